From an optimization exercise on the open Yosys and OpenROAD flow, aimed at small area and a short achievable clock period; shortcuts taken in it are not production practice. RTL that was checked went through simulation tests only; none was proved equivalent to the original. The runs stand in the order in which they began. Some may have run side by side, so a run need not build on the results above it, and the first need not be the original design. The series may have gaps, and a smaller design here may also do less where the tests do not look. Function not checked in runs 2 to 8, 11 to 13 and 25: the RTL went through the layout flow alone.

### flow/run.sh
#!/bin/bash
# synth_recipe.tcl (not shown) runs the flow's synth.tcl, then flattens the netlist and writes it again
# the make line also repeats each setting of config.mk as NAME=value (left out here)
make -C /OpenROAD-flow-scripts/flow DESIGN_CONFIG=/design/flow/config.mk WORK_HOME=/design/flow/orfs CLKGATE_MAP_FILE= SYNTH_SCRIPT=/design/flow/synth_recipe.tcl finish
### flow/config.mk
export PLATFORM = sky130hd
export DESIGN_NAME = ecc80_codec
export DESIGN_NICKNAME = ecc80_codec
export VERILOG_FILES = /design/flow/design.v
export SDC_FILE = /design/flow/constraint.sdc
export NUM_CORES = 4
export LEC_CHECK = 0
export CAP_MARGIN = 20
export CORE_MARGIN = 2
export CORE_UTILIZATION = 40
export PLACE_DENSITY = 0.6
export SLEW_MARGIN = 20
### flow/constraint.sdc
create_clock -name core_clock -period 22.0 [get_ports {clk}]
set_input_delay 4.4000 -clock core_clock [delete_from_list [all_inputs] [get_ports {clk}]]
set_output_delay 4.4000 -clock core_clock [all_outputs]
set_load 0.01 [all_outputs]
### flow/design.v
module ecc80_codec (
    input  wire        clk,
    input  wire        rst,
    input  wire        enc_valid_i,
    input  wire [63:0] enc_data_i,
    output reg         enc_valid_o,
    output reg  [15:0] enc_check_o,
    input  wire        dec_valid_i,
    input  wire [79:0] dec_cw_i,
    output reg         dec_valid_o,
    output reg  [63:0] dec_data_o,
    output reg  [15:0] dec_check_o,
    output reg  [1:0]  dec_err_o
);
    localparam [15:0] GEN      = 16'hC599;   
    localparam [15:0] CHK_MASK = 16'h9935;
    localparam [7:0]  GF_POLY  = 8'h89;      
    function [6:0] gf_mul;
        input [6:0] a;
        input [6:0] b;
        reg   [13:0] p;
        integer i;
        begin
            p = 14'd0;
            for (i = 0; i < 7; i = i + 1)
                if (b[i]) p = p ^ ({7'd0, a} << i);
            for (i = 13; i >= 7; i = i - 1)
                if (p[i]) p = p ^ ({6'd0, GF_POLY} << (i - 7));
            gf_mul = p[6:0];
        end
    endfunction
    function [6:0] gf_alpha_pow;
        input integer n;
        integer i;
        reg [7:0] v;
        begin
            v = 8'd1;
            for (i = 0; i < (n % 127); i = i + 1) begin
                v = v << 1;
                if (v[7]) v = v ^ GF_POLY;
            end
            gf_alpha_pow = v[6:0];
        end
    endfunction
    function [6:0] gf_inv;
        input [6:0] a;
        begin
            case (a)
                7'd0: gf_inv = 7'd0;
                7'd1: gf_inv = 7'd1;
                7'd2: gf_inv = 7'd68;
                7'd3: gf_inv = 7'd120;
                7'd4: gf_inv = 7'd34;
                7'd5: gf_inv = 7'd40;
                7'd6: gf_inv = 7'd60;
                7'd7: gf_inv = 7'd94;
                7'd8: gf_inv = 7'd17;
                7'd9: gf_inv = 7'd77;
                7'd10: gf_inv = 7'd20;
                7'd11: gf_inv = 7'd117;
                7'd12: gf_inv = 7'd30;
                7'd13: gf_inv = 7'd86;
                7'd14: gf_inv = 7'd47;
                7'd15: gf_inv = 7'd24;
                7'd16: gf_inv = 7'd76;
                7'd17: gf_inv = 7'd8;
                7'd18: gf_inv = 7'd98;
                7'd19: gf_inv = 7'd64;
                7'd20: gf_inv = 7'd10;
                7'd21: gf_inv = 7'd116;
                7'd22: gf_inv = 7'd126;
                7'd23: gf_inv = 7'd50;
                7'd24: gf_inv = 7'd15;
                7'd25: gf_inv = 7'd46;
                7'd26: gf_inv = 7'd43;
                7'd27: gf_inv = 7'd59;
                7'd28: gf_inv = 7'd83;
                7'd29: gf_inv = 7'd84;
                7'd30: gf_inv = 7'd12;
                7'd31: gf_inv = 7'd87;
                7'd32: gf_inv = 7'd38;
                7'd33: gf_inv = 7'd74;
                7'd34: gf_inv = 7'd4;
                7'd35: gf_inv = 7'd41;
                7'd36: gf_inv = 7'd49;
                7'd37: gf_inv = 7'd66;
                7'd38: gf_inv = 7'd32;
                7'd39: gf_inv = 7'd75;
                7'd40: gf_inv = 7'd5;
                7'd41: gf_inv = 7'd35;
                7'd42: gf_inv = 7'd58;
                7'd43: gf_inv = 7'd26;
                7'd44: gf_inv = 7'd63;
                7'd45: gf_inv = 7'd110;
                7'd46: gf_inv = 7'd25;
                7'd47: gf_inv = 7'd14;
                7'd48: gf_inv = 7'd67;
                7'd49: gf_inv = 7'd36;
                7'd50: gf_inv = 7'd23;
                7'd51: gf_inv = 7'd127;
                7'd52: gf_inv = 7'd81;
                7'd53: gf_inv = 7'd71;
                7'd54: gf_inv = 7'd89;
                7'd55: gf_inv = 7'd90;
                7'd56: gf_inv = 7'd109;
                7'd57: gf_inv = 7'd105;
                7'd58: gf_inv = 7'd42;
                7'd59: gf_inv = 7'd27;
                7'd60: gf_inv = 7'd6;
                7'd61: gf_inv = 7'd95;
                7'd62: gf_inv = 7'd111;
                7'd63: gf_inv = 7'd44;
                7'd64: gf_inv = 7'd19;
                7'd65: gf_inv = 7'd99;
                7'd66: gf_inv = 7'd37;
                7'd67: gf_inv = 7'd48;
                7'd68: gf_inv = 7'd2;
                7'd69: gf_inv = 7'd121;
                7'd70: gf_inv = 7'd80;
                7'd71: gf_inv = 7'd53;
                7'd72: gf_inv = 7'd92;
                7'd73: gf_inv = 7'd118;
                7'd74: gf_inv = 7'd33;
                7'd75: gf_inv = 7'd39;
                7'd76: gf_inv = 7'd16;
                7'd77: gf_inv = 7'd9;
                7'd78: gf_inv = 7'd97;
                7'd79: gf_inv = 7'd100;
                7'd80: gf_inv = 7'd70;
                7'd81: gf_inv = 7'd52;
                7'd82: gf_inv = 7'd85;
                7'd83: gf_inv = 7'd28;
                7'd84: gf_inv = 7'd29;
                7'd85: gf_inv = 7'd82;
                7'd86: gf_inv = 7'd13;
                7'd87: gf_inv = 7'd31;
                7'd88: gf_inv = 7'd91;
                7'd89: gf_inv = 7'd54;
                7'd90: gf_inv = 7'd55;
                7'd91: gf_inv = 7'd88;
                7'd92: gf_inv = 7'd72;
                7'd93: gf_inv = 7'd119;
                7'd94: gf_inv = 7'd7;
                7'd95: gf_inv = 7'd61;
                7'd96: gf_inv = 7'd101;
                7'd97: gf_inv = 7'd78;
                7'd98: gf_inv = 7'd18;
                7'd99: gf_inv = 7'd65;
                7'd100: gf_inv = 7'd79;
                7'd101: gf_inv = 7'd96;
                7'd102: gf_inv = 7'd123;
                7'd103: gf_inv = 7'd106;
                7'd104: gf_inv = 7'd108;
                7'd105: gf_inv = 7'd57;
                7'd106: gf_inv = 7'd103;
                7'd107: gf_inv = 7'd122;
                7'd108: gf_inv = 7'd104;
                7'd109: gf_inv = 7'd56;
                7'd110: gf_inv = 7'd45;
                7'd111: gf_inv = 7'd62;
                7'd112: gf_inv = 7'd114;
                7'd113: gf_inv = 7'd125;
                7'd114: gf_inv = 7'd112;
                7'd115: gf_inv = 7'd124;
                7'd116: gf_inv = 7'd21;
                7'd117: gf_inv = 7'd11;
                7'd118: gf_inv = 7'd73;
                7'd119: gf_inv = 7'd93;
                7'd120: gf_inv = 7'd3;
                7'd121: gf_inv = 7'd69;
                7'd122: gf_inv = 7'd107;
                7'd123: gf_inv = 7'd102;
                7'd124: gf_inv = 7'd115;
                7'd125: gf_inv = 7'd113;
                7'd126: gf_inv = 7'd22;
                7'd127: gf_inv = 7'd51;
                default: gf_inv = 7'd0;
            endcase
        end
    endfunction
    function [14:0] core_check;
        input [63:0] d;
        reg   [14:0] r;
        reg          fb;
        integer i;
        begin
            r = 15'd0;
            for (i = 63; i >= 0; i = i - 1) begin
                fb = d[i] ^ r[14];
                r  = {r[13:0], 1'b0};
                if (fb) r = r ^ GEN[14:0];
            end
            core_check = r;
        end
    endfunction
    wire [14:0] enc_core  = core_check(enc_data_i);
    wire [15:0] enc_check = {^enc_core, enc_core} ^ CHK_MASK;
    always @(posedge clk) begin
        if (rst) enc_valid_o <= 1'b0;
        else     enc_valid_o <= enc_valid_i;
        if (enc_valid_i) enc_check_o <= enc_check;
    end
    wire [79:0] raw = dec_cw_i ^ {CHK_MASK, 64'd0};
    wire [78:0] core = {raw[63:0], raw[78:64]};
    reg        s0;
    reg  [6:0] s1, s3;
    integer j;
    always @(*) begin
        s0 = 1'b0;
        s1 = 7'd0;
        s3 = 7'd0;
        for (j = 0; j < 79; j = j + 1) begin
            s0 = s0 ^ core[j];
            if (core[j]) begin
                s1 = s1 ^ gf_alpha_pow(j);
                s3 = s3 ^ gf_alpha_pow(3 * j);
            end
        end
    end
    wire [6:0] s1_sq   = gf_mul(s1, s1);
    wire [6:0] s1_cube = gf_mul(s1_sq, s1);
    wire [6:0] sig2    = s0 ? 7'd0 : (s1_sq ^ gf_mul(s3, gf_inv(s1)));
    reg [78:0] flip;
    reg [6:0]  nroots;
    integer k;
    always @(*) begin
        nroots = 7'd0;
        for (k = 0; k < 79; k = k + 1) begin
            flip[k] = ((7'd1 ^ gf_mul(s1, gf_alpha_pow(127 - k))
                             ^ gf_mul(sig2, gf_alpha_pow(254 - 2 * k))) == 7'd0);
            nroots = nroots + {6'd0, flip[k]};
        end
    end
    wire core_clean = !s0 && (s1 == 7'd0) && (s3 == 7'd0);
    wire core_one   =  s0 && (s1 != 7'd0) && (s3 == s1_cube) && (nroots == 7'd1);
    wire core_two   = !s0 && (s1 != 7'd0) && (sig2 != 7'd0) && (nroots == 7'd2);
    wire core_ok    = core_clean || core_one || core_two;
    wire [78:0] core_fix = core_clean ? core : (core ^ flip);
    wire [14:0] chk_fix  = core_fix[14:0];
    wire [63:0] dat_fix  = core_fix[78:15];
    wire        p15      = ^chk_fix;
    wire        p15_bad  = p15 ^ raw[79];
    wire [1:0]  core_n   = core_clean ? 2'd0 : (core_one ? 2'd1 : 2'd2);
    wire [2:0]  total_n  = {1'b0, core_n} + {2'd0, p15_bad};
    wire        correct  = core_ok && (total_n <= 3'd2);
    always @(posedge clk) begin
        if (rst) dec_valid_o <= 1'b0;
        else     dec_valid_o <= dec_valid_i;
        if (dec_valid_i) begin
            if (correct) begin
                dec_data_o  <= dat_fix;
                dec_check_o <= {p15, chk_fix} ^ CHK_MASK;
                dec_err_o   <= total_n[1:0];
            end else begin
                dec_data_o  <= dec_cw_i[63:0];
                dec_check_o <= dec_cw_i[79:64];
                dec_err_o   <= 2'd3;
            end
        end
    end
endmodule
==> results of run 1 <==
## path summary, 6_finish.rpt
path              cells after the start         from             end
setup / recovery                     52  dec_cw_i[0]  dec_data_o[32]
hold / removal                        1  dec_valid_i  dec_data_o[45]
## cell families (layout without fill, tap and decap cells)
logic type	count (synthesis)	count (layout)	share of synthesized area [%]
buf+inv	289	585	4.16
mux	26	26	0.933
flops	100	100	10.1
simple gates	777	777	13.0
fa+ha+maj	113	113	6.49
other cells	0	2	0
xor+xnor	1789	1789	58.4
compound gates	286	286	6.90
## worst max-delay path, delay by kind of cell
| family | cells | cell delay [ps] |
|---|---|---|
| buffers and inverters | 9 | 2620 |
| adders and majority gates | 12 | 5690 |
| xor gates and xnor gates | 13 | 4520 |
| and+or+nand+nor | 10 | 1770 |
| muxes | 2 | 400 |
| AOI/OAI and AO/OA | 6 | 1760 |
## cells in the final DEF (no fill, tap or decap), drive strengths merged, types with 14 or more instances in the layout
| cell type | synthesis | final |
|---|---|---|
| or3 | 42 | 42 |
| a21oi | 62 | 62 |
| nand3 | 93 | 93 |
| fa | 68 | 68 |
| a211oi | 15 | 15 |
| inv | 93 | 96 |
| mux2i | 22 | 22 |
| buf | 96 | 228 |
| nor4 | 16 | 16 |
| xor2 | 364 | 364 |
| a2111oi | 23 | 23 |
| clkdlybuf4s50 | 0 | 246 |
| xnor3 | 85 | 85 |
| nand3b | 15 | 15 |
| nand4 | 22 | 22 |
| nor2b | 14 | 14 |
| o21ai | 52 | 52 |
| xnor2 | 1325 | 1325 |
| xor3 | 15 | 15 |
| nand2 | 200 | 200 |
| edfxtp | 98 | 98 |
| and2 | 14 | 14 |
| ha | 45 | 45 |
| nor3 | 92 | 92 |
| nand2b | 21 | 21 |
| nor2 | 177 | 177 |
| and3 | 33 | 33 |
| o211ai | 15 | 15 |
## per-layer routing
layer | vias up | part of all wire (%) | wire (µm)
met2 | 1903 | 41 | 59400
met3 | 518 | 12 | 17900
li1 | 11700 | - | -
met4 | 4 | 7.7 | 11100
met1 | 13100 | 39 | 55500
met5 | - | 0.017 | 24
## sequential cells by signal, summed over array words and instances, names as in the netlist
signal,count
dec_check_o,16
dec_data_o,64
dec_err_o,2
dec_valid_o,1
enc_check_o,16
enc_valid_o,1
## per-stage QoR
step | cell area [µm²] | hold WS [ps] | std cells
6_report | 34700 | 4470 | 4637
3_5_place_dp | 34400 | 4850 | 4619
2_1_floorplan | 29600 | 4470 | 3380
4_1_cts | 34700 | 4460 | 4635
5_1_grt | 34700 | 4480 | 4635
3_3_place_gp | 34400 | 4840 | 4619
## final cells by class
class	instances	area (µm²)	share of cell area [%]
inverters	95	358	1.03
multi-input cells	2991	25600	73.9
clock inverters	6	63.8	0.184
well taps	959	1200	3.46
clock buffers	10	239	0.689
diodes	2	5.00	0.0144
flip-flops and latches	100	2980	8.59
repair buffers	474	4210	12.1
==> summary.txt, run 1 <==
top-count cell post-synth=xnor2_1; maximum fanout along the worst path=47; Final Critical Period=21150 ps; total number of vias=27.2k; Inserted Clock Buffers=9; Top cell by count, worst path=fa_1; Netlist cell types=98; post-CTS resize count=0; setup slack after layout=849 ps; crit path launch type=primary input; GP Congestion=1.10; Fin Setup TNS=0 ps; Final Setup Violations=0; post-CTS repair timing setup buffer count=0; worst min path class=primary input to register; CP Capture Type=register; CTS max path bufs=2; Net Count, Synth=3641; asr flop ratio synth=0%; H-tree depth=3; Detailed Route Iter0 Violations=3612; Setup CP Type=primary input to register; RSZ-0062 raised after global routing=false; slowest CP cell=clkdlybuf4s50_1; share of the synthesized area in the top cell type=38.5%; actual slew at the worst max-slew pin=1260 ps; M2 GR Usage=54.6%; Worst EP required=22120 ps; Seq/Total Area, Yosys=10.1%; fin crit share=96.1%; fmax=0.0473 GHz; # port buffers=247; Layout Utilization=47.4%; pin count of the biggest net entering global routing=61; CTS Hold Bufs=0; routed wire length per instance=31.0 µm; Root Buffer=clkbuf_16; fill count=7126; worst path arrival time=21270 ps; # clock sinks=100; outcome=timing/DRC/antenna clean; YS warnings=1; first-pass GRT wire length=202000 µm; number of global-route vias before repair=26.0k; grt met3 use=11.6%; Post-DP HPWL=115000 µm; core area=73200 µm²; cells after synthesis=3380; Cell Rows=99; post-layout net count=3932; DRT Pass-1 Iters=8; total grt overflow=0; antenna violations before repair=5; highest cell delay on the worst timing path=840 ps; number of max-cap violations=0; IO Pins=248; Post-synth top cells=xnor2_1 (1301), xor2_1 (363), nand2_1 (200); DRT antenna net count=0; Fin. Hold Viols=0; Main synth FF type=edfxtp_1; dpl ws=554 ps; post-route DRC violation count=0; Slew headroom=15.8%; Post-synth EDFFs=98; global routing usage on met1=46.5%; most used routing layer=met2; Syn Area/Cell=8.77 µm²; proportion of layout cells with a drive suffix above 1=9.44%; Synth Register Bits=100; total wire length=144000 µm; cell taking the most area after synthesis=xnor2_1; die outline height=276 µm; die width=276 µm; Final Max Slew Viols=0; post-synthesis cell area=29600 µm²; Tot GR Track Use=36.8%; Via density=5.87; clock-pin slew on the worst setup and hold paths=80 ps; top cells by area, synth=xnor2_1 (38%), xor2_1 (11%), edfxtp_1 (9.9%); Die Area=76300 µm²; TritonCTS clock tree=built; Syn-to-layout area delta=17.1%; initial core utilization=40.5%
Power of run 1 is not shown: default switching activity piles up to over one toggle a cycle in this logic, so the estimate is an artifact.
==> run 2: changes to the inputs <==
==> flow/design.v (replaced) <==
module ecc80_codec (
    input  wire        clk,
    input  wire        rst,
    input  wire        enc_valid_i,
    input  wire [63:0] enc_data_i,
    output reg         enc_valid_o,
    output reg  [15:0] enc_check_o,
    input  wire        dec_valid_i,
    input  wire [79:0] dec_cw_i,
    output reg         dec_valid_o,
    output reg  [63:0] dec_data_o,
    output reg  [15:0] dec_check_o,
    output reg  [1:0]  dec_err_o
);
    wire [15:0] enc_chk;
    reg        enc_v1;
    reg [63:0] enc_d;
    always @(posedge clk) begin
        enc_v1      <= enc_valid_i & ~rst;
        enc_valid_o <= enc_v1 & ~rst;
        enc_d       <= enc_data_i;
        enc_check_o <= enc_chk;
    end
    assign enc_chk[0] = ~(enc_d[0] ^ enc_d[1] ^ enc_d[2] ^ enc_d[3] ^ enc_d[4] ^ enc_d[6] ^ enc_d[7] ^ enc_d[9] ^ enc_d[10] ^ enc_d[11] ^ enc_d[12] ^ enc_d[14] ^ enc_d[17] ^ enc_d[19] ^ enc_d[20] ^ enc_d[21] ^ enc_d[27] ^ enc_d[29] ^ enc_d[33] ^ enc_d[37] ^ enc_d[38] ^ enc_d[43] ^ enc_d[45] ^ enc_d[48] ^ enc_d[49] ^ enc_d[51] ^ enc_d[52] ^ enc_d[57] ^ enc_d[58] ^ enc_d[61] ^ enc_d[62] ^ enc_d[63]);
    assign enc_chk[1] = (enc_d[1] ^ enc_d[2] ^ enc_d[3] ^ enc_d[4] ^ enc_d[5] ^ enc_d[7] ^ enc_d[8] ^ enc_d[10] ^ enc_d[11] ^ enc_d[12] ^ enc_d[13] ^ enc_d[15] ^ enc_d[18] ^ enc_d[20] ^ enc_d[21] ^ enc_d[22] ^ enc_d[28] ^ enc_d[30] ^ enc_d[34] ^ enc_d[38] ^ enc_d[39] ^ enc_d[44] ^ enc_d[46] ^ enc_d[49] ^ enc_d[50] ^ enc_d[52] ^ enc_d[53] ^ enc_d[58] ^ enc_d[59] ^ enc_d[62] ^ enc_d[63]);
    assign enc_chk[2] = ~(enc_d[2] ^ enc_d[3] ^ enc_d[4] ^ enc_d[5] ^ enc_d[6] ^ enc_d[8] ^ enc_d[9] ^ enc_d[11] ^ enc_d[12] ^ enc_d[13] ^ enc_d[14] ^ enc_d[16] ^ enc_d[19] ^ enc_d[21] ^ enc_d[22] ^ enc_d[23] ^ enc_d[29] ^ enc_d[31] ^ enc_d[35] ^ enc_d[39] ^ enc_d[40] ^ enc_d[45] ^ enc_d[47] ^ enc_d[50] ^ enc_d[51] ^ enc_d[53] ^ enc_d[54] ^ enc_d[59] ^ enc_d[60] ^ enc_d[63]);
    assign enc_chk[3] = (enc_d[0] ^ enc_d[1] ^ enc_d[2] ^ enc_d[5] ^ enc_d[11] ^ enc_d[13] ^ enc_d[15] ^ enc_d[19] ^ enc_d[21] ^ enc_d[22] ^ enc_d[23] ^ enc_d[24] ^ enc_d[27] ^ enc_d[29] ^ enc_d[30] ^ enc_d[32] ^ enc_d[33] ^ enc_d[36] ^ enc_d[37] ^ enc_d[38] ^ enc_d[40] ^ enc_d[41] ^ enc_d[43] ^ enc_d[45] ^ enc_d[46] ^ enc_d[49] ^ enc_d[54] ^ enc_d[55] ^ enc_d[57] ^ enc_d[58] ^ enc_d[60] ^ enc_d[62] ^ enc_d[63]);
    assign enc_chk[4] = ~(enc_d[0] ^ enc_d[4] ^ enc_d[7] ^ enc_d[9] ^ enc_d[10] ^ enc_d[11] ^ enc_d[16] ^ enc_d[17] ^ enc_d[19] ^ enc_d[21] ^ enc_d[22] ^ enc_d[23] ^ enc_d[24] ^ enc_d[25] ^ enc_d[27] ^ enc_d[28] ^ enc_d[29] ^ enc_d[30] ^ enc_d[31] ^ enc_d[34] ^ enc_d[39] ^ enc_d[41] ^ enc_d[42] ^ enc_d[43] ^ enc_d[44] ^ enc_d[45] ^ enc_d[46] ^ enc_d[47] ^ enc_d[48] ^ enc_d[49] ^ enc_d[50] ^ enc_d[51] ^ enc_d[52] ^ enc_d[55] ^ enc_d[56] ^ enc_d[57] ^ enc_d[59] ^ enc_d[62]);
    assign enc_chk[5] = ~(enc_d[1] ^ enc_d[5] ^ enc_d[8] ^ enc_d[10] ^ enc_d[11] ^ enc_d[12] ^ enc_d[17] ^ enc_d[18] ^ enc_d[20] ^ enc_d[22] ^ enc_d[23] ^ enc_d[24] ^ enc_d[25] ^ enc_d[26] ^ enc_d[28] ^ enc_d[29] ^ enc_d[30] ^ enc_d[31] ^ enc_d[32] ^ enc_d[35] ^ enc_d[40] ^ enc_d[42] ^ enc_d[43] ^ enc_d[44] ^ enc_d[45] ^ enc_d[46] ^ enc_d[47] ^ enc_d[48] ^ enc_d[49] ^ enc_d[50] ^ enc_d[51] ^ enc_d[52] ^ enc_d[53] ^ enc_d[56] ^ enc_d[57] ^ enc_d[58] ^ enc_d[60] ^ enc_d[63]);
    assign enc_chk[6] = (enc_d[2] ^ enc_d[6] ^ enc_d[9] ^ enc_d[11] ^ enc_d[12] ^ enc_d[13] ^ enc_d[18] ^ enc_d[19] ^ enc_d[21] ^ enc_d[23] ^ enc_d[24] ^ enc_d[25] ^ enc_d[26] ^ enc_d[27] ^ enc_d[29] ^ enc_d[30] ^ enc_d[31] ^ enc_d[32] ^ enc_d[33] ^ enc_d[36] ^ enc_d[41] ^ enc_d[43] ^ enc_d[44] ^ enc_d[45] ^ enc_d[46] ^ enc_d[47] ^ enc_d[48] ^ enc_d[49] ^ enc_d[50] ^ enc_d[51] ^ enc_d[52] ^ enc_d[53] ^ enc_d[54] ^ enc_d[57] ^ enc_d[58] ^ enc_d[59] ^ enc_d[61]);
    assign enc_chk[7] = (enc_d[0] ^ enc_d[1] ^ enc_d[2] ^ enc_d[4] ^ enc_d[6] ^ enc_d[9] ^ enc_d[11] ^ enc_d[13] ^ enc_d[17] ^ enc_d[21] ^ enc_d[22] ^ enc_d[24] ^ enc_d[25] ^ enc_d[26] ^ enc_d[28] ^ enc_d[29] ^ enc_d[30] ^ enc_d[31] ^ enc_d[32] ^ enc_d[34] ^ enc_d[38] ^ enc_d[42] ^ enc_d[43] ^ enc_d[44] ^ enc_d[46] ^ enc_d[47] ^ enc_d[50] ^ enc_d[53] ^ enc_d[54] ^ enc_d[55] ^ enc_d[57] ^ enc_d[59] ^ enc_d[60] ^ enc_d[61] ^ enc_d[63]);
    assign enc_chk[8] = ~(enc_d[0] ^ enc_d[4] ^ enc_d[5] ^ enc_d[6] ^ enc_d[9] ^ enc_d[11] ^ enc_d[17] ^ enc_d[18] ^ enc_d[19] ^ enc_d[20] ^ enc_d[21] ^ enc_d[22] ^ enc_d[23] ^ enc_d[25] ^ enc_d[26] ^ enc_d[30] ^ enc_d[31] ^ enc_d[32] ^ enc_d[35] ^ enc_d[37] ^ enc_d[38] ^ enc_d[39] ^ enc_d[44] ^ enc_d[47] ^ enc_d[49] ^ enc_d[52] ^ enc_d[54] ^ enc_d[55] ^ enc_d[56] ^ enc_d[57] ^ enc_d[60] ^ enc_d[63]);
    assign enc_chk[9] = (enc_d[1] ^ enc_d[5] ^ enc_d[6] ^ enc_d[7] ^ enc_d[10] ^ enc_d[12] ^ enc_d[18] ^ enc_d[19] ^ enc_d[20] ^ enc_d[21] ^ enc_d[22] ^ enc_d[23] ^ enc_d[24] ^ enc_d[26] ^ enc_d[27] ^ enc_d[31] ^ enc_d[32] ^ enc_d[33] ^ enc_d[36] ^ enc_d[38] ^ enc_d[39] ^ enc_d[40] ^ enc_d[45] ^ enc_d[48] ^ enc_d[50] ^ enc_d[53] ^ enc_d[55] ^ enc_d[56] ^ enc_d[57] ^ enc_d[58] ^ enc_d[61]);
    assign enc_chk[10] = (enc_d[0] ^ enc_d[1] ^ enc_d[3] ^ enc_d[4] ^ enc_d[8] ^ enc_d[9] ^ enc_d[10] ^ enc_d[12] ^ enc_d[13] ^ enc_d[14] ^ enc_d[17] ^ enc_d[22] ^ enc_d[23] ^ enc_d[24] ^ enc_d[25] ^ enc_d[28] ^ enc_d[29] ^ enc_d[32] ^ enc_d[34] ^ enc_d[38] ^ enc_d[39] ^ enc_d[40] ^ enc_d[41] ^ enc_d[43] ^ enc_d[45] ^ enc_d[46] ^ enc_d[48] ^ enc_d[52] ^ enc_d[54] ^ enc_d[56] ^ enc_d[59] ^ enc_d[61] ^ enc_d[63]);
    assign enc_chk[11] = ~(enc_d[1] ^ enc_d[2] ^ enc_d[4] ^ enc_d[5] ^ enc_d[9] ^ enc_d[10] ^ enc_d[11] ^ enc_d[13] ^ enc_d[14] ^ enc_d[15] ^ enc_d[18] ^ enc_d[23] ^ enc_d[24] ^ enc_d[25] ^ enc_d[26] ^ enc_d[29] ^ enc_d[30] ^ enc_d[33] ^ enc_d[35] ^ enc_d[39] ^ enc_d[40] ^ enc_d[41] ^ enc_d[42] ^ enc_d[44] ^ enc_d[46] ^ enc_d[47] ^ enc_d[49] ^ enc_d[53] ^ enc_d[55] ^ enc_d[57] ^ enc_d[60] ^ enc_d[62]);
    assign enc_chk[12] = ~(enc_d[2] ^ enc_d[3] ^ enc_d[5] ^ enc_d[6] ^ enc_d[10] ^ enc_d[11] ^ enc_d[12] ^ enc_d[14] ^ enc_d[15] ^ enc_d[16] ^ enc_d[19] ^ enc_d[24] ^ enc_d[25] ^ enc_d[26] ^ enc_d[27] ^ enc_d[30] ^ enc_d[31] ^ enc_d[34] ^ enc_d[36] ^ enc_d[40] ^ enc_d[41] ^ enc_d[42] ^ enc_d[43] ^ enc_d[45] ^ enc_d[47] ^ enc_d[48] ^ enc_d[50] ^ enc_d[54] ^ enc_d[56] ^ enc_d[58] ^ enc_d[61] ^ enc_d[63]);
    assign enc_chk[13] = (enc_d[3] ^ enc_d[4] ^ enc_d[6] ^ enc_d[7] ^ enc_d[11] ^ enc_d[12] ^ enc_d[13] ^ enc_d[15] ^ enc_d[16] ^ enc_d[17] ^ enc_d[20] ^ enc_d[25] ^ enc_d[26] ^ enc_d[27] ^ enc_d[28] ^ enc_d[31] ^ enc_d[32] ^ enc_d[35] ^ enc_d[37] ^ enc_d[41] ^ enc_d[42] ^ enc_d[43] ^ enc_d[44] ^ enc_d[46] ^ enc_d[48] ^ enc_d[49] ^ enc_d[51] ^ enc_d[55] ^ enc_d[57] ^ enc_d[59] ^ enc_d[62]);
    assign enc_chk[14] = (enc_d[0] ^ enc_d[1] ^ enc_d[2] ^ enc_d[3] ^ enc_d[5] ^ enc_d[6] ^ enc_d[8] ^ enc_d[9] ^ enc_d[10] ^ enc_d[11] ^ enc_d[13] ^ enc_d[16] ^ enc_d[18] ^ enc_d[19] ^ enc_d[20] ^ enc_d[26] ^ enc_d[28] ^ enc_d[32] ^ enc_d[36] ^ enc_d[37] ^ enc_d[42] ^ enc_d[44] ^ enc_d[47] ^ enc_d[48] ^ enc_d[50] ^ enc_d[51] ^ enc_d[56] ^ enc_d[57] ^ enc_d[60] ^ enc_d[61] ^ enc_d[62]);
    assign enc_chk[15] = ~(enc_d[0] ^ enc_d[1] ^ enc_d[2] ^ enc_d[3] ^ enc_d[4] ^ enc_d[5] ^ enc_d[6] ^ enc_d[7] ^ enc_d[8] ^ enc_d[9] ^ enc_d[10] ^ enc_d[11] ^ enc_d[12] ^ enc_d[13] ^ enc_d[14] ^ enc_d[15] ^ enc_d[16] ^ enc_d[17] ^ enc_d[18] ^ enc_d[19] ^ enc_d[20] ^ enc_d[21] ^ enc_d[22] ^ enc_d[23] ^ enc_d[24] ^ enc_d[25] ^ enc_d[26] ^ enc_d[27] ^ enc_d[28] ^ enc_d[29] ^ enc_d[30] ^ enc_d[31] ^ enc_d[32] ^ enc_d[33] ^ enc_d[34] ^ enc_d[35] ^ enc_d[36] ^ enc_d[37] ^ enc_d[38] ^ enc_d[39] ^ enc_d[40] ^ enc_d[41] ^ enc_d[42] ^ enc_d[43] ^ enc_d[44] ^ enc_d[45] ^ enc_d[46] ^ enc_d[47] ^ enc_d[48] ^ enc_d[49] ^ enc_d[50] ^ enc_d[51] ^ enc_d[52] ^ enc_d[53] ^ enc_d[54] ^ enc_d[55] ^ enc_d[56] ^ enc_d[57] ^ enc_d[58] ^ enc_d[59] ^ enc_d[60] ^ enc_d[61] ^ enc_d[62] ^ enc_d[63]);
    wire [79:0] flip;
    wire [1:0]  err;
    reg        dec_v1;
    reg [79:0] r;
    always @(posedge clk) begin
        dec_v1      <= dec_valid_i & ~rst;
        dec_valid_o <= dec_v1 & ~rst;
        r           <= dec_cw_i;
        {dec_check_o, dec_data_o} <= r ^ flip;
        dec_err_o   <= err;
    end
    wire [79:0] raw = r ^ 80'h99350000000000000000;
    wire sp = raw[0] ^ raw[1] ^ raw[2] ^ raw[3] ^ raw[4] ^ raw[5] ^ raw[6] ^ raw[7] ^ raw[8] ^ raw[9] ^ raw[10] ^ raw[11] ^ raw[12] ^ raw[13] ^ raw[14] ^ raw[15] ^ raw[16] ^ raw[17] ^ raw[18] ^ raw[19] ^ raw[20] ^ raw[21] ^ raw[22] ^ raw[23] ^ raw[24] ^ raw[25] ^ raw[26] ^ raw[27] ^ raw[28] ^ raw[29] ^ raw[30] ^ raw[31] ^ raw[32] ^ raw[33] ^ raw[34] ^ raw[35] ^ raw[36] ^ raw[37] ^ raw[38] ^ raw[39] ^ raw[40] ^ raw[41] ^ raw[42] ^ raw[43] ^ raw[44] ^ raw[45] ^ raw[46] ^ raw[47] ^ raw[48] ^ raw[49] ^ raw[50] ^ raw[51] ^ raw[52] ^ raw[53] ^ raw[54] ^ raw[55] ^ raw[56] ^ raw[57] ^ raw[58] ^ raw[59] ^ raw[60] ^ raw[61] ^ raw[62] ^ raw[63] ^ raw[64] ^ raw[65] ^ raw[66] ^ raw[67] ^ raw[68] ^ raw[69] ^ raw[70] ^ raw[71] ^ raw[72] ^ raw[73] ^ raw[74] ^ raw[75] ^ raw[76] ^ raw[77] ^ raw[78];
    wire t  = raw[64] ^ raw[65] ^ raw[66] ^ raw[67] ^ raw[68] ^ raw[69] ^ raw[70] ^ raw[71] ^ raw[72] ^ raw[73] ^ raw[74] ^ raw[75] ^ raw[76] ^ raw[77] ^ raw[78] ^ raw[79];
    wire [6:0] s1, s3;
    assign s1[0] = raw[0] ^ raw[4] ^ raw[6] ^ raw[7] ^ raw[8] ^ raw[10] ^ raw[12] ^ raw[13] ^ raw[15] ^ raw[16] ^ raw[22] ^ raw[23] ^ raw[26] ^ raw[27] ^ raw[29] ^ raw[31] ^ raw[34] ^ raw[35] ^ raw[36] ^ raw[39] ^ raw[40] ^ raw[41] ^ raw[42] ^ raw[44] ^ raw[45] ^ raw[47] ^ raw[52] ^ raw[54] ^ raw[56] ^ raw[58] ^ raw[59] ^ raw[60] ^ raw[61] ^ raw[62] ^ raw[64] ^ raw[71] ^ raw[75] ^ raw[78];
    assign s1[1] = raw[0] ^ raw[1] ^ raw[5] ^ raw[7] ^ raw[8] ^ raw[9] ^ raw[11] ^ raw[13] ^ raw[14] ^ raw[16] ^ raw[17] ^ raw[23] ^ raw[24] ^ raw[27] ^ raw[28] ^ raw[30] ^ raw[32] ^ raw[35] ^ raw[36] ^ raw[37] ^ raw[40] ^ raw[41] ^ raw[42] ^ raw[43] ^ raw[45] ^ raw[46] ^ raw[48] ^ raw[53] ^ raw[55] ^ raw[57] ^ raw[59] ^ raw[60] ^ raw[61] ^ raw[62] ^ raw[63] ^ raw[65] ^ raw[72] ^ raw[76];
    assign s1[2] = raw[1] ^ raw[2] ^ raw[6] ^ raw[8] ^ raw[9] ^ raw[10] ^ raw[12] ^ raw[14] ^ raw[15] ^ raw[17] ^ raw[18] ^ raw[24] ^ raw[25] ^ raw[28] ^ raw[29] ^ raw[31] ^ raw[33] ^ raw[36] ^ raw[37] ^ raw[38] ^ raw[41] ^ raw[42] ^ raw[43] ^ raw[44] ^ raw[46] ^ raw[47] ^ raw[49] ^ raw[54] ^ raw[56] ^ raw[58] ^ raw[60] ^ raw[61] ^ raw[62] ^ raw[63] ^ raw[66] ^ raw[73] ^ raw[77];
    assign s1[3] = raw[0] ^ raw[2] ^ raw[3] ^ raw[4] ^ raw[6] ^ raw[8] ^ raw[9] ^ raw[11] ^ raw[12] ^ raw[18] ^ raw[19] ^ raw[22] ^ raw[23] ^ raw[25] ^ raw[27] ^ raw[30] ^ raw[31] ^ raw[32] ^ raw[35] ^ raw[36] ^ raw[37] ^ raw[38] ^ raw[40] ^ raw[41] ^ raw[43] ^ raw[48] ^ raw[50] ^ raw[52] ^ raw[54] ^ raw[55] ^ raw[56] ^ raw[57] ^ raw[58] ^ raw[60] ^ raw[63] ^ raw[67] ^ raw[71] ^ raw[74] ^ raw[75];
    assign s1[4] = raw[1] ^ raw[3] ^ raw[4] ^ raw[5] ^ raw[7] ^ raw[9] ^ raw[10] ^ raw[12] ^ raw[13] ^ raw[19] ^ raw[20] ^ raw[23] ^ raw[24] ^ raw[26] ^ raw[28] ^ raw[31] ^ raw[32] ^ raw[33] ^ raw[36] ^ raw[37] ^ raw[38] ^ raw[39] ^ raw[41] ^ raw[42] ^ raw[44] ^ raw[49] ^ raw[51] ^ raw[53] ^ raw[55] ^ raw[56] ^ raw[57] ^ raw[58] ^ raw[59] ^ raw[61] ^ raw[68] ^ raw[72] ^ raw[75] ^ raw[76];
    assign s1[5] = raw[2] ^ raw[4] ^ raw[5] ^ raw[6] ^ raw[8] ^ raw[10] ^ raw[11] ^ raw[13] ^ raw[14] ^ raw[20] ^ raw[21] ^ raw[24] ^ raw[25] ^ raw[27] ^ raw[29] ^ raw[32] ^ raw[33] ^ raw[34] ^ raw[37] ^ raw[38] ^ raw[39] ^ raw[40] ^ raw[42] ^ raw[43] ^ raw[45] ^ raw[50] ^ raw[52] ^ raw[54] ^ raw[56] ^ raw[57] ^ raw[58] ^ raw[59] ^ raw[60] ^ raw[62] ^ raw[69] ^ raw[73] ^ raw[76] ^ raw[77];
    assign s1[6] = raw[3] ^ raw[5] ^ raw[6] ^ raw[7] ^ raw[9] ^ raw[11] ^ raw[12] ^ raw[14] ^ raw[15] ^ raw[21] ^ raw[22] ^ raw[25] ^ raw[26] ^ raw[28] ^ raw[30] ^ raw[33] ^ raw[34] ^ raw[35] ^ raw[38] ^ raw[39] ^ raw[40] ^ raw[41] ^ raw[43] ^ raw[44] ^ raw[46] ^ raw[51] ^ raw[53] ^ raw[55] ^ raw[57] ^ raw[58] ^ raw[59] ^ raw[60] ^ raw[61] ^ raw[63] ^ raw[70] ^ raw[74] ^ raw[77] ^ raw[78];
    assign s3[0] = raw[2] ^ raw[3] ^ raw[4] ^ raw[5] ^ raw[8] ^ raw[10] ^ raw[13] ^ raw[16] ^ raw[18] ^ raw[19] ^ raw[21] ^ raw[23] ^ raw[25] ^ raw[31] ^ raw[32] ^ raw[35] ^ raw[40] ^ raw[41] ^ raw[42] ^ raw[44] ^ raw[46] ^ raw[47] ^ raw[48] ^ raw[51] ^ raw[52] ^ raw[53] ^ raw[57] ^ raw[58] ^ raw[60] ^ raw[61] ^ raw[64] ^ raw[69] ^ raw[71] ^ raw[73] ^ raw[74] ^ raw[78];
    assign s3[1] = raw[0] ^ raw[2] ^ raw[4] ^ raw[5] ^ raw[6] ^ raw[9] ^ raw[10] ^ raw[11] ^ raw[15] ^ raw[16] ^ raw[18] ^ raw[19] ^ raw[22] ^ raw[23] ^ raw[30] ^ raw[34] ^ raw[35] ^ raw[36] ^ raw[37] ^ raw[38] ^ raw[40] ^ raw[43] ^ raw[44] ^ raw[46] ^ raw[50] ^ raw[52] ^ raw[53] ^ raw[54] ^ raw[55] ^ raw[57] ^ raw[58] ^ raw[60] ^ raw[61] ^ raw[62] ^ raw[68] ^ raw[69] ^ raw[72] ^ raw[77] ^ raw[78];
    assign s3[2] = raw[1] ^ raw[2] ^ raw[4] ^ raw[8] ^ raw[10] ^ raw[11] ^ raw[12] ^ raw[13] ^ raw[15] ^ raw[16] ^ raw[18] ^ raw[19] ^ raw[20] ^ raw[22] ^ raw[23] ^ raw[24] ^ raw[25] ^ raw[26] ^ raw[27] ^ raw[28] ^ raw[33] ^ raw[35] ^ raw[37] ^ raw[38] ^ raw[42] ^ raw[45] ^ raw[46] ^ raw[47] ^ raw[48] ^ raw[51] ^ raw[53] ^ raw[56] ^ raw[59] ^ raw[61] ^ raw[62] ^ raw[67] ^ raw[71] ^ raw[72] ^ raw[73] ^ raw[74] ^ raw[75] ^ raw[77];
    assign s3[3] = raw[0] ^ raw[2] ^ raw[6] ^ raw[8] ^ raw[9] ^ raw[10] ^ raw[11] ^ raw[13] ^ raw[14] ^ raw[16] ^ raw[17] ^ raw[18] ^ raw[20] ^ raw[21] ^ raw[22] ^ raw[23] ^ raw[24] ^ raw[25] ^ raw[26] ^ raw[31] ^ raw[33] ^ raw[35] ^ raw[36] ^ raw[40] ^ raw[43] ^ raw[44] ^ raw[45] ^ raw[46] ^ raw[49] ^ raw[51] ^ raw[54] ^ raw[57] ^ raw[59] ^ raw[60] ^ raw[62] ^ raw[65] ^ raw[69] ^ raw[70] ^ raw[71] ^ raw[72] ^ raw[73] ^ raw[75] ^ raw[78];
    assign s3[4] = raw[1] ^ raw[2] ^ raw[3] ^ raw[4] ^ raw[7] ^ raw[9] ^ raw[12] ^ raw[15] ^ raw[17] ^ raw[18] ^ raw[20] ^ raw[22] ^ raw[24] ^ raw[30] ^ raw[31] ^ raw[34] ^ raw[39] ^ raw[40] ^ raw[41] ^ raw[43] ^ raw[45] ^ raw[46] ^ raw[47] ^ raw[50] ^ raw[51] ^ raw[52] ^ raw[56] ^ raw[57] ^ raw[59] ^ raw[60] ^ raw[63] ^ raw[68] ^ raw[70] ^ raw[72] ^ raw[73] ^ raw[77];
    assign s3[5] = raw[1] ^ raw[3] ^ raw[4] ^ raw[5] ^ raw[8] ^ raw[9] ^ raw[10] ^ raw[14] ^ raw[15] ^ raw[17] ^ raw[18] ^ raw[21] ^ raw[22] ^ raw[29] ^ raw[33] ^ raw[34] ^ raw[35] ^ raw[36] ^ raw[37] ^ raw[39] ^ raw[42] ^ raw[43] ^ raw[45] ^ raw[49] ^ raw[51] ^ raw[52] ^ raw[53] ^ raw[54] ^ raw[56] ^ raw[57] ^ raw[59] ^ raw[60] ^ raw[61] ^ raw[63] ^ raw[67] ^ raw[68] ^ raw[71] ^ raw[76] ^ raw[77] ^ raw[78];
    assign s3[6] = raw[0] ^ raw[1] ^ raw[3] ^ raw[7] ^ raw[9] ^ raw[10] ^ raw[11] ^ raw[12] ^ raw[14] ^ raw[15] ^ raw[17] ^ raw[18] ^ raw[19] ^ raw[21] ^ raw[22] ^ raw[23] ^ raw[24] ^ raw[25] ^ raw[26] ^ raw[27] ^ raw[32] ^ raw[34] ^ raw[36] ^ raw[37] ^ raw[41] ^ raw[44] ^ raw[45] ^ raw[46] ^ raw[47] ^ raw[50] ^ raw[52] ^ raw[55] ^ raw[58] ^ raw[60] ^ raw[61] ^ raw[63] ^ raw[66] ^ raw[70] ^ raw[71] ^ raw[72] ^ raw[73] ^ raw[74] ^ raw[76];
    reg [6:0] f;
    always @(*) begin
        case (s1)
            7'd0: f = 7'd0;
            7'd1: f = 7'd1;
            7'd2: f = 7'd17;
            7'd3: f = 7'd24;
            7'd4: f = 7'd19;
            7'd5: f = 7'd82;
            7'd6: f = 7'd3;
            7'd7: f = 7'd122;
            7'd8: f = 7'd49;
            7'd9: f = 7'd56;
            7'd10: f = 7'd40;
            7'd11: f = 7'd33;
            7'd12: f = 7'd51;
            7'd13: f = 7'd4;
            7'd14: f = 7'd45;
            7'd15: f = 7'd71;
            7'd16: f = 7'd23;
            7'd17: f = 7'd36;
            7'd18: f = 7'd7;
            7'd19: f = 7'd88;
            7'd20: f = 7'd5;
            7'd21: f = 7'd44;
            7'd22: f = 7'd21;
            7'd23: f = 7'd96;
            7'd24: f = 7'd53;
            7'd25: f = 7'd30;
            7'd26: f = 7'd68;
            7'd27: f = 7'd100;
            7'd28: f = 7'd80;
            7'd29: f = 7'd46;
            7'd30: f = 7'd127;
            7'd31: f = 7'd103;
            7'd32: f = 7'd117;
            7'd33: f = 7'd18;
            7'd34: f = 7'd64;
            7'd35: f = 7'd115;
            7'd36: f = 7'd119;
            7'd37: f = 7'd38;
            7'd38: f = 7'd11;
            7'd39: f = 7'd47;
            7'd40: f = 7'd85;
            7'd41: f = 7'd124;
            7'd42: f = 7'd65;
            7'd43: f = 7'd2;
            7'd44: f = 7'd87;
            7'd45: f = 7'd58;
            7'd46: f = 7'd12;
            7'd47: f = 7'd110;
            7'd48: f = 7'd83;
            7'd49: f = 7'd93;
            7'd50: f = 7'd101;
            7'd51: f = 7'd86;
            7'd52: f = 7'd76;
            7'd53: f = 7'd62;
            7'd54: f = 7'd72;
            7'd55: f = 7'd66;
            7'd56: f = 7'd10;
            7'd57: f = 7'd90;
            7'd58: f = 7'd99;
            7'd59: f = 7'd79;
            7'd60: f = 7'd120;
            7'd61: f = 7'd81;
            7'd62: f = 7'd123;
            7'd63: f = 7'd31;
            7'd64: f = 7'd91;
            7'd65: f = 7'd26;
            7'd66: f = 7'd32;
            7'd67: f = 7'd28;
            7'd68: f = 7'd8;
            7'd69: f = 7'd73;
            7'd70: f = 7'd61;
            7'd71: f = 7'd111;
            7'd72: f = 7'd121;
            7'd73: f = 7'd22;
            7'd74: f = 7'd98;
            7'd75: f = 7'd14;
            7'd76: f = 7'd50;
            7'd77: f = 7'd109;
            7'd78: f = 7'd114;
            7'd79: f = 7'd54;
            7'd80: f = 7'd95;
            7'd81: f = 7'd16;
            7'd82: f = 7'd75;
            7'd83: f = 7'd70;
            7'd84: f = 7'd25;
            7'd85: f = 7'd39;
            7'd86: f = 7'd34;
            7'd87: f = 7'd106;
            7'd88: f = 7'd125;
            7'd89: f = 7'd92;
            7'd90: f = 7'd37;
            7'd91: f = 7'd113;
            7'd92: f = 7'd69;
            7'd93: f = 7'd29;
            7'd94: f = 7'd107;
            7'd95: f = 7'd52;
            7'd96: f = 7'd57;
            7'd97: f = 7'd112;
            7'd98: f = 7'd94;
            7'd99: f = 7'd43;
            7'd100: f = 7'd89;
            7'd101: f = 7'd105;
            7'd102: f = 7'd108;
            7'd103: f = 7'd78;
            7'd104: f = 7'd77;
            7'd105: f = 7'd55;
            7'd106: f = 7'd97;
            7'd107: f = 7'd59;
            7'd108: f = 7'd9;
            7'd109: f = 7'd20;
            7'd110: f = 7'd42;
            7'd111: f = 7'd102;
            7'd112: f = 7'd35;
            7'd113: f = 7'd67;
            7'd114: f = 7'd41;
            7'd115: f = 7'd6;
            7'd116: f = 7'd63;
            7'd117: f = 7'd74;
            7'd118: f = 7'd126;
            7'd119: f = 7'd84;
            7'd120: f = 7'd15;
            7'd121: f = 7'd118;
            7'd122: f = 7'd27;
            7'd123: f = 7'd104;
            7'd124: f = 7'd60;
            7'd125: f = 7'd48;
            7'd126: f = 7'd116;
            7'd127: f = 7'd13;
            default: f = 7'd0;
        endcase
    end
    function [6:0] gf_mul;
        input [6:0] a;
        input [6:0] b;
        reg   [12:0] p;
        integer i;
        begin
            p = 13'd0;
            for (i = 0; i < 7; i = i + 1)
                if (b[i]) p = p ^ ({6'd0, a} << i);
            for (i = 12; i >= 7; i = i - 1)
                if (p[i]) p = p ^ (13'h89 << (i - 7));
            gf_mul = p[6:0];
        end
    endfunction
    wire [6:0] wv = gf_mul(s3, f);
    wire [6:0] y;
    assign y[0] = 1'b0;
    assign y[1] = wv[2] ^ wv[3] ^ wv[4] ^ wv[6];
    assign y[2] = wv[3] ^ wv[4] ^ wv[6];
    assign y[3] = wv[5] ^ wv[6];
    assign y[4] = wv[1] ^ wv[2] ^ wv[4];
    assign y[5] = wv[3] ^ wv[5] ^ wv[6];
    assign y[6] = wv[3] ^ wv[6];
    wire [6:0] x1 = gf_mul(s1, y);
    wire [6:0] x2 = x1 ^ s1;
    function pos_ok;
        input [6:0] x;
        begin
            case (x)
                7'd1, 7'd2, 7'd3, 7'd4, 7'd5, 7'd6, 7'd8, 7'd9, 7'd10, 7'd11, 7'd12, 7'd16, 7'd18, 7'd20, 7'd22, 7'd24, 7'd25, 7'd27, 7'd29, 7'd31, 7'd32, 7'd35, 7'd36, 7'd37, 7'd39, 7'd40, 7'd41, 7'd43, 7'd44, 7'd45, 7'd47, 7'd48, 7'd50, 7'd51, 7'd53, 7'd54, 7'd55, 7'd57, 7'd58, 7'd61, 7'd62, 7'd64, 7'd65, 7'd69, 7'd70, 7'd72, 7'd73, 7'd74, 7'd75, 7'd78, 7'd80, 7'd81, 7'd82, 7'd83, 7'd85, 7'd86, 7'd87, 7'd88, 7'd90, 7'd93, 7'd94, 7'd95, 7'd96, 7'd97, 7'd100, 7'd102, 7'd106, 7'd107, 7'd108, 7'd109, 7'd110, 7'd111, 7'd113, 7'd114, 7'd115, 7'd116, 7'd122, 7'd124, 7'd125: pos_ok = 1'b1;
                default: pos_ok = 1'b0;
            endcase
        end
    endfunction
    function pos_chk;
        input [6:0] x;
        begin
            case (x)
                7'd1, 7'd2, 7'd4, 7'd8, 7'd9, 7'd16, 7'd18, 7'd25, 7'd32, 7'd36, 7'd50, 7'd64, 7'd65, 7'd72, 7'd100: pos_chk = 1'b1;
                default: pos_chk = 1'b0;
            endcase
        end
    endfunction
    wire s1z  = (s1 == 7'd0);
    wire s3z  = (s3 == 7'd0);
    wire ok1  = pos_ok(x1);
    wire ok2  = pos_ok(x2);
    wire ch1  = pos_chk(x1);
    wire ch2  = pos_chk(x2);
    wire one  = sp & (wv == 7'd1) & ok2;
    wire two  = ~sp & ~s1z & wv[0] & ok1 & ok2 & (t == (ch1 ^ ch2));
    wire none = ~sp & s1z & s3z;
    wire e79  = (none & t) | (one & (t ^ ch2));
    wire fix  = one | two;
    assign err = none ? {1'b0, t} : one ? {t ^ ch2, ~(t ^ ch2)} : two ? 2'd2 : 2'd3;
    assign flip[79] = e79;
    assign flip[64] = fix & ((x1 == 7'd1) | (x2 == 7'd1));
    assign flip[65] = fix & ((x1 == 7'd2) | (x2 == 7'd2));
    assign flip[66] = fix & ((x1 == 7'd4) | (x2 == 7'd4));
    assign flip[67] = fix & ((x1 == 7'd8) | (x2 == 7'd8));
    assign flip[68] = fix & ((x1 == 7'd16) | (x2 == 7'd16));
    assign flip[69] = fix & ((x1 == 7'd32) | (x2 == 7'd32));
    assign flip[70] = fix & ((x1 == 7'd64) | (x2 == 7'd64));
    assign flip[71] = fix & ((x1 == 7'd9) | (x2 == 7'd9));
    assign flip[72] = fix & ((x1 == 7'd18) | (x2 == 7'd18));
    assign flip[73] = fix & ((x1 == 7'd36) | (x2 == 7'd36));
    assign flip[74] = fix & ((x1 == 7'd72) | (x2 == 7'd72));
    assign flip[75] = fix & ((x1 == 7'd25) | (x2 == 7'd25));
    assign flip[76] = fix & ((x1 == 7'd50) | (x2 == 7'd50));
    assign flip[77] = fix & ((x1 == 7'd100) | (x2 == 7'd100));
    assign flip[78] = fix & ((x1 == 7'd65) | (x2 == 7'd65));
    assign flip[0] = fix & ((x1 == 7'd11) | (x2 == 7'd11));
    assign flip[1] = fix & ((x1 == 7'd22) | (x2 == 7'd22));
    assign flip[2] = fix & ((x1 == 7'd44) | (x2 == 7'd44));
    assign flip[3] = fix & ((x1 == 7'd88) | (x2 == 7'd88));
    assign flip[4] = fix & ((x1 == 7'd57) | (x2 == 7'd57));
    assign flip[5] = fix & ((x1 == 7'd114) | (x2 == 7'd114));
    assign flip[6] = fix & ((x1 == 7'd109) | (x2 == 7'd109));
    assign flip[7] = fix & ((x1 == 7'd83) | (x2 == 7'd83));
    assign flip[8] = fix & ((x1 == 7'd47) | (x2 == 7'd47));
    assign flip[9] = fix & ((x1 == 7'd94) | (x2 == 7'd94));
    assign flip[10] = fix & ((x1 == 7'd53) | (x2 == 7'd53));
    assign flip[11] = fix & ((x1 == 7'd106) | (x2 == 7'd106));
    assign flip[12] = fix & ((x1 == 7'd93) | (x2 == 7'd93));
    assign flip[13] = fix & ((x1 == 7'd51) | (x2 == 7'd51));
    assign flip[14] = fix & ((x1 == 7'd102) | (x2 == 7'd102));
    assign flip[15] = fix & ((x1 == 7'd69) | (x2 == 7'd69));
    assign flip[16] = fix & ((x1 == 7'd3) | (x2 == 7'd3));
    assign flip[17] = fix & ((x1 == 7'd6) | (x2 == 7'd6));
    assign flip[18] = fix & ((x1 == 7'd12) | (x2 == 7'd12));
    assign flip[19] = fix & ((x1 == 7'd24) | (x2 == 7'd24));
    assign flip[20] = fix & ((x1 == 7'd48) | (x2 == 7'd48));
    assign flip[21] = fix & ((x1 == 7'd96) | (x2 == 7'd96));
    assign flip[22] = fix & ((x1 == 7'd73) | (x2 == 7'd73));
    assign flip[23] = fix & ((x1 == 7'd27) | (x2 == 7'd27));
    assign flip[24] = fix & ((x1 == 7'd54) | (x2 == 7'd54));
    assign flip[25] = fix & ((x1 == 7'd108) | (x2 == 7'd108));
    assign flip[26] = fix & ((x1 == 7'd81) | (x2 == 7'd81));
    assign flip[27] = fix & ((x1 == 7'd43) | (x2 == 7'd43));
    assign flip[28] = fix & ((x1 == 7'd86) | (x2 == 7'd86));
    assign flip[29] = fix & ((x1 == 7'd37) | (x2 == 7'd37));
    assign flip[30] = fix & ((x1 == 7'd74) | (x2 == 7'd74));
    assign flip[31] = fix & ((x1 == 7'd29) | (x2 == 7'd29));
    assign flip[32] = fix & ((x1 == 7'd58) | (x2 == 7'd58));
    assign flip[33] = fix & ((x1 == 7'd116) | (x2 == 7'd116));
    assign flip[34] = fix & ((x1 == 7'd97) | (x2 == 7'd97));
    assign flip[35] = fix & ((x1 == 7'd75) | (x2 == 7'd75));
    assign flip[36] = fix & ((x1 == 7'd31) | (x2 == 7'd31));
    assign flip[37] = fix & ((x1 == 7'd62) | (x2 == 7'd62));
    assign flip[38] = fix & ((x1 == 7'd124) | (x2 == 7'd124));
    assign flip[39] = fix & ((x1 == 7'd113) | (x2 == 7'd113));
    assign flip[40] = fix & ((x1 == 7'd107) | (x2 == 7'd107));
    assign flip[41] = fix & ((x1 == 7'd95) | (x2 == 7'd95));
    assign flip[42] = fix & ((x1 == 7'd55) | (x2 == 7'd55));
    assign flip[43] = fix & ((x1 == 7'd110) | (x2 == 7'd110));
    assign flip[44] = fix & ((x1 == 7'd85) | (x2 == 7'd85));
    assign flip[45] = fix & ((x1 == 7'd35) | (x2 == 7'd35));
    assign flip[46] = fix & ((x1 == 7'd70) | (x2 == 7'd70));
    assign flip[47] = fix & ((x1 == 7'd5) | (x2 == 7'd5));
    assign flip[48] = fix & ((x1 == 7'd10) | (x2 == 7'd10));
    assign flip[49] = fix & ((x1 == 7'd20) | (x2 == 7'd20));
    assign flip[50] = fix & ((x1 == 7'd40) | (x2 == 7'd40));
    assign flip[51] = fix & ((x1 == 7'd80) | (x2 == 7'd80));
    assign flip[52] = fix & ((x1 == 7'd41) | (x2 == 7'd41));
    assign flip[53] = fix & ((x1 == 7'd82) | (x2 == 7'd82));
    assign flip[54] = fix & ((x1 == 7'd45) | (x2 == 7'd45));
    assign flip[55] = fix & ((x1 == 7'd90) | (x2 == 7'd90));
    assign flip[56] = fix & ((x1 == 7'd61) | (x2 == 7'd61));
    assign flip[57] = fix & ((x1 == 7'd122) | (x2 == 7'd122));
    assign flip[58] = fix & ((x1 == 7'd125) | (x2 == 7'd125));
    assign flip[59] = fix & ((x1 == 7'd115) | (x2 == 7'd115));
    assign flip[60] = fix & ((x1 == 7'd111) | (x2 == 7'd111));
    assign flip[61] = fix & ((x1 == 7'd87) | (x2 == 7'd87));
    assign flip[62] = fix & ((x1 == 7'd39) | (x2 == 7'd39));
    assign flip[63] = fix & ((x1 == 7'd78) | (x2 == 7'd78));
endmodule
==> summary.txt, run 2 <==
outcome=timing/DRC/antenna clean; die outline height=210 µm (-24%); die width=210 µm (-24%); commonest non-fill, non-tap cell in the layout=xnor2_1; core area=41900 µm² (-43%); CTS Hold Bufs=0 (unchanged); Final Critical Period=12370 ps (-8790 ps); initial core utilization=40.4% (-0.10 points); fmax=0.0809 GHz (+71%); Top delay family on crit path=XOR/XNOR gates; highest cell delay on the worst timing path=810 ps (-30 ps); clk_skew=15.1 ps; IO Pins=248 (unchanged); post-CTS resize count=0 (unchanged); DRT Pass-1 Iters=5 (-3); Final Setup Violations=0 (unchanged); clock-pin slew on the worst setup and hold paths=60 ps (-20 ps); GP Congestion=0.947 (-14%); proportion of layout cells with a drive suffix above 1=6.47% (-3.0 points); Seq/Total Area, Yosys=29.1% (+19 points); Slew headroom=30.0% (+14 points); CTS max path bufs=3 (+1); Worst EP required=22440 ps (+320 ps); R2R setup slack=9630 ps; worst min path class=register to register; routed wire length per instance=24.3 µm (-22%); pin count of the biggest net entering global routing=65 (+6.6%); number of max-cap violations=0 (unchanged); post-synthesis mux area share=1.73% (+0.80 points); Top cell by count, worst path=xnor2_1; actual slew at the worst max-slew pin=1050 ps (-212 ps); YS warnings=1 (unchanged); Largest Register=r; cell taking the most area after synthesis=dfxtp_1; main combinational cell family by area after synthesis=XOR/XNOR gates; Fin Setup TNS=0 ps (unchanged); XOR/XNOR share of the synthesized area=42.7% (-16 points); Syn-to-layout area delta=22.9%; crit path launch type=register; RSZ-0062 raised after global routing=false; worst path arrival time=12810 ps (-8460 ps); TritonCTS clock tree=built; Post-synth top cells=xnor2_1 (506), dfxtp_1 (246), xor2_1 (140); Die Area=43900 µm² (-42%); first-pass GRT wire length=90500 µm (-55%); H-tree depth=1 (-2); non-filler cells, final=2516 (-46%); R2R depth=34; simple-gate share of the synthesized area=10.3% (-2.8 points); Syn Area/Cell=9.60 µm² (+9.4%); CP Capture Type=register; number of global-route vias before repair=14.0k (-46%); post-route DRC violation count=0 (unchanged); # clock sinks=246 (+150%); total grt overflow=0 (unchanged); asr flop ratio synth=0% (unchanged); # port buffers=247 (unchanged); Setup CP Type=register to register; post-synthesis compound-gate area fraction=11.2% (+4.3 points); Inst Count DP=2465 (-47%); Diodes inserted=0 (-2); cells after synthesis=1761 (-48%); Cell Rows=75 (-24%); most frequent cells in the layout=xnor2_1 (506), clkdlybuf4s50_1 (247), dfxtp_1 (246); DRT antenna net count=0 (unchanged); top-count cell post-synth=xnor2_1; post-synthesis cell area=16900 µm² (-43%); Netlist cell types=84 (-14%); Hold Crit Depth=1 (unchanged); total wire length=61300 µm (-57%); Tot GR Track Use=27.4% (-9.5 points); fin crit share=56.2% (-40 points); worst r2r src=r[8]; Setup crit end=dec_data_o[52]; maximum fanout along the worst path=64 (+36%); max reg flops=80 (+25%); Net Count, Synth=1928 (-47%); post-CTS repair timing setup buffer count=0 (unchanged); Inserted Clock Buffers=28 (+19); Final Max Slew Viols=0 (unchanged); share of the synthesized area in the top cell type=29.1% (-9.3 points); Synth Register Bits=246 (+150%); adder-cell area share of the yosys netlist=1.41% (-5.1 points); Post-synth EDFFs=0 (-100%); Detailed Route Iter0 Violations=1166 (-68%); top cells by area, synth=dfxtp_1 (29%), xnor2_1 (26%), xor2_1 (7.3%); Fin. Hold Viols=0 (unchanged); Main synth FF type=dfxtp_1; slowest CP cell=a32oi_1; Worst path depth=34 (-35%); Clk Latency, worst-skew pair=580 ps; total number of vias=13.8k (-49%); Via density=5.47 (-6.8%); reg2reg end=dec_data_o[52]; post-layout net count=2123 (-46%); crit path from=r[8]; Buf/Inv on CP=4 (-5); Post-DP HPWL=47600 µm (-59%); Root Buffer=clkbuf_16; antenna violations before repair=0 (-5)
==> run 2: through the flow <==
step / util, % / setup WS [ps] / cell area [µm²] / hold slack [ps]
global route: 49.6 / 9010 / 20800 / 459
CTS: 49.6 / 9890 / 20800 / 455
detailed placement: 47.1 / 9900 / 19700 / 437
floorplan: - / 12610 / 16900 / 414
global placement: 47.1 / 9980 / 19700 / 421
finish: 49.6 / 9630 / 20800 / 454
==> run 2: kinds of logic after synthesis <==
family / after synthesis
and+or+nand+nor: 360
xor gates and xnor gates: 719
buffers and inverters: 129
DFF: 246
AOI/OAI and AO/OA: 269
muxes: 19
adders and majority gates: 19
==> run 2: worst register-to-register path, delay by kind of cell (launching register included) <==
family | cells | cell delay, ps
xor gates and xnor gates | 16 | 5890
and+or+nand+nor | 6 | 1390
adders and majority gates | 2 | 870
buffers and inverters | 4 | 1620
DFF | 1 | 510
AOI/OAI and AO/OA | 6 | 1970
==> run 2: worst min path at each step <==
stage                     startpoint           to  slack (ps)
final                         enc_v1  enc_valid_o         450
after global routing          enc_v1  enc_valid_o         460
after CTS                     enc_v1  enc_valid_o         460
after detailed placement      dec_v1  dec_valid_o         440
after global placement        dec_v1  dec_valid_o         420
after floorplan               dec_v1  dec_valid_o         410
==> run 2: cell type report <==
class / count / area (µm²)
Sequential cell: 246 / 4920
Fill cell: 3973 / 21100
Tap cell: 539 / 674
Inverter: 29 / 109
Multi-Input combinational cell: 1386 / 11400
Clock buffer: 33 / 759
Clock inverter: 18 / 285
Timing Repair Buffer: 265 / 2610
==> run 2: routing by layer <==
metal	vias to the layer above	track usage (%)	share of wire, %
li1	6388	-	-
met1	6576	35.0	41
met2	659	46.4	47
met3	141	4.10	6.5
met4	0	11.2	4.6
met5	-	0	0
Power of run 2 is left out for the same reason.
==> run 3: changes to the inputs <==
==> flow/design.v (replaced) <==
module ecc80_codec (
    input  wire        clk,
    input  wire        rst,
    input  wire        enc_valid_i,
    input  wire [63:0] enc_data_i,
    output reg         enc_valid_o,
    output reg  [15:0] enc_check_o,
    input  wire        dec_valid_i,
    input  wire [79:0] dec_cw_i,
    output reg         dec_valid_o,
    output reg  [63:0] dec_data_o,
    output reg  [15:0] dec_check_o,
    output reg  [1:0]  dec_err_o
);
    wire [15:0] enc_chk;
    reg         enc_v1;
    reg  [63:0] enc_d;
    always @(posedge clk) begin
        enc_v1      <= enc_valid_i & ~rst;
        enc_valid_o <= enc_v1 & ~rst;
        enc_d       <= enc_data_i;
        enc_check_o <= enc_chk;
    end
    assign enc_chk[0] = ~(enc_d[0] ^ enc_d[1] ^ enc_d[2] ^ enc_d[3] ^ enc_d[4] ^ enc_d[6] ^ enc_d[7] ^ enc_d[9] ^ enc_d[10] ^ enc_d[11] ^ enc_d[12] ^ enc_d[14] ^ enc_d[17] ^ enc_d[19] ^ enc_d[20] ^ enc_d[21] ^ enc_d[27] ^ enc_d[29] ^ enc_d[33] ^ enc_d[37] ^ enc_d[38] ^ enc_d[43] ^ enc_d[45] ^ enc_d[48] ^ enc_d[49] ^ enc_d[51] ^ enc_d[52] ^ enc_d[57] ^ enc_d[58] ^ enc_d[61] ^ enc_d[62] ^ enc_d[63]);
    assign enc_chk[1] = (enc_d[1] ^ enc_d[2] ^ enc_d[3] ^ enc_d[4] ^ enc_d[5] ^ enc_d[7] ^ enc_d[8] ^ enc_d[10] ^ enc_d[11] ^ enc_d[12] ^ enc_d[13] ^ enc_d[15] ^ enc_d[18] ^ enc_d[20] ^ enc_d[21] ^ enc_d[22] ^ enc_d[28] ^ enc_d[30] ^ enc_d[34] ^ enc_d[38] ^ enc_d[39] ^ enc_d[44] ^ enc_d[46] ^ enc_d[49] ^ enc_d[50] ^ enc_d[52] ^ enc_d[53] ^ enc_d[58] ^ enc_d[59] ^ enc_d[62] ^ enc_d[63]);
    assign enc_chk[2] = ~(enc_d[2] ^ enc_d[3] ^ enc_d[4] ^ enc_d[5] ^ enc_d[6] ^ enc_d[8] ^ enc_d[9] ^ enc_d[11] ^ enc_d[12] ^ enc_d[13] ^ enc_d[14] ^ enc_d[16] ^ enc_d[19] ^ enc_d[21] ^ enc_d[22] ^ enc_d[23] ^ enc_d[29] ^ enc_d[31] ^ enc_d[35] ^ enc_d[39] ^ enc_d[40] ^ enc_d[45] ^ enc_d[47] ^ enc_d[50] ^ enc_d[51] ^ enc_d[53] ^ enc_d[54] ^ enc_d[59] ^ enc_d[60] ^ enc_d[63]);
    assign enc_chk[3] = (enc_d[0] ^ enc_d[1] ^ enc_d[2] ^ enc_d[5] ^ enc_d[11] ^ enc_d[13] ^ enc_d[15] ^ enc_d[19] ^ enc_d[21] ^ enc_d[22] ^ enc_d[23] ^ enc_d[24] ^ enc_d[27] ^ enc_d[29] ^ enc_d[30] ^ enc_d[32] ^ enc_d[33] ^ enc_d[36] ^ enc_d[37] ^ enc_d[38] ^ enc_d[40] ^ enc_d[41] ^ enc_d[43] ^ enc_d[45] ^ enc_d[46] ^ enc_d[49] ^ enc_d[54] ^ enc_d[55] ^ enc_d[57] ^ enc_d[58] ^ enc_d[60] ^ enc_d[62] ^ enc_d[63]);
    assign enc_chk[4] = ~(enc_d[0] ^ enc_d[4] ^ enc_d[7] ^ enc_d[9] ^ enc_d[10] ^ enc_d[11] ^ enc_d[16] ^ enc_d[17] ^ enc_d[19] ^ enc_d[21] ^ enc_d[22] ^ enc_d[23] ^ enc_d[24] ^ enc_d[25] ^ enc_d[27] ^ enc_d[28] ^ enc_d[29] ^ enc_d[30] ^ enc_d[31] ^ enc_d[34] ^ enc_d[39] ^ enc_d[41] ^ enc_d[42] ^ enc_d[43] ^ enc_d[44] ^ enc_d[45] ^ enc_d[46] ^ enc_d[47] ^ enc_d[48] ^ enc_d[49] ^ enc_d[50] ^ enc_d[51] ^ enc_d[52] ^ enc_d[55] ^ enc_d[56] ^ enc_d[57] ^ enc_d[59] ^ enc_d[62]);
    assign enc_chk[5] = ~(enc_d[1] ^ enc_d[5] ^ enc_d[8] ^ enc_d[10] ^ enc_d[11] ^ enc_d[12] ^ enc_d[17] ^ enc_d[18] ^ enc_d[20] ^ enc_d[22] ^ enc_d[23] ^ enc_d[24] ^ enc_d[25] ^ enc_d[26] ^ enc_d[28] ^ enc_d[29] ^ enc_d[30] ^ enc_d[31] ^ enc_d[32] ^ enc_d[35] ^ enc_d[40] ^ enc_d[42] ^ enc_d[43] ^ enc_d[44] ^ enc_d[45] ^ enc_d[46] ^ enc_d[47] ^ enc_d[48] ^ enc_d[49] ^ enc_d[50] ^ enc_d[51] ^ enc_d[52] ^ enc_d[53] ^ enc_d[56] ^ enc_d[57] ^ enc_d[58] ^ enc_d[60] ^ enc_d[63]);
    assign enc_chk[6] = (enc_d[2] ^ enc_d[6] ^ enc_d[9] ^ enc_d[11] ^ enc_d[12] ^ enc_d[13] ^ enc_d[18] ^ enc_d[19] ^ enc_d[21] ^ enc_d[23] ^ enc_d[24] ^ enc_d[25] ^ enc_d[26] ^ enc_d[27] ^ enc_d[29] ^ enc_d[30] ^ enc_d[31] ^ enc_d[32] ^ enc_d[33] ^ enc_d[36] ^ enc_d[41] ^ enc_d[43] ^ enc_d[44] ^ enc_d[45] ^ enc_d[46] ^ enc_d[47] ^ enc_d[48] ^ enc_d[49] ^ enc_d[50] ^ enc_d[51] ^ enc_d[52] ^ enc_d[53] ^ enc_d[54] ^ enc_d[57] ^ enc_d[58] ^ enc_d[59] ^ enc_d[61]);
    assign enc_chk[7] = (enc_d[0] ^ enc_d[1] ^ enc_d[2] ^ enc_d[4] ^ enc_d[6] ^ enc_d[9] ^ enc_d[11] ^ enc_d[13] ^ enc_d[17] ^ enc_d[21] ^ enc_d[22] ^ enc_d[24] ^ enc_d[25] ^ enc_d[26] ^ enc_d[28] ^ enc_d[29] ^ enc_d[30] ^ enc_d[31] ^ enc_d[32] ^ enc_d[34] ^ enc_d[38] ^ enc_d[42] ^ enc_d[43] ^ enc_d[44] ^ enc_d[46] ^ enc_d[47] ^ enc_d[50] ^ enc_d[53] ^ enc_d[54] ^ enc_d[55] ^ enc_d[57] ^ enc_d[59] ^ enc_d[60] ^ enc_d[61] ^ enc_d[63]);
    assign enc_chk[8] = ~(enc_d[0] ^ enc_d[4] ^ enc_d[5] ^ enc_d[6] ^ enc_d[9] ^ enc_d[11] ^ enc_d[17] ^ enc_d[18] ^ enc_d[19] ^ enc_d[20] ^ enc_d[21] ^ enc_d[22] ^ enc_d[23] ^ enc_d[25] ^ enc_d[26] ^ enc_d[30] ^ enc_d[31] ^ enc_d[32] ^ enc_d[35] ^ enc_d[37] ^ enc_d[38] ^ enc_d[39] ^ enc_d[44] ^ enc_d[47] ^ enc_d[49] ^ enc_d[52] ^ enc_d[54] ^ enc_d[55] ^ enc_d[56] ^ enc_d[57] ^ enc_d[60] ^ enc_d[63]);
    assign enc_chk[9] = (enc_d[1] ^ enc_d[5] ^ enc_d[6] ^ enc_d[7] ^ enc_d[10] ^ enc_d[12] ^ enc_d[18] ^ enc_d[19] ^ enc_d[20] ^ enc_d[21] ^ enc_d[22] ^ enc_d[23] ^ enc_d[24] ^ enc_d[26] ^ enc_d[27] ^ enc_d[31] ^ enc_d[32] ^ enc_d[33] ^ enc_d[36] ^ enc_d[38] ^ enc_d[39] ^ enc_d[40] ^ enc_d[45] ^ enc_d[48] ^ enc_d[50] ^ enc_d[53] ^ enc_d[55] ^ enc_d[56] ^ enc_d[57] ^ enc_d[58] ^ enc_d[61]);
    assign enc_chk[10] = (enc_d[0] ^ enc_d[1] ^ enc_d[3] ^ enc_d[4] ^ enc_d[8] ^ enc_d[9] ^ enc_d[10] ^ enc_d[12] ^ enc_d[13] ^ enc_d[14] ^ enc_d[17] ^ enc_d[22] ^ enc_d[23] ^ enc_d[24] ^ enc_d[25] ^ enc_d[28] ^ enc_d[29] ^ enc_d[32] ^ enc_d[34] ^ enc_d[38] ^ enc_d[39] ^ enc_d[40] ^ enc_d[41] ^ enc_d[43] ^ enc_d[45] ^ enc_d[46] ^ enc_d[48] ^ enc_d[52] ^ enc_d[54] ^ enc_d[56] ^ enc_d[59] ^ enc_d[61] ^ enc_d[63]);
    assign enc_chk[11] = ~(enc_d[1] ^ enc_d[2] ^ enc_d[4] ^ enc_d[5] ^ enc_d[9] ^ enc_d[10] ^ enc_d[11] ^ enc_d[13] ^ enc_d[14] ^ enc_d[15] ^ enc_d[18] ^ enc_d[23] ^ enc_d[24] ^ enc_d[25] ^ enc_d[26] ^ enc_d[29] ^ enc_d[30] ^ enc_d[33] ^ enc_d[35] ^ enc_d[39] ^ enc_d[40] ^ enc_d[41] ^ enc_d[42] ^ enc_d[44] ^ enc_d[46] ^ enc_d[47] ^ enc_d[49] ^ enc_d[53] ^ enc_d[55] ^ enc_d[57] ^ enc_d[60] ^ enc_d[62]);
    assign enc_chk[12] = ~(enc_d[2] ^ enc_d[3] ^ enc_d[5] ^ enc_d[6] ^ enc_d[10] ^ enc_d[11] ^ enc_d[12] ^ enc_d[14] ^ enc_d[15] ^ enc_d[16] ^ enc_d[19] ^ enc_d[24] ^ enc_d[25] ^ enc_d[26] ^ enc_d[27] ^ enc_d[30] ^ enc_d[31] ^ enc_d[34] ^ enc_d[36] ^ enc_d[40] ^ enc_d[41] ^ enc_d[42] ^ enc_d[43] ^ enc_d[45] ^ enc_d[47] ^ enc_d[48] ^ enc_d[50] ^ enc_d[54] ^ enc_d[56] ^ enc_d[58] ^ enc_d[61] ^ enc_d[63]);
    assign enc_chk[13] = (enc_d[3] ^ enc_d[4] ^ enc_d[6] ^ enc_d[7] ^ enc_d[11] ^ enc_d[12] ^ enc_d[13] ^ enc_d[15] ^ enc_d[16] ^ enc_d[17] ^ enc_d[20] ^ enc_d[25] ^ enc_d[26] ^ enc_d[27] ^ enc_d[28] ^ enc_d[31] ^ enc_d[32] ^ enc_d[35] ^ enc_d[37] ^ enc_d[41] ^ enc_d[42] ^ enc_d[43] ^ enc_d[44] ^ enc_d[46] ^ enc_d[48] ^ enc_d[49] ^ enc_d[51] ^ enc_d[55] ^ enc_d[57] ^ enc_d[59] ^ enc_d[62]);
    assign enc_chk[14] = (enc_d[0] ^ enc_d[1] ^ enc_d[2] ^ enc_d[3] ^ enc_d[5] ^ enc_d[6] ^ enc_d[8] ^ enc_d[9] ^ enc_d[10] ^ enc_d[11] ^ enc_d[13] ^ enc_d[16] ^ enc_d[18] ^ enc_d[19] ^ enc_d[20] ^ enc_d[26] ^ enc_d[28] ^ enc_d[32] ^ enc_d[36] ^ enc_d[37] ^ enc_d[42] ^ enc_d[44] ^ enc_d[47] ^ enc_d[48] ^ enc_d[50] ^ enc_d[51] ^ enc_d[56] ^ enc_d[57] ^ enc_d[60] ^ enc_d[61] ^ enc_d[62]);
    assign enc_chk[15] = ~(enc_d[0] ^ enc_d[1] ^ enc_d[2] ^ enc_d[3] ^ enc_d[4] ^ enc_d[5] ^ enc_d[6] ^ enc_d[7] ^ enc_d[8] ^ enc_d[9] ^ enc_d[10] ^ enc_d[11] ^ enc_d[12] ^ enc_d[13] ^ enc_d[14] ^ enc_d[15] ^ enc_d[16] ^ enc_d[17] ^ enc_d[18] ^ enc_d[19] ^ enc_d[20] ^ enc_d[21] ^ enc_d[22] ^ enc_d[23] ^ enc_d[24] ^ enc_d[25] ^ enc_d[26] ^ enc_d[27] ^ enc_d[28] ^ enc_d[29] ^ enc_d[30] ^ enc_d[31] ^ enc_d[32] ^ enc_d[33] ^ enc_d[34] ^ enc_d[35] ^ enc_d[36] ^ enc_d[37] ^ enc_d[38] ^ enc_d[39] ^ enc_d[40] ^ enc_d[41] ^ enc_d[42] ^ enc_d[43] ^ enc_d[44] ^ enc_d[45] ^ enc_d[46] ^ enc_d[47] ^ enc_d[48] ^ enc_d[49] ^ enc_d[50] ^ enc_d[51] ^ enc_d[52] ^ enc_d[53] ^ enc_d[54] ^ enc_d[55] ^ enc_d[56] ^ enc_d[57] ^ enc_d[58] ^ enc_d[59] ^ enc_d[60] ^ enc_d[61] ^ enc_d[62] ^ enc_d[63]);
    function [6:0] gf_mul;
        input [6:0] a;
        input [6:0] b;
        reg   [12:0] p;
        integer i;
        begin
            p = 13'd0;
            for (i = 0; i < 7; i = i + 1)
                if (b[i]) p = p ^ ({6'd0, a} << i);
            for (i = 12; i >= 7; i = i - 1)
                if (p[i]) p = p ^ (13'h89 << (i - 7));
            gf_mul = p[6:0];
        end
    endfunction
    function pos_ok;
        input [6:0] x;
        begin
            case (x)
                7'd1, 7'd2, 7'd3, 7'd4, 7'd5, 7'd6, 7'd8, 7'd9, 7'd10, 7'd11,
                7'd12, 7'd16, 7'd18, 7'd20, 7'd22, 7'd24, 7'd25, 7'd27, 7'd29, 7'd31,
                7'd32, 7'd35, 7'd36, 7'd37, 7'd39, 7'd40, 7'd41, 7'd43, 7'd44, 7'd45,
                7'd47, 7'd48, 7'd50, 7'd51, 7'd53, 7'd54, 7'd55, 7'd57, 7'd58, 7'd61,
                7'd62, 7'd64, 7'd65, 7'd69, 7'd70, 7'd72, 7'd73, 7'd74, 7'd75, 7'd78,
                7'd80, 7'd81, 7'd82, 7'd83, 7'd85, 7'd86, 7'd87, 7'd88, 7'd90, 7'd93,
                7'd94, 7'd95, 7'd96, 7'd97, 7'd100, 7'd102, 7'd106, 7'd107, 7'd108, 7'd109,
                7'd110, 7'd111, 7'd113, 7'd114, 7'd115, 7'd116, 7'd122, 7'd124, 7'd125: pos_ok = 1'b1;
                default: pos_ok = 1'b0;
            endcase
        end
    endfunction
    function pos_chk;
        input [6:0] x;
        begin
            case (x)
                7'd1, 7'd2, 7'd4, 7'd8, 7'd9, 7'd16, 7'd18, 7'd25, 7'd32, 7'd36, 7'd50, 7'd64, 7'd65, 7'd72, 7'd100: pos_chk = 1'b1;
                default: pos_chk = 1'b0;
            endcase
        end
    endfunction
    function [6:0] inv_cube;
        input [6:0] x;
        begin
            case (x)
                7'd0: inv_cube = 7'd0;
                7'd1: inv_cube = 7'd1;
                7'd2: inv_cube = 7'd17;
                7'd3: inv_cube = 7'd24;
                7'd4: inv_cube = 7'd19;
                7'd5: inv_cube = 7'd82;
                7'd6: inv_cube = 7'd3;
                7'd7: inv_cube = 7'd122;
                7'd8: inv_cube = 7'd49;
                7'd9: inv_cube = 7'd56;
                7'd10: inv_cube = 7'd40;
                7'd11: inv_cube = 7'd33;
                7'd12: inv_cube = 7'd51;
                7'd13: inv_cube = 7'd4;
                7'd14: inv_cube = 7'd45;
                7'd15: inv_cube = 7'd71;
                7'd16: inv_cube = 7'd23;
                7'd17: inv_cube = 7'd36;
                7'd18: inv_cube = 7'd7;
                7'd19: inv_cube = 7'd88;
                7'd20: inv_cube = 7'd5;
                7'd21: inv_cube = 7'd44;
                7'd22: inv_cube = 7'd21;
                7'd23: inv_cube = 7'd96;
                7'd24: inv_cube = 7'd53;
                7'd25: inv_cube = 7'd30;
                7'd26: inv_cube = 7'd68;
                7'd27: inv_cube = 7'd100;
                7'd28: inv_cube = 7'd80;
                7'd29: inv_cube = 7'd46;
                7'd30: inv_cube = 7'd127;
                7'd31: inv_cube = 7'd103;
                7'd32: inv_cube = 7'd117;
                7'd33: inv_cube = 7'd18;
                7'd34: inv_cube = 7'd64;
                7'd35: inv_cube = 7'd115;
                7'd36: inv_cube = 7'd119;
                7'd37: inv_cube = 7'd38;
                7'd38: inv_cube = 7'd11;
                7'd39: inv_cube = 7'd47;
                7'd40: inv_cube = 7'd85;
                7'd41: inv_cube = 7'd124;
                7'd42: inv_cube = 7'd65;
                7'd43: inv_cube = 7'd2;
                7'd44: inv_cube = 7'd87;
                7'd45: inv_cube = 7'd58;
                7'd46: inv_cube = 7'd12;
                7'd47: inv_cube = 7'd110;
                7'd48: inv_cube = 7'd83;
                7'd49: inv_cube = 7'd93;
                7'd50: inv_cube = 7'd101;
                7'd51: inv_cube = 7'd86;
                7'd52: inv_cube = 7'd76;
                7'd53: inv_cube = 7'd62;
                7'd54: inv_cube = 7'd72;
                7'd55: inv_cube = 7'd66;
                7'd56: inv_cube = 7'd10;
                7'd57: inv_cube = 7'd90;
                7'd58: inv_cube = 7'd99;
                7'd59: inv_cube = 7'd79;
                7'd60: inv_cube = 7'd120;
                7'd61: inv_cube = 7'd81;
                7'd62: inv_cube = 7'd123;
                7'd63: inv_cube = 7'd31;
                7'd64: inv_cube = 7'd91;
                7'd65: inv_cube = 7'd26;
                7'd66: inv_cube = 7'd32;
                7'd67: inv_cube = 7'd28;
                7'd68: inv_cube = 7'd8;
                7'd69: inv_cube = 7'd73;
                7'd70: inv_cube = 7'd61;
                7'd71: inv_cube = 7'd111;
                7'd72: inv_cube = 7'd121;
                7'd73: inv_cube = 7'd22;
                7'd74: inv_cube = 7'd98;
                7'd75: inv_cube = 7'd14;
                7'd76: inv_cube = 7'd50;
                7'd77: inv_cube = 7'd109;
                7'd78: inv_cube = 7'd114;
                7'd79: inv_cube = 7'd54;
                7'd80: inv_cube = 7'd95;
                7'd81: inv_cube = 7'd16;
                7'd82: inv_cube = 7'd75;
                7'd83: inv_cube = 7'd70;
                7'd84: inv_cube = 7'd25;
                7'd85: inv_cube = 7'd39;
                7'd86: inv_cube = 7'd34;
                7'd87: inv_cube = 7'd106;
                7'd88: inv_cube = 7'd125;
                7'd89: inv_cube = 7'd92;
                7'd90: inv_cube = 7'd37;
                7'd91: inv_cube = 7'd113;
                7'd92: inv_cube = 7'd69;
                7'd93: inv_cube = 7'd29;
                7'd94: inv_cube = 7'd107;
                7'd95: inv_cube = 7'd52;
                7'd96: inv_cube = 7'd57;
                7'd97: inv_cube = 7'd112;
                7'd98: inv_cube = 7'd94;
                7'd99: inv_cube = 7'd43;
                7'd100: inv_cube = 7'd89;
                7'd101: inv_cube = 7'd105;
                7'd102: inv_cube = 7'd108;
                7'd103: inv_cube = 7'd78;
                7'd104: inv_cube = 7'd77;
                7'd105: inv_cube = 7'd55;
                7'd106: inv_cube = 7'd97;
                7'd107: inv_cube = 7'd59;
                7'd108: inv_cube = 7'd9;
                7'd109: inv_cube = 7'd20;
                7'd110: inv_cube = 7'd42;
                7'd111: inv_cube = 7'd102;
                7'd112: inv_cube = 7'd35;
                7'd113: inv_cube = 7'd67;
                7'd114: inv_cube = 7'd41;
                7'd115: inv_cube = 7'd6;
                7'd116: inv_cube = 7'd63;
                7'd117: inv_cube = 7'd74;
                7'd118: inv_cube = 7'd126;
                7'd119: inv_cube = 7'd84;
                7'd120: inv_cube = 7'd15;
                7'd121: inv_cube = 7'd118;
                7'd122: inv_cube = 7'd27;
                7'd123: inv_cube = 7'd104;
                7'd124: inv_cube = 7'd60;
                7'd125: inv_cube = 7'd48;
                7'd126: inv_cube = 7'd116;
                7'd127: inv_cube = 7'd13;
                default: inv_cube = 7'd0;
            endcase
        end
    endfunction
    wire [79:0] flip;
    wire [1:0]  err;
    reg         dec_v1;
    reg  [79:0] r1;
    always @(posedge clk) begin
        dec_v1 <= dec_valid_i & ~rst;
        r1     <= dec_cw_i;
    end
    wire [79:0] raw = r1 ^ 80'h99350000000000000000;
    wire       sp = raw[0] ^ raw[1] ^ raw[2] ^ raw[3] ^ raw[4] ^ raw[5] ^ raw[6] ^ raw[7] ^ raw[8] ^ raw[9] ^ raw[10] ^ raw[11] ^ raw[12] ^ raw[13] ^ raw[14] ^ raw[15] ^ raw[16] ^ raw[17] ^ raw[18] ^ raw[19] ^ raw[20] ^ raw[21] ^ raw[22] ^ raw[23] ^ raw[24] ^ raw[25] ^ raw[26] ^ raw[27] ^ raw[28] ^ raw[29] ^ raw[30] ^ raw[31] ^ raw[32] ^ raw[33] ^ raw[34] ^ raw[35] ^ raw[36] ^ raw[37] ^ raw[38] ^ raw[39] ^ raw[40] ^ raw[41] ^ raw[42] ^ raw[43] ^ raw[44] ^ raw[45] ^ raw[46] ^ raw[47] ^ raw[48] ^ raw[49] ^ raw[50] ^ raw[51] ^ raw[52] ^ raw[53] ^ raw[54] ^ raw[55] ^ raw[56] ^ raw[57] ^ raw[58] ^ raw[59] ^ raw[60] ^ raw[61] ^ raw[62] ^ raw[63] ^ raw[64] ^ raw[65] ^ raw[66] ^ raw[67] ^ raw[68] ^ raw[69] ^ raw[70] ^ raw[71] ^ raw[72] ^ raw[73] ^ raw[74] ^ raw[75] ^ raw[76] ^ raw[77] ^ raw[78];
    wire       t  = raw[64] ^ raw[65] ^ raw[66] ^ raw[67] ^ raw[68] ^ raw[69] ^ raw[70] ^ raw[71] ^ raw[72] ^ raw[73] ^ raw[74] ^ raw[75] ^ raw[76] ^ raw[77] ^ raw[78] ^ raw[79];
    wire [6:0] s1, s3;
    assign s1[0] = raw[0] ^ raw[4] ^ raw[6] ^ raw[7] ^ raw[8] ^ raw[10] ^ raw[12] ^ raw[13] ^ raw[15] ^ raw[16] ^ raw[22] ^ raw[23] ^ raw[26] ^ raw[27] ^ raw[29] ^ raw[31] ^ raw[34] ^ raw[35] ^ raw[36] ^ raw[39] ^ raw[40] ^ raw[41] ^ raw[42] ^ raw[44] ^ raw[45] ^ raw[47] ^ raw[52] ^ raw[54] ^ raw[56] ^ raw[58] ^ raw[59] ^ raw[60] ^ raw[61] ^ raw[62] ^ raw[64] ^ raw[71] ^ raw[75] ^ raw[78];
    assign s1[1] = raw[0] ^ raw[1] ^ raw[5] ^ raw[7] ^ raw[8] ^ raw[9] ^ raw[11] ^ raw[13] ^ raw[14] ^ raw[16] ^ raw[17] ^ raw[23] ^ raw[24] ^ raw[27] ^ raw[28] ^ raw[30] ^ raw[32] ^ raw[35] ^ raw[36] ^ raw[37] ^ raw[40] ^ raw[41] ^ raw[42] ^ raw[43] ^ raw[45] ^ raw[46] ^ raw[48] ^ raw[53] ^ raw[55] ^ raw[57] ^ raw[59] ^ raw[60] ^ raw[61] ^ raw[62] ^ raw[63] ^ raw[65] ^ raw[72] ^ raw[76];
    assign s1[2] = raw[1] ^ raw[2] ^ raw[6] ^ raw[8] ^ raw[9] ^ raw[10] ^ raw[12] ^ raw[14] ^ raw[15] ^ raw[17] ^ raw[18] ^ raw[24] ^ raw[25] ^ raw[28] ^ raw[29] ^ raw[31] ^ raw[33] ^ raw[36] ^ raw[37] ^ raw[38] ^ raw[41] ^ raw[42] ^ raw[43] ^ raw[44] ^ raw[46] ^ raw[47] ^ raw[49] ^ raw[54] ^ raw[56] ^ raw[58] ^ raw[60] ^ raw[61] ^ raw[62] ^ raw[63] ^ raw[66] ^ raw[73] ^ raw[77];
    assign s1[3] = raw[0] ^ raw[2] ^ raw[3] ^ raw[4] ^ raw[6] ^ raw[8] ^ raw[9] ^ raw[11] ^ raw[12] ^ raw[18] ^ raw[19] ^ raw[22] ^ raw[23] ^ raw[25] ^ raw[27] ^ raw[30] ^ raw[31] ^ raw[32] ^ raw[35] ^ raw[36] ^ raw[37] ^ raw[38] ^ raw[40] ^ raw[41] ^ raw[43] ^ raw[48] ^ raw[50] ^ raw[52] ^ raw[54] ^ raw[55] ^ raw[56] ^ raw[57] ^ raw[58] ^ raw[60] ^ raw[63] ^ raw[67] ^ raw[71] ^ raw[74] ^ raw[75];
    assign s1[4] = raw[1] ^ raw[3] ^ raw[4] ^ raw[5] ^ raw[7] ^ raw[9] ^ raw[10] ^ raw[12] ^ raw[13] ^ raw[19] ^ raw[20] ^ raw[23] ^ raw[24] ^ raw[26] ^ raw[28] ^ raw[31] ^ raw[32] ^ raw[33] ^ raw[36] ^ raw[37] ^ raw[38] ^ raw[39] ^ raw[41] ^ raw[42] ^ raw[44] ^ raw[49] ^ raw[51] ^ raw[53] ^ raw[55] ^ raw[56] ^ raw[57] ^ raw[58] ^ raw[59] ^ raw[61] ^ raw[68] ^ raw[72] ^ raw[75] ^ raw[76];
    assign s1[5] = raw[2] ^ raw[4] ^ raw[5] ^ raw[6] ^ raw[8] ^ raw[10] ^ raw[11] ^ raw[13] ^ raw[14] ^ raw[20] ^ raw[21] ^ raw[24] ^ raw[25] ^ raw[27] ^ raw[29] ^ raw[32] ^ raw[33] ^ raw[34] ^ raw[37] ^ raw[38] ^ raw[39] ^ raw[40] ^ raw[42] ^ raw[43] ^ raw[45] ^ raw[50] ^ raw[52] ^ raw[54] ^ raw[56] ^ raw[57] ^ raw[58] ^ raw[59] ^ raw[60] ^ raw[62] ^ raw[69] ^ raw[73] ^ raw[76] ^ raw[77];
    assign s1[6] = raw[3] ^ raw[5] ^ raw[6] ^ raw[7] ^ raw[9] ^ raw[11] ^ raw[12] ^ raw[14] ^ raw[15] ^ raw[21] ^ raw[22] ^ raw[25] ^ raw[26] ^ raw[28] ^ raw[30] ^ raw[33] ^ raw[34] ^ raw[35] ^ raw[38] ^ raw[39] ^ raw[40] ^ raw[41] ^ raw[43] ^ raw[44] ^ raw[46] ^ raw[51] ^ raw[53] ^ raw[55] ^ raw[57] ^ raw[58] ^ raw[59] ^ raw[60] ^ raw[61] ^ raw[63] ^ raw[70] ^ raw[74] ^ raw[77] ^ raw[78];
    assign s3[0] = raw[2] ^ raw[3] ^ raw[4] ^ raw[5] ^ raw[8] ^ raw[10] ^ raw[13] ^ raw[16] ^ raw[18] ^ raw[19] ^ raw[21] ^ raw[23] ^ raw[25] ^ raw[31] ^ raw[32] ^ raw[35] ^ raw[40] ^ raw[41] ^ raw[42] ^ raw[44] ^ raw[46] ^ raw[47] ^ raw[48] ^ raw[51] ^ raw[52] ^ raw[53] ^ raw[57] ^ raw[58] ^ raw[60] ^ raw[61] ^ raw[64] ^ raw[69] ^ raw[71] ^ raw[73] ^ raw[74] ^ raw[78];
    assign s3[1] = raw[0] ^ raw[2] ^ raw[4] ^ raw[5] ^ raw[6] ^ raw[9] ^ raw[10] ^ raw[11] ^ raw[15] ^ raw[16] ^ raw[18] ^ raw[19] ^ raw[22] ^ raw[23] ^ raw[30] ^ raw[34] ^ raw[35] ^ raw[36] ^ raw[37] ^ raw[38] ^ raw[40] ^ raw[43] ^ raw[44] ^ raw[46] ^ raw[50] ^ raw[52] ^ raw[53] ^ raw[54] ^ raw[55] ^ raw[57] ^ raw[58] ^ raw[60] ^ raw[61] ^ raw[62] ^ raw[68] ^ raw[69] ^ raw[72] ^ raw[77] ^ raw[78];
    assign s3[2] = raw[1] ^ raw[2] ^ raw[4] ^ raw[8] ^ raw[10] ^ raw[11] ^ raw[12] ^ raw[13] ^ raw[15] ^ raw[16] ^ raw[18] ^ raw[19] ^ raw[20] ^ raw[22] ^ raw[23] ^ raw[24] ^ raw[25] ^ raw[26] ^ raw[27] ^ raw[28] ^ raw[33] ^ raw[35] ^ raw[37] ^ raw[38] ^ raw[42] ^ raw[45] ^ raw[46] ^ raw[47] ^ raw[48] ^ raw[51] ^ raw[53] ^ raw[56] ^ raw[59] ^ raw[61] ^ raw[62] ^ raw[67] ^ raw[71] ^ raw[72] ^ raw[73] ^ raw[74] ^ raw[75] ^ raw[77];
    assign s3[3] = raw[0] ^ raw[2] ^ raw[6] ^ raw[8] ^ raw[9] ^ raw[10] ^ raw[11] ^ raw[13] ^ raw[14] ^ raw[16] ^ raw[17] ^ raw[18] ^ raw[20] ^ raw[21] ^ raw[22] ^ raw[23] ^ raw[24] ^ raw[25] ^ raw[26] ^ raw[31] ^ raw[33] ^ raw[35] ^ raw[36] ^ raw[40] ^ raw[43] ^ raw[44] ^ raw[45] ^ raw[46] ^ raw[49] ^ raw[51] ^ raw[54] ^ raw[57] ^ raw[59] ^ raw[60] ^ raw[62] ^ raw[65] ^ raw[69] ^ raw[70] ^ raw[71] ^ raw[72] ^ raw[73] ^ raw[75] ^ raw[78];
    assign s3[4] = raw[1] ^ raw[2] ^ raw[3] ^ raw[4] ^ raw[7] ^ raw[9] ^ raw[12] ^ raw[15] ^ raw[17] ^ raw[18] ^ raw[20] ^ raw[22] ^ raw[24] ^ raw[30] ^ raw[31] ^ raw[34] ^ raw[39] ^ raw[40] ^ raw[41] ^ raw[43] ^ raw[45] ^ raw[46] ^ raw[47] ^ raw[50] ^ raw[51] ^ raw[52] ^ raw[56] ^ raw[57] ^ raw[59] ^ raw[60] ^ raw[63] ^ raw[68] ^ raw[70] ^ raw[72] ^ raw[73] ^ raw[77];
    assign s3[5] = raw[1] ^ raw[3] ^ raw[4] ^ raw[5] ^ raw[8] ^ raw[9] ^ raw[10] ^ raw[14] ^ raw[15] ^ raw[17] ^ raw[18] ^ raw[21] ^ raw[22] ^ raw[29] ^ raw[33] ^ raw[34] ^ raw[35] ^ raw[36] ^ raw[37] ^ raw[39] ^ raw[42] ^ raw[43] ^ raw[45] ^ raw[49] ^ raw[51] ^ raw[52] ^ raw[53] ^ raw[54] ^ raw[56] ^ raw[57] ^ raw[59] ^ raw[60] ^ raw[61] ^ raw[63] ^ raw[67] ^ raw[68] ^ raw[71] ^ raw[76] ^ raw[77] ^ raw[78];
    assign s3[6] = raw[0] ^ raw[1] ^ raw[3] ^ raw[7] ^ raw[9] ^ raw[10] ^ raw[11] ^ raw[12] ^ raw[14] ^ raw[15] ^ raw[17] ^ raw[18] ^ raw[19] ^ raw[21] ^ raw[22] ^ raw[23] ^ raw[24] ^ raw[25] ^ raw[26] ^ raw[27] ^ raw[32] ^ raw[34] ^ raw[36] ^ raw[37] ^ raw[41] ^ raw[44] ^ raw[45] ^ raw[46] ^ raw[47] ^ raw[50] ^ raw[52] ^ raw[55] ^ raw[58] ^ raw[60] ^ raw[61] ^ raw[63] ^ raw[66] ^ raw[70] ^ raw[71] ^ raw[72] ^ raw[73] ^ raw[74] ^ raw[76];
    wire [6:0] wv = gf_mul(s3, inv_cube(s1));
    wire       clean = ~sp & (s1 == 7'd0) & (s3 == 7'd0);
    wire       wunit = (wv == 7'd1);
    wire [6:0] yv;
    assign yv[0] = 1'b0;
    assign yv[1] = wv[2] ^ wv[3] ^ wv[4] ^ wv[6];
    assign yv[2] = wv[3] ^ wv[4] ^ wv[6];
    assign yv[3] = wv[5] ^ wv[6];
    assign yv[4] = wv[1] ^ wv[2] ^ wv[4];
    assign yv[5] = wv[3] ^ wv[5] ^ wv[6];
    assign yv[6] = wv[3] ^ wv[6];
    reg        dec_v2;
    reg [79:0] r2;
    reg [6:0]  s1_2;
    reg [6:0]  yv_2;
    reg        sp_2, t_2, clean_2, wunit_2, w0_2;
    always @(posedge clk) begin
        dec_v2 <= dec_v1 & ~rst;
        r2     <= r1;
        s1_2   <= s1;
        yv_2   <= yv;
        sp_2   <= sp;
        t_2    <= t;
        clean_2 <= clean;
        wunit_2 <= wunit;
        w0_2   <= wv[0];
    end
    wire [6:0] y = yv_2;
    wire [6:0] x1 = gf_mul(s1_2, y);
    wire [6:0] x2 = x1 ^ s1_2;
    wire ok1 = pos_ok(x1);
    wire ok2 = pos_ok(x2);
    wire ch1 = pos_chk(x1);
    wire ch2 = pos_chk(x2);
    wire nn  = clean_2;
    wire tt  = t_2;
    wire one = sp_2 & wunit_2 & ok2;
    wire two = ~sp_2 & ~nn & w0_2 & ok1 & ok2 & (tt == (ch1 ^ ch2));
    wire e79 = (nn & tt) | (one & (tt ^ ch2));
    wire fix = one | two;
    assign err = nn ? {1'b0, tt} : one ? {tt ^ ch2, ~(tt ^ ch2)} : two ? 2'd2 : 2'd3;
    assign flip[79] = e79;
    assign flip[64] = fix & ((x1 == 7'd1) | (x2 == 7'd1));
    assign flip[65] = fix & ((x1 == 7'd2) | (x2 == 7'd2));
    assign flip[66] = fix & ((x1 == 7'd4) | (x2 == 7'd4));
    assign flip[67] = fix & ((x1 == 7'd8) | (x2 == 7'd8));
    assign flip[68] = fix & ((x1 == 7'd16) | (x2 == 7'd16));
    assign flip[69] = fix & ((x1 == 7'd32) | (x2 == 7'd32));
    assign flip[70] = fix & ((x1 == 7'd64) | (x2 == 7'd64));
    assign flip[71] = fix & ((x1 == 7'd9) | (x2 == 7'd9));
    assign flip[72] = fix & ((x1 == 7'd18) | (x2 == 7'd18));
    assign flip[73] = fix & ((x1 == 7'd36) | (x2 == 7'd36));
    assign flip[74] = fix & ((x1 == 7'd72) | (x2 == 7'd72));
    assign flip[75] = fix & ((x1 == 7'd25) | (x2 == 7'd25));
    assign flip[76] = fix & ((x1 == 7'd50) | (x2 == 7'd50));
    assign flip[77] = fix & ((x1 == 7'd100) | (x2 == 7'd100));
    assign flip[78] = fix & ((x1 == 7'd65) | (x2 == 7'd65));
    assign flip[0] = fix & ((x1 == 7'd11) | (x2 == 7'd11));
    assign flip[1] = fix & ((x1 == 7'd22) | (x2 == 7'd22));
    assign flip[2] = fix & ((x1 == 7'd44) | (x2 == 7'd44));
    assign flip[3] = fix & ((x1 == 7'd88) | (x2 == 7'd88));
    assign flip[4] = fix & ((x1 == 7'd57) | (x2 == 7'd57));
    assign flip[5] = fix & ((x1 == 7'd114) | (x2 == 7'd114));
    assign flip[6] = fix & ((x1 == 7'd109) | (x2 == 7'd109));
    assign flip[7] = fix & ((x1 == 7'd83) | (x2 == 7'd83));
    assign flip[8] = fix & ((x1 == 7'd47) | (x2 == 7'd47));
    assign flip[9] = fix & ((x1 == 7'd94) | (x2 == 7'd94));
    assign flip[10] = fix & ((x1 == 7'd53) | (x2 == 7'd53));
    assign flip[11] = fix & ((x1 == 7'd106) | (x2 == 7'd106));
    assign flip[12] = fix & ((x1 == 7'd93) | (x2 == 7'd93));
    assign flip[13] = fix & ((x1 == 7'd51) | (x2 == 7'd51));
    assign flip[14] = fix & ((x1 == 7'd102) | (x2 == 7'd102));
    assign flip[15] = fix & ((x1 == 7'd69) | (x2 == 7'd69));
    assign flip[16] = fix & ((x1 == 7'd3) | (x2 == 7'd3));
    assign flip[17] = fix & ((x1 == 7'd6) | (x2 == 7'd6));
    assign flip[18] = fix & ((x1 == 7'd12) | (x2 == 7'd12));
    assign flip[19] = fix & ((x1 == 7'd24) | (x2 == 7'd24));
    assign flip[20] = fix & ((x1 == 7'd48) | (x2 == 7'd48));
    assign flip[21] = fix & ((x1 == 7'd96) | (x2 == 7'd96));
    assign flip[22] = fix & ((x1 == 7'd73) | (x2 == 7'd73));
    assign flip[23] = fix & ((x1 == 7'd27) | (x2 == 7'd27));
    assign flip[24] = fix & ((x1 == 7'd54) | (x2 == 7'd54));
    assign flip[25] = fix & ((x1 == 7'd108) | (x2 == 7'd108));
    assign flip[26] = fix & ((x1 == 7'd81) | (x2 == 7'd81));
    assign flip[27] = fix & ((x1 == 7'd43) | (x2 == 7'd43));
    assign flip[28] = fix & ((x1 == 7'd86) | (x2 == 7'd86));
    assign flip[29] = fix & ((x1 == 7'd37) | (x2 == 7'd37));
    assign flip[30] = fix & ((x1 == 7'd74) | (x2 == 7'd74));
    assign flip[31] = fix & ((x1 == 7'd29) | (x2 == 7'd29));
    assign flip[32] = fix & ((x1 == 7'd58) | (x2 == 7'd58));
    assign flip[33] = fix & ((x1 == 7'd116) | (x2 == 7'd116));
    assign flip[34] = fix & ((x1 == 7'd97) | (x2 == 7'd97));
    assign flip[35] = fix & ((x1 == 7'd75) | (x2 == 7'd75));
    assign flip[36] = fix & ((x1 == 7'd31) | (x2 == 7'd31));
    assign flip[37] = fix & ((x1 == 7'd62) | (x2 == 7'd62));
    assign flip[38] = fix & ((x1 == 7'd124) | (x2 == 7'd124));
    assign flip[39] = fix & ((x1 == 7'd113) | (x2 == 7'd113));
    assign flip[40] = fix & ((x1 == 7'd107) | (x2 == 7'd107));
    assign flip[41] = fix & ((x1 == 7'd95) | (x2 == 7'd95));
    assign flip[42] = fix & ((x1 == 7'd55) | (x2 == 7'd55));
    assign flip[43] = fix & ((x1 == 7'd110) | (x2 == 7'd110));
    assign flip[44] = fix & ((x1 == 7'd85) | (x2 == 7'd85));
    assign flip[45] = fix & ((x1 == 7'd35) | (x2 == 7'd35));
    assign flip[46] = fix & ((x1 == 7'd70) | (x2 == 7'd70));
    assign flip[47] = fix & ((x1 == 7'd5) | (x2 == 7'd5));
    assign flip[48] = fix & ((x1 == 7'd10) | (x2 == 7'd10));
    assign flip[49] = fix & ((x1 == 7'd20) | (x2 == 7'd20));
    assign flip[50] = fix & ((x1 == 7'd40) | (x2 == 7'd40));
    assign flip[51] = fix & ((x1 == 7'd80) | (x2 == 7'd80));
    assign flip[52] = fix & ((x1 == 7'd41) | (x2 == 7'd41));
    assign flip[53] = fix & ((x1 == 7'd82) | (x2 == 7'd82));
    assign flip[54] = fix & ((x1 == 7'd45) | (x2 == 7'd45));
    assign flip[55] = fix & ((x1 == 7'd90) | (x2 == 7'd90));
    assign flip[56] = fix & ((x1 == 7'd61) | (x2 == 7'd61));
    assign flip[57] = fix & ((x1 == 7'd122) | (x2 == 7'd122));
    assign flip[58] = fix & ((x1 == 7'd125) | (x2 == 7'd125));
    assign flip[59] = fix & ((x1 == 7'd115) | (x2 == 7'd115));
    assign flip[60] = fix & ((x1 == 7'd111) | (x2 == 7'd111));
    assign flip[61] = fix & ((x1 == 7'd87) | (x2 == 7'd87));
    assign flip[62] = fix & ((x1 == 7'd39) | (x2 == 7'd39));
    assign flip[63] = fix & ((x1 == 7'd78) | (x2 == 7'd78));
    always @(posedge clk) begin
        dec_valid_o <= dec_v2 & ~rst;
        {dec_check_o, dec_data_o} <= r2 ^ flip;
        dec_err_o   <= err;
    end
endmodule
==> summary.txt, run 3 <==
GP Congestion=0.980 (+3.5%); # port buffers=247 (unchanged); Reg area=6910 µm² (+40%); outcome=timing/DRC/antenna clean; Top cell by count, worst path=xnor3_1; DRT antenna net count=0 (unchanged); dpl ws=15280 ps (+5380 ps); die width=218 µm (+4.1%); core area=45300 µm² (+8.2%); CTS max path bufs=3 (unchanged); share of the synthesized area in the top cell type=37.6% (+8.5 points); initial core utilization=40.5% (+0.14 points); Slew headroom=27.4% (-2.6 points); CTS Hold Bufs=0 (unchanged); Syn-to-layout area delta=23.9%; number of max-cap violations=0 (unchanged); IO Pins=248 (unchanged); commonest non-fill, non-tap cell in the layout=xnor2_1; most frequent cells in the layout=xnor2_1 (515), dfxtp_1 (345), clkdlybuf4s50_1 (247); highest cell delay on the worst timing path=730 ps (-80 ps); simple-gate share of the synthesized area=9.04% (-1.2 points); fin crit share=31.0% (-25 points); worst min path class=register to register; CP Capture Type=register; post-layout net count=2223 (+4.7%); die outline height=218 µm (+4.1%); total grt overflow=0 (unchanged); Via density=5.16 (-5.7%); DRT Pass-1 Iters=6 (+1); Post-DP HPWL=47900 µm (+0.60%); adder-cell area share of the yosys netlist=1.57% (+0.16 points); first-pass GRT wire length=89400 µm (-1.2%); asr flop ratio synth=0% (unchanged); top cells by area, synth=dfxtp_1 (38%), xnor2_1 (25%), xor2_1 (5.9%); pin count of the biggest net entering global routing=45 (-31%); fill count=4215 (+6.1%); cells after synthesis=1827 (+3.7%); maximum fanout along the worst path=18 (-72%); Top delay family on crit path=XOR/XNOR gates; Clk Latency, worst-skew pair=590 ps (about the same); Tot GR Track Use=25.5% (-1.8 points); crit path launch type=register; clk_skew=29.0 ps (+13.9 ps); H-tree depth=2 (+1); Fin Setup TNS=0 ps (unchanged); Detailed Route Iter0 Violations=1463 (+25%); post-synthesis cell area=18300 µm² (+8.6%); routed wire length per instance=22.9 µm (-5.9%); clock-pin slew on the worst setup and hold paths=60 ps (about the same); Root Buffer=clkbuf_16; post-CTS repair timing setup buffer count=0 (unchanged); CP cell instances=xnor3_1, xor2_1, xnor2_1, xnor3_1, xor2_1, buf_4, inv_2, ha_1, nor2_1, mux2_2, a31oi_1, o221ai_1, o22ai_1, nor2b_1, xnor3_1, xnor3_1, xnor2_2, ha_1, xnor2_1, xor2_1; actual slew at the worst max-slew pin=1080 ps (+31.9 ps); Worst EP required=22500 ps (+60 ps); fmax=0.146 GHz (+81%); post-CTS resize count=0 (unchanged); Final Max Slew Viols=0 (unchanged); worst path arrival time=7330 ps (-5480 ps); Fin. Hold Viols=0 (unchanged); Post-synth EDFFs=0 (unchanged); Syn Area/Cell=10.0 µm² (+4.6%); Synth Register Bits=345 (+40%); number of global-route vias before repair=13.7k (-1.8%); RSZ-0062 raised after global routing=false; Setup CP Type=register to register; total number of vias=13.8k (+0.54%); Final Setup Violations=0 (unchanged); proportion of layout cells with a drive suffix above 1=5.91% (-0.56 points); YS warnings=1 (unchanged); Post-synth top cells=xnor2_1 (515), dfxtp_1 (345), nand2_1 (227); post-synthesis compound-gate area fraction=8.73% (-2.5 points); setup slack after layout=15170 ps (+5540 ps); Die Area=47600 µm² (+8.4%); post-route DRC violation count=0 (unchanged); post-synthesis mux area share=1.86% (+0.13 points); # clock sinks=345 (+40%); Inserted Clock Buffers=39 (+39%); Netlist cell types=80 (-4.8%); Final Critical Period=6830 ps (-5540 ps); total wire length=61400 µm (+0.31%); XOR/XNOR share of the synthesized area=38.5% (-4.2 points); Seq/Total Area, Yosys=37.6% (+8.5 points); top-count cell post-synth=xnor2_1; cell taking the most area after synthesis=dfxtp_1; Cell Rows=78 (+4.0%); WHS=382 ps (-71.4 ps); Main synth FF type=dfxtp_1; slowest CP cell=dfxtp_1; Net Count, Synth=1998 (+3.6%); main combinational cell family by area after synthesis=XOR/XNOR gates; Buf/Inv on CP=2 (-2); TritonCTS clock tree=built; antenna violations before repair=5 (+5); multi-input logic area=11000 µm² (-3.9%)
==> run 3: cell types whose count changed after synthesis, sizes merged, moves of 15 or more <==
cell,delta
and3,-24
mux2i,+15
nand2,+135
dfxtp,+99
clkbuf,-23
nand3,-82
nor2,-16
xor2,-15
==> run 3: final timing paths <==
check / endpoint / slack, ps / cells past startpoint / start
worst min register to register: r2[30] / 380 / 0 / r1[30]
worst max-delay path: yv_2[1] / 15170 / 20 / r1[6]
worst max register to register: yv_2[1] / 15170 / 20 / r1[6]
worst min-delay path: r2[30] / 380 / 0 / r1[30]
==> run 3: cell type report <==
| cell class | count | area share, % |
|---|---|---|
| Antenna cell | 1 | 0.0110 |
| Clock buffer | 49 | 4.77 |
| Clock inverter | 21 | 1.51 |
| Inverter | 28 | 0.474 |
| Multi-Input combinational cell | 1379 | 48.3 |
| Sequential cell | 345 | 30.4 |
| Tap cell | 600 | 3.30 |
| Timing Repair Buffer | 259 | 11.3 |
==> run 3: cells by family (layout without fill, tap and decap cells) <==
group / Yosys count / count (layout)
flops: 345 / 345
simple gates: 383 / 383
mux: 31 / 31
fa+ha+maj: 23 / 23
compound gates: 235 / 235
other cells: 0 / 1
buf+inv: 103 / 357
xor+xnor: 707 / 707
==> run 3: routing by layer <==
metal | track usage (%) | vias up | share of wire (%)
li1 | - | 6500 | -
met1 | 34.3 | 6556 | 43
met2 | 39.8 | 661 | 45
met3 | 5.71 | 120 | 8.7
met4 | 9.73 | 2 | 3.6
met5 | 0 | - | 0.021
==> run 3: metrics by stage <==
| stage | std cells | util, % | cell area (µm²) |
|---|---|---|---|
| floorplan | 1827 | - | 18300 |
| global placement | 2611 | 47.0 | 21300 |
| detailed placement | 2611 | 47.0 | 21300 |
| CTS | 2681 | 50.2 | 22700 |
| global route | 2681 | 50.2 | 22700 |
| finish | 2682 | 50.2 | 22700 |
Power of run 3 is left out for the same reason.
==> run 4: changes to the inputs <==
--- a/flow/design.v
+++ b/flow/design.v
@@ -242,16 +242,8 @@
     wire       clean = ~sp & (s1 == 7'd0) & (s3 == 7'd0);
     wire       wunit = (wv == 7'd1);
-    wire [6:0] yv;
-    assign yv[0] = 1'b0;
-    assign yv[1] = wv[2] ^ wv[3] ^ wv[4] ^ wv[6];
-    assign yv[2] = wv[3] ^ wv[4] ^ wv[6];
-    assign yv[3] = wv[5] ^ wv[6];
-    assign yv[4] = wv[1] ^ wv[2] ^ wv[4];
-    assign yv[5] = wv[3] ^ wv[5] ^ wv[6];
-    assign yv[6] = wv[3] ^ wv[6];
     reg        dec_v2;
     reg [79:0] r2;
     reg [6:0]  s1_2;
-    reg [6:0]  yv_2;
+    reg [6:0]  wv_2;
     reg        sp_2, t_2, clean_2, wunit_2, w0_2;
     always @(posedge clk) begin
@@ -259,5 +251,5 @@
         r2     <= r1;
         s1_2   <= s1;
-        yv_2   <= yv;
+        wv_2   <= wv;
         sp_2   <= sp;
         t_2    <= t;
@@ -266,5 +258,12 @@
         w0_2   <= wv[0];
     end
-    wire [6:0] y = yv_2;
+    wire [6:0] y;
+    assign y[0] = 1'b0;
+    assign y[1] = wv_2[2] ^ wv_2[3] ^ wv_2[4] ^ wv_2[6];
+    assign y[2] = wv_2[3] ^ wv_2[4] ^ wv_2[6];
+    assign y[3] = wv_2[5] ^ wv_2[6];
+    assign y[4] = wv_2[1] ^ wv_2[2] ^ wv_2[4];
+    assign y[5] = wv_2[3] ^ wv_2[5] ^ wv_2[6];
+    assign y[6] = wv_2[3] ^ wv_2[6];
     wire [6:0] x1 = gf_mul(s1_2, y);
     wire [6:0] x2 = x1 ^ s1_2;
==> summary.txt, run 4 <==
outcome=timing/DRC/antenna clean; Slew headroom=30.0% (+2.6 points); post-CTS resize count=0 (unchanged); Syn-to-layout area delta=21.8%; Net Count, Synth=2080 (+4.1%); clk_skew=24.9 ps (-4.12 ps); Worst EP required=22450 ps (-50 ps); Top cell by count, worst path=xnor2_1; CP cell instances=xor2_2, xnor3_1, a21oi_1, xnor2_1, xnor2_1, inv_2, xnor3_2, xnor2_1, nand3_1, a21oi_1, o31ai_1, o22ai_1, xnor2_1, or3_1, a21oi_4, buf_4, nand2_1, xnor2_1; cell taking the most area after synthesis=dfxtp_1; # clock sinks=345 (unchanged); Post-synth top cells=xnor2_1 (547), dfxtp_1 (345), nand2_1 (196); most frequent cells in the layout=xnor2_1 (547), dfxtp_1 (345), clkdlybuf4s50_1 (247); post-layout net count=2285 (+2.8%); top cells by area, synth=dfxtp_1 (37%), xnor2_1 (25%), xnor3_1 (6.3%); Synth Register Bits=345 (unchanged); number of max-cap violations=0 (unchanged); maximum fanout along the worst path=80 (+62); RSZ-0062 raised after global routing=false; first-pass GRT wire length=94800 µm (+6.1%); Final Max Slew Viols=0 (unchanged); DRT Pass-1 Iters=5 (-1); Final Critical Period=7090 ps (+256 ps); YS warnings=1 (unchanged); Inst Count DP=2680 (+2.6%); number of global-route vias before repair=14.5k (+5.7%); post-route DRC violation count=0 (unchanged); Inserted Clock Buffers=37 (-5.1%); asr flop ratio synth=0% (unchanged); Worst path depth=18 (-10%); CTS max path bufs=3 (unchanged); Fin. Hold Viols=0 (unchanged); DRT antenna net count=0 (unchanged); die outline height=221 µm (+1.5%); Hold Crit Depth=0 (unchanged); R2R depth=18 (-10%); fmax=0.141 GHz (-3.6%); Detailed Route Iter0 Violations=1338 (-8.5%); Main synth FF type=dfxtp_1; pin count of the biggest net entering global routing=81 (+80%); worst path arrival time=7530 ps (+200 ps); proportion of layout cells with a drive suffix above 1=5.05% (-0.86 points); actual slew at the worst max-slew pin=1040 ps (-38.7 ps); antenna violations before repair=2 (-3); Root Buffer=clkbuf_16; Clk Latency, worst-skew pair=560 ps (-30 ps); initial core utilization=40.6% (+0.094 points); Tot GR Track Use=25.5% (+0.039 points); commonest non-fill, non-tap cell in the layout=xnor2_1; post-route cell area=23000 µm² (+1.3%); Post-synth EDFFs=0 (unchanged); Top delay family on crit path=XOR/XNOR gates; top-count cell post-synth=xnor2_1; total wire length=64400 µm (+4.8%); GP Congestion=0.982 (+0.13%); total number of vias=14.4k (+4.4%); Cell Rows=79 (+1.3%); H-tree depth=2 (unchanged); Syn Area/Cell=9.91 µm² (-1.3%); CTS Hold Bufs=0 (unchanged); IO Pins=248 (unchanged); TritonCTS clock tree=built; post-synthesis cell area=18900 µm² (+3.0%); Post-DP HPWL=50900 µm (+6.3%); post-CTS repair timing setup buffer count=0 (unchanged); Buf/Inv on CP=2 (unchanged); clock-pin slew on the worst setup and hold paths=60 ps (about the same); Area after DPL=21800 µm² (+2.5%); crit path launch type=register; routed wire length per instance=23.4 µm (+2.2%); share of the synthesized area in the top cell type=36.5% (-1.1 points); core area=46600 µm² (+2.8%); worst min path class=register to register; cells after synthesis=1907 (+4.4%); non-filler cells, final=2748 (+2.5%); Seq/Total Area, Yosys=36.5% (-1.1 points); die width=221 µm (+1.5%); highest cell delay on the worst timing path=810 ps (+80 ps); slowest CP cell=dfxtp_1; Setup CP Type=register to register; fin crit share=32.2% (+1.2 points); Final Setup Violations=0 (unchanged); Fin Setup TNS=0 ps (unchanged); Netlist cell types=74 (-7.5%); total grt overflow=0 (unchanged); # port buffers=247 (unchanged); Die Area=49000 µm² (+3.0%); Via density=5.26 (+1.9%); CP Capture Type=register
[run 4: through the flow]
| step | worst slack [ps] | utilization (%) | hold WS [ps] |
|---|---|---|---|
| after global placement | 14910 | 46.9 | 381 |
| after floorplan | 16680 | - | 326 |
| after CTS | 14980 | 49.4 | 390 |
| after global routing | 14480 | 49.4 | 392 |
| final | 14910 | 49.4 | 388 |
| after detailed placement | 15060 | 46.9 | 380 |
[run 4: per-layer routing]
| metal | track usage [%] | up-vias | share of wire, % |
|---|---|---|---|
| met5 | 0 | - | 0.011 |
| met4 | 9.03 | 2 | 3.4 |
| met3 | 3.60 | 123 | 5.9 |
| met2 | 44.3 | 641 | 49 |
| met1 | 32.4 | 6850 | 42 |
| li1 | - | 6827 | - |
[run 4: cell families (layout without fill, tap and decap cells)]
kind of cell               Yosys count  count (layout)  share of synthesized area [%]
xor gates and xnor gates           708             708                           37.9
and+or+nand+nor                    399             399                           9.27
DFF                                345             345                           36.5
AOI/OAI and AO/OA                  280             280                           10.0
buffers and inverters              122             355                           2.87
muxes                               28              28                           1.74
adders and majority gates           25              25                           1.65
other                                0               1                              0
[run 4: worst register-to-register path: stages (launching register included)]
cell     delay, ps
dfxtp_1        810
xor2_2         390
xnor3_1        380
a21oi_1        190
xnor2_1        120
xnor2_1        540
inv_2          230
xnor3_2        620
xnor2_1        580
nand3_1        390
a21oi_1        320
o31ai_1        100
o22ai_1        400
xnor2_1        120
or3_1          360
a21oi_4        150
buf_4          680
nand2_1        290
xnor2_1        330
[run 4: cell type report]
cell class                      instances  area, µm²
Fill cell                            4332      23500
Multi-Input combinational cell       1440      11500
Sequential cell                       345       6910
Timing Repair Buffer                  260       2570
Clock buffer                           48       1040
Tap cell                              607        759
Clock inverter                         19        159
Inverter                               28        108
Antenna cell                            1       2.50
[run 4: worst paths after layout]
kind	startpoint	to	slack, ps
max	wv_2[6]	dec_data_o[31]	14910
min	r1[69]	r2[69]	390
min reg2reg	r1[69]	r2[69]	390
max reg2reg	wv_2[6]	dec_data_o[31]	14910
Power of run 4 is left out for the same reason.
--- run 5: outline of the changes from run 4 ---
flow/design.v: 366 -> 883 lines; modules unchanged: 0
  ecc80_codec: edited, 366 -> 883 lines, shown in part
==> module ecc80_codec as of run 5, first 52 of 883 lines <==
module ecc80_codec (
    input  wire        clk,
    input  wire        rst,
    input  wire        enc_valid_i,
    input  wire [63:0] enc_data_i,
    output reg         enc_valid_o,
    output reg  [15:0] enc_check_o,
    input  wire        dec_valid_i,
    input  wire [79:0] dec_cw_i,
    output reg         dec_valid_o,
    output reg  [63:0] dec_data_o,
    output reg  [15:0] dec_check_o,
    output reg  [1:0]  dec_err_o
);
    wire [15:0] enc_chk;
    reg         enc_v1;
    reg  [63:0] enc_d;
    always @(posedge clk) begin
        enc_v1      <= enc_valid_i & ~rst;
        enc_valid_o <= enc_v1 & ~rst;
        enc_d       <= enc_data_i;
        enc_check_o <= enc_chk;
    end
    wire [239:0] ex;
    assign ex0 = enc_d[11] ^ enc_d[57];
    assign ex1 = enc_d[49] ^ ex0;
    assign ex2 = enc_d[1] ^ enc_d[10];
    assign ex3 = enc_d[4] ^ enc_d[9];
    assign ex4 = enc_d[6] ^ enc_d[19];
    assign ex5 = enc_d[12] ^ enc_d[45];
    assign ex6 = enc_d[29] ^ enc_d[43];
    assign ex7 = enc_d[2] ^ enc_d[13];
    assign ex8 = enc_d[21] ^ enc_d[22];
    assign ex9 = enc_d[30] ^ enc_d[44];
    assign ex10 = enc_d[31] ^ enc_d[47];
    assign ex11 = enc_d[23] ^ enc_d[24];
    assign ex12 = enc_d[25] ^ enc_d[46];
    assign ex13 = enc_d[26] ^ enc_d[32];
    assign ex14 = enc_d[27] ^ enc_d[48];
    assign ex15 = enc_d[38] ^ enc_d[63];
    assign ex16 = enc_d[5] ^ enc_d[18];
    assign ex17 = enc_d[50] ^ enc_d[53];
    assign ex18 = enc_d[0] ^ enc_d[17];
    assign ex19 = enc_d[28] ^ enc_d[59];
    assign ex20 = enc_d[20] ^ ex2;
    assign ex21 = enc_d[52] ^ ex6;
    assign ex22 = enc_d[58] ^ ex5;
    assign ex23 = enc_d[61] ^ ex4;
    assign ex24 = ex3 ^ ex18;
    assign ex25 = enc_d[39] ^ ex8;
    assign ex26 = enc_d[54] ^ ex10;
    assign ex27 = enc_d[60] ^ ex7;
--- a/flow/config.mk
+++ b/flow/config.mk
@@ -8,5 +8,5 @@
 export CAP_MARGIN = 20
 export CORE_MARGIN = 2
-export CORE_UTILIZATION = 40
-export PLACE_DENSITY = 0.6
-export SLEW_MARGIN = 20
+export CORE_UTILIZATION = 55
+export PLACE_DENSITY = 0.7
+export SLEW_MARGIN = 70
==> summary.txt, run 5 <==
outcome=timing/DRC/antenna clean; Inst Count DP=2415 (-9.9%); CTS Hold Bufs=0 (unchanged); most frequent cells in the layout=xnor2_1 (435), dfxtp_1 (335), clkdlybuf4s50_1 (247); fmax=0.154 GHz (+8.9%); total wire length=57800 µm (-10%); post-layout net count=2184 (-4.4%); Final Setup Violations=0 (unchanged); DRT Pass-1 Iters=6 (+1); worst min path class=register to register; top-count cell post-synth=xnor2_1; number of global-route vias before repair=13.8k (-5.3%); Detailed Route Iter0 Violations=1900 (+42%); Seq/Total Area, Yosys=38.6% (+2.0 points); asr flop ratio synth=0% (unchanged); RSZ-0062 raised after global routing=false; H-tree depth=2 (unchanged); # port buffers=247 (unchanged); initial core utilization=55.5% (+15 points); GP Congestion=1.02 (+4.1%); multi-input logic area=11200 µm² (-2.1%); Netlist cell types=87 (+18%); YS warnings=515 (+514); fin crit share=29.6% (-2.6 points); Post-synth top cells=xnor2_1 (478), dfxtp_1 (345), nand2_1 (207); post-route cell area=22800 µm² (-0.80%); die width=184 µm (-17%); proportion of layout cells with a drive suffix above 1=11.4% (+6.3 points); Clk Latency, worst-skew pair=540 ps (-20 ps); die outline height=184 µm (-17%); Post-DP HPWL=44000 µm (-13%); Main synth FF type=dfxtp_1; Die Area=34000 µm² (-31%); crit path launch type=register; antenna violations before repair=3 (+1); # clock sinks=345 (unchanged); pin count of the biggest net entering global routing=66 (-19%); Net Count, Synth=1941 (-6.7%); CP Capture Type=register; fill count=2373 (-45%); IO Pins=248 (unchanged); Syn Area/Cell=10.1 µm² (+2.1%); commonest non-fill, non-tap cell in the layout=xnor2_1; cells after synthesis=1769 (-7.2%); first-pass GRT wire length=84900 µm (-10%); CTS max path bufs=3 (unchanged); routed wire length per instance=23.3 µm (-0.66%); Diodes inserted=0 (-1); post-CTS repair timing setup buffer count=0 (unchanged); post-route DRC violation count=0 (unchanged); Area after DPL=21300 µm² (-2.3%); Setup CP Type=register to register; Tot GR Track Use=33.6% (+8.1 points); Fin Setup TNS=0 ps (unchanged); non-filler cells, final=2483 (-9.6%); Slew headroom=67.0% (+37 points); clk_skew=21.3 ps (-3.60 ps); total number of vias=14.1k (-2.6%); post-CTS resize count=0 (unchanged); core area=32300 µm² (-31%); Final Critical Period=6500 ps (-581 ps); Via density=5.66 (+7.8%); actual slew at the worst max-slew pin=491 ps (-551 ps); number of max-cap violations=0 (unchanged); maximum fanout along the worst path=21 (-74%); Reg area=6920 µm² (+0.18%); DRT antenna net count=0 (unchanged); Synth Register Bits=345 (unchanged); Syn-to-layout area delta=27.5%; top cells by area, synth=dfxtp_1 (39%), xnor2_1 (23%), xnor3_1 (6.7%); Post-synth EDFFs=0 (unchanged); Root Buffer=clkbuf_16; Final Max Slew Viols=0 (unchanged); total grt overflow=0 (unchanged); cell taking the most area after synthesis=dfxtp_1; share of the synthesized area in the top cell type=38.6% (+2.0 points); Cell Rows=66 (-16%); Inserted Clock Buffers=37 (unchanged); Worst EP required=22420 ps (-30 ps); clock-pin slew on the worst setup and hold paths=70 ps (about the same); Fin. Hold Viols=0 (unchanged); worst path arrival time=6920 ps (-610 ps); TritonCTS clock tree=built; post-synthesis cell area=17900 µm² (-5.3%)
[run 5: metrics by stage]
step | setup slack (ps) | utilization [%] | hold WS [ps]
floorplan | 16280 | - | 326
global placement | 15360 | 64.1 | 359
detailed placement | 15560 | 66.0 | 368
CTS | 15550 | 70.1 | 377
global route | 15170 | 70.7 | 385
finish | 15500 | 70.7 | 382
[run 5: final cells by class]
type                       instances  share of cell area (%)
tap                              442                    2.42
multi-input combinational       1328                    49.2
clock inverter                    19                    1.25
timing repair buffer             275                    11.8
sequential                       345                    30.3
clock buffer                      49                    4.61
inverter                          25                   0.444
[run 5: routing by layer]
metal  track usage [%]  vias up  share of wire, %
met4              10.1        0               3.2
li1                  -     6411                 -
met2              52.9      820                45
met1              46.6     6671                42
met3              6.97      160               9.7
met5                 0        -                 0
[run 5: critical path: stages (launching register included)]
cell and delay [ps]:
dfxtp_1 550, xnor3_1 410, xnor2_1 360, xnor2_1 150, xnor2_1 310, xor3_4 520
clkinv_2 370, ha_1 490, nand2_1 170, a21boi_1 330, o221ai_1 180, a22oi_1 170
a2bb2oi_1 170, buf_4 220, mux2_2 350, a22oi_1 200, xnor3_1 460, xnor2_2 250
xnor3_2 360, xnor3_1 360
[run 5: logic make-up (layout without fill, tap and decap cells)]
logic type | Yosys count | in the layout | share of synthesized area [%]
and+or+nand+nor | 375 | 375 | 9.08
DFF | 345 | 345 | 38.6
adders and majority gates | 24 | 24 | 1.68
xor gates and xnor gates | 651 | 651 | 36.9
muxes | 17 | 17 | 1.12
AOI/OAI and AO/OA | 261 | 261 | 10.3
buffers and inverters | 96 | 368 | 2.37
[run 5: path summary, 6_finish.rpt]
kind	start	end	slack, ps	depth (start not counted)
worst min register to register	r1[28]	r2[28]	380	0
worst min-delay path	r1[28]	r2[28]	380	0
worst max-delay path	r1[46]	yv_2[1]	15500	19
worst max register to register	r1[46]	yv_2[1]	15500	19
Power of run 5 is left out for the same reason.
==> run 6: changes to the inputs <==
--- a/flow/config.mk
+++ b/flow/config.mk
@@ -9,4 +9,6 @@
 export CORE_MARGIN = 2
 export CORE_UTILIZATION = 55
+export CTS_BUF_LIST = sky130_fd_sc_hd__clkbuf_4
+export CTS_CLUSTER_SIZE = 30
 export PLACE_DENSITY = 0.7
-export SLEW_MARGIN = 70
+export SLEW_MARGIN = 20
==> summary.txt, run 6 <==
outcome=timing/DRC/antenna clean; post-route DRC violation count=0 (unchanged); total wire length=56300 µm (-2.6%); Net Count, Synth=1941 (unchanged); total grt overflow=0 (unchanged); routed wire length per instance=22.2 µm (-4.8%); Setup CP Type=register to register; number of global-route vias before repair=13.8k (+0.41%); Cell Rows=66 (unchanged); total number of vias=14.1k (+0.14%); Final Critical Period=6900 ps (+394 ps); Inserted Clock Buffers=84 (+130%); setup slack after layout=15100 ps (-394 ps); fill count=2575 (+8.5%); Main synth FF type=dfxtp_1; commonest non-fill, non-tap cell in the layout=xnor2_1; actual slew at the worst max-slew pin=1150 ps (+657 ps); TritonCTS clock tree=built; post-CTS resize count=0 (unchanged); Via density=5.54 (-2.1%); fin crit share=31.4% (+1.8 points); clk_skew=52.9 ps (+31.6 ps); RSZ-0062 raised after global routing=false; clock-pin slew on the worst setup and hold paths=70 ps (about the same); fmax=0.145 GHz (-5.7%); antenna violations before repair=5 (+2); CP Capture Type=register; post-route cell area=21800 µm² (-4.6%); post-layout net count=2212 (+1.3%); cells after synthesis=1769 (unchanged); Post-synth EDFFs=0 (unchanged); Post-synth top cells=xnor2_1 (478), dfxtp_1 (345), nand2_1 (207); Syn-to-layout area delta=21.7%; core area=32300 µm² (unchanged); cell taking the most area after synthesis=dfxtp_1; CTS max path bufs=3 (unchanged); dpl ws=15240 ps (-318 ps); DRT Pass-1 Iters=8 (+2); GP Congestion=1.02 (unchanged); Fin. Hold Viols=0 (unchanged); worst r2r src=r1[46]; post-CTS repair timing setup buffer count=0 (unchanged); R2R setup slack=15100 ps (-390 ps); Detailed Route Iter0 Violations=1782 (-6.2%); top cells by area, synth=dfxtp_1 (39%), xnor2_1 (23%), xnor3_1 (6.7%); Area after DPL=20700 µm² (-2.9%); worst path arrival time=7550 ps (+630 ps); proportion of layout cells with a drive suffix above 1=8.44% (-2.9 points); Clk Latency, worst-skew pair=790 ps (+250 ps); asr flop ratio synth=0% (unchanged); maximum fanout along the worst path=21 (unchanged); first-pass GRT wire length=83000 µm (-2.2%); Tot GR Track Use=33.0% (-0.59 points); CTS Hold Bufs=0 (unchanged); die outline height=184 µm (unchanged); H-tree depth=3 (+1); crit path launch type=register; worst min path class=register to register; post-synthesis cell area=17900 µm² (unchanged); Die Area=34000 µm² (unchanged); Syn Area/Cell=10.1 µm² (unchanged); Worst Hold Path EP=r2[0]; Final Max Slew Viols=0 (unchanged); Slew headroom=22.6% (-44 points); initial core utilization=55.5% (unchanged); Netlist cell types=87 (unchanged); IO Pins=248 (unchanged); Worst EP required=22650 ps (+230 ps); Seq/Total Area, Yosys=38.6% (unchanged); crit path from=r1[46]; Fin Setup TNS=0 ps (unchanged); pin count of the biggest net entering global routing=66 (unchanged); Post-DP HPWL=43200 µm (-1.8%); share of the synthesized area in the top cell type=38.6% (unchanged); Final Setup Violations=0 (unchanged); Root Buffer=clkbuf_4; top-count cell post-synth=xnor2_1; Worst Hold Launch=r1[0]; YS warnings=515 (unchanged); reg2reg end=yv_2[1]; R2R depth=19 (unchanged); number of max-cap violations=0 (unchanged); # port buffers=247 (unchanged); Hold Crit Depth=0 (unchanged); # clock sinks=345 (unchanged); most frequent cells in the layout=xnor2_1 (478), dfxtp_1 (345), clkdlybuf4s50_1 (247); Synth Register Bits=345 (unchanged); DRT antenna net count=0 (unchanged); die width=184 µm (unchanged)
run 6: cell types whose count changed in the layout (fill, tap and decap cells not counted), moves of 12 or more:
| cell | before | now |
|---|---|---|
| clkbuf_4 | 0 | 116 |
| clkbuf_16 | 39 | 0 |
| xnor2_2 | 46 | 3 |
| xor2_2 | 16 | 0 |
| xor2_1 | 88 | 107 |
| buf_2 | 12 | 0 |
| xnor2_1 | 435 | 478 |
| clkinv_1 | 0 | 16 |
run 6: kinds of logic (layout without fill, tap and decap cells):
| logic type | Yosys count | in the layout | share of synthesized area [%] |
|---|---|---|---|
| xor+xnor | 651 | 651 | 36.9 |
| mux | 17 | 17 | 1.12 |
| other cells | 0 | 2 | 0 |
| simple gates | 375 | 375 | 9.08 |
| fa+ha+maj | 24 | 24 | 1.68 |
| buf+inv | 96 | 423 | 2.37 |
| compound gates | 261 | 261 | 10.3 |
| flops | 345 | 345 | 38.6 |
run 6: worst max-delay path, stage by stage, from the launching register on:
cell and delay, ps:
dfxtp_1 520, xnor3_1 400, xnor2_1 380, xnor2_1 150, xnor2_1 300, xor3_1 800, inv_2 380, ha_1 460
nand2_1 170, a21boi_0 420, o221ai_1 200, a22oi_1 180, a2bb2oi_1 220, buf_4 230, mux2_2 350, a22oi_1 180
xnor3_1 460, xnor2_2 260, xnor3_2 360, xnor3_1 360
run 6: worst max path at each step:
stage          endpoint  slack (ps)
3_5_place_dp    yv_2[1]       15240
2_1_floorplan   yv_2[1]       16280
3_3_place_gp    yv_2[1]       15360
6_report        yv_2[1]       15100
5_1_grt         yv_2[1]       14790
4_1_cts         yv_2[1]       15230
run 6: metal layers:
layer	vias up	track usage [%]	share of wire (%)
li1	6507	-	-
met1	6580	45.4	43
met2	864	51.3	44
met3	130	7.31	9.8
met4	0	11.5	3.1
met5	-	0	0
run 6: metrics by stage:
step           hold slack (ps)  util, %  std cells
2_1_floorplan              326        -       1769
3_3_place_gp               359     64.1       2396
3_5_place_dp               357     64.1       2396
4_1_cts                    375     67.5       2538
5_1_grt                    391     67.5       2540
6_report                   376     67.5       2540
run 6: layout make-up:
class / instances / area, µm² / area share, %
repair buffers: 256 / 2540 / 11.7
inverters: 25 / 96.3 / 0.442
well taps: 442 / 553 / 2.54
clock buffers: 116 / 871 / 4.00
diodes: 2 / 5.00 / 0.0230
clock inverters: 26 / 226 / 1.04
multi-input cells: 1328 / 10600 / 48.6
flip-flops and latches: 345 / 6910 / 31.7
Power of run 6 is left out for the same reason.
## Run 7: large edit since run 6, in outline
flow/design.v: 883 -> 888 lines; modules unchanged: 0
  ecc80_codec: edited, 883 -> 888 lines, shown in part
==> module ecc80_codec, changes in run 7, first 38 of 1229 lines <==
@@ -13,270 +13,266 @@
     output reg  [1:0]  dec_err_o
 );
+    wire [239:0] ex;
+    assign ex[0] = enc_data_i[11] ^ enc_data_i[57];
+    assign ex[1] = enc_data_i[49] ^ ex[0];
+    assign ex[2] = enc_data_i[1] ^ enc_data_i[10];
+    assign ex[3] = enc_data_i[4] ^ enc_data_i[9];
+    assign ex[4] = enc_data_i[6] ^ enc_data_i[19];
+    assign ex[5] = enc_data_i[12] ^ enc_data_i[45];
+    assign ex[6] = enc_data_i[29] ^ enc_data_i[43];
+    assign ex[7] = enc_data_i[2] ^ enc_data_i[13];
+    assign ex[8] = enc_data_i[21] ^ enc_data_i[22];
+    assign ex[9] = enc_data_i[30] ^ enc_data_i[44];
+    assign ex[10] = enc_data_i[31] ^ enc_data_i[47];
+    assign ex[11] = enc_data_i[23] ^ enc_data_i[24];
+    assign ex[12] = enc_data_i[25] ^ enc_data_i[46];
+    assign ex[13] = enc_data_i[26] ^ enc_data_i[32];
+    assign ex[14] = enc_data_i[27] ^ enc_data_i[48];
+    assign ex[15] = enc_data_i[38] ^ enc_data_i[63];
+    assign ex[16] = enc_data_i[5] ^ enc_data_i[18];
+    assign ex[17] = enc_data_i[50] ^ enc_data_i[53];
+    assign ex[18] = enc_data_i[0] ^ enc_data_i[17];
+    assign ex[19] = enc_data_i[28] ^ enc_data_i[59];
+    assign ex[20] = enc_data_i[20] ^ ex[2];
+    assign ex[21] = enc_data_i[52] ^ ex[6];
+    assign ex[22] = enc_data_i[58] ^ ex[5];
+    assign ex[23] = enc_data_i[61] ^ ex[4];
+    assign ex[24] = ex[3] ^ ex[18];
+    assign ex[25] = enc_data_i[39] ^ ex[8];
+    assign ex[26] = enc_data_i[54] ^ ex[10];
+    assign ex[27] = enc_data_i[60] ^ ex[7];
+    assign ex[28] = enc_data_i[40] ^ ex[11];
+    assign ex[29] = enc_data_i[41] ^ ex[12];
+    assign ex[30] = enc_data_i[51] ^ ex[1];
+    assign ex[31] = enc_data_i[3] ^ enc_data_i[14];
+    assign ex[32] = enc_data_i[7] ^ enc_data_i[62];
+    assign ex[33] = enc_data_i[16] ^ enc_data_i[42];
--- a/flow/config.mk
+++ b/flow/config.mk
@@ -6,9 +6,8 @@
 export NUM_CORES = 4
 export LEC_CHECK = 0
+export ABC_AREA = 1
 export CAP_MARGIN = 20
 export CORE_MARGIN = 2
 export CORE_UTILIZATION = 55
-export CTS_BUF_LIST = sky130_fd_sc_hd__clkbuf_4
-export CTS_CLUSTER_SIZE = 30
 export PLACE_DENSITY = 0.7
-export SLEW_MARGIN = 20
+export SLEW_MARGIN = 70
==> summary.txt, run 7 <==
GP Congestion=1.07 (+4.7%); YS warnings=1 (-99.8%); commonest non-fill, non-tap cell in the layout=nand2_1; total grt overflow=0 (unchanged); slowest CP cell=clkdlybuf4s50_1; proportion of layout cells with a drive suffix above 1=7.22% (-1.2 points); worst path arrival time=8640 ps (+1090 ps); Layout Utilization=68.9% (+1.4 points); Post-synth EDFFs=0 (unchanged); Worst Hold Launch=r_q1[51]; XOR/XNOR share of the synthesized area=28.5% (-8.3 points); H-tree depth=1 (-2); highest cell delay on the worst timing path=590 ps (-210 ps); CTS Hold Bufs=0 (unchanged); fin crit share=37.2% (+5.8 points); cell taking the most area after synthesis=dfxtp_1; DRT Pass-1 Iters=6 (-2); first-pass GRT wire length=91100 µm (+9.7%); adder-cell area share of the yosys netlist=1.34% (-0.34 points); Syn Area/Cell=7.54 µm² (-26%); most frequent cells in the layout=nand2_1 (680), dfxtp_1 (299), xnor2_1 (271); routed wire length per instance=20.6 µm (-7.1%); TritonCTS clock tree=built; Net Count, Synth=2524 (+30%); cells after synthesis=2357 (+33%); WHS=311 ps (-64.6 ps); Buf/Inv on CP=3 (+1); Die Area=33700 µm² (-0.79%); Final Critical Period=8170 ps (+1280 ps); clock-pin slew on the worst setup and hold paths=70 ps (about the same); Post-DP HPWL=48900 µm (+13%); R2R depth=26 (+7); worst r2r src=y_q2[2]; DRT antenna net count=0 (unchanged); core area=31700 µm² (-1.8%); maximum fanout along the worst path=9 (-57%); # port buffers=247 (unchanged); actual slew at the worst max-slew pin=467 ps (-682 ps); setup slack after layout=13830 ps (-1280 ps); Final Max Slew Viols=0 (unchanged); Root Buffer=clkbuf_16; CP Capture Type=register; Syn-to-layout area delta=23.0%; total number of vias=16.7k (+19%); number of global-route vias before repair=15.8k (+15%); top-count cell post-synth=nand2_1; Worst EP required=22460 ps (-190 ps); initial core utilization=56.0% (+0.54 points); reg2reg end=dec_data_o[47]; crit path launch type=primary input; asr flop ratio synth=0% (unchanged); CP cell instances=clkdlybuf4s50_1, xnor2_2, xor2_2, xor2_1, xor2_1, xor2_2, xor2_4, inv_2, ha_1, nor2_1, inv_1, nand3_1, nand3_1, nand3_1, nand2_1, nand2_1, nand2_1; Via density=5.56 (+0.21%); Seq/Total Area, Yosys=34.2% (-4.4 points); # clock sinks=303 (-12%); worst min path class=register to register; outcome=timing/DRC/antenna clean; Inserted Clock Buffers=30 (-64%); Clk Latency, worst-skew pair=590 ps (-200 ps); IO Pins=248 (unchanged); post-CTS repair timing setup buffer count=0 (unchanged); post-CTS resize count=0 (unchanged); Post-synth top cells=nand2_1 (686), dfxtp_1 (303), xnor2_1 (302); Hold Crit Depth=0 (unchanged); Top delay family on crit path=XOR/XNOR gates; clk_skew=37.4 ps (-15.5 ps); dpl ws=13330 ps (-1910 ps); simple-gate share of the synthesized area=26.1% (+17 points); die width=184 µm (-0.40%); post-layout net count=2747 (+24%); Tot GR Track Use=35.5% (+2.5 points); Worst Hold Path EP=r_q2[51]; post-synthesis cell area=17800 µm² (-0.80%); antenna violations before repair=3 (-2); pin count of the biggest net entering global routing=65 (-1.5%); Main synth FF type=dfxtp_1; RSZ-0062 raised after global routing=false; top cells by area, synth=dfxtp_1 (34%), xnor2_1 (15%), nand2_1 (14%); CTS max path bufs=3 (unchanged); post-synthesis compound-gate area fraction=3.78% (-6.5 points); die outline height=184 µm (-0.40%); Fin Setup TNS=0 ps (unchanged); Setup CP Type=primary input to register; Final Setup Violations=0 (unchanged); total wire length=61900 µm (+9.9%); main combinational cell family by area after synthesis=XOR/XNOR gates; Slew headroom=68.5% (+46 points); Netlist cell types=37 (-57%); post-synthesis mux area share=0% (-1.1 points); Detailed Route Iter0 Violations=1961 (+10%); share of the synthesized area in the top cell type=34.2% (-4.4 points); Fin. Hold Viols=0 (unchanged); Synth Register Bits=303 (-12%); post-route DRC violation count=0 (unchanged); number of max-cap violations=0 (unchanged); Cell Rows=65 (-1.5%); fmax=0.122 GHz (-16%); R2R setup slack=17460 ps (+2360 ps)
## run 7: cell families after synthesis
family	after synthesis
simple gates	1098
fa+ha+maj	19
compound gates	112
buf+inv	248
flops	303
xor+xnor	577
## run 7: worst max path at each step
stage                  from  cells past startpoint  endpoint  slack (ps)
4_1_cts        dec_cw_i[22]                     17  register       13900
3_5_place_dp   dec_cw_i[22]                     17  register       13330
6_report       dec_cw_i[22]                     17  register       13830
5_1_grt        dec_cw_i[22]                     17  register       13730
3_3_place_gp   dec_cw_i[22]                     17  register       12640
2_1_floorplan  dec_cw_i[61]                     18  register       14700
## run 7: final cells by class
class                   count  area, µm²
clock inverters            17        149
flip-flops and latches    303       6070
diodes                      1       2.50
multi-input cells        1806      11100
clock buffers              38        791
fillers                  2598       9880
well taps                 402        503
inverters                 184        693
repair buffers            255       2550
## run 7: per-stage QoR
stage	instance area [µm²]	instances
after global routing	21800	3005
after floorplan	17800	2357
final	21800	3006
after global placement	20400	2947
after detailed placement	20700	2948
after CTS	21700	3003
## run 7: layer usage
metal	share of wire (%)	up-vias	wire, µm	global-route usage (%)
met5	0.052	-	32	0
met4	4.4	4	2690	14.0
met3	9.3	172	5770	5.37
met2	46	928	28500	59.1
met1	40	7771	24900	46.4
li1	-	7824	-	-
Power of run 7 is left out for the same reason.
==> run 8: changes to the inputs <==
--- a/flow/config.mk
+++ b/flow/config.mk
@@ -6,5 +6,4 @@
 export NUM_CORES = 4
 export LEC_CHECK = 0
-export ABC_AREA = 1
 export CAP_MARGIN = 20
 export CORE_MARGIN = 2
==> summary.txt, run 8 <==
Net Count, Synth=2373 (-6.0%); CP Capture Type=register; first-pass GRT wire length=105000 µm (+15%); DRT antenna net count=0 (unchanged); share of the synthesized area in the top cell type=30.5% (-3.6 points); Detailed Route Iter0 Violations=2054 (+4.7%); post-CTS resize count=0 (unchanged); slowest CP cell=clkdlybuf4s50_1; Fin Setup TNS=0 ps (unchanged); actual slew at the worst max-slew pin=484 ps (+16.7 ps); Inserted Clock Buffers=31 (+3.3%); Synth Register Bits=303 (unchanged); Clk Latency, worst-skew pair=590 ps (about the same); Syn-to-layout area delta=24.2%; CTS Hold Bufs=0 (unchanged); clk_skew=19.0 ps (-18.4 ps); crit path launch type=primary input; fill count=2674 (+2.9%); Cell Rows=69 (+6.2%); number of max-cap violations=0 (unchanged); post-route DRC violation count=0 (unchanged); fin crit share=40.0% (+2.8 points); Setup CP Type=primary input to register; GP Congestion=1.02 (-4.7%); R2R setup slack=16520 ps (-940 ps); Fin. Hold Viols=0 (unchanged); clock-pin slew on the worst setup and hold paths=70 ps (about the same); YS warnings=1 (unchanged); asr flop ratio synth=0% (unchanged); Final Critical Period=8790 ps (+619 ps); die outline height=194 µm (+5.6%); Worst EP required=22470 ps (about the same); total wire length=70200 µm (+13%); R2R depth=19 (-27%); top-count cell post-synth=xnor2_1; Main synth FF type=dfxtp_1; cell taking the most area after synthesis=dfxtp_1; post-layout net count=2554 (-7.0%); most frequent cells in the layout=xnor2_1 (389), dfxtp_1 (302), clkdlybuf4s50_1 (240); Reg area=6070 µm² (about the same); proportion of layout cells with a drive suffix above 1=12.7% (+5.5 points); total grt overflow=0 (unchanged); post-synthesis cell area=19900 µm² (+12%); routed wire length per instance=24.4 µm (+19%); number of global-route vias before repair=17.2k (+8.8%); Netlist cell types=81 (+120%); Worst Hold Path EP=r_q2[67]; Syn Area/Cell=9.00 µm² (+19%); reg2reg end=dec_data_o[6]; # clock sinks=303 (unchanged); worst path arrival time=9270 ps (+630 ps); Slew headroom=67.7% (-0.89 points); Die Area=37600 µm² (+12%); TritonCTS clock tree=built; Post-DP HPWL=53300 µm (+9.0%); Seq/Total Area, Yosys=30.5% (-3.6 points); die width=194 µm (+5.6%); CTS max path bufs=3 (unchanged); RSZ-0062 raised after global routing=false; total number of vias=18.2k (+8.8%); Post-synth top cells=xnor2_1 (431), dfxtp_1 (303), nand2_1 (164); pin count of the biggest net entering global routing=52 (-20%); Final Max Slew Viols=0 (unchanged); CP cell instances=clkdlybuf4s50_1, xnor3_1, xnor3_1, xor2_1, xnor2_1, xnor3_1, buf_4, inv_1, ha_1, and2_1, a21oi_1, o21bai_1, o21ai_0, a221oi_1, a21oi_1, mux2_2; # port buffers=247 (unchanged); Hold Crit Depth=0 (unchanged); worst r2r src=s1_q2[3]; H-tree depth=1 (unchanged); Worst Hold Launch=r_q1[67]; Top cell by count, worst path=xnor3_1; worst min path class=register to register; post-CTS repair timing setup buffer count=0 (unchanged); Post-synth EDFFs=0 (unchanged); Final Setup Violations=0 (unchanged); Root Buffer=clkbuf_16; top cells by area, synth=dfxtp_1 (31%), xnor2_1 (19%), xor2_1 (7.0%); cells after synthesis=2206 (-6.4%); outcome=timing/DRC/antenna clean; maximum fanout along the worst path=20 (+11); IO Pins=248 (unchanged); Tot GR Track Use=35.7% (+0.19 points); fmax=0.114 GHz (-7.0%); highest cell delay on the worst timing path=650 ps (+60 ps); Via density=6.32 (+14%); antenna violations before repair=5 (+2); initial core utilization=55.8% (-0.17 points); commonest non-fill, non-tap cell in the layout=xnor2_1; multi-input logic area=13900 µm² (+25%); core area=35600 µm² (+12%); DRT Pass-1 Iters=6 (unchanged)
run 8: per-layer routing:
metal / global-route usage [%] / wire, µm / vias to the layer above
li1: - / - / 8182
met1: 48.8 / 28400 / 8675
met2: 57.2 / 32200 / 1131
met3: 5.22 / 6730 / 172
met4: 13.5 / 2800 / 2
met5: 0 / 11 / -
run 8: cells by family after synthesis:
family / synth area share, %
DFF: 30.5
AOI/OAI and AO/OA: 14.4
and+or+nand+nor: 17.4
adders and majority gates: 1.20
muxes: 1.49
xor gates and xnor gates: 31.2
buffers and inverters: 3.73
run 8: worst max path at each step:
stage                       startpoint        to  slack (ps)  cells after the start
after global routing      dec_cw_i[36]  register       13030                     16
after global placement    dec_cw_i[18]  register       12740                     14
after detailed placement  dec_cw_i[36]  register       12750                     16
after floorplan           dec_cw_i[36]  register       13840                     13
final                     dec_cw_i[36]  register       13210                     16
after CTS                 dec_cw_i[36]  register       13340                     16
run 8: layout make-up:
| cell class | count | share of cell area, % |
|---|---|---|
| Multi-Input combinational cell | 1731 | 56.2 |
| Sequential cell | 303 | 24.6 |
| Timing Repair Buffer | 300 | 12.2 |
| Clock buffer | 41 | 3.54 |
| Tap cell | 461 | 2.34 |
| Clock inverter | 17 | 0.761 |
| Inverter | 20 | 0.325 |
| Antenna cell | 2 | 0.0203 |
run 8: through the flow:
step	util [%]	instances	setup slack, ps	instance area, µm²	hold WS, ps
2_1_floorplan	-	2206	13840	19900	310
3_3_place_gp	63.3	2787	12740	22500	310
3_5_place_dp	65.5	2809	12750	23300	312
4_1_cts	68.4	2867	13340	24300	321
5_1_grt	69.3	2873	13030	24700	327
6_report	69.3	2875	13210	24700	318
run 8: worst max-delay path: cells and delay by family:
| family | cells | cell delay (ps) |
|---|---|---|
| AO/OA/AOI/OAI | 5 | 780 |
| XOR/XNOR | 5 | 1850 |
| adder cells (fa/ha/maj) | 1 | 570 |
| buffers and inverters | 3 | 1130 |
| multiplexers | 1 | 260 |
| AND/OR/NAND/NOR | 1 | 270 |
Power of run 8 is left out for the same reason.
==> run 9: changes to the inputs <==
--- a/flow/design.v
+++ b/flow/design.v
@@ -317,135 +317,88 @@
         input [6:0] x;
         begin
-            case (x)
-                7'd0: inv_cube = 7'd0;
-                7'd1: inv_cube = 7'd1;
-                7'd2: inv_cube = 7'd17;
-                7'd3: inv_cube = 7'd24;
-                7'd4: inv_cube = 7'd19;
-                7'd5: inv_cube = 7'd82;
-                7'd6: inv_cube = 7'd3;
-                7'd7: inv_cube = 7'd122;
-                7'd8: inv_cube = 7'd49;
-                7'd9: inv_cube = 7'd56;
-                7'd10: inv_cube = 7'd40;
-                7'd11: inv_cube = 7'd33;
-                7'd12: inv_cube = 7'd51;
-                7'd13: inv_cube = 7'd4;
-                7'd14: inv_cube = 7'd45;
-                7'd15: inv_cube = 7'd71;
-                7'd16: inv_cube = 7'd23;
-                7'd17: inv_cube = 7'd36;
-                7'd18: inv_cube = 7'd7;
-                7'd19: inv_cube = 7'd88;
-                7'd20: inv_cube = 7'd5;
-                7'd21: inv_cube = 7'd44;
-                7'd22: inv_cube = 7'd21;
-                7'd23: inv_cube = 7'd96;
-                7'd24: inv_cube = 7'd53;
-                7'd25: inv_cube = 7'd30;
-                7'd26: inv_cube = 7'd68;
-                7'd27: inv_cube = 7'd100;
-                7'd28: inv_cube = 7'd80;
-                7'd29: inv_cube = 7'd46;
-                7'd30: inv_cube = 7'd127;
-                7'd31: inv_cube = 7'd103;
-                7'd32: inv_cube = 7'd117;
-                7'd33: inv_cube = 7'd18;
-                7'd34: inv_cube = 7'd64;
-                7'd35: inv_cube = 7'd115;
-                7'd36: inv_cube = 7'd119;
-                7'd37: inv_cube = 7'd38;
-                7'd38: inv_cube = 7'd11;
-                7'd39: inv_cube = 7'd47;
-                7'd40: inv_cube = 7'd85;
-                7'd41: inv_cube = 7'd124;
-                7'd42: inv_cube = 7'd65;
-                7'd43: inv_cube = 7'd2;
-                7'd44: inv_cube = 7'd87;
-                7'd45: inv_cube = 7'd58;
-                7'd46: inv_cube = 7'd12;
-                7'd47: inv_cube = 7'd110;
-                7'd48: inv_cube = 7'd83;
-                7'd49: inv_cube = 7'd93;
-                7'd50: inv_cube = 7'd101;
-                7'd51: inv_cube = 7'd86;
-                7'd52: inv_cube = 7'd76;
-                7'd53: inv_cube = 7'd62;
-                7'd54: inv_cube = 7'd72;
-                7'd55: inv_cube = 7'd66;
-                7'd56: inv_cube = 7'd10;
-                7'd57: inv_cube = 7'd90;
-                7'd58: inv_cube = 7'd99;
-                7'd59: inv_cube = 7'd79;
-                7'd60: inv_cube = 7'd120;
-                7'd61: inv_cube = 7'd81;
-                7'd62: inv_cube = 7'd123;
-                7'd63: inv_cube = 7'd31;
-                7'd64: inv_cube = 7'd91;
-                7'd65: inv_cube = 7'd26;
-                7'd66: inv_cube = 7'd32;
-                7'd67: inv_cube = 7'd28;
-                7'd68: inv_cube = 7'd8;
-                7'd69: inv_cube = 7'd73;
-                7'd70: inv_cube = 7'd61;
-                7'd71: inv_cube = 7'd111;
-                7'd72: inv_cube = 7'd121;
-                7'd73: inv_cube = 7'd22;
-                7'd74: inv_cube = 7'd98;
-                7'd75: inv_cube = 7'd14;
-                7'd76: inv_cube = 7'd50;
-                7'd77: inv_cube = 7'd109;
-                7'd78: inv_cube = 7'd114;
-                7'd79: inv_cube = 7'd54;
-                7'd80: inv_cube = 7'd95;
-                7'd81: inv_cube = 7'd16;
-                7'd82: inv_cube = 7'd75;
-                7'd83: inv_cube = 7'd70;
-                7'd84: inv_cube = 7'd25;
-                7'd85: inv_cube = 7'd39;
-                7'd86: inv_cube = 7'd34;
-                7'd87: inv_cube = 7'd106;
-                7'd88: inv_cube = 7'd125;
-                7'd89: inv_cube = 7'd92;
-                7'd90: inv_cube = 7'd37;
-                7'd91: inv_cube = 7'd113;
-                7'd92: inv_cube = 7'd69;
-                7'd93: inv_cube = 7'd29;
-                7'd94: inv_cube = 7'd107;
-                7'd95: inv_cube = 7'd52;
-                7'd96: inv_cube = 7'd57;
-                7'd97: inv_cube = 7'd112;
-                7'd98: inv_cube = 7'd94;
-                7'd99: inv_cube = 7'd43;
-                7'd100: inv_cube = 7'd89;
-                7'd101: inv_cube = 7'd105;
-                7'd102: inv_cube = 7'd108;
-                7'd103: inv_cube = 7'd78;
-                7'd104: inv_cube = 7'd77;
-                7'd105: inv_cube = 7'd55;
-                7'd106: inv_cube = 7'd97;
-                7'd107: inv_cube = 7'd59;
-                7'd108: inv_cube = 7'd9;
-                7'd109: inv_cube = 7'd20;
-                7'd110: inv_cube = 7'd42;
-                7'd111: inv_cube = 7'd102;
-                7'd112: inv_cube = 7'd35;
-                7'd113: inv_cube = 7'd67;
-                7'd114: inv_cube = 7'd41;
-                7'd115: inv_cube = 7'd6;
-                7'd116: inv_cube = 7'd63;
-                7'd117: inv_cube = 7'd74;
-                7'd118: inv_cube = 7'd126;
-                7'd119: inv_cube = 7'd84;
-                7'd120: inv_cube = 7'd15;
-                7'd121: inv_cube = 7'd118;
-                7'd122: inv_cube = 7'd27;
-                7'd123: inv_cube = 7'd104;
-                7'd124: inv_cube = 7'd60;
-                7'd125: inv_cube = 7'd48;
-                7'd126: inv_cube = 7'd116;
-                7'd127: inv_cube = 7'd13;
-                default: inv_cube = 7'd0;
-            endcase
+            inv_cube[0] =
+                (x == 7'd1) | (x == 7'd2) | (x == 7'd4) | (x == 7'd6) | (x == 7'd8) | (x == 7'd11) |
+                (x == 7'd12) | (x == 7'd14) | (x == 7'd15) | (x == 7'd16) | (x == 7'd18) | (x == 7'd20) |
+                (x == 7'd22) | (x == 7'd24) | (x == 7'd30) | (x == 7'd31) | (x == 7'd32) | (x == 7'd35) |
+                (x == 7'd36) | (x == 7'd38) | (x == 7'd39) | (x == 7'd40) | (x == 7'd42) | (x == 7'd44) |
+                (x == 7'd48) | (x == 7'd49) | (x == 7'd50) | (x == 7'd58) | (x == 7'd59) | (x == 7'd61) |
+                (x == 7'd62) | (x == 7'd63) | (x == 7'd64) | (x == 7'd69) | (x == 7'd70) | (x == 7'd71) |
+                (x == 7'd72) | (x == 7'd77) | (x == 7'd80) | (x == 7'd82) | (x == 7'd84) | (x == 7'd85) |
+                (x == 7'd88) | (x == 7'd90) | (x == 7'd91) | (x == 7'd92) | (x == 7'd93) | (x == 7'd94) |
+                (x == 7'd96) | (x == 7'd99) | (x == 7'd100) | (x == 7'd101) | (x == 7'd104) | (x == 7'd105) |
+                (x == 7'd106) | (x == 7'd107) | (x == 7'd108) | (x == 7'd112) | (x == 7'd113) | (x == 7'd114) |
+                (x == 7'd116) | (x == 7'd120) | (x == 7'd122) | (x == 7'd127);
+            inv_cube[1] =
+                (x == 7'd4) | (x == 7'd5) | (x == 7'd6) | (x == 7'd7) | (x == 7'd12) | (x == 7'd15) |
+                (x == 7'd16) | (x == 7'd18) | (x == 7'd25) | (x == 7'd29) | (x == 7'd30) | (x == 7'd31) |
+                (x == 7'd33) | (x == 7'd35) | (x == 7'd36) | (x == 7'd37) | (x == 7'd38) | (x == 7'd39) |
+                (x == 7'd43) | (x == 7'd44) | (x == 7'd45) | (x == 7'd47) | (x == 7'd48) | (x == 7'd51) |
+                (x == 7'd53) | (x == 7'd55) | (x == 7'd56) | (x == 7'd57) | (x == 7'd58) | (x == 7'd59) |
+                (x == 7'd62) | (x == 7'd63) | (x == 7'd64) | (x == 7'd65) | (x == 7'd71) | (x == 7'd73) |
+                (x == 7'd74) | (x == 7'd75) | (x == 7'd76) | (x == 7'd78) | (x == 7'd79) | (x == 7'd80) |
+                (x == 7'd82) | (x == 7'd83) | (x == 7'd85) | (x == 7'd86) | (x == 7'd87) | (x == 7'd94) |
+                (x == 7'd98) | (x == 7'd99) | (x == 7'd103) | (x == 7'd105) | (x == 7'd107) | (x == 7'd110) |
+                (x == 7'd111) | (x == 7'd112) | (x == 7'd113) | (x == 7'd115) | (x == 7'd116) | (x == 7'd117) |
+                (x == 7'd118) | (x == 7'd120) | (x == 7'd121) | (x == 7'd122);
+            inv_cube[2] =
+                (x == 7'd13) | (x == 7'd14) | (x == 7'd15) | (x == 7'd16) | (x == 7'd17) | (x == 7'd18) |
+                (x == 7'd20) | (x == 7'd21) | (x == 7'd22) | (x == 7'd24) | (x == 7'd25) | (x == 7'd26) |
+                (x == 7'd27) | (x == 7'd29) | (x == 7'd30) | (x == 7'd31) | (x == 7'd32) | (x == 7'd36) |
+                (x == 7'd37) | (x == 7'd39) | (x == 7'd40) | (x == 7'd41) | (x == 7'd44) | (x == 7'd46) |
+                (x == 7'd47) | (x == 7'd49) | (x == 7'd50) | (x == 7'd51) | (x == 7'd52) | (x == 7'd53) |
+                (x == 7'd59) | (x == 7'd63) | (x == 7'd67) | (x == 7'd70) | (x == 7'd71) | (x == 7'd73) |
+                (x == 7'd75) | (x == 7'd77) | (x == 7'd79) | (x == 7'd80) | (x == 7'd83) | (x == 7'd85) |
+                (x == 7'd88) | (x == 7'd89) | (x == 7'd90) | (x == 7'd92) | (x == 7'd93) | (x == 7'd95) |
+                (x == 7'd98) | (x == 7'd102) | (x == 7'd103) | (x == 7'd104) | (x == 7'd105) | (x == 7'd109) |
+                (x == 7'd111) | (x == 7'd115) | (x == 7'd116) | (x == 7'd118) | (x == 7'd119) | (x == 7'd120) |
+                (x == 7'd121) | (x == 7'd124) | (x == 7'd126) | (x == 7'd127);
+            inv_cube[3] =
+                (x == 7'd3) | (x == 7'd7) | (x == 7'd9) | (x == 7'd10) | (x == 7'd14) | (x == 7'd19) |
+                (x == 7'd21) | (x == 7'd25) | (x == 7'd29) | (x == 7'd30) | (x == 7'd38) | (x == 7'd39) |
+                (x == 7'd41) | (x == 7'd45) | (x == 7'd46) | (x == 7'd47) | (x == 7'd49) | (x == 7'd52) |
+                (x == 7'd53) | (x == 7'd54) | (x == 7'd56) | (x == 7'd57) | (x == 7'd59) | (x == 7'd60) |
+                (x == 7'd62) | (x == 7'd63) | (x == 7'd64) | (x == 7'd65) | (x == 7'd67) | (x == 7'd68) |
+                (x == 7'd69) | (x == 7'd70) | (x == 7'd71) | (x == 7'd72) | (x == 7'd75) | (x == 7'd77) |
+                (x == 7'd80) | (x == 7'd82) | (x == 7'd84) | (x == 7'd87) | (x == 7'd88) | (x == 7'd89) |
+                (x == 7'd93) | (x == 7'd94) | (x == 7'd96) | (x == 7'd98) | (x == 7'd99) | (x == 7'd100) |
+                (x == 7'd101) | (x == 7'd102) | (x == 7'd103) | (x == 7'd104) | (x == 7'd107) | (x == 7'd108) |
+                (x == 7'd110) | (x == 7'd114) | (x == 7'd116) | (x == 7'd117) | (x == 7'd118) | (x == 7'd120) |
+                (x == 7'd122) | (x == 7'd123) | (x == 7'd124) | (x == 7'd127);
+            inv_cube[4] =
+                (x == 7'd2) | (x == 7'd3) | (x == 7'd4) | (x == 7'd5) | (x == 7'd7) | (x == 7'd8) |
+                (x == 7'd9) | (x == 7'd12) | (x == 7'd16) | (x == 7'd19) | (x == 7'd22) | (x == 7'd24) |
+                (x == 7'd25) | (x == 7'd28) | (x == 7'd30) | (x == 7'd32) | (x == 7'd33) | (x == 7'd35) |
+                (x == 7'd36) | (x == 7'd40) | (x == 7'd41) | (x == 7'd44) | (x == 7'd45) | (x == 7'd48) |
+                (x == 7'd49) | (x == 7'd51) | (x == 7'd53) | (x == 7'd57) | (x == 7'd60) | (x == 7'd61) |
+                (x == 7'd62) | (x == 7'd63) | (x == 7'd64) | (x == 7'd65) | (x == 7'd67) | (x == 7'd70) |
+                (x == 7'd72) | (x == 7'd73) | (x == 7'd76) | (x == 7'd78) | (x == 7'd79) | (x == 7'd80) |
+                (x == 7'd81) | (x == 7'd84) | (x == 7'd88) | (x == 7'd89) | (x == 7'd91) | (x == 7'd93) |
+                (x == 7'd95) | (x == 7'd96) | (x == 7'd97) | (x == 7'd98) | (x == 7'd100) | (x == 7'd105) |
+                (x == 7'd107) | (x == 7'd109) | (x == 7'd116) | (x == 7'd118) | (x == 7'd119) | (x == 7'd121) |
+                (x == 7'd122) | (x == 7'd124) | (x == 7'd125) | (x == 7'd126);
+            inv_cube[5] =
+                (x == 7'd7) | (x == 7'd8) | (x == 7'd9) | (x == 7'd10) | (x == 7'd11) | (x == 7'd12) |
+                (x == 7'd14) | (x == 7'd17) | (x == 7'd21) | (x == 7'd23) | (x == 7'd24) | (x == 7'd27) |
+                (x == 7'd29) | (x == 7'd30) | (x == 7'd31) | (x == 7'd32) | (x == 7'd35) | (x == 7'd36) |
+                (x == 7'd37) | (x == 7'd39) | (x == 7'd41) | (x == 7'd45) | (x == 7'd47) | (x == 7'd50) |
+                (x == 7'd53) | (x == 7'd58) | (x == 7'd60) | (x == 7'd62) | (x == 7'd66) | (x == 7'd70) |
+                (x == 7'd71) | (x == 7'd72) | (x == 7'd74) | (x == 7'd76) | (x == 7'd77) | (x == 7'd78) |
+                (x == 7'd79) | (x == 7'd85) | (x == 7'd86) | (x == 7'd87) | (x == 7'd88) | (x == 7'd90) |
+                (x == 7'd91) | (x == 7'd94) | (x == 7'd95) | (x == 7'd96) | (x == 7'd97) | (x == 7'd99) |
+                (x == 7'd101) | (x == 7'd102) | (x == 7'd105) | (x == 7'd106) | (x == 7'd107) | (x == 7'd110) |
+                (x == 7'd111) | (x == 7'd112) | (x == 7'd114) | (x == 7'd116) | (x == 7'd118) | (x == 7'd121) |
+                (x == 7'd123) | (x == 7'd124) | (x == 7'd125) | (x == 7'd126);
+            inv_cube[6] =
+                (x == 7'd5) | (x == 7'd7) | (x == 7'd15) | (x == 7'd19) | (x == 7'd23) | (x == 7'd26) |
+                (x == 7'd27) | (x == 7'd28) | (x == 7'd30) | (x == 7'd31) | (x == 7'd32) | (x == 7'd34) |
+                (x == 7'd35) | (x == 7'd36) | (x == 7'd40) | (x == 7'd41) | (x == 7'd42) | (x == 7'd44) |
+                (x == 7'd47) | (x == 7'd48) | (x == 7'd49) | (x == 7'd50) | (x == 7'd51) | (x == 7'd52) |
+                (x == 7'd54) | (x == 7'd55) | (x == 7'd57) | (x == 7'd58) | (x == 7'd59) | (x == 7'd60) |
+                (x == 7'd61) | (x == 7'd62) | (x == 7'd64) | (x == 7'd69) | (x == 7'd71) | (x == 7'd72) |
+                (x == 7'd74) | (x == 7'd77) | (x == 7'd78) | (x == 7'd80) | (x == 7'd82) | (x == 7'd83) |
+                (x == 7'd87) | (x == 7'd88) | (x == 7'd89) | (x == 7'd91) | (x == 7'd92) | (x == 7'd94) |
+                (x == 7'd97) | (x == 7'd98) | (x == 7'd100) | (x == 7'd101) | (x == 7'd102) | (x == 7'd103) |
+                (x == 7'd104) | (x == 7'd106) | (x == 7'd111) | (x == 7'd113) | (x == 7'd117) | (x == 7'd118) |
+                (x == 7'd119) | (x == 7'd121) | (x == 7'd123) | (x == 7'd126);
         end
     endfunction
--- a/flow/config.mk
+++ b/flow/config.mk
@@ -6,4 +6,5 @@
 export NUM_CORES = 4
 export LEC_CHECK = 0
+export ABC_AREA = 1
 export CAP_MARGIN = 20
 export CORE_MARGIN = 2
==> summary.txt, run 9 <==
fill count=2704 (+1.1%); fmax=0.151 GHz (+33%); multi-input logic area=11200 µm² (-19%); worst path arrival time=7110 ps (-2160 ps); die width=186 µm (-4.3%); cells after synthesis=2522 (+14%); Inserted Clock Buffers=28 (-9.7%); Die Area=34500 µm² (-8.4%); CTS max path bufs=3 (unchanged); Worst EP required=22490 ps (+20 ps); GP Congestion=1.09 (+7.0%); fin crit share=30.1% (-9.9 points); Net Count, Synth=2684 (+13%); Fin Setup TNS=0 ps (unchanged); share of the synthesized area in the top cell type=32.6% (+2.1 points); maximum fanout along the worst path=3 (-85%); total grt overflow=0 (unchanged); first-pass GRT wire length=96700 µm (-7.6%); commonest non-fill, non-tap cell in the layout=nand2_1; Setup CP Type=primary input to register; number of max-cap violations=0 (unchanged); DRT antenna net count=0 (unchanged); post-layout net count=2917 (+14%); most frequent cells in the layout=nand2_1 (720), dfxtp_1 (288), xnor2_1 (256), xor2_1 (256), clkdlybuf4s50_1 (245); CP Capture Type=register; # clock sinks=296 (-2.3%); YS warnings=1 (unchanged); TritonCTS clock tree=built; worst min path class=register to register; Fin. Hold Viols=0 (unchanged); CTS Hold Bufs=0 (unchanged); Post-DP HPWL=51800 µm (-2.7%); Clk Latency, worst-skew pair=570 ps (-20 ps); core area=32500 µm² (-8.5%); Main synth FF type=dfxtp_1; Final Max Slew Viols=0 (unchanged); post-CTS resize count=0 (unchanged); # port buffers=247 (unchanged); clk_skew=21.1 ps (+2.11 ps); Via density=5.57 (-12%); antenna violations before repair=5 (unchanged); Final Critical Period=6620 ps (-2170 ps); IO Pins=248 (unchanged); outcome=timing/DRC/antenna clean; Tot GR Track Use=36.7% (+1.0 points); number of global-route vias before repair=17.4k (+0.77%); asr flop ratio synth=0% (unchanged); die outline height=186 µm (-4.3%); Post-synth EDFFs=0 (unchanged); Cell Rows=66 (-4.3%); Seq/Total Area, Yosys=32.6% (+2.1 points); Final Setup Violations=0 (unchanged); DRT Pass-1 Iters=10 (+4); crit path launch type=primary input; pin count of the biggest net entering global routing=64 (+23%); top cells by area, synth=dfxtp_1 (33%), nand2_1 (15%), xnor2_1 (13%); Detailed Route Iter0 Violations=1985 (-3.4%); total wire length=65200 µm (-7.1%); Netlist cell types=41 (-49%); actual slew at the worst max-slew pin=491 ps (+7.75 ps); Root Buffer=clkbuf_16; post-synthesis cell area=18200 µm² (-8.6%); post-route DRC violation count=0 (unchanged); H-tree depth=1 (unchanged); Syn-to-layout area delta=22.5%; post-CTS repair timing setup buffer count=0 (unchanged); cell taking the most area after synthesis=dfxtp_1; Synth Register Bits=296 (-2.3%); Post-synth top cells=nand2_1 (725), dfxtp_1 (296), xnor2_1 (279); Slew headroom=67.1% (-0.54 points); top-count cell post-synth=nand2_1; routed wire length per instance=20.2 µm (-17%); proportion of layout cells with a drive suffix above 1=6.52% (-6.2 points); Reg area=5940 µm² (-2.2%); initial core utilization=55.8% (about the same); clock-pin slew on the worst setup and hold paths=70 ps (about the same); total number of vias=18.0k (-1.2%); RSZ-0062 raised after global routing=false; Syn Area/Cell=7.20 µm² (-20%)
==> run 9: per-stage QoR <==
step	setup WS, ps	area (µm²)	hold slack [ps]	cells	utilization (%)
6_report	15380	22200	313	3221	68.4
5_1_grt	15300	22200	317	3219	68.4
4_1_cts	15460	22100	313	3218	67.9
3_5_place_dp	14920	21100	312	3167	64.8
3_3_place_gp	14820	20900	310	3165	64.1
2_1_floorplan	15730	18200	310	2522	-
==> run 9: per-layer routing <==
| layer | track usage [%] | routed length (µm) | vias to the layer above |
|---|---|---|---|
| li1 | - | - | 8367 |
| met1 | 41.8 | 23600 | 8114 |
| met2 | 63.5 | 30900 | 1151 |
| met3 | 5.71 | 5610 | 315 |
| met4 | 24.7 | 5040 | 4 |
| met5 | 0 | 34 | - |
==> run 9: cells by family (layout without fill, tap and decap cells) <==
kind of cell,Yosys count,in the layout,share of synthesized area [%]
AOI/OAI and AO/OA,161,161,5.09
xor gates and xnor gates,542,542,26.2
adders and majority gates,14,14,0.965
buffers and inverters,310,564,7.30
DFF,296,296,32.6
other,0,3,0
and+or+nand+nor,1199,1199,27.8
==> run 9: worst max-delay path, stage by stage <==
cell,delay (ps)
clkdlybuf4s50_1,560
xnor2_1,340
xor2_1,280
xor2_1,280
xor2_1,340
xor2_2,320
xor2_1,210
xor2_1,180
xor2_1,190
==> run 9: layout make-up <==
cell class / instances / share of cell area, %
inverter: 259 / 4.37
multi-input combinational: 1916 / 50.5
antenna: 3 / 0.0337
clock inverter: 16 / 1.03
sequential: 296 / 26.7
clock buffer: 35 / 3.49
timing repair buffer: 254 / 11.4
tap: 442 / 2.49
==> run 9: final timing paths <==
| kind | from | to | slack [ps] | depth (start not counted) |
|---|---|---|---|---|
| max | dec_cw_i[36] | sp_q1 | 15380 | 9 |
| min | r_q1[49] | r_q2[49] | 310 | 0 |
| max reg2reg | y_q2[5] | dec_data_o[61] | 17190 | 26 |
| min reg2reg | r_q1[49] | r_q2[49] | 310 | 0 |
Power of run 9 is left out for the same reason.
==> run 10: changes to the inputs <==
==> flow/flow/run.sh (new file) <==
#!/bin/bash
# The standard layout (standard.sh on the ORFS finish target), with one
# change: the buffers that buffer_ports puts on every input and output port are
# sky130_fd_sc_hd__buf_1 instead of the cell OpenROAD picks by default.
# The whole make output goes to standard.log in the work folder; ORFS also
# keeps each step's own log under orfs/logs/.
set -euo pipefail
cd "$(dirname "$0")/.."
bash standard.sh "BUFFER_PORTS_ARGS=-buffer_cell sky130_fd_sc_hd__buf_1" finish > standard.log 2>&1
==> flow/standard.sh (new file) <==
#!/bin/bash
# synth_recipe.tcl (not shown) runs the flow's synth.tcl, then flattens the netlist and writes it again
# the make line also repeats each setting of config.mk as NAME=value (left out here)
make -C /OpenROAD-flow-scripts/flow DESIGN_CONFIG=/design/flow/config.mk WORK_HOME=/design/flow/orfs CLKGATE_MAP_FILE= SYNTH_SCRIPT=/design/flow/synth_recipe.tcl "${@:-finish}"
removed: flow/run.sh
==> summary.txt, run 10 <==
outcome=timing/DRC/antenna clean; Fin Setup TNS=0 ps (unchanged); die outline height=186 µm (unchanged); IO Pins=248 (unchanged); YS warnings=1 (unchanged); R2R depth=25 (-3.8%); Slew headroom=68.5% (+1.3 points); Layout Utilization=63.7% (-4.7 points); Netlist cell types=41 (unchanged); worst r2r src=y_q2[5]; crit path launch type=primary input; total number of vias=17.6k (-1.7%); cells after synthesis=2522 (unchanged); Tot GR Track Use=35.9% (-0.88 points); cell taking the most area after synthesis=dfxtp_1; asr flop ratio synth=0% (unchanged); CTS max path bufs=3 (unchanged); actual slew at the worst max-slew pin=473 ps (-18.2 ps); worst min path class=register to register; Worst Hold Launch=r_q1[19]; CTS Hold Bufs=0 (unchanged); pin count of the biggest net entering global routing=63 (-1.6%); reg2reg end=dec_data_o[29]; Detailed Route Iter0 Violations=2068 (+4.2%); post-synthesis cell area=18200 µm² (unchanged); # clock sinks=296 (unchanged); number of global-route vias before repair=16.7k (-3.6%); maximum fanout along the worst path=3 (unchanged); post-route DRC violation count=0 (unchanged); clock-pin slew on the worst setup and hold paths=70 ps (about the same); Cell Rows=66 (unchanged); Final Critical Period=6220 ps (-404 ps); DRT antenna net count=0 (unchanged); fin crit share=28.3% (-1.8 points); setup slack after layout=15780 ps (+404 ps); Post-synth EDFFs=0 (unchanged); most frequent cells in the layout=nand2_1 (718), dfxtp_1 (285), xor2_1 (255); CP cell instances=buf_1, xnor2_1, xor2_1, xor2_1, xor2_1, xor2_1, xor2_1, xor2_1, xor2_1; RSZ-0062 raised after global routing=false; Syn-to-layout area delta=14.1%; Syn Area/Cell=7.20 µm² (unchanged); worst path arrival time=6690 ps (-420 ps); fmax=0.161 GHz (+6.5%); crit path from=dec_cw_i[36]; WHS=309 ps (-4.54 ps); Final Setup Violations=0 (unchanged); Hold Crit Depth=0 (unchanged); GP Congestion=1.01 (-7.0%); number of max-cap violations=0 (unchanged); Worst EP required=22470 ps (-20 ps); Synth Register Bits=296 (unchanged); antenna violations before repair=8 (+3); die width=186 µm (unchanged); post-CTS repair timing setup buffer count=0 (unchanged); highest cell delay on the worst timing path=350 ps (-210 ps); Top cell by count, worst path=xor2_1; TritonCTS clock tree=built; commonest non-fill, non-tap cell in the layout=nand2_1; core area=32500 µm² (unchanged); Post-synth top cells=nand2_1 (725), dfxtp_1 (296), xnor2_1 (279); post-layout net count=2916 (-0.034%); Die Area=34500 µm² (unchanged); top cells by area, synth=dfxtp_1 (33%), nand2_1 (15%), xnor2_1 (13%); Root Buffer=clkbuf_16; total grt overflow=0 (unchanged); Net Count, Synth=2684 (unchanged); slowest CP cell=xor2_1; Inserted Clock Buffers=28 (unchanged); routed wire length per instance=19.9 µm (-1.8%); Fin. Hold Viols=0 (unchanged); post-CTS resize count=0 (unchanged); R2R setup slack=17410 ps (+220 ps); fill count=2903 (+7.4%); DRT Pass-1 Iters=7 (-3); Seq/Total Area, Yosys=32.6% (unchanged); # port buffers=247 (unchanged); Post-DP HPWL=52000 µm (+0.31%); first-pass GRT wire length=94000 µm (-2.8%); Top delay family on crit path=XOR/XNOR gates; Setup CP Type=primary input to register; CP Capture Type=register; top-count cell post-synth=nand2_1; share of the synthesized area in the top cell type=32.6% (unchanged); Via density=5.48 (-1.7%); Worst Hold Path EP=r_q2[19]; Clk Latency, worst-skew pair=550 ps (-20 ps); Worst path depth=9 (unchanged); dpl ws=15320 ps (+393 ps); proportion of layout cells with a drive suffix above 1=6.92% (+0.40 points); initial core utilization=55.8% (unchanged); clk_skew=24.5 ps (+3.37 ps); total wire length=64000 µm (-1.8%); H-tree depth=1 (unchanged); Final Max Slew Viols=0 (unchanged); Buf/Inv on CP=1 (unchanged); Main synth FF type=dfxtp_1
run 10: cells by family after synthesis:
family,synth area share [%]
AOI/OAI and AO/OA,5.09
xor gates and xnor gates,26.2
adders and majority gates,0.965
buffers and inverters,7.30
DFF,32.6
and+or+nand+nor,27.8
run 10: how the worst max path moves through the flow:
| stage | to | slack [ps] |
|---|---|---|
| 5_1_grt | sp_q1 | 15630 |
| 4_1_cts | sp_q1 | 15840 |
| 6_report | sp_q1 | 15780 |
| 2_1_floorplan | sp_q1 | 15730 |
| 3_3_place_gp | sp_q1 | 15290 |
| 3_5_place_dp | sp_q1 | 15320 |
run 10: layout make-up:
type	instances	area (µm²)	area share, %
Inverter	259	973	4.70
Tap cell	442	553	2.67
Antenna cell	5	12.5	0.0604
Clock buffer	39	792	3.82
Sequential cell	296	5940	28.7
Timing Repair Buffer	253	1010	4.87
Clock inverter	10	133	0.640
Multi-Input combinational cell	1916	11300	54.6
run 10: per-stage QoR:
stage	instance area, µm²	instances
after floorplan	18200	2522
after global placement	19300	3164
after detailed placement	19600	3166
after CTS	20600	3215
after global routing	20700	3217
final	20700	3220
run 10: layer usage:
metal / track usage (%) / part of all wire (%)
met2: 61.6 / 47
met3: 5.58 / 8.3
met4: 22.3 / 7.1
met5: 0 / 0.031
met1: 41.9 / 37
run 10: worst register-to-register path: stages, from the launching register on:
cell and delay [ps]:
dfxtp_1 570, nand3_1 120, nand2_1 120, inv_1 60
nand2_1 50, nand3_1 70, nand2_2 160, xor2_2 340
nand2_1 80, nand2_1 230, inv_1 140, ha_1 330
nand3_1 300, nor2_1 70, nor2_1 100, nand2_1 50
nor2_1 240, nand3_1 160, nand3_1 130, nand3_2 100
nand2_4 270, buf_8 260, buf_12 280, nand2_1 110
nand2_1 80, nand2_1 60
Power of run 10 is left out for the same reason.
==> run 11: too many edits to list; what changed since run 10 <==
flow/design.v: 841 -> 930 lines; modules unchanged: 0
  ecc80_codec: edited, 841 -> 930 lines, shown in part
==> module ecc80_codec as of run 11, first 43 of 930 lines <==
module ecc80_codec (
    input  wire        clk,
    input  wire        rst,
    input  wire        enc_valid_i,
    input  wire [63:0] enc_data_i,
    output reg         enc_valid_o,
    output reg  [15:0] enc_check_o,
    input  wire        dec_valid_i,
    input  wire [79:0] dec_cw_i,
    output reg         dec_valid_o,
    output reg  [63:0] dec_data_o,
    output reg  [15:0] dec_check_o,
    output reg  [1:0]  dec_err_o
);
    wire [121:0] exl;
    assign exl[0] = enc_data_i[11] ^ enc_data_i[30];
    assign exl[1] = enc_data_i[24] ^ enc_data_i[29];
    assign exl[2] = enc_data_i[6] ^ enc_data_i[26];
    assign exl[3] = enc_data_i[25] ^ enc_data_i[31];
    assign exl[4] = enc_data_i[22] ^ enc_data_i[23];
    assign exl[5] = enc_data_i[1] ^ enc_data_i[10];
    assign exl[6] = enc_data_i[19] ^ enc_data_i[21];
    assign exl[7] = enc_data_i[4] ^ enc_data_i[9];
    assign exl[8] = enc_data_i[2] ^ enc_data_i[13];
    assign exl[9] = enc_data_i[3] ^ enc_data_i[12];
    assign exl[10] = enc_data_i[5] ^ enc_data_i[18];
    assign exl[11] = exl[0] ^ exl[3];
    assign exl[12] = enc_data_i[17] ^ enc_data_i[28];
    assign exl[13] = enc_data_i[20] ^ exl[5];
    assign exl[14] = enc_data_i[27] ^ exl[6];
    assign exl[15] = enc_data_i[0] ^ exl[7];
    assign exl[16] = exl[1] ^ exl[4];
    assign exl[17] = enc_data_i[14] ^ exl[9];
    assign exl[18] = exl[10] ^ exl[13];
    assign exl[19] = exl[2] ^ exl[11];
    assign exl[20] = enc_data_i[15] ^ exl[8];
    assign exl[21] = enc_data_i[7] ^ exl[14];
    assign exl[22] = exl[12] ^ exl[16];
    assign exl[23] = enc_data_i[8] ^ exl[18];
    assign exl[24] = enc_data_i[11] ^ enc_data_i[16];
    assign exl[25] = exl[15] ^ exl[17];
    assign exl[26] = exl[0] ^ exl[20];
    assign exl[27] = enc_data_i[4] ^ enc_data_i[7];
==> summary.txt, run 11 <==
Syn Area/Cell=7.14 µm² (-0.79%); IO Pins=248 (unchanged); Final Critical Period=5860 ps (-362 ps); most frequent cells in the layout=nand2_1 (1015), dfxtp_1 (358), xor2_1 (310); cell taking the most area after synthesis=dfxtp_1; # port buffers=247 (unchanged); Inst Count DP=3545 (+12%); Layout Utilization=64.6% (+0.93 points); post-layout net count=3279 (+12%); non-filler cells, final=3617 (+12%); Synth Register Bits=359 (+21%); number of max-cap violations=0 (unchanged); Final Setup Violations=0 (unchanged); asr flop ratio synth=0% (unchanged); maximum fanout along the worst path=4 (+1); clk_skew=20.5 ps (-3.93 ps); Final Max Slew Viols=0 (unchanged); Via density=5.25 (-4.2%); GP Congestion=1.02 (+0.13%); Syn-to-layout area delta=15.6%; worst path arrival time=6330 ps (-360 ps); post-synthesis mux area share=0% (unchanged); dpl ws=15580 ps (+264 ps); simple-gate share of the synthesized area=28.8% (+0.96 points); post-route DRC violation count=0 (unchanged); antenna violations before repair=7 (-1); total number of vias=19.0k (+7.6%); Net Count, Synth=3025 (+13%); pin count of the biggest net entering global routing=64 (+1.6%); Post-DP HPWL=53200 µm (+2.3%); Clk Latency, worst-skew pair=560 ps (about the same); crit path launch type=primary input; top-count cell post-synth=nand2_1; Tot GR Track Use=33.8% (-2.1 points); M2 GR Usage=57.9% (-3.7 points); outcome=timing/DRC/antenna clean; cells after synthesis=2863 (+14%); grt met3 use=6.13% (+0.55 points); Inserted Clock Buffers=38 (+36%); Netlist cell types=33 (-20%); Main synth FF type=dfxtp_1; die outline height=197 µm (+6.0%); clock-pin slew on the worst setup and hold paths=70 ps (about the same); Cell Rows=70 (+6.1%); fmax=0.171 GHz (+6.2%); RSZ-0062 raised after global routing=false; setup slack after layout=16140 ps (+362 ps); Setup CP Type=primary input to register; worst min path class=register to register; post-CTS repair timing setup buffer count=0 (unchanged); number of global-route vias before repair=18.4k (+10%); # clock sinks=359 (+21%); Root Buffer=clkbuf_16; Fin Setup TNS=0 ps (unchanged); routed wire length per instance=18.3 µm (-8.1%); adder-cell area share of the yosys netlist=0.857% (-0.11 points); actual slew at the worst max-slew pin=476 ps (+2.90 ps); top cells by area, synth=dfxtp_1 (35%), nand2_1 (19%), xor2_1 (14%); initial core utilization=55.9% (about the same); Detailed Route Iter0 Violations=1661 (-20%); CP Capture Type=register; commonest non-fill, non-tap cell in the layout=nand2_1; H-tree depth=2 (+1); core area=36600 µm² (+13%); CTS max path bufs=3 (unchanged); Die Area=38700 µm² (+12%); proportion of layout cells with a drive suffix above 1=5.95% (-0.98 points); main combinational cell family by area after synthesis=simple AND/OR/NAND/NOR gates; Fin. Hold Viols=0 (unchanged); most used routing layer=met2; post-synthesis cell area=20400 µm² (+13%); Slew headroom=68.2% (-0.27 points); TritonCTS clock tree=built; XOR/XNOR share of the synthesized area=26.3% (+0.12 points); DRT Pass-1 Iters=8 (+1); first-pass GRT wire length=101000 µm (+7.2%); post-CTS resize count=0 (unchanged); die width=197 µm (+6.0%); fin crit share=26.6% (-1.6 points); Seq/Total Area, Yosys=35.1% (+2.5 points); share of the synthesized area in the top cell type=35.1% (+2.5 points); global routing usage on met1=41.2% (-0.71 points); DRT antenna net count=0 (unchanged); Worst EP required=22470 ps (about the same); total wire length=66100 µm (+3.3%); Post-synth EDFFs=0 (unchanged); post-synthesis compound-gate area fraction=3.06% (-2.0 points); Post-synth top cells=nand2_1 (1019), dfxtp_1 (359), xor2_1 (323); total grt overflow=0 (unchanged); CTS Hold Bufs=0 (unchanged); YS warnings=1 (unchanged)
==> run 11: cell types whose count changed in the layout (fill, tap and decap cells not counted), moves of 19 or more <==
cell	previous run	this run
inv_2	27	3
xor2_1	255	310
a21oi_1	26	7
nand3_1	199	173
nor2_1	160	222
dfxtp_1	285	358
nand2_1	718	1015
==> run 11: worst paths after layout <==
path                                  endpoint      startpoint  slack, ps  depth (start not counted)
worst max register to register  dec_data_o[21]        s1_q2[4]      16890                         26
worst min-delay path                  r_q2[50]        r_q1[50]        320                          0
worst min register to register        r_q2[50]        r_q1[50]        320                          0
worst max-delay path                enc_ql[15]  enc_data_i[19]      16140                          8
==> run 11: kinds of logic (layout without fill, tap and decap cells) <==
| logic type | after synthesis | in the layout |
|---|---|---|
| simple gates | 1477 | 1477 |
| xor+xnor | 610 | 610 |
| flops | 359 | 359 |
| buf+inv | 296 | 578 |
| compound gates | 107 | 107 |
| fa+ha+maj | 14 | 14 |
| other cells | 0 | 4 |
==> run 11: routing by layer <==
metal / up-vias / wire length [µm]
met3: 193 / 4990
met4: 6 / 3370
met1: 8659 / 26700
li1: 9293 / -
met5: - / 41
met2: 825 / 31000
==> run 11: critical path, cell delays in order <==
cell and delay, ps:
buf_1 130, or2_2 290, nand2_1 150, xor2_1 350, xor2_1 360, xor2_1 280
xor2_1 200, xor2_1 170
==> run 11: cell type report <==
type	count	area (µm²)
Tap cell	468	586
Fill cell	3256	13000
Clock buffer	48	1070
Multi-Input combinational cell	2208	12600
Antenna cell	4	10.0
Timing Repair Buffer	257	1020
Clock inverter	20	204
Inverter	253	950
Sequential cell	359	7190
==> run 11: through the flow <==
stage               hold WS (ps)  area, µm²
floorplan                    310      20400
global placement             310      21800
detailed placement           312      22200
CTS                          326      23400
global route                 326      23600
finish                       322      23600
Power of run 11 is left out for the same reason.
==> run 12: changes to the inputs <==
--- a/flow/design.v
+++ b/flow/design.v
@@ -432,347 +432,326 @@
     endfunction
     wire [79:0] raw = dec_cw_i ^ 80'h99350000000000000000;
-    wire [99:0] sx0_;
-    assign sx0_[0] = raw[2] ^ raw[18];
-    assign sx0_[1] = raw[4] ^ raw[10];
-    assign sx0_[2] = raw[9] ^ raw[22];
-    assign sx0_[3] = raw[0] ^ raw[23];
-    assign sx0_[4] = raw[1] ^ raw[24];
-    assign sx0_[5] = raw[8] ^ raw[13];
-    assign sx0_[6] = raw[11] ^ raw[25];
+    wire [143:0] sx0_;
+    assign sx0_[0] = raw[9] ^ raw[36];
+    assign sx0_[1] = raw[22] ^ raw[35];
+    assign sx0_[2] = raw[8] ^ raw[10];
+    assign sx0_[3] = raw[2] ^ raw[18];
+    assign sx0_[4] = raw[37] ^ sx0_[0];
+    assign sx0_[5] = raw[4] ^ raw[23];
+    assign sx0_[6] = raw[1] ^ raw[24];
     assign sx0_[7] = raw[12] ^ raw[15];
-    assign sx0_[8] = raw[14] ^ raw[17];
-    assign sx0_[9] = raw[3] ^ sx0_[2];
-    assign sx0_[10] = raw[5] ^ sx0_[1];
-    assign sx0_[11] = raw[16] ^ sx0_[5];
-    assign sx0_[12] = raw[7] ^ raw[26];
-    assign sx0_[13] = raw[6] ^ sx0_[0];
-    assign sx0_[14] = raw[21] ^ sx0_[6];
-    assign sx0_[15] = sx0_[4] ^ sx0_[7];
-    assign sx0_[16] = raw[19] ^ sx0_[3];
-    assign sx0_[17] = raw[19] ^ raw[23];
-    assign sx0_[18] = raw[10] ^ sx0_[8];
-    assign sx0_[19] = raw[20] ^ sx0_[10];
-    assign sx0_[20] = sx0_[9] ^ sx0_[12];
-    assign sx0_[21] = sx0_[13] ^ sx0_[16];
-    assign sx0_[22] = sx0_[3] ^ sx0_[11];
-    assign sx0_[23] = sx0_[14] ^ sx0_[20];
-    assign sx0_[24] = raw[6] ^ raw[14];
-    assign sx0_[25] = raw[20] ^ raw[26];
-    assign sx0_[26] = raw[22] ^ sx0_[1];
-    assign sx0_[27] = raw[9] ^ sx0_[4];
-    assign sx0_[28] = raw[3] ^ sx0_[17];
-    assign sx0_[29] = sx0_[11] ^ sx0_[15];
-    assign sx0_[30] = sx0_[13] ^ sx0_[18];
-    assign sx0_[31] = raw[4] ^ sx0_[9];
-    assign sx0_[32] = raw[24] ^ sx0_[14];
-    assign sx0_[33] = raw[21] ^ sx0_[10];
-    assign sx0_[34] = sx0_[8] ^ sx0_[19];
-    assign sx0_[35] = sx0_[21] ^ sx0_[29];
-    assign sx0_[36] = sx0_[23] ^ sx0_[34];
-    assign sx0_[37] = sx0_[35] ^ sx0_[36];
-    assign sx0_[38] = raw[6] ^ sx0_[7];
-    assign sx0_[39] = sx0_[12] ^ sx0_[26];
-    assign sx0_[40] = sx0_[38] ^ sx0_[22];
-    assign sx0_[41] = sx0_[39] ^ sx0_[40];
-    assign sx0_[42] = raw[5] ^ raw[7];
-    assign sx0_[43] = raw[11] ^ sx0_[8];
-    assign sx0_[44] = sx0_[42] ^ sx0_[27];
-    assign sx0_[45] = sx0_[43] ^ sx0_[22];
-    assign sx0_[46] = sx0_[44] ^ sx0_[45];
-    assign sx0_[47] = raw[8] ^ raw[9];
-    assign sx0_[48] = raw[25] ^ sx0_[47];
-    assign sx0_[49] = sx0_[15] ^ sx0_[48];
-    assign sx0_[50] = sx0_[30] ^ sx0_[49];
-    assign sx0_[51] = raw[8] ^ raw[12];
-    assign sx0_[52] = sx0_[6] ^ sx0_[51];
-    assign sx0_[53] = sx0_[52] ^ sx0_[21];
-    assign sx0_[54] = sx0_[31] ^ sx0_[53];
-    assign sx0_[55] = raw[12] ^ raw[13];
-    assign sx0_[56] = sx0_[12] ^ sx0_[55];
-    assign sx0_[57] = sx0_[27] ^ sx0_[28];
-    assign sx0_[58] = sx0_[56] ^ sx0_[19];
-    assign sx0_[59] = sx0_[57] ^ sx0_[58];
-    assign sx0_[60] = raw[2] ^ sx0_[5];
-    assign sx0_[61] = sx0_[24] ^ sx0_[60];
-    assign sx0_[62] = sx0_[19] ^ sx0_[32];
-    assign sx0_[63] = sx0_[61] ^ sx0_[62];
-    assign sx0_[64] = raw[5] ^ sx0_[7];
-    assign sx0_[65] = sx0_[24] ^ sx0_[64];
-    assign sx0_[66] = sx0_[65] ^ sx0_[23];
-    assign sx0_[67] = raw[25] ^ sx0_[0];
-    assign sx0_[68] = sx0_[11] ^ sx0_[28];
-    assign sx0_[69] = sx0_[67] ^ sx0_[33];
-    assign sx0_[70] = sx0_[68] ^ sx0_[69];
-    assign sx0_[71] = raw[11] ^ raw[15];
-    assign sx0_[72] = raw[16] ^ sx0_[2];
-    assign sx0_[73] = sx0_[71] ^ sx0_[10];
-    assign sx0_[74] = sx0_[72] ^ sx0_[21];
-    assign sx0_[75] = sx0_[73] ^ sx0_[74];
-    assign sx0_[76] = sx0_[0] ^ sx0_[6];
-    assign sx0_[77] = sx0_[17] ^ sx0_[25];
-    assign sx0_[78] = sx0_[26] ^ sx0_[76];
-    assign sx0_[79] = sx0_[77] ^ sx0_[29];
-    assign sx0_[80] = sx0_[78] ^ sx0_[79];
-    assign sx0_[81] = sx0_[2] ^ sx0_[25];
-    assign sx0_[82] = sx0_[81] ^ sx0_[22];
-    assign sx0_[83] = sx0_[30] ^ sx0_[32];
-    assign sx0_[84] = sx0_[82] ^ sx0_[83];
-    assign sx0_[85] = raw[7] ^ raw[17];
-    assign sx0_[86] = raw[20] ^ sx0_[0];
-    assign sx0_[87] = sx0_[85] ^ sx0_[15];
-    assign sx0_[88] = sx0_[86] ^ sx0_[31];
+    assign sx0_[8] = raw[11] ^ raw[25];
+    assign sx0_[9] = raw[14] ^ raw[33];
+    assign sx0_[10] = raw[6] ^ raw[38];
+    assign sx0_[11] = raw[34] ^ raw[39];
+    assign sx0_[12] = raw[13] ^ raw[16];
+    assign sx0_[13] = raw[31] ^ sx0_[3];
+    assign sx0_[14] = raw[19] ^ sx0_[5];
+    assign sx0_[15] = raw[7] ^ raw[26];
+    assign sx0_[16] = raw[5] ^ raw[32];
+    assign sx0_[17] = raw[3] ^ raw[21];
+    assign sx0_[18] = raw[0] ^ raw[27];
+    assign sx0_[19] = raw[29] ^ sx0_[2];
+    assign sx0_[20] = raw[28] ^ sx0_[6];
+    assign sx0_[21] = sx0_[1] ^ sx0_[8];
+    assign sx0_[22] = raw[17] ^ sx0_[4];
+    assign sx0_[23] = sx0_[7] ^ sx0_[11];
+    assign sx0_[24] = raw[30] ^ sx0_[10];
+    assign sx0_[25] = sx0_[9] ^ sx0_[19];
+    assign sx0_[26] = sx0_[2] ^ sx0_[12];
+    assign sx0_[27] = raw[20] ^ sx0_[16];
+    assign sx0_[28] = sx0_[15] ^ sx0_[17];
+    assign sx0_[29] = sx0_[12] ^ sx0_[18];
+    assign sx0_[30] = sx0_[21] ^ sx0_[24];
+    assign sx0_[31] = sx0_[13] ^ sx0_[14];
+    assign sx0_[32] = sx0_[22] ^ sx0_[25];
+    assign sx0_[33] = raw[14] ^ raw[23];
+    assign sx0_[34] = raw[27] ^ raw[37];
+    assign sx0_[35] = raw[21] ^ raw[24];
+    assign sx0_[36] = raw[5] ^ raw[15];
+    assign sx0_[37] = raw[33] ^ raw[38];
+    assign sx0_[38] = raw[10] ^ raw[34];
+    assign sx0_[39] = raw[7] ^ raw[30];
+    assign sx0_[40] = raw[3] ^ raw[12];
+    assign sx0_[41] = raw[20] ^ raw[26];
+    assign sx0_[42] = raw[4] ^ sx0_[11];
+    assign sx0_[43] = raw[31] ^ sx0_[15];
+    assign sx0_[44] = raw[22] ^ sx0_[6];
+    assign sx0_[45] = raw[32] ^ sx0_[18];
+    assign sx0_[46] = raw[35] ^ sx0_[16];
+    assign sx0_[47] = sx0_[1] ^ sx0_[36];
+    assign sx0_[48] = sx0_[4] ^ sx0_[14];
+    assign sx0_[49] = sx0_[20] ^ sx0_[37];
+    assign sx0_[50] = sx0_[23] ^ sx0_[28];
+    assign sx0_[51] = sx0_[26] ^ sx0_[41];
+    assign sx0_[52] = sx0_[20] ^ sx0_[29];
+    assign sx0_[53] = raw[13] ^ sx0_[27];
+    assign sx0_[54] = raw[17] ^ sx0_[13];
+    assign sx0_[55] = sx0_[30] ^ sx0_[50];
+    assign sx0_[56] = sx0_[21] ^ sx0_[51];
+    assign sx0_[57] = sx0_[22] ^ sx0_[33];
+    assign sx0_[58] = sx0_[27] ^ sx0_[31];
+    assign sx0_[59] = sx0_[52] ^ sx0_[32];
+    assign sx0_[60] = sx0_[55] ^ sx0_[58];
+    assign sx0_[61] = sx0_[59] ^ sx0_[60];
+    assign sx0_[62] = raw[6] ^ raw[36];
+    assign sx0_[63] = sx0_[1] ^ sx0_[5];
+    assign sx0_[64] = sx0_[62] ^ sx0_[19];
+    assign sx0_[65] = sx0_[23] ^ sx0_[29];
+    assign sx0_[66] = sx0_[43] ^ sx0_[63];
+    assign sx0_[67] = sx0_[64] ^ sx0_[65];
+    assign sx0_[68] = sx0_[66] ^ sx0_[67];
+    assign sx0_[69] = raw[8] ^ raw[11];
+    assign sx0_[70] = sx0_[39] ^ sx0_[69];
+    assign sx0_[71] = sx0_[46] ^ sx0_[70];
+    assign sx0_[72] = sx0_[52] ^ sx0_[71];
+    assign sx0_[73] = sx0_[57] ^ sx0_[72];
+    assign sx0_[74] = raw[25] ^ sx0_[7];
+    assign sx0_[75] = sx0_[10] ^ sx0_[13];
+    assign sx0_[76] = sx0_[20] ^ sx0_[74];
+    assign sx0_[77] = sx0_[75] ^ sx0_[76];
+    assign sx0_[78] = sx0_[32] ^ sx0_[77];
+    assign sx0_[79] = raw[8] ^ sx0_[40];
+    assign sx0_[80] = sx0_[4] ^ sx0_[45];
+    assign sx0_[81] = sx0_[79] ^ sx0_[30];
+    assign sx0_[82] = sx0_[31] ^ sx0_[80];
+    assign sx0_[83] = sx0_[81] ^ sx0_[82];
+    assign sx0_[84] = raw[10] ^ raw[39];
+    assign sx0_[85] = sx0_[40] ^ sx0_[84];
+    assign sx0_[86] = sx0_[43] ^ sx0_[85];
+    assign sx0_[87] = sx0_[48] ^ sx0_[49];
+    assign sx0_[88] = sx0_[53] ^ sx0_[86];
     assign sx0_[89] = sx0_[87] ^ sx0_[88];
-    assign sx0_[90] = raw[1] ^ raw[8];
-    assign sx0_[91] = raw[15] ^ raw[18];
-    assign sx0_[92] = sx0_[8] ^ sx0_[90];
-    assign sx0_[93] = sx0_[91] ^ sx0_[9];
-    assign sx0_[94] = sx0_[92] ^ sx0_[33];
-    assign sx0_[95] = sx0_[93] ^ sx0_[94];
-    assign sx0_[96] = raw[18] ^ sx0_[15];
-    assign sx0_[97] = sx0_[16] ^ sx0_[18];
-    assign sx0_[98] = sx0_[96] ^ sx0_[97];
-    assign sx0_[99] = sx0_[23] ^ sx0_[98];
+    assign sx0_[90] = raw[2] ^ sx0_[8];
+    assign sx0_[91] = sx0_[10] ^ sx0_[34];
+    assign sx0_[92] = sx0_[35] ^ sx0_[42];
+    assign sx0_[93] = sx0_[90] ^ sx0_[91];
+    assign sx0_[94] = sx0_[25] ^ sx0_[53];
+    assign sx0_[95] = sx0_[92] ^ sx0_[93];
+    assign sx0_[96] = sx0_[94] ^ sx0_[95];
+    assign sx0_[97] = raw[5] ^ raw[9];
+    assign sx0_[98] = raw[28] ^ sx0_[9];
+    assign sx0_[99] = sx0_[97] ^ sx0_[98];
+    assign sx0_[100] = sx0_[99] ^ sx0_[55];
+    assign sx0_[101] = raw[25] ^ sx0_[17];
+    assign sx0_[102] = sx0_[26] ^ sx0_[46];
+    assign sx0_[103] = sx0_[101] ^ sx0_[31];
+    assign sx0_[104] = sx0_[102] ^ sx0_[103];
+    assign sx0_[105] = raw[0] ^ raw[11];
+    assign sx0_[106] = raw[16] ^ sx0_[3];
+    assign sx0_[107] = sx0_[38] ^ sx0_[105];
+    assign sx0_[108] = sx0_[24] ^ sx0_[47];
+    assign sx0_[109] = sx0_[106] ^ sx0_[107];
+    assign sx0_[110] = sx0_[48] ^ sx0_[108];
+    assign sx0_[111] = sx0_[109] ^ sx0_[110];
+    assign sx0_[112] = sx0_[3] ^ sx0_[7];
+    assign sx0_[113] = sx0_[34] ^ sx0_[14];
+    assign sx0_[114] = sx0_[112] ^ sx0_[49];
+    assign sx0_[115] = sx0_[113] ^ sx0_[56];
+    assign sx0_[116] = sx0_[114] ^ sx0_[115];
+    assign sx0_[117] = raw[0] ^ raw[6];
+    assign sx0_[118] = raw[23] ^ sx0_[0];
+    assign sx0_[119] = sx0_[9] ^ sx0_[35];
+    assign sx0_[120] = sx0_[117] ^ sx0_[118];
+    assign sx0_[121] = sx0_[119] ^ sx0_[54];
+    assign sx0_[122] = sx0_[120] ^ sx0_[56];
+    assign sx0_[123] = sx0_[121] ^ sx0_[122];
+    assign sx0_[124] = raw[3] ^ raw[4];
+    assign sx0_[125] = raw[9] ^ raw[20];
+    assign sx0_[126] = sx0_[39] ^ sx0_[124];
+    assign sx0_[127] = sx0_[125] ^ sx0_[23];
+    assign sx0_[128] = sx0_[44] ^ sx0_[126];
+    assign sx0_[129] = sx0_[54] ^ sx0_[127];
+    assign sx0_[130] = sx0_[128] ^ sx0_[129];
+    assign sx0_[131] = raw[1] ^ raw[18];
+    assign sx0_[132] = sx0_[17] ^ sx0_[131];
+    assign sx0_[133] = sx0_[42] ^ sx0_[47];
+    assign sx0_[134] = sx0_[132] ^ sx0_[133];
+    assign sx0_[135] = sx0_[32] ^ sx0_[134];
+    assign sx0_[136] = raw[18] ^ raw[19];
+    assign sx0_[137] = sx0_[7] ^ sx0_[8];
+    assign sx0_[138] = sx0_[38] ^ sx0_[136];
+    assign sx0_[139] = sx0_[28] ^ sx0_[44];
+    assign sx0_[140] = sx0_[45] ^ sx0_[137];
+    assign sx0_[141] = sx0_[138] ^ sx0_[139];
+    assign sx0_[142] = sx0_[140] ^ sx0_[57];
+    assign sx0_[143] = sx0_[141] ^ sx0_[142];
     wire [14:0] pg0;
-    assign pg0[0] = sx0_[37];
-    assign pg0[1] = sx0_[41];
-    assign pg0[2] = sx0_[46];
-    assign pg0[3] = sx0_[50];
-    assign pg0[4] = sx0_[54];
-    assign pg0[5] = sx0_[59];
-    assign pg0[6] = sx0_[63];
-    assign pg0[7] = sx0_[66];
-    assign pg0[8] = sx0_[70];
-    assign pg0[9] = sx0_[75];
-    assign pg0[10] = sx0_[80];
-    assign pg0[11] = sx0_[84];
-    assign pg0[12] = sx0_[89];
-    assign pg0[13] = sx0_[95];
-    assign pg0[14] = sx0_[99];
-    wire [95:0] sx1_;
-    assign sx1_[0] = raw[36] ^ raw[37];
-    assign sx1_[1] = raw[40] ^ raw[43];
-    assign sx1_[2] = raw[35] ^ raw[46];
-    assign sx1_[3] = raw[31] ^ raw[41];
-    assign sx1_[4] = raw[34] ^ raw[52];
-    assign sx1_[5] = raw[51] ^ raw[53];
-    assign sx1_[6] = raw[27] ^ raw[45];
-    assign sx1_[7] = raw[33] ^ raw[42];
-    assign sx1_[8] = raw[30] ^ sx1_[1];
-    assign sx1_[9] = raw[44] ^ raw[47];
-    assign sx1_[10] = raw[28] ^ raw[38];
-    assign sx1_[11] = raw[39] ^ sx1_[4];
-    assign sx1_[12] = raw[32] ^ sx1_[0];
-    assign sx1_[13] = sx1_[5] ^ sx1_[10];
-    assign sx1_[14] = raw[48] ^ sx1_[2];
-    assign sx1_[15] = sx1_[3] ^ sx1_[9];
-    assign sx1_[16] = raw[49] ^ sx1_[7];
-    assign sx1_[17] = raw[50] ^ sx1_[8];
-    assign sx1_[18] = raw[29] ^ sx1_[11];
-    assign sx1_[19] = raw[44] ^ sx1_[2];
-    assign sx1_[20] = sx1_[6] ^ sx1_[12];
-    assign sx1_[21] = raw[40] ^ raw[42];
-    assign sx1_[22] = raw[45] ^ raw[51];
-    assign sx1_[23] = raw[37] ^ sx1_[6];
-    assign sx1_[24] = raw[43] ^ sx1_[0];
-    assign sx1_[25] = sx1_[16] ^ sx1_[24];
-    assign sx1_[26] = sx1_[13] ^ sx1_[16];
-    assign sx1_[27] = raw[41] ^ sx1_[8];
-    assign sx1_[28] = sx1_[15] ^ sx1_[21];
-    assign sx1_[29] = raw[33] ^ sx1_[19];
-    assign sx1_[30] = sx1_[3] ^ sx1_[12];
-    assign sx1_[31] = sx1_[7] ^ sx1_[23];
-    assign sx1_[32] = sx1_[14] ^ sx1_[20];
-    assign sx1_[33] = raw[38] ^ sx1_[17];
-    assign sx1_[34] = raw[35] ^ sx1_[18];
-    assign sx1_[35] = sx1_[15] ^ sx1_[17];
-    assign sx1_[36] = sx1_[18] ^ sx1_[26];
-    assign sx1_[37] = sx1_[32] ^ sx1_[35];
-    assign sx1_[38] = sx1_[36] ^ sx1_[37];
-    assign sx1_[39] = raw[36] ^ sx1_[6];
-    assign sx1_[40] = sx1_[39] ^ sx1_[28];
-    assign sx1_[41] = sx1_[34] ^ sx1_[40];
-    assign sx1_[42] = raw[28] ^ raw[42];
-    assign sx1_[43] = raw[53] ^ sx1_[42];
-    assign sx1_[44] = sx1_[43] ^ sx1_[27];
-    assign sx1_[45] = sx1_[32] ^ sx1_[44];
-    assign sx1_[46] = raw[29] ^ raw[46];
-    assign sx1_[47] = sx1_[10] ^ sx1_[46];
-    assign sx1_[48] = sx1_[15] ^ sx1_[47];
-    assign sx1_[49] = sx1_[25] ^ sx1_[48];
-    assign sx1_[50] = raw[27] ^ raw[35];
-    assign sx1_[51] = raw[48] ^ raw[52];
-    assign sx1_[52] = sx1_[50] ^ sx1_[51];
-    assign sx1_[53] = sx1_[52] ^ sx1_[30];
-    assign sx1_[54] = sx1_[33] ^ sx1_[53];
-    assign sx1_[55] = raw[39] ^ raw[44];
-    assign sx1_[56] = sx1_[55] ^ sx1_[26];
-    assign sx1_[57] = sx1_[30] ^ sx1_[56];
-    assign sx1_[58] = raw[32] ^ raw[38];
-    assign sx1_[59] = raw[50] ^ sx1_[1];
-    assign sx1_[60] = sx1_[58] ^ sx1_[59];
-    assign sx1_[61] = sx1_[18] ^ sx1_[31];
-    assign sx1_[62] = sx1_[60] ^ sx1_[61];
-    assign sx1_[63] = raw[34] ^ raw[39];
-    assign sx1_[64] = sx1_[63] ^ sx1_[13];
-    assign sx1_[65] = sx1_[27] ^ sx1_[29];
-    assign sx1_[66] = sx1_[64] ^ sx1_[65];
-    assign sx1_[67] = raw[32] ^ raw[52];
-    assign sx1_[68] = sx1_[5] ^ sx1_[67];
-    assign sx1_[69] = sx1_[14] ^ sx1_[68];
-    assign sx1_[70] = sx1_[28] ^ sx1_[69];
-    assign sx1_[71] = raw[53] ^ sx1_[0];
-    assign sx1_[72] = sx1_[4] ^ sx1_[19];
+    assign pg0[0] = sx0_[61];
+    assign pg0[1] = sx0_[68];
+    assign pg0[2] = sx0_[73];
+    assign pg0[3] = sx0_[78];
+    assign pg0[4] = sx0_[83];
+    assign pg0[5] = sx0_[89];
+    assign pg0[6] = sx0_[96];
+    assign pg0[7] = sx0_[100];
+    assign pg0[8] = sx0_[104];
+    assign pg0[9] = sx0_[111];
+    assign pg0[10] = sx0_[116];
+    assign pg0[11] = sx0_[123];
+    assign pg0[12] = sx0_[130];
+    assign pg0[13] = sx0_[135];
+    assign pg0[14] = sx0_[143];
+    wire [138:0] sx1_;
+    assign sx1_[0] = raw[57] ^ raw[60];
+    assign sx1_[1] = raw[40] ^ sx1_[0];
+    assign sx1_[2] = raw[53] ^ raw[61];
+    assign sx1_[3] = raw[44] ^ raw[58];
+    assign sx1_[4] = raw[45] ^ raw[59];
+    assign sx1_[5] = raw[43] ^ sx1_[1];
+    assign sx1_[6] = raw[41] ^ raw[63];
+    assign sx1_[7] = raw[46] ^ raw[73];
+    assign sx1_[8] = raw[42] ^ raw[56];
+    assign sx1_[9] = raw[71] ^ raw[78];
+    assign sx1_[10] = raw[54] ^ raw[62];
+    assign sx1_[11] = raw[50] ^ raw[52];
+    assign sx1_[12] = raw[51] ^ sx1_[2];
+    assign sx1_[13] = raw[47] ^ sx1_[7];
+    assign sx1_[14] = raw[68] ^ raw[77];
+    assign sx1_[15] = raw[72] ^ raw[76];
+    assign sx1_[16] = raw[55] ^ sx1_[3];
+    assign sx1_[17] = sx1_[4] ^ sx1_[8];
+    assign sx1_[18] = sx1_[5] ^ sx1_[6];
+    assign sx1_[19] = raw[67] ^ raw[74];
+    assign sx1_[20] = raw[75] ^ sx1_[19];
+    assign sx1_[21] = raw[69] ^ sx1_[10];
+    assign sx1_[22] = raw[64] ^ sx1_[9];
+    assign sx1_[23] = raw[60] ^ raw[61];
+    assign sx1_[24] = raw[65] ^ raw[70];
+    assign sx1_[25] = sx1_[11] ^ sx1_[14];
+    assign sx1_[26] = raw[66] ^ sx1_[15];
+    assign sx1_[27] = raw[48] ^ sx1_[12];
+    assign sx1_[28] = sx1_[5] ^ sx1_[21];
+    assign sx1_[29] = sx1_[13] ^ sx1_[27];
+    assign sx1_[30] = raw[49] ^ raw[75];
+    assign sx1_[31] = raw[46] ^ raw[78];
+    assign sx1_[32] = raw[41] ^ raw[52];
+    assign sx1_[33] = raw[43] ^ raw[49];
+    assign sx1_[34] = raw[51] ^ raw[72];
+    assign sx1_[35] = raw[70] ^ raw[74];
+    assign sx1_[36] = raw[48] ^ raw[55];
+    assign sx1_[37] = sx1_[3] ^ sx1_[10];
+    assign sx1_[38] = raw[58] ^ sx1_[11];
+    assign sx1_[39] = sx1_[4] ^ sx1_[34];
+    assign sx1_[40] = sx1_[6] ^ sx1_[23];
+    assign sx1_[41] = sx1_[20] ^ sx1_[26];
+    assign sx1_[42] = raw[59] ^ sx1_[16];
+    assign sx1_[43] = raw[77] ^ sx1_[17];
+    assign sx1_[44] = sx1_[16] ^ sx1_[25];
+    assign sx1_[45] = raw[71] ^ sx1_[20];
+    assign sx1_[46] = raw[69] ^ sx1_[22];
+    assign sx1_[47] = sx1_[17] ^ sx1_[22];
+    assign sx1_[48] = sx1_[13] ^ sx1_[40];
+    assign sx1_[49] = sx1_[12] ^ sx1_[42];
+    assign sx1_[50] = sx1_[24] ^ sx1_[41];
+    assign sx1_[51] = sx1_[18] ^ sx1_[36];
+    assign sx1_[52] = raw[49] ^ sx1_[21];
+    assign sx1_[53] = sx1_[44] ^ sx1_[47];
+    assign sx1_[54] = sx1_[52] ^ sx1_[18];
+    assign sx1_[55] = sx1_[29] ^ sx1_[50];
+    assign sx1_[56] = sx1_[53] ^ sx1_[54];
+    assign sx1_[57] = sx1_[55] ^ sx1_[56];
+    assign sx1_[58] = raw[73] ^ raw[79];
+    assign sx1_[59] = sx1_[14] ^ sx1_[58];
+    assign sx1_[60] = sx1_[59] ^ sx1_[46];
+    assign sx1_[61] = sx1_[50] ^ sx1_[60];
+    assign sx1_[62] = raw[40] ^ raw[47];
+    assign sx1_[63] = raw[75] ^ sx1_[23];
+    assign sx1_[64] = sx1_[32] ^ sx1_[62];
+    assign sx1_[65] = sx1_[37] ^ sx1_[63];
+    assign sx1_[66] = sx1_[64] ^ sx1_[47];
+    assign sx1_[67] = sx1_[65] ^ sx1_[66];
+    assign sx1_[68] = raw[42] ^ raw[46];
+    assign sx1_[69] = raw[62] ^ raw[65];
+    assign sx1_[70] = sx1_[2] ^ sx1_[4];
+    assign sx1_[71] = sx1_[15] ^ sx1_[68];
+    assign sx1_[72] = sx1_[69] ^ sx1_[70];
     assign sx1_[73] = sx1_[71] ^ sx1_[72];
-    assign sx1_[74] = sx1_[33] ^ sx1_[73];
-    assign sx1_[75] = raw[47] ^ sx1_[13];
-    assign sx1_[76] = sx1_[14] ^ sx1_[31];
-    assign sx1_[77] = sx1_[75] ^ sx1_[76];
-    assign sx1_[78] = raw[31] ^ raw[36];
-    assign sx1_[79] = raw[49] ^ sx1_[1];
-    assign sx1_[80] = sx1_[22] ^ sx1_[78];
-    assign sx1_[81] = sx1_[79] ^ sx1_[80];
-    assign sx1_[82] = sx1_[29] ^ sx1_[81];
-    assign sx1_[83] = raw[46] ^ raw[47];
-    assign sx1_[84] = sx1_[3] ^ sx1_[22];
-    assign sx1_[85] = sx1_[83] ^ sx1_[11];
-    assign sx1_[86] = sx1_[84] ^ sx1_[17];
-    assign sx1_[87] = sx1_[85] ^ sx1_[86];
-    assign sx1_[88] = raw[45] ^ sx1_[5];
-    assign sx1_[89] = sx1_[88] ^ sx1_[25];
-    assign sx1_[90] = sx1_[34] ^ sx1_[89];
-    assign sx1_[91] = raw[41] ^ raw[46];
-    assign sx1_[92] = raw[50] ^ sx1_[4];
-    assign sx1_[93] = sx1_[9] ^ sx1_[91];
-    assign sx1_[94] = sx1_[92] ^ sx1_[93];
-    assign sx1_[95] = sx1_[20] ^ sx1_[94];
-    wire [14:0] pg1;
-    assign pg1[0] = sx1_[38];
-    assign pg1[1] = sx1_[41];
-    assign pg1[2] = sx1_[45];
-    assign pg1[3] = sx1_[49];
-    assign pg1[4] = sx1_[54];
-    assign pg1[5] = sx1_[57];
-    assign pg1[6] = sx1_[62];
-    assign pg1[7] = sx1_[66];
-    assign pg1[8] = sx1_[70];
-    assign pg1[9] = sx1_[74];
-    assign pg1[10] = sx1_[77];
-    assign pg1[11] = sx1_[82];
-    assign pg1[12] = sx1_[87];
-    assign pg1[13] = sx1_[90];
-    assign pg1[14] = sx1_[95];
-    wire [89:0] sx2_;
-    assign sx2_[0] = raw[57] ^ raw[60];
-    assign sx2_[1] = raw[58] ^ raw[61];
-    assign sx2_[2] = raw[56] ^ raw[59];
-    assign sx2_[3] = raw[54] ^ raw[62];
-    assign sx2_[4] = raw[71] ^ raw[78];
-    assign sx2_[5] = raw[73] ^ raw[77];
-    assign sx2_[6] = raw[63] ^ sx2_[0];
-    assign sx2_[7] = raw[72] ^ raw[75];
-    assign sx2_[8] = raw[55] ^ sx2_[1];
-    assign sx2_[9] = raw[67] ^ raw[74];
-    assign sx2_[10] = raw[68] ^ raw[76];
-    assign sx2_[11] = raw[64] ^ sx2_[4];
-    assign sx2_[12] = sx2_[2] ^ sx2_[5];
-    assign sx2_[13] = raw[69] ^ sx2_[0];
-    assign sx2_[14] = raw[65] ^ raw[70];
-    assign sx2_[15] = sx2_[7] ^ sx2_[14];
-    assign sx2_[16] = sx2_[3] ^ sx2_[13];
-    assign sx2_[17] = raw[60] ^ raw[66];
-    assign sx2_[18] = raw[70] ^ raw[74];
-    assign sx2_[19] = raw[68] ^ raw[72];
-    assign sx2_[20] = raw[66] ^ raw[69];
-    assign sx2_[21] = raw[72] ^ raw[76];
-    assign sx2_[22] = raw[61] ^ raw[62];
-    assign sx2_[23] = raw[77] ^ raw[78];
-    assign sx2_[24] = sx2_[9] ^ sx2_[10];
-    assign sx2_[25] = sx2_[1] ^ sx2_[3];
-    assign sx2_[26] = raw[71] ^ sx2_[9];
-    assign sx2_[27] = raw[63] ^ sx2_[17];
-    assign sx2_[28] = sx2_[2] ^ sx2_[10];
-    assign sx2_[29] = sx2_[8] ^ sx2_[18];
-    assign sx2_[30] = sx2_[6] ^ sx2_[12];
-    assign sx2_[31] = raw[54] ^ sx2_[6];
-    assign sx2_[32] = sx2_[11] ^ sx2_[20];
-    assign sx2_[33] = raw[59] ^ sx2_[6];
-    assign sx2_[34] = sx2_[15] ^ sx2_[24];
-    assign sx2_[35] = sx2_[32] ^ sx2_[34];
-    assign sx2_[36] = sx2_[3] ^ sx2_[8];
-    assign sx2_[37] = sx2_[30] ^ sx2_[36];
-    assign sx2_[38] = sx2_[35] ^ sx2_[37];
-    assign sx2_[39] = raw[79] ^ sx2_[5];
-    assign sx2_[40] = sx2_[39] ^ sx2_[35];
-    assign sx2_[41] = raw[60] ^ raw[75];
-    assign sx2_[42] = sx2_[2] ^ sx2_[41];
-    assign sx2_[43] = sx2_[11] ^ sx2_[25];
-    assign sx2_[44] = sx2_[42] ^ sx2_[43];
-    assign sx2_[45] = raw[55] ^ raw[65];
-    assign sx2_[46] = sx2_[21] ^ sx2_[22];
-    assign sx2_[47] = sx2_[45] ^ sx2_[46];
-    assign sx2_[48] = sx2_[33] ^ sx2_[47];
-    assign sx2_[49] = raw[56] ^ sx2_[5];
-    assign sx2_[50] = sx2_[25] ^ sx2_[27];
-    assign sx2_[51] = sx2_[49] ^ sx2_[50];
-    assign sx2_[52] = raw[55] ^ raw[56];
-    assign sx2_[53] = raw[58] ^ raw[75];
-    assign sx2_[54] = sx2_[52] ^ sx2_[53];
-    assign sx2_[55] = sx2_[26] ^ sx2_[54];
-    assign sx2_[56] = sx2_[31] ^ sx2_[55];
-    assign sx2_[57] = raw[57] ^ sx2_[7];
-    assign sx2_[58] = sx2_[8] ^ sx2_[28];
-    assign sx2_[59] = sx2_[57] ^ sx2_[58];
-    assign sx2_[60] = raw[58] ^ raw[76];
-    assign sx2_[61] = sx2_[60] ^ sx2_[12];
-    assign sx2_[62] = sx2_[16] ^ sx2_[61];
-    assign sx2_[63] = sx2_[23] ^ sx2_[29];
-    assign sx2_[64] = sx2_[33] ^ sx2_[63];
-    assign sx2_[65] = raw[73] ^ raw[74];
-    assign sx2_[66] = sx2_[1] ^ sx2_[65];
-    assign sx2_[67] = sx2_[11] ^ sx2_[13];
-    assign sx2_[68] = sx2_[66] ^ sx2_[67];
-    assign sx2_[69] = sx2_[19] ^ sx2_[23];
-    assign sx2_[70] = sx2_[8] ^ sx2_[69];
-    assign sx2_[71] = sx2_[16] ^ sx2_[70];
-    assign sx2_[72] = sx2_[7] ^ sx2_[22];
-    assign sx2_[73] = sx2_[12] ^ sx2_[26];
-    assign sx2_[74] = sx2_[72] ^ sx2_[73];
-    assign sx2_[75] = raw[59] ^ raw[73];
-    assign sx2_[76] = sx2_[4] ^ sx2_[75];
-    assign sx2_[77] = sx2_[15] ^ sx2_[76];
-    assign sx2_[78] = sx2_[16] ^ sx2_[77];
-    assign sx2_[79] = raw[70] ^ sx2_[19];
-    assign sx2_[80] = sx2_[79] ^ sx2_[30];
-    assign sx2_[81] = raw[61] ^ raw[67];
-    assign sx2_[82] = raw[77] ^ sx2_[4];
-    assign sx2_[83] = sx2_[81] ^ sx2_[28];
-    assign sx2_[84] = sx2_[82] ^ sx2_[31];
-    assign sx2_[85] = sx2_[83] ^ sx2_[84];
-    assign sx2_[86] = raw[71] ^ raw[73];
-    assign sx2_[87] = sx2_[21] ^ sx2_[86];
-    assign sx2_[88] = sx2_[27] ^ sx2_[87];
-    assign sx2_[89] = sx2_[29] ^ sx2_[88];
-    wire [15:0] pg2;
-    assign pg2[0] = sx2_[38];
-    assign pg2[1] = sx2_[40];
-    assign pg2[2] = sx2_[44];
-    assign pg2[3] = sx2_[48];
-    assign pg2[4] = sx2_[51];
-    assign pg2[5] = sx2_[56];
-    assign pg2[6] = sx2_[59];
-    assign pg2[7] = sx2_[62];
-    assign pg2[8] = sx2_[64];
-    assign pg2[9] = sx2_[68];
-    assign pg2[10] = sx2_[71];
-    assign pg2[11] = sx2_[74];
-    assign pg2[12] = sx2_[78];
-    assign pg2[13] = sx2_[80];
-    assign pg2[14] = sx2_[85];
-    assign pg2[15] = sx2_[89];
+    assign sx1_[74] = sx1_[73] ^ sx1_[51];
+    assign sx1_[75] = raw[66] ^ raw[77];
+    assign sx1_[76] = sx1_[8] ^ sx1_[33];
+    assign sx1_[77] = sx1_[75] ^ sx1_[37];
+    assign sx1_[78] = sx1_[76] ^ sx1_[48];
+    assign sx1_[79] = sx1_[77] ^ sx1_[78];
+    assign sx1_[80] = raw[54] ^ raw[56];
+    assign sx1_[81] = sx1_[80] ^ sx1_[38];
+    assign sx1_[82] = sx1_[45] ^ sx1_[81];
+    assign sx1_[83] = sx1_[82] ^ sx1_[51];
+    assign sx1_[84] = raw[41] ^ raw[57];
+    assign sx1_[85] = raw[68] ^ sx1_[8];
+    assign sx1_[86] = sx1_[15] ^ sx1_[30];
+    assign sx1_[87] = sx1_[84] ^ sx1_[85];
+    assign sx1_[88] = sx1_[86] ^ sx1_[87];
+    assign sx1_[89] = sx1_[49] ^ sx1_[88];
+    assign sx1_[90] = raw[73] ^ raw[76];
+    assign sx1_[91] = sx1_[90] ^ sx1_[38];
+    assign sx1_[92] = sx1_[43] ^ sx1_[91];
+    assign sx1_[93] = sx1_[28] ^ sx1_[92];
+    assign sx1_[94] = raw[77] ^ sx1_[31];
+    assign sx1_[95] = sx1_[35] ^ sx1_[94];
+    assign sx1_[96] = sx1_[95] ^ sx1_[18];
+    assign sx1_[97] = sx1_[49] ^ sx1_[96];
+    assign sx1_[98] = raw[42] ^ raw[74];
+    assign sx1_[99] = sx1_[3] ^ sx1_[32];
+    assign sx1_[100] = sx1_[98] ^ sx1_[1];
+    assign sx1_[101] = sx1_[99] ^ sx1_[46];
+    assign sx1_[102] = sx1_[100] ^ sx1_[29];
+    assign sx1_[103] = sx1_[101] ^ sx1_[102];
+    assign sx1_[104] = raw[72] ^ sx1_[2];
+    assign sx1_[105] = sx1_[31] ^ sx1_[104];
+    assign sx1_[106] = sx1_[44] ^ sx1_[105];
+    assign sx1_[107] = sx1_[28] ^ sx1_[106];
+    assign sx1_[108] = raw[62] ^ raw[72];
+    assign sx1_[109] = sx1_[108] ^ sx1_[43];
+    assign sx1_[110] = sx1_[45] ^ sx1_[29];
+    assign sx1_[111] = sx1_[109] ^ sx1_[110];
+    assign sx1_[112] = raw[44] ^ sx1_[7];
+    assign sx1_[113] = sx1_[9] ^ sx1_[24];
+    assign sx1_[114] = sx1_[30] ^ sx1_[39];
+    assign sx1_[115] = sx1_[112] ^ sx1_[113];
+    assign sx1_[116] = sx1_[114] ^ sx1_[115];
+    assign sx1_[117] = sx1_[28] ^ sx1_[116];
+    assign sx1_[118] = raw[56] ^ raw[70];
+    assign sx1_[119] = sx1_[118] ^ sx1_[13];
+    assign sx1_[120] = sx1_[25] ^ sx1_[39];
+    assign sx1_[121] = sx1_[119] ^ sx1_[120];
+    assign sx1_[122] = sx1_[18] ^ sx1_[121];
+    assign sx1_[123] = raw[52] ^ raw[54];
+    assign sx1_[124] = raw[63] ^ raw[67];
+    assign sx1_[125] = raw[76] ^ sx1_[0];
+    assign sx1_[126] = sx1_[9] ^ sx1_[14];
+    assign sx1_[127] = sx1_[33] ^ sx1_[123];
+    assign sx1_[128] = sx1_[124] ^ sx1_[12];
+    assign sx1_[129] = sx1_[17] ^ sx1_[125];
+    assign sx1_[130] = sx1_[126] ^ sx1_[127];
+    assign sx1_[131] = sx1_[128] ^ sx1_[129];
+    assign sx1_[132] = sx1_[130] ^ sx1_[131];
+    assign sx1_[133] = raw[45] ^ raw[71];
+    assign sx1_[134] = sx1_[11] ^ sx1_[35];
+    assign sx1_[135] = sx1_[133] ^ sx1_[16];
+    assign sx1_[136] = sx1_[26] ^ sx1_[134];
+    assign sx1_[137] = sx1_[48] ^ sx1_[135];
+    assign sx1_[138] = sx1_[136] ^ sx1_[137];
+    wire [15:0] pg1;
+    assign pg1[0] = sx1_[57];
+    assign pg1[1] = sx1_[61];
+    assign pg1[2] = sx1_[67];
+    assign pg1[3] = sx1_[74];
+    assign pg1[4] = sx1_[79];
+    assign pg1[5] = sx1_[83];
+    assign pg1[6] = sx1_[89];
+    assign pg1[7] = sx1_[93];
+    assign pg1[8] = sx1_[97];
+    assign pg1[9] = sx1_[103];
+    assign pg1[10] = sx1_[107];
+    assign pg1[11] = sx1_[111];
+    assign pg1[12] = sx1_[117];
+    assign pg1[13] = sx1_[122];
+    assign pg1[14] = sx1_[132];
+    assign pg1[15] = sx1_[138];
     reg  v_q1;
     reg  [79:0] r_q1;
     reg  [14:0] pg0_q1;
-    reg  [14:0] pg1_q1;
-    reg  [15:0] pg2_q1;
+    reg  [15:0] pg1_q1;
     always @(posedge clk) begin
         v_q1 <= dec_valid_i & ~rst;
@@ -780,23 +759,22 @@
         pg0_q1 <= pg0;
         pg1_q1 <= pg1;
-        pg2_q1 <= pg2;
     end
-    wire       sp = pg0_q1[0] ^ pg1_q1[0] ^ pg2_q1[0];
-    wire       t  = pg2_q1[1];
+    wire       sp = pg0_q1[0] ^ pg1_q1[0];
+    wire       t  = pg1_q1[1];
     wire [6:0] s1, s3;
-    assign s1[0] = pg0_q1[1] ^ pg1_q1[1] ^ pg2_q1[2];
-    assign s1[1] = pg0_q1[2] ^ pg1_q1[2] ^ pg2_q1[3];
-    assign s1[2] = pg0_q1[3] ^ pg1_q1[3] ^ pg2_q1[4];
-    assign s1[3] = pg0_q1[4] ^ pg1_q1[4] ^ pg2_q1[5];
-    assign s1[4] = pg0_q1[5] ^ pg1_q1[5] ^ pg2_q1[6];
-    assign s1[5] = pg0_q1[6] ^ pg1_q1[6] ^ pg2_q1[7];
-    assign s1[6] = pg0_q1[7] ^ pg1_q1[7] ^ pg2_q1[8];
-    assign s3[0] = pg0_q1[8] ^ pg1_q1[8] ^ pg2_q1[9];
-    assign s3[1] = pg0_q1[9] ^ pg1_q1[9] ^ pg2_q1[10];
-    assign s3[2] = pg0_q1[10] ^ pg1_q1[10] ^ pg2_q1[11];
-    assign s3[3] = pg0_q1[11] ^ pg1_q1[11] ^ pg2_q1[12];
-    assign s3[4] = pg0_q1[12] ^ pg1_q1[12] ^ pg2_q1[13];
-    assign s3[5] = pg0_q1[13] ^ pg1_q1[13] ^ pg2_q1[14];
-    assign s3[6] = pg0_q1[14] ^ pg1_q1[14] ^ pg2_q1[15];
+    assign s1[0] = pg0_q1[1] ^ pg1_q1[2];
+    assign s1[1] = pg0_q1[2] ^ pg1_q1[3];
+    assign s1[2] = pg0_q1[3] ^ pg1_q1[4];
+    assign s1[3] = pg0_q1[4] ^ pg1_q1[5];
+    assign s1[4] = pg0_q1[5] ^ pg1_q1[6];
+    assign s1[5] = pg0_q1[6] ^ pg1_q1[7];
+    assign s1[6] = pg0_q1[7] ^ pg1_q1[8];
+    assign s3[0] = pg0_q1[8] ^ pg1_q1[9];
+    assign s3[1] = pg0_q1[9] ^ pg1_q1[10];
+    assign s3[2] = pg0_q1[10] ^ pg1_q1[11];
+    assign s3[3] = pg0_q1[11] ^ pg1_q1[12];
+    assign s3[4] = pg0_q1[12] ^ pg1_q1[13];
+    assign s3[5] = pg0_q1[13] ^ pg1_q1[14];
+    assign s3[6] = pg0_q1[14] ^ pg1_q1[15];
     wire [6:0] wv = gf_mul(s3, inv_cube(s1));
     wire       clean = ~sp & (s1 == 7'd0) & (s3 == 7'd0);
==> summary.txt, run 12 <==
outcome=timing/DRC/antenna clean; top-count cell post-synth=nand2_1; Die Area=38700 µm² (about the same); cell taking the most area after synthesis=dfxtp_1; main combinational cell family by area after synthesis=simple AND/OR/NAND/NOR gates; number of global-route vias before repair=18.9k (+2.3%); dpl ws=15640 ps (+62.2 ps); DRT antenna net count=0 (unchanged); CTS Hold Bufs=0 (unchanged); commonest non-fill, non-tap cell in the layout=nand2_1; DRT Pass-1 Iters=6 (-2); post-CTS repair timing setup buffer count=0 (unchanged); Net Count, Synth=3046 (+0.69%); simple-gate share of the synthesized area=30.6% (+1.8 points); CP Capture Type=register; Synth Register Bits=344 (-4.2%); post-synthesis compound-gate area fraction=3.40% (+0.34 points); post-route DRC violation count=0 (unchanged); fmax=0.173 GHz (+1.4%); core area=36600 µm² (unchanged); post-synthesis mux area share=0% (unchanged); Worst EP required=22480 ps (about the same); adder-cell area share of the yosys netlist=0.857% (about the same); Post-synth EDFFs=0 (unchanged); Fin. Hold Viols=0 (unchanged); Post-synth top cells=nand2_1 (1005), dfxtp_1 (344), xor2_1 (309); Fin Setup TNS=0 ps (unchanged); # port buffers=247 (unchanged); RSZ-0062 raised after global routing=false; post-CTS resize count=0 (unchanged); actual slew at the worst max-slew pin=482 ps (+5.42 ps); Post-DP HPWL=56400 µm (+6.0%); routed wire length per instance=19.4 µm (+6.2%); Netlist cell types=38 (+15%); Syn-to-layout area delta=15.5%; top cells by area, synth=dfxtp_1 (34%), nand2_1 (18%), xor2_1 (13%); GP Congestion=1.05 (+3.1%); TritonCTS clock tree=built; non-filler cells, final=3640 (+0.64%); WHS=317 ps (-4.71 ps); most frequent cells in the layout=nand2_1 (997), dfxtp_1 (337), xor2_1 (302); number of max-cap violations=0 (unchanged); proportion of layout cells with a drive suffix above 1=7.14% (+1.2 points); Hold Crit Depth=0 (unchanged); total grt overflow=0 (unchanged); Clk Latency, worst-skew pair=560 ps (about the same); Worst Hold Launch=r_q1[54]; fin crit share=26.3% (-0.36 points); post-layout net count=3299 (+0.61%); Worst Hold Path EP=r_q2[54]; reg2reg end=dec_data_o[33]; Inserted Clock Buffers=37 (-2.6%); worst min path class=register to register; Final Max Slew Viols=0 (unchanged); clk_skew=20.8 ps (+0.213 ps); die outline height=197 µm (about the same); XOR/XNOR share of the synthesized area=25.1% (-1.2 points); Root Buffer=clkbuf_16; total number of vias=19.7k (+4.0%); Setup CP Type=primary input to register; pin count of the biggest net entering global routing=62 (-3.1%); initial core utilization=55.8% (about the same); Slew headroom=67.7% (-0.51 points); first-pass GRT wire length=106000 µm (+5.5%); share of the synthesized area in the top cell type=33.7% (-1.4 points); asr flop ratio synth=0% (unchanged); IO Pins=248 (unchanged); die width=197 µm (about the same); cells after synthesis=2884 (+0.73%); Final Setup Violations=0 (unchanged); worst path arrival time=6260 ps (-70 ps); R2R depth=33 (+27%); YS warnings=1 (unchanged); Seq/Total Area, Yosys=33.7% (-1.4 points); Inst Count DP=3565 (+0.56%); R2R setup slack=17070 ps (+180 ps); Tot GR Track Use=36.1% (+2.3 points); Detailed Route Iter0 Violations=1835 (+10%); H-tree depth=2 (unchanged); Final Critical Period=5780 ps (-78.7 ps); worst r2r src=y_q2[1]; clock-pin slew on the worst setup and hold paths=60 ps (about the same); post-synthesis cell area=20400 µm² (about the same); Main synth FF type=dfxtp_1; antenna violations before repair=9 (+2); CTS max path bufs=3 (unchanged); crit path launch type=primary input; total wire length=70700 µm (+6.9%); maximum fanout along the worst path=5 (+1); # clock sinks=344 (-4.2%); Via density=5.42 (+3.4%); Cell Rows=70 (unchanged); setup slack after layout=16220 ps (+78.7 ps); Syn Area/Cell=7.09 µm² (-0.79%)
-- run 12: metal layers --
metal  track usage, %  vias up  routed length (µm)  share of wire (%)
met5                0        -                  40              0.057
met4             16.0        6                3470                4.9
met3             6.90      241                6080                8.6
met2             61.1     1068               32700                 46
met1             44.8     8952               28400                 40
li1                 -     9471                   -                  -
-- run 12: through the flow --
stage | area [µm²] | util, %
after floorplan | 20400 | -
after global placement | 21600 | 59.1
after detailed placement | 22100 | 60.3
after CTS | 23400 | 63.8
after global routing | 23600 | 64.4
final | 23600 | 64.5
-- run 12: how the worst max path moves through the flow --
| stage | endpoint | slack (ps) | cells past startpoint | start |
|---|---|---|---|---|
| after floorplan | enc_ql[15] | 16030 | 6 | enc_data_i[21] |
| after global placement | pg0_q1[14] | 15670 | 8 | dec_cw_i[9] |
| after detailed placement | enc_ql[15] | 15640 | 7 | enc_data_i[19] |
| after CTS | enc_ql[15] | 16210 | 7 | enc_data_i[19] |
| after global routing | pg0_q1[14] | 16060 | 8 | dec_cw_i[9] |
| final | pg0_q1[14] | 16220 | 8 | dec_cw_i[9] |
-- run 12: cells by family after synthesis --
| logic type | count (synthesis) |
|---|---|
| simple gates | 1534 |
| xor+xnor | 579 |
| flops | 344 |
| buf+inv | 295 |
| compound gates | 118 |
| fa+ha+maj | 14 |
-- run 12: area by class of cell --
type / count / area [µm²]
fillers: 3266 / 13000
clock buffers: 49 / 1020
clock inverters: 18 / 245
diodes: 7 / 17.5
multi-input cells: 2245 / 12800
flip-flops and latches: 344 / 6900
well taps: 468 / 586
inverters: 243 / 912
repair buffers: 266 / 1090
-- run 12: critical path, cell delays in order --
cell and delay (ps):
buf_1 180, or2_2 320, nand2_1 150, xor2_2 290, xor2_1 280, xor2_1 280
xor2_1 220, xor2_1 150
Power of run 12 is left out for the same reason.
==> run 13: changes to the inputs <==
--- a/flow/design.v
+++ b/flow/design.v
@@ -345,88 +345,135 @@
         input [6:0] x;
         begin
-            inv_cube[0] =
-                (x == 7'd1) | (x == 7'd2) | (x == 7'd4) | (x == 7'd6) | (x == 7'd8) | (x == 7'd11) |
-                (x == 7'd12) | (x == 7'd14) | (x == 7'd15) | (x == 7'd16) | (x == 7'd18) | (x == 7'd20) |
-                (x == 7'd22) | (x == 7'd24) | (x == 7'd30) | (x == 7'd31) | (x == 7'd32) | (x == 7'd35) |
-                (x == 7'd36) | (x == 7'd38) | (x == 7'd39) | (x == 7'd40) | (x == 7'd42) | (x == 7'd44) |
-                (x == 7'd48) | (x == 7'd49) | (x == 7'd50) | (x == 7'd58) | (x == 7'd59) | (x == 7'd61) |
-                (x == 7'd62) | (x == 7'd63) | (x == 7'd64) | (x == 7'd69) | (x == 7'd70) | (x == 7'd71) |
-                (x == 7'd72) | (x == 7'd77) | (x == 7'd80) | (x == 7'd82) | (x == 7'd84) | (x == 7'd85) |
-                (x == 7'd88) | (x == 7'd90) | (x == 7'd91) | (x == 7'd92) | (x == 7'd93) | (x == 7'd94) |
-                (x == 7'd96) | (x == 7'd99) | (x == 7'd100) | (x == 7'd101) | (x == 7'd104) | (x == 7'd105) |
-                (x == 7'd106) | (x == 7'd107) | (x == 7'd108) | (x == 7'd112) | (x == 7'd113) | (x == 7'd114) |
-                (x == 7'd116) | (x == 7'd120) | (x == 7'd122) | (x == 7'd127);
-            inv_cube[1] =
-                (x == 7'd4) | (x == 7'd5) | (x == 7'd6) | (x == 7'd7) | (x == 7'd12) | (x == 7'd15) |
-                (x == 7'd16) | (x == 7'd18) | (x == 7'd25) | (x == 7'd29) | (x == 7'd30) | (x == 7'd31) |
-                (x == 7'd33) | (x == 7'd35) | (x == 7'd36) | (x == 7'd37) | (x == 7'd38) | (x == 7'd39) |
-                (x == 7'd43) | (x == 7'd44) | (x == 7'd45) | (x == 7'd47) | (x == 7'd48) | (x == 7'd51) |
-                (x == 7'd53) | (x == 7'd55) | (x == 7'd56) | (x == 7'd57) | (x == 7'd58) | (x == 7'd59) |
-                (x == 7'd62) | (x == 7'd63) | (x == 7'd64) | (x == 7'd65) | (x == 7'd71) | (x == 7'd73) |
-                (x == 7'd74) | (x == 7'd75) | (x == 7'd76) | (x == 7'd78) | (x == 7'd79) | (x == 7'd80) |
-                (x == 7'd82) | (x == 7'd83) | (x == 7'd85) | (x == 7'd86) | (x == 7'd87) | (x == 7'd94) |
-                (x == 7'd98) | (x == 7'd99) | (x == 7'd103) | (x == 7'd105) | (x == 7'd107) | (x == 7'd110) |
-                (x == 7'd111) | (x == 7'd112) | (x == 7'd113) | (x == 7'd115) | (x == 7'd116) | (x == 7'd117) |
-                (x == 7'd118) | (x == 7'd120) | (x == 7'd121) | (x == 7'd122);
-            inv_cube[2] =
-                (x == 7'd13) | (x == 7'd14) | (x == 7'd15) | (x == 7'd16) | (x == 7'd17) | (x == 7'd18) |
-                (x == 7'd20) | (x == 7'd21) | (x == 7'd22) | (x == 7'd24) | (x == 7'd25) | (x == 7'd26) |
-                (x == 7'd27) | (x == 7'd29) | (x == 7'd30) | (x == 7'd31) | (x == 7'd32) | (x == 7'd36) |
-                (x == 7'd37) | (x == 7'd39) | (x == 7'd40) | (x == 7'd41) | (x == 7'd44) | (x == 7'd46) |
-                (x == 7'd47) | (x == 7'd49) | (x == 7'd50) | (x == 7'd51) | (x == 7'd52) | (x == 7'd53) |
-                (x == 7'd59) | (x == 7'd63) | (x == 7'd67) | (x == 7'd70) | (x == 7'd71) | (x == 7'd73) |
-                (x == 7'd75) | (x == 7'd77) | (x == 7'd79) | (x == 7'd80) | (x == 7'd83) | (x == 7'd85) |
-                (x == 7'd88) | (x == 7'd89) | (x == 7'd90) | (x == 7'd92) | (x == 7'd93) | (x == 7'd95) |
-                (x == 7'd98) | (x == 7'd102) | (x == 7'd103) | (x == 7'd104) | (x == 7'd105) | (x == 7'd109) |
-                (x == 7'd111) | (x == 7'd115) | (x == 7'd116) | (x == 7'd118) | (x == 7'd119) | (x == 7'd120) |
-                (x == 7'd121) | (x == 7'd124) | (x == 7'd126) | (x == 7'd127);
-            inv_cube[3] =
-                (x == 7'd3) | (x == 7'd7) | (x == 7'd9) | (x == 7'd10) | (x == 7'd14) | (x == 7'd19) |
-                (x == 7'd21) | (x == 7'd25) | (x == 7'd29) | (x == 7'd30) | (x == 7'd38) | (x == 7'd39) |
-                (x == 7'd41) | (x == 7'd45) | (x == 7'd46) | (x == 7'd47) | (x == 7'd49) | (x == 7'd52) |
-                (x == 7'd53) | (x == 7'd54) | (x == 7'd56) | (x == 7'd57) | (x == 7'd59) | (x == 7'd60) |
-                (x == 7'd62) | (x == 7'd63) | (x == 7'd64) | (x == 7'd65) | (x == 7'd67) | (x == 7'd68) |
-                (x == 7'd69) | (x == 7'd70) | (x == 7'd71) | (x == 7'd72) | (x == 7'd75) | (x == 7'd77) |
-                (x == 7'd80) | (x == 7'd82) | (x == 7'd84) | (x == 7'd87) | (x == 7'd88) | (x == 7'd89) |
-                (x == 7'd93) | (x == 7'd94) | (x == 7'd96) | (x == 7'd98) | (x == 7'd99) | (x == 7'd100) |
-                (x == 7'd101) | (x == 7'd102) | (x == 7'd103) | (x == 7'd104) | (x == 7'd107) | (x == 7'd108) |
-                (x == 7'd110) | (x == 7'd114) | (x == 7'd116) | (x == 7'd117) | (x == 7'd118) | (x == 7'd120) |
-                (x == 7'd122) | (x == 7'd123) | (x == 7'd124) | (x == 7'd127);
-            inv_cube[4] =
-                (x == 7'd2) | (x == 7'd3) | (x == 7'd4) | (x == 7'd5) | (x == 7'd7) | (x == 7'd8) |
-                (x == 7'd9) | (x == 7'd12) | (x == 7'd16) | (x == 7'd19) | (x == 7'd22) | (x == 7'd24) |
-                (x == 7'd25) | (x == 7'd28) | (x == 7'd30) | (x == 7'd32) | (x == 7'd33) | (x == 7'd35) |
-                (x == 7'd36) | (x == 7'd40) | (x == 7'd41) | (x == 7'd44) | (x == 7'd45) | (x == 7'd48) |
-                (x == 7'd49) | (x == 7'd51) | (x == 7'd53) | (x == 7'd57) | (x == 7'd60) | (x == 7'd61) |
-                (x == 7'd62) | (x == 7'd63) | (x == 7'd64) | (x == 7'd65) | (x == 7'd67) | (x == 7'd70) |
-                (x == 7'd72) | (x == 7'd73) | (x == 7'd76) | (x == 7'd78) | (x == 7'd79) | (x == 7'd80) |
-                (x == 7'd81) | (x == 7'd84) | (x == 7'd88) | (x == 7'd89) | (x == 7'd91) | (x == 7'd93) |
-                (x == 7'd95) | (x == 7'd96) | (x == 7'd97) | (x == 7'd98) | (x == 7'd100) | (x == 7'd105) |
-                (x == 7'd107) | (x == 7'd109) | (x == 7'd116) | (x == 7'd118) | (x == 7'd119) | (x == 7'd121) |
-                (x == 7'd122) | (x == 7'd124) | (x == 7'd125) | (x == 7'd126);
-            inv_cube[5] =
-                (x == 7'd7) | (x == 7'd8) | (x == 7'd9) | (x == 7'd10) | (x == 7'd11) | (x == 7'd12) |
-                (x == 7'd14) | (x == 7'd17) | (x == 7'd21) | (x == 7'd23) | (x == 7'd24) | (x == 7'd27) |
-                (x == 7'd29) | (x == 7'd30) | (x == 7'd31) | (x == 7'd32) | (x == 7'd35) | (x == 7'd36) |
-                (x == 7'd37) | (x == 7'd39) | (x == 7'd41) | (x == 7'd45) | (x == 7'd47) | (x == 7'd50) |
-                (x == 7'd53) | (x == 7'd58) | (x == 7'd60) | (x == 7'd62) | (x == 7'd66) | (x == 7'd70) |
-                (x == 7'd71) | (x == 7'd72) | (x == 7'd74) | (x == 7'd76) | (x == 7'd77) | (x == 7'd78) |
-                (x == 7'd79) | (x == 7'd85) | (x == 7'd86) | (x == 7'd87) | (x == 7'd88) | (x == 7'd90) |
-                (x == 7'd91) | (x == 7'd94) | (x == 7'd95) | (x == 7'd96) | (x == 7'd97) | (x == 7'd99) |
-                (x == 7'd101) | (x == 7'd102) | (x == 7'd105) | (x == 7'd106) | (x == 7'd107) | (x == 7'd110) |
-                (x == 7'd111) | (x == 7'd112) | (x == 7'd114) | (x == 7'd116) | (x == 7'd118) | (x == 7'd121) |
-                (x == 7'd123) | (x == 7'd124) | (x == 7'd125) | (x == 7'd126);
-            inv_cube[6] =
-                (x == 7'd5) | (x == 7'd7) | (x == 7'd15) | (x == 7'd19) | (x == 7'd23) | (x == 7'd26) |
-                (x == 7'd27) | (x == 7'd28) | (x == 7'd30) | (x == 7'd31) | (x == 7'd32) | (x == 7'd34) |
-                (x == 7'd35) | (x == 7'd36) | (x == 7'd40) | (x == 7'd41) | (x == 7'd42) | (x == 7'd44) |
-                (x == 7'd47) | (x == 7'd48) | (x == 7'd49) | (x == 7'd50) | (x == 7'd51) | (x == 7'd52) |
-                (x == 7'd54) | (x == 7'd55) | (x == 7'd57) | (x == 7'd58) | (x == 7'd59) | (x == 7'd60) |
-                (x == 7'd61) | (x == 7'd62) | (x == 7'd64) | (x == 7'd69) | (x == 7'd71) | (x == 7'd72) |
-                (x == 7'd74) | (x == 7'd77) | (x == 7'd78) | (x == 7'd80) | (x == 7'd82) | (x == 7'd83) |
-                (x == 7'd87) | (x == 7'd88) | (x == 7'd89) | (x == 7'd91) | (x == 7'd92) | (x == 7'd94) |
-                (x == 7'd97) | (x == 7'd98) | (x == 7'd100) | (x == 7'd101) | (x == 7'd102) | (x == 7'd103) |
-                (x == 7'd104) | (x == 7'd106) | (x == 7'd111) | (x == 7'd113) | (x == 7'd117) | (x == 7'd118) |
-                (x == 7'd119) | (x == 7'd121) | (x == 7'd123) | (x == 7'd126);
+            case (x)
+                7'd0: inv_cube = 7'd0;
+                7'd1: inv_cube = 7'd1;
+                7'd2: inv_cube = 7'd17;
+                7'd3: inv_cube = 7'd24;
+                7'd4: inv_cube = 7'd19;
+                7'd5: inv_cube = 7'd82;
+                7'd6: inv_cube = 7'd3;
+                7'd7: inv_cube = 7'd122;
+                7'd8: inv_cube = 7'd49;
+                7'd9: inv_cube = 7'd56;
+                7'd10: inv_cube = 7'd40;
+                7'd11: inv_cube = 7'd33;
+                7'd12: inv_cube = 7'd51;
+                7'd13: inv_cube = 7'd4;
+                7'd14: inv_cube = 7'd45;
+                7'd15: inv_cube = 7'd71;
+                7'd16: inv_cube = 7'd23;
+                7'd17: inv_cube = 7'd36;
+                7'd18: inv_cube = 7'd7;
+                7'd19: inv_cube = 7'd88;
+                7'd20: inv_cube = 7'd5;
+                7'd21: inv_cube = 7'd44;
+                7'd22: inv_cube = 7'd21;
+                7'd23: inv_cube = 7'd96;
+                7'd24: inv_cube = 7'd53;
+                7'd25: inv_cube = 7'd30;
+                7'd26: inv_cube = 7'd68;
+                7'd27: inv_cube = 7'd100;
+                7'd28: inv_cube = 7'd80;
+                7'd29: inv_cube = 7'd46;
+                7'd30: inv_cube = 7'd127;
+                7'd31: inv_cube = 7'd103;
+                7'd32: inv_cube = 7'd117;
+                7'd33: inv_cube = 7'd18;
+                7'd34: inv_cube = 7'd64;
+                7'd35: inv_cube = 7'd115;
+                7'd36: inv_cube = 7'd119;
+                7'd37: inv_cube = 7'd38;
+                7'd38: inv_cube = 7'd11;
+                7'd39: inv_cube = 7'd47;
+                7'd40: inv_cube = 7'd85;
+                7'd41: inv_cube = 7'd124;
+                7'd42: inv_cube = 7'd65;
+                7'd43: inv_cube = 7'd2;
+                7'd44: inv_cube = 7'd87;
+                7'd45: inv_cube = 7'd58;
+                7'd46: inv_cube = 7'd12;
+                7'd47: inv_cube = 7'd110;
+                7'd48: inv_cube = 7'd83;
+                7'd49: inv_cube = 7'd93;
+                7'd50: inv_cube = 7'd101;
+                7'd51: inv_cube = 7'd86;
+                7'd52: inv_cube = 7'd76;
+                7'd53: inv_cube = 7'd62;
+                7'd54: inv_cube = 7'd72;
+                7'd55: inv_cube = 7'd66;
+                7'd56: inv_cube = 7'd10;
+                7'd57: inv_cube = 7'd90;
+                7'd58: inv_cube = 7'd99;
+                7'd59: inv_cube = 7'd79;
+                7'd60: inv_cube = 7'd120;
+                7'd61: inv_cube = 7'd81;
+                7'd62: inv_cube = 7'd123;
+                7'd63: inv_cube = 7'd31;
+                7'd64: inv_cube = 7'd91;
+                7'd65: inv_cube = 7'd26;
+                7'd66: inv_cube = 7'd32;
+                7'd67: inv_cube = 7'd28;
+                7'd68: inv_cube = 7'd8;
+                7'd69: inv_cube = 7'd73;
+                7'd70: inv_cube = 7'd61;
+                7'd71: inv_cube = 7'd111;
+                7'd72: inv_cube = 7'd121;
+                7'd73: inv_cube = 7'd22;
+                7'd74: inv_cube = 7'd98;
+                7'd75: inv_cube = 7'd14;
+                7'd76: inv_cube = 7'd50;
+                7'd77: inv_cube = 7'd109;
+                7'd78: inv_cube = 7'd114;
+                7'd79: inv_cube = 7'd54;
+                7'd80: inv_cube = 7'd95;
+                7'd81: inv_cube = 7'd16;
+                7'd82: inv_cube = 7'd75;
+                7'd83: inv_cube = 7'd70;
+                7'd84: inv_cube = 7'd25;
+                7'd85: inv_cube = 7'd39;
+                7'd86: inv_cube = 7'd34;
+                7'd87: inv_cube = 7'd106;
+                7'd88: inv_cube = 7'd125;
+                7'd89: inv_cube = 7'd92;
+                7'd90: inv_cube = 7'd37;
+                7'd91: inv_cube = 7'd113;
+                7'd92: inv_cube = 7'd69;
+                7'd93: inv_cube = 7'd29;
+                7'd94: inv_cube = 7'd107;
+                7'd95: inv_cube = 7'd52;
+                7'd96: inv_cube = 7'd57;
+                7'd97: inv_cube = 7'd112;
+                7'd98: inv_cube = 7'd94;
+                7'd99: inv_cube = 7'd43;
+                7'd100: inv_cube = 7'd89;
+                7'd101: inv_cube = 7'd105;
+                7'd102: inv_cube = 7'd108;
+                7'd103: inv_cube = 7'd78;
+                7'd104: inv_cube = 7'd77;
+                7'd105: inv_cube = 7'd55;
+                7'd106: inv_cube = 7'd97;
+                7'd107: inv_cube = 7'd59;
+                7'd108: inv_cube = 7'd9;
+                7'd109: inv_cube = 7'd20;
+                7'd110: inv_cube = 7'd42;
+                7'd111: inv_cube = 7'd102;
+                7'd112: inv_cube = 7'd35;
+                7'd113: inv_cube = 7'd67;
+                7'd114: inv_cube = 7'd41;
+                7'd115: inv_cube = 7'd6;
+                7'd116: inv_cube = 7'd63;
+                7'd117: inv_cube = 7'd74;
+                7'd118: inv_cube = 7'd126;
+                7'd119: inv_cube = 7'd84;
+                7'd120: inv_cube = 7'd15;
+                7'd121: inv_cube = 7'd118;
+                7'd122: inv_cube = 7'd27;
+                7'd123: inv_cube = 7'd104;
+                7'd124: inv_cube = 7'd60;
+                7'd125: inv_cube = 7'd48;
+                7'd126: inv_cube = 7'd116;
+                7'd127: inv_cube = 7'd13;
+                default: inv_cube = 7'd0;
+            endcase
         end
     endfunction
@@ -820,83 +867,133 @@
     wire [79:0] flip;
     assign flip[79] = (clean_q2 & t_q2) | (one & (t_q2 ^ ch2));
-    assign flip[64] = fix & ((x1 == 7'd1) | (x2 == 7'd1));
-    assign flip[65] = fix & ((x1 == 7'd2) | (x2 == 7'd2));
-    assign flip[66] = fix & ((x1 == 7'd4) | (x2 == 7'd4));
-    assign flip[67] = fix & ((x1 == 7'd8) | (x2 == 7'd8));
-    assign flip[68] = fix & ((x1 == 7'd16) | (x2 == 7'd16));
-    assign flip[69] = fix & ((x1 == 7'd32) | (x2 == 7'd32));
-    assign flip[70] = fix & ((x1 == 7'd64) | (x2 == 7'd64));
-    assign flip[71] = fix & ((x1 == 7'd9) | (x2 == 7'd9));
-    assign flip[72] = fix & ((x1 == 7'd18) | (x2 == 7'd18));
-    assign flip[73] = fix & ((x1 == 7'd36) | (x2 == 7'd36));
-    assign flip[74] = fix & ((x1 == 7'd72) | (x2 == 7'd72));
-    assign flip[75] = fix & ((x1 == 7'd25) | (x2 == 7'd25));
-    assign flip[76] = fix & ((x1 == 7'd50) | (x2 == 7'd50));
-    assign flip[77] = fix & ((x1 == 7'd100) | (x2 == 7'd100));
-    assign flip[78] = fix & ((x1 == 7'd65) | (x2 == 7'd65));
-    assign flip[0] = fix & ((x1 == 7'd11) | (x2 == 7'd11));
-    assign flip[1] = fix & ((x1 == 7'd22) | (x2 == 7'd22));
-    assign flip[2] = fix & ((x1 == 7'd44) | (x2 == 7'd44));
-    assign flip[3] = fix & ((x1 == 7'd88) | (x2 == 7'd88));
-    assign flip[4] = fix & ((x1 == 7'd57) | (x2 == 7'd57));
-    assign flip[5] = fix & ((x1 == 7'd114) | (x2 == 7'd114));
-    assign flip[6] = fix & ((x1 == 7'd109) | (x2 == 7'd109));
-    assign flip[7] = fix & ((x1 == 7'd83) | (x2 == 7'd83));
-    assign flip[8] = fix & ((x1 == 7'd47) | (x2 == 7'd47));
-    assign flip[9] = fix & ((x1 == 7'd94) | (x2 == 7'd94));
-    assign flip[10] = fix & ((x1 == 7'd53) | (x2 == 7'd53));
-    assign flip[11] = fix & ((x1 == 7'd106) | (x2 == 7'd106));
-    assign flip[12] = fix & ((x1 == 7'd93) | (x2 == 7'd93));
-    assign flip[13] = fix & ((x1 == 7'd51) | (x2 == 7'd51));
-    assign flip[14] = fix & ((x1 == 7'd102) | (x2 == 7'd102));
-    assign flip[15] = fix & ((x1 == 7'd69) | (x2 == 7'd69));
-    assign flip[16] = fix & ((x1 == 7'd3) | (x2 == 7'd3));
-    assign flip[17] = fix & ((x1 == 7'd6) | (x2 == 7'd6));
-    assign flip[18] = fix & ((x1 == 7'd12) | (x2 == 7'd12));
-    assign flip[19] = fix & ((x1 == 7'd24) | (x2 == 7'd24));
-    assign flip[20] = fix & ((x1 == 7'd48) | (x2 == 7'd48));
-    assign flip[21] = fix & ((x1 == 7'd96) | (x2 == 7'd96));
-    assign flip[22] = fix & ((x1 == 7'd73) | (x2 == 7'd73));
-    assign flip[23] = fix & ((x1 == 7'd27) | (x2 == 7'd27));
-    assign flip[24] = fix & ((x1 == 7'd54) | (x2 == 7'd54));
-    assign flip[25] = fix & ((x1 == 7'd108) | (x2 == 7'd108));
-    assign flip[26] = fix & ((x1 == 7'd81) | (x2 == 7'd81));
-    assign flip[27] = fix & ((x1 == 7'd43) | (x2 == 7'd43));
-    assign flip[28] = fix & ((x1 == 7'd86) | (x2 == 7'd86));
-    assign flip[29] = fix & ((x1 == 7'd37) | (x2 == 7'd37));
-    assign flip[30] = fix & ((x1 == 7'd74) | (x2 == 7'd74));
-    assign flip[31] = fix & ((x1 == 7'd29) | (x2 == 7'd29));
-    assign flip[32] = fix & ((x1 == 7'd58) | (x2 == 7'd58));
-    assign flip[33] = fix & ((x1 == 7'd116) | (x2 == 7'd116));
-    assign flip[34] = fix & ((x1 == 7'd97) | (x2 == 7'd97));
-    assign flip[35] = fix & ((x1 == 7'd75) | (x2 == 7'd75));
-    assign flip[36] = fix & ((x1 == 7'd31) | (x2 == 7'd31));
-    assign flip[37] = fix & ((x1 == 7'd62) | (x2 == 7'd62));
-    assign flip[38] = fix & ((x1 == 7'd124) | (x2 == 7'd124));
-    assign flip[39] = fix & ((x1 == 7'd113) | (x2 == 7'd113));
-    assign flip[40] = fix & ((x1 == 7'd107) | (x2 == 7'd107));
-    assign flip[41] = fix & ((x1 == 7'd95) | (x2 == 7'd95));
-    assign flip[42] = fix & ((x1 == 7'd55) | (x2 == 7'd55));
-    assign flip[43] = fix & ((x1 == 7'd110) | (x2 == 7'd110));
-    assign flip[44] = fix & ((x1 == 7'd85) | (x2 == 7'd85));
-    assign flip[45] = fix & ((x1 == 7'd35) | (x2 == 7'd35));
-    assign flip[46] = fix & ((x1 == 7'd70) | (x2 == 7'd70));
-    assign flip[47] = fix & ((x1 == 7'd5) | (x2 == 7'd5));
-    assign flip[48] = fix & ((x1 == 7'd10) | (x2 == 7'd10));
-    assign flip[49] = fix & ((x1 == 7'd20) | (x2 == 7'd20));
-    assign flip[50] = fix & ((x1 == 7'd40) | (x2 == 7'd40));
-    assign flip[51] = fix & ((x1 == 7'd80) | (x2 == 7'd80));
-    assign flip[52] = fix & ((x1 == 7'd41) | (x2 == 7'd41));
-    assign flip[53] = fix & ((x1 == 7'd82) | (x2 == 7'd82));
-    assign flip[54] = fix & ((x1 == 7'd45) | (x2 == 7'd45));
-    assign flip[55] = fix & ((x1 == 7'd90) | (x2 == 7'd90));
-    assign flip[56] = fix & ((x1 == 7'd61) | (x2 == 7'd61));
-    assign flip[57] = fix & ((x1 == 7'd122) | (x2 == 7'd122));
-    assign flip[58] = fix & ((x1 == 7'd125) | (x2 == 7'd125));
-    assign flip[59] = fix & ((x1 == 7'd115) | (x2 == 7'd115));
-    assign flip[60] = fix & ((x1 == 7'd111) | (x2 == 7'd111));
-    assign flip[61] = fix & ((x1 == 7'd87) | (x2 == 7'd87));
-    assign flip[62] = fix & ((x1 == 7'd39) | (x2 == 7'd39));
-    assign flip[63] = fix & ((x1 == 7'd78) | (x2 == 7'd78));
+    wire [15:0] h1, h2;
+    wire [7:0]  l1, l2;
+    assign h1[0] = (x1[6:3] == 4'd0);
+    assign h2[0] = (x2[6:3] == 4'd0);
+    assign h1[1] = (x1[6:3] == 4'd1);
+    assign h2[1] = (x2[6:3] == 4'd1);
+    assign h1[2] = (x1[6:3] == 4'd2);
+    assign h2[2] = (x2[6:3] == 4'd2);
+    assign h1[3] = (x1[6:3] == 4'd3);
+    assign h2[3] = (x2[6:3] == 4'd3);
+    assign h1[4] = (x1[6:3] == 4'd4);
+    assign h2[4] = (x2[6:3] == 4'd4);
+    assign h1[5] = (x1[6:3] == 4'd5);
+    assign h2[5] = (x2[6:3] == 4'd5);
+    assign h1[6] = (x1[6:3] == 4'd6);
+    assign h2[6] = (x2[6:3] == 4'd6);
+    assign h1[7] = (x1[6:3] == 4'd7);
+    assign h2[7] = (x2[6:3] == 4'd7);
+    assign h1[8] = (x1[6:3] == 4'd8);
+    assign h2[8] = (x2[6:3] == 4'd8);
+    assign h1[9] = (x1[6:3] == 4'd9);
+    assign h2[9] = (x2[6:3] == 4'd9);
+    assign h1[10] = (x1[6:3] == 4'd10);
+    assign h2[10] = (x2[6:3] == 4'd10);
+    assign h1[11] = (x1[6:3] == 4'd11);
+    assign h2[11] = (x2[6:3] == 4'd11);
+    assign h1[12] = (x1[6:3] == 4'd12);
+    assign h2[12] = (x2[6:3] == 4'd12);
+    assign h1[13] = (x1[6:3] == 4'd13);
+    assign h2[13] = (x2[6:3] == 4'd13);
+    assign h1[14] = (x1[6:3] == 4'd14);
+    assign h2[14] = (x2[6:3] == 4'd14);
+    assign h1[15] = (x1[6:3] == 4'd15);
+    assign h2[15] = (x2[6:3] == 4'd15);
+    assign l1[0] = fix & (x1[2:0] == 3'd0);
+    assign l2[0] = fix & (x2[2:0] == 3'd0);
+    assign l1[1] = fix & (x1[2:0] == 3'd1);
+    assign l2[1] = fix & (x2[2:0] == 3'd1);
+    assign l1[2] = fix & (x1[2:0] == 3'd2);
+    assign l2[2] = fix & (x2[2:0] == 3'd2);
+    assign l1[3] = fix & (x1[2:0] == 3'd3);
+    assign l2[3] = fix & (x2[2:0] == 3'd3);
+    assign l1[4] = fix & (x1[2:0] == 3'd4);
+    assign l2[4] = fix & (x2[2:0] == 3'd4);
+    assign l1[5] = fix & (x1[2:0] == 3'd5);
+    assign l2[5] = fix & (x2[2:0] == 3'd5);
+    assign l1[6] = fix & (x1[2:0] == 3'd6);
+    assign l2[6] = fix & (x2[2:0] == 3'd6);
+    assign l1[7] = fix & (x1[2:0] == 3'd7);
+    assign l2[7] = fix & (x2[2:0] == 3'd7);
+    assign flip[64] = (h1[0] & l1[1]) | (h2[0] & l2[1]);
+    assign flip[65] = (h1[0] & l1[2]) | (h2[0] & l2[2]);
+    assign flip[66] = (h1[0] & l1[4]) | (h2[0] & l2[4]);
+    assign flip[67] = (h1[1] & l1[0]) | (h2[1] & l2[0]);
+    assign flip[68] = (h1[2] & l1[0]) | (h2[2] & l2[0]);
+    assign flip[69] = (h1[4] & l1[0]) | (h2[4] & l2[0]);
+    assign flip[70] = (h1[8] & l1[0]) | (h2[8] & l2[0]);
+    assign flip[71] = (h1[1] & l1[1]) | (h2[1] & l2[1]);
+    assign flip[72] = (h1[2] & l1[2]) | (h2[2] & l2[2]);
+    assign flip[73] = (h1[4] & l1[4]) | (h2[4] & l2[4]);
+    assign flip[74] = (h1[9] & l1[0]) | (h2[9] & l2[0]);
+    assign flip[75] = (h1[3] & l1[1]) | (h2[3] & l2[1]);
+    assign flip[76] = (h1[6] & l1[2]) | (h2[6] & l2[2]);
+    assign flip[77] = (h1[12] & l1[4]) | (h2[12] & l2[4]);
+    assign flip[78] = (h1[8] & l1[1]) | (h2[8] & l2[1]);
+    assign flip[0] = (h1[1] & l1[3]) | (h2[1] & l2[3]);
+    assign flip[1] = (h1[2] & l1[6]) | (h2[2] & l2[6]);
+    assign flip[2] = (h1[5] & l1[4]) | (h2[5] & l2[4]);
+    assign flip[3] = (h1[11] & l1[0]) | (h2[11] & l2[0]);
+    assign flip[4] = (h1[7] & l1[1]) | (h2[7] & l2[1]);
+    assign flip[5] = (h1[14] & l1[2]) | (h2[14] & l2[2]);
+    assign flip[6] = (h1[13] & l1[5]) | (h2[13] & l2[5]);
+    assign flip[7] = (h1[10] & l1[3]) | (h2[10] & l2[3]);
+    assign flip[8] = (h1[5] & l1[7]) | (h2[5] & l2[7]);
+    assign flip[9] = (h1[11] & l1[6]) | (h2[11] & l2[6]);
+    assign flip[10] = (h1[6] & l1[5]) | (h2[6] & l2[5]);
+    assign flip[11] = (h1[13] & l1[2]) | (h2[13] & l2[2]);
+    assign flip[12] = (h1[11] & l1[5]) | (h2[11] & l2[5]);
+    assign flip[13] = (h1[6] & l1[3]) | (h2[6] & l2[3]);
+    assign flip[14] = (h1[12] & l1[6]) | (h2[12] & l2[6]);
+    assign flip[15] = (h1[8] & l1[5]) | (h2[8] & l2[5]);
+    assign flip[16] = (h1[0] & l1[3]) | (h2[0] & l2[3]);
+    assign flip[17] = (h1[0] & l1[6]) | (h2[0] & l2[6]);
+    assign flip[18] = (h1[1] & l1[4]) | (h2[1] & l2[4]);
+    assign flip[19] = (h1[3] & l1[0]) | (h2[3] & l2[0]);
+    assign flip[20] = (h1[6] & l1[0]) | (h2[6] & l2[0]);
+    assign flip[21] = (h1[12] & l1[0]) | (h2[12] & l2[0]);
+    assign flip[22] = (h1[9] & l1[1]) | (h2[9] & l2[1]);
+    assign flip[23] = (h1[3] & l1[3]) | (h2[3] & l2[3]);
+    assign flip[24] = (h1[6] & l1[6]) | (h2[6] & l2[6]);
+    assign flip[25] = (h1[13] & l1[4]) | (h2[13] & l2[4]);
+    assign flip[26] = (h1[10] & l1[1]) | (h2[10] & l2[1]);
+    assign flip[27] = (h1[5] & l1[3]) | (h2[5] & l2[3]);
+    assign flip[28] = (h1[10] & l1[6]) | (h2[10] & l2[6]);
+    assign flip[29] = (h1[4] & l1[5]) | (h2[4] & l2[5]);
+    assign flip[30] = (h1[9] & l1[2]) | (h2[9] & l2[2]);
+    assign flip[31] = (h1[3] & l1[5]) | (h2[3] & l2[5]);
+    assign flip[32] = (h1[7] & l1[2]) | (h2[7] & l2[2]);
+    assign flip[33] = (h1[14] & l1[4]) | (h2[14] & l2[4]);
+    assign flip[34] = (h1[12] & l1[1]) | (h2[12] & l2[1]);
+    assign flip[35] = (h1[9] & l1[3]) | (h2[9] & l2[3]);
+    assign flip[36] = (h1[3] & l1[7]) | (h2[3] & l2[7]);
+    assign flip[37] = (h1[7] & l1[6]) | (h2[7] & l2[6]);
+    assign flip[38] = (h1[15] & l1[4]) | (h2[15] & l2[4]);
+    assign flip[39] = (h1[14] & l1[1]) | (h2[14] & l2[1]);
+    assign flip[40] = (h1[13] & l1[3]) | (h2[13] & l2[3]);
+    assign flip[41] = (h1[11] & l1[7]) | (h2[11] & l2[7]);
+    assign flip[42] = (h1[6] & l1[7]) | (h2[6] & l2[7]);
+    assign flip[43] = (h1[13] & l1[6]) | (h2[13] & l2[6]);
+    assign flip[44] = (h1[10] & l1[5]) | (h2[10] & l2[5]);
+    assign flip[45] = (h1[4] & l1[3]) | (h2[4] & l2[3]);
+    assign flip[46] = (h1[8] & l1[6]) | (h2[8] & l2[6]);
+    assign flip[47] = (h1[0] & l1[5]) | (h2[0] & l2[5]);
+    assign flip[48] = (h1[1] & l1[2]) | (h2[1] & l2[2]);
+    assign flip[49] = (h1[2] & l1[4]) | (h2[2] & l2[4]);
+    assign flip[50] = (h1[5] & l1[0]) | (h2[5] & l2[0]);
+    assign flip[51] = (h1[10] & l1[0]) | (h2[10] & l2[0]);
+    assign flip[52] = (h1[5] & l1[1]) | (h2[5] & l2[1]);
+    assign flip[53] = (h1[10] & l1[2]) | (h2[10] & l2[2]);
+    assign flip[54] = (h1[5] & l1[5]) | (h2[5] & l2[5]);
+    assign flip[55] = (h1[11] & l1[2]) | (h2[11] & l2[2]);
+    assign flip[56] = (h1[7] & l1[5]) | (h2[7] & l2[5]);
+    assign flip[57] = (h1[15] & l1[2]) | (h2[15] & l2[2]);
+    assign flip[58] = (h1[15] & l1[5]) | (h2[15] & l2[5]);
+    assign flip[59] = (h1[14] & l1[3]) | (h2[14] & l2[3]);
+    assign flip[60] = (h1[13] & l1[7]) | (h2[13] & l2[7]);
+    assign flip[61] = (h1[10] & l1[7]) | (h2[10] & l2[7]);
+    assign flip[62] = (h1[4] & l1[7]) | (h2[4] & l2[7]);
+    assign flip[63] = (h1[9] & l1[6]) | (h2[9] & l2[6]);
     wire [1:0] err;
     assign err = clean_q2 ? {1'b0, t_q2} : one ? {t_q2 ^ ch2, ~(t_q2 ^ ch2)} : two ? 2'd2 : 2'd3;
--- a/flow/config.mk
+++ b/flow/config.mk
@@ -6,5 +6,4 @@
 export NUM_CORES = 4
 export LEC_CHECK = 0
-export ABC_AREA = 1
 export CAP_MARGIN = 20
 export CORE_MARGIN = 2
==> summary.txt, run 13 <==
proportion of layout cells with a drive suffix above 1=11.9% (+4.8 points); RSZ-0062 raised after global routing=false; worst path arrival time=6260 ps (about the same); Post-DP HPWL=41900 µm (-26%); Root Buffer=clkbuf_16; Die Area=35700 µm² (-7.8%); top-count cell post-synth=xnor2_1; Netlist cell types=85 (+120%); crit path launch type=primary input; dpl ws=15720 ps (+78.2 ps); Setup CP Type=primary input to register; maximum fanout along the worst path=3 (-2); asr flop ratio synth=0% (unchanged); WL met2=24700 µm (-25%); Net Count, Synth=2132 (-30%); Highest Signal Layer=met5; Synth Register Bits=344 (unchanged); die width=189 µm (-4.0%); total grt overflow=0 (unchanged); Cell Rows=67 (-4.3%); clk_skew=30.4 ps (+9.62 ps); DRT antenna net count=0 (unchanged); # clock sinks=344 (unchanged); post-layout net count=2368 (-28%); initial core utilization=55.9% (+0.12 points); Final Setup Violations=0 (unchanged); number of global-route vias before repair=14.3k (-24%); Syn Area/Cell=9.61 µm² (+36%); Final Max Slew Viols=0 (unchanged); Final Critical Period=5820 ps (+37.6 ps); Inserted Clock Buffers=37 (unchanged); routed wl met3=4080 µm (-33%); Fin. Hold Viols=0 (unchanged); routed wire length per instance=20.5 µm (+5.5%); fmax=0.172 GHz (-0.65%); most frequent cells in the layout=xnor2_1 (463), dfxtp_1 (339), buf_1 (241); core area=33600 µm² (-8.2%); share of the synthesized area in the top cell type=36.6% (+2.9 points); Seq/Total Area, Yosys=36.6% (+2.9 points); antenna violations before repair=3 (-6); non-filler cells, final=2670 (-27%); post-route DRC violation count=0 (unchanged); Worst EP required=22450 ps (-30 ps); total wire length=54700 µm (-23%); # port buffers=247 (unchanged); top cells by area, synth=dfxtp_1 (37%), xnor2_1 (24%), xor2_1 (9.6%); Syn-to-layout area delta=18.2%; Tot GR Track Use=29.6% (-6.5 points); CTS max path bufs=3 (unchanged); Slew headroom=68.6% (+0.91 points); first-pass GRT wire length=82300 µm (-23%); worst min path class=register to register; number of max-cap violations=0 (unchanged); post-CTS resize count=0 (unchanged); Via density=5.58 (+2.9%); actual slew at the worst max-slew pin=468 ps (-13.5 ps); Post-synth top cells=xnor2_1 (512), dfxtp_1 (344), xor2_1 (207); H-tree depth=2 (unchanged); cell taking the most area after synthesis=dfxtp_1; Clk Latency, worst-skew pair=540 ps (-20 ps); Main synth FF type=dfxtp_1; outcome=timing/DRC/antenna clean; Post-synth EDFFs=0 (unchanged); IO Pins=248 (unchanged); commonest non-fill, non-tap cell in the layout=xnor2_1; DRT Pass-1 Iters=6 (unchanged); die outline height=189 µm (-4.0%); post-route cell area=22200 µm² (-5.8%); pin count of the biggest net entering global routing=70 (+13%); fin crit share=26.4% (+0.17 points); Area after DPL=20600 µm² (-7.0%); post-synthesis cell area=18800 µm² (-8.0%); Inst Count DP=2597 (-27%); clock-pin slew on the worst setup and hold paths=60 ps (about the same); post-CTS repair timing setup buffer count=0 (unchanged); setup slack after layout=16180 ps (-37.6 ps); Fin Setup TNS=0 ps (unchanged); GP Congestion=0.950 (-9.3%); total number of vias=14.9k (-25%); CTS Hold Bufs=0 (unchanged); CP Capture Type=register; YS warnings=1 (unchanged); TritonCTS clock tree=built; Detailed Route Iter0 Violations=1337 (-27%); cells after synthesis=1956 (-32%); M1 WL=24100 µm (-15%)
==> run 13: cell count changes after synthesis, sizes merged, moves of 21 or more <==
cell    before  now
nand2     1015  192
xnor2      268  528
inv        238   34
nand3      218   24
xor2       311  213
nor2       250  163
a21oi        9   33
clkbuf       6   27
==> run 13: logic make-up after synthesis <==
logic type,count (synthesis),synth area share (%)
buffers and inverters,110,2.73
AND/OR/NAND/NOR,461,11.1
AO/OA/AOI/OAI,241,9.19
adder cells (fa/ha/maj),29,1.92
flip-flops,344,36.6
XOR/XNOR,751,36.8
multiplexers,20,1.68
==> run 13: worst max-delay path, cell delays in order <==
cell	delay (ps)
buf_1	200
xor2_2	320
xnor2_1	210
xnor2_1	340
xnor2_1	210
xor2_1	270
xnor2_1	170
xnor2_1	140
==> run 13: area by class of cell <==
class	instances	area, µm²
Multi-Input combinational cell	1502	12200
Fill cell	2728	11400
Sequential cell	344	6890
Timing Repair Buffer	272	1140
Clock buffer	49	1060
Tap cell	448	561
Clock inverter	18	238
Inverter	35	140
Antenna cell	2	5.00
==> run 13: metrics by stage <==
stage	util [%]	hold WS, ps
after floorplan	-	310
after global placement	59.5	310
after detailed placement	61.1	312
after CTS	65.0	314
after global routing	66.1	313
final	66.1	299
==> run 13: path summary, 6_finish.rpt <==
| check | start | endpoint | slack, ps | cells after the start |
|---|---|---|---|---|
| worst max register to register | s1_q2[3] | dec_check_o[1] | 17030 | 18 |
| worst min register to register | r_q1[67] | r_q2[67] | 300 | 0 |
| worst max-delay path | dec_cw_i[57] | pg1_q1[0] | 16180 | 8 |
| worst min-delay path | r_q1[67] | r_q2[67] | 300 | 0 |
==> run 13: routing by layer <==
metal	up-vias	global-route usage, %
li1	6943	-
met1	7120	41.4
met2	709	47.1
met3	123	4.65
met4	4	8.89
met5	-	0
Power of run 13 is left out for the same reason.
## Run 14: large edit since run 13, in outline
flow/design.v: 1005 -> 1069 lines; modules unchanged: 0
  ecc80_codec: edited, 1005 -> 1069 lines, shown in part
==> module ecc80_codec as of run 14, first 41 of 1069 lines <==
module ecc80_codec (
    input  wire        clk,
    input  wire        rst,
    input  wire        enc_valid_i,
    input  wire [63:0] enc_data_i,
    output reg         enc_valid_o,
    output reg  [15:0] enc_check_o,
    input  wire        dec_valid_i,
    input  wire [79:0] dec_cw_i,
    output reg         dec_valid_o,
    output reg  [63:0] dec_data_o,
    output reg  [15:0] dec_check_o,
    output reg  [1:0]  dec_err_o
);
    reg         enc_v1;
    wire [269:0] ex0_;
    assign ex0_[0] = enc_data_i[11] ^ enc_data_i[30];
    assign ex0_[1] = enc_data_i[49] ^ enc_data_i[57];
    assign ex0_[2] = enc_data_i[22] ^ enc_data_i[23];
    assign ex0_[3] = enc_data_i[4] ^ enc_data_i[9];
    assign ex0_[4] = enc_data_i[19] ^ enc_data_i[21];
    assign ex0_[5] = enc_data_i[45] ^ enc_data_i[48];
    assign ex0_[6] = enc_data_i[24] ^ enc_data_i[29];
    assign ex0_[7] = enc_data_i[26] ^ enc_data_i[31];
    assign ex0_[8] = enc_data_i[1] ^ enc_data_i[10];
    assign ex0_[9] = enc_data_i[44] ^ enc_data_i[47];
    assign ex0_[10] = enc_data_i[2] ^ enc_data_i[13];
    assign ex0_[11] = enc_data_i[43] ^ enc_data_i[46];
    assign ex0_[12] = enc_data_i[6] ^ enc_data_i[12];
    assign ex0_[13] = enc_data_i[54] ^ enc_data_i[63];
    assign ex0_[14] = enc_data_i[17] ^ enc_data_i[25];
    assign ex0_[15] = enc_data_i[5] ^ enc_data_i[18];
    assign ex0_[16] = enc_data_i[50] ^ enc_data_i[53];
    assign ex0_[17] = ex0_[0] ^ ex0_[6];
    assign ex0_[18] = ex0_[1] ^ ex0_[9];
    assign ex0_[19] = ex0_[8] ^ ex0_[15];
    assign ex0_[20] = ex0_[2] ^ ex0_[4];
    assign ex0_[21] = enc_data_i[8] ^ enc_data_i[28];
    assign ex0_[22] = ex0_[5] ^ ex0_[11];
    assign ex0_[23] = enc_data_i[20] ^ enc_data_i[32];
    assign ex0_[24] = enc_data_i[52] ^ enc_data_i[56];
==> summary.txt, run 14 <==
Root Buffer=clkbuf_16; reg2reg end=dec_data_o[60]; crit path from=enc_data_i[45]; post-synthesis cell area=19200 µm² (+2.0%); Clk Latency, worst-skew pair=550 ps (about the same); grt met3 use=3.97% (-0.68 points); Main synth FF type=dfxtp_1; TritonCTS clock tree=built; die outline height=191 µm (+0.97%); antenna violations before repair=4 (+1); maximum fanout along the worst path=4 (+1); YS warnings=1 (unchanged); R2R setup slack=17020 ps (about the same); # port buffers=247 (unchanged); IO Pins=248 (unchanged); crit path launch type=primary input; routed wire length per instance=22.9 µm (+12%); number of max-cap violations=0 (unchanged); highest cell delay on the worst timing path=340 ps (about the same); post-CTS resize count=0 (unchanged); worst r2r src=s1_q2[4]; H-tree depth=2 (unchanged); post-layout net count=2378 (+0.42%); Post-DP HPWL=47600 µm (+14%); Post-synth top cells=xnor2_1 (518), dfxtp_1 (336), xor2_1 (225); Post-synth EDFFs=0 (unchanged); outcome=timing/DRC/antenna clean; top cells by area, synth=dfxtp_1 (35%), xnor2_1 (24%), xor2_1 (10%); GP Congestion=0.972 (+2.3%); Cell Rows=68 (+1.5%); Reg area=6730 µm² (-2.4%); Seq/Total Area, Yosys=35.1% (-1.6 points); Setup CP Type=primary input to register; Top cell by count, worst path=xnor2_1; Fin Setup TNS=0 ps (unchanged); Syn-to-layout area delta=18.3% (about the same); Fin. Hold Viols=0 (unchanged); proportion of layout cells with a drive suffix above 1=13.1% (+1.2 points); CP cell instances=buf_1, xor2_4, xor2_1, xnor2_1, xnor2_1, xnor2_1, xnor2_1; Inserted Clock Buffers=35 (-5.4%); Slew headroom=67.4% (-1.1 points); CTS max path bufs=3 (unchanged); DRT antenna net count=0 (unchanged); Syn Area/Cell=9.70 µm² (+0.91%); Buf/Inv on CP=1 (unchanged); asr flop ratio synth=0% (unchanged); Die Area=36400 µm² (+2.0%); # clock sinks=336 (-2.3%); first-pass GRT wire length=91800 µm (+12%); worst min path class=register to register; pin count of the biggest net entering global routing=52 (-26%); Final Max Slew Viols=0 (unchanged); CP Capture Type=register; Worst path depth=7 (-1); Detailed Route Iter0 Violations=1581 (+18%); RSZ-0062 raised after global routing=false; M2 GR Usage=52.5% (+5.4 points); actual slew at the worst max-slew pin=486 ps (+18.1 ps); Setup crit end=eq0[22]; Netlist cell types=77 (-9.4%); R2R depth=18 (unchanged); total grt overflow=0 (unchanged); Top delay family on crit path=XOR/XNOR gates; worst path arrival time=6160 ps (-100 ps); DRT Pass-1 Iters=8 (+2); top-count cell post-synth=xnor2_1; initial core utilization=55.7% (-0.28 points); fill count=2765 (+1.4%); fin crit share=26.2% (-0.28 points); number of global-route vias before repair=15.0k (+5.3%); die width=191 µm (+0.97%); post-CTS repair timing setup buffer count=0 (unchanged); cell taking the most area after synthesis=dfxtp_1; core area=34500 µm² (+2.5%); total number of vias=15.5k (+4.2%); Final Critical Period=5750 ps (-62.4 ps); clk_skew=38.1 ps (+7.68 ps); global routing usage on met1=48.3% (+6.9 points); Net Count, Synth=2153 (+0.98%); Final Setup Violations=0 (unchanged); total wire length=61500 µm (+12%); post-route DRC violation count=0 (unchanged); Tot GR Track Use=33.3% (+3.8 points); Synth Register Bits=336 (-2.3%); commonest non-fill, non-tap cell in the layout=xnor2_1; Worst EP required=22400 ps (-50 ps); fmax=0.174 GHz (+1.1%); share of the synthesized area in the top cell type=35.1% (-1.6 points); clock-pin slew on the worst setup and hold paths=70 ps (about the same); most used routing layer=met2; CTS Hold Bufs=0 (unchanged); most frequent cells in the layout=xnor2_1 (451), dfxtp_1 (335), buf_1 (231); Via density=5.79 (+3.7%); multi-input logic area=12900 µm² (+5.6%); slowest CP cell=xnor2_1; cells after synthesis=1977 (+1.1%)
==> run 14: worst reg2reg max path, delay by kind of cell, from the launching register on <==
kind	cells	cell delay [ps]
AOI/OAI and AO/OA	4	940
xor gates and xnor gates	5	1170
adders and majority gates	1	320
buffers and inverters	4	930
DFF	1	580
and+or+nand+nor	4	970
==> run 14: through the flow <==
step	area, µm²	hold WS [ps]	worst slack [ps]	util, %	std cells
2_1_floorplan	19200	310	16200	-	1977
5_1_grt	22700	298	16160	65.8	2682
3_5_place_dp	21300	312	15720	61.7	2618
4_1_cts	22400	303	16270	65.0	2679
3_3_place_gp	20400	310	15530	59.2	2600
6_report	22700	298	16250	65.9	2683
==> run 14: logic make-up after synthesis <==
kind of cell	synth area share [%]
compound gates	13.4
xor+xnor	37.2
fa+ha+maj	1.83
buf+inv	2.86
flops	35.1
mux	1.21
simple gates	8.51
==> run 14: area by class of cell <==
| class | count | area share (%) |
|---|---|---|
| inverter | 32 | 0.551 |
| sequential | 336 | 29.6 |
| timing repair buffer | 281 | 5.52 |
| multi-input combinational | 1516 | 56.7 |
| antenna | 2 | 0.0221 |
| tap | 455 | 2.51 |
| clock buffer | 45 | 4.25 |
| clock inverter | 16 | 0.761 |
==> run 14: worst min path at each step <==
stage,cells after the start,end,start
floorplan,0,enc_check_o[13],eq0[19]
global placement,0,r_q2[24],r_q1[24]
detailed placement,0,r_q2[23],r_q1[23]
CTS,0,r_q2[2],r_q1[2]
global route,0,r_q2[2],r_q1[2]
finish,0,r_q2[2],r_q1[2]
==> run 14: layer usage <==
metal	up-vias	wire length, µm
met4	4	1560
met1	7445	27500
met2	799	27500
li1	7158	-
met5	-	29
met3	124	4810
Power of run 14 is left out for the same reason.
==> run 15: changes to the inputs <==
--- a/flow/config.mk
+++ b/flow/config.mk
@@ -10,3 +10,3 @@
 export CORE_UTILIZATION = 55
 export PLACE_DENSITY = 0.7
-export SLEW_MARGIN = 70
+export SLEW_MARGIN = 20
==> summary.txt, run 15 <==
outcome=timing/DRC/antenna clean; routed wire length per instance=22.5 µm (-1.9%); Main synth FF type=dfxtp_1; Slew headroom=32.7% (-35 points); Cell Rows=68 (unchanged); Fin. Hold Viols=0 (unchanged); Seq/Total Area, Yosys=35.1% (unchanged); CP Capture Type=register; Top delay family on crit path=XOR/XNOR gates; main combinational cell family by area after synthesis=XOR/XNOR gates; DRT antenna net count=0 (unchanged); actual slew at the worst max-slew pin=1000 ps (+518 ps); highest cell delay on the worst timing path=570 ps (+230 ps); Netlist cell types=77 (unchanged); slowest CP cell=xor2_1; clock-pin slew on the worst setup and hold paths=60 ps (about the same); post-CTS resize count=0 (unchanged); worst r2r src=s1_q2[6]; Die Area=36400 µm² (unchanged); # clock sinks=336 (unchanged); Worst EP required=22400 ps (about the same); total number of vias=15.3k (-1.2%); adder-cell area share of the yosys netlist=1.83% (unchanged); top-count cell post-synth=xnor2_1; CTS Hold Bufs=0 (unchanged); maximum fanout along the worst path=4 (unchanged); Setup CP Type=primary input to register; Top cell by count, worst path=xnor2_1; Net Count, Synth=2153 (unchanged); pin count of the biggest net entering global routing=82 (+58%); antenna violations before repair=0 (-4); number of global-route vias before repair=14.8k (-1.2%); commonest non-fill, non-tap cell in the layout=xnor2_1; Post-synth EDFFs=0 (unchanged); YS warnings=1 (unchanged); cell taking the most area after synthesis=dfxtp_1; Buf/Inv on CP=1 (unchanged); post-route DRC violation count=0 (unchanged); Syn-to-layout area delta=12.3%; crit path from=enc_data_i[45]; CP cell instances=buf_1, xor2_1, xor2_1, xnor2_1, xnor2_1, xnor2_1, xnor2_1; # port buffers=247 (unchanged); TritonCTS clock tree=built; fin crit share=27.1% (+0.99 points); Final Setup Violations=0 (unchanged); XOR/XNOR share of the synthesized area=37.2% (unchanged); Worst Hold Launch=eq0[1]; Inserted Clock Buffers=35 (unchanged); crit path launch type=primary input; die outline height=191 µm (unchanged); post-synthesis mux area share=1.21% (unchanged); fmax=0.167 GHz (-3.6%); Clk Latency, worst-skew pair=540 ps (about the same); simple-gate share of the synthesized area=8.51% (unchanged); Tot GR Track Use=32.4% (-0.90 points); Final Critical Period=5970 ps (+218 ps); post-CTS repair timing setup buffer count=0 (unchanged); total wire length=59900 µm (-2.6%); post-synthesis compound-gate area fraction=13.4% (unchanged); Post-DP HPWL=46500 µm (-2.2%); H-tree depth=2 (unchanged); Fin Setup TNS=0 ps (unchanged); RSZ-0062 raised after global routing=false; post-layout net count=2358 (-0.84%); total grt overflow=0 (unchanged); worst min path class=register to register; Final Max Slew Viols=0 (unchanged); GP Congestion=0.972 (unchanged); share of the synthesized area in the top cell type=35.1% (unchanged); Detailed Route Iter0 Violations=1618 (+2.3%); worst path arrival time=6380 ps (+220 ps); DRT Pass-1 Iters=7 (-1); Post-synth top cells=xnor2_1 (518), dfxtp_1 (336), xor2_1 (225); Root Buffer=clkbuf_16; cells after synthesis=1977 (unchanged); CTS max path bufs=3 (unchanged); top cells by area, synth=dfxtp_1 (35%), xnor2_1 (24%), xor2_1 (10%); Syn Area/Cell=9.70 µm² (unchanged); clk_skew=23.0 ps (-15.1 ps); asr flop ratio synth=0% (unchanged); Via density=5.76 (-0.54%); first-pass GRT wire length=89500 µm (-2.5%); Synth Register Bits=336 (unchanged); IO Pins=248 (unchanged); most frequent cells in the layout=xnor2_1 (516), dfxtp_1 (336), buf_1 (247); proportion of layout cells with a drive suffix above 1=5.89% (-7.2 points); initial core utilization=55.7% (unchanged); core area=34500 µm² (unchanged); post-synthesis cell area=19200 µm² (unchanged); die width=191 µm (unchanged); number of max-cap violations=0 (unchanged); Layout Utilization=62.5% (-3.3 points)
run 15: final timing paths:
kind	to	slack, ps	cells past startpoint
worst max register to register	dec_data_o[24]	16050	14
worst max-delay path	eq0[6]	16030	7
worst min register to register	enc_check_o[1]	320	0
worst min-delay path	enc_check_o[1]	320	0
run 15: worst reg2reg max path, stage by stage, from the launching register on:
cell and delay, ps:
dfxtp_1 510, and3b_1 230, a311o_1 400, xnor3_1 670, xor2_1 650, inv_1 180
ha_1 340, nand2_1 460, nor3_1 150, o31ai_2 430, a31oi_1 190, o211ai_4 200
buf_4 700, a31oi_1 480, xor2_1 240
run 15: logic make-up (layout without fill, tap and decap cells):
kind of cell | Yosys count | in the layout
muxes | 18 | 18
and+or+nand+nor | 371 | 371
AOI/OAI and AO/OA | 327 | 327
buffers and inverters | 125 | 355
other | 0 | 3
xor gates and xnor gates | 772 | 772
adders and majority gates | 28 | 28
DFF | 336 | 336
run 15: layout make-up:
cell class              count  area, µm²
fillers                  2941      12900
multi-input cells        1516      12000
flip-flops and latches    336       6730
repair buffers            261       1030
clock buffers              48        975
well taps                 455        569
clock inverters            14        158
inverters                  32        120
diodes                      3       7.51
run 15: routing by layer:
layer  vias up  GRT usage [%]  share of wire (%)
li1       7135              -                  -
met2       814           50.1                 44
met5         -              0                  0
met3       111           4.31                8.1
met4         0           8.86                2.6
met1      7283           47.4                 45
run 15: per-stage QoR:
stage          cells  instance area (µm²)  setup slack, ps  hold slack, ps
2_1_floorplan   1977                19200            16200             310
3_5_place_dp    2600                20400            15520             312
6_report        2665                21500            16030             325
4_1_cts         2662                21500            16060             324
3_3_place_gp    2600                20400            15530             310
5_1_grt         2662                21500            15760             329
Power of run 15 is left out for the same reason.
==> run 16: changes to the inputs <==
==> flow/flow/run.sh (replaced) <==
#!/bin/bash
# The standard layout (standard.sh on the ORFS finish target), with two
# changes:
#  - synthesis runs without Yosys's extract_fa (ADDER_MAP_FILE empty), so the
#    parity and GF(2^7) logic is not cut into half-adder cells before ABC;
#  - the buffers that buffer_ports puts on every input and output port are
#    sky130_fd_sc_hd__buf_1 instead of the cell OpenROAD picks by default.
# The whole make output goes to standard.log in the work folder; ORFS also
# keeps each step's own log under orfs/logs/.
set -euo pipefail
cd "$(dirname "$0")/.."
bash standard.sh "ADDER_MAP_FILE=" "BUFFER_PORTS_ARGS=-buffer_cell sky130_fd_sc_hd__buf_1" finish > standard.log 2>&1
--- a/flow/config.mk
+++ b/flow/config.mk
@@ -10,3 +10,3 @@
 export CORE_UTILIZATION = 55
 export PLACE_DENSITY = 0.7
-export SLEW_MARGIN = 20
+export SLEW_MARGIN = 70
==> summary.txt, run 16 <==
Syn-to-layout area delta=19.5%; cells after synthesis=1865 (-5.7%); cell taking the most area after synthesis=dfxtp_1; actual slew at the worst max-slew pin=455 ps (-549 ps); outcome=timing/DRC/antenna clean; post-layout net count=2252 (-4.5%); RSZ-0062 raised after global routing=false; CP cell instances=buf_1, xor2_1, xnor2_1, xor2_2, xnor2_2, xnor2_1, xnor3_1; CP Capture Type=register; antenna violations before repair=9 (+9); fill count=2642 (-10%); top-count cell post-synth=xnor2_1; total wire length=52200 µm (-13%); CTS max path bufs=3 (unchanged); clock-pin slew on the worst setup and hold paths=60 ps (about the same); Fin Setup TNS=0 ps (unchanged); Final Setup Violations=0 (unchanged); Setup CP Type=primary input to register; Clk Latency, worst-skew pair=530 ps (about the same); Worst EP required=22420 ps (+20 ps); Syn Area/Cell=9.61 µm² (-0.93%); Final Critical Period=5820 ps (-157 ps); IO Pins=248 (unchanged); share of the synthesized area in the top cell type=37.5% (+2.5 points); R2R setup slack=17470 ps (+1420 ps); Post-DP HPWL=40700 µm (-12%); Fin. Hold Viols=0 (unchanged); worst path arrival time=6230 ps (-150 ps); Post-synth EDFFs=0 (unchanged); Netlist cell types=74 (-3.9%); dpl ws=15500 ps (-26.9 ps); Reg area=6730 µm² (+0.11%); crit path launch type=primary input; DRT antenna net count=0 (unchanged); multi-input logic area=11800 µm² (-1.7%); first-pass GRT wire length=78900 µm (-12%); initial core utilization=55.5% (-0.15 points); WHS=325 ps (-0.0290 ps); post-synthesis cell area=17900 µm² (-6.5%); total grt overflow=0 (unchanged); reg2reg end=dec_data_o[4]; Synth Register Bits=336 (unchanged); Cell Rows=66 (-2.9%); Buf/Inv on CP=1 (unchanged); post-CTS resize count=0 (unchanged); worst r2r src=s1_q2[2]; R2R depth=13 (-1); clk_skew=24.6 ps (+1.61 ps); Hold Crit Depth=0 (unchanged); Seq/Total Area, Yosys=37.5% (+2.5 points); proportion of layout cells with a drive suffix above 1=11.6% (+5.7 points); TritonCTS clock tree=built; routed wire length per instance=20.3 µm (-9.8%); setup slack after layout=16180 ps (+157 ps); total number of vias=14.1k (-7.9%); Top cell by count, worst path=xnor2_1; CTS Hold Bufs=0 (unchanged); Main synth FF type=dfxtp_1; Top delay family on crit path=XOR/XNOR gates; post-route DRC violation count=0 (unchanged); crit path from=enc_data_i[57]; # clock sinks=336 (unchanged); Final Max Slew Viols=0 (unchanged); core area=32300 µm² (-6.3%); GP Congestion=0.987 (+1.6%); die width=185 µm (-3.3%); most frequent cells in the layout=xnor2_1 (486), dfxtp_1 (330), buf_1 (234); Die Area=34000 µm² (-6.4%); Root Buffer=clkbuf_16; highest cell delay on the worst timing path=420 ps (-150 ps); Net Count, Synth=2013 (-6.5%); post-CTS repair timing setup buffer count=0 (unchanged); Post-synth top cells=xnor2_1 (535), dfxtp_1 (336), xor2_1 (212); fin crit share=26.4% (-0.71 points); die outline height=185 µm (-3.3%); slowest CP cell=xnor3_1; Slew headroom=69.5% (+37 points); Inserted Clock Buffers=34 (-2.9%); pin count of the biggest net entering global routing=71 (-13%); H-tree depth=2 (unchanged); number of max-cap violations=0 (unchanged); worst min path class=register to register; maximum fanout along the worst path=3 (-1); commonest non-fill, non-tap cell in the layout=xnor2_1; Via density=5.49 (-4.7%); DRT Pass-1 Iters=6 (-1); Worst Hold Launch=r_q1[33]; fmax=0.172 GHz (+2.7%); YS warnings=1 (unchanged); Tot GR Track Use=30.3% (-2.1 points); Detailed Route Iter0 Violations=1565 (-3.3%); Worst Hold Path EP=r_q2[33]; top cells by area, synth=dfxtp_1 (38%), xnor2_1 (26%), xor2_1 (10%); # port buffers=247 (unchanged); asr flop ratio synth=0% (unchanged); number of global-route vias before repair=13.7k (-7.9%)
run 16: cell count changes after synthesis, moves of 14 or more:
| cell | delta |
|---|---|
| nor2_1 | +60 |
| a22oi_1 | +53 |
| a31oi_1 | -42 |
| o22ai_1 | -39 |
| nand2_1 | -32 |
| a311oi_2 | -31 |
| ha_1 | -28 |
| a21oi_1 | +23 |
| buf_2 | -19 |
| xnor2_1 | +17 |
| inv_1 | -16 |
| o21ai_0 | +14 |
run 16: per-stage QoR:
stage / cell area, µm² / util [%] / instances
after floorplan: 17900 / - / 1865
after global placement: 19200 / 59.6 / 2498
after detailed placement: 20000 / 61.9 / 2509
after CTS: 21200 / 65.5 / 2570
after global routing: 21400 / 66.3 / 2572
final: 21400 / 66.3 / 2575
run 16: cells by family (layout without fill, tap and decap cells):
group / after synthesis / count (layout) / synth area share [%]
xor gates and xnor gates: 778 / 778 / 40.3
muxes: 5 / 5 / 0.286
DFF: 336 / 336 / 37.5
AOI/OAI and AO/OA: 268 / 268 / 10.4
buffers and inverters: 87 / 351 / 2.07
and+or+nand+nor: 391 / 391 / 9.42
other: 0 / 4 / 0
run 16: cell type report:
cell class / instances / share of cell area (%)
timing repair buffer: 275 / 5.35
inverter: 15 / 0.315
antenna: 4 / 0.0467
clock inverter: 16 / 1.06
sequential: 336 / 31.4
multi-input combinational: 1442 / 54.9
clock buffer: 45 / 4.35
tap: 442 / 2.58
run 16: worst max-delay path by stage:
stage	endpoint	slack, ps	depth (start not counted)
after detailed placement	eq0[17]	15500	7
final	eq0[17]	16180	7
after global routing	eq0[17]	16020	7
after CTS	eq0[17]	16070	7
after global placement	eq0[17]	15600	7
after floorplan	eq0[17]	15900	6
run 16: per-layer routing:
layer / track usage [%] / share of wire [%] / vias to the layer above
met1: 40.0 / 42 / 6622
met5: 0 / 0.088 / -
li1: - / - / 6673
met2: 51.5 / 48 / 701
met4: 8.67 / 3.0 / 8
met3: 4.35 / 7.1 / 131
Power of run 16 is left out for the same reason.
==> run 17: changes to the inputs <==
==> flow/flow/run.sh (replaced) <==
#!/bin/bash
# The standard layout (standard.sh), with three changes:
#  - synthesis maps the logic with flow/abc_map.script (an area-oriented ABC
#    mapping: dch, map -a, then ABC's own buffering and sizing) in place of
#    ORFS's abc_speed.script. It runs on a copy of ORFS's scripts folder in
#    which only abc_speed.script is replaced; flip-flops are mapped before ABC
#    runs, so the registers are exactly those of the standard synthesis;
#  - synthesis runs without Yosys's extract_fa (ADDER_MAP_FILE empty), so the
#    parity and GF(2^7) logic is not cut into half-adder cells before ABC;
#  - the buffers that buffer_ports puts on every input and output port are
#    sky130_fd_sc_hd__buf_1 instead of the cell OpenROAD picks by default.
# Each make call's whole output goes to its own log in the work folder
# (synth.log, standard.log); ORFS also keeps each step's log under orfs/logs/.
set -euo pipefail
cd "$(dirname "$0")/.."
rm -rf synth_scripts
cp -r "$FLOW_HOME/scripts" synth_scripts
cp flow/abc_map.script synth_scripts/abc_speed.script
bash standard.sh "ADDER_MAP_FILE=" "SCRIPTS_DIR=$PWD/synth_scripts" synth > synth.log 2>&1
bash standard.sh "ADDER_MAP_FILE=" "BUFFER_PORTS_ARGS=-buffer_cell sky130_fd_sc_hd__buf_1" finish > standard.log 2>&1
==> flow/flow/abc_map.script (new file) <==
strash
dch
map -a
topo
stime -c
buffer -c
upsize -c
dnsize -c
==> summary.txt, run 17 <==
cells after synthesis=1906 (+2.2%); Net Count, Synth=2054 (+2.0%); RSZ-0062 raised after global routing=false; Post-synth top cells=xnor2_1 (390), xor2_1 (350), dfxtp_1 (336); Main synth FF type=dfxtp_1; CTS Hold Bufs=0 (unchanged); DRT antenna net count=0 (unchanged); Final Setup Violations=0 (unchanged); Clk Latency, worst-skew pair=530 ps (about the same); outcome=timing/DRC/antenna clean; H-tree depth=2 (unchanged); clock-pin slew on the worst setup and hold paths=60 ps (about the same); Syn Area/Cell=9.09 µm² (-5.4%); multi-input logic area=10600 µm² (-9.6%); Root Buffer=clkbuf_16; slowest CP cell=xor2_1; Inst Count DP=2533 (+0.96%); Synth Register Bits=336 (unchanged); CP Capture Type=register; CTS max path bufs=3 (unchanged); post-CTS repair timing setup buffer count=0 (unchanged); Post-synth EDFFs=0 (unchanged); core area=30800 µm² (-4.5%); Fin. Hold Viols=0 (unchanged); Setup CP Type=primary input to register; post-route cell area=20500 µm² (-4.1%); Syn-to-layout area delta=18.6%; initial core utilization=56.2% (+0.67 points); pin count of the biggest net entering global routing=32 (-55%); Final Max Slew Viols=0 (unchanged); cell taking the most area after synthesis=dfxtp_1; asr flop ratio synth=0% (unchanged); DRT Pass-1 Iters=6 (unchanged); Fin Setup TNS=0 ps (unchanged); Via density=5.36 (-2.4%); worst path arrival time=6090 ps (-140 ps); Area after DPL=19100 µm² (-4.7%); total wire length=53900 µm (+3.2%); number of global-route vias before repair=13.9k (+1.9%); total grt overflow=0 (unchanged); top-count cell post-synth=xnor2_1; top cells by area, synth=dfxtp_1 (39%), xnor2_1 (20%), xor2_1 (18%); TritonCTS clock tree=built; Post-DP HPWL=43100 µm (+5.9%); share of the synthesized area in the top cell type=38.8% (+1.3 points); Inserted Clock Buffers=35 (+2.9%); routed wire length per instance=20.7 µm (+2.0%); post-CTS resize count=0 (unchanged); fill count=2568 (-2.8%); most frequent cells in the layout=xnor2_1 (348), xor2_1 (337), dfxtp_1 (336); crit path launch type=primary input; post-layout net count=2323 (+3.2%); clk_skew=21.4 ps (-3.11 ps); # port buffers=247 (unchanged); highest cell delay on the worst timing path=360 ps (-60 ps); non-filler cells, final=2605 (+1.2%); IO Pins=248 (unchanged); total number of vias=14.0k (-1.3%); proportion of layout cells with a drive suffix above 1=12.0% (+0.43 points); actual slew at the worst max-slew pin=476 ps (+21.1 ps); post-route DRC violation count=0 (unchanged); CP cell instances=buf_1, xnor2_1, xor2_1, xor2_2, xor2_1, xnor2_1; Worst EP required=22400 ps (-20 ps); Detailed Route Iter0 Violations=1300 (-17%); die outline height=181 µm (-1.7%); Cell Rows=64 (-3.0%); GP Congestion=1.06 (+7.1%); fmax=0.176 GHz (+2.1%); Reg area=6730 µm² (-0.11%); YS warnings=1 (unchanged); Slew headroom=68.1% (-1.3 points); post-synthesis cell area=17300 µm² (-3.4%); # clock sinks=336 (unchanged); die width=181 µm (-1.7%); commonest non-fill, non-tap cell in the layout=xnor2_1; Die Area=32900 µm² (-3.3%); maximum fanout along the worst path=4 (+1); Tot GR Track Use=31.9% (+1.6 points); Final Critical Period=5690 ps (-122 ps); antenna violations before repair=7 (-2); Seq/Total Area, Yosys=38.8% (+1.3 points); Netlist cell types=54 (-27%); worst min path class=register to register; number of max-cap violations=0 (unchanged); first-pass GRT wire length=80500 µm (+2.0%); fin crit share=25.9% (-0.55 points)
[run 17: cell count changes in the layout (fill, tap and decap cells not counted), moves of 17 or more]
cell,change
a21oi_1,-21
a22oi_1,-69
inv_1,+79
inv_2,+19
nand2_1,+56
nand2_2,+21
nor2_1,+20
nor3_1,-17
o22ai_1,+71
or2_2,+25
xnor2_1,-138
xor2_1,+150
[run 17: critical path, delay by kind of cell]
family / cells / cell delay, ps
xor gates and xnor gates: 5 / 1370
buffers and inverters: 1 / 310
[run 17: routing by layer]
metal / routed length, µm / global-route usage (%)
met2: 25500 / 54.4
met1: 22900 / 40.6
met5: 0 / 0
met3: 3260 / 4.83
met4: 2180 / 12.9
[run 17: path summary, 6_finish.rpt]
path	end	cells after the start	from	slack [ps]
min	r_q2[52]	0	r_q1[52]	310
max reg2reg	dec_data_o[58]	23	s1_q2[6]	16870
min reg2reg	r_q2[52]	0	r_q1[52]	310
max	pg0_q1[23]	6	dec_cw_i[71]	16310
[run 17: logic make-up (layout without fill, tap and decap cells)]
logic type | after synthesis | after routing | share of synthesized area (%)
XOR/XNOR | 746 | 746 | 38.2
AND/OR/NAND/NOR | 488 | 488 | 12.5
flip-flops | 336 | 336 | 38.8
AO/OA/AOI/OAI | 202 | 202 | 7.40
buffers and inverters | 134 | 430 | 3.10
other | 0 | 7 | 0
[run 17: area by class of cell]
type | count | area share, %
repair buffers | 255 | 4.89
clock buffers | 48 | 4.90
diodes | 7 | 0.0853
clock inverters | 16 | 1.15
flip-flops and latches | 336 | 32.8
inverters | 111 | 2.07
multi-input cells | 1436 | 51.7
well taps | 396 | 2.41
[run 17: per-stage QoR]
| step | hold slack (ps) | utilization (%) | worst slack, ps |
|---|---|---|---|
| final | 314 | 66.6 | 16310 |
| after global routing | 325 | 66.6 | 16220 |
| after CTS | 320 | 65.9 | 16240 |
| after detailed placement | 312 | 61.8 | 15720 |
| after global placement | 310 | 60.5 | 15750 |
| after floorplan | 310 | - | 16250 |
Power of run 17 is left out for the same reason.
==> run 18: changes to the inputs <==
--- a/flow/flow/run.sh
+++ b/flow/flow/run.sh
@@ -1,4 +1,4 @@
 #!/bin/bash
-# The standard layout (standard.sh), with three changes:
+# The standard layout (standard.sh), with four changes:
 #  - synthesis maps the logic with flow/abc_map.script (an area-oriented ABC
 #    mapping: dch, map -a, then ABC's own buffering and sizing) in place of
@@ -8,4 +8,5 @@
 #  - synthesis runs without Yosys's extract_fa (ADDER_MAP_FILE empty), so the
 #    parity and GF(2^7) logic is not cut into half-adder cells before ABC;
+#  - clock tree synthesis runs without dummy loads (-dont_use_dummy_load);
 #  - the buffers that buffer_ports puts on every input and output port are
 #    sky130_fd_sc_hd__buf_1 instead of the cell OpenROAD picks by default.
@@ -18,3 +19,4 @@
 cp flow/abc_map.script synth_scripts/abc_speed.script
 bash standard.sh "ADDER_MAP_FILE=" "SCRIPTS_DIR=$PWD/synth_scripts" synth > synth.log 2>&1
-bash standard.sh "ADDER_MAP_FILE=" "BUFFER_PORTS_ARGS=-buffer_cell sky130_fd_sc_hd__buf_1" finish > standard.log 2>&1
+bash standard.sh "ADDER_MAP_FILE=" "BUFFER_PORTS_ARGS=-buffer_cell sky130_fd_sc_hd__buf_1" \
+    "CTS_ARGS=-sink_clustering_enable -repair_clock_nets -dont_use_dummy_load" finish > standard.log 2>&1
==> summary.txt, run 18 <==
outcome=timing/DRC/antenna clean; Post-synth EDFFs=0 (unchanged); Synth Register Bits=336 (unchanged); Reg area=6730 µm² (unchanged); routed wire length per instance=20.8 µm (+0.67%); M2 GR Usage=54.5% (about the same); Fin Setup TNS=0 ps (unchanged); grt met3 use=4.23% (-0.60 points); share of the synthesized area in the top cell type=38.8% (unchanged); Syn-to-layout area delta=16.5%; total number of vias=13.9k (-0.52%); Root Buffer=clkbuf_16; Seq/Total Area, Yosys=38.8% (unchanged); Worst EP required=22350 ps (-50 ps); cells after synthesis=1906 (unchanged); most used routing layer=met2; fin crit share=26.1% (+0.18 points); Slew headroom=68.4% (+0.30 points); most frequent cells in the layout=xnor2_1 (348), xor2_1 (336), dfxtp_1 (336); global routing usage on met1=40.7% (+0.081 points); Final Critical Period=5730 ps (+40.1 ps); fill count=2612 (+1.7%); top cells by area, synth=dfxtp_1 (39%), xnor2_1 (20%), xor2_1 (18%); IO Pins=248 (unchanged); Net Count, Synth=2054 (unchanged); worst path arrival time=6090 ps (about the same); number of max-cap violations=0 (unchanged); core area=30800 µm² (unchanged); post-synthesis cell area=17300 µm² (unchanged); commonest non-fill, non-tap cell in the layout=xnor2_1; crit path launch type=primary input; # port buffers=247 (unchanged); Inserted Clock Buffers=35 (unchanged); H-tree depth=2 (unchanged); number of global-route vias before repair=13.8k (-1.1%); top-count cell post-synth=xnor2_1; clock-pin slew on the worst setup and hold paths=50 ps (about the same); actual slew at the worst max-slew pin=472 ps (-4.49 ps); die outline height=181 µm (unchanged); maximum fanout along the worst path=4 (unchanged); CP Capture Type=register; # clock sinks=336 (unchanged); initial core utilization=56.2% (unchanged); Detailed Route Iter0 Violations=1269 (-2.4%); die width=181 µm (unchanged); Post-synth top cells=xnor2_1 (390), xor2_1 (350), dfxtp_1 (336); YS warnings=1 (unchanged); Final Max Slew Viols=0 (unchanged); post-layout net count=2323 (unchanged); total grt overflow=0 (unchanged); GP Congestion=1.06 (unchanged); post-CTS resize count=0 (unchanged); Setup CP Type=primary input to register; worst min path class=register to register; Via density=5.39 (+0.67%); Die Area=32900 µm² (unchanged); multi-input logic area=10600 µm² (about the same); cell taking the most area after synthesis=dfxtp_1; CTS Hold Bufs=0 (unchanged); Syn Area/Cell=9.09 µm² (unchanged); Final Setup Violations=0 (unchanged); Main synth FF type=dfxtp_1; Fin. Hold Viols=0 (unchanged); post-route DRC violation count=0 (unchanged); Tot GR Track Use=31.7% (-0.23 points); fmax=0.174 GHz (-0.70%); post-CTS repair timing setup buffer count=0 (unchanged); R2R setup slack=16840 ps (-30 ps); total wire length=53600 µm (-0.53%); DRT Pass-1 Iters=5 (-1); CTS max path bufs=3 (unchanged); antenna violations before repair=6 (-1); Post-DP HPWL=43100 µm (unchanged); first-pass GRT wire length=79900 µm (-0.73%); proportion of layout cells with a drive suffix above 1=11.1% (-0.94 points); pin count of the biggest net entering global routing=32 (unchanged); WHS=286 ps (-28.0 ps); Cell Rows=64 (unchanged); RSZ-0062 raised after global routing=false; Clk Latency, worst-skew pair=510 ps (-20 ps); DRT antenna net count=0 (unchanged); clk_skew=58.4 ps (+36.9 ps); Netlist cell types=54 (unchanged); asr flop ratio synth=0% (unchanged); TritonCTS clock tree=built
==> run 18: cell counts after synthesis <==
Identical to the previous run, type by type.
==> run 18: through the flow <==
| step | setup WS [ps] | utilization, % | instance area [µm²] | cells |
|---|---|---|---|---|
| final | 16270 | 65.5 | 20200 | 2574 |
| after global routing | 16170 | 65.4 | 20200 | 2573 |
| after CTS | 16190 | 64.7 | 19900 | 2568 |
| after detailed placement | 15720 | 61.8 | 19100 | 2533 |
| after global placement | 15750 | 60.5 | 18600 | 2528 |
| after floorplan | 16250 | - | 17300 | 1906 |
==> run 18: final cells by class <==
class                           count  share of cell area (%)
Multi-Input combinational cell   1436                    52.7
Sequential cell                   336                    33.3
Timing Repair Buffer              255                    5.00
Clock buffer                       35                    4.34
Tap cell                          396                    2.46
Inverter                          111                    2.10
Antenna cell                        5                  0.0620
==> run 18: critical path, stage by stage <==
cell     delay, ps
buf_1          190
xnor2_1        360
xor2_1         370
xor2_2         320
xor2_1         260
xnor2_1        190
==> run 18: cell families (layout without fill, tap and decap cells) <==
kind of cell | after synthesis | after routing | share of synthesized area, %
other | 0 | 5 | 0
AND/OR/NAND/NOR | 488 | 488 | 12.5
buffers and inverters | 134 | 401 | 3.10
flip-flops | 336 | 336 | 38.8
XOR/XNOR | 746 | 746 | 38.2
AO/OA/AOI/OAI | 202 | 202 | 7.40
==> run 18: final timing paths <==
path,startpoint,endpoint,depth (start not counted)
setup / recovery,dec_cw_i[71],pg0_q1[23],6
hold reg to reg,eq0[14],enc_check_o[9],0
setup reg to reg,s1_q2[2],dec_data_o[58],23
hold / removal,eq0[14],enc_check_o[9],0
==> run 18: metal layers <==
| metal | up-vias | wire length, µm | share of wire [%] |
|---|---|---|---|
| met1 | 6504 | 22300 | 42 |
| met4 | 2 | 2010 | 3.7 |
| met3 | 120 | 3660 | 6.8 |
| met5 | - | 12 | 0.022 |
| li1 | 6589 | - | - |
| met2 | 666 | 25600 | 48 |
Power of run 18 is left out for the same reason.
## Run 19: large edit since run 18, in outline
flow/design.v: 1069 -> 1014 lines; modules unchanged: 0
  ecc80_codec: edited, 1069 -> 1014 lines, shown in part
==> module ecc80_codec, changes in run 19, first 37 of 1333 lines <==
@@ -13,322 +13,304 @@
     output reg  [1:0]  dec_err_o
 );
+    wire [235:0] exa;
+    assign exa[0] = enc_data_i[11] ^ enc_data_i[57];
+    assign exa[1] = enc_data_i[44] ^ exa[0];
+    assign exa[2] = enc_data_i[24] ^ enc_data_i[29];
+    assign exa[3] = enc_data_i[6] ^ enc_data_i[31];
+    assign exa[4] = enc_data_i[25] ^ enc_data_i[47];
+    assign exa[5] = enc_data_i[43] ^ enc_data_i[45];
+    assign exa[6] = enc_data_i[30] ^ exa[4];
+    assign exa[7] = enc_data_i[1] ^ enc_data_i[10];
+    assign exa[8] = enc_data_i[22] ^ enc_data_i[63];
+    assign exa[9] = enc_data_i[13] ^ enc_data_i[46];
+    assign exa[10] = enc_data_i[12] ^ enc_data_i[48];
+    assign exa[11] = enc_data_i[19] ^ enc_data_i[21];
+    assign exa[12] = enc_data_i[4] ^ enc_data_i[9];
+    assign exa[13] = enc_data_i[26] ^ exa[1];
+    assign exa[14] = enc_data_i[5] ^ enc_data_i[60];
+    assign exa[15] = enc_data_i[23] ^ enc_data_i[40];
+    assign exa[16] = enc_data_i[49] ^ enc_data_i[62];
+    assign exa[17] = enc_data_i[32] ^ exa[13];
+    assign exa[18] = enc_data_i[50] ^ enc_data_i[53];
+    assign exa[19] = enc_data_i[0] ^ enc_data_i[38];
+    assign exa[20] = exa[5] ^ exa[10];
+    assign exa[21] = enc_data_i[41] ^ exa[9];
+    assign exa[22] = enc_data_i[18] ^ enc_data_i[20];
+    assign exa[23] = enc_data_i[2] ^ enc_data_i[3];
+    assign exa[24] = enc_data_i[27] ^ enc_data_i[58];
+    assign exa[25] = exa[2] ^ exa[6];
+    assign exa[26] = enc_data_i[17] ^ enc_data_i[52];
+    assign exa[27] = enc_data_i[54] ^ exa[8];
+    assign exa[28] = enc_data_i[39] ^ exa[12];
+    assign exa[29] = enc_data_i[28] ^ enc_data_i[42];
+    assign exa[30] = enc_data_i[35] ^ exa[14];
+    assign exa[31] = enc_data_i[55] ^ exa[11];
+    assign exa[32] = enc_data_i[51] ^ enc_data_i[59];
==> summary.txt, run 19 <==
# port buffers=247 (unchanged); Root Buffer=clkbuf_16; post-synthesis cell area=16700 µm² (-3.5%); Clk Latency, worst-skew pair=540 ps (+30 ps); Post-DP HPWL=40600 µm (-5.8%); die width=178 µm (-1.7%); fin crit share=27.1% (+1.0 points); Worst Hold Launch=r_q1[18]; GP Congestion=1.02 (-3.9%); Net Count, Synth=1911 (-7.0%); reg2reg end=dec_data_o[31]; Syn-to-layout area delta=16.4% (about the same); Setup CP Type=primary input to register; initial core utilization=56.1% (-0.063 points); total number of vias=13.2k (-4.7%); CP cell instances=buf_1, xnor2_1, xor2_1, xnor2_1, xor2_2, xor2_1; antenna violations before repair=2 (-4); YS warnings=1 (unchanged); number of global-route vias before repair=12.4k (-10%); worst min path class=register to register; Die Area=31800 µm² (-3.4%); Layout Utilization=65.3% (-0.11 points); share of the synthesized area in the top cell type=42.5% (+3.7 points); cells after synthesis=1763 (-7.5%); slowest CP cell=xnor2_1; Synth Register Bits=355 (+5.7%); Main synth FF type=dfxtp_1; R2R depth=30 (+30%); Cell Rows=63 (-1.6%); Slew headroom=67.2% (-1.2 points); Post-synth top cells=xor2_1 (358), dfxtp_1 (355), xnor2_1 (308); CTS Hold Bufs=0 (unchanged); Inst Count DP=2392 (-5.6%); TritonCTS clock tree=built; CTS max path bufs=3 (unchanged); Seq/Total Area, Yosys=42.5% (+3.7 points); Post-synth EDFFs=0 (unchanged); commonest non-fill, non-tap cell in the layout=dfxtp_1; fill count=2512 (-3.8%); RSZ-0062 raised after global routing=false; # clock sinks=355 (+5.7%); Inserted Clock Buffers=35 (unchanged); number of max-cap violations=0 (unchanged); top-count cell post-synth=xor2_1; total wire length=50700 µm (-5.4%); first-pass GRT wire length=74000 µm (-7.4%); Diodes inserted=0 (-5); Detailed Route Iter0 Violations=1724 (+36%); maximum fanout along the worst path=4 (unchanged); R2R setup slack=16370 ps (-470 ps); H-tree depth=2 (unchanged); worst path arrival time=6370 ps (+280 ps); actual slew at the worst max-slew pin=492 ps (+20.1 ps); post-layout net count=2188 (-5.8%); Syn Area/Cell=9.49 µm² (+4.4%); IO Pins=248 (unchanged); CP Capture Type=register; die outline height=178 µm (-1.7%); Final Critical Period=5960 ps (+229 ps); highest cell delay on the worst timing path=440 ps (+70 ps); cell taking the most area after synthesis=dfxtp_1; fmax=0.168 GHz (-3.8%); post-route DRC violation count=0 (unchanged); Tot GR Track Use=31.2% (-0.49 points); top cells by area, synth=dfxtp_1 (42%), xor2_1 (19%), xnor2_1 (16%); Setup crit end=pc_q1[8]; crit path launch type=primary input; non-filler cells, final=2428 (-5.7%); Final Max Slew Viols=0 (unchanged); proportion of layout cells with a drive suffix above 1=9.81% (-1.3 points); post-CTS repair timing setup buffer count=0 (unchanged); Fin Setup TNS=0 ps (unchanged); Final Setup Violations=0 (unchanged); Fin. Hold Viols=0 (unchanged); clk_skew=76.2 ps (+17.8 ps); post-CTS resize count=0 (unchanged); core area=29800 µm² (-3.4%); Worst EP required=22410 ps (+60 ps); DRT antenna net count=0 (unchanged); WHS=312 ps (+25.7 ps); pin count of the biggest net entering global routing=28 (-13%); Netlist cell types=54 (unchanged); Via density=5.45 (+1.0%); DRT Pass-1 Iters=6 (+1); most frequent cells in the layout=dfxtp_1 (354), xor2_1 (344), xnor2_1 (280); total grt overflow=0 (unchanged); routed wire length per instance=20.9 µm (+0.29%); outcome=timing/DRC/antenna clean; asr flop ratio synth=0% (unchanged); clock-pin slew on the worst setup and hold paths=60 ps (about the same); worst r2r src=s1_q2[6]; crit path from=dec_cw_i[60]
## run 19: cell count changes after synthesis, sizes merged, moves of 4 or more
cell / before / now
xnor2: 391 / 308
nand2: 241 / 202
nor2: 163 / 131
dfxtp: 336 / 355
nor3: 6 / 25
inv: 109 / 92
or2: 34 / 20
o21ai: 37 / 46
xor2: 355 / 363
nand3: 31 / 25
clkbuf: 11 / 7
o31ai: 2 / 6
## run 19: metrics by stage
step                area [µm²]  worst slack, ps
global placement         18000            15470
global route             19500            15940
CTS                      19200            16140
detailed placement       18400            15610
finish                   19500            16040
floorplan                16700            16290
## run 19: final cells by class
class | instances | area, µm² | area share, %
Tap cell | 390 | 488 | 2.51
Inverter | 95 | 367 | 1.88
Multi-Input combinational cell | 1293 | 9620 | 49.4
Sequential cell | 355 | 7110 | 36.5
Clock buffer | 35 | 876 | 4.50
Timing Repair Buffer | 260 | 1010 | 5.19
## run 19: worst min path at each step
stage	end	slack [ps]	depth (start not counted)
detailed placement	r_q2[0]	310	0
global route	r_q2[18]	310	0
floorplan	r_q2[0]	310	0
finish	r_q2[18]	310	0
CTS	r_q2[18]	310	0
global placement	r_q2[40]	310	0
## run 19: critical path: cells and delay by family
family                    cells  cell delay [ps]
buffers and inverters         1              190
xor gates and xnor gates      5             1780
## run 19: logic make-up (layout without fill, tap and decap cells)
family / Yosys count / in the layout / share of synthesized area (%)
flops: 355 / 355 / 42.5
simple gates: 414 / 414 / 11.3
compound gates: 208 / 208 / 7.83
buf+inv: 115 / 390 / 2.94
xor+xnor: 671 / 671 / 35.4
## run 19: layer usage
metal  up-vias  share of wire [%]  global-route usage [%]
met4         0                2.4                    7.72
met3       101                8.3                    4.69
li1       6190                  -                       -
met5         -                  0                       0
met2       694                 45                    48.8
met1      6242                 45                    45.2
Power of run 19 is left out for the same reason.
==> run 20: changes to the inputs <==
--- a/flow/flow/run.sh
+++ b/flow/flow/run.sh
@@ -20,3 +20,3 @@
 bash standard.sh "ADDER_MAP_FILE=" "SCRIPTS_DIR=$PWD/synth_scripts" synth > synth.log 2>&1
 bash standard.sh "ADDER_MAP_FILE=" "BUFFER_PORTS_ARGS=-buffer_cell sky130_fd_sc_hd__buf_1" \
-    "CTS_ARGS=-sink_clustering_enable -repair_clock_nets -dont_use_dummy_load" finish > standard.log 2>&1
+    "CTS_ARGS=-sink_clustering_enable -repair_clock_nets -dont_use_dummy_load -sink_clustering_size 25 -sink_clustering_max_diameter 70" finish > standard.log 2>&1
==> summary.txt, run 20 <==
Setup CP Type=primary input to register; H-tree depth=1 (-1); DRT antenna net count=0 (unchanged); TritonCTS clock tree=built; M1 WL=22200 µm (-1.6%); actual slew at the worst max-slew pin=503 ps (+11.0 ps); DRT Pass-1 Iters=7 (+1); cells after synthesis=1763 (unchanged); Tot GR Track Use=30.9% (-0.30 points); Via density=5.45 (+0.12%); CP cell instances=buf_1, xnor2_2, xor2_2, xnor2_2, xor2_2, xor2_1; RSZ-0062 raised after global routing=false; total grt overflow=0 (unchanged); Final Setup Violations=0 (unchanged); Net Count, Synth=1911 (unchanged); Die Area=31800 µm² (unchanged); Highest Signal Layer=met4; post-synthesis cell area=16700 µm² (unchanged); Worst EP required=22390 ps (-20 ps); Diodes inserted=0 (unchanged); Slew headroom=66.5% (-0.73 points); # clock sinks=355 (unchanged); die outline height=178 µm (unchanged); Detailed Route Iter0 Violations=1663 (-3.5%); total wire length=50300 µm (-0.77%); initial core utilization=56.1% (unchanged); dpl ws=15610 ps (unchanged); Final Critical Period=5780 ps (-187 ps); worst path arrival time=6170 ps (-200 ps); Fin Setup TNS=0 ps (unchanged); IO Pins=248 (unchanged); crit path launch type=primary input; top-count cell post-synth=xor2_1; Clk Latency, worst-skew pair=550 ps (about the same); outcome=timing/DRC/antenna clean; clock-pin slew on the worst setup and hold paths=90 ps (+30 ps); commonest non-fill, non-tap cell in the layout=dfxtp_1; asr flop ratio synth=0% (unchanged); routed wire length per instance=20.8 µm (-0.27%); crit path from=dec_cw_i[60]; Seq/Total Area, Yosys=42.5% (unchanged); Inserted Clock Buffers=23 (-34%); antenna violations before repair=2 (unchanged); total number of vias=13.2k (-0.38%); multi-input logic area=9630 µm² (about the same); number of global-route vias before repair=12.2k (-1.3%); post-route DRC violation count=0 (unchanged); slowest CP cell=xor2_2; Main synth FF type=dfxtp_1; Post-synth top cells=xor2_1 (358), dfxtp_1 (355), xnor2_1 (308); Post-DP HPWL=40600 µm (unchanged); most frequent cells in the layout=dfxtp_1 (354), xor2_1 (344), xnor2_1 (279); post-layout net count=2176 (-0.55%); Cell Rows=63 (unchanged); post-CTS repair timing setup buffer count=0 (unchanged); CTS max path bufs=3 (unchanged); Netlist cell types=54 (unchanged); # port buffers=247 (unchanged); maximum fanout along the worst path=4 (unchanged); Synth Register Bits=355 (unchanged); Inst Count DP=2392 (unchanged); post-CTS resize count=0 (unchanged); clk_skew=61.5 ps (-14.7 ps); pin count of the biggest net entering global routing=28 (unchanged); non-filler cells, final=2416 (-0.49%); worst min path class=register to register; Fin. Hold Viols=0 (unchanged); setup slack after layout=16220 ps (+187 ps); highest cell delay on the worst timing path=350 ps (-90 ps); core area=29800 µm² (unchanged); WL met2=22600 µm (-0.62%); CTS Hold Bufs=0 (unchanged); Worst Hold Launch=r_q1[66]; proportion of layout cells with a drive suffix above 1=9.28% (-0.53 points); number of max-cap violations=0 (unchanged); routed wl met3=4370 µm (+4.1%); Syn-to-layout area delta=14.7%; fill count=2550 (+1.5%); YS warnings=1 (unchanged); worst r2r src=s1_q2[6]; cell taking the most area after synthesis=dfxtp_1; die width=178 µm (unchanged); fmax=0.173 GHz (+3.2%); top cells by area, synth=dfxtp_1 (42%), xor2_1 (19%), xnor2_1 (16%); share of the synthesized area in the top cell type=42.5% (unchanged); Final Max Slew Viols=0 (unchanged); Root Buffer=clkbuf_16; Syn Area/Cell=9.49 µm² (unchanged); Reg area=7110 µm² (unchanged); first-pass GRT wire length=73500 µm (-0.65%); Layout Utilization=64.4% (-0.99 points); GP Congestion=1.02 (unchanged); fin crit share=26.3% (-0.85 points); Post-synth EDFFs=0 (unchanged); CP Capture Type=register
## run 20: cell type report
class,count,share of cell area [%]
flip-flops and latches,355,37.1
repair buffers,260,5.27
well taps,390,2.54
clock buffers,23,3.00
multi-input cells,1293,50.2
inverters,95,1.91
## run 20: worst max-delay path, delay by kind of cell
family,cells,cell delay [ps]
xor+xnor,5,1430
buf+inv,1,330
## run 20: final timing paths
| path | end | slack [ps] | depth (start not counted) |
|---|---|---|---|
| worst min register to register | r_q2[66] | 270 | 0 |
| worst min-delay path | r_q2[66] | 270 | 0 |
| worst max register to register | dec_data_o[12] | 16340 | 30 |
| worst max-delay path | pc_q1[8] | 16220 | 6 |
## run 20: kinds of logic (layout without fill, tap and decap cells)
kind of cell	Yosys count	after routing	synth area share, %
flip-flops	355	355	42.5
buffers and inverters	115	378	2.94
AND/OR/NAND/NOR	414	414	11.3
AO/OA/AOI/OAI	208	208	7.83
XOR/XNOR	671	671	35.4
## run 20: through the flow
| stage | cell area, µm² | hold slack (ps) |
|---|---|---|
| 2_1_floorplan | 16700 | 310 |
| 3_3_place_gp | 18000 | 310 |
| 3_5_place_dp | 18400 | 312 |
| 4_1_cts | 18900 | 278 |
| 5_1_grt | 19200 | 270 |
| 6_report | 19200 | 268 |
## run 20: routing by layer
metal / vias up / global-route usage, %
met5: - / 0
met4: 0 / 6.23
met3: 101 / 4.71
met2: 662 / 48.7
met1: 6245 / 45.0
li1: 6169 / -
Power of run 20 is left out for the same reason.
==> run 21: changes to the inputs <==
--- a/flow/flow/run.sh
+++ b/flow/flow/run.sh
@@ -8,5 +8,6 @@
 #  - synthesis runs without Yosys's extract_fa (ADDER_MAP_FILE empty), so the
 #    parity and GF(2^7) logic is not cut into half-adder cells before ABC;
-#  - clock tree synthesis runs without dummy loads (-dont_use_dummy_load);
+#  - clock tree synthesis runs without dummy loads (-dont_use_dummy_load),
+#    with sink clusters of at most 25 sinks and 70 um;
 #  - the buffers that buffer_ports puts on every input and output port are
 #    sky130_fd_sc_hd__buf_1 instead of the cell OpenROAD picks by default.
==> summary.txt, run 21 <==
clock-pin slew on the worst setup and hold paths=90 ps (about the same); die width=178 µm (unchanged); most frequent cells in the layout=dfxtp_1 (354), xor2_1 (344), xnor2_1 (279); total number of vias=13.2k (unchanged); worst r2r src=s1_q2[6]; worst path arrival time=6170 ps (about the same); post-route DRC violation count=0 (unchanged); highest cell delay on the worst timing path=350 ps (about the same); routed wire length per instance=20.8 µm (unchanged); post-layout net count=2176 (unchanged); pin count of the biggest net entering global routing=28 (unchanged); top-count cell post-synth=xor2_1; die outline height=178 µm (unchanged); initial core utilization=56.1% (unchanged); Clk Latency, worst-skew pair=550 ps (about the same); Main synth FF type=dfxtp_1; Post-synth top cells=xor2_1 (358), dfxtp_1 (355), xnor2_1 (308); antenna violations before repair=2 (unchanged); Final Setup Violations=0 (unchanged); fmax=0.173 GHz (unchanged); post-synthesis cell area=16700 µm² (unchanged); total grt overflow=0 (unchanged); Final Max Slew Viols=0 (unchanged); Cell Rows=63 (unchanged); maximum fanout along the worst path=4 (unchanged); proportion of layout cells with a drive suffix above 1=9.28% (unchanged); GP Congestion=1.02 (unchanged); cells after synthesis=1763 (unchanged); CTS max path bufs=3 (unchanged); Inserted Clock Buffers=23 (unchanged); Worst EP required=22390 ps (about the same); clk_skew=61.5 ps (unchanged); actual slew at the worst max-slew pin=503 ps (unchanged); H-tree depth=1 (unchanged); DRT antenna net count=0 (unchanged); RSZ-0062 raised after global routing=false; Via density=5.45 (unchanged); first-pass GRT wire length=73500 µm (unchanged); TritonCTS clock tree=built; Setup CP Type=primary input to register; DRT Pass-1 Iters=7 (unchanged); Post-DP HPWL=40600 µm (unchanged); cell taking the most area after synthesis=dfxtp_1; CP cell instances=buf_1, xnor2_2, xor2_2, xnor2_2, xor2_2, xor2_1; number of global-route vias before repair=12.2k (unchanged); Slew headroom=66.5% (unchanged); Worst Hold Launch=r_q1[66]; Tot GR Track Use=30.9% (unchanged); post-CTS repair timing setup buffer count=0 (unchanged); slowest CP cell=xor2_2; crit path launch type=primary input; post-CTS resize count=0 (unchanged); Diodes inserted=0 (unchanged); Fin Setup TNS=0 ps (unchanged); Buf/Inv on CP=1 (unchanged); core area=29800 µm² (unchanged); total wire length=50300 µm (unchanged); Netlist cell types=54 (unchanged); outcome=timing/DRC/antenna clean; Root Buffer=clkbuf_16; commonest non-fill, non-tap cell in the layout=dfxtp_1; YS warnings=1 (unchanged); asr flop ratio synth=0% (unchanged); number of max-cap violations=0 (unchanged); top cells by area, synth=dfxtp_1 (42%), xor2_1 (19%), xnor2_1 (16%); Net Count, Synth=1911 (unchanged); fin crit share=26.3% (unchanged); Top delay family on crit path=XOR/XNOR gates; crit path from=dec_cw_i[60]; # port buffers=247 (unchanged); Synth Register Bits=355 (unchanged); Syn Area/Cell=9.49 µm² (unchanged); Post-synth EDFFs=0 (unchanged); Detailed Route Iter0 Violations=1663 (unchanged); # clock sinks=355 (unchanged); Die Area=31800 µm² (unchanged); IO Pins=248 (unchanged); Seq/Total Area, Yosys=42.5% (unchanged); CP Capture Type=register; Final Critical Period=5780 ps (unchanged); Syn-to-layout area delta=14.7% (unchanged); share of the synthesized area in the top cell type=42.5% (unchanged); worst min path class=register to register; CTS Hold Bufs=0 (unchanged); Fin. Hold Viols=0 (unchanged)
==> run 21: worst paths after layout <==
check                   endpoint  slack, ps  depth (start not counted)
setup / recovery        pc_q1[8]      16220                          6
hold / removal          r_q2[66]        270                          0
setup reg to reg  dec_data_o[12]      16340                         30
hold reg to reg         r_q2[66]        270                          0
==> run 21: per-layer routing <==
layer	vias up	GRT usage (%)	part of all wire, %
li1	6169	-	-
met1	6245	45.0	44
met2	662	48.7	45
met3	101	4.71	8.7
met4	0	6.23	2.3
met5	-	0	0
==> run 21: area by class of cell <==
cell class              count  area [µm²]
clock buffers              23         576
multi-input cells        1293        9630
inverters                  95         367
fillers                  2550       10600
well taps                 390         488
repair buffers            260        1010
flip-flops and latches    355        7110
==> run 21: cells by family after synthesis <==
logic type	synth area share, %
AO/OA/AOI/OAI	7.83
XOR/XNOR	35.4
buffers and inverters	2.94
flip-flops	42.5
AND/OR/NAND/NOR	11.3
==> run 21: per-stage QoR <==
stage / setup WS [ps] / instance area, µm² / utilization (%) / instances / hold slack, ps
global placement: 15470 / 18000 / 60.5 / 2383 / 310
CTS: 16110 / 18900 / 63.5 / 2415 / 278
floorplan: 16290 / 16700 / - / 1763 / 310
finish: 16220 / 19200 / 64.4 / 2416 / 268
detailed placement: 15610 / 18400 / 61.6 / 2392 / 312
global route: 15900 / 19200 / 64.4 / 2416 / 270
==> run 21: worst reg2reg max path, delay by kind of cell (launching register included) <==
| kind | cells | cell delay [ps] |
|---|---|---|
| AO/OA/AOI/OAI | 4 | 870 |
| XOR/XNOR | 5 | 930 |
| buffers and inverters | 10 | 1550 |
| flip-flops | 1 | 480 |
| AND/OR/NAND/NOR | 11 | 1750 |
Power of run 21 is left out for the same reason.
==> run 22: changes to the inputs <==
--- a/flow/config.mk
+++ b/flow/config.mk
@@ -10,3 +10,3 @@
 export CORE_UTILIZATION = 55
 export PLACE_DENSITY = 0.7
-export SLEW_MARGIN = 70
+export SLEW_MARGIN = 40
==> summary.txt, run 22 <==
outcome=timing/DRC/antenna clean; reg2reg end=dec_data_o[31]; Root Buffer=clkbuf_16; cell taking the most area after synthesis=dfxtp_1; Cell Rows=63 (unchanged); Inserted Clock Buffers=23 (unchanged); antenna violations before repair=0 (-2); post-CTS resize count=0 (unchanged); commonest non-fill, non-tap cell in the layout=xor2_1; total grt overflow=0 (unchanged); Reg area=7110 µm² (about the same); Syn Area/Cell=9.49 µm² (unchanged); DRT antenna net count=0 (unchanged); share of the synthesized area in the top cell type=42.5% (unchanged); Main synth FF type=dfxtp_1; YS warnings=1 (unchanged); worst path arrival time=6590 ps (+420 ps); total wire length=49900 µm (-0.90%); CP Capture Type=register; Final Critical Period=6210 ps (+438 ps); most frequent cells in the layout=xor2_1 (358), dfxtp_1 (355), xnor2_1 (308); post-synthesis cell area=16700 µm² (unchanged); # clock sinks=355 (unchanged); Die Area=31800 µm² (unchanged); top-count cell post-synth=xor2_1; proportion of layout cells with a drive suffix above 1=5.16% (-4.1 points); post-CTS repair timing setup buffer count=0 (unchanged); Syn-to-layout area delta=11.3%; first-pass GRT wire length=73400 µm (-0.17%); Diodes inserted=0 (unchanged); CTS max path bufs=3 (unchanged); maximum fanout along the worst path=11 (+7); fin crit share=28.2% (+2.0 points); post-layout net count=2166 (-0.46%); die outline height=178 µm (unchanged); Post-synth top cells=xor2_1 (358), dfxtp_1 (355), xnor2_1 (308); worst r2r src=s1_q2[6]; die width=178 µm (unchanged); DRT Pass-1 Iters=6 (-1); Final Max Slew Viols=0 (unchanged); Final Setup Violations=0 (unchanged); Worst EP required=22370 ps (-20 ps); number of global-route vias before repair=12.2k (-0.38%); cells after synthesis=1763 (unchanged); GP Congestion=1.02 (unchanged); Detailed Route Iter0 Violations=1616 (-2.8%); Fin Setup TNS=0 ps (unchanged); total number of vias=13.0k (-1.4%); R2R depth=26 (-13%); # port buffers=247 (unchanged); Slew headroom=43.8% (-23 points); R2R setup slack=15790 ps (-550 ps); core area=29800 µm² (unchanged); RSZ-0062 raised after global routing=false; Hold Crit Depth=0 (unchanged); Seq/Total Area, Yosys=42.5% (unchanged); IO Pins=248 (unchanged); Worst Hold Path EP=r_q2[66]; actual slew at the worst max-slew pin=841 ps (+338 ps); number of max-cap violations=0 (unchanged); clk_skew=90.0 ps (+28.5 ps); H-tree depth=1 (unchanged); Net Count, Synth=1911 (unchanged); Worst Hold Launch=r_q1[66]; post-route DRC violation count=0 (unchanged); top cells by area, synth=dfxtp_1 (42%), xor2_1 (19%), xnor2_1 (16%); pin count of the biggest net entering global routing=28 (unchanged); asr flop ratio synth=0% (unchanged); Netlist cell types=54 (unchanged); Post-synth EDFFs=0 (unchanged); fmax=0.161 GHz (-7.0%); Synth Register Bits=355 (unchanged); Clk Latency, worst-skew pair=550 ps (about the same); Setup CP Type=register to register; Fin. Hold Viols=0 (unchanged); multi-input logic area=9130 µm² (-5.2%); clock-pin slew on the worst setup and hold paths=90 ps (about the same); routed wire length per instance=20.7 µm (-0.49%); worst min path class=register to register; Via density=5.40 (-1.0%); fill count=2649 (+3.9%); CTS Hold Bufs=0 (unchanged); TritonCTS clock tree=built; Tot GR Track Use=30.9% (about the same); Post-DP HPWL=40200 µm (-0.91%); initial core utilization=56.1% (unchanged); crit path launch type=register
run 22: changes by cell type in the layout (fill, tap and decap cells not counted), moves of 5 or more:
cell and delta:
xnor2_1 +29, xnor2_2 -28, xor2_1 +14, buf_2 -12, xor2_2 -12, o22ai_1 +8, o22ai_2 -8, nand2_1 +7
nand2_2 -6, buf_1 +5, nor2_1 +5
run 22: cell type report:
type | instances | share of cell area, %
repair buffers | 250 | 5.10
clock buffers | 23 | 3.09
inverters | 95 | 1.93
multi-input cells | 1293 | 49.1
well taps | 390 | 2.62
flip-flops and latches | 355 | 38.2
run 22: layer usage:
metal / vias up / routed length (µm) / track usage, %
met3: 103 / 4410 / 4.41
met5: - / 0 / 0
met1: 6047 / 22200 / 45.0
met4: 0 / 1370 / 7.62
met2: 691 / 21900 / 48.2
li1: 6149 / - / -
run 22: worst max-delay path, stage by stage (launching register included):
cell and delay, ps:
dfxtp_1 500, inv_2 120, nor2_1 150, xor2_1 180, xnor2_1 170, inv_1 80, or2_1 220, nand2_2 150
inv_2 90, nor2_1 130, inv_1 70, nand2_2 140, inv_2 100, nand2_1 60, nand2_1 260, nor2_1 410
o22ai_1 150, nand3_1 90, nand2_1 60, o2111ai_1 130, xor2_1 300, xor2_1 150, o31ai_4 580, buf_4 340
nand4_1 550, o22ai_1 720, xor2_1 150
run 22: metrics by stage:
step | util [%] | setup WS (ps) | cell area [µm²] | instances | hold WS (ps)
2_1_floorplan | - | 16290 | 16700 | 1763 | 310
3_3_place_gp | 60.5 | 15470 | 18000 | 2383 | 310
3_5_place_dp | 60.5 | 15540 | 18000 | 2383 | 312
4_1_cts | 62.5 | 15960 | 18600 | 2406 | 267
5_1_grt | 62.5 | 15420 | 18600 | 2406 | 270
6_report | 62.5 | 15790 | 18600 | 2406 | 262
run 22: logic make-up (layout without fill, tap and decap cells):
logic type	Yosys count	count (layout)	synth area share, %
xor gates and xnor gates	671	671	35.4
AOI/OAI and AO/OA	208	208	7.83
DFF	355	355	42.5
and+or+nand+nor	414	414	11.3
buffers and inverters	115	368	2.94
run 22: worst max path at each step:
stage / startpoint / to / slack (ps) / cells after the start
6_report: s1_q2[6] / dec_data_o[31] / 15790 / 26
5_1_grt: s1_q2[6] / dec_data_o[31] / 15420 / 26
4_1_cts: s1_q2[6] / dec_data_o[31] / 15960 / 26
3_5_place_dp: dec_cw_i[60] / pc_q1[8] / 15540 / 6
3_3_place_gp: dec_cw_i[60] / pc_q1[8] / 15470 / 6
2_1_floorplan: dec_cw_i[61] / pc_q1[10] / 16290 / 6
Power of run 22 is left out for the same reason.
==> run 23: changes to the inputs <==
--- a/flow/config.mk
+++ b/flow/config.mk
@@ -8,5 +8,5 @@
 export CAP_MARGIN = 20
 export CORE_MARGIN = 2
-export CORE_UTILIZATION = 55
-export PLACE_DENSITY = 0.7
-export SLEW_MARGIN = 40
+export CORE_UTILIZATION = 65
+export PLACE_DENSITY = 0.8
+export SLEW_MARGIN = 70
==> summary.txt, run 23 <==
outcome=timing/DRC/antenna clean; actual slew at the worst max-slew pin=517 ps (-324 ps); clk_skew=58.7 ps (-31.3 ps); proportion of layout cells with a drive suffix above 1=8.70% (+3.5 points); Fin. Hold Viols=0 (unchanged); IO Pins=248 (unchanged); pin count of the biggest net entering global routing=28 (unchanged); worst path arrival time=6240 ps (-350 ps); Post-synth EDFFs=0 (unchanged); Synth Register Bits=355 (unchanged); M2 GR Usage=58.3% (+10 points); H-tree depth=1 (unchanged); most frequent cells in the layout=dfxtp_1 (355), xor2_1 (348), xnor2_1 (280); total grt overflow=0 (unchanged); die outline height=164 µm (-7.8%); Die Area=27000 µm² (-15%); Netlist cell types=54 (unchanged); CTS Hold Bufs=0 (unchanged); Syn-to-layout area delta=13.6%; post-CTS resize count=0 (unchanged); global routing usage on met1=51.2% (+6.3 points); routed wire length per instance=21.6 µm (+4.0%); commonest non-fill, non-tap cell in the layout=dfxtp_1; DRT Pass-1 Iters=8 (+2); CP Capture Type=register; top cells by area, synth=dfxtp_1 (42%), xor2_1 (19%), xnor2_1 (16%); Detailed Route Iter0 Violations=1943 (+20%); non-filler cells, final=2353 (-2.2%); post-synthesis cell area=16700 µm² (unchanged); crit path launch type=register; fmax=0.172 GHz (+6.9%); asr flop ratio synth=0% (unchanged); most used routing layer=met2; # clock sinks=355 (unchanged); # port buffers=247 (unchanged); Worst EP required=22430 ps (+60 ps); core area=25300 µm² (-15%); Fin Setup TNS=0 ps (unchanged); main combinational cell family by area after synthesis=XOR/XNOR gates; cells after synthesis=1763 (unchanged); post-synthesis mux area share=0% (unchanged); RSZ-0062 raised after global routing=false; Inst Count DP=2329 (-2.3%); number of global-route vias before repair=12.8k (+4.8%); Main synth FF type=dfxtp_1; CTS max path bufs=3 (unchanged); Tot GR Track Use=36.5% (+5.6 points); Setup CP Type=register to register; Final Setup Violations=0 (unchanged); Slew headroom=65.6% (+22 points); top-count cell post-synth=xor2_1; Inserted Clock Buffers=21 (-8.7%); post-synthesis compound-gate area fraction=7.83% (unchanged); initial core utilization=66.2% (+10 points); total wire length=50700 µm (+1.7%); post-layout net count=2172 (+0.28%); share of the synthesized area in the top cell type=42.5% (unchanged); Clk Latency, worst-skew pair=530 ps (-20 ps); die width=164 µm (-7.8%); Via density=5.75 (+6.4%); Net Count, Synth=1911 (unchanged); Post-synth top cells=xor2_1 (358), dfxtp_1 (355), xnor2_1 (308); antenna violations before repair=2 (+2); TritonCTS clock tree=built; first-pass GRT wire length=74200 µm (+1.1%); Cell Rows=58 (-7.9%); simple-gate share of the synthesized area=11.3% (unchanged); number of max-cap violations=0 (unchanged); clock-pin slew on the worst setup and hold paths=100 ps (about the same); fin crit share=26.4% (-1.8 points); DRT antenna net count=0 (unchanged); total number of vias=13.5k (+4.1%); Post-DP HPWL=39900 µm (-0.80%); worst min path class=register to register; Final Max Slew Viols=0 (unchanged); Syn Area/Cell=9.49 µm² (unchanged); YS warnings=1 (unchanged); post-CTS repair timing setup buffer count=0 (unchanged); cell taking the most area after synthesis=dfxtp_1; GP Congestion=1.02 (+0.87%); Final Critical Period=5810 ps (-401 ps); adder-cell area share of the yosys netlist=0% (unchanged); post-route DRC violation count=0 (unchanged); Root Buffer=clkbuf_16; maximum fanout along the worst path=17 (+6); XOR/XNOR share of the synthesized area=35.4% (unchanged); Seq/Total Area, Yosys=42.5% (unchanged); grt met3 use=5.98% (+1.6 points)
[run 23: cell counts after synthesis]
Identical to the previous run, type by type.
[run 23: path summary, 6_finish.rpt]
kind	startpoint	end	slack, ps	cells past startpoint
setup / recovery	s1_q2[5]	dec_data_o[58]	16190	27
hold / removal	r_q1[64]	r_q2[64]	280	0
setup reg to reg	s1_q2[5]	dec_data_o[58]	16190	27
hold reg to reg	r_q1[64]	r_q2[64]	280	0
[run 23: final cells by class]
class / instances / area (µm²)
inverter: 95 / 363
clock buffer: 21 / 526
timing repair buffer: 258 / 1000
sequential: 355 / 7110
tap: 330 / 413
fill: 1862 / 6270
antenna: 1 / 2.50
multi-input combinational: 1293 / 9580
[run 23: logic make-up (layout without fill, tap and decap cells)]
kind of cell	after synthesis	after routing
buf+inv	115	374
xor+xnor	671	671
flops	355	355
other cells	0	1
simple gates	414	414
compound gates	208	208
[run 23: routing by layer]
metal	wire length (µm)	up-vias
met2	23000	861
li1	-	6169
met5	0	-
met1	20700	6344
met4	1850	0
met3	5190	146
[run 23: through the flow]
step	util (%)	hold WS, ps	cell area (µm²)	setup WS (ps)
after floorplan	-	310	16700	16290
after global placement	71.1	310	18000	15720
after detailed placement	72.3	312	18300	15790
after CTS	74.4	281	18800	16250
after global routing	75.2	291	19000	15850
final	75.2	280	19000	16190
[run 23: worst max-delay path, cell delays in order (launching register included)]
cell,delay [ps]
dfxtp_1,580
nand2_1,120
xor2_1,180
xnor2_1,250
inv_1,80
or2_1,220
nand2_2,160
inv_2,100
nor2_1,140
inv_1,70
nand2_2,170
inv_2,120
nand2_1,90
nand2_2,180
nor2_1,380
o22ai_1,140
nand3_1,90
nand2_1,50
o2111ai_1,140
xor2_1,290
xor2_1,150
o31ai_4,180
buf_4,380
nand4_1,330
buf_2,270
buf_2,170
o22ai_1,390
xor2_1,290
Power of run 23 is left out for the same reason.
==> run 24: changes to the inputs <==
--- a/flow/config.mk
+++ b/flow/config.mk
@@ -8,5 +8,5 @@
 export CAP_MARGIN = 20
 export CORE_MARGIN = 2
-export CORE_UTILIZATION = 65
-export PLACE_DENSITY = 0.8
-export SLEW_MARGIN = 70
+export CORE_UTILIZATION = 55
+export PLACE_DENSITY = 0.7
+export SLEW_MARGIN = 85
==> summary.txt, run 24 <==
Post-DP HPWL=54200 µm (+36%); main combinational cell family by area after synthesis=XOR/XNOR gates; Inserted Clock Buffers=22 (+4.8%); post-synthesis compound-gate area fraction=7.83% (unchanged); pin count of the biggest net entering global routing=26; Syn Area/Cell=9.49 µm² (unchanged); GP Congestion=1.02 (-0.86%); post-CTS repair timing setup buffer count=0 (unchanged); initial core utilization=56.1% (-10 points); die width=178 µm (+8.5%); Root Buffer=clkbuf_16; asr flop ratio synth=0% (unchanged); Post-synth top cells=xor2_1 (358), dfxtp_1 (355), xnor2_1 (308); Seq/Total Area, Yosys=42.5% (unchanged); Post-synth EDFFs=0 (unchanged); adder-cell area share of the yosys netlist=0% (unchanged); post-synthesis mux area share=0% (unchanged); CTS max path bufs=3 (unchanged); # clock sinks=355 (unchanged); # port buffers=247 (unchanged); post-CTS resize count=0 (unchanged); top cells by area, synth=dfxtp_1 (42%), xor2_1 (19%), xnor2_1 (16%); post-synthesis cell area=16700 µm² (unchanged); YS warnings=1 (unchanged); Tot GR Track Use=79.1%; simple-gate share of the synthesized area=11.3% (unchanged); XOR/XNOR share of the synthesized area=35.4% (unchanged); Cell Rows=63 (+8.6%); top-count cell post-synth=xor2_1; last stage the flow got to=global routing; cells after synthesis=1763 (unchanged); Main synth FF type=dfxtp_1; tool error=[ERROR GRT-0232] Routing congestion too high. Check the congestion heatmap in the GUI.; IO Pins=248 (unchanged); Net Count, Synth=1911 (unchanged); CTS Hold Bufs=0 (unchanged); outcome=stopped before the end; Netlist cell types=54 (unchanged); die outline height=178 µm (+8.5%); share of the synthesized area in the top cell type=42.5% (unchanged); total grt overflow=7; cell taking the most area after synthesis=dfxtp_1; H-tree depth=1 (unchanged); Synth Register Bits=355 (unchanged)
run 24: cell counts after synthesis:
Identical to the previous run, type by type.
run 24: worst max path at each step:
stage	startpoint	endpoint	slack, ps	cells past startpoint
2_1_floorplan	dec_cw_i[61]	pc_q1[10]	16290	6
4_1_cts	s1_q2[6]	dec_data_o[31]	14440	41
3_5_place_dp	s1_q2[6]	dec_data_o[31]	14570	41
3_3_place_gp	dec_cw_i[60]	pc_q1[8]	15470	6
run 24: cell families after synthesis:
family          after synthesis
compound gates              208
xor+xnor                    671
buf+inv                     115
flops                       355
simple gates                414
run 24: metal layers:
metal	overflow	track usage, %
met5	1	42.3
met4	4	76.4
met3	0	66.7
met2	2	92.6
met1	0	79.9
run 24: metrics by stage:
| step | util, % | cell area, µm² | setup WS [ps] | std cells | hold slack [ps] |
|---|---|---|---|---|---|
| CTS | 85.1 | 25400 | 14440 | 2705 | 294 |
| detailed placement | 83.3 | 24800 | 14570 | 2683 | 312 |
| global placement | 60.5 | 18000 | 15470 | 2383 | 310 |
| floorplan | - | 16700 | 16290 | 1763 | 310 |
==> run 25: changes to the inputs <==
--- a/flow/design.v
+++ b/flow/design.v
@@ -845,13 +845,15 @@
     assign y[5] = wv[3] ^ wv[5] ^ wv[6];
     assign y[6] = wv[3] ^ wv[6];
+    wire [6:0] x1 = gf_mul(s1, y);
+    wire [6:0] x2 = x1 ^ s1;
     reg  v_q2;
     reg  [79:0] r_q2;
     reg  sp_q2;
     reg  t_q2;
-    reg  [6:0] s1_q2;
     reg  clean_q2;
     reg  wunit_q2;
     reg  wtr_q2;
-    reg  [6:0] y_q2;
+    reg  [6:0] x1_q2;
+    reg  [6:0] x2_q2;
     always @(posedge clk) begin
         v_q2 <= v_q1 & ~rst;
@@ -859,16 +861,14 @@
         sp_q2 <= sp;
         t_q2 <= t;
-        s1_q2 <= s1;
         clean_q2 <= clean;
         wunit_q2 <= wunit;
         wtr_q2 <= wtr;
-        y_q2 <= y;
+        x1_q2 <= x1;
+        x2_q2 <= x2;
     end
-    wire [6:0] x1 = gf_mul(s1_q2, y_q2);
-    wire [6:0] x2 = x1 ^ s1_q2;
-    wire ok1 = pos_ok(x1);
-    wire ok2 = pos_ok(x2);
-    wire ch1 = pos_chk(x1);
-    wire ch2 = pos_chk(x2);
+    wire ok1 = pos_ok(x1_q2);
+    wire ok2 = pos_ok(x2_q2);
+    wire ch1 = pos_chk(x1_q2);
+    wire ch2 = pos_chk(x2_q2);
     wire one = sp_q2 & wunit_q2 & ok2;
     wire two = ~sp_q2 & ~clean_q2 & wtr_q2 & ok1 & ok2 & (t_q2 == (ch1 ^ ch2));
@@ -878,52 +878,52 @@
     wire [15:0] h1, h2;
     wire [7:0]  l1, l2;
-    assign h1[0] = (x1[6:3] == 4'd0);
-    assign h2[0] = (x2[6:3] == 4'd0);
-    assign h1[1] = (x1[6:3] == 4'd1);
-    assign h2[1] = (x2[6:3] == 4'd1);
-    assign h1[2] = (x1[6:3] == 4'd2);
-    assign h2[2] = (x2[6:3] == 4'd2);
-    assign h1[3] = (x1[6:3] == 4'd3);
-    assign h2[3] = (x2[6:3] == 4'd3);
-    assign h1[4] = (x1[6:3] == 4'd4);
-    assign h2[4] = (x2[6:3] == 4'd4);
-    assign h1[5] = (x1[6:3] == 4'd5);
-    assign h2[5] = (x2[6:3] == 4'd5);
-    assign h1[6] = (x1[6:3] == 4'd6);
-    assign h2[6] = (x2[6:3] == 4'd6);
-    assign h1[7] = (x1[6:3] == 4'd7);
-    assign h2[7] = (x2[6:3] == 4'd7);
-    assign h1[8] = (x1[6:3] == 4'd8);
-    assign h2[8] = (x2[6:3] == 4'd8);
-    assign h1[9] = (x1[6:3] == 4'd9);
-    assign h2[9] = (x2[6:3] == 4'd9);
-    assign h1[10] = (x1[6:3] == 4'd10);
-    assign h2[10] = (x2[6:3] == 4'd10);
-    assign h1[11] = (x1[6:3] == 4'd11);
-    assign h2[11] = (x2[6:3] == 4'd11);
-    assign h1[12] = (x1[6:3] == 4'd12);
-    assign h2[12] = (x2[6:3] == 4'd12);
-    assign h1[13] = (x1[6:3] == 4'd13);
-    assign h2[13] = (x2[6:3] == 4'd13);
-    assign h1[14] = (x1[6:3] == 4'd14);
-    assign h2[14] = (x2[6:3] == 4'd14);
-    assign h1[15] = (x1[6:3] == 4'd15);
-    assign h2[15] = (x2[6:3] == 4'd15);
-    assign l1[0] = fix & (x1[2:0] == 3'd0);
-    assign l2[0] = fix & (x2[2:0] == 3'd0);
-    assign l1[1] = fix & (x1[2:0] == 3'd1);
-    assign l2[1] = fix & (x2[2:0] == 3'd1);
-    assign l1[2] = fix & (x1[2:0] == 3'd2);
-    assign l2[2] = fix & (x2[2:0] == 3'd2);
-    assign l1[3] = fix & (x1[2:0] == 3'd3);
-    assign l2[3] = fix & (x2[2:0] == 3'd3);
-    assign l1[4] = fix & (x1[2:0] == 3'd4);
-    assign l2[4] = fix & (x2[2:0] == 3'd4);
-    assign l1[5] = fix & (x1[2:0] == 3'd5);
-    assign l2[5] = fix & (x2[2:0] == 3'd5);
-    assign l1[6] = fix & (x1[2:0] == 3'd6);
-    assign l2[6] = fix & (x2[2:0] == 3'd6);
-    assign l1[7] = fix & (x1[2:0] == 3'd7);
-    assign l2[7] = fix & (x2[2:0] == 3'd7);
+    assign h1[0] = (x1_q2[6:3] == 4'd0);
+    assign h2[0] = (x2_q2[6:3] == 4'd0);
+    assign h1[1] = (x1_q2[6:3] == 4'd1);
+    assign h2[1] = (x2_q2[6:3] == 4'd1);
+    assign h1[2] = (x1_q2[6:3] == 4'd2);
+    assign h2[2] = (x2_q2[6:3] == 4'd2);
+    assign h1[3] = (x1_q2[6:3] == 4'd3);
+    assign h2[3] = (x2_q2[6:3] == 4'd3);
+    assign h1[4] = (x1_q2[6:3] == 4'd4);
+    assign h2[4] = (x2_q2[6:3] == 4'd4);
+    assign h1[5] = (x1_q2[6:3] == 4'd5);
+    assign h2[5] = (x2_q2[6:3] == 4'd5);
+    assign h1[6] = (x1_q2[6:3] == 4'd6);
+    assign h2[6] = (x2_q2[6:3] == 4'd6);
+    assign h1[7] = (x1_q2[6:3] == 4'd7);
+    assign h2[7] = (x2_q2[6:3] == 4'd7);
+    assign h1[8] = (x1_q2[6:3] == 4'd8);
+    assign h2[8] = (x2_q2[6:3] == 4'd8);
+    assign h1[9] = (x1_q2[6:3] == 4'd9);
+    assign h2[9] = (x2_q2[6:3] == 4'd9);
+    assign h1[10] = (x1_q2[6:3] == 4'd10);
+    assign h2[10] = (x2_q2[6:3] == 4'd10);
+    assign h1[11] = (x1_q2[6:3] == 4'd11);
+    assign h2[11] = (x2_q2[6:3] == 4'd11);
+    assign h1[12] = (x1_q2[6:3] == 4'd12);
+    assign h2[12] = (x2_q2[6:3] == 4'd12);
+    assign h1[13] = (x1_q2[6:3] == 4'd13);
+    assign h2[13] = (x2_q2[6:3] == 4'd13);
+    assign h1[14] = (x1_q2[6:3] == 4'd14);
+    assign h2[14] = (x2_q2[6:3] == 4'd14);
+    assign h1[15] = (x1_q2[6:3] == 4'd15);
+    assign h2[15] = (x2_q2[6:3] == 4'd15);
+    assign l1[0] = fix & (x1_q2[2:0] == 3'd0);
+    assign l2[0] = fix & (x2_q2[2:0] == 3'd0);
+    assign l1[1] = fix & (x1_q2[2:0] == 3'd1);
+    assign l2[1] = fix & (x2_q2[2:0] == 3'd1);
+    assign l1[2] = fix & (x1_q2[2:0] == 3'd2);
+    assign l2[2] = fix & (x2_q2[2:0] == 3'd2);
+    assign l1[3] = fix & (x1_q2[2:0] == 3'd3);
+    assign l2[3] = fix & (x2_q2[2:0] == 3'd3);
+    assign l1[4] = fix & (x1_q2[2:0] == 3'd4);
+    assign l2[4] = fix & (x2_q2[2:0] == 3'd4);
+    assign l1[5] = fix & (x1_q2[2:0] == 3'd5);
+    assign l2[5] = fix & (x2_q2[2:0] == 3'd5);
+    assign l1[6] = fix & (x1_q2[2:0] == 3'd6);
+    assign l2[6] = fix & (x2_q2[2:0] == 3'd6);
+    assign l1[7] = fix & (x1_q2[2:0] == 3'd7);
+    assign l2[7] = fix & (x2_q2[2:0] == 3'd7);
     assign flip[64] = (h1[0] & l1[1]) | (h2[0] & l2[1]);
     assign flip[65] = (h1[0] & l1[2]) | (h2[0] & l2[2]);
--- a/flow/config.mk
+++ b/flow/config.mk
@@ -10,3 +10,3 @@
 export CORE_UTILIZATION = 55
 export PLACE_DENSITY = 0.7
-export SLEW_MARGIN = 85
+export SLEW_MARGIN = 70
==> summary.txt, run 25 <==
Seq/Total Area, Yosys=42.2% (-0.30 points); antenna violations before repair=3; asr flop ratio synth=0% (unchanged); GP Congestion=0.972 (-4.3%); Final Setup Violations=0; number of global-route vias before repair=12.7k; routed wire length per instance=20.0 µm; cell taking the most area after synthesis=dfxtp_1; first-pass GRT wire length=73500 µm; Detailed Route Iter0 Violations=1614; CTS Hold Bufs=0 (unchanged); pin count of the biggest net entering global routing=33; YS warnings=1 (unchanged); Setup CP Type=register to register; Slew headroom=66.1%; reg2reg end=ok2; Syn Area/Cell=9.48 µm² (about the same); H-tree depth=1 (unchanged); R2R depth=37; Post-DP HPWL=39300 µm (-27%); commonest non-fill, non-tap cell in the layout=dfxtp_1; DRT Pass-1 Iters=5; IO Pins=248 (unchanged); highest cell delay on the worst timing path=370 ps; Worst EP required=22410 ps; # port buffers=247 (unchanged); Fin. Hold Viols=0; Inserted Clock Buffers=23 (+4.5%); crit path from=pc_q1[1]; post-synthesis cell area=17000 µm² (+1.6%); cells after synthesis=1792 (+1.6%); Worst path depth=37; Tot GR Track Use=29.2%; Post-synth EDFFs=0 (unchanged); post-layout net count=2204; TritonCTS clock tree=built; Fin Setup TNS=0 ps; outcome=timing/DRC/antenna clean; CP Capture Type=register; post-CTS resize count=0 (unchanged); clk_skew=92.1 ps; Final Critical Period=6720 ps; most frequent cells in the layout=dfxtp_1 (358), xor2_1 (340), xnor2_1 (267); number of max-cap violations=0; fin crit share=30.5%; Syn-to-layout area delta=14.3%; top-count cell post-synth=dfxtp_1; maximum fanout along the worst path=16; top cells by area, synth=dfxtp_1 (42%), xor2_1 (18%), xnor2_1 (15%); worst r2r src=pc_q1[1]; RSZ-0062 raised after global routing=false; initial core utilization=55.7% (-0.46 points); Synth Register Bits=358 (+0.85%); worst path arrival time=7120 ps; DRT antenna net count=0; proportion of layout cells with a drive suffix above 1=10.4%; Cell Rows=64 (+1.6%); share of the synthesized area in the top cell type=42.2% (-0.30 points); post-route DRC violation count=0; Main synth FF type=dfxtp_1; # clock sinks=358 (+0.85%); core area=30500 µm²; crit path launch type=register; clock-pin slew on the worst setup and hold paths=100 ps; CTS max path bufs=3 (unchanged); Root Buffer=clkbuf_16; Top cell by count, worst path=xor2_1; Final Max Slew Viols=0; total grt overflow=0; R2R setup slack=15280 ps; Post-synth top cells=dfxtp_1 (358), xor2_1 (350), xnor2_1 (300); slowest CP cell=dfxtp_1; Net Count, Synth=1940 (+1.5%); Via density=5.38; fmax=0.149 GHz; actual slew at the worst max-slew pin=508 ps; Clk Latency, worst-skew pair=560 ps; Netlist cell types=57 (+5.6%); post-CTS repair timing setup buffer count=0 (unchanged); Buf/Inv on CP=4; worst min path class=register to register; Setup crit end=ok2; die width=180 µm (+0.76%); Top delay family on crit path=XOR/XNOR gates; die outline height=180 µm (+0.76%); total wire length=49000 µm; Die Area=32300 µm²; total number of vias=13.2k
==> run 25: cells by family after synthesis <==
| logic type | Yosys count | synth area share [%] |
|---|---|---|
| buffers and inverters | 128 | 3.12 |
| XOR/XNOR | 667 | 35.2 |
| AND/OR/NAND/NOR | 427 | 11.4 |
| AO/OA/AOI/OAI | 212 | 8.02 |
| flip-flops | 358 | 42.2 |
==> run 25: worst min path at each step <==
stage,from,endpoint,cells past startpoint
3_5_place_dp,r_q1[1],r_q2[1],0
4_1_cts,r_q1[3],r_q2[3],0
5_1_grt,r_q1[3],r_q2[3],0
6_report,r_q1[3],r_q2[3],0
2_1_floorplan,r_q1[0],r_q2[0],0
3_3_place_gp,r_q1[70],r_q2[70],0
==> run 25: per-stage QoR <==
stage	instance area, µm²	instances	util (%)	hold slack (ps)	worst slack (ps)
final	19400	2452	63.6	273	15280
after global routing	19400	2450	63.6	269	14790
after CTS	19200	2446	63.0	274	15390
after detailed placement	18600	2423	61.1	312	15470
after global placement	18300	2411	60.0	310	15120
after floorplan	17000	1792	-	310	16270
==> run 25: area by class of cell <==
cell class	instances	area, µm²
diodes	2	5.00
clock buffers	23	576
fillers	2601	11100
inverters	98	379
multi-input cells	1306	9720
flip-flops and latches	358	7170
well taps	396	495
repair buffers	269	1070
==> run 25: routing by layer <==
layer / global-route usage, % / vias up / routed length, µm
met5: 0 / - / 0
met4: 7.80 / 0 / 1370
met3: 4.96 / 109 / 4450
met2: 46.2 / 721 / 21700
met1: 41.5 / 6124 / 21500
li1: - / 6241 / -
Power of run 25 is left out for the same reason.
## Run 26: large edit since run 25, in outline
flow/design.v: 1014 -> 1041 lines; modules unchanged: 0
  ecc80_codec: edited, 1014 -> 1041 lines, shown in part
==> module ecc80_codec as of run 26, first 41 of 1041 lines <==
module ecc80_codec (
    input  wire        clk,
    input  wire        rst,
    input  wire        enc_valid_i,
    input  wire [63:0] enc_data_i,
    output reg         enc_valid_o,
    output reg  [15:0] enc_check_o,
    input  wire        dec_valid_i,
    input  wire [79:0] dec_cw_i,
    output reg         dec_valid_o,
    output reg  [63:0] dec_data_o,
    output reg  [15:0] dec_check_o,
    output reg  [1:0]  dec_err_o
);
    wire [234:0] exa;
    assign exa[0] = enc_data_i[11] ^ enc_data_i[57];
    assign exa[1] = enc_data_i[44] ^ exa[0];
    assign exa[2] = enc_data_i[24] ^ enc_data_i[29];
    assign exa[3] = enc_data_i[6] ^ enc_data_i[31];
    assign exa[4] = enc_data_i[25] ^ enc_data_i[47];
    assign exa[5] = enc_data_i[43] ^ enc_data_i[45];
    assign exa[6] = enc_data_i[30] ^ exa[4];
    assign exa[7] = enc_data_i[1] ^ enc_data_i[10];
    assign exa[8] = enc_data_i[22] ^ enc_data_i[63];
    assign exa[9] = enc_data_i[13] ^ enc_data_i[46];
    assign exa[10] = enc_data_i[12] ^ enc_data_i[48];
    assign exa[11] = enc_data_i[19] ^ enc_data_i[21];
    assign exa[12] = enc_data_i[4] ^ enc_data_i[9];
    assign exa[13] = enc_data_i[26] ^ exa[1];
    assign exa[14] = enc_data_i[5] ^ enc_data_i[60];
    assign exa[15] = enc_data_i[23] ^ enc_data_i[40];
    assign exa[16] = enc_data_i[49] ^ enc_data_i[62];
    assign exa[17] = enc_data_i[32] ^ exa[13];
    assign exa[18] = enc_data_i[50] ^ enc_data_i[53];
    assign exa[19] = enc_data_i[0] ^ enc_data_i[38];
    assign exa[20] = exa[5] ^ exa[10];
    assign exa[21] = enc_data_i[41] ^ exa[9];
    assign exa[22] = enc_data_i[18] ^ enc_data_i[20];
    assign exa[23] = enc_data_i[2] ^ enc_data_i[3];
    assign exa[24] = enc_data_i[27] ^ enc_data_i[58];
    assign exa[25] = exa[2] ^ exa[6];
==> summary.txt, run 26 <==
proportion of layout cells with a drive suffix above 1=9.61% (-0.76 points); CP cell instances=buf_1; maximum fanout along the worst path=1 (-15); Setup CP Type=register to output port; Diodes inserted=0 (-2); global routing usage on met1=45.1% (+3.6 points); Inserted Clock Buffers=22 (-4.3%); clk_skew=87.2 ps (-4.95 ps); Main synth FF type=dfxtp_1; antenna violations before repair=1 (-2); share of the synthesized area in the top cell type=44.0% (+1.8 points); crit path launch type=register; Fin Setup TNS=0 ps (unchanged); R2R setup slack=16610 ps (+1330 ps); clock-pin slew on the worst setup and hold paths=90 ps (about the same); Slew headroom=67.1% (+0.95 points); total wire length=52700 µm (+7.6%); CTS Hold Bufs=0 (unchanged); Via density=5.41 (+0.48%); die outline height=182 µm (+1.1%); Seq/Total Area, Yosys=44.0% (+1.8 points); post-synthesis cell area=17400 µm² (+2.3%); R2R depth=25 (-32%); DRT Pass-1 Iters=6 (+1); Detailed Route Iter0 Violations=1514 (-6.2%); Syn-to-layout area delta=13.6%; worst r2r src=s1_q2[5]; Synth Register Bits=382 (+6.7%); Final Max Slew Viols=0 (unchanged); worst path arrival time=1130 ps (-5990 ps); worst min path class=register to register; # port buffers=247 (unchanged); routed wire length per instance=21.4 µm (+7.1%); GP Congestion=0.966 (-0.63%); # clock sinks=382 (+6.7%); Fin. Hold Viols=0 (unchanged); CP Capture Type=output port; Post-DP HPWL=42700 µm (+8.6%); number of global-route vias before repair=12.9k (+0.91%); post-layout net count=2210 (+0.27%); first-pass GRT wire length=78100 µm (+6.3%); slowest CP cell=dfxtp_1; Worst EP required=17600 ps (-4810 ps); cell taking the most area after synthesis=dfxtp_1; post-CTS resize count=0 (unchanged); Post-synth top cells=dfxtp_1 (382), xnor2_1 (329), xor2_1 (329); IO Pins=248 (unchanged); highest cell delay on the worst timing path=410 ps (+40 ps); initial core utilization=55.5% (-0.17 points); CTS max path bufs=3 (unchanged); core area=31300 µm² (+2.6%); top-count cell post-synth=dfxtp_1; Net Count, Synth=1949 (+0.46%); Die Area=33000 µm² (+2.3%); number of max-cap violations=0 (unchanged); Worst Hold Launch=r_q1[74]; fin crit share=25.1% (-5.4 points); Buf/Inv on CP=1 (-3); Top delay family on crit path=flip-flops; RSZ-0062 raised after global routing=false; total grt overflow=0 (unchanged); Tot GR Track Use=31.3% (+2.0 points); actual slew at the worst max-slew pin=494 ps (-14.3 ps); DRT antenna net count=0 (unchanged); TritonCTS clock tree=built; Root Buffer=clkbuf_16; cells after synthesis=1801 (+0.50%); Hold Crit Depth=0 (unchanged); most used routing layer=met2; M2 GR Usage=50.6% (+4.4 points); Worst Hold Path EP=r_q2[74]; Post-synth EDFFs=0 (unchanged); top cells by area, synth=dfxtp_1 (44%), xnor2_1 (17%), xor2_1 (17%); Syn Area/Cell=9.65 µm² (+1.8%); Final Setup Violations=0 (unchanged); H-tree depth=1 (unchanged); Clk Latency, worst-skew pair=540 ps (-20 ps); post-route DRC violation count=0 (unchanged); YS warnings=1 (unchanged); post-CTS repair timing setup buffer count=0 (unchanged); die width=182 µm (+1.1%); fmax=0.181 GHz (+22%); Final Critical Period=5530 ps (-1190 ps); outcome=timing/DRC/antenna clean; asr flop ratio synth=0% (unchanged); Netlist cell types=62 (+8.8%); pin count of the biggest net entering global routing=29 (-12%); grt met3 use=4.03% (-0.93 points); total number of vias=13.3k (+0.89%); most frequent cells in the layout=dfxtp_1 (382), xor2_1 (315), xnor2_1 (304); commonest non-fill, non-tap cell in the layout=dfxtp_1; reg2reg end=dec_check_o[1]; Cell Rows=65 (+1.6%)
==> run 26: how the worst max path moves through the flow <==
stage	startpoint	end	slack [ps]	cells past startpoint
floorplan	enc_data_i[53]	enc_q[35]	16530	5
global placement	dec_cw_i[75]	pc_q1[17]	16020	5
CTS	dec_check_o[0]	dec_check_o[0]	16490	1
detailed placement	dec_cw_i[77]	pc_q1[32]	16020	5
global route	s1_q2[6]	dec_check_o[1]	16100	24
finish	dec_check_o[5]	dec_check_o[5]	16470	1
==> run 26: routing by layer <==
layer | routed length (µm) | share of wire, % | up-vias
met4 | 1120 | 2.1 | 2
met3 | 4290 | 8.1 | 80
met5 | 13 | 0.025 | -
met1 | 23400 | 44 | 6302
li1 | - | - | 6257
met2 | 23900 | 45 | 671
==> run 26: cell families after synthesis <==
family | Yosys count | share of synthesized area [%]
flops | 382 | 44.0
xor+xnor | 668 | 34.2
compound gates | 205 | 7.60
simple gates | 425 | 11.4
buf+inv | 121 | 2.83
==> run 26: cell type report <==
class / count / area [µm²]
fillers: 2685 / 11600
multi-input cells: 1298 / 9650
flip-flops and latches: 382 / 7650
repair buffers: 257 / 1000
clock buffers: 22 / 551
well taps: 402 / 503
inverters: 101 / 393
==> run 26: through the flow <==
stage | hold WS [ps] | cells | cell area [µm²] | util (%) | setup slack [ps]
after detailed placement | 312 | 2438 | 19000 | 60.8 | 16020
after global placement | 310 | 2433 | 18700 | 59.8 | 16020
after floorplan | 310 | 1801 | 17400 | - | 16530
after global routing | 333 | 2462 | 19700 | 63.1 | 16100
after CTS | 322 | 2460 | 19600 | 62.6 | 16490
final | 316 | 2462 | 19700 | 63.1 | 16470
Power of run 26 is left out for the same reason.
==> run 27: changes to the inputs <==
--- a/flow/flow/run.sh
+++ b/flow/flow/run.sh
@@ -21,3 +21,3 @@
 bash standard.sh "ADDER_MAP_FILE=" "SCRIPTS_DIR=$PWD/synth_scripts" synth > synth.log 2>&1
 bash standard.sh "ADDER_MAP_FILE=" "BUFFER_PORTS_ARGS=-buffer_cell sky130_fd_sc_hd__buf_1" \
-    "CTS_ARGS=-sink_clustering_enable -repair_clock_nets -dont_use_dummy_load -sink_clustering_size 25 -sink_clustering_max_diameter 70" finish > standard.log 2>&1
+    "CTS_ARGS=-sink_clustering_enable -repair_clock_nets -dont_use_dummy_load -sink_clustering_size 30 -sink_clustering_max_diameter 60" finish > standard.log 2>&1
==> summary.txt, run 27 <==
Final Setup Violations=0 (unchanged); total grt overflow=0 (unchanged); R2R depth=23 (-8.0%); total wire length=52700 µm (about the same); cells after synthesis=1801 (unchanged); Via density=5.47 (+1.1%); Root Buffer=clkbuf_16; routed wire length per instance=21.4 µm (-0.12%); post-route DRC violation count=0 (unchanged); multi-input logic area=9630 µm² (-0.17%); Reg area=7650 µm² (unchanged); number of global-route vias before repair=13.0k (+0.89%); DRT Pass-1 Iters=5 (-1); post-synthesis cell area=17400 µm² (unchanged); asr flop ratio synth=0% (unchanged); initial core utilization=55.5% (unchanged); Final Max Slew Viols=0 (unchanged); Seq/Total Area, Yosys=44.0% (unchanged); Net Count, Synth=1949 (unchanged); maximum fanout along the worst path=1 (unchanged); crit path from=dec_check_o[0]; Post-synth EDFFs=0 (unchanged); worst min path class=register to register; Layout Utilization=63.3% (+0.20 points); Main synth FF type=dfxtp_1; clock-pin slew on the worst setup and hold paths=100 ps (about the same); post-CTS resize count=0 (unchanged); CP cell instances=buf_1; Inserted Clock Buffers=25 (+14%); crit path launch type=register; outcome=timing/DRC/antenna clean; GP Congestion=0.966 (unchanged); DRT antenna net count=0 (unchanged); Synth Register Bits=382 (unchanged); Tot GR Track Use=31.5% (+0.23 points); RSZ-0062 raised after global routing=false; Die Area=33000 µm² (unchanged); die width=182 µm (unchanged); Syn Area/Cell=9.65 µm² (unchanged); CTS Hold Bufs=0 (unchanged); Slew headroom=66.9% (-0.15 points); fmax=0.181 GHz (about the same); CP Capture Type=output port; WHS=284 ps (-31.7 ps); slowest CP cell=dfxtp_1; total number of vias=13.5k (+1.2%); fin crit share=25.1% (about the same); Netlist cell types=62 (unchanged); top-count cell post-synth=dfxtp_1; first-pass GRT wire length=78600 µm (+0.56%); Top delay family on crit path=flip-flops; Final Critical Period=5520 ps (-3.50 ps); highest cell delay on the worst timing path=390 ps (-20 ps); most frequent cells in the layout=dfxtp_1 (382), xor2_1 (316), xnor2_1 (304); reg2reg end=dec_data_o[59]; Post-synth top cells=dfxtp_1 (382), xnor2_1 (329), xor2_1 (329); post-CTS repair timing setup buffer count=0 (unchanged); # port buffers=247 (unchanged); cell taking the most area after synthesis=dfxtp_1; pin count of the biggest net entering global routing=31 (+6.9%); fill count=2696 (+0.41%); number of max-cap violations=0 (unchanged); Detailed Route Iter0 Violations=1334 (-12%); Setup crit end=dec_check_o[0]; Post-DP HPWL=42700 µm (unchanged); Fin. Hold Viols=0 (unchanged); # clock sinks=382 (unchanged); Fin Setup TNS=0 ps (unchanged); top cells by area, synth=dfxtp_1 (44%), xnor2_1 (17%), xor2_1 (17%); actual slew at the worst max-slew pin=496 ps (+2.29 ps); Setup CP Type=register to output port; Cell Rows=65 (unchanged); commonest non-fill, non-tap cell in the layout=dfxtp_1; Worst EP required=17600 ps (about the same); antenna violations before repair=1 (unchanged); Buf/Inv on CP=1 (unchanged); TritonCTS clock tree=built; worst r2r src=y_q2[4]; YS warnings=1 (unchanged); worst path arrival time=1120 ps (about the same); core area=31300 µm² (unchanged); proportion of layout cells with a drive suffix above 1=9.60% (-0.014 points); Syn-to-layout area delta=14.0%; share of the synthesized area in the top cell type=44.0% (unchanged); H-tree depth=1 (unchanged); Worst path depth=1 (unchanged); IO Pins=248 (unchanged); die outline height=182 µm (unchanged); clk_skew=57.0 ps (-30.1 ps); Clk Latency, worst-skew pair=560 ps (+20 ps); R2R setup slack=16620 ps (about the same); post-layout net count=2213 (+0.14%); CTS max path bufs=3 (unchanged)
run 27: cell counts after synthesis:
No cell type changed its count.
run 27: layer usage:
metal  up-vias  track usage [%]  routed length, µm
met2       736             50.3              23800
met4         2             8.33               1480
met1      6337             45.0              22800
met3       113             4.29               4620
met5         -                0                 13
li1       6289                -                  -
run 27: worst min path at each step:
stage	start	to	slack, ps	cells after the start
detailed placement	r_q1[32]	r_q2[32]	310	0
floorplan	r_q1[0]	r_q2[0]	310	0
finish	r_q1[36]	r_q2[36]	280	0
CTS	r_q1[36]	r_q2[36]	290	0
global route	r_q1[36]	r_q2[36]	290	0
global placement	r_q1[78]	r_q2[78]	310	0
run 27: kinds of logic after synthesis:
| kind of cell | after synthesis | synth area share [%] |
|---|---|---|
| XOR/XNOR | 668 | 34.2 |
| buffers and inverters | 121 | 2.83 |
| AND/OR/NAND/NOR | 425 | 11.4 |
| AO/OA/AOI/OAI | 205 | 7.60 |
| flip-flops | 382 | 44.0 |
run 27: cell type report:
cell class,count,area share [%]
antenna,1,0.0126
sequential,382,38.6
inverter,101,1.98
timing repair buffer,257,5.05
tap,402,2.54
multi-input combinational,1298,48.6
clock buffer,25,3.16
run 27: metrics by stage:
stage               instances  worst slack (ps)  instance area, µm²
finish                   2466             16480               19800
global placement         2433             16020               18700
floorplan                1801             16530               17400
CTS                      2463             16470               19700
detailed placement       2438             16020               19000
global route             2465             16130               19800
Power of run 27 is left out for the same reason.
==> run 28: changes to the inputs <==
--- a/flow/flow/run.sh
+++ b/flow/flow/run.sh
@@ -21,3 +21,3 @@
 bash standard.sh "ADDER_MAP_FILE=" "SCRIPTS_DIR=$PWD/synth_scripts" synth > synth.log 2>&1
 bash standard.sh "ADDER_MAP_FILE=" "BUFFER_PORTS_ARGS=-buffer_cell sky130_fd_sc_hd__buf_1" \
-    "CTS_ARGS=-sink_clustering_enable -repair_clock_nets -dont_use_dummy_load -sink_clustering_size 30 -sink_clustering_max_diameter 60" finish > standard.log 2>&1
+    "CTS_ARGS=-sink_clustering_enable -repair_clock_nets -dont_use_dummy_load -sink_clustering_size 25 -sink_clustering_max_diameter 70" finish > standard.log 2>&1
--- a/flow/config.mk
+++ b/flow/config.mk
@@ -10,3 +10,3 @@
 export CORE_UTILIZATION = 55
 export PLACE_DENSITY = 0.7
-export SLEW_MARGIN = 70
+export SLEW_MARGIN = 60
==> summary.txt, run 28 <==
Fin. Hold Viols=0 (unchanged); dpl ws=16000 ps (-11.7 ps); # clock sinks=382 (unchanged); fin crit share=25.9% (+0.83 points); Inst Count DP=2434 (-0.16%); H-tree depth=1 (unchanged); worst r2r src=s1_q2[5]; pin count of the biggest net entering global routing=29 (-6.5%); post-synthesis cell area=17400 µm² (unchanged); routed wire length per instance=21.4 µm (about the same); Post-synth EDFFs=0 (unchanged); Via density=5.40 (-1.1%); commonest non-fill, non-tap cell in the layout=dfxtp_1; clk_skew=60.7 ps (+3.62 ps); Inserted Clock Buffers=25 (unchanged); Main synth FF type=dfxtp_1; number of max-cap violations=0 (unchanged); top cells by area, synth=dfxtp_1 (44%), xnor2_1 (17%), xor2_1 (17%); RSZ-0062 raised after global routing=false; Hold Crit Depth=0 (unchanged); Netlist cell types=62 (unchanged); Cell Rows=65 (unchanged); most frequent cells in the layout=dfxtp_1 (382), xor2_1 (329), xnor2_1 (325); proportion of layout cells with a drive suffix above 1=6.66% (-2.9 points); antenna violations before repair=3 (+2); Detailed Route Iter0 Violations=1567 (+17%); Clk Latency, worst-skew pair=550 ps (about the same); number of global-route vias before repair=13.0k (+0.55%); maximum fanout along the worst path=11 (+10); Fin Setup TNS=0 ps (unchanged); die width=182 µm (unchanged); R2R depth=22 (-4.3%); post-CTS resize count=0 (unchanged); post-route DRC violation count=0 (unchanged); Die Area=33000 µm² (unchanged); reg2reg end=dec_check_o[1]; Tot GR Track Use=31.2% (-0.32 points); non-filler cells, final=2460 (-0.24%); Slew headroom=58.9% (-8.0 points); post-layout net count=2207 (-0.27%); Syn-to-layout area delta=11.8%; Seq/Total Area, Yosys=44.0% (unchanged); TritonCTS clock tree=built; actual slew at the worst max-slew pin=616 ps (+120 ps); setup slack after layout=16290 ps (-183 ps); first-pass GRT wire length=77600 µm (-1.2%); Final Setup Violations=0 (unchanged); CTS max path bufs=3 (unchanged); clock-pin slew on the worst setup and hold paths=100 ps (about the same); core area=31300 µm² (unchanged); fill count=2743 (+1.7%); initial core utilization=55.5% (unchanged); CTS Hold Bufs=0 (unchanged); Worst Hold Path EP=r_q2[26]; Root Buffer=clkbuf_16; post-CTS repair timing setup buffer count=0 (unchanged); total grt overflow=0 (unchanged); Worst EP required=22380 ps (+4780 ps); Final Critical Period=5710 ps (+183 ps); outcome=timing/DRC/antenna clean; top-count cell post-synth=dfxtp_1; Reg area=7650 µm² (unchanged); worst min path class=register to register; cells after synthesis=1801 (unchanged); Net Count, Synth=1949 (unchanged); cell taking the most area after synthesis=dfxtp_1; Post-DP HPWL=42600 µm (-0.37%); R2R setup slack=16290 ps (-330 ps); most used routing layer=met2; share of the synthesized area in the top cell type=44.0% (unchanged); total wire length=52600 µm (-0.31%); multi-input logic area=9300 µm² (-3.5%); crit path launch type=register; Syn Area/Cell=9.65 µm² (unchanged); IO Pins=248 (unchanged); YS warnings=1 (unchanged); fmax=0.175 GHz (-3.2%); Setup CP Type=register to register; Post-synth top cells=dfxtp_1 (382), xnor2_1 (329), xor2_1 (329); DRT antenna net count=0 (unchanged); Worst Hold Launch=r_q1[26]; M2 GR Usage=49.9% (-0.34 points); Final Max Slew Viols=0 (unchanged); worst path arrival time=6090 ps (+4970 ps); total number of vias=13.3k (-1.4%); global routing usage on met1=43.6% (-1.5 points); asr flop ratio synth=0% (unchanged); DRT Pass-1 Iters=5 (unchanged); GP Congestion=0.966 (unchanged); die outline height=182 µm (unchanged); CP Capture Type=register; grt met3 use=5.84% (+1.5 points); Synth Register Bits=382 (unchanged); # port buffers=247 (unchanged)
==> run 28: cell counts after synthesis <==
Identical to the previous run, type by type.
==> run 28: cell type report <==
type	instances	area share (%)
inverters	101	2.01
flip-flops and latches	382	39.4
repair buffers	251	4.95
clock buffers	25	3.22
well taps	402	2.59
multi-input cells	1298	47.9
diodes	1	0.0129
==> run 28: per-stage QoR <==
stage	hold WS, ps	util [%]	instance area (µm²)
after floorplan	310	-	17400
after global placement	310	59.8	18700
after detailed placement	312	59.9	18800
after CTS	324	61.9	19400
after global routing	329	62.0	19400
final	317	62.0	19400
==> run 28: critical path: stages, from the launching register on <==
cell       delay (ps)
dfxtp_1           450
inv_1             110
nor2_1            120
xor2_1            190
xor2_1            280
or2_2             160
nand2_1           240
inv_1             310
nand2_1            80
nand2_1           370
inv_1             170
nor2_1            280
nand2_2           180
o311ai_1          290
a21oi_1           140
xor2_1            210
a21oi_1           170
o2111ai_1         160
o21ai_4           370
buf_6             220
nand3_1           390
o22ai_1           380
xor2_1            300
==> run 28: logic make-up after synthesis <==
| group | synth area share (%) |
|---|---|
| and+or+nand+nor | 11.4 |
| xor gates and xnor gates | 34.2 |
| DFF | 44.0 |
| buffers and inverters | 2.83 |
| AOI/OAI and AO/OA | 7.60 |
==> run 28: worst max path at each step <==
stage	startpoint	endpoint	slack [ps]	cells past startpoint
after global routing	s1_q2[5]	dec_check_o[1]	15850	22
after floorplan	enc_data_i[53]	enc_q[35]	16530	5
after global placement	dec_cw_i[75]	pc_q1[17]	16020	5
after detailed placement	dec_cw_i[75]	pc_q1[17]	16000	5
final	s1_q2[5]	dec_check_o[1]	16290	22
after CTS	s1_q2[5]	dec_check_o[1]	16410	22
==> run 28: metal layers <==
metal	up-vias	part of all wire, %
met5	-	0
met4	0	2.5
met2	640	45
met1	6296	43
li1	6271	-
met3	87	9.0
Power of run 28 is left out for the same reason.
==> run 29: changes to the inputs <==
--- a/flow/config.mk
+++ b/flow/config.mk
@@ -8,5 +8,5 @@
 export CAP_MARGIN = 20
 export CORE_MARGIN = 2
-export CORE_UTILIZATION = 55
-export PLACE_DENSITY = 0.7
-export SLEW_MARGIN = 60
+export CORE_UTILIZATION = 50
+export PLACE_DENSITY = 0.65
+export SLEW_MARGIN = 70
==> summary.txt, run 29 <==
outcome=timing/DRC/antenna clean; DRT antenna net count=0 (unchanged); routed wire length per instance=20.8 µm (-2.6%); clk_skew=124 ps (+63.6 ps); die outline height=190 µm (+4.8%); GP Congestion=0.972 (+0.69%); DRT Pass-1 Iters=6 (+1); worst min path class=register to register; Die Area=36300 µm² (+9.8%); Post-DP HPWL=42500 µm (about the same); non-filler cells, final=2520 (+2.4%); Buf/Inv on CP=1 (-3); commonest non-fill, non-tap cell in the layout=dfxtp_1; asr flop ratio synth=0% (unchanged); TritonCTS clock tree=built; number of global-route vias before repair=12.5k (-4.4%); Slew headroom=66.9% (+7.9 points); Seq/Total Area, Yosys=44.0% (unchanged); Layout Utilization=57.9% (-4.2 points); fmax=0.179 GHz (+2.4%); actual slew at the worst max-slew pin=497 ps (-119 ps); highest cell delay on the worst timing path=410 ps (-40 ps); total grt overflow=0 (unchanged); clock-pin slew on the worst setup and hold paths=90 ps (about the same); YS warnings=1 (unchanged); CTS max path bufs=3 (unchanged); Inst Count DP=2488 (+2.2%); CP cell instances=buf_1; Final Max Slew Viols=0 (unchanged); top cells by area, synth=dfxtp_1 (44%), xnor2_1 (17%), xor2_1 (17%); IO Pins=248 (unchanged); Final Setup Violations=0 (unchanged); Post-synth top cells=dfxtp_1 (382), xnor2_1 (329), xor2_1 (329); Via density=5.24 (-2.9%); Setup CP Type=register to output port; Fin Setup TNS=0 ps (unchanged); maximum fanout along the worst path=1 (-10); cell taking the most area after synthesis=dfxtp_1; antenna violations before repair=1 (-2); post-layout net count=2213 (+0.27%); CP Capture Type=output port; Worst EP required=17600 ps (-4780 ps); Top delay family on crit path=flip-flops; proportion of layout cells with a drive suffix above 1=9.36% (+2.7 points); initial core utilization=50.5% (-4.9 points); share of the synthesized area in the top cell type=44.0% (unchanged); Final Critical Period=5570 ps (-134 ps); number of max-cap violations=0 (unchanged); core area=34400 µm² (+9.8%); post-CTS resize count=0 (unchanged); post-synthesis cell area=17400 µm² (unchanged); fill count=3086 (+13%); cells after synthesis=1801 (unchanged); crit path launch type=register; Tot GR Track Use=28.2% (-3.0 points); RSZ-0062 raised after global routing=false; Clk Latency, worst-skew pair=590 ps (+40 ps); Cell Rows=68 (+4.6%); fin crit share=25.3% (-0.61 points); Root Buffer=clkbuf_16; Inserted Clock Buffers=26 (+4.0%); Fin. Hold Viols=0 (unchanged); H-tree depth=1 (unchanged); Net Count, Synth=1949 (unchanged); post-CTS repair timing setup buffer count=0 (unchanged); # port buffers=247 (unchanged); post-route cell area=19900 µm² (+2.4%); Netlist cell types=62 (unchanged); total wire length=52500 µm (-0.21%); most frequent cells in the layout=dfxtp_1 (382), xor2_1 (315), xnor2_1 (305); Main synth FF type=dfxtp_1; Syn-to-layout area delta=14.5%; total number of vias=13.2k (-0.58%); slowest CP cell=dfxtp_1; Synth Register Bits=382 (unchanged); top-count cell post-synth=dfxtp_1; Post-synth EDFFs=0 (unchanged); post-route DRC violation count=0 (unchanged); first-pass GRT wire length=76400 µm (-1.6%); # clock sinks=382 (unchanged); Detailed Route Iter0 Violations=1590 (+1.5%); CTS Hold Bufs=0 (unchanged); Syn Area/Cell=9.65 µm² (unchanged); worst path arrival time=1170 ps (-4920 ps); pin count of the biggest net entering global routing=29 (unchanged); die width=190 µm (+4.8%); Area after DPL=19000 µm² (+1.5%)
run 29: layer usage:
metal	track usage, %	vias to the layer above	wire length, µm
li1	-	6278	-
met1	41.4	6188	23600
met2	44.0	653	23200
met3	3.50	98	4360
met4	6.77	0	1290
met5	0	-	0
run 29: final cells by class:
| class | count | area (µm²) | area share (%) |
|---|---|---|---|
| multi-input cells | 1298 | 9620 | 48.4 |
| flip-flops and latches | 382 | 7650 | 38.4 |
| repair buffers | 256 | 1000 | 5.04 |
| clock buffers | 26 | 651 | 3.27 |
| well taps | 455 | 569 | 2.86 |
| inverters | 101 | 397 | 1.99 |
| diodes | 2 | 5.00 | 0.0252 |
run 29: cell families (layout without fill, tap and decap cells):
group | Yosys count | in the layout | share of synthesized area, %
DFF | 382 | 382 | 44.0
other | 0 | 2 | 0
buffers and inverters | 121 | 383 | 2.83
AOI/OAI and AO/OA | 205 | 205 | 7.60
xor gates and xnor gates | 668 | 668 | 34.2
and+or+nand+nor | 425 | 425 | 11.4
run 29: per-stage QoR:
step,hold slack [ps],setup slack [ps]
after detailed placement,312,16120
after global routing,220,16020
after floorplan,310,16530
after global placement,311,16060
final,218,16430
after CTS,218,16430
run 29: worst paths after layout:
check | start | to | depth (start not counted) | slack (ps)
setup / recovery | dec_data_o[45] | dec_data_o[45] | 1 | 16430
hold / removal | r_q1[66] | r_q2[66] | 0 | 220
setup reg to reg | y_q2[3] | dec_data_o[23] | 22 | 16560
hold reg to reg | r_q1[66] | r_q2[66] | 0 | 220
Power of run 29 is left out for the same reason.
==> run 30: changes to the inputs <==
--- a/flow/config.mk
+++ b/flow/config.mk
@@ -8,5 +8,5 @@
 export CAP_MARGIN = 20
 export CORE_MARGIN = 2
-export CORE_UTILIZATION = 50
-export PLACE_DENSITY = 0.65
-export SLEW_MARGIN = 70
+export CORE_UTILIZATION = 55
+export PLACE_DENSITY = 0.7
+export SLEW_MARGIN = 78
==> summary.txt, run 30 <==
post-synthesis cell area=17400 µm² (unchanged); Hold Crit Depth=0 (unchanged); Post-synth top cells=dfxtp_1 (382), xnor2_1 (329), xor2_1 (329); # port buffers=247 (unchanged); most used routing layer=met2; antenna violations before repair=1 (unchanged); cells after synthesis=1801 (unchanged); Cell Rows=65 (-4.4%); Worst Hold Path EP=r_q2[54]; Post-DP HPWL=43300 µm (+1.7%); RSZ-0062 raised after global routing=false; first-pass GRT wire length=79400 µm (+4.0%); Synth Register Bits=382 (unchanged); GP Congestion=0.966 (-0.69%); Fin Setup TNS=0 ps (unchanged); number of global-route vias before repair=13.4k (+7.4%); CTS max path bufs=3 (unchanged); TritonCTS clock tree=built; Top cell by count, worst path=nand2_1; proportion of layout cells with a drive suffix above 1=19.5% (+10 points); Detailed Route Iter0 Violations=1648 (+3.6%); Syn Area/Cell=9.65 µm² (unchanged); post-CTS repair timing setup buffer count=0 (unchanged); simple-gate share of the synthesized area=11.4% (unchanged); die width=182 µm (-4.6%); top-count cell post-synth=dfxtp_1; H-tree depth=1 (unchanged); slowest CP cell=dfxtp_1; die outline height=182 µm (-4.6%); Die Area=33000 µm² (-8.9%); Tot GR Track Use=31.9% (+3.7 points); outcome=timing/DRC/antenna clean; post-synthesis mux area share=0% (unchanged); DRT antenna net count=0 (unchanged); Buf/Inv on CP=10 (+9); Clk Latency, worst-skew pair=560 ps (-30 ps); Final Max Slew Viols=0 (unchanged); Fin. Hold Viols=0 (unchanged); CP Capture Type=register; adder-cell area share of the yosys netlist=0% (unchanged); post-CTS resize count=0 (unchanged); cell taking the most area after synthesis=dfxtp_1; Root Buffer=clkbuf_16; clock-pin slew on the worst setup and hold paths=90 ps (about the same); Final Setup Violations=0 (unchanged); maximum fanout along the worst path=9 (+8); core area=31300 µm² (-8.9%); post-layout net count=2227 (+0.63%); CTS Hold Bufs=0 (unchanged); fin crit share=26.5% (+1.2 points); Top delay family on crit path=buffers and inverters; highest cell delay on the worst timing path=480 ps (+70 ps); YS warnings=1 (unchanged); DRT Pass-1 Iters=5 (-1); routed wire length per instance=21.9 µm (+5.4%); Worst EP required=22390 ps (+4790 ps); Final Critical Period=5830 ps (+254 ps); Slew headroom=75.5% (+8.7 points); total wire length=54400 µm (+3.7%); Main synth FF type=dfxtp_1; worst r2r src=y_q2[2]; Netlist cell types=62 (unchanged); Setup CP Type=register to register; fill count=2452 (-21%); pin count of the biggest net entering global routing=29 (unchanged); Post-synth EDFFs=0 (unchanged); Reg area=7650 µm² (unchanged); reg2reg end=dec_check_o[9]; Syn-to-layout area delta=22.4%; most frequent cells in the layout=dfxtp_1 (382), xor2_1 (270), xnor2_1 (246); initial core utilization=55.5% (+4.9 points); commonest non-fill, non-tap cell in the layout=dfxtp_1; grt met3 use=4.51% (+1.0 points); Net Count, Synth=1949 (unchanged); main combinational cell family by area after synthesis=XOR/XNOR gates; worst min path class=register to register; asr flop ratio synth=0% (unchanged); IO Pins=248 (unchanged); M2 GR Usage=50.2% (+6.1 points); R2R depth=28 (+27%); number of max-cap violations=0 (unchanged); # clock sinks=382 (unchanged); XOR/XNOR share of the synthesized area=34.2% (unchanged); Seq/Total Area, Yosys=44.0% (unchanged); global routing usage on met1=45.3% (+3.9 points); R2R setup slack=16170 ps (-390 ps); Worst Hold Launch=r_q1[54]; Inserted Clock Buffers=24 (-7.7%); actual slew at the worst max-slew pin=366 ps (-132 ps); multi-input logic area=10900 µm² (+14%); total number of vias=13.5k (+2.1%); share of the synthesized area in the top cell type=44.0% (unchanged); Via density=5.44 (+3.7%); crit path launch type=register; fmax=0.172 GHz (-4.4%); clk_skew=75.7 ps (-48.6 ps); top cells by area, synth=dfxtp_1 (44%), xnor2_1 (17%), xor2_1 (17%); worst path arrival time=6220 ps (+5050 ps); post-route DRC violation count=0 (unchanged); post-synthesis compound-gate area fraction=7.60% (unchanged); total grt overflow=0 (unchanged)
==> run 30: worst max-delay path by stage <==
| stage | from | cells after the start | slack (ps) | end |
|---|---|---|---|---|
| final | y_q2[2] | 28 | 16170 | dec_check_o[9] |
| after global placement | dec_cw_i[75] | 5 | 16020 | pc_q1[17] |
| after CTS | s1_q2[6] | 28 | 16150 | dec_check_o[9] |
| after detailed placement | dec_cw_i[61] | 6 | 16080 | pc_q1[8] |
| after floorplan | enc_data_i[53] | 5 | 16530 | enc_q[35] |
| after global routing | y_q2[2] | 28 | 15740 | dec_check_o[9] |
==> run 30: cell type report <==
type / instances / share of cell area (%)
antenna: 1 / 0.0118
clock buffer: 24 / 2.82
inverter: 101 / 1.87
multi-input combinational: 1298 / 51.5
sequential: 382 / 36.0
tap: 402 / 2.37
timing repair buffer: 272 / 5.48
==> run 30: metal layers <==
layer / share of wire, % / vias to the layer above
li1: - / 6262
met2: 45 / 678
met1: 43 / 6431
met3: 8.2 / 121
met5: 0 / -
met4: 3.4 / 0
==> run 30: per-stage QoR <==
| stage | instances | instance area, µm² | utilization [%] | setup WS, ps | hold WS, ps |
|---|---|---|---|---|---|
| floorplan | 1801 | 17400 | - | 16530 | 310 |
| global placement | 2433 | 18700 | 59.8 | 16020 | 310 |
| detailed placement | 2455 | 20100 | 64.1 | 16080 | 312 |
| CTS | 2479 | 20700 | 66.0 | 16150 | 297 |
| global route | 2480 | 21300 | 67.9 | 15740 | 304 |
| finish | 2480 | 21300 | 67.9 | 16170 | 292 |
==> run 30: kinds of logic (layout without fill, tap and decap cells) <==
kind of cell,count (synthesis),in the layout
compound gates,205,205
xor+xnor,668,668
buf+inv,121,397
flops,382,382
other cells,0,1
simple gates,425,425
Power of run 30 is left out for the same reason.
==> run 31: changes to the inputs <==
==> flow/flow/abc_map.script (replaced) <==
strash
dch
map -a -B 0.5
topo
stime -c
buffer -c
upsize -c
dnsize -c
--- a/flow/config.mk
+++ b/flow/config.mk
@@ -10,3 +10,3 @@
 export CORE_UTILIZATION = 55
 export PLACE_DENSITY = 0.7
-export SLEW_MARGIN = 78
+export SLEW_MARGIN = 70
==> summary.txt, run 31 <==
CP Capture Type=register; IO Pins=248 (unchanged); worst path arrival time=6160 ps (-60 ps); worst r2r src=s1_q2[6]; most frequent cells in the layout=dfxtp_1 (382), xnor2_1 (322), xor2_1 (298); fin crit share=25.8% (-0.72 points); Detailed Route Iter0 Violations=1230 (-25%); YS warnings=1 (unchanged); Netlist cell types=54 (-13%); Setup CP Type=register to register; cell taking the most area after synthesis=dfxtp_1; # port buffers=247 (unchanged); Inst Count DP=2381 (-3.0%); cells after synthesis=1749 (-2.9%); GP Congestion=0.982 (+1.7%); H-tree depth=1 (unchanged); R2R depth=23 (-18%); Cell Rows=64 (-1.5%); total grt overflow=0 (unchanged); clock-pin slew on the worst setup and hold paths=100 ps (about the same); global routing usage on met1=42.6% (-2.7 points); Die Area=32600 µm² (-1.4%); post-CTS resize count=0 (unchanged); proportion of layout cells with a drive suffix above 1=9.06% (-10 points); DRT Pass-1 Iters=5 (unchanged); routed wire length per instance=21.2 µm (-3.5%); antenna violations before repair=4 (+3); die width=180 µm (-0.70%); top cells by area, synth=dfxtp_1 (45%), xnor2_1 (18%), xor2_1 (16%); Final Critical Period=5670 ps (-157 ps); Final Max Slew Viols=0 (unchanged); fmax=0.176 GHz (+2.8%); number of global-route vias before repair=12.8k (-4.8%); R2R setup slack=16330 ps (+160 ps); non-filler cells, final=2406 (-3.0%); maximum fanout along the worst path=16 (+7); Seq/Total Area, Yosys=44.6% (+0.63 points); CTS Hold Bufs=0 (unchanged); Final Setup Violations=0 (unchanged); Syn Area/Cell=9.79 µm² (+1.5%); crit path launch type=register; dpl ws=16050 ps (-34.0 ps); CTS max path bufs=3 (unchanged); setup slack after layout=16330 ps (+157 ps); worst min path class=register to register; asr flop ratio synth=0% (unchanged); post-layout net count=2158 (-3.1%); most used routing layer=met2; Fin Setup TNS=0 ps (unchanged); Hold Crit Depth=0 (unchanged); Worst Hold Launch=r_q1[55]; post-route DRC violation count=0 (unchanged); total wire length=51000 µm (-6.4%); DRT antenna net count=0 (unchanged); top-count cell post-synth=dfxtp_1; Main synth FF type=dfxtp_1; Via density=5.41 (-0.64%); Syn-to-layout area delta=15.2%; clk_skew=82.2 ps (+6.58 ps); Root Buffer=clkbuf_16; Inserted Clock Buffers=23 (-4.2%); Worst Hold Path EP=r_q2[55]; M2 GR Usage=49.8% (-0.34 points); Post-synth EDFFs=0 (unchanged); die outline height=180 µm (-0.70%); commonest non-fill, non-tap cell in the layout=dfxtp_1; actual slew at the worst max-slew pin=526 ps (+161 ps); core area=30600 µm² (-2.3%); RSZ-0062 raised after global routing=false; crit path from=s1_q2[6]; Post-DP HPWL=41200 µm (-4.9%); post-CTS repair timing setup buffer count=0 (unchanged); reg2reg end=dec_data_o[44]; Layout Utilization=64.5% (-3.4 points); Clk Latency, worst-skew pair=560 ps (about the same); Post-synth top cells=dfxtp_1 (382), xnor2_1 (361), xor2_1 (317); Slew headroom=64.9% (-11 points); Net Count, Synth=1897 (-2.7%); # clock sinks=382 (unchanged); first-pass GRT wire length=76400 µm (-3.8%); initial core utilization=56.0% (+0.50 points); Tot GR Track Use=30.6% (-1.3 points); Synth Register Bits=382 (unchanged); outcome=timing/DRC/antenna clean; post-synthesis cell area=17100 µm² (-1.4%); pin count of the biggest net entering global routing=32 (+10%); TritonCTS clock tree=built; grt met3 use=4.08% (-0.43 points); share of the synthesized area in the top cell type=44.6% (+0.63 points); Worst EP required=22490 ps (+100 ps); Fin. Hold Viols=0 (unchanged); total number of vias=13.0k (-3.6%); number of max-cap violations=0 (unchanged)
## run 31: worst max-delay path by stage
| stage | endpoint | slack, ps | cells past startpoint |
|---|---|---|---|
| global route | dec_data_o[44] | 15890 | 23 |
| finish | dec_data_o[44] | 16330 | 23 |
| global placement | pc_q1[0] | 16000 | 5 |
| CTS | dec_data_o[52] | 16480 | 1 |
| floorplan | enc_q[29] | 16510 | 4 |
| detailed placement | pc_q1[46] | 16050 | 5 |
## run 31: cell families after synthesis
kind of cell / after synthesis / synth area share (%)
compound gates: 212 / 7.82
simple gates: 354 / 9.06
buf+inv: 111 / 2.67
xor+xnor: 690 / 35.8
flops: 382 / 44.6
## run 31: per-layer routing
metal | part of all wire [%] | vias to the layer above | wire length [µm]
met2 | 46 | 655 | 23300
li1 | - | 6098 | -
met4 | 3.1 | 0 | 1590
met1 | 43 | 6160 | 22000
met3 | 8.0 | 92 | 4090
met5 | 0 | - | 0
## run 31: layout make-up
class	count	area, µm²
antenna	2	5.00
clock buffer	23	576
timing repair buffer	257	1010
fill	2582	10900
sequential	382	7650
tap	396	495
inverter	90	344
multi-input combinational	1256	9660
## run 31: through the flow
step	hold WS, ps	area, µm²
2_1_floorplan	310	17100
3_3_place_gp	310	18500
3_5_place_dp	312	18900
4_1_cts	280	19500
5_1_grt	284	19700
6_report	278	19700
## run 31: critical path: stages, from the launching register on
cell	delay [ps]
dfxtp_1	510
inv_1	110
nor2_1	130
xor2_1	250
xor2_1	130
or2_1	240
nand2_1	270
inv_1	160
nor2_1	320
nor2_4	130
inv_1	190
nand2_1	70
nand2_1	310
inv_1	290
o21ai_0	250
o2111ai_1	220
xor2_1	230
a21oi_1	160
o2111ai_1	190
nand2_4	300
nand4_1	350
buf_2	290
o22ai_1	340
xor2_1	200
Power of run 31 is left out for the same reason.
==> run 32: changes to the inputs <==
==> flow/flow/abc_map.script (replaced) <==
strash
&get -n
&st
&dch
&nf -R 1000
&put
topo
stime -c
buffer -c
upsize -c
dnsize -c
==> summary.txt, run 32 <==
# port buffers=247 (unchanged); proportion of layout cells with a drive suffix above 1=12.7% (+3.7 points); Final Critical Period=5630 ps (-38.8 ps); fill count=2553 (-1.1%); highest cell delay on the worst timing path=480 ps (-30 ps); Fin Setup TNS=0 ps (unchanged); Syn-to-layout area delta=17.1%; CP Capture Type=output port; pin count of the biggest net entering global routing=31 (-3.1%); DRT Pass-1 Iters=5 (unchanged); top cells by area, synth=dfxtp_1 (44%), xnor2_1 (25%), xor2_1 (9.5%); CP cell instances=buf_1; post-synthesis cell area=17400 µm² (+1.5%); RSZ-0062 raised after global routing=false; Worst Hold Launch=r_q1[30]; initial core utilization=55.5% (-0.45 points); GP Congestion=0.982 (about the same); Synth Register Bits=382 (unchanged); commonest non-fill, non-tap cell in the layout=xnor2_1; Reg area=7650 µm² (about the same); Setup CP Type=register to output port; cell taking the most area after synthesis=dfxtp_1; fmax=0.178 GHz (+0.69%); total grt overflow=0 (unchanged); clk_skew=98.8 ps (+16.6 ps); Inst Count DP=2335 (-1.9%); crit path launch type=register; Post-synth top cells=xnor2_1 (492), dfxtp_1 (382), xor2_1 (188); post-layout net count=2112 (-2.1%); multi-input logic area=10200 µm² (+5.8%); die width=182 µm (+0.75%); CTS Hold Bufs=0 (unchanged); crit path from=dec_data_o[55]; Top delay family on crit path=flip-flops; Final Setup Violations=0 (unchanged); H-tree depth=1 (unchanged); DRT antenna net count=0 (unchanged); post-CTS repair timing setup buffer count=0 (unchanged); outcome=timing/DRC/antenna clean; asr flop ratio synth=0% (unchanged); setup slack after layout=16370 ps (+38.8 ps); number of max-cap violations=0 (unchanged); TritonCTS clock tree=built; IO Pins=248 (unchanged); post-route DRC violation count=0 (unchanged); most frequent cells in the layout=xnor2_1 (449), dfxtp_1 (378), buf_1 (242); top-count cell post-synth=xnor2_1; fin crit share=25.6% (-0.18 points); non-filler cells, final=2366 (-1.7%); post-CTS resize count=0 (unchanged); Post-DP HPWL=41100 µm (-0.12%); Post-synth EDFFs=0 (unchanged); Clk Latency, worst-skew pair=580 ps (+20 ps); Syn Area/Cell=10.4 µm² (+6.1%); worst r2r src=s1_q2[4]; Buf/Inv on CP=1 (-4); routed wire length per instance=21.6 µm (+1.8%); clock-pin slew on the worst setup and hold paths=80 ps (-20 ps); Detailed Route Iter0 Violations=1047 (-15%); Tot GR Track Use=30.5% (about the same); Netlist cell types=67 (+24%); worst min path class=register to register; slowest CP cell=dfxtp_1; Via density=5.47 (+1.1%); actual slew at the worst max-slew pin=476 ps (-50.0 ps); Worst EP required=17600 ps (-4890 ps); Net Count, Synth=1821 (-4.0%); share of the synthesized area in the top cell type=44.0% (-0.67 points); Seq/Total Area, Yosys=44.0% (-0.67 points); number of global-route vias before repair=12.8k (+0.12%); Die Area=33100 µm² (+1.5%); total number of vias=12.9k (-0.54%); Main synth FF type=dfxtp_1; core area=31300 µm² (+2.4%); Slew headroom=68.0% (+3.1 points); dpl ws=16110 ps (+59.4 ps); maximum fanout along the worst path=1 (-15); Root Buffer=clkbuf_16; Inserted Clock Buffers=25 (+8.7%); CTS max path bufs=3 (unchanged); # clock sinks=382 (unchanged); Cell Rows=65 (+1.6%); Fin. Hold Viols=0 (unchanged); cells after synthesis=1673 (-4.3%); worst path arrival time=1230 ps (-4930 ps); total wire length=51000 µm (+0.13%); WHS=305 ps (+27.1 ps); first-pass GRT wire length=76500 µm (+0.12%); antenna violations before repair=2 (-2); die outline height=182 µm (+0.75%); YS warnings=1 (unchanged); Final Max Slew Viols=0 (unchanged)
## run 32: kinds of logic after synthesis
kind of cell           Yosys count  synth area share, %
AO/OA/AOI/OAI                  220                 9.15
AND/OR/NAND/NOR                318                 8.68
flip-flops                     382                 44.0
XOR/XNOR                       704                 36.8
buffers and inverters           49                 1.42
## run 32: path summary, 6_finish.rpt
check | slack (ps) | depth (start not counted) | to
worst max-delay path | 16370 | 1 | dec_data_o[55]
worst min-delay path | 310 | 0 | r_q2[30]
worst max register to register | 16710 | 23 | dec_data_o[14]
worst min register to register | 310 | 0 | r_q2[30]
## run 32: layout make-up
type / instances / area share, %
antenna: 2 / 0.0246
clock buffer: 25 / 3.07
inverter: 13 / 0.258
multi-input combinational: 1242 / 50.2
sequential: 382 / 37.6
tap: 402 / 2.47
timing repair buffer: 300 / 6.43
## run 32: stage by stage
stage | util, % | cell area, µm²
final | 65.0 | 20400
after global routing | 65.0 | 20400
after CTS | 64.2 | 20100
after detailed placement | 62.2 | 19500
after global placement | 59.8 | 18700
after floorplan | - | 17400
## run 32: per-layer routing
layer	up-vias	part of all wire [%]	global-route usage [%]
li1	6026	-	-
met1	6165	43	42.5
met2	627	45	49.9
met3	117	8.0	4.43
met4	0	3.2	8.20
met5	-	0	0
Power of run 32 is left out for the same reason.

==> re-timing with driven ports <==
The flow's constraints put no driver on any port. The routed layouts listed below were extracted and timed again, unchanged, in two steps.
Step 1, drivers: a clkbuf_16 drives clk and a buf_2 each remaining input, both assumed.
Step 2 moves the port delays by t, midway between the first and last clock arrival at a register: inputs arrive t later, outputs are due t later. That takes back most of the time a late clock gives input paths.
Slacks: ideal ports / drivers / drivers and shift; pairs: ideal ports / drivers.
| run | shift t [ns] | setup WS [ns] | hold WS [ns] | clock arrival spread, ns |
|---|---|---|---|---|
| run 1 | 0.421 | 0.849 / 0.875 / 0.454 | 4.472 / 4.443 / 4.865 | 0.009 / 0.009 |
| run 2 | 0.627 | 9.634 / 9.634 / 9.634 | 0.454 / 0.454 / 0.454 | 0.015 / 0.015 |
| run 3 | 0.628 | 15.170 / 15.170 / 15.170 | 0.382 / 0.382 / 0.382 | 0.033 / 0.032 |
| run 4 | 0.607 | 14.914 / 14.914 / 14.914 | 0.388 / 0.388 / 0.388 | 0.025 / 0.025 |
| run 5 | 0.583 | 15.495 / 15.495 / 15.495 | 0.382 / 0.382 / 0.382 | 0.026 / 0.025 |
| run 6 | 0.811 | 15.101 / 15.101 / 15.101 | 0.376 / 0.376 / 0.376 | 0.060 / 0.060 |
| run 7 | 0.621 | 13.825 / 13.849 / 13.228 | 0.311 / 0.311 / 0.311 | 0.038 / 0.038 |
| run 8 | 0.637 | 13.206 / 13.227 / 12.591 | 0.318 / 0.318 / 0.318 | 0.027 / 0.027 |
| run 9 | 0.607 | 15.375 / 15.400 / 14.793 | 0.313 / 0.313 / 0.313 | 0.023 / 0.023 |
| run 10 | 0.591 | 15.779 / 15.806 / 15.215 | 0.309 / 0.309 / 0.309 | 0.025 / 0.025 |
| run 11 | 0.603 | 16.142 / 16.173 / 15.570 | 0.322 / 0.322 / 0.322 | 0.025 / 0.025 |
| run 12 | 0.605 | 16.220 / 16.225 / 15.620 | 0.317 / 0.317 / 0.317 | 0.031 / 0.030 |
| run 13 | 0.580 | 16.183 / 16.217 / 15.637 | 0.299 / 0.299 / 0.299 | 0.031 / 0.030 |
| run 14 | 0.588 | 16.245 / 16.277 / 15.689 | 0.298 / 0.298 / 0.298 | 0.038 / 0.038 |
| run 15 | 0.581 | 16.027 / 16.047 / 15.477 | 0.325 / 0.325 / 0.325 | 0.025 / 0.026 |
| run 16 | 0.574 | 16.184 / 16.213 / 15.639 | 0.325 / 0.325 / 0.325 | 0.025 / 0.026 |
| run 17 | 0.558 | 16.306 / 16.323 / 15.764 | 0.314 / 0.314 / 0.314 | 0.037 / 0.037 |
| run 18 | 0.525 | 16.266 / 16.285 / 15.760 | 0.286 / 0.286 / 0.286 | 0.078 / 0.078 |
| run 19 | 0.540 | 16.037 / 16.065 / 15.524 | 0.312 / 0.312 / 0.312 | 0.095 / 0.095 |
| run 20 | 0.561 | 16.224 / 16.244 / 15.682 | 0.268 / 0.268 / 0.268 | 0.088 / 0.087 |
| run 21 | 0.561 | 16.224 / 16.244 / 15.682 | 0.268 / 0.268 / 0.268 | 0.088 / 0.087 |
| run 22 | 0.563 | 15.786 / 15.786 / 15.438 | 0.262 / 0.262 / 0.262 | 0.098 / 0.098 |
| run 23 | 0.559 | 16.187 / 16.187 / 15.669 | 0.280 / 0.280 / 0.280 | 0.070 / 0.069 |
| run 25 | 0.564 | 15.284 / 15.284 / 15.284 | 0.273 / 0.273 / 0.273 | 0.093 / 0.093 |
| run 26 | 0.556 | 16.474 / 16.421 / 16.074 | 0.316 / 0.316 / 0.316 | 0.102 / 0.102 |
| run 27 | 0.583 | 16.477 / 16.423 / 16.028 | 0.284 / 0.284 / 0.284 | 0.058 / 0.058 |
| run 28 | 0.583 | 16.294 / 16.294 / 15.903 | 0.317 / 0.317 / 0.317 | 0.073 / 0.073 |
| run 29 | 0.589 | 16.427 / 16.373 / 16.054 | 0.218 / 0.218 / 0.218 | 0.129 / 0.129 |
| run 30 | 0.579 | 16.173 / 16.173 / 16.021 | 0.292 / 0.292 / 0.292 | 0.084 / 0.084 |
| run 31 | 0.576 | 16.331 / 16.331 / 16.063 | 0.278 / 0.278 / 0.278 | 0.086 / 0.086 |
| run 32 | 0.574 | 16.370 / 16.317 / 16.016 | 0.305 / 0.305 / 0.305 | 0.120 / 0.121 |
After both steps every run listed still meets setup and hold. The setup slack of run 8, which loses most, moves by +0.021 ns with the drivers and by -0.615 ns with both steps.
